Context: an optimization exercise on an open-source flow, tuned for small area, a short achievable clock period and few clock cycles per item. The choices shown serve that exercise and are no tape-out recipe. Where RTL was checked, it was by simulation tests only, not by an equivalence proof against the original. Runs are listed by start time; runs that overlapped did not see each other's results, and the first one shown may already differ from the original design. The series may have gaps, and a smaller design here may also do less where the tests do not look. No functional check of the RTL was part of runs 1 to 3, 14 and 21. Power and IR drop assume default switching activity.

File: design/flow/config.mk
export PLATFORM = sky130hd
export DESIGN_NAME = slot_merge_unit
export DESIGN_NICKNAME = slot_merge_unit
export VERILOG_FILES = /design/flow/design.v
export SDC_FILE = /design/flow/constraint.sdc
export NUM_CORES = 8
export LEC_CHECK = 0
export CAP_MARGIN = 20
export CORE_MARGIN = 2
export CORE_UTILIZATION = 40
export PLACE_DENSITY = 0.6
export SETUP_SLACK_MARGIN = 2.0
export SLEW_MARGIN = 20
File: design/flow/constraint.sdc
create_clock -name core_clock -period 22.0 [get_ports {clk}]
set_input_delay 4.4000 -clock core_clock [delete_from_list [all_inputs] [get_ports {clk}]]
set_output_delay 4.4000 -clock core_clock [all_outputs]
set_load 0.01 [all_outputs]
File: design/flow/design.v
module merge_alu (
    input  wire [63:0] v,         
    input  wire [3:0]  op,        
    input  wire [1:0]  lane,      
    input  wire [5:0]  ofs,       
    input  wire [5:0]  width_m1,  
    input  wire [63:0] x,         
    output reg  [63:0] nv,        
    output reg         sat        
);
    localparam OP_OR = 4'h0, OP_AND = 4'h1, OP_MIN_U = 4'h2, OP_MIN_S = 4'h3,
               OP_MAX_U = 4'h4, OP_MAX_S = 4'h5, OP_BITSET = 4'h7,
               OP_SUM_U = 4'h8, OP_SUM_S = 4'h9, OP_COUNT = 4'hA, OP_XOR = 4'hB;
    reg  [6:0]  w;         
    reg  [63:0] m;         
    reg  [6:0]  wm;        
    reg  [63:0] cur;       
    reg  [63:0] xm;        
    reg         cur_neg, x_neg;
    reg  [64:0] cur_s, x_s;    
    reg  [64:0] sum_u;
    reg  [65:0] sum_s;
    reg  [65:0] smax, smin;
    reg  [64:0] cnt;
    reg  [63:0] newf;      
    always @* begin
        w = (op == OP_COUNT) ? (7'd8 << lane) : ({1'b0, width_m1} + 7'd1);
        m = (w == 7'd64) ? {64{1'b1}} : ((64'd1 << w) - 64'd1);
        cur = (v >> ofs) & m;
        xm  = x & m;
        wm = w - 7'd1;
        cur_neg = cur[wm[5:0]];
        x_neg   = xm[wm[5:0]];
        cur_s = {cur_neg, cur | (cur_neg ? ~m : 64'd0)};
        x_s   = {x_neg,   xm  | (x_neg   ? ~m : 64'd0)};
        sum_u = {1'b0, cur} + {1'b0, xm};
        sum_s = {cur_s[64], cur_s} + {x_s[64], x_s};
        smax  = {2'b00, m >> 1};
        smin  = ~smax;
        cnt   = {1'b0, cur} + {64'd0, x[0]};
        sat   = 1'b0;
        case (op)
            OP_OR:    newf = cur | xm;
            OP_AND:   newf = cur & xm;
            OP_XOR:   newf = cur ^ xm;
            OP_MIN_U: newf = (xm < cur) ? xm : cur;
            OP_MAX_U: newf = (xm > cur) ? xm : cur;
            OP_MIN_S: newf = ($signed(x_s) < $signed(cur_s)) ? xm : cur;
            OP_MAX_S: newf = ($signed(x_s) > $signed(cur_s)) ? xm : cur;
            OP_SUM_U: begin
                if ((sum_u & ~{1'b0, m}) != 65'd0) begin
                    newf = m;
                    sat  = 1'b1;
                end else begin
                    newf = sum_u[63:0];
                end
            end
            OP_SUM_S: begin
                if ($signed(sum_s) > $signed(smax)) begin
                    newf = smax[63:0];
                    sat  = 1'b1;
                end else if ($signed(sum_s) < $signed(smin)) begin
                    newf = smin[63:0];
                    sat  = 1'b1;
                end else begin
                    newf = sum_s[63:0];
                end
            end
            OP_COUNT: begin
                if ((cnt & ~{1'b0, m}) != 65'd0) begin
                    newf = m;
                    sat  = 1'b1;
                end else begin
                    newf = cnt[63:0];
                end
            end
            default:  newf = xm;   
        endcase
        if (op == OP_BITSET)
            nv = v | (64'd1 << x[5:0]);
        else
            nv = (v & ~(m << ofs)) | ((newf & m) << ofs);
    end
endmodule
module slot_merge_unit (
    input  wire        clk,
    input  wire        rst,
    input  wire        in_valid,
    output wire        in_ready,
    input  wire        in_first,
    input  wire        in_last,
    input  wire [63:0] in_v,
    input  wire        in_t,
    input  wire        in_f,
    input  wire [1:0]  in_lane,
    input  wire [2:0]  in_action,
    input  wire [3:0]  in_op,
    input  wire [5:0]  in_ofs,
    input  wire [5:0]  in_width_m1,
    input  wire        in_bad,
    input  wire        in_bad_policy,
    input  wire [63:0] in_x,
    output reg         out_valid,
    input  wire        out_ready,
    output reg  [63:0] out_v,
    output reg         out_t,
    output reg         out_f,
    output reg         out_collide,
    output reg         out_invalid,
    output reg         out_saturated,
    output reg  [3:0]  out_skipped
);
    localparam ACT_WRITE = 3'd2, ACT_MERGE = 3'd3;
    localparam OP_FIRST = 4'h6, OP_BITSET = 4'h7;
    reg [63:0] v0_q;       
    reg        t0_q, f0_q;
    reg [1:0]  lane_q;
    reg [63:0] acc_q;      
    reg [63:0] wr_q;       
    reg        any_wr_q, wr_bad_q;
    reg        any_mg_q, bp_inv_q, done_q, sat_q;
    reg [3:0]  skip_q;
    wire fire = in_valid && in_ready;
    assign in_ready = !out_valid || out_ready;
    wire [63:0] v0    = in_first ? in_v    : v0_q;
    wire        t0    = in_first ? in_t    : t0_q;
    wire        f0    = in_first ? in_f    : f0_q;
    wire [1:0]  lane  = in_first ? in_lane : lane_q;
    wire [63:0] acc   = in_first ? in_v    : acc_q;
    wire [63:0] wr    = in_first ? 64'd0   : wr_q;
    wire        any_wr = in_first ? 1'b0   : any_wr_q;
    wire        wr_bad = in_first ? 1'b0   : wr_bad_q;
    wire        any_mg = in_first ? 1'b0   : any_mg_q;
    wire        bp_inv = in_first ? 1'b0   : bp_inv_q;
    wire        done   = in_first ? 1'b0   : done_q;
    wire        sat    = in_first ? 1'b0   : sat_q;
    wire [3:0]  skip   = in_first ? 4'd0   : skip_q;
    wire is_wr = (in_action == ACT_WRITE);
    wire is_mg = (in_action == ACT_MERGE);
    wire [63:0] wmask = (in_width_m1 == 6'd63) ? {64{1'b1}}
                                               : ((64'd1 << ({1'b0, in_width_m1} + 7'd1)) - 64'd1);
    wire [63:0] wfield = (in_x & wmask) << in_ofs;
    wire [63:0] alu_v;
    wire        alu_sat;
    merge_alu u_alu (
        .v(acc), .op(in_op), .lane(lane), .ofs(in_ofs), .width_m1(in_width_m1),
        .x(in_x), .nv(alu_v), .sat(alu_sat)
    );
    wire contributes = !((in_op == OP_FIRST) && t0) && !((in_op == OP_BITSET) && in_x[7]);
    wire apply = is_mg && !in_bad && contributes;
    wire [63:0] n_acc    = apply ? alu_v : acc;
    wire [63:0] n_wr     = is_wr ? (wr | wfield) : wr;
    wire        n_any_wr = any_wr | is_wr;
    wire        n_wr_bad = wr_bad | (is_wr && in_bad);
    wire        n_any_mg = any_mg | is_mg;
    wire        n_bp_inv = bp_inv | (is_mg && in_bad && in_bad_policy);
    wire        n_done   = done | apply;
    wire        n_sat    = sat | (apply && alu_sat);
    wire [3:0]  n_skip   = skip + {3'd0, is_mg && in_bad};
    reg [63:0] r_v;
    reg        r_t, r_f, r_col, r_inv, r_sat;
    reg [3:0]  r_skip;
    always @* begin
        r_v = v0; r_t = t0; r_f = f0;
        r_col = 1'b0; r_inv = 1'b0; r_sat = 1'b0; r_skip = 4'd0;
        if (n_any_wr) begin
            if (t0) begin
                r_col = 1'b1;
            end else begin
                r_v   = n_wr;
                r_t   = 1'b1;
                r_f   = !n_wr_bad;
                r_inv = n_wr_bad;
            end
        end else if (n_any_mg) begin
            if (n_bp_inv) begin
                r_t   = 1'b1;
                r_f   = 1'b0;
                r_inv = 1'b1;
            end else begin
                r_v    = n_acc;
                r_t    = t0 | n_done;
                r_sat  = n_sat;
                r_skip = n_skip;
            end
        end
    end
    always @(posedge clk) begin
        if (rst) begin
            out_valid <= 1'b0;
        end else begin
            if (out_valid && out_ready)
                out_valid <= 1'b0;
            if (fire && in_last)
                out_valid <= 1'b1;
        end
    end
    always @(posedge clk) begin
        if (fire) begin
            v0_q     <= v0;
            t0_q     <= t0;
            f0_q     <= f0;
            lane_q   <= lane;
            acc_q    <= n_acc;
            wr_q     <= n_wr;
            any_wr_q <= n_any_wr;
            wr_bad_q <= n_wr_bad;
            any_mg_q <= n_any_mg;
            bp_inv_q <= n_bp_inv;
            done_q   <= n_done;
            sat_q    <= n_sat;
            skip_q   <= n_skip;
            if (in_last) begin
                out_v         <= r_v;
                out_t         <= r_t;
                out_f         <= r_f;
                out_collide   <= r_col;
                out_invalid   <= r_inv;
                out_saturated <= r_sat;
                out_skipped   <= r_skip;
            end
        end
    end
endmodule
File: design/flow/run.sh
#!/bin/bash
# synth_recipe.tcl (not shown) runs the flow's synth.tcl, then flattens the netlist and writes it again
# the make line also repeats each setting of config.mk as NAME=value (left out here)
make -C /OpenROAD-flow-scripts/flow DESIGN_CONFIG=/design/flow/config.mk WORK_HOME=/design/flow/orfs CLKGATE_MAP_FILE= SYNTH_SCRIPT=/design/flow/synth_recipe.tcl finish
==> results of run 1 <==
[per-stage QoR]
stage / setup TNS, ns / power, mW / setup WS, ns / util, %
2_1_floorplan: 0 / 3.29 / 4.64 / -
3_3_place_gp: -3.42 / 5.25 / -0.457 / 44.7
3_5_place_dp: -2.66 / 5.29 / -0.417 / 44.7
4_1_cts: 0 / 5.85 / 2.04 / 45.5
5_1_grt: 0 / 6.35 / 2.00 / 45.8
6_report: 0 / 6.34 / 1.71 / 45.9
[registers in the layout, summed over array words and instances, names as in the netlist, 2 cells and up]
name and cells:
acc_q 64, out_v 64, v0_q 64, wr_q 64, out_skipped 4, skip_q 4
lane_q 2
[cells in the final DEF (no fill, tap or decap), drive strengths merged, types with 145 or more instances in the layout]
cell / synthesis / routed
nor2: 865 / 865
o21ai: 830 / 831
nand2: 817 / 817
a21oi: 672 / 672
buf: 201 / 634
ha: 459 / 459
inv: 406 / 407
mux2i: 377 / 377
edfxtp: 279 / 279
nand3: 233 / 233
nor3: 231 / 231
clkdlybuf4s50: 0 / 218
a211oi: 168 / 168
mux2: 158 / 158
o211ai: 145 / 145
[worst max-delay path by stage]
stage	startpoint	depth (start not counted)	end
3_3_place_gp	in_width_m1[1]	56	out_v[61]
6_report	in_op[1]	62	out_v[48]
3_5_place_dp	in_width_m1[0]	58	out_v[45]
5_1_grt	in_op[1]	67	out_v[40]
2_1_floorplan	in_width_m1[0]	64	out_v[49]
4_1_cts	in_width_m1[2]	64	out_v[45]
[power by group]
part	leakage (nW)	internal, mW	switching (mW)	total (mW)
combinational	24.8	1.53	3.63	5.16
sequential	2.73	0.644	0.0180	0.662
clock	0.439	0.268	0.250	0.519
total	28.0	2.44	3.90	6.34
[cell usage after synthesis (82+ instances only)]
cell,number
nor2_1,861
nand2_1,813
o21ai_0,808
a21oi_1,668
clkbuf_1,503
ha_1,459
inv_1,391
mux2i_1,375
edfxtp_1,279
nand3_1,232
nor3_1,224
a211oi_1,165
mux2_2,157
o211ai_1,142
xnor2_1,136
a31oi_1,129
a21o_1,125
o22ai_1,111
nor4_1,101
o221ai_1,100
nand4_1,97
buf_1,90
a22oi_1,88
a221oi_1,82
[final cells by class]
type	instances	area (sq um)
multi-input combinational	7327	50700
inverter	427	1630
timing repair buffer	863	7230
clock buffer	35	748
antenna	78	195
sequential	280	8400
clock inverter	18	169
tap	2058	2570
fill	15770	84500
[repair_timing]
action,4_1_cts,5_1_grt
resized for setup,53,70
gates cloned,2,1
pin swaps,6,2
setup buffers,15,5
endpoints found under the setup margin,124,116
[routing by layer]
metal	global-route usage [%]	wire, microns	vias to the layer above
li1	-	-	33614
met1	66.3	168000	41684
met2	77.4	183000	9846
met3	32.8	88200	3153
met4	52.3	60000	47
met5	0.0892	414	-
[critical path, delay by kind of cell]
kind	cells	cell delay, ns
compound gates	24	5.96
simple gates	18	4.67
buf+inv	15	3.33
mux	2	0.85
fa+ha+maj	2	0.77
xor+xnor	1	0.63
[logic make-up after synthesis]
logic type               after synthesis  share of synthesized area [%]
AO/OA/AOI/OAI                       3255                           34.8
AND/OR/NAND/NOR                     2802                           21.0
buffers and inverters               1131                           7.29
multiplexers                         615                           11.7
adder cells (fa/ha/maj)              461                           9.19
flip-flops                           280                           13.4
XOR/XNOR                             192                           2.72
==> summary.txt, run 1 <==
Result of the run = no timing/DRC/antenna violations
Combined area of all synthesized cells = 0.0629 sq mm
Io pins = 234
Cell Count Post-Placement = 10,931
Cell types with the largest area share after synthesis = edfxtp_1, ha_1, o21ai_0, mux2i_1, a21oi_1
Proportion of layout cells with a drive suffix above 1 = 14.2%
Worst Setup Start Kind = primary input
Deepest clock path buffer count = 3
Kind of path behind the tightest hold check = reg -> reg
Number of buffers created by CTS = 29
Final hold slack = 0.545 ns
Max Fanout on Critical Path = 18
LEAKAGE = 28.0 nW
Relative slew margins = 1.67%
Worst IR drop on VDD = 78.4 uV
Post-synthesis average cell area = 7.20 sq um
Final setup fails = 0
DRC violations left = 0
Capture point of the worst reg-to-reg path = out_v[48]
Row cnt = 145
CP endpoint kind = flip-flop
Largest stage delay on the critical path = 0.63 ns
Last weighted congestion value of the routability-driven placer = 1.25
Clock edge transition at the registers on the reported setup and hold paths = 0.07 ns
Transition time at the pin with the least slew margin = 1.47 ns
Iter 0 DRT Violations = 19,714
Clock tree from TritonCTS = done
Vias in the first global route = 78,546
Worst min-delay path endpoint = out_valid
CTS root buf = clkbuf_16
Port-buffer cells = 233
Die X-Extent = 401 microns
Maximum number of pins on one net before global-route repair = 111
Number of endpoints with negative hold slack in the final report = 0
Crit Reg-Reg Startpoint = acc_q[56]
Via count = 88,344
Slowest stage cell on the critical path = xnor2_1
Number of cell instances on the worst register-to-register path = 58
Layout Cell Area excl Fill = 0.0717 sq mm
Syn. warnings = 2
Count of placed standard cells in the final layout, fillers left out = 11,086
Number of sinks handled by clock tree synthesis = 280
Layout Nets = 9,548
Cell Pwr Density = 88.5 mW/mm^2
Cell repeated most along the worst path = buf_4
HP Start = out_valid
Distinct cell type count of the synthesized netlist = 143
Initial core utilization = 40.3%
Quantity of hold-fixing buffers added after cts = 0
GR Util All Layers = 58.5%
Std-Cell Core Area = 0.156 sq mm
Residual overflow from global routing = 0
Total of max-cap violations = 0
Die span in y = 401 microns
Worst R2R Setup Slack = 6.17 ns
Layout-stage area growth over the synthesis result = 14.0%
Maximum achievable frequency = 49.3 MHz
Detail-routed net length per standard cell = 45.1 microns
Post-route clock period utilization = 92.2%
Unrepaired setup endpoints after global routing = no
Top FF cell, synth = edfxtp_1
Number of routed nets with antenna violations = 0
Worst Clk Skew = 0.0304 ns
Synthesized Nets = 9,356
Largest area contributor in the netlist = edfxtp_1
Class of the most critical setup path = in -> reg
Synthesized instance count = 8,736
Wire length reported by the detailed router = 500,000 microns
Area share of the leading cell type in the synthesized netlist = 13.3%
Number of enable-type register cells in the synthesized netlist = 279
Vias/cell = 7.97
Dpl cell area = 0.0699 sq mm
Initial antenna violation count = 80
Wire length of the first global-routing pass = 662,000 microns
#FFs+latches synth = 280
Floorplan die area = 0.160 sq mm
Arrival time at the worst endpoint = 20.71 ns
Final Max Slew Viols = 0
Clock latency reported for the late side of the worst-skew pair = 0.67 ns
Hold Path Stages = 2
Half-perimeter wire length after detailed placement = 394,000 microns
Pre-antenna DRT Iters = 17
Sequential share of the synthesized area = 13.4%
Min Clock Period, post-route = 20.29 ns
# H-tree levels = 1
Required @ worst endpoint = 22.42 ns
Share of async-settable or async-resettable flops after synthesis = 0%
==> run 2, diff against run 1 <==
==> design/flow/design.v (replaced) <==
module merge_alu (
    input  wire [63:0] a,         
    input  wire [63:0] xr,        
    input  wire [1:0]  lane,      
    input  wire [2:0]  tgt,       
    input  wire        sub,       
    input  wire        sgn,       
    output wire [63:0] s,         
    output wire [7:0]  ge,        
    output wire [7:0]  ovf,       
    output wire [7:0]  aneg,      
    output wire        cout_t,    
    output wire        ovf_t      
);
    reg [63:0] start, msb;
    integer i;
    always @* begin
        for (i = 0; i < 64; i = i + 1) begin
            case (lane)
                2'd0: begin start[i] = (i % 8  == 0); msb[i] = (i % 8  == 7);  end
                2'd1: begin start[i] = (i % 16 == 0); msb[i] = (i % 16 == 15); end
                2'd2: begin start[i] = (i % 32 == 0); msb[i] = (i % 32 == 31); end
                default: begin start[i] = (i == 0); msb[i] = (i == 63); end
            endcase
        end
    end
    wire [63:0] fl = msb & {64{sgn}};
    wire [63:0] aa = a ^ fl;
    wire [63:0] bb = xr ^ fl ^ {64{sub}};
    wire [63:0] p  = aa ^ bb;
    wire [63:0] g  = aa & bb;
    wire [63:0] g0 = g | (p & start & {64{sub}});
    wire [63:0] p0 = p & ~start;
    wire [63:0] gk [0:6];
    wire [63:0] pk [0:6];
    assign gk[0] = g0;
    assign pk[0] = p0;
    genvar l, j;
    generate
        for (l = 0; l < 6; l = l + 1) begin : lvl
            for (j = 0; j < 64; j = j + 1) begin : bt
                if (j >= (1 << l)) begin : cmb
                    assign gk[l+1][j] = gk[l][j] | (pk[l][j] & gk[l][j - (1 << l)]);
                    assign pk[l+1][j] = pk[l][j] & pk[l][j - (1 << l)];
                end else begin : pas
                    assign gk[l+1][j] = gk[l][j];
                    assign pk[l+1][j] = pk[l][j];
                end
            end
        end
    endgenerate
    wire [63:0] co = gk[6];
    wire [63:0] ci = ({co[62:0], 1'b0} & ~start) | (start & {64{sub}});
    assign s = p ^ ci;
    wire [7:0] cend, cmsb, amsb, bmsb;
    genvar k;
    generate
        for (k = 0; k < 8; k = k + 1) begin : byt
            assign cend[k] = co[8*k+7];
            assign cmsb[k] = ci[8*k+7];
            assign amsb[k] = a[8*k+7];
        end
    endgenerate
    wire [7:0] vend = cend ^ cmsb;
    generate
        for (k = 0; k < 8; k = k + 1) begin : sel
            wire [2:0] t1 = k | 1, t3 = k | 3;
            assign ge[k]   = (lane == 2'd0) ? cend[k] : (lane == 2'd1) ? cend[t1] :
                             (lane == 2'd2) ? cend[t3] : cend[7];
            assign ovf[k]  = (lane == 2'd0) ? vend[k] : (lane == 2'd1) ? vend[t1] :
                             (lane == 2'd2) ? vend[t3] : vend[7];
            assign aneg[k] = (lane == 2'd0) ? amsb[k] : (lane == 2'd1) ? amsb[t1] :
                             (lane == 2'd2) ? amsb[t3] : amsb[7];
        end
    endgenerate
    assign cout_t = cend[tgt];
    assign ovf_t  = vend[tgt];
endmodule
module slot_merge_unit (
    input  wire        clk,
    input  wire        rst,
    input  wire        in_valid,
    output wire        in_ready,
    input  wire        in_first,
    input  wire        in_last,
    input  wire [63:0] in_v,
    input  wire        in_t,
    input  wire        in_f,
    input  wire [1:0]  in_lane,
    input  wire [2:0]  in_action,
    input  wire [3:0]  in_op,
    input  wire [5:0]  in_ofs,
    input  wire [5:0]  in_width_m1,
    input  wire        in_bad,
    input  wire        in_bad_policy,
    input  wire [63:0] in_x,
    output reg         out_valid,
    input  wire        out_ready,
    output reg  [63:0] out_v,
    output reg         out_t,
    output reg         out_f,
    output reg         out_collide,
    output reg         out_invalid,
    output reg         out_saturated,
    output reg  [3:0]  out_skipped
);
    localparam ACT_WRITE = 3'd2, ACT_MERGE = 3'd3;
    reg        rdy_q;
    reg        s1v;
    reg [63:0] sx;
    reg [5:0]  sofs, swm1;
    reg [3:0]  sop;
    reg        swr, smg, sbad, sbp, sfirst, slast;
    reg [63:0] v0;
    reg        t0, f0;
    reg [1:0]  lane;
    assign in_ready = rdy_q;
    wire take = in_valid && rdy_q;
    always @(posedge clk) begin
        sx     <= in_x;
        sofs   <= in_ofs;
        swm1   <= in_width_m1;
        sop    <= in_op;
        swr    <= (in_action == ACT_WRITE);
        smg    <= (in_action == ACT_MERGE);
        sbad   <= in_bad;
        sbp    <= in_bad_policy;
        sfirst <= in_first;
        slast  <= in_last;
        if (take && in_first) begin
            v0   <= in_v;
            t0   <= in_t;
            f0   <= in_f;
            lane <= in_lane;
        end
    end
    reg [63:0] acc;
    reg        any_wr_q, wbad_q, bpi_q, done_q, sat_q;
    reg [3:0]  skip_q;
    reg        acc_done;
    wire op_or   = (sop == 4'h0);
    wire op_and  = (sop == 4'h1);
    wire op_min  = (sop == 4'h2) || (sop == 4'h3);
    wire op_max  = (sop == 4'h4) || (sop == 4'h5);
    wire op_sgn  = (sop == 4'h3) || (sop == 4'h5);
    wire op_fst  = (sop == 4'h6);
    wire op_bset = (sop == 4'h7);
    wire op_sumu = (sop == 4'h8) || (sop == 4'hA);
    wire op_sums = (sop == 4'h9);
    wire op_cnt  = (sop == 4'hA);
    wire op_xor  = (sop == 4'hB);
    wire op_lane = op_min || op_max || op_sumu || op_sums;
    reg [5:0] lm1;
    always @* begin
        case (lane)
            2'd0: lm1 = 6'd7;
            2'd1: lm1 = 6'd15;
            2'd2: lm1 = 6'd31;
            default: lm1 = 6'd63;
        endcase
    end
    reg [63:0] xr;
    integer i;
    always @* begin
        for (i = 0; i < 64; i = i + 1) begin
            case (lane)
                2'd0: xr[i] = op_cnt ? (i % 8  == 0) & sx[0] : sx[i % 8];
                2'd1: xr[i] = op_cnt ? (i % 16 == 0) & sx[0] : sx[i % 16];
                2'd2: xr[i] = op_cnt ? (i % 32 == 0) & sx[0] : sx[i % 32];
                default: xr[i] = op_cnt ? (i == 0) & sx[0] : sx[i];
            endcase
        end
    end
    wire [63:0] s;
    wire [7:0]  ge, ovf, aneg;
    wire        cout_t, ovf_t;
    merge_alu u_alu (
        .a(v0), .xr(xr), .lane(lane), .tgt(sofs[5:3] | lm1[5:3]),
        .sub(op_min || op_max), .sgn(op_sgn),
        .s(s), .ge(ge), .ovf(ovf), .aneg(aneg), .cout_t(cout_t), .ovf_t(ovf_t)
    );
    wire       mg_bset = smg && op_bset;
    wire [5:0] lo = mg_bset ? sx[5:0] : sofs;
    wire [5:0] hi = mg_bset ? sx[5:0] : (smg && op_lane) ? (sofs | lm1) : (sofs + swm1);
    wire [63:0] xs = sx << sofs;
    reg [63:0] fld, lmsb;
    always @* begin
        for (i = 0; i < 64; i = i + 1) begin
            fld[i] = (i >= lo) && (i <= hi);
            case (lane)
                2'd0: lmsb[i] = (i % 8  == 7);
                2'd1: lmsb[i] = (i % 16 == 15);
                2'd2: lmsb[i] = (i % 32 == 31);
                default: lmsb[i] = (i == 63);
            endcase
        end
    end
    reg [63:0] f;
    always @* begin
        for (i = 0; i < 64; i = i + 1) begin
            if (swr || op_fst)
                f[i] = xs[i];
            else if (op_or)
                f[i] = v0[i] | xs[i];
            else if (op_and)
                f[i] = v0[i] & xs[i];
            else if (op_xor)
                f[i] = v0[i] ^ xs[i];
            else if (op_bset)
                f[i] = 1'b1;
            else if (op_min)
                f[i] = ge[i/8] ? xr[i] : v0[i];
            else if (op_max)
                f[i] = ge[i/8] ? v0[i] : xr[i];
            else if (op_sums)
                f[i] = ovf[i/8] ? (lmsb[i] ? aneg[i/8] : !aneg[i/8]) : s[i];
            else
                f[i] = ge[i/8] | s[i];    
        end
    end
    wire bpi_cur  = !sfirst && bpi_q;
    wire contrib  = !(op_fst && t0) && !(op_bset && sx[7]);
    wire apply    = smg && !sbad && contrib;
    wire en       = (swr && !t0) || (apply && !bpi_cur);
    wire zero_b   = swr && !t0 && (sfirst || !any_wr_q);
    wire v0_b     = !zero_b && (sfirst || (smg && sbad && sbp));
    wire [63:0] base = zero_b ? 64'd0 : v0_b ? v0 : acc;
    wire [63:0] fm   = fld & {64{en}};
    wire [63:0] nv   = (fm & f) | (~fm & base);
    wire sat_t = (op_sumu && cout_t) || (op_sums && ovf_t);
    wire [63:0] acc_n    = s1v ? nv : acc;
    wire        any_wr_n = s1v ? ((!sfirst && any_wr_q) || swr) : any_wr_q;
    wire        wbad_n   = s1v ? ((!sfirst && wbad_q) || (swr && sbad)) : wbad_q;
    wire        bpi_n    = s1v ? (bpi_cur || (smg && sbad && sbp)) : bpi_q;
    wire        done_n   = s1v ? ((!sfirst && done_q) || apply) : done_q;
    wire        sat_n    = s1v ? ((!sfirst && sat_q) || (apply && sat_t)) : sat_q;
    wire [3:0]  skip_n   = s1v ? ((sfirst ? 4'd0 : skip_q) + {3'd0, smg && sbad}) : skip_q;
    wire out_free = !out_valid || out_ready;
    wire fin      = s1v && slast;
    wire load     = out_free && (acc_done || fin);
    wire acc_done_n = (acc_done || fin) && !out_free;
    wire out_valid_n = load || (out_valid && !out_ready);
    wire s1v_n    = take;
    always @(posedge clk) begin
        acc      <= acc_n;
        any_wr_q <= any_wr_n;
        wbad_q   <= wbad_n;
        bpi_q    <= bpi_n;
        done_q   <= done_n;
        sat_q    <= sat_n;
        skip_q   <= skip_n;
        if (load) begin
            out_v         <= acc_n;
            out_t         <= t0 || any_wr_n || bpi_n || done_n;
            out_f         <= any_wr_n ? (t0 ? f0 : !wbad_n) : (f0 && !bpi_n);
            out_collide   <= any_wr_n && t0;
            out_invalid   <= (any_wr_n && !t0 && wbad_n) || bpi_n;
            out_saturated <= sat_n && !bpi_n;
            out_skipped   <= bpi_n ? 4'd0 : skip_n;
        end
        if (rst) begin
            s1v       <= 1'b0;
            acc_done  <= 1'b0;
            out_valid <= 1'b0;
            rdy_q     <= 1'b1;
        end else begin
            s1v       <= s1v_n;
            acc_done  <= acc_done_n;
            out_valid <= out_valid_n;
            rdy_q     <= !acc_done_n && !(s1v_n && in_last && out_valid_n);
        end
    end
endmodule
==> run 2 against run 1 <==
Register-to-register slack improved by 7.7 ns. Sequential share of layout area increased by 10 points. Clock-buffer cell count increased by 21. First-iteration DRC count decreased by 75%. Via count decreased by 63%. Maximum frequency increased to 2.5 times the previous value. Synthesized cell count decreased by 58%. Wire length decreased by 68%. Area after synthesis decreased by 53%. Non-clock buffer count decreased by 531. Clock skew decreased by 0.0054 ns. Critical path type is now reg -> reg. Critical endpoint is now out_v[35]. Largest cell class unchanged. Largest power group unchanged.
==> summary.txt, run 2 <==
Number of gates given a new drive strength after cts = 0 (was 53)
Share of async-settable or async-resettable flops after synthesis = 0% (unchanged)
Combined area of all synthesized cells = 0.0293 sq mm (was 0.0629 sq mm)
Cell repeated most along the worst path = o21ai_0 (was buf_4)
Clock tree from TritonCTS = done (unchanged)
HP Start = done_q (was out_valid)
Dpl cell area = 0.0327 sq mm (was 0.0699 sq mm)
Slowest stage cell on the critical path = o21ai_0 (was xnor2_1)
Deepest clock path buffer count = 3 (unchanged)
DRC violations left = 0 (unchanged)
Worst IR drop on VDD = 62.6 uV (was 78.4 uV)
Final hold slack = 0.467 ns (was 0.545 ns)
Number of cell instances on the worst register-to-register path = 18 (was 58)
Io pins = 234 (unchanged)
Distinct cell type count of the synthesized netlist = 100 (was 143)
LEAKAGE = 13.6 nW (was 28.0 nW)
Kind of path behind the tightest hold check = reg -> reg (unchanged)
Cell Count Post-Placement = 4,739 (was 10,931)
Last weighted congestion value of the routability-driven placer = 1.05 (was 1.25)
Vias/cell = 6.74 (was 7.97)
Synthesized instance count = 3,693 (was 8,736)
Top FF cell, synth = dfxtp_1 (was edfxtp_1)
Final setup fails = 0 (unchanged)
Class of the most critical setup path = reg -> reg (was in -> reg)
Die span in y = 274 microns (was 401 microns)
# H-tree levels = 2 (was 1)
Post-synthesis average cell area = 7.92 sq um (was 7.20 sq um)
Post-synth top cells = nand2_1, nor2_1, a21oi_1, o21ai_0, ha_1 (was nor2_1, nand2_1, o21ai_0, a21oi_1, clkbuf_1)
Pre-antenna DRT Iters = 7 (was 17)
Transition time at the pin with the least slew margin = 1.36 ns (was 1.47 ns)
Result of the run = no timing/DRC/antenna violations (unchanged)
Area share of the leading cell type in the synthesized netlist = 14.5% (was 13.3%)
Hold Path Stages = 1 (was 2)
Worst Setup Start Kind = flip-flop (was primary input)
Dominant cell by count in the synthesized netlist = nand2_1 (was nor2_1)
Port-buffer cells = 233 (unchanged)
Number of buffers created by CTS = 39 (was 29)
Largest stage delay on the critical path = 1.09 ns (was 0.63 ns)
Initial core utilization = 40.2% (was 40.3%)
Cell types with the largest area share after synthesis = edfxtp_1, dfxtp_1, ha_1, nand2_1, a21oi_1 (was edfxtp_1, ha_1, o21ai_0, mux2i_1, a21oi_1)
Die X-Extent = 274 microns (was 401 microns)
Vias in the first global route = 29,073 (was 78,546)
Arrival time at the worst endpoint = 8.53 ns (was 20.71 ns)
Largest area contributor in the netlist = edfxtp_1 (unchanged)
Commonest cells after routing, fill and taps aside = nand2_1, nor2_1, a21oi_1 (was nor2_1, nand2_1, o21ai_0)
Residual overflow from global routing = 0 (unchanged)
Maximum achievable frequency = 123 MHz (was 49.3 MHz)
CP endpoint kind = flip-flop (unchanged)
Initial antenna violation count = 3 (was 80)
Overall power of the completed layout = 2.45 mW (was 6.34 mW)
Setup Buffers After CTS = 0 (was 15)
Half-perimeter wire length after detailed placement = 125,000 microns (was 394,000 microns)
Detail-routed net length per standard cell = 33.6 microns (was 45.1 microns)
Sequential share of the synthesized area = 25.6% (was 13.4%)
Post-route setup TNS = 0 ns (unchanged)
Relative slew margins = 8.13% (was 1.67%)
Crit-path cells = inv_1 -> ha_2 -> or2_2 -> a32oi_1 -> o21ai_0 -> xnor2_1 -> ha_1 -> a2111oi_0 -> o31ai_1 -> a31oi_1 -> a211oi_1 -> o31a_1 -> or3_1 -> xnor2_2 -> o22ai_2 -> o32ai_2 -> o21ai_0 -> a21oi_1
Max Fanout on Critical Path = 39 (was 18)
Wire length reported by the detailed router = 162,000 microns (was 500,000 microns)
Synthesized Nets = 4,059 (was 9,356)
Number of sinks handled by clock tree synthesis = 304 (was 280)
GR Util All Layers = 41.8% (was 58.5%)
Crit Reg-Reg Startpoint = lane[0] (was acc_q[56])
Via count = 32,416 (was 88,344)
Number of routed nets with antenna violations = 0 (unchanged)
Layout Cell Area excl Fill = 0.0340 sq mm (was 0.0717 sq mm)
Count of placed standard cells in the final layout, fillers left out = 4,813 (was 11,086)
Layout-stage area growth over the synthesis result = 16.3% (was 14.0%)
Number of endpoints with negative hold slack in the final report = 0 (unchanged)
Min Clock Period, post-route = 8.11 ns (was 20.29 ns)
#FFs+latches synth = 304 (was 280)
Std-Cell Core Area = 0.0727 sq mm (was 0.156 sq mm)
Final Max Slew Viols = 0 (unchanged)
Layout Nets = 4,188 (was 9,548)
Number of enable-type register cells in the synthesized netlist = 141 (was 279)
Cell Pwr Density = 72.0 mW/mm^2 (was 88.5 mW/mm^2)
Wire length of the first global-routing pass = 224,000 microns (was 662,000 microns)
Clock edge transition at the registers on the reported setup and hold paths = 0.06 ns (was 0.07 ns)
Proportion of layout cells with a drive suffix above 1 = 8.28% (was 14.2%)
Unrepaired setup endpoints after global routing = no (unchanged)
Total of max-cap violations = 0 (unchanged)
Required @ worst endpoint = 22.42 ns (about the same)
Most frequent standard cell in the layout excluding fill and tap cells = nand2_1 (was nor2_1)
Syn. warnings = 2 (unchanged)
Floorplan die area = 0.0753 sq mm (was 0.160 sq mm)
Quantity of hold-fixing buffers added after cts = 0 (unchanged)
Clock latency reported for the late side of the worst-skew pair = 0.60 ns (was 0.67 ns)
Capture point of the worst reg-to-reg path = out_v[35] (was out_v[48])
CTS root buf = clkbuf_16 (unchanged)
Iter 0 DRT Violations = 4,948 (was 19,714)
Maximum number of pins on one net before global-route repair = 107 (was 111)
Worst Clk Skew = 0.0250 ns (was 0.0304 ns)
Worst min-delay path endpoint = done_q (was out_valid)
Layout filler cell count = 7,247 (was 15,770)
Worst R2R Setup Slack = 13.89 ns (was 6.17 ns)
Row cnt = 99 (was 145)
Post-route clock period utilization = 36.9% (was 92.2%)
==> run 2: power breakdown <==
group / internal (mW) / leakage [nW] / switching [mW]
clock network: 0.392 / 0.642 / 0.287
registers: 0.647 / 2.68 / 0.0489
logic: 0.350 / 10.3 / 0.725
==> run 2: kinds of logic (layout without fill, tap and decap cells) <==
logic type               count (synthesis)  count (layout)  synth area share (%)
flip-flops                             304             304                  25.6
multiplexers                           235             235                  10.6
other                                    0               1                     0
buffers and inverters                  406             566                  5.30
AND/OR/NAND/NOR                       1210            1210                  18.3
adder cells (fa/ha/maj)                207             207                  8.90
XOR/XNOR                               148             148                  4.53
AO/OA/AOI/OAI                         1183            1183                  26.7
==> run 2: worst max path at each step <==
stage	from	to	slack, ns	cells after the start
2_1_floorplan	out_ready	out_collide	13.71	2
6_report	lane[0]	out_v[35]	13.89	18
4_1_cts	lane[0]	out_v[36]	14.27	18
3_5_place_dp	lane[0]	out_v[7]	14.29	18
3_3_place_gp	lane[0]	out_v[7]	14.39	18
5_1_grt	lane[0]	out_v[7]	13.72	18
==> run 2: area by class of cell <==
type | instances | area, sq um | area share, %
Clock inverter | 16 | 170 | 0.500
Clock buffer | 56 | 1150 | 3.39
Timing Repair Buffer | 332 | 3090 | 9.07
Sequential cell | 304 | 7510 | 22.1
Multi-Input combinational cell | 2983 | 20300 | 59.7
Inverter | 162 | 608 | 1.79
Antenna cell | 1 | 2.50 | 0.00735
Tap cell | 959 | 1200 | 3.52
==> run 2: worst max-delay path: cells and delay by family, from the launching register on <==
family | cells | cell delay [ns]
adders and majority gates | 2 | 0.86
DFF | 1 | 0.45
buffers and inverters | 1 | 0.15
AOI/OAI and AO/OA | 11 | 4.04
xor gates and xnor gates | 2 | 0.89
and+or+nand+nor | 2 | 1.50
==> run 2: per-stage QoR <==
step / utilization [%] / setup WS (ns)
after floorplan: - / 13.71
after global placement: 45.0 / 14.39
after detailed placement: 45.0 / 14.29
after CTS: 46.8 / 14.27
after global routing: 46.8 / 13.72
final: 46.8 / 13.89
==> run 2: routing by layer <==
metal / up-vias / routed length, microns / GRT usage [%]
met5: - / 9 / 0
met4: 2 / 12600 / 26.7
met1: 15521 / 62300 / 55.4
met2: 2532 / 62500 / 56.7
met3: 451 / 24200 / 15.1
li1: 13910 / - / -
==> run 3, diff against run 2 <==
==> design/flow/design.v (replaced) <==
module merge_alu (
    input  wire [63:0] a,         
    input  wire [63:0] b,         
    input  wire [1:0]  lane,      
    input  wire        cin,       
    output wire [63:0] s,         
    output wire [7:0]  cend,      
    output wire [7:0]  vend       
);
    reg [63:0] start;
    integer i;
    always @* begin
        for (i = 0; i < 64; i = i + 1) begin
            case (lane)
                2'd0: start[i] = (i % 8  == 0);
                2'd1: start[i] = (i % 16 == 0);
                2'd2: start[i] = (i % 32 == 0);
                default: start[i] = (i == 0);
            endcase
        end
    end
    wire [63:0] p  = a ^ b;
    wire [63:0] g  = a & b;
    wire [63:0] g0 = g | (p & start & {64{cin}});
    wire [63:0] p0 = p & ~start;
    wire [63:0] gk [0:6];
    wire [63:0] pk [0:6];
    assign gk[0] = g0;
    assign pk[0] = p0;
    genvar l, j;
    generate
        for (l = 0; l < 6; l = l + 1) begin : lvl
            for (j = 0; j < 64; j = j + 1) begin : bt
                if (j >= (1 << l)) begin : cmb
                    assign gk[l+1][j] = gk[l][j] | (pk[l][j] & gk[l][j - (1 << l)]);
                    assign pk[l+1][j] = pk[l][j] & pk[l][j - (1 << l)];
                end else begin : pas
                    assign gk[l+1][j] = gk[l][j];
                    assign pk[l+1][j] = pk[l][j];
                end
            end
        end
    endgenerate
    wire [63:0] co = gk[6];
    wire [63:0] ci = ({co[62:0], 1'b0} & ~start) | (start & {64{cin}});
    assign s = p ^ ci;
    genvar k;
    generate
        for (k = 0; k < 8; k = k + 1) begin : byt
            assign cend[k] = co[8*k+7];
            assign vend[k] = co[8*k+7] ^ ci[8*k+7];
        end
    endgenerate
endmodule
module slot_merge_unit (
    input  wire        clk,
    input  wire        rst,
    input  wire        in_valid,
    output wire        in_ready,
    input  wire        in_first,
    input  wire        in_last,
    input  wire [63:0] in_v,
    input  wire        in_t,
    input  wire        in_f,
    input  wire [1:0]  in_lane,
    input  wire [2:0]  in_action,
    input  wire [3:0]  in_op,
    input  wire [5:0]  in_ofs,
    input  wire [5:0]  in_width_m1,
    input  wire        in_bad,
    input  wire        in_bad_policy,
    input  wire [63:0] in_x,
    output reg         out_valid,
    input  wire        out_ready,
    output reg  [63:0] out_v,
    output reg         out_t,
    output reg         out_f,
    output reg         out_collide,
    output reg         out_invalid,
    output reg         out_saturated,
    output reg  [3:0]  out_skipped
);
    localparam ACT_WRITE = 3'd2, ACT_MERGE = 3'd3;
    wire in_mg  = (in_action == ACT_MERGE);
    wire in_sub = in_mg && ((in_op == 4'h2) || (in_op == 4'h3) || (in_op == 4'h4) || (in_op == 4'h5));
    wire in_cnt = in_mg && (in_op == 4'hA);
    wire [63:0] in_xc = in_cnt ? {63'd0, in_x[0]} : in_x;
    wire [63:0] in_y  = (in_xc << {in_ofs[5:3], 3'b000}) ^ {64{in_sub}};
    reg        rdy_q;
    reg        s1v;
    reg [63:0] sy;
    reg [5:0]  sofs, swm1;
    reg [3:0]  sop;
    reg        swr, smg, ssub, sbad, sbp, sfirst, slast;
    reg [63:0] v0;
    reg        t0, f0;
    reg [1:0]  lane;
    assign in_ready = rdy_q;
    wire take = in_valid && rdy_q;
    always @(posedge clk) begin
        sy     <= in_y;
        sofs   <= in_ofs;
        swm1   <= in_width_m1;
        sop    <= in_op;
        swr    <= (in_action == ACT_WRITE);
        smg    <= in_mg;
        ssub   <= in_sub;
        sbad   <= in_bad;
        sbp    <= in_bad_policy;
        sfirst <= in_first;
        slast  <= in_last;
        if (take && in_first) begin
            v0   <= in_v;
            t0   <= in_t;
            f0   <= in_f;
            lane <= in_lane;
        end
    end
    reg [63:0] acc;
    reg        any_wr_q, wbad_q, bpi_q, done_q, sat_q;
    reg [3:0]  skip_q;
    reg        acc_done;
    wire op_or   = (sop == 4'h0);
    wire op_and  = (sop == 4'h1);
    wire op_min  = (sop == 4'h2) || (sop == 4'h3);
    wire op_max  = (sop == 4'h4) || (sop == 4'h5);
    wire op_sgn  = (sop == 4'h3) || (sop == 4'h5);
    wire op_fst  = (sop == 4'h6);
    wire op_bset = (sop == 4'h7);
    wire op_sumu = (sop == 4'h8) || (sop == 4'hA);
    wire op_sums = (sop == 4'h9);
    wire op_xor  = (sop == 4'hB);
    wire op_lane = op_min || op_max || op_sumu || op_sums;
    reg [5:0] lm1;
    always @* begin
        case (lane)
            2'd0: lm1 = 6'd7;
            2'd1: lm1 = 6'd15;
            2'd2: lm1 = 6'd31;
            default: lm1 = 6'd63;
        endcase
    end
    wire [63:0] s;
    wire [7:0]  cend, vend;
    merge_alu u_alu (
        .a(v0), .b(sy), .lane(lane), .cin(ssub), .s(s), .cend(cend), .vend(vend)
    );
    reg [7:0] ge, ovf, aneg, sdif;
    reg [7:0] sel_s, sel_x, sel_v, sel_c, sel_1;
    integer g, i;
    always @* begin
        for (g = 0; g < 8; g = g + 1) begin
            case (lane)
                2'd0: begin ge[g] = cend[g];     ovf[g] = vend[g];     aneg[g] = v0[8*g+7];
                            sdif[g] = v0[8*g+7] ^ !sy[8*g+7]; end
                2'd1: begin ge[g] = cend[g|1];   ovf[g] = vend[g|1];   aneg[g] = v0[8*(g|1)+7];
                            sdif[g] = v0[8*(g|1)+7] ^ !sy[8*(g|1)+7]; end
                2'd2: begin ge[g] = cend[g|3];   ovf[g] = vend[g|3];   aneg[g] = v0[8*(g|3)+7];
                            sdif[g] = v0[8*(g|3)+7] ^ !sy[8*(g|3)+7]; end
                default: begin ge[g] = cend[7];  ovf[g] = vend[7];     aneg[g] = v0[63];
                            sdif[g] = v0[63] ^ !sy[63]; end
            endcase
            if (op_sgn && sdif[g])
                ge[g] = !aneg[g];
            sel_s[g] = (op_sumu && !ge[g]) || (op_sums && !ovf[g]);
            sel_x[g] = (op_min && ge[g]) || (op_max && !ge[g]);
            sel_v[g] = (op_min && !ge[g]) || (op_max && ge[g]);
            sel_1[g] = op_sumu && ge[g];
            sel_c[g] = op_sums && ovf[g];
        end
    end
    wire       mg_bset = smg && op_bset;
    wire [5:0] lo = mg_bset ? sy[5:0] : sofs;
    wire [5:0] hi = mg_bset ? sy[5:0] : (smg && op_lane) ? (sofs | lm1) : (sofs + swm1);
    wire [63:0] xs = sy << sofs[2:0];
    reg [63:0] fld, lmsb;
    always @* begin
        for (i = 0; i < 64; i = i + 1) begin
            fld[i] = (i >= lo) && (i <= hi);
            case (lane)
                2'd0: lmsb[i] = (i % 8  == 7);
                2'd1: lmsb[i] = (i % 16 == 15);
                2'd2: lmsb[i] = (i % 32 == 31);
                default: lmsb[i] = (i == 63);
            endcase
        end
    end
    wire bitw = swr || !op_lane;
    reg [3:0] tt;    
    always @* begin
        if (swr || op_fst) tt = 4'b1010;
        else if (op_or)    tt = 4'b1110;
        else if (op_and)   tt = 4'b1000;
        else if (op_xor)   tt = 4'b0110;
        else               tt = 4'b1111;    
    end
    reg [63:0] f;
    always @* begin
        for (i = 0; i < 64; i = i + 1) begin
            if (bitw)
                f[i] = tt[{v0[i], xs[i]}];
            else
                f[i] = (sel_s[i/8] && s[i]) || (sel_x[i/8] && !sy[i]) || (sel_v[i/8] && v0[i]) ||
                       sel_1[i/8] || (sel_c[i/8] && !(lmsb[i] ^ aneg[i/8]));
        end
    end
    wire [2:0] tgt   = sofs[5:3] | lm1[5:3];
    wire       sat_t = (op_sumu && cend[tgt]) || (op_sums && vend[tgt]);
    wire bpi_cur  = !sfirst && bpi_q;
    wire contrib  = !(op_fst && t0) && !(op_bset && sy[7]);
    wire apply    = smg && !sbad && contrib;
    wire en       = s1v && ((swr && !t0) || (apply && !bpi_cur));
    wire zero_b   = s1v && swr && !t0 && (sfirst || !any_wr_q);
    wire v0_b     = s1v && !zero_b && (sfirst || (smg && sbad && sbp));
    wire acc_b    = !zero_b && !v0_b;
    wire [63:0] base = ({64{v0_b}} & v0) | ({64{acc_b}} & acc);
    wire [63:0] fm   = fld & {64{en}};
    wire [63:0] acc_n = (fm & f) | (~fm & base);
    wire        any_wr_n = s1v ? ((!sfirst && any_wr_q) || swr) : any_wr_q;
    wire        wbad_n   = s1v ? ((!sfirst && wbad_q) || (swr && sbad)) : wbad_q;
    wire        bpi_n    = s1v ? (bpi_cur || (smg && sbad && sbp)) : bpi_q;
    wire        done_n   = s1v ? ((!sfirst && done_q) || apply) : done_q;
    wire        sat_n    = s1v ? ((!sfirst && sat_q) || (apply && sat_t)) : sat_q;
    wire [3:0]  skip_n   = s1v ? ((sfirst ? 4'd0 : skip_q) + {3'd0, smg && sbad}) : skip_q;
    wire out_free = !out_valid || out_ready;
    wire fin      = s1v && slast;
    wire load     = out_free && (acc_done || fin);
    wire acc_done_n = (acc_done || fin) && !out_free;
    wire out_valid_n = load || (out_valid && !out_ready);
    wire s1v_n    = take;
    always @(posedge clk) begin
        acc      <= acc_n;
        any_wr_q <= any_wr_n;
        wbad_q   <= wbad_n;
        bpi_q    <= bpi_n;
        done_q   <= done_n;
        sat_q    <= sat_n;
        skip_q   <= skip_n;
        if (load) begin
            out_v         <= acc_n;
            out_t         <= t0 || any_wr_n || bpi_n || done_n;
            out_f         <= any_wr_n ? (t0 ? f0 : !wbad_n) : (f0 && !bpi_n);
            out_collide   <= any_wr_n && t0;
            out_invalid   <= (any_wr_n && !t0 && wbad_n) || bpi_n;
            out_saturated <= sat_n && !bpi_n;
            out_skipped   <= bpi_n ? 4'd0 : skip_n;
        end
        if (rst) begin
            s1v       <= 1'b0;
            acc_done  <= 1'b0;
            out_valid <= 1'b0;
            rdy_q     <= 1'b1;
        end else begin
            s1v       <= s1v_n;
            acc_done  <= acc_done_n;
            out_valid <= out_valid_n;
            rdy_q     <= !acc_done_n && !(s1v_n && in_last && out_valid_n);
        end
    end
endmodule
==> design/flow/flow/run.sh (new file) <==
#!/bin/bash
# Standard synthesis, then the standard layout with a larger setup margin for
# ORFS's timing repair (the clock period and constraints are unchanged).
set -euo pipefail
bash standard.sh synth > synth.log 2>&1
sed 's/SETUP_SLACK_MARGIN=[0-9.]*/SETUP_SLACK_MARGIN=16.5/' standard.sh > layout.sh
bash layout.sh > layout.log 2>&1
==> design/flow/standard.sh (new file) <==
#!/bin/bash
# synth_recipe.tcl (not shown) runs the flow's synth.tcl, then flattens the netlist and writes it again
# the make line also repeats each setting of config.mk as NAME=value (left out here)
make -C /OpenROAD-flow-scripts/flow DESIGN_CONFIG=/design/flow/config.mk WORK_HOME=/design/flow/orfs CLKGATE_MAP_FILE= SYNTH_SCRIPT=/design/flow/synth_recipe.tcl "${@:-finish}"
removed: design/flow/run.sh
==> run 3 against run 2 <==
Die area decreased by 16%. Via count decreased by 27%. Final cell count decreased by 24%. Clock skew about the same. Critical path depth decreased by 17. Sequential power increased by 3.3%. Clock power decreased by 6.6%. Critical path type is now reg -> out.
==> summary.txt, run 3 <==
Class of the most critical setup path = reg -> out (was reg -> reg)
Wire length reported by the detailed router = 107,000 microns (was 162,000 microns)
Layout Cell Area excl Fill = 0.0292 sq mm (was 0.0340 sq mm)
P_int = 1.29 mW (was 1.39 mW)
Cell types with the largest area share after synthesis = edfxtp_1, dfxtp_1, mux4_2, mux2i_1, nand2_1 (was edfxtp_1, dfxtp_1, ha_1, nand2_1, a21oi_1)
Cell Pwr Density = 67.5 mW/mm^2 (was 72.0 mW/mm^2)
Std-Cell Core Area = 0.0604 sq mm (was 0.0727 sq mm)
Maximum achievable frequency = 179 MHz (was 123 MHz)
Final Max Slew Viols = 0 (unchanged)
Largest stage delay on the critical path = 0.45 ns (was 1.09 ns)
Area share of the leading cell type in the synthesized netlist = 17.3% (was 14.5%)
Initial core utilization = 40.5% (was 40.2%)
Crit-path cells = buf_6 (was inv_1 -> ha_2 -> or2_2 -> a32oi_1 -> o21ai_0 -> xnor2_1 -> ha_1 -> a2111oi_0 -> o31ai_1 -> a31oi_1 -> a211oi_1 -> o31a_1 -> or3_1 -> xnor2_2 -> o22ai_2 -> o32ai_2 -> o21ai_0 -> a21oi_1)
Required @ worst endpoint = 17.60 ns (was 22.42 ns)
Last weighted congestion value of the routability-driven placer = 0.981 (was 1.05)
Comb power frac = 31.4% (was 43.9%)
Layout Nets = 3,071 (was 4,188)
Most frequent standard cell in the layout excluding fill and tap cells = nand2_1 (unchanged)
Layout filler cell count = 5,667 (was 7,247)
Crit Reg-Reg Startpoint = ssub (was lane[0])
Count of buffering cells on the critical path with inverters included = 1 (unchanged)
Clock tree from TritonCTS = done (unchanged)
Residual overflow from global routing = 0 (unchanged)
# H-tree levels = 2 (unchanged)
Worst IR drop on VDD = 38.1 uV (was 62.6 uV)
Distinct cell type count of the synthesized netlist = 105 (was 100)
Io pins = 234 (unchanged)
Post-synth top cells = nand2_1, a21oi_1, mux2i_1, nor2_1, dfxtp_1 (was nand2_1, nor2_1, a21oi_1, o21ai_0, ha_1)
DRC violations left = 0 (unchanged)
Worst Clk Skew = 0.0255 ns (was 0.0250 ns)
Maximum number of pins on one net before global-route repair = 85 (was 107)
Die span in y = 251 microns (was 274 microns)
Half-perimeter wire length after detailed placement = 81,000 microns (was 125,000 microns)
Combined area of all synthesized cells = 0.0245 sq mm (was 0.0293 sq mm)
Relative slew margins = 12.7% (was 8.13%)
Commonest cells after routing, fill and taps aside = nand2_1, a21oi_1, mux2i_1 (was nand2_1, nor2_1, a21oi_1)
Via count = 23,644 (was 32,416)
Core occupancy in the finished layout = 48.4% (was 46.8%)
Number of enable-type register cells in the synthesized netlist = 141 (unchanged)
#FFs+latches synth = 305 (was 304)
Worst R2R Setup Slack = 16.55 ns (was 13.89 ns)
Post-route setup TNS = 0 ns (unchanged)
GR Util All Layers = 33.3% (was 41.8%)
Switching part of the total power = 34.8% (was 43.3%)
Net Sw Power = 0.686 mW (was 1.06 mW)
Iter 0 DRT Violations = 2,228 (was 4,948)
CP endpoint kind = primary output (was flip-flop)
Detail-routed net length per standard cell = 29.4 microns (was 33.6 microns)
Dpl cell area = 0.0277 sq mm (was 0.0327 sq mm)
Sequential share of the synthesized area = 30.7% (was 25.6%)
Synthesized instance count = 2,656 (was 3,693)
Syn. warnings = 2 (unchanged)
Slowest stage cell on the critical path = edfxtp_1 (was o21ai_0)
Final setup fails = 0 (unchanged)
Number of routed nets with antenna violations = 0 (unchanged)
Reg power frac = 36.5% (was 28.4%)
Number of buffers created by CTS = 36 (was 39)
Setup slack after placement = 15.31 ns (was 14.29 ns)
CTS root buf = clkbuf_16 (unchanged)
Final hold slack = 0.460 ns (was 0.467 ns)
Post-route clock period utilization = 25.4% (was 36.9%)
HP Start = done_q (unchanged)
Clock latency reported for the late side of the worst-skew pair = 0.58 ns (was 0.60 ns)
Kind of path behind the tightest hold check = reg -> reg (unchanged)
Largest area contributor in the netlist = edfxtp_1 (unchanged)
Capture point of the worst reg-to-reg path = out_v[21] (was out_v[35])
Floorplan die area = 0.0632 sq mm (was 0.0753 sq mm)
Vias in the first global route = 22,899 (was 29,073)
Proportion of layout cells with a drive suffix above 1 = 16.9% (was 8.28%)
Dominant cell by count in the synthesized netlist = nand2_1 (unchanged)
Launching instance or port of the critical path = out_v[59] (was lane[0])
Vias/cell = 6.49 (was 6.74)
Number of sinks handled by clock tree synthesis = 305 (was 304)
Share of async-settable or async-resettable flops after synthesis = 0% (unchanged)
Top FF cell, synth = dfxtp_1 (unchanged)
Worst Setup Start Kind = flip-flop (unchanged)
Row cnt = 90 (was 99)
Initial antenna violation count = 1 (was 3)
Deepest clock path buffer count = 3 (unchanged)
Synthesized Nets = 2,893 (was 4,059)
Worst min-delay path endpoint = done_q (unchanged)
Post-synthesis average cell area = 9.21 sq um (was 7.92 sq um)
Hold Path Stages = 1 (unchanged)
Unrepaired setup endpoints after global routing = yes (was no)
Layout-stage area growth over the synthesis result = 19.4% (was 16.3%)
Clock edge transition at the registers on the reported setup and hold paths = 0.07 ns (was 0.06 ns)
Number of endpoints with negative hold slack in the final report = 0 (unchanged)
PnR worst setup slack = 16.41 ns (was 13.89 ns)
Pre-antenna DRT Iters = 7 (unchanged)
Clock share of power = 32.1% (was 27.7%)
Arrival time at the worst endpoint = 1.19 ns (was 8.53 ns)
Result of the run = no timing/DRC/antenna violations (unchanged)
Die X-Extent = 251 microns (was 274 microns)
Port-buffer cells = 233 (unchanged)
Wire length of the first global-routing pass = 156,000 microns (was 224,000 microns)
Min Clock Period, post-route = 5.59 ns (was 8.11 ns)
Transition time at the pin with the least slew margin = 1.30 ns (was 1.36 ns)
Top Family by Delay on Critical Path = flip-flops (was compound AO/OA/AOI/OAI gates)
Total of max-cap violations = 0 (unchanged)
LEAKAGE = 11.1 nW (was 13.6 nW)
Number of cell instances on the worst register-to-register path = 15 (was 18)
Max Fanout on Critical Path = 1 (was 39)
## run 3: cell count changes in the layout (fill, tap and decap cells not counted), sizes merged, moves of 28 or more
cell / before / now
mux4: 58 / 123
a21oi: 314 / 219
o21ai: 279 / 158
inv: 169 / 59
mux2i: 156 / 192
nand2: 524 / 318
ha: 205 / 75
clkdlybuf4s50: 233 / 148
buf: 98 / 147
nor2: 327 / 177
nand3: 79 / 45
a221oi: 53 / 25
## run 3: final cells by class
class,count,area (sq um),share of cell area (%)
sequential,305,7530,25.8
inverter,55,206,0.707
clock buffer,53,1110,3.80
timing repair buffer,302,2650,9.07
antenna,1,2.50,0.00857
clock inverter,13,155,0.531
multi-input combinational,2134,16600,56.8
tap,782,978,3.35
## run 3: worst max-delay path by stage
stage,endpoint,slack [ns],cells past startpoint
final,out_v[59],16.41,1
after global routing,out_v[62],16.40,1
after CTS,out_v[62],16.41,1
after detailed placement,sy[62],15.31,6
after global placement,sy[62],15.36,6
after floorplan,out_collide,15.95,2
## run 3: worst register-to-register path: cells and delay by family, from the launching register on
kind                       cells  cell delay [ns]
AOI/OAI and AO/OA              9             2.98
adders and majority gates      2             0.75
xor gates and xnor gates       1             0.48
buffers and inverters          2             0.41
DFF                            1             0.31
and+or+nand+nor                1             0.20
## run 3: layer usage
| metal | up-vias | part of all wire (%) | track usage, % |
|---|---|---|---|
| li1 | 10467 | - | - |
| met4 | 0 | 6.0 | 17.1 |
| met3 | 280 | 8.8 | 6.79 |
| met5 | - | 0 | 0 |
| met1 | 11608 | 40 | 42.5 |
| met2 | 1289 | 45 | 53.3 |
## run 3: logic make-up after synthesis
family                     share of synthesized area [%]
DFF                                                 30.7
buffers and inverters                               3.53
and+or+nand+nor                                     15.4
AOI/OAI and AO/OA                                   21.2
xor gates and xnor gates                            5.05
muxes                                               20.0
adders and majority gates                           4.08
## run 3: power groups by stage
| stage | Sequential, mW | Combinational [mW] | Clock [mW] |
|---|---|---|---|
| 2_1_floorplan | 0.693 | 0.418 | 0 |
| 3_3_place_gp | 0.727 | 0.594 | 0 |
| 3_5_place_dp | 0.727 | 0.599 | 0 |
| 4_1_cts | 0.715 | 0.605 | 0.646 |
| 5_1_grt | 0.721 | 0.663 | 0.665 |
| 6_report | 0.719 | 0.619 | 0.634 |
## run 3: what timing repair did
item                       in CTS  in global routing
setup buffers                  19                  7
cloned                          3                  0
setup endpoints to repair     337                257
resized for setup             354                 27
pin swaps                      13                  8
hold buffers                    0                  0
## run 3: through the flow
stage / std cells / power [mW]
2_1_floorplan: 2656 / 1.11
3_5_place_dp: 3549 / 1.33
5_1_grt: 3644 / 2.05
4_1_cts: 3637 / 1.97
3_3_place_gp: 3549 / 1.32
6_report: 3645 / 1.97
==> run 4, diff against run 3 <==
--- a/design/flow/design.v
+++ b/design/flow/design.v
@@ -7,50 +7,80 @@
     output wire [7:0]  cend,      
     output wire [7:0]  vend       
 );
-    reg [63:0] start;
-    integer i;
-    always @* begin
-        for (i = 0; i < 64; i = i + 1) begin
-            case (lane)
-                2'd0: start[i] = (i % 8  == 0);
-                2'd1: start[i] = (i % 16 == 0);
-                2'd2: start[i] = (i % 32 == 0);
-                default: start[i] = (i == 0);
-            endcase
-        end
-    end
-    wire [63:0] p  = a ^ b;
-    wire [63:0] g  = a & b;
-    wire [63:0] g0 = g | (p & start & {64{cin}});
-    wire [63:0] p0 = p & ~start;
-    wire [63:0] gk [0:6];
-    wire [63:0] pk [0:6];
-    assign gk[0] = g0;
-    assign pk[0] = p0;
-    genvar l, j;
-    generate
-        for (l = 0; l < 6; l = l + 1) begin : lvl
+    wire [63:0] p = a ^ b;
+    wire [63:0] g = a & b;
+    wire [63:0] gl [0:3];
+    wire [63:0] pl [0:3];
+    assign gl[0] = g;
+    assign pl[0] = p;
+    genvar l, j, k;
+    generate
+        for (l = 0; l < 3; l = l + 1) begin : lvl
             for (j = 0; j < 64; j = j + 1) begin : bt
-                if (j >= (1 << l)) begin : cmb
-                    assign gk[l+1][j] = gk[l][j] | (pk[l][j] & gk[l][j - (1 << l)]);
-                    assign pk[l+1][j] = pk[l][j] & pk[l][j - (1 << l)];
+                if (((j % 8) >> l) & 1) begin : cmb
+                    localparam integer q = (j & ~((1 << l) - 1)) - 1;
+                    assign gl[l+1][j] = gl[l][j] | (pl[l][j] & gl[l][q]);
+                    assign pl[l+1][j] = pl[l][j] & pl[l][q];
                 end else begin : pas
-                    assign gk[l+1][j] = gk[l][j];
-                    assign pk[l+1][j] = pk[l][j];
+                    assign gl[l+1][j] = gl[l][j];
+                    assign pl[l+1][j] = pl[l][j];
                 end
             end
         end
     endgenerate
-    wire [63:0] co = gk[6];
-    wire [63:0] ci = ({co[62:0], 1'b0} & ~start) | (start & {64{cin}});
+    reg [7:0] bst;
+    always @* begin
+        case (lane)
+            2'd0: bst = 8'b1111_1111;
+            2'd1: bst = 8'b0101_0101;
+            2'd2: bst = 8'b0001_0001;
+            default: bst = 8'b0000_0001;
+        endcase
+    end
+    wire [7:0] bg0, bp0;
+    generate
+        for (k = 0; k < 8; k = k + 1) begin : bsig
+            assign bg0[k] = gl[3][8*k+7] | (bst[k] & cin & pl[3][8*k+7]);
+            assign bp0[k] = pl[3][8*k+7] & !bst[k];
+        end
+    endgenerate
+    wire [7:0] bg [0:3];
+    wire [7:0] bp [0:3];
+    assign bg[0] = bg0;
+    assign bp[0] = bp0;
+    generate
+        for (l = 0; l < 3; l = l + 1) begin : blvl
+            for (k = 0; k < 8; k = k + 1) begin : bb
+                if ((k >> l) & 1) begin : cmb
+                    localparam integer q = (k & ~((1 << l) - 1)) - 1;
+                    assign bg[l+1][k] = bg[l][k] | (bp[l][k] & bg[l][q]);
+                    assign bp[l+1][k] = bp[l][k] & bp[l][q];
+                end else begin : pas
+                    assign bg[l+1][k] = bg[l][k];
+                    assign bp[l+1][k] = bp[l][k];
+                end
+            end
+        end
+    endgenerate
+    wire [7:0] bco = bg[3];
+    wire [63:0] ci;
+    generate
+        for (k = 0; k < 8; k = k + 1) begin : cin_b
+            wire cb;
+            if (k == 0) begin : b0
+                assign cb = cin;
+            end else begin : bk
+                assign cb = bst[k] ? cin : bco[k-1];
+            end
+            assign ci[8*k] = cb;
+            for (j = 1; j < 8; j = j + 1) begin : cbit
+                assign ci[8*k+j] = gl[3][8*k+j-1] | (pl[3][8*k+j-1] & cb);
+            end
+            assign cend[k] = bco[k];
+            assign vend[k] = bco[k] ^ ci[8*k+7];
+        end
+    endgenerate
     assign s = p ^ ci;
-    genvar k;
-    generate
-        for (k = 0; k < 8; k = k + 1) begin : byt
-            assign cend[k] = co[8*k+7];
-            assign vend[k] = co[8*k+7] ^ ci[8*k+7];
-        end
-    endgenerate
 endmodule
 module slot_merge_unit (
     input  wire        clk,
==> run 4 against run 3 <==
Sequential share of layout area rose by 0.28 points. Final area shrank 1.1%. Still clean. Worst hold slack improved by 0.0015 ns. Clock power is 6.2% lower. Wire length grew 4.1%. Critical endpoint is now out_v[45]. Critical path type unchanged.
==> summary.txt, run 4 <==
Cell Pwr Density = 66.9 mW/mm^2 (was 67.5 mW/mm^2)
Deepest clock path buffer count = 3 (unchanged)
CP endpoint kind = primary output (unchanged)
Unrepaired setup endpoints after global routing = yes (unchanged)
Initial antenna violation count = 8 (was 1)
Kind of path behind the tightest hold check = reg -> reg (unchanged)
Maximum number of pins on one net before global-route repair = 84 (was 85)
P_int = 1.25 mW (was 1.29 mW)
Total of max-cap violations = 0 (unchanged)
CTS root buf = clkbuf_16 (unchanged)
Residual overflow from global routing = 0 (unchanged)
Post-synthesis average cell area = 9.47 sq um (was 9.21 sq um)
Sequential share of the synthesized area = 31.2% (was 30.7%)
Comb power frac = 32.3% (was 31.4%)
Share of async-settable or async-resettable flops after synthesis = 0% (unchanged)
Pre-antenna DRT Iters = 7 (unchanged)
Top FF cell, synth = dfxtp_1 (unchanged)
Distinct cell type count of the synthesized netlist = 106 (was 105)
Std-Cell Core Area = 0.0592 sq mm (was 0.0604 sq mm)
Transition time at the pin with the least slew margin = 1.15 ns (was 1.30 ns)
Detail-routed net length per standard cell = 31.5 microns (was 29.4 microns)
Cell types with the largest area share after synthesis = edfxtp_1, dfxtp_1, mux4_2, mux2i_1, nand2_1 (unchanged)
Via count = 23,528 (was 23,644)
Required @ worst endpoint = 17.60 ns (about the same)
Final setup fails = 0 (unchanged)
Half-perimeter wire length after detailed placement = 80,800 microns (was 81,000 microns)
DRC violations left = 0 (unchanged)
Number of buffers created by CTS = 36 (unchanged)
Iter 0 DRT Violations = 2,742 (was 2,228)
Post-synth top cells = nand2_1, a21oi_1, mux2i_1, nor2_1, dfxtp_1 (unchanged)
Last weighted congestion value of the routability-driven placer = 0.998 (was 0.981)
Most frequent standard cell in the layout excluding fill and tap cells = nand2_1 (unchanged)
Largest stage delay on the critical path = 0.43 ns (was 0.45 ns)
Number of routed nets with antenna violations = 0 (unchanged)
Port-buffer cells = 233 (unchanged)
Post-route clock period utilization = 25.1% (was 25.4%)
Die X-Extent = 249 microns (was 251 microns)
Final Max Slew Viols = 0 (unchanged)
Layout filler cell count = 5,576 (was 5,667)
Maximum achievable frequency = 181 MHz (was 179 MHz)
Max Fanout on Critical Path = 1 (unchanged)
Worst IR drop on VDD = 51.0 uV (was 38.1 uV)
Worst Clk Skew = 0.0233 ns (was 0.0255 ns)
Arrival time at the worst endpoint = 1.13 ns (was 1.19 ns)
Floorplan die area = 0.0622 sq mm (was 0.0632 sq mm)
Synthesized instance count = 2,545 (was 2,656)
Area share of the leading cell type in the synthesized netlist = 17.6% (was 17.3%)
Wire length reported by the detailed router = 112,000 microns (was 107,000 microns)
# H-tree levels = 2 (unchanged)
#FFs+latches synth = 305 (unchanged)
Commonest cells after routing, fill and taps aside = nand2_1, a21oi_1, mux2i_1 (unchanged)
Switching part of the total power = 35.4% (was 34.8%)
GR Util All Layers = 34.9% (was 33.3%)
Slowest stage cell on the critical path = edfxtp_1 (unchanged)
Clock edge transition at the registers on the reported setup and hold paths = 0.05 ns (was 0.07 ns)
LEAKAGE = 10.9 nW (was 11.1 nW)
Layout-stage area growth over the synthesis result = 19.9% (was 19.4%)
GRT met3 Usage = 6.96% (was 6.79%)
Combined area of all synthesized cells = 0.0241 sq mm (was 0.0245 sq mm)
Top Family by Delay on Critical Path = flip-flops (unchanged)
Count of buffering cells on the critical path with inverters included = 1 (unchanged)
Wire length of the first global-routing pass = 160,000 microns (was 156,000 microns)
Worst Setup Start Kind = flip-flop (unchanged)
Met2 Usage GRT = 53.4% (was 53.3%)
Crit-path cells = buf_6 (unchanged)
Largest area contributor in the netlist = edfxtp_1 (unchanged)
Reg power frac = 36.9% (was 36.5%)
Initial core utilization = 40.7% (was 40.5%)
Number of enable-type register cells in the synthesized netlist = 141 (unchanged)
Result of the run = no timing/DRC/antenna violations (unchanged)
Quantity of hold-fixing buffers added after cts = 0 (unchanged)
Die span in y = 249 microns (was 251 microns)
Layout Nets = 2,991 (was 3,071)
Clock tree from TritonCTS = done (unchanged)
Net Sw Power = 0.683 mW (was 0.686 mW)
Dominant cell by count in the synthesized netlist = nand2_1 (unchanged)
Met1 routing resource usage after global routing = 47.4% (was 42.5%)
Final hold slack = 0.461 ns (was 0.460 ns)
Post-route setup TNS = 0 ns (unchanged)
Number of endpoints with negative hold slack in the final report = 0 (unchanged)
Proportion of layout cells with a drive suffix above 1 = 18.0% (was 16.9%)
Synthesized Nets = 2,790 (was 2,893)
Clock share of power = 30.8% (was 32.1%)
Syn. warnings = 2 (unchanged)
Io pins = 234 (unchanged)
Highest-utilization routing layer at the global route stage = met2 (unchanged)
Class of the most critical setup path = reg -> out (unchanged)
Row cnt = 89 (was 90)
Number of sinks handled by clock tree synthesis = 305 (unchanged)
Vias in the first global route = 22,394 (was 22,899)
Vias/cell = 6.63 (was 6.49)
Min Clock Period, post-route = 5.53 ns (was 5.59 ns)
Clock latency reported for the late side of the worst-skew pair = 0.57 ns (was 0.58 ns)
Relative slew margins = 22.9% (was 12.7%)
-- run 4: final cells by class --
class                      count  area, sq um  share of cell area [%]
sequential                   305         7530                    26.1
timing repair buffer         315         2690                    9.31
multi-input combinational   2025        16300                    56.4
clock inverter                10          111                   0.386
inverter                      63          236                   0.819
antenna                        1         2.50                 0.00866
tap                          773          967                    3.35
clock buffer                  56         1050                    3.63
-- run 4: stage by stage --
step | total power, mW | utilization, % | instances | worst slack [ns] | instance area (sq um)
2_1_floorplan | 1.10 | - | 2545 | 15.95 | 24700
5_1_grt | 2.01 | 48.7 | 3547 | 16.43 | 28900
6_report | 1.93 | 48.7 | 3548 | 16.47 | 28900
3_5_place_dp | 1.32 | 46.6 | 3448 | 15.17 | 27600
4_1_cts | 1.93 | 48.5 | 3539 | 16.43 | 28700
3_3_place_gp | 1.32 | 46.6 | 3448 | 15.23 | 27600
-- run 4: logic make-up after synthesis --
group / share of synthesized area [%]
AO/OA/AOI/OAI: 21.7
XOR/XNOR: 4.33
adder cells (fa/ha/maj): 4.75
buffers and inverters: 3.52
flip-flops: 31.2
multiplexers: 20.2
AND/OR/NAND/NOR: 14.4
-- run 4: repair_timing --
action                     CTS  global route
cloned                       5             1
resized for setup          344            27
pin swaps                   11             8
setup endpoints to repair  314           158
setup buffers               20             7
-- run 4: routing by layer --
layer	vias to the layer above	wire [microns]
li1	10254	-
met1	11655	46000
met2	1364	49500
met3	247	10300
met4	8	5780
met5	-	75
-- run 4: final timing paths --
kind         startpoint         to  slack [ns]  depth (start not counted)
max           out_v[45]  out_v[45]       16.47                          1
min reg2reg      done_q     done_q        0.46                          1
min              done_q     done_q        0.46                          1
max reg2reg      sy[19]  out_v[32]       16.60                         11
-- run 4: power by group through the flow --
stage	Sequential, mW	Clock (mW)	Combinational (mW)
after global placement	0.722	0	0.596
after detailed placement	0.723	0	0.602
final	0.713	0.595	0.623
after floorplan	0.694	0	0.402
after global routing	0.717	0.630	0.663
after CTS	0.710	0.609	0.607
Testbench counts for the RTL of run 4, summed over its fixed seeds: cycles 50,915, slots 12,000.
==> run 5, diff against run 4 <==
--- a/design/flow/design.v
+++ b/design/flow/design.v
@@ -175,30 +175,18 @@
     merge_alu u_alu (
         .a(v0), .b(sy), .lane(lane), .cin(ssub), .s(s), .cend(cend), .vend(vend)
     );
-    reg [7:0] ge, ovf, aneg, sdif;
-    reg [7:0] sel_s, sel_x, sel_v, sel_c, sel_1;
-    integer g, i;
-    always @* begin
-        for (g = 0; g < 8; g = g + 1) begin
-            case (lane)
-                2'd0: begin ge[g] = cend[g];     ovf[g] = vend[g];     aneg[g] = v0[8*g+7];
-                            sdif[g] = v0[8*g+7] ^ !sy[8*g+7]; end
-                2'd1: begin ge[g] = cend[g|1];   ovf[g] = vend[g|1];   aneg[g] = v0[8*(g|1)+7];
-                            sdif[g] = v0[8*(g|1)+7] ^ !sy[8*(g|1)+7]; end
-                2'd2: begin ge[g] = cend[g|3];   ovf[g] = vend[g|3];   aneg[g] = v0[8*(g|3)+7];
-                            sdif[g] = v0[8*(g|3)+7] ^ !sy[8*(g|3)+7]; end
-                default: begin ge[g] = cend[7];  ovf[g] = vend[7];     aneg[g] = v0[63];
-                            sdif[g] = v0[63] ^ !sy[63]; end
-            endcase
-            if (op_sgn && sdif[g])
-                ge[g] = !aneg[g];
-            sel_s[g] = (op_sumu && !ge[g]) || (op_sums && !ovf[g]);
-            sel_x[g] = (op_min && ge[g]) || (op_max && !ge[g]);
-            sel_v[g] = (op_min && !ge[g]) || (op_max && ge[g]);
-            sel_1[g] = op_sumu && ge[g];
-            sel_c[g] = op_sums && ovf[g];
-        end
-    end
+    wire [2:0] tgt  = sofs[5:3] | lm1[5:3];
+    wire       c_t  = cend[tgt];
+    wire       v_t  = vend[tgt];
+    wire       an_t = v0[{tgt, 3'd7}];
+    wire       sd_t = an_t ^ !sy[{tgt, 3'd7}];
+    wire       ge   = (op_sgn && sd_t) ? !an_t : c_t;
+    wire       sel_s = (op_sumu && !ge) || (op_sums && !v_t);
+    wire       sel_x = (op_min && ge) || (op_max && !ge);
+    wire       sel_v = (op_min && !ge) || (op_max && ge);
+    wire       sel_1 = op_sumu && ge;
+    wire       sel_c = op_sums && v_t;
+    integer i;
     wire       mg_bset = smg && op_bset;
     wire [5:0] lo = mg_bset ? sy[5:0] : sofs;
     wire [5:0] hi = mg_bset ? sy[5:0] : (smg && op_lane) ? (sofs | lm1) : (sofs + swm1);
@@ -215,27 +203,23 @@
             endcase
         end
     end
-    wire bitw = swr || !op_lane;
     reg [3:0] tt;    
     always @* begin
         if (swr || op_fst) tt = 4'b1010;
         else if (op_or)    tt = 4'b1110;
         else if (op_and)   tt = 4'b1000;
         else if (op_xor)   tt = 4'b0110;
-        else               tt = 4'b1111;    
-    end
+        else if (op_bset)  tt = 4'b1111;
+        else               tt = {sel_v, sel_v || sel_x, 1'b0, sel_x};
+    end
+    wire sum_op = !swr && (op_sumu || op_sums);
     reg [63:0] f;
     always @* begin
-        for (i = 0; i < 64; i = i + 1) begin
-            if (bitw)
-                f[i] = tt[{v0[i], xs[i]}];
-            else
-                f[i] = (sel_s[i/8] && s[i]) || (sel_x[i/8] && !sy[i]) || (sel_v[i/8] && v0[i]) ||
-                       sel_1[i/8] || (sel_c[i/8] && !(lmsb[i] ^ aneg[i/8]));
-        end
-    end
-    wire [2:0] tgt   = sofs[5:3] | lm1[5:3];
-    wire       sat_t = (op_sumu && cend[tgt]) || (op_sums && vend[tgt]);
+        for (i = 0; i < 64; i = i + 1)
+            f[i] = tt[{v0[i], xs[i]}] ||
+                   (sum_op && ((sel_s && s[i]) || sel_1 || (sel_c && !(lmsb[i] ^ an_t))));
+    end
+    wire       sat_t = (op_sumu && c_t) || (op_sums && v_t);
     wire bpi_cur  = !sfirst && bpi_q;
     wire contrib  = !(op_fst && t0) && !(op_bset && sy[7]);
     wire apply    = smg && !sbad && contrib;
==> design/flow/flow/run.sh (replaced) <==
#!/bin/bash
# Standard synthesis, then the standard layout with two changes: ORFS's timing
# repair aims for a larger setup margin, and the port buffers are buf_1.
# The clock period and all constraints are unchanged.
set -euo pipefail
bash standard.sh synth > synth.log 2>&1
sed "s/SETUP_SLACK_MARGIN=[0-9.]*/SETUP_SLACK_MARGIN=16.5 'BUFFER_PORTS_ARGS=-buffer_cell sky130_fd_sc_hd__buf_1'/" standard.sh > layout.sh
bash layout.sh > layout.log 2>&1
==> run 5 against run 4 <==
Utilization decreased by 2.2 points. Sequential power is essentially flat. First-iteration DRC count decreased by 15%. Critical path depth stayed put. Power down 3.8%. Register-to-register slack worse by 0.09 ns.
==> summary.txt, run 5 <==
Combined area of all synthesized cells = 0.0221 sq mm (was 0.0241 sq mm)
Half-perimeter wire length after detailed placement = 72,300 microns (was 80,800 microns)
Layout Cell Area excl Fill = 0.0255 sq mm (was 0.0289 sq mm)
Sequential share of the synthesized area = 34.1% (was 31.2%)
Min Clock Period, post-route = 5.54 ns (was 5.53 ns)
Relative slew margins = 21.9% (was 22.9%)
Layout-stage area growth over the synthesis result = 15.4% (was 19.9%)
Count of buffering cells on the critical path with inverters included = 1 (unchanged)
GR Util All Layers = 33.1% (was 34.9%)
Largest area contributor in the netlist = edfxtp_1 (unchanged)
Worst Setup Start Kind = flip-flop (unchanged)
Arrival time at the worst endpoint = 1.14 ns (was 1.13 ns)
Maximum number of pins on one net before global-route repair = 85 (was 84)
Post-route clock period utilization = 25.2% (was 25.1%)
Std-Cell Core Area = 0.0548 sq mm (was 0.0592 sq mm)
Port-buffer cells = 233 (unchanged)
Wire length of the first global-routing pass = 137,000 microns (was 160,000 microns)
Pre-antenna DRT Iters = 5 (was 7)
Syn. warnings = 2 (unchanged)
Kind of path behind the tightest hold check = reg -> reg (unchanged)
Crit-path cells = buf_6 (unchanged)
Largest stage delay on the critical path = 0.42 ns (was 0.43 ns)
Die span in y = 239 microns (was 249 microns)
Post-route setup TNS = 0 ns (unchanged)
Required @ worst endpoint = 17.60 ns (about the same)
Detail-routed net length per standard cell = 29.8 microns (was 31.5 microns)
Number of sinks handled by clock tree synthesis = 305 (unchanged)
Die X-Extent = 239 microns (was 249 microns)
Core occupancy in the finished layout = 46.5% (was 48.7%)
Final setup fails = 0 (unchanged)
Number of enable-type register cells in the synthesized netlist = 141 (unchanged)
Number of routed nets with antenna violations = 0 (unchanged)
Initial antenna violation count = 7 (was 8)
# H-tree levels = 2 (unchanged)
Quantity of hold-fixing buffers added after cts = 0 (unchanged)
Iter 0 DRT Violations = 2,331 (was 2,742)
Clock tree from TritonCTS = done (unchanged)
Deepest clock path buffer count = 3 (unchanged)
Io pins = 234 (unchanged)
Layout Nets = 2,740 (was 2,991)
Wire length on met1 = 41,100 microns (was 46,000 microns)
Number of endpoints with negative hold slack in the final report = 0 (unchanged)
Post-synthesis average cell area = 9.48 sq um (was 9.47 sq um)
Maximum achievable frequency = 181 MHz (about the same)
Transition time at the pin with the least slew margin = 1.16 ns (was 1.15 ns)
Last weighted congestion value of the routability-driven placer = 1.00 (was 0.998)
Post-synth top cells = nand2_1, a21oi_1, nor2_1, dfxtp_1, o21ai_0 (was nand2_1, a21oi_1, mux2i_1, nor2_1, dfxtp_1)
Vias/cell = 6.47 (was 6.63)
Max Fanout on Critical Path = 1 (unchanged)
Clock edge transition at the registers on the reported setup and hold paths = 0.06 ns (was 0.05 ns)
Commonest cells after routing, fill and taps aside = nand2_1, buf_1, a21oi_1 (was nand2_1, a21oi_1, mux2i_1)
Routed wire length on met3 = 10,700 microns (was 10,300 microns)
CP endpoint kind = primary output (unchanged)
Antenna diode count = 0 (was 1)
Class of the most critical setup path = reg -> out (unchanged)
LEAKAGE = 9.57 nW (was 10.9 nW)
Residual overflow from global routing = 0 (unchanged)
CTS root buf = clkbuf_16 (unchanged)
Cell types with the largest area share after synthesis = edfxtp_1, dfxtp_1, mux4_2, mux2i_1, a21oi_1 (was edfxtp_1, dfxtp_1, mux4_2, mux2i_1, nand2_1)
Top Family by Delay on Critical Path = flip-flops (unchanged)
Worst Clk Skew = 0.0335 ns (was 0.0233 ns)
Synthesized instance count = 2,327 (was 2,545)
Cell Pwr Density = 72.9 mW/mm^2 (was 66.9 mW/mm^2)
Top FF cell, synth = dfxtp_1 (unchanged)
Detail Route met2 WL = 40,500 microns (was 49,500 microns)
Unrepaired setup endpoints after global routing = yes (unchanged)
Via count = 20,906 (was 23,528)
Proportion of layout cells with a drive suffix above 1 = 15.5% (was 18.0%)
Distinct cell type count of the synthesized netlist = 84 (was 106)
Final Max Slew Viols = 0 (unchanged)
Area share of the leading cell type in the synthesized netlist = 19.2% (was 17.6%)
Dpl cell area = 0.0239 sq mm (was 0.0276 sq mm)
Worst IR drop on VDD = 66.6 uV (was 51.0 uV)
Clock latency reported for the late side of the worst-skew pair = 0.57 ns (about the same)
Slowest stage cell on the critical path = edfxtp_1 (unchanged)
Initial core utilization = 40.3% (was 40.7%)
#FFs+latches synth = 305 (unchanged)
Row cnt = 86 (was 89)
Highest routing layer actually used = met5 (unchanged)
Synthesized Nets = 2,566 (was 2,790)
Floorplan die area = 0.0571 sq mm (was 0.0622 sq mm)
DRC violations left = 0 (unchanged)
Result of the run = no timing/DRC/antenna violations (unchanged)
Number of buffers created by CTS = 36 (unchanged)
Total of max-cap violations = 0 (unchanged)
Vias in the first global route = 19,603 (was 22,394)
Share of async-settable or async-resettable flops after synthesis = 0% (unchanged)
Dominant cell by count in the synthesized netlist = nand2_1 (unchanged)
Wire length reported by the detailed router = 96,200 microns (was 112,000 microns)
-- run 5: logic make-up (layout without fill, tap and decap cells) --
group	after synthesis	after routing	share of synthesized area (%)
mux	277	277	18.0
flops	305	305	34.1
buf+inv	220	418	3.87
compound gates	704	704	21.1
simple gates	617	619	13.1
fa+ha+maj	80	80	4.84
xor+xnor	124	124	4.92
-- run 5: path summary, 6_finish.rpt --
path             start         to  slack (ns)  cells after the start
min              sat_q      sat_q        0.45                      2
min reg2reg      sat_q      sat_q        0.45                      2
max          out_v[28]  out_v[28]       16.46                      1
max reg2reg      sy[2]  out_v[40]       16.51                     13
-- run 5: metrics by stage --
stage / power (mW) / setup slack [ns] / hold WS, ns / cells
detailed placement: 1.24 / 15.34 / 0.430 / 3152
CTS: 1.85 / 16.43 / 0.451 / 3227
global route: 1.93 / 16.44 / 0.490 / 3231
floorplan: 1.05 / 15.95 / 0.410 / 2327
finish: 1.86 / 16.46 / 0.452 / 3231
global placement: 1.23 / 15.41 / 0.424 / 3152
-- run 5: per-layer routing --
layer | track usage [%] | vias up
met5 | 0 | -
met4 | 12.6 | 8
met3 | 8.76 | 185
met2 | 48.7 | 1249
met1 | 46.3 | 10220
li1 | - | 9244
-- run 5: report_power, final --
group | total (mW) | switching (mW) | internal (mW)
sequential | 0.714 | 0.0564 | 0.658
combinational | 0.538 | 0.326 | 0.213
clock | 0.605 | 0.253 | 0.352
total | 1.86 | 0.635 | 1.22
-- run 5: final cells by class --
class                   count  area [sq um]
clock inverters            20           194
inverters                  68           255
clock buffers              44           972
well taps                 704           881
multi-input cells        1804         14200
repair buffers            286          1470
fillers                  5213         29300
flip-flops and latches    305          7530
-- run 5: timing repair --
action                                  CTS  global route
cloned                                    2             0
pin swaps                                 2             4
gates resized for setup                  33            44
endpoints found under the setup margin  267           154
setup buffers                             9             3
Testbench counts for the RTL of run 5, summed over its fixed seeds: cycles 50,915, slots 12,000.
==> run 6, diff against run 5 <==
==> design/flow/flow/run.sh (replaced) <==
#!/bin/bash
# Standard synthesis, then the standard layout with three changes: ORFS's
# timing repair aims for a larger setup margin, the port buffers are buf_1,
# and clock tree synthesis inserts no dummy loads. The clock period and all
# constraints are unchanged.
set -euo pipefail
bash standard.sh synth > synth.log 2>&1
sed "s/SETUP_SLACK_MARGIN=[0-9.]*/SETUP_SLACK_MARGIN=16.5 'BUFFER_PORTS_ARGS=-buffer_cell sky130_fd_sc_hd__buf_1' 'CTS_ARGS=-sink_clustering_enable -repair_clock_nets -dont_use_dummy_load'/" standard.sh > layout.sh
bash layout.sh > layout.log 2>&1
--- a/design/flow/config.mk
+++ b/design/flow/config.mk
@@ -7,7 +7,7 @@
 export LEC_CHECK = 0
 export CAP_MARGIN = 20
 export CORE_MARGIN = 2
-export CORE_UTILIZATION = 40
-export PLACE_DENSITY = 0.6
+export CORE_UTILIZATION = 60
+export PLACE_DENSITY = 0.75
 export SETUP_SLACK_MARGIN = 2.0
 export SLEW_MARGIN = 20
==> run 6 against run 5 <==
Sequential power rose by 0.6%. Global-route usage grew 14 points. Clock power fell by 17%. Sequential share of layout area increased by 0.67 points. Area after synthesis is the same. Clock-buffer cell count decreased by 9. Largest power group unchanged. Register-to-register slack lost 0.12 ns. Critical endpoint is now out_v[15]. Still clean on timing, DRC and antenna. Synthesized cell count did not move. Utilization up 22 points. Die area down 33%.
==> summary.txt, run 6 <==
Io pins = 234 (unchanged)
Slowest stage cell on the critical path = dfxtp_1 (was edfxtp_1)
Min Clock Period, post-route = 5.61 ns (was 5.54 ns)
Number of sinks handled by clock tree synthesis = 305 (unchanged)
Last weighted congestion value of the routability-driven placer = 1.07 (was 1.00)
Unrepaired setup endpoints after global routing = yes (unchanged)
Vias in the first global route = 20,480 (was 19,603)
Xor and xnor fraction of the mapped netlist area = 4.92% (unchanged)
Worst Setup Start Kind = flip-flop (unchanged)
Worst Clk Skew = 0.0463 ns (was 0.0335 ns)
Hold Path Stages = 1 (was 2)
Transition time at the pin with the least slew margin = 1.19 ns (was 1.16 ns)
Share of async-settable or async-resettable flops after synthesis = 0% (unchanged)
Clock latency reported for the late side of the worst-skew pair = 0.57 ns (about the same)
Quantity of hold-fixing buffers added after cts = 0 (unchanged)
Iter 0 DRT Violations = 3,142 (was 2,331)
Die span in y = 196 microns (was 239 microns)
Dominant cell by count in the synthesized netlist = nand2_1 (unchanged)
Post-synth top cells = nand2_1, a21oi_1, nor2_1, dfxtp_1, o21ai_0 (unchanged)
Worst IR drop on VDD = 72.2 uV (was 66.6 uV)
Post-route setup TNS = 0 ns (unchanged)
Final Max Slew Viols = 0 (unchanged)
Max Fanout on Critical Path = 58 (was 1)
Crit-path cells = ha_1 -> a21oi_1 -> o21ai_0 -> a2111oi_1 -> buf_4 -> a21o_1 -> a311o_1 -> a32oi_2 -> mux2i_2 -> a211o_1 -> a211oi_4 -> buf_8 -> o21ai_0 -> a41oi_1 (was buf_6)
Overall power of the completed layout = 1.76 mW (was 1.86 mW)
Synthesized instance count = 2,327 (unchanged)
Port-buffer cells = 233 (unchanged)
HP Start = done_q (was sat_q)
Vias/cell = 7.40 (was 6.47)
Initial core utilization = 60.6% (was 40.3%)
Maximum number of pins on one net before global-route repair = 85 (unchanged)
Detail-routed net length per standard cell = 31.0 microns (was 29.8 microns)
Capture point of the worst reg-to-reg path = out_v[15] (was out_v[40])
Cell Pwr Density = 70.9 mW/mm^2 (was 72.9 mW/mm^2)
Initial antenna violation count = 2 (was 7)
Wire length reported by the detailed router = 92,000 microns (was 96,200 microns)
Post-synthesis average cell area = 9.48 sq um (unchanged)
Post-synthesis simple-gate area fraction = 13.1% (unchanged)
Row cnt = 70 (was 86)
Fraction of the mapped netlist area in adder cells = 4.84% (unchanged)
Portion of netlist area occupied by mux cells = 18.0% (unchanged)
Relative slew margins = 20.6% (was 21.9%)
Die X-Extent = 196 microns (was 239 microns)
Deepest clock path buffer count = 3 (unchanged)
Syn. warnings = 2 (unchanged)
Maximum achievable frequency = 178 MHz (was 181 MHz)
DRC violations left = 0 (unchanged)
Post-route clock period utilization = 25.5% (was 25.2%)
Pre-antenna DRT Iters = 8 (was 5)
Number of enable-type register cells in the synthesized netlist = 141 (unchanged)
Half-perimeter wire length after detailed placement = 66,100 microns (was 72,300 microns)
Sequential share of the synthesized area = 34.1% (unchanged)
Commonest cells after routing, fill and taps aside = buf_1, nand2_1, a21oi_1 (was nand2_1, buf_1, a21oi_1)
Largest stage delay on the critical path = 0.59 ns (was 0.42 ns)
Final setup fails = 0 (unchanged)
Cell types with the largest area share after synthesis = edfxtp_1, dfxtp_1, mux4_2, mux2i_1, a21oi_1 (unchanged)
Main combinational cell family by area after synthesis = compound AO/OA/AOI/OAI gates (unchanged)
Worst min-delay path endpoint = done_q (was sat_q)
Residual overflow from global routing = 0 (unchanged)
Crit Reg-Reg Startpoint = sy[17] (was sy[2])
Combined area of all synthesized cells = 0.0221 sq mm (unchanged)
CP endpoint kind = flip-flop (was primary output)
Proportion of layout cells with a drive suffix above 1 = 14.4% (was 15.5%)
Required @ worst endpoint = 22.26 ns (was 17.60 ns)
Most frequent standard cell in the layout excluding fill and tap cells = buf_1
# H-tree levels = 2 (unchanged)
Floorplan die area = 0.0383 sq mm (was 0.0571 sq mm)
LEAKAGE = 9.36 nW (was 9.57 nW)
Number of endpoints with negative hold slack in the final report = 0 (unchanged)
Clock edge transition at the registers on the reported setup and hold paths = 0.05 ns (was 0.06 ns)
Std-Cell Core Area = 0.0364 sq mm (was 0.0548 sq mm)
Total of max-cap violations = 0 (unchanged)
CTS root buf = clkbuf_16 (unchanged)
Largest area contributor in the netlist = edfxtp_1 (unchanged)
Number of cell instances on the worst register-to-register path = 14 (was 13)
Number of buffers created by CTS = 35 (was 36)
Kind of path behind the tightest hold check = reg -> reg (unchanged)
Class of the most critical setup path = reg -> reg (was reg -> out)
Layout-stage area growth over the synthesis result = 12.8% (was 15.4%)
Number of routed nets with antenna violations = 0 (unchanged)
Top FF cell, synth = dfxtp_1 (unchanged)
Via count = 21,935 (was 20,906)
Cell repeated most along the worst path = o21ai_0
Layout Nets = 2,733 (was 2,740)
GR Util All Layers = 46.7% (was 33.1%)
#FFs+latches synth = 305 (unchanged)
Synthesized Nets = 2,566 (unchanged)
Wire length of the first global-routing pass = 132,000 microns (was 137,000 microns)
Clock tree from TritonCTS = done (unchanged)
Compound-gate portion of the synthesized area = 21.1% (unchanged)
Arrival time at the worst endpoint = 5.87 ns (was 1.14 ns)
Worst R2R Setup Slack = 16.39 ns (was 16.51 ns)
Area share of the leading cell type in the synthesized netlist = 19.2% (unchanged)
Distinct cell type count of the synthesized netlist = 84 (unchanged)
Result of the run = no timing/DRC/antenna violations (unchanged)
run 6: cell counts after synthesis:
No cell type changed its count.
run 6: worst max path at each step:
stage,from,end,slack [ns],cells after the start
floorplan,out_ready,out_collide,15.95,2
global placement,in_ofs[3],sy[48],15.45,7
detailed placement,in_ofs[3],sy[48],15.35,7
CTS,out_v[22],out_v[22],16.47,1
global route,in_ofs[5],sy[33],16.43,7
finish,sy[17],out_v[15],16.39,14
run 6: repair_timing:
item / CTS / global route
setup endpoints to repair: 243 / 109
pin swaps: 3 / 4
gates resized for setup: 28 / 40
cloned: 2 / 1
setup buffers: 6 / 3
run 6: final cells by class:
cell class                 count  area (sq um)
fill                        2782         11500
timing repair buffer         280          1360
multi-input combinational   1804         14300
inverter                      68           255
tap                          468           586
clock buffer                  35           876
sequential                   305          7530
antenna                        4          10.0
run 6: critical path, delay by kind of cell (launching register included):
| family | cells | cell delay (ns) |
|---|---|---|
| flip-flops | 1 | 0.59 |
| buffers and inverters | 2 | 0.65 |
| multiplexers | 1 | 0.21 |
| AO/OA/AOI/OAI | 10 | 3.46 |
| adder cells (fa/ha/maj) | 1 | 0.37 |
run 6: routing by layer:
layer	up-vias	track usage, %	wire (microns)	part of all wire, %
met3	447	16.6	13800	15
met4	2	28.1	6950	7.6
li1	9208	-	-	-
met5	-	0	18	0.020
met1	10396	60.9	33800	37
met2	1882	66.7	37400	41
run 6: cell families (layout without fill, tap and decap cells):
group / after synthesis / in the layout
flops: 305 / 305
compound gates: 704 / 704
buf+inv: 220 / 383
simple gates: 617 / 619
xor+xnor: 124 / 124
other cells: 0 / 4
mux: 277 / 277
fa+ha+maj: 80 / 80
run 6: where the power goes:
part / switching, mW / internal (mW)
sequential: 0.0598 / 0.658
clock: 0.225 / 0.279
combinational: 0.329 / 0.213
total: 0.614 / 1.15
run 6: per-stage QoR:
step / setup slack [ns] / hold WS [ns] / cell area, sq um / utilization, % / std cells
floorplan: 15.95 / 0.410 / 22600 / - / 2327
global placement: 15.45 / 0.419 / 23600 / 64.6 / 2913
detailed placement: 15.35 / 0.437 / 23600 / 64.6 / 2913
CTS: 16.47 / 0.453 / 24600 / 67.6 / 2956
global route: 16.43 / 0.495 / 24900 / 68.3 / 2960
finish: 16.39 / 0.451 / 24900 / 68.3 / 2964
==> run 7, diff against run 6 <==
==> design/flow/flow/run.sh (replaced) <==
#!/bin/bash
set -euo pipefail
bash standard.sh synth > synth.log 2>&1
sed "s/SETUP_SLACK_MARGIN=[0-9.]*/SETUP_SLACK_MARGIN=17.0 'BUFFER_PORTS_ARGS=-buffer_cell sky130_fd_sc_hd__buf_1' 'CTS_ARGS=-sink_clustering_enable -repair_clock_nets -dont_use_dummy_load'/" standard.sh > layout.sh
bash layout.sh > layout.log 2>&1
--- a/design/flow/config.mk
+++ b/design/flow/config.mk
@@ -7,7 +7,7 @@
 export LEC_CHECK = 0
 export CAP_MARGIN = 20
 export CORE_MARGIN = 2
-export CORE_UTILIZATION = 60
-export PLACE_DENSITY = 0.75
+export CORE_UTILIZATION = 40
+export PLACE_DENSITY = 0.6
 export SETUP_SLACK_MARGIN = 2.0
 export SLEW_MARGIN = 20
==> run 7 against run 6 <==
Utilization fell by 18 points. Clock power grew 4.6%. Power rose by 4.3%. Register-to-register slack improved by 0.66 ns. Still clean on timing, DRC and antenna. Worst hold slack got worse by 0.012 ns. Wire length up 14%. Largest cell class unchanged. Clock-buffer cell count increased by 2. Clock skew down 0.016 ns.
==> summary.txt, run 7 <==
Cell Pwr Density = 66.9 mW/mm^2 (was 70.9 mW/mm^2)
Number of routed nets with antenna violations = 0 (unchanged)
Via count = 21,971 (was 21,935)
Final Max Slew Viols = 0 (unchanged)
Launching instance or port of the critical path = in_action[1] (was sy[17])
Dominant cell by count in the synthesized netlist = nand2_1 (unchanged)
Post-route setup TNS = 0 ns (unchanged)
Number of cell instances on the worst register-to-register path = 14 (unchanged)
Quantity of hold-fixing buffers added after cts = 0 (unchanged)
CP endpoint kind = flip-flop (unchanged)
Cell types with the largest area share after synthesis = edfxtp_1, dfxtp_1, mux4_2, mux2i_1, a21oi_1 (unchanged)
Synthesized Nets = 2,566 (unchanged)
Port-buffer cells = 233 (unchanged)
Area share of the leading cell type in the synthesized netlist = 19.2% (unchanged)
Overall power of the completed layout = 1.84 mW (was 1.76 mW)
Wire length reported by the detailed router = 105,000 microns (was 92,000 microns)
Clock tree from TritonCTS = done (unchanged)
Die span in y = 239 microns (was 196 microns)
Iter 0 DRT Violations = 2,702 (was 3,142)
Die X-Extent = 239 microns (was 196 microns)
Transition time at the pin with the least slew margin = 1.06 ns (was 1.19 ns)
Layout-stage area growth over the synthesis result = 24.6% (was 12.8%)
Vias/cell = 6.66 (was 7.40)
Maximum number of pins on one net before global-route repair = 61 (was 85)
LEAKAGE = 10.6 nW (was 9.36 nW)
Deepest clock path buffer count = 3 (unchanged)
Wire length of the first global-routing pass = 146,000 microns (was 132,000 microns)
PnR worst setup slack = 16.49 ns (was 16.39 ns)
Capture point of the worst path = sy[61] (was out_v[15])
Crit-path cells = buf_1 -> and3b_2 -> and4_4 -> buf_6 -> buf_6 -> buf_16 -> buf_6 -> o31ai_4 -> a22oi_2 -> xnor2_1 (was ha_1 -> a21oi_1 -> o21ai_0 -> a2111oi_1 -> buf_4 -> a21o_1 -> a311o_1 -> a32oi_2 -> mux2i_2 -> a211o_1 -> a211oi_4 -> buf_8 -> o21ai_0 -> a41oi_1)
Pre-antenna DRT Iters = 6 (was 8)
Worst Setup Start Kind = primary input (was flip-flop)
Distinct cell type count of the synthesized netlist = 84 (unchanged)
Unrepaired setup endpoints after global routing = yes (unchanged)
Final setup fails = 0 (unchanged)
Share of async-settable or async-resettable flops after synthesis = 0% (unchanged)
Clock edge transition at the registers on the reported setup and hold paths = 0.06 ns (was 0.05 ns)
Result of the run = no timing/DRC/antenna violations (unchanged)
Syn. warnings = 2 (unchanged)
Synthesized instance count = 2,327 (unchanged)
Relative slew margins = 28.9% (was 20.6%)
Residual overflow from global routing = 0 (unchanged)
Kind of path behind the tightest hold check = reg -> reg (unchanged)
Initial antenna violation count = 7 (was 2)
GR Util All Layers = 35.4% (was 46.7%)
Vias in the first global route = 20,352 (was 20,480)
Std-Cell Core Area = 0.0548 sq mm (was 0.0364 sq mm)
Min Clock Period, post-route = 5.51 ns (was 5.61 ns)
Arrival time at the worst endpoint = 5.95 ns (was 5.87 ns)
Class of the most critical setup path = in -> reg (was reg -> reg)
Clock latency reported for the late side of the worst-skew pair = 0.56 ns (was 0.57 ns)
Crit Reg-Reg Startpoint = v0[37] (was sy[17])
Commonest cells after routing, fill and taps aside = a21oi_1, nand2_1, dfxtp_1 (was buf_1, nand2_1, a21oi_1)
Row cnt = 86 (was 70)
Largest stage delay on the critical path = 0.25 ns (was 0.59 ns)
Io pins = 234 (unchanged)
CTS root buf = clkbuf_16 (unchanged)
Last weighted congestion value of the routability-driven placer = 0.999 (was 1.07)
Number of buffers created by CTS = 37 (was 35)
Number of sinks handled by clock tree synthesis = 305 (unchanged)
Total of max-cap violations = 0 (unchanged)
DRC violations left = 0 (unchanged)
Slowest stage cell on the critical path = and3b_2 (was dfxtp_1)
Layout Nets = 2,835 (was 2,733)
Largest area contributor in the netlist = edfxtp_1 (unchanged)
Top FF cell, synth = dfxtp_1 (unchanged)
Max Fanout on Critical Path = 6 (was 58)
Number of endpoints with negative hold slack in the final report = 0 (unchanged)
Post-route clock period utilization = 25.1% (was 25.5%)
Core occupancy in the finished layout = 50.2% (was 68.3%)
Most frequent standard cell in the layout excluding fill and tap cells = a21oi_1 (was buf_1)
Sequential share of the synthesized area = 34.1% (unchanged)
Capture point of the worst reg-to-reg path = out_v[35] (was out_v[15])
Post-synth top cells = nand2_1, a21oi_1, nor2_1, dfxtp_1, o21ai_0 (unchanged)
Detail-routed net length per standard cell = 31.8 microns (was 31.0 microns)
Post-synthesis average cell area = 9.48 sq um (unchanged)
Proportion of layout cells with a drive suffix above 1 = 24.2% (was 14.4%)
Worst IR drop on VDD = 41.1 uV (was 72.2 uV)
Initial core utilization = 40.3% (was 60.6%)
Antenna diode count = 0 (was 4)
Worst R2R Setup Slack = 17.05 ns (was 16.39 ns)
Combined area of all synthesized cells = 0.0221 sq mm (unchanged)
# H-tree levels = 2 (unchanged)
Setup slack after placement = 15.29 ns (was 15.35 ns)
Cell repeated most along the worst path = buf_6 (was o21ai_0)
Number of enable-type register cells in the synthesized netlist = 141 (unchanged)
Maximum achievable frequency = 181 MHz (was 178 MHz)
#FFs+latches synth = 305 (unchanged)
Floorplan die area = 0.0571 sq mm (was 0.0383 sq mm)
Half-perimeter wire length after detailed placement = 74,100 microns (was 66,100 microns)
Required @ worst endpoint = 22.44 ns (was 22.26 ns)
Worst Clk Skew = 0.0306 ns (was 0.0463 ns)
## run 7: cell counts after synthesis
Identical to the previous run, type by type.
## run 7: worst min-delay path by stage
stage	startpoint	to	slack (ns)	cells past startpoint
6_report	sat_q	sat_q	0.44	2
5_1_grt	sat_q	sat_q	0.46	2
4_1_cts	sat_q	sat_q	0.44	2
3_5_place_dp	sat_q	sat_q	0.43	2
3_3_place_gp	sat_q	sat_q	0.42	2
2_1_floorplan	sat_q	sat_q	0.41	2
## run 7: critical path: cells and delay by family
family	cells	cell delay, ns
buffers and inverters	5	0.61
XOR/XNOR	1	0.15
AO/OA/AOI/OAI	2	0.33
AND/OR/NAND/NOR	2	0.45
## run 7: where the power goes
| group | leakage (nW) | internal [mW] | switching, mW |
|---|---|---|---|
| clock network | 0.456 | 0.295 | 0.232 |
| registers | 2.69 | 0.658 | 0.0567 |
| logic | 7.43 | 0.244 | 0.354 |
## run 7: stage by stage
step                instance area (sq um)  hold WS [ns]  cells
floorplan                           22800         0.410   2327
global placement                    23900         0.422   3153
detailed placement                  23900         0.432   3154
CTS                                 26700         0.444   3270
global route                        27500         0.460   3298
finish                              27500         0.439   3298
## run 7: kinds of logic after synthesis
family / count (synthesis) / share of synthesized area (%)
and+or+nand+nor: 617 / 13.1
xor gates and xnor gates: 124 / 4.92
adders and majority gates: 80 / 4.84
muxes: 277 / 18.0
AOI/OAI and AO/OA: 704 / 21.1
buffers and inverters: 220 / 3.87
DFF: 305 / 34.1
## run 7: cell type report
class	instances	area, sq um
clock buffers	37	926
fillers	5006	27300
inverters	68	255
multi-input cells	1806	15000
flip-flops and latches	305	7530
well taps	704	881
repair buffers	378	2860
## run 7: timing repair
action	in CTS	in global routing
gates cloned	20	4
pin swaps	66	52
setup buffers	59	24
resized for setup	184	163
endpoints found under the setup margin	379	336
## run 7: layer usage
metal  up-vias  GRT usage, %  wire length [microns]
met1     10830          49.1                  42600
met3       280          8.76                  11800
met2      1436          52.3                  44900
li1       9417             -                      -
met5         -             0                     57
met4         8          15.7                   5400
==> run 8, diff against run 7 <==
--- a/design/flow/config.mk
+++ b/design/flow/config.mk
@@ -7,7 +7,7 @@
 export LEC_CHECK = 0
 export CAP_MARGIN = 20
 export CORE_MARGIN = 2
-export CORE_UTILIZATION = 40
-export PLACE_DENSITY = 0.6
+export CORE_UTILIZATION = 50
+export PLACE_DENSITY = 0.7
 export SETUP_SLACK_MARGIN = 2.0
 export SLEW_MARGIN = 20
==> run 8 against run 7 <==
Still clean on timing, DRC and antenna. First-iteration DRC count up 5.4%. Clock power down 4.0%. Wire length grew 0.72%. Combinational power about the same. Utilization grew 13 points. Area after synthesis is the same. Clock skew rose by 0.033 ns. Sequential power is essentially flat. Sequential share of layout area up 0.067 points. Final area is 0.26% lower. Final cell count decreased by 3.5%. Synthesized cell count is the same. Critical endpoint is now out_v[47].
==> summary.txt, run 8 <==
Result of the run = no timing/DRC/antenna violations (unchanged)
Post-route clock period utilization = 25.8% (was 25.1%)
Sequential share of the synthesized area = 34.1% (unchanged)
Half-perimeter wire length after detailed placement = 70,200 microns (was 74,100 microns)
Arrival time at the worst endpoint = 1.28 ns (was 5.95 ns)
Number of endpoints with negative hold slack in the final report = 0 (unchanged)
Count of buffering cells on the critical path with inverters included = 1 (was 5)
Vias in the first global route = 21,269 (was 20,352)
Dominant cell by count in the synthesized netlist = nand2_1 (unchanged)
Iter 0 DRT Violations = 2,848 (was 2,702)
Top Family by Delay on Critical Path = flip-flops (was buffers and inverters)
#FFs+latches synth = 305 (unchanged)
Layout Nets = 2,838 (was 2,835)
Final setup fails = 0 (unchanged)
Std-Cell Core Area = 0.0434 sq mm (was 0.0548 sq mm)
Die X-Extent = 214 microns (was 239 microns)
Die span in y = 214 microns (was 239 microns)
Slowest stage cell on the critical path = edfxtp_1 (was and3b_2)
CTS root buf = clkbuf_16 (unchanged)
Portion of netlist area occupied by mux cells = 18.0% (unchanged)
# H-tree levels = 2 (unchanged)
Top FF cell, synth = dfxtp_1 (unchanged)
Clock latency reported for the late side of the worst-skew pair = 0.57 ns (was 0.56 ns)
Synthesized instance count = 2,327 (unchanged)
Clock tree from TritonCTS = done (unchanged)
Distinct cell type count of the synthesized netlist = 84 (unchanged)
Max Fanout on Critical Path = 1 (was 6)
Class of the most critical setup path = reg -> out (was in -> reg)
Io pins = 234 (unchanged)
Total of max-cap violations = 0 (unchanged)
Cell Pwr Density = 66.5 mW/mm^2 (was 66.9 mW/mm^2)
Min Clock Period, post-route = 5.68 ns (was 5.51 ns)
Largest area contributor in the netlist = edfxtp_1 (unchanged)
Layout filler cell count = 3,547 (was 5,006)
Xor and xnor fraction of the mapped netlist area = 4.92% (unchanged)
Initial core utilization = 50.9% (was 40.3%)
Post-synthesis simple-gate area fraction = 13.1% (unchanged)
Clock edge transition at the registers on the reported setup and hold paths = 0.06 ns (about the same)
Worst R2R Setup Slack = 16.99 ns (was 17.05 ns)
Share of async-settable or async-resettable flops after synthesis = 0% (unchanged)
Number of buffers created by CTS = 35 (was 37)
Required @ worst endpoint = 17.60 ns (was 22.44 ns)
Worst Clk Skew = 0.0633 ns (was 0.0306 ns)
Row cnt = 76 (was 86)
Wire length of the first global-routing pass = 148,000 microns (was 146,000 microns)
Proportion of layout cells with a drive suffix above 1 = 23.7% (was 24.2%)
Final hold slack = 0.457 ns (was 0.439 ns)
Wire length reported by the detailed router = 106,000 microns (was 105,000 microns)
Floorplan die area = 0.0458 sq mm (was 0.0571 sq mm)
Residual overflow from global routing = 0 (unchanged)
Unrepaired setup endpoints after global routing = yes (unchanged)
Commonest cells after routing, fill and taps aside = nand2_1, a21oi_1, buf_1 (was a21oi_1, nand2_1, dfxtp_1)
Largest stage delay on the critical path = 0.50 ns (was 0.25 ns)
Quantity of hold-fixing buffers added after cts = 0 (unchanged)
Count of placed standard cells in the final layout, fillers left out = 3,184 (was 3,298)
GR Util All Layers = 43.8% (was 35.4%)
Relative slew margins = 20.8% (was 28.9%)
Synthesized Nets = 2,566 (unchanged)
Dpl cell area = 0.0238 sq mm (was 0.0239 sq mm)
DRC violations left = 0 (unchanged)
Post-synthesis average cell area = 9.48 sq um (unchanged)
Layout Cell Area excl Fill = 0.0274 sq mm (was 0.0275 sq mm)
Maximum achievable frequency = 176 MHz (was 181 MHz)
Post-synth top cells = nand2_1, a21oi_1, nor2_1, dfxtp_1, o21ai_0 (unchanged)
Worst Setup Start Kind = flip-flop (was primary input)
LEAKAGE = 10.6 nW (about the same)
Compound-gate portion of the synthesized area = 21.1% (unchanged)
Via count = 22,675 (was 21,971)
Pre-antenna DRT Iters = 7 (was 6)
Number of enable-type register cells in the synthesized netlist = 141 (unchanged)
Number of routed nets with antenna violations = 0 (unchanged)
Port-buffer cells = 233 (unchanged)
Most frequent standard cell in the layout excluding fill and tap cells = nand2_1 (was a21oi_1)
Detail-routed net length per standard cell = 33.2 microns (was 31.8 microns)
Post-route setup TNS = 0 ns (unchanged)
Number of sinks handled by clock tree synthesis = 305 (unchanged)
Fraction of the mapped netlist area in adder cells = 4.84% (unchanged)
Cell types with the largest area share after synthesis = edfxtp_1, dfxtp_1, mux4_2, mux2i_1, a21oi_1 (unchanged)
Worst IR drop on VDD = 64.2 uV (was 41.1 uV)
Transition time at the pin with the least slew margin = 1.18 ns (was 1.06 ns)
Cell Count Post-Placement = 3,034 (was 3,154)
Combined area of all synthesized cells = 0.0221 sq mm (unchanged)
Initial antenna violation count = 1 (was 7)
Vias/cell = 7.12 (was 6.66)
Layout-stage area growth over the synthesis result = 24.3% (was 24.6%)
Main combinational cell family by area after synthesis = compound AO/OA/AOI/OAI gates (unchanged)
Deepest clock path buffer count = 3 (unchanged)
Final Max Slew Viols = 0 (unchanged)
Crit-path cells = buf_1 (was buf_1 -> and3b_2 -> and4_4 -> buf_6 -> buf_6 -> buf_16 -> buf_6 -> o31ai_4 -> a22oi_2 -> xnor2_1)
Area share of the leading cell type in the synthesized netlist = 19.2% (unchanged)
Kind of path behind the tightest hold check = reg -> reg (unchanged)
CP endpoint kind = primary output (was flip-flop)
Last weighted congestion value of the routability-driven placer = 1.03 (was 0.999)
Syn. warnings = 2 (unchanged)
Maximum number of pins on one net before global-route repair = 58 (was 61)
-- run 8: cell types whose count changed in the layout (fill, tap and decap cells not counted), moves of 8 or more --
| cell | before | now |
|---|---|---|
| buf_2 | 5 | 13 |
| buf_4 | 74 | 62 |
| buf_6 | 32 | 40 |
| clkbuf_2 | 67 | 54 |
| nand2_2 | 14 | 5 |
| nand2_1 | 172 | 185 |
-- run 8: kinds of logic after synthesis --
logic type,after synthesis
AOI/OAI and AO/OA,704
xor gates and xnor gates,124
adders and majority gates,80
buffers and inverters,220
DFF,305
muxes,277
and+or+nand+nor,617
-- run 8: repair_timing --
action                     CTS  global route
setup endpoints to repair  396           311
gates cloned                24             3
setup buffers               62            23
pin swaps                   42            58
gates resized for setup    171           168
-- run 8: layout make-up --
type                    instances  area (sq um)  area share (%)
repair buffers                379          3040            11.1
diodes                          2          5.00          0.0182
multi-input cells            1810         15000            54.7
inverters                      68           255           0.931
flip-flops and latches        305          7530            27.5
clock buffers                  35           876            3.19
well taps                     585           732            2.67
-- run 8: power by group --
group / switching [mW] / total [mW] / internal [mW]
sequential: 0.0603 / 0.718 / 0.658
clock: 0.226 / 0.506 / 0.279
combinational: 0.357 / 0.601 / 0.244
total: 0.644 / 1.82 / 1.18
-- run 8: stage by stage --
step	total power, mW	setup slack [ns]	util (%)
after floorplan	1.06	15.95	-
after global placement	1.22	15.28	54.8
after detailed placement	1.23	15.22	54.8
after CTS	1.77	16.33	61.2
after global routing	1.88	16.32	63.2
final	1.82	16.32	63.3
-- run 8: final timing paths --
path | from | endpoint | cells after the start
worst max-delay path | out_v[47] | out_v[47] | 1
worst min-delay path | done_q | done_q | 1
worst max register to register | sy[52] | out_v[15] | 14
worst min register to register | done_q | done_q | 1
-- run 8: layer usage --
metal / GRT usage (%) / vias to the layer above / wire, microns
met5: 0.313 / - / 11
met4: 22.9 / 2 / 7830
met3: 13.2 / 426 / 14600
met2: 64.4 / 1875 / 43700
met1: 58.3 / 10937 / 39400
li1: - / 9435 / -
==> run 9, diff against run 8 <==
--- a/design/flow/design.v
+++ b/design/flow/design.v
@@ -1,11 +1,11 @@
 module merge_alu (
     input  wire [63:0] a,         
     input  wire [63:0] b,         
-    input  wire [1:0]  lane,      
+    input  wire [2:0]  sb,        
+    input  wire [2:0]  tgt,       
     input  wire        cin,       
     output wire [63:0] s,         
-    output wire [7:0]  cend,      
-    output wire [7:0]  vend       
+    output wire        cmsb       
 );
     wire [63:0] p = a ^ b;
     wire [63:0] g = a & b;
@@ -28,20 +28,13 @@
             end
         end
     endgenerate
-    reg [7:0] bst;
-    always @* begin
-        case (lane)
-            2'd0: bst = 8'b1111_1111;
-            2'd1: bst = 8'b0101_0101;
-            2'd2: bst = 8'b0001_0001;
-            default: bst = 8'b0000_0001;
-        endcase
-    end
     wire [7:0] bg0, bp0;
     generate
         for (k = 0; k < 8; k = k + 1) begin : bsig
-            assign bg0[k] = gl[3][8*k+7] | (bst[k] & cin & pl[3][8*k+7]);
-            assign bp0[k] = pl[3][8*k+7] & !bst[k];
+            wire gk = (k == tgt) ? gl[3][8*k+6] : gl[3][8*k+7];
+            wire pk = (k == tgt) ? pl[3][8*k+6] : pl[3][8*k+7];
+            assign bg0[k] = (k > tgt) ? 1'b0 : (k == sb) ? (gk | (pk & cin)) : gk;
+            assign bp0[k] = (k > tgt) ? 1'b1 : (k == sb) ? 1'b0 : pk;
         end
     endgenerate
     wire [7:0] bg [0:3];
@@ -63,6 +56,7 @@
         end
     endgenerate
     wire [7:0] bco = bg[3];
+    assign cmsb = bco[7];
     wire [63:0] ci;
     generate
         for (k = 0; k < 8; k = k + 1) begin : cin_b
@@ -70,14 +64,12 @@
             if (k == 0) begin : b0
                 assign cb = cin;
             end else begin : bk
-                assign cb = bst[k] ? cin : bco[k-1];
+                assign cb = (k == sb) ? cin : bco[k-1];
             end
             assign ci[8*k] = cb;
             for (j = 1; j < 8; j = j + 1) begin : cbit
                 assign ci[8*k+j] = gl[3][8*k+j-1] | (pl[3][8*k+j-1] & cb);
             end
-            assign cend[k] = bco[k];
-            assign vend[k] = bco[k] ^ ci[8*k+7];
         end
     endgenerate
     assign s = p ^ ci;
@@ -170,22 +162,31 @@
             default: lm1 = 6'd63;
         endcase
     end
+    wire [2:0]  sb   = sofs[5:3];
+    wire [2:0]  tgt  = sofs[5:3] | lm1[5:3];
     wire [63:0] s;
-    wire [7:0]  cend, vend;
+    wire        cm;
     merge_alu u_alu (
-        .a(v0), .b(sy), .lane(lane), .cin(ssub), .s(s), .cend(cend), .vend(vend)
+        .a(v0), .b(sy), .sb(sb), .tgt(tgt), .cin(ssub), .s(s), .cmsb(cm)
     );
-    wire [2:0] tgt  = sofs[5:3] | lm1[5:3];
-    wire       c_t  = cend[tgt];
-    wire       v_t  = vend[tgt];
-    wire       an_t = v0[{tgt, 3'd7}];
-    wire       sd_t = an_t ^ !sy[{tgt, 3'd7}];
-    wire       ge   = (op_sgn && sd_t) ? !an_t : c_t;
-    wire       sel_s = (op_sumu && !ge) || (op_sums && !v_t);
-    wire       sel_x = (op_min && ge) || (op_max && !ge);
-    wire       sel_v = (op_min && !ge) || (op_max && ge);
-    wire       sel_1 = op_sumu && ge;
-    wire       sel_c = op_sums && v_t;
+    wire an_t = v0[{tgt, 3'd7}];
+    wire bn_t = sy[{tgt, 3'd7}];
+    wire as_t = an_t ^ op_sgn;
+    wire bs_t = bn_t ^ op_sgn;
+    wire ge1 = as_t || bs_t,  ge0 = as_t && bs_t;      
+    wire co1 = an_t || bn_t,  co0 = an_t && bn_t;      
+    wire ov1 = !an_t && !bn_t, ov0 = an_t && bn_t;     
+    wire sel_s1 = (op_sumu && !co1) || (op_sums && !ov1);
+    wire sel_s0 = (op_sumu && !co0) || (op_sums && !ov0);
+    wire sel_x1 = (op_min && ge1) || (op_max && !ge1);
+    wire sel_x0 = (op_min && ge0) || (op_max && !ge0);
+    wire sel_v1 = (op_min && !ge1) || (op_max && ge1);
+    wire sel_v0 = (op_min && !ge0) || (op_max && ge0);
+    wire sel_s = cm ? sel_s1 : sel_s0;
+    wire sel_x = cm ? sel_x1 : sel_x0;
+    wire sel_v = cm ? sel_v1 : sel_v0;
+    wire sel_1 = op_sumu && (cm ? co1 : co0);
+    wire sel_c = op_sums && (cm ? ov1 : ov0);
     integer i;
     wire       mg_bset = smg && op_bset;
     wire [5:0] lo = mg_bset ? sy[5:0] : sofs;
@@ -219,7 +220,7 @@
             f[i] = tt[{v0[i], xs[i]}] ||
                    (sum_op && ((sel_s && s[i]) || sel_1 || (sel_c && !(lmsb[i] ^ an_t))));
     end
-    wire       sat_t = (op_sumu && c_t) || (op_sums && v_t);
+    wire       sat_t = sel_1 || sel_c;
     wire bpi_cur  = !sfirst && bpi_q;
     wire contrib  = !(op_fst && t0) && !(op_bset && sy[7]);
     wire apply    = smg && !sbad && contrib;
==> design/flow/flow/run.sh (replaced) <==
#!/bin/bash
set -euo pipefail
bash standard.sh synth > synth.log 2>&1
sed "s/SETUP_SLACK_MARGIN=[0-9.]*/SETUP_SLACK_MARGIN=16.5 'BUFFER_PORTS_ARGS=-buffer_cell sky130_fd_sc_hd__buf_1' 'CTS_ARGS=-sink_clustering_enable -repair_clock_nets -dont_use_dummy_load'/" standard.sh > layout.sh
bash layout.sh > layout.log 2>&1
--- a/design/flow/config.mk
+++ b/design/flow/config.mk
@@ -7,7 +7,7 @@
 export LEC_CHECK = 0
 export CAP_MARGIN = 20
 export CORE_MARGIN = 2
-export CORE_UTILIZATION = 50
-export PLACE_DENSITY = 0.7
+export CORE_UTILIZATION = 40
+export PLACE_DENSITY = 0.6
 export SETUP_SLACK_MARGIN = 2.0
 export SLEW_MARGIN = 20
==> run 9 against run 8 <==
Non-clock buffer count shrank 92. Largest power group unchanged. Synthesized cell count fell by 2.3%. Clock-buffer cell count up 1. Area after synthesis shrank 1.5%. Global-route usage down 12 points. Final cell count shrank 1.3%. Power decreased by 2.0%. Die area increased by 23%.
==> summary.txt, run 9 <==
Result of the run = no timing/DRC/antenna violations (unchanged)
Clock tree from TritonCTS = done (unchanged)
Area share of the leading cell type in the synthesized netlist = 19.5% (was 19.2%)
Initial core utilization = 40.4% (was 50.9%)
Transition time at the pin with the least slew margin = 1.12 ns (was 1.18 ns)
Share of async-settable or async-resettable flops after synthesis = 0% (unchanged)
Number of buffers created by CTS = 36 (was 35)
Main combinational cell family by area after synthesis = compound AO/OA/AOI/OAI gates (unchanged)
Cell Pwr Density = 72.0 mW/mm^2 (was 66.5 mW/mm^2)
Largest area contributor in the netlist = edfxtp_1 (unchanged)
Wire length on met1 = 38,400 microns (was 39,400 microns)
Setup slack after placement = 14.57 ns (was 15.22 ns)
Residual overflow from global routing = 0 (unchanged)
Vias/cell = 6.44 (was 7.12)
Min Clock Period, post-route = 5.56 ns (was 5.68 ns)
CTS root buf = clkbuf_16 (unchanged)
Class of the most critical setup path = reg -> reg (was reg -> out)
Synthesized instance count = 2,273 (was 2,327)
Portion of netlist area occupied by mux cells = 19.1% (was 18.0%)
Post-synthesis simple-gate area fraction = 13.6% (was 13.1%)
CP endpoint kind = flip-flop (was primary output)
Combined area of all synthesized cells = 0.0217 sq mm (was 0.0221 sq mm)
Initial antenna violation count = 0 (was 1)
#FFs+latches synth = 305 (unchanged)
Slowest stage cell on the critical path = a41oi_1 (was edfxtp_1)
Compound-gate portion of the synthesized area = 19.3% (was 21.1%)
Detail-routed net length per standard cell = 29.5 microns (was 33.2 microns)
Xor and xnor fraction of the mapped netlist area = 4.79% (was 4.92%)
Worst Setup Start Kind = flip-flop (unchanged)
DRC violations left = 0 (unchanged)
Pre-antenna DRT Iters = 6 (was 7)
Proportion of layout cells with a drive suffix above 1 = 14.6% (was 23.7%)
Routed wire length on met3 = 9810 microns (was 14,600 microns)
Via count = 20,238 (was 22,675)
Last weighted congestion value of the routability-driven placer = 1.00 (was 1.03)
Required @ worst endpoint = 22.25 ns (was 17.60 ns)
Layout filler cell count = 5,119 (was 3,547)
Sequential cell area in the final layout = 0.00753 sq mm (about the same)
Floorplan die area = 0.0562 sq mm (was 0.0458 sq mm)
Io pins = 234 (unchanged)
Number of routed nets with antenna violations = 0 (unchanged)
Post-route clock period utilization = 25.3% (was 25.8%)
Sequential share of the synthesized area = 34.6% (was 34.1%)
Wire length of the first global-routing pass = 132,000 microns (was 148,000 microns)
Die span in y = 237 microns (was 214 microns)
Commonest cells after routing, fill and taps aside = nand2_1, buf_1, nor2_1 (was nand2_1, a21oi_1, buf_1)
Post-synthesis average cell area = 9.56 sq um (was 9.48 sq um)
Number of enable-type register cells in the synthesized netlist = 141 (unchanged)
Wire length reported by the detailed router = 92,600 microns (was 106,000 microns)
Max Fanout on Critical Path = 26 (was 1)
Overall power of the completed layout = 1.79 mW (was 1.82 mW)
Largest stage delay on the critical path = 0.81 ns (was 0.50 ns)
Vias in the first global route = 18,940 (was 21,269)
Distinct cell type count of the synthesized netlist = 83 (was 84)
Synthesized Nets = 2,512 (was 2,566)
Deepest clock path buffer count = 3 (unchanged)
Std-Cell Core Area = 0.0538 sq mm (was 0.0434 sq mm)
Worst IR drop on VDD = 44.3 uV (was 64.2 uV)
Syn. warnings = 2 (unchanged)
Arrival time at the worst endpoint = 5.81 ns (was 1.28 ns)
Post-synth top cells = nand2_1, nor2_1, a21oi_1, dfxtp_1, edfxtp_1 (was nand2_1, a21oi_1, nor2_1, dfxtp_1, o21ai_0)
Maximum number of pins on one net before global-route repair = 84 (was 58)
Half-perimeter wire length after detailed placement = 68,800 microns (was 70,200 microns)
Clock latency reported for the late side of the worst-skew pair = 0.57 ns (about the same)
Cell types with the largest area share after synthesis = edfxtp_1, dfxtp_1, mux4_2, mux2i_1, nand2_1 (was edfxtp_1, dfxtp_1, mux4_2, mux2i_1, a21oi_1)
Top FF cell, synth = dfxtp_1 (unchanged)
Core occupancy in the finished layout = 46.2% (was 63.3%)
Area occupied by multi-input gates = 0.0139 sq mm (was 0.0150 sq mm)
Kind of path behind the tightest hold check = reg -> reg (unchanged)
Clock edge transition at the registers on the reported setup and hold paths = 0.06 ns (about the same)
Maximum achievable frequency = 180 MHz (was 176 MHz)
Number of sinks handled by clock tree synthesis = 305 (unchanged)
Layout-stage area growth over the synthesis result = 14.3% (was 24.3%)
Highest routing layer actually used = met4 (was met5)
Port-buffer cells = 233 (unchanged)
LEAKAGE = 9.18 nW (was 10.6 nW)
PnR worst setup slack = 16.44 ns (was 16.32 ns)
Layout Nets = 2,686 (was 2,838)
Final Max Slew Viols = 0 (unchanged)
Count of placed standard cells in the final layout, fillers left out = 3,142 (was 3,184)
Total of max-cap violations = 0 (unchanged)
Fraction of the mapped netlist area in adder cells = 4.96% (was 4.84%)
Relative slew margins = 25.0% (was 20.8%)
Final setup fails = 0 (unchanged)
Number of endpoints with negative hold slack in the final report = 0 (unchanged)
Dominant cell by count in the synthesized netlist = nand2_1 (unchanged)
Post-route setup TNS = 0 ns (unchanged)
Unrepaired setup endpoints after global routing = yes (unchanged)
Cell Count Post-Placement = 3,088 (was 3,034)
Crit-path cells = or2_1 -> or4_1 -> a22oi_1 -> a221oi_2 -> o211ai_2 -> nand3_1 -> a31oi_4 -> buf_4 -> nand2_1 -> a41oi_1 (was buf_1)
Die X-Extent = 237 microns (was 214 microns)
Iter 0 DRT Violations = 2,543 (was 2,848)
GR Util All Layers = 32.0% (was 43.8%)
Detail Route met2 WL = 39,800 microns (was 43,700 microns)
Worst Clk Skew = 0.0478 ns (was 0.0633 ns)
# H-tree levels = 2 (unchanged)
Most frequent standard cell in the layout excluding fill and tap cells = nand2_1 (unchanged)
Row cnt = 85 (was 76)
[run 9: metal layers]
| metal | vias to the layer above | track usage, % |
|---|---|---|
| li1 | 8902 | - |
| met1 | 9869 | 44.6 |
| met2 | 1249 | 48.1 |
| met3 | 218 | 6.89 |
| met4 | 0 | 13.9 |
| met5 | - | 0 |
[run 9: cell type report]
| class | count | share of cell area [%] |
|---|---|---|
| diodes | 1 | 0.0101 |
| clock buffers | 36 | 3.63 |
| inverters | 54 | 0.816 |
| multi-input cells | 1763 | 56.0 |
| flip-flops and latches | 305 | 30.3 |
| well taps | 696 | 3.51 |
| repair buffers | 287 | 5.75 |
[run 9: report_power, final]
| group | internal [mW] | switching, mW | total [mW] |
|---|---|---|---|
| sequential | 0.655 | 0.0589 | 0.714 |
| combinational | 0.223 | 0.340 | 0.564 |
| clock | 0.286 | 0.225 | 0.512 |
| total | 1.16 | 0.624 | 1.79 |
[run 9: worst paths after layout]
path / from / to / slack, ns / cells after the start
max: lane[1] / out_v[34] / 16.44 / 10
min: done_q / done_q / 0.45 / 2
max reg2reg: lane[1] / out_v[34] / 16.44 / 10
min reg2reg: done_q / done_q / 0.45 / 2
[run 9: logic make-up after synthesis]
group	count (synthesis)
buf+inv	207
simple gates	654
fa+ha+maj	81
flops	305
mux	261
xor+xnor	119
compound gates	646
[run 9: worst max-delay path, delay by kind of cell, from the launching register on]
kind	cells	cell delay, ns
compound gates	5	2.05
buf+inv	1	0.40
flops	1	0.69
simple gates	4	2.05
[run 9: repair_timing]
item | CTS | global route
pin swaps | 3 | 6
hold endpoints to repair | 0 | 0
hold buffers | 0 | 0
setup buffers | 7 | 6
endpoints found under the setup margin | 155 | 65
cloned | 2 | 2
gates resized for setup | 29 | 20
[run 9: stage by stage]
step	area [sq um]	hold slack, ns
global placement	23600	0.434
finish	24800	0.454
CTS	24700	0.459
global route	24800	0.481
floorplan	22400	0.412
detailed placement	23600	0.439
Testbench counts for the RTL of run 9, summed over its fixed seeds: cycles 50,915, slots 12,000.
==> run 10, diff against run 9 <==
==> design/flow/flow/run.sh (replaced) <==
#!/bin/bash
set -euo pipefail
bash standard.sh synth > synth.log 2>&1
sed "s/SETUP_SLACK_MARGIN=[0-9.]*/SETUP_SLACK_MARGIN=16.7 'BUFFER_PORTS_ARGS=-buffer_cell sky130_fd_sc_hd__buf_1' 'CTS_ARGS=-sink_clustering_enable -repair_clock_nets -dont_use_dummy_load'/" standard.sh > layout.sh
bash layout.sh > layout.log 2>&1
==> run 10 against run 9 <==
Critical path depth is 9 lower. Final cell count is 2.0% higher. Clock power is 5.1% higher. Clock-buffer cell count is 3 higher. Area after synthesis stayed put. Clock skew is 0.013 ns lower. Register-to-register slack better by 0.29 ns. Largest cell class unchanged. Maximum frequency is 0.86% higher. Wire length is 5.1% higher.
==> summary.txt, run 10 <==
Sequential cell area in the final layout = 0.00752 sq mm (was 0.00753 sq mm)
Number of sinks handled by clock tree synthesis = 305 (unchanged)
Clock latency reported for the late side of the worst-skew pair = 0.57 ns (about the same)
Post-route setup TNS = 0 ns (unchanged)
Proportion of layout cells with a drive suffix above 1 = 20.8% (was 14.6%)
Main combinational cell family by area after synthesis = compound AO/OA/AOI/OAI gates (unchanged)
Worst Setup Start Kind = flip-flop (unchanged)
Post-route clock period utilization = 25.0% (was 25.3%)
Crit-path cells = clkbuf_2 (was or2_1 -> or4_1 -> a22oi_1 -> a221oi_2 -> o211ai_2 -> nand3_1 -> a31oi_4 -> buf_4 -> nand2_1 -> a41oi_1)
Distinct cell type count of the synthesized netlist = 83 (unchanged)
Net Sw Power = 0.638 mW (was 0.624 mW)
Area occupied by multi-input gates = 0.0142 sq mm (was 0.0139 sq mm)
Synthesized Nets = 2,512 (unchanged)
Floorplan die area = 0.0562 sq mm (unchanged)
Port-buffer cells = 233 (unchanged)
Xor and xnor fraction of the mapped netlist area = 4.79% (unchanged)
Clock share of power = 29.2% (was 28.6%)
LEAKAGE = 9.95 nW (was 9.18 nW)
Max Fanout on Critical Path = 1 (was 26)
Wire length reported by the detailed router = 97,300 microns (was 92,600 microns)
Required @ worst endpoint = 17.60 ns (was 22.25 ns)
P_int = 1.20 mW (was 1.16 mW)
Relative slew margins = 31.6% (was 25.0%)
Worst Clk Skew = 0.0351 ns (was 0.0478 ns)
Die X-Extent = 237 microns (unchanged)
Min Clock Period, post-route = 5.51 ns (was 5.56 ns)
Vias in the first global route = 19,283 (was 18,940)
Clock tree from TritonCTS = done (unchanged)
Reg power frac = 38.7% (was 39.9%)
HP Start = done_q (unchanged)
Number of endpoints with negative hold slack in the final report = 0 (unchanged)
CP endpoint kind = primary output (was flip-flop)
Worst IR drop on VDD = 39.1 uV (was 44.3 uV)
Top Family by Delay on Critical Path = flip-flops (was simple AND/OR/NAND/NOR gates)
Deepest clock path buffer count = 3 (unchanged)
Crit Reg-Reg Startpoint = lane[1] (unchanged)
Switching part of the total power = 34.7% (was 34.9%)
Sequential share of the synthesized area = 34.6% (unchanged)
Syn. warnings = 2 (unchanged)
Dominant cell by count in the synthesized netlist = nand2_1 (unchanged)
Std-Cell Core Area = 0.0538 sq mm (unchanged)
Layout Nets = 2,749 (was 2,686)
Count of buffering cells on the critical path with inverters included = 1 (unchanged)
Slowest stage cell on the critical path = edfxtp_1 (was a41oi_1)
#FFs+latches synth = 305 (unchanged)
Maximum number of pins on one net before global-route repair = 84 (unchanged)
Cell types with the largest area share after synthesis = edfxtp_1, dfxtp_1, mux4_2, mux2i_1, nand2_1 (unchanged)
Pre-antenna DRT Iters = 6 (unchanged)
Largest area contributor in the netlist = edfxtp_1 (unchanged)
Number of routed nets with antenna violations = 0 (unchanged)
Largest stage delay on the critical path = 0.41 ns (was 0.81 ns)
Initial core utilization = 40.4% (unchanged)
Transition time at the pin with the least slew margin = 1.02 ns (was 1.12 ns)
Most frequent standard cell in the layout excluding fill and tap cells = nand2_1 (unchanged)
Post-synthesis simple-gate area fraction = 13.6% (unchanged)
Area share of the leading cell type in the synthesized netlist = 19.5% (unchanged)
Combined area of all synthesized cells = 0.0217 sq mm (unchanged)
Quantity of hold-fixing buffers added after cts = 0 (unchanged)
Core occupancy in the finished layout = 48.6% (was 46.2%)
Maximum achievable frequency = 181 MHz (was 180 MHz)
Io pins = 234 (unchanged)
Clock edge transition at the registers on the reported setup and hold paths = 0.05 ns (was 0.06 ns)
Initial antenna violation count = 4 (was 0)
Final setup fails = 0 (unchanged)
# H-tree levels = 2 (unchanged)
Residual overflow from global routing = 0 (unchanged)
Portion of netlist area occupied by mux cells = 19.1% (unchanged)
Number of enable-type register cells in the synthesized netlist = 141 (unchanged)
Top FF cell, synth = dfxtp_1 (unchanged)
Total of max-cap violations = 0 (unchanged)
Result of the run = no timing/DRC/antenna violations (unchanged)
Kind of path behind the tightest hold check = reg -> reg (unchanged)
Vias/cell = 6.51 (was 6.44)
Final Max Slew Viols = 0 (unchanged)
Layout-stage area growth over the synthesis result = 20.2% (was 14.3%)
Iter 0 DRT Violations = 2,220 (was 2,543)
Compound-gate portion of the synthesized area = 19.3% (unchanged)
Arrival time at the worst endpoint = 1.11 ns (was 5.81 ns)
Layout filler cell count = 4,966 (was 5,119)
GR Util All Layers = 32.9% (was 32.0%)
Commonest cells after routing, fill and taps aside = nand2_1, a21oi_1, nor2_1 (was nand2_1, buf_1, nor2_1)
Number of buffers created by CTS = 39 (was 36)
Synthesized instance count = 2,273 (unchanged)
Fraction of the mapped netlist area in adder cells = 4.96% (unchanged)
Comb power frac = 32.1% (was 31.5%)
Row cnt = 85 (unchanged)
Last weighted congestion value of the routability-driven placer = 1.01 (was 1.00)
Wire length of the first global-routing pass = 135,000 microns (was 132,000 microns)
Via count = 20,863 (was 20,238)
Half-perimeter wire length after detailed placement = 70,000 microns (was 68,800 microns)
Post-synthesis average cell area = 9.56 sq um (unchanged)
Detail-routed net length per standard cell = 30.4 microns (was 29.5 microns)
DRC violations left = 0 (unchanged)
CTS root buf = clkbuf_16 (unchanged)
Share of async-settable or async-resettable flops after synthesis = 0% (unchanged)
Cell Pwr Density = 70.4 mW/mm^2 (was 72.0 mW/mm^2)
Launching instance or port of the critical path = out_v[15] (was lane[1])
Post-synth top cells = nand2_1, nor2_1, a21oi_1, dfxtp_1, edfxtp_1 (unchanged)
Class of the most critical setup path = reg -> out (was reg -> reg)
Die span in y = 237 microns (unchanged)
Unrepaired setup endpoints after global routing = yes (unchanged)
Overall power of the completed layout = 1.84 mW (was 1.79 mW)
[run 10: per-layer routing]
layer	share of wire (%)	GRT usage [%]	vias to the layer above
met5	0.063	0	-
li1	-	-	9031
met4	6.4	16.1	2
met2	43	50.0	1324
met1	40	44.6	10191
met3	10	7.06	315
[run 10: cell families (layout without fill, tap and decap cells)]
group	after synthesis	after routing
buf+inv	207	439
flops	305	305
mux	261	261
fa+ha+maj	81	81
compound gates	646	646
other cells	0	1
simple gates	654	657
xor+xnor	119	119
[run 10: final cells by class]
class | instances | area share (%)
Tap cell | 696 | 3.33
Multi-Input combinational cell | 1764 | 54.5
Clock buffer | 39 | 3.73
Timing Repair Buffer | 346 | 8.84
Inverter | 54 | 0.776
Antenna cell | 1 | 0.00958
Sequential cell | 305 | 28.8
[run 10: worst reg2reg max path: cells and delay by family, from the launching register on]
family | cells | cell delay, ns
buf+inv | 2 | 0.71
flops | 1 | 0.66
compound gates | 6 | 1.74
simple gates | 4 | 1.89
[run 10: what timing repair did]
item,4_1_cts,5_1_grt
cloned,5,10
endpoints found under the setup margin,256,262
gates resized for setup,83,139
setup buffers,37,19
pin swaps,23,36
[run 10: path summary, 6_finish.rpt]
check | endpoint | slack [ns] | depth (start not counted)
setup / recovery | out_v[15] | 16.49 | 1
hold reg to reg | done_q | 0.44 | 2
setup reg to reg | out_v[38] | 16.73 | 12
hold / removal | done_q | 0.44 | 2
[run 10: power by group through the flow]
stage | clock network, mW | registers (mW) | logic, mW
after floorplan | 0 | 0.691 | 0.384
after global placement | 0 | 0.719 | 0.542
after detailed placement | 0 | 0.719 | 0.546
after CTS | 0.548 | 0.708 | 0.560
after global routing | 0.565 | 0.713 | 0.625
final | 0.538 | 0.711 | 0.590
[run 10: per-stage QoR]
| stage | worst slack (ns) | cells | cell area, sq um | hold slack (ns) |
|---|---|---|---|---|
| 2_1_floorplan | 15.95 | 2273 | 22500 | 0.412 |
| 3_3_place_gp | 14.68 | 3094 | 23700 | 0.431 |
| 3_5_place_dp | 14.62 | 3094 | 23700 | 0.432 |
| 4_1_cts | 16.45 | 3175 | 25400 | 0.444 |
| 5_1_grt | 16.44 | 3204 | 26100 | 0.487 |
| 6_report | 16.49 | 3205 | 26100 | 0.442 |
==> run 11, diff against run 10 <==
==> design/flow/flow/run.sh (replaced) <==
#!/bin/bash
set -euo pipefail
bash standard.sh synth > synth.log 2>&1
sed "s/SETUP_SLACK_MARGIN=[0-9.]*/SETUP_SLACK_MARGIN=16.5 'BUFFER_PORTS_ARGS=-buffer_cell sky130_fd_sc_hd__buf_1' 'CTS_ARGS=-sink_clustering_enable -repair_clock_nets -dont_use_dummy_load'/" standard.sh > layout.sh
bash layout.sh > layout.log 2>&1
--- a/design/flow/config.mk
+++ b/design/flow/config.mk
@@ -8,6 +8,5 @@
 export CAP_MARGIN = 20
 export CORE_MARGIN = 2
 export CORE_UTILIZATION = 40
-export PLACE_DENSITY = 0.6
 export SETUP_SLACK_MARGIN = 2.0
-export SLEW_MARGIN = 20
+export SLEW_MARGIN = 60
==> run 11 against run 10 <==
Critical endpoint is now out_v[63]. Setup slack got worse by 0.015 ns. Die area did not move. Clock power fell by 3%. Still clean on timing, DRC and antenna.
==> summary.txt, run 11 <==
Result of the run = no timing/DRC/antenna violations (unchanged)
Max Fanout on Critical Path = 1 (unchanged)
Row cnt = 85 (unchanged)
Crit-path cells = buf_6 (was clkbuf_2)
Min Clock Period, post-route = 5.52 ns (was 5.51 ns)
Top FF cell, synth = dfxtp_1 (unchanged)
Residual overflow from global routing = 0 (unchanged)
Detail-routed net length per standard cell = 29.3 microns (was 30.4 microns)
Layout-stage area growth over the synthesis result = 16.5% (was 20.2%)
Floorplan die area = 0.0562 sq mm (unchanged)
Unrepaired setup endpoints after global routing = yes (unchanged)
Last weighted congestion value of the routability-driven placer = 1.00 (was 1.01)
Distinct cell type count of the synthesized netlist = 83 (unchanged)
Largest stage delay on the critical path = 0.43 ns (was 0.41 ns)
Post-synthesis average cell area = 9.56 sq um (unchanged)
Initial core utilization = 40.4% (unchanged)
Commonest cells after routing, fill and taps aside = nand2_1, buf_1, nor2_1 (was nand2_1, a21oi_1, nor2_1)
Count of buffering cells on the critical path with inverters included = 1 (unchanged)
Worst IR drop on VDD = 40.5 uV (was 39.1 uV)
GR Util All Layers = 32.0% (was 32.9%)
Io pins = 234 (unchanged)
Met1 routing resource usage after global routing = 44.4% (was 44.6%)
Worst Setup Start Kind = flip-flop (unchanged)
Worst Clk Skew = 0.0424 ns (was 0.0351 ns)
Number of routed nets with antenna violations = 0 (unchanged)
Die X-Extent = 237 microns (unchanged)
Combined area of all synthesized cells = 0.0217 sq mm (unchanged)
CTS root buf = clkbuf_16 (unchanged)
Port-buffer cells = 233 (unchanged)
Cell Pwr Density = 71.4 mW/mm^2 (was 70.4 mW/mm^2)
Via count = 20,309 (was 20,863)
Met2 Usage GRT = 47.3% (was 50.0%)
Number of buffers created by CTS = 37 (was 39)
Comb power frac = 31.8% (was 32.1%)
Reg power frac = 39.4% (was 38.7%)
Vias/cell = 6.43 (was 6.51)
Number of enable-type register cells in the synthesized netlist = 141 (unchanged)
Top Family by Delay on Critical Path = flip-flops (unchanged)
Maximum achievable frequency = 181 MHz (about the same)
Iter 0 DRT Violations = 2,493 (was 2,220)
Switching part of the total power = 34.8% (was 34.7%)
Synthesized Nets = 2,512 (unchanged)
# H-tree levels = 2 (unchanged)
Proportion of layout cells with a drive suffix above 1 = 16.8% (was 20.8%)
Highest-utilization routing layer at the global route stage = met2 (unchanged)
Most frequent standard cell in the layout excluding fill and tap cells = nand2_1 (unchanged)
Net Sw Power = 0.630 mW (was 0.638 mW)
Transition time at the pin with the least slew margin = 0.648 ns (was 1.02 ns)
Wire length of the first global-routing pass = 132,000 microns (was 135,000 microns)
Dominant cell by count in the synthesized netlist = nand2_1 (unchanged)
DRC violations left = 0 (unchanged)
Pre-antenna DRT Iters = 6 (unchanged)
Final setup fails = 0 (unchanged)
Sequential share of the synthesized area = 34.6% (unchanged)
Arrival time at the worst endpoint = 1.12 ns (was 1.11 ns)
#FFs+latches synth = 305 (unchanged)
Post-synth top cells = nand2_1, nor2_1, a21oi_1, dfxtp_1, edfxtp_1 (unchanged)
Layout filler cell count = 5,084 (was 4,966)
Vias in the first global route = 19,107 (was 19,283)
Total of max-cap violations = 0 (unchanged)
Layout Nets = 2,698 (was 2,749)
GRT met3 Usage = 7.42% (was 7.06%)
CP endpoint kind = primary output (unchanged)
Clock tree from TritonCTS = done (unchanged)
Share of async-settable or async-resettable flops after synthesis = 0% (unchanged)
Die span in y = 237 microns (unchanged)
Area share of the leading cell type in the synthesized netlist = 19.5% (unchanged)
Class of the most critical setup path = reg -> out (unchanged)
Largest area contributor in the netlist = edfxtp_1 (unchanged)
Post-route setup TNS = 0 ns (unchanged)
Required @ worst endpoint = 17.60 ns (about the same)
Wire length reported by the detailed router = 92,400 microns (was 97,300 microns)
Initial antenna violation count = 4 (unchanged)
Clock edge transition at the registers on the reported setup and hold paths = 0.05 ns (about the same)
Final Max Slew Viols = 0 (unchanged)
Number of endpoints with negative hold slack in the final report = 0 (unchanged)
Kind of path behind the tightest hold check = reg -> reg (unchanged)
Maximum number of pins on one net before global-route repair = 84 (unchanged)
Std-Cell Core Area = 0.0538 sq mm (unchanged)
Half-perimeter wire length after detailed placement = 69,200 microns (was 70,000 microns)
Syn. warnings = 2 (unchanged)
Number of sinks handled by clock tree synthesis = 305 (unchanged)
LEAKAGE = 9.35 nW (was 9.95 nW)
Post-route clock period utilization = 25.1% (was 25.0%)
P_int = 1.18 mW (was 1.20 mW)
Clock latency reported for the late side of the worst-skew pair = 0.57 ns (about the same)
Deepest clock path buffer count = 3 (unchanged)
Synthesized instance count = 2,273 (unchanged)
Clock share of power = 28.7% (was 29.2%)
Core occupancy in the finished layout = 47.1% (was 48.6%)
Cell types with the largest area share after synthesis = edfxtp_1, dfxtp_1, mux4_2, mux2i_1, nand2_1 (unchanged)
Relative slew margins = 56.7% (was 31.6%)
Slowest stage cell on the critical path = edfxtp_1 (unchanged)
[run 11: metrics by stage]
step / hold slack [ns] / cells / total power [mW] / setup slack, ns / area [sq um]
final: 0.456 / 3157 / 1.81 / 16.48 / 25300
after global routing: 0.474 / 3153 / 1.87 / 16.45 / 25300
after global placement: 0.434 / 3088 / 1.26 / 14.64 / 23600
after detailed placement: 0.452 / 3100 / 1.27 / 15.57 / 24000
after CTS: 0.463 / 3140 / 1.80 / 16.44 / 25000
after floorplan: 0.412 / 2273 / 1.07 / 15.95 / 22400
[run 11: path summary, 6_finish.rpt]
kind | end | start | slack, ns | cells after the start
min reg2reg | s1v | rdy_q | 0.46 | 2
max reg2reg | out_v[27] | lane[1] | 16.80 | 16
min | s1v | rdy_q | 0.46 | 2
max | out_v[63] | out_v[63] | 16.48 | 1
[run 11: cell type report]
type                       count  area [sq um]  share of cell area (%)
multi-input combinational   1761         14100                    55.7
sequential                   305          7540                    29.8
timing repair buffer         300          1670                    6.59
clock buffer                  37           926                    3.65
tap                          696           871                    3.44
inverter                      54           203                   0.800
antenna                        4          10.0                  0.0395
[run 11: repair_timing]
item                                    CTS  global route
setup buffers                             2             7
endpoints found under the setup margin   36            32
cloned                                    1             3
pin swaps                                 1             4
hold buffers                              0             0
endpoints found under the hold margin     0             0
gates resized for setup                  12            20
[run 11: power by group through the flow]
stage / Combinational (mW) / Clock, mW / Sequential [mW]
after detailed placement: 0.553 / 0 / 0.721
final: 0.576 / 0.520 / 0.713
after floorplan: 0.384 / 0 / 0.691
after CTS: 0.556 / 0.531 / 0.710
after global routing: 0.610 / 0.548 / 0.716
after global placement: 0.539 / 0 / 0.721
[run 11: per-layer routing]
| metal | part of all wire [%] | wire length [microns] |
|---|---|---|
| met4 | 5.2 | 4800 |
| met1 | 41 | 38000 |
| met3 | 11 | 9960 |
| met5 | 0.029 | 27 |
| met2 | 43 | 39600 |
[run 11: logic make-up after synthesis]
family | synth area share (%)
simple gates | 13.6
flops | 34.6
xor+xnor | 4.79
fa+ha+maj | 4.96
buf+inv | 3.74
mux | 19.1
compound gates | 19.3
==> run 12, diff against run 11 <==
--- a/design/flow/config.mk
+++ b/design/flow/config.mk
@@ -9,4 +9,4 @@
 export CORE_MARGIN = 2
 export CORE_UTILIZATION = 40
 export SETUP_SLACK_MARGIN = 2.0
-export SLEW_MARGIN = 60
+export SLEW_MARGIN = 40
==> run 12 against run 11 <==
Sequential power barely moved. Setup slack got worse by 0.0028 ns. Final cell count fell by 0.54%. Power fell by 1.2%. Non-clock buffer count fell by 14. Register-to-register slack got worse by 0.23 ns. Critical path depth did not move. Die area did not move. Wire length barely moved. Combinational power fell by 2%.
==> summary.txt, run 12 <==
Io pins = 234 (unchanged)
Proportion of layout cells with a drive suffix above 1 = 14.8% (was 16.8%)
Number of cells on the critical path = 1 (unchanged)
PnR worst setup slack = 16.47 ns (was 16.48 ns)
Largest area contributor in the netlist = edfxtp_1 (unchanged)
Vias/cell = 6.43 (about the same)
Post-synth top cells = nand2_1, nor2_1, a21oi_1, dfxtp_1, edfxtp_1 (unchanged)
CTS root buf = clkbuf_16 (unchanged)
Layout-stage area growth over the synthesis result = 14.3% (was 16.5%)
Deepest clock path buffer count = 3 (unchanged)
Initial antenna violation count = 7 (was 4)
Sequential share of the synthesized area = 34.6% (unchanged)
Syn. warnings = 2 (unchanged)
Synthesized instance count = 2,273 (unchanged)
Number of buffers created by CTS = 36 (was 37)
Final setup fails = 0 (unchanged)
Worst Setup Start Kind = flip-flop (unchanged)
Initial core utilization = 40.4% (unchanged)
Slowest stage cell on the critical path = edfxtp_1 (unchanged)
Half-perimeter wire length after detailed placement = 68,800 microns (was 69,200 microns)
Crit Reg-Reg Startpoint = lane[1] (unchanged)
Cell Pwr Density = 71.9 mW/mm^2 (was 71.4 mW/mm^2)
Worst R2R Setup Slack = 16.57 ns (was 16.80 ns)
Vias in the first global route = 18,955 (was 19,107)
Pre-antenna DRT Iters = 7 (was 6)
Total of max-cap violations = 0 (unchanged)
Required @ worst endpoint = 17.60 ns (about the same)
Wire length of the first global-routing pass = 133,000 microns (was 132,000 microns)
Hold Path Stages = 2 (unchanged)
Detail-routed net length per standard cell = 29.4 microns (was 29.3 microns)
Number of endpoints with negative hold slack in the final report = 0 (unchanged)
Share of async-settable or async-resettable flops after synthesis = 0% (unchanged)
CP endpoint kind = primary output (unchanged)
# H-tree levels = 2 (unchanged)
GR Util All Layers = 32.1% (was 32.0%)
Number of sinks handled by clock tree synthesis = 305 (unchanged)
Die span in y = 237 microns (unchanged)
Count of buffering cells on the critical path with inverters included = 1 (unchanged)
Number of routed nets with antenna violations = 0 (unchanged)
Cell Count Post-Placement = 3,089 (was 3,100)
Row cnt = 85 (unchanged)
Maximum number of pins on one net before global-route repair = 84 (unchanged)
Floorplan die area = 0.0562 sq mm (unchanged)
Layout Nets = 2,684 (was 2,698)
Die X-Extent = 237 microns (unchanged)
Post-synthesis average cell area = 9.56 sq um (unchanged)
#FFs+latches synth = 305 (unchanged)
Capture point of the worst reg-to-reg path = out_v[43] (was out_v[27])
Largest stage delay on the critical path = 0.44 ns (was 0.43 ns)
Transition time at the pin with the least slew margin = 0.902 ns (was 0.648 ns)
Most frequent standard cell in the layout excluding fill and tap cells = nand2_1 (unchanged)
Dominant cell by count in the synthesized netlist = nand2_1 (unchanged)
Result of the run = no timing/DRC/antenna violations (unchanged)
Commonest cells after routing, fill and taps aside = nand2_1, buf_1, nor2_1 (unchanged)
Via count = 20,205 (was 20,309)
Number of enable-type register cells in the synthesized netlist = 141 (unchanged)
Post-route clock period utilization = 25.1% (about the same)
Area share of the leading cell type in the synthesized netlist = 19.5% (unchanged)
Final Max Slew Viols = 0 (unchanged)
Distinct cell type count of the synthesized netlist = 83 (unchanged)
Synthesized Nets = 2,512 (unchanged)
Top Family by Delay on Critical Path = flip-flops (unchanged)
Worst IR drop on VDD = 40.5 uV (about the same)
Setup slack after placement = 15.16 ns (was 15.57 ns)
Clock tree from TritonCTS = done (unchanged)
LEAKAGE = 9.18 nW (was 9.35 nW)
Relative slew margins = 39.1% (was 56.7%)
Last weighted congestion value of the routability-driven placer = 1.00 (unchanged)
DRC violations left = 0 (unchanged)
Combined area of all synthesized cells = 0.0217 sq mm (unchanged)
Class of the most critical setup path = reg -> out (unchanged)
Min Clock Period, post-route = 5.53 ns (was 5.52 ns)
Crit-path cells = buf_6 (unchanged)
Unrepaired setup endpoints after global routing = yes (unchanged)
Post-route setup TNS = 0 ns (unchanged)
Maximum achievable frequency = 181 MHz (about the same)
Launching instance or port of the critical path = out_v[63] (unchanged)
Arrival time at the worst endpoint = 1.13 ns (was 1.12 ns)
Quantity of hold-fixing buffers added after cts = 0 (unchanged)
Top FF cell, synth = dfxtp_1 (unchanged)
Cell types with the largest area share after synthesis = edfxtp_1, dfxtp_1, mux4_2, mux2i_1, nand2_1 (unchanged)
Wire length reported by the detailed router = 92,400 microns (about the same)
Number of cell instances on the worst register-to-register path = 11 (was 16)
Iter 0 DRT Violations = 2,447 (was 2,493)
Worst Clk Skew = 0.0412 ns (was 0.0424 ns)
Count of placed standard cells in the final layout, fillers left out = 3,140 (was 3,157)
Port-buffer cells = 233 (unchanged)
Residual overflow from global routing = 0 (unchanged)
Max Fanout on Critical Path = 1 (unchanged)
Clock edge transition at the registers on the reported setup and hold paths = 0.05 ns (about the same)
Std-Cell Core Area = 0.0538 sq mm (unchanged)
Capture point of the worst path = out_v[63] (unchanged)
Clock latency reported for the late side of the worst-skew pair = 0.57 ns (about the same)
Kind of path behind the tightest hold check = reg -> reg (unchanged)
-- run 12: cell types whose count changed in the layout (fill, tap and decap cells not counted), sizes merged --
cell          previous run  this run
diode                    4         1
dlymetal6s2s             1         0
bufbuf                   1         0
clkbuf                  52        51
buf                    283       271
and2                    16        17
-- run 12: stage by stage --
stage	utilization (%)	hold WS [ns]	area [sq um]	total power, mW
after global routing	46.2	0.482	24900	1.85
final	46.2	0.447	24900	1.79
after global placement	43.9	0.434	23600	1.26
after detailed placement	44.0	0.436	23700	1.26
after CTS	45.9	0.450	24700	1.78
after floorplan	-	0.412	22400	1.07
-- run 12: cells by family after synthesis --
group | Yosys count | synth area share, %
compound gates | 646 | 19.3
xor+xnor | 119 | 4.79
fa+ha+maj | 81 | 4.96
buf+inv | 207 | 3.74
flops | 305 | 34.6
mux | 261 | 19.1
simple gates | 654 | 13.6
-- run 12: timing repair --
item / in CTS / in global routing
setup buffers: 6 / 5
endpoints found under the setup margin: 139 / 45
cloned: 1 / 2
pin swaps: 2 / 6
resized for setup: 21 / 21
-- run 12: area by class of cell --
type / count / area [sq um]
fillers: 5101 / 29000
multi-input cells: 1762 / 13900
diodes: 1 / 2.50
flip-flops and latches: 305 / 7530
repair buffers: 286 / 1440
clock buffers: 36 / 901
well taps: 696 / 871
inverters: 54 / 203
-- run 12: power by group --
group / switching [mW] / total [mW] / leakage (nW) / internal [mW]
clock network: 0.224 / 0.511 / 0.444 / 0.287
registers: 0.0590 / 0.714 / 2.69 / 0.655
logic: 0.339 / 0.563 / 6.05 / 0.224
total: 0.622 / 1.79 / 9.18 / 1.17
-- run 12: layer usage --
layer  share of wire [%]  global-route usage [%]  up-vias
li1                    -                       -     8907
met1                  41                    44.4     9900
met2                  43                    47.7     1153
met3                  10                    7.20      237
met4                 5.3                    15.4        8
met5               0.060                       0        -
-- run 12: worst min path at each step --
stage	startpoint	end	slack [ns]
finish	done_q	done_q	0.45
global route	rdy_q	s1v	0.48
CTS	done_q	done_q	0.45
detailed placement	done_q	done_q	0.44
global placement	done_q	done_q	0.43
floorplan	done_q	done_q	0.41
==> run 13, diff against run 12 <==
==> design/flow/flow/run.sh (replaced) <==
#!/bin/bash
# Standard synthesis, then the standard layout with three changes: ORFS's
# timing repair aims for a larger setup margin, the port buffers are buf_1,
# and clock tree synthesis inserts no dummy loads. The clock period and all
# constraints are unchanged.
set -euo pipefail
bash standard.sh synth > synth.log 2>&1
sed "s/SETUP_SLACK_MARGIN=[0-9.]*/SETUP_SLACK_MARGIN=16.5 'BUFFER_PORTS_ARGS=-buffer_cell sky130_fd_sc_hd__buf_1' 'CTS_ARGS=-sink_clustering_enable -repair_clock_nets -dont_use_dummy_load'/" standard.sh > layout.sh
bash layout.sh > layout.log 2>&1
==> run 13 against run 12 <==
Worst hold slack unchanged. Area after synthesis is the same. Global-route usage stayed put. Sequential power barely moved. Power did not move. Setup slack stayed put. Critical path depth is the same.
==> summary.txt, run 13 <==
Cell Pwr Density = 71.9 mW/mm^2 (unchanged)
Distinct cell type count of the synthesized netlist = 83 (unchanged)
Syn. warnings = 2 (unchanged)
Slowest stage cell on the critical path = edfxtp_1 (unchanged)
Initial antenna violation count = 7 (unchanged)
Kind of path behind the tightest hold check = reg -> reg (unchanged)
Synthesized Nets = 2,512 (unchanged)
Max Fanout on Critical Path = 1 (unchanged)
CP endpoint kind = primary output (unchanged)
Area occupied by multi-input gates = 0.0139 sq mm (unchanged)
Total of max-cap violations = 0 (unchanged)
Transition time at the pin with the least slew margin = 0.902 ns (unchanged)
#FFs+latches synth = 305 (unchanged)
Share of async-settable or async-resettable flops after synthesis = 0% (unchanged)
Last weighted congestion value of the routability-driven placer = 1.00 (unchanged)
Post-synth top cells = nand2_1, nor2_1, a21oi_1, dfxtp_1, edfxtp_1 (unchanged)
Quantity of hold-fixing buffers added after cts = 0 (unchanged)
Final Max Slew Viols = 0 (unchanged)
Worst Clk Skew = 0.0412 ns (unchanged)
Maximum achievable frequency = 181 MHz (unchanged)
Worst IR drop on VDD = 40.5 uV (unchanged)
Arrival time at the worst endpoint = 1.13 ns (about the same)
Largest area contributor in the netlist = edfxtp_1 (unchanged)
Clock latency reported for the late side of the worst-skew pair = 0.57 ns (about the same)
Layout Nets = 2,684 (unchanged)
DRC violations left = 0 (unchanged)
Wire length of the first global-routing pass = 133,000 microns (unchanged)
Maximum number of pins on one net before global-route repair = 84 (unchanged)
Pre-antenna DRT Iters = 7 (unchanged)
# H-tree levels = 2 (unchanged)
Post-route setup TNS = 0 ns (unchanged)
Final setup fails = 0 (unchanged)
Commonest cells after routing, fill and taps aside = nand2_1, buf_1, nor2_1 (unchanged)
Number of endpoints with negative hold slack in the final report = 0 (unchanged)
Die X-Extent = 237 microns (unchanged)
Class of the most critical setup path = reg -> out (unchanged)
Sequential share of the synthesized area = 34.6% (unchanged)
Port-buffer cells = 233 (unchanged)
Clock edge transition at the registers on the reported setup and hold paths = 0.05 ns (about the same)
Clock tree from TritonCTS = done (unchanged)
Number of sinks handled by clock tree synthesis = 305 (unchanged)
Floorplan die area = 0.0562 sq mm (unchanged)
Via count = 20,205 (unchanged)
Overall power of the completed layout = 1.79 mW (unchanged)
Synthesized instance count = 2,273 (unchanged)
Post-synthesis average cell area = 9.56 sq um (unchanged)
Io pins = 234 (unchanged)
Min Clock Period, post-route = 5.53 ns (unchanged)
Dominant cell by count in the synthesized netlist = nand2_1 (unchanged)
Combined area of all synthesized cells = 0.0217 sq mm (unchanged)
CTS root buf = clkbuf_16 (unchanged)
Vias in the first global route = 18,955 (unchanged)
Proportion of layout cells with a drive suffix above 1 = 14.8% (unchanged)
Initial core utilization = 40.4% (unchanged)
Number of routed nets with antenna violations = 0 (unchanged)
Most frequent standard cell in the layout excluding fill and tap cells = nand2_1 (unchanged)
Cell types with the largest area share after synthesis = edfxtp_1, dfxtp_1, mux4_2, mux2i_1, nand2_1 (unchanged)
Area share of the leading cell type in the synthesized netlist = 19.5% (unchanged)
Sequential cell area in the final layout = 0.00753 sq mm (unchanged)
Residual overflow from global routing = 0 (unchanged)
Layout filler cell count = 5,101 (unchanged)
Crit-path cells = buf_6 (unchanged)
Count of buffering cells on the critical path with inverters included = 1 (unchanged)
Detail-routed net length per standard cell = 29.4 microns (unchanged)
Row cnt = 85 (unchanged)
Number of buffers created by CTS = 36 (unchanged)
Iter 0 DRT Violations = 2,447 (unchanged)
Vias/cell = 6.43 (unchanged)
Relative slew margins = 39.1% (unchanged)
Number of enable-type register cells in the synthesized netlist = 141 (unchanged)
LEAKAGE = 9.18 nW (unchanged)
Result of the run = no timing/DRC/antenna violations (unchanged)
Half-perimeter wire length after detailed placement = 68,800 microns (unchanged)
Deepest clock path buffer count = 3 (unchanged)
Post-route clock period utilization = 25.1% (unchanged)
Top Family by Delay on Critical Path = flip-flops (unchanged)
Worst Setup Start Kind = flip-flop (unchanged)
Std-Cell Core Area = 0.0538 sq mm (unchanged)
Die span in y = 237 microns (unchanged)
Unrepaired setup endpoints after global routing = yes (unchanged)
GR Util All Layers = 32.1% (unchanged)
Largest stage delay on the critical path = 0.44 ns (about the same)
Top FF cell, synth = dfxtp_1 (unchanged)
Layout-stage area growth over the synthesis result = 14.3% (unchanged)
Wire length reported by the detailed router = 92,400 microns (unchanged)
Required @ worst endpoint = 17.60 ns (about the same)
run 13: cell counts in the layout (fill, tap and decap cells not counted):
No cell type changed its count.
run 13: worst paths after layout:
| path | start | to | slack [ns] | depth (start not counted) |
|---|---|---|---|---|
| min reg2reg | done_q | done_q | 0.45 | 2 |
| max | out_v[63] | out_v[63] | 16.47 | 1 |
| min | done_q | done_q | 0.45 | 2 |
| max reg2reg | lane[1] | out_v[43] | 16.57 | 11 |
run 13: timing repair:
action	4_1_cts	5_1_grt
pin swaps	2	6
cloned	1	2
endpoints found under the setup margin	139	45
setup buffers	6	5
resized for setup	21	21
run 13: layer usage:
metal	routed length, microns	GRT usage, %
met5	55	0
met4	4920	15.4
met3	9410	7.20
met2	39800	47.7
met1	38200	44.4
run 13: where the power goes:
part | internal, mW | switching [mW]
logic | 0.224 | 0.339
clock network | 0.287 | 0.224
registers | 0.655 | 0.0590
total | 1.17 | 0.622
run 13: area by class of cell:
class	count	share of cell area [%]
multi-input combinational	1762	56.0
tap	696	3.50
timing repair buffer	286	5.78
inverter	54	0.816
sequential	305	30.3
antenna	1	0.0101
clock buffer	36	3.62
run 13: metrics by stage:
stage	area [sq um]	hold WS (ns)	cells	util, %	setup WS [ns]
2_1_floorplan	22400	0.412	2273	-	15.95
3_5_place_dp	23700	0.436	3089	44.0	15.16
6_report	24900	0.447	3140	46.2	16.47
5_1_grt	24900	0.482	3139	46.2	16.45
4_1_cts	24700	0.450	3132	45.9	16.45
3_3_place_gp	23600	0.434	3088	43.9	14.64
run 13: logic make-up (layout without fill, tap and decap cells):
kind of cell | after synthesis | in the layout | share of synthesized area, %
AND/OR/NAND/NOR | 654 | 655 | 13.6
flip-flops | 305 | 305 | 34.6
AO/OA/AOI/OAI | 646 | 646 | 19.3
multiplexers | 261 | 261 | 19.1
other | 0 | 1 | 0
buffers and inverters | 207 | 376 | 3.74
adder cells (fa/ha/maj) | 81 | 81 | 4.96
XOR/XNOR | 119 | 119 | 4.79
run 13: worst reg2reg max path: cells and delay by family (launching register included):
kind                   cells  cell delay (ns)
buffers and inverters      1             0.34
AOI/OAI and AO/OA          6             2.48
and+or+nand+nor            4             1.70
DFF                        1             0.67
==> run 14, diff against run 13 <==
--- a/design/flow/design.v
+++ b/design/flow/design.v
@@ -108,21 +108,28 @@
     wire in_cnt = in_mg && (in_op == 4'hA);
     wire [63:0] in_xc = in_cnt ? {63'd0, in_x[0]} : in_x;
     wire [63:0] in_y  = (in_xc << {in_ofs[5:3], 3'b000}) ^ {64{in_sub}};
+    reg  [1:0] lane;
+    wire [1:0] in_ln   = in_first ? in_lane : lane;
+    wire [2:0] in_lm   = {in_ln == 2'd3, in_ln[1], in_ln != 2'd0};    
+    wire in_lop  = in_mg && ((in_op == 4'h2) || (in_op == 4'h3) || (in_op == 4'h4) || (in_op == 4'h5) ||
+                             (in_op == 4'h8) || (in_op == 4'h9) || (in_op == 4'hA));
+    wire in_bset = in_mg && (in_op == 4'h7);
+    wire [5:0] in_lo = in_bset ? in_x[5:0] : in_ofs;
+    wire [5:0] in_hi = in_bset ? in_x[5:0] : in_lop ? {in_ofs[5:3] | in_lm, 3'b111} : (in_ofs + in_width_m1);
     reg        rdy_q;
     reg        s1v;
     reg [63:0] sy;
-    reg [5:0]  sofs, swm1;
+    reg [5:0]  slo, shi;
     reg [3:0]  sop;
     reg        swr, smg, ssub, sbad, sbp, sfirst, slast;
     reg [63:0] v0;
     reg        t0, f0;
-    reg [1:0]  lane;
     assign in_ready = rdy_q;
     wire take = in_valid && rdy_q;
     always @(posedge clk) begin
         sy     <= in_y;
-        sofs   <= in_ofs;
-        swm1   <= in_width_m1;
+        slo    <= in_lo;
+        shi    <= in_hi;
         sop    <= in_op;
         swr    <= (in_action == ACT_WRITE);
         smg    <= in_mg;
@@ -152,18 +159,8 @@
     wire op_sumu = (sop == 4'h8) || (sop == 4'hA);
     wire op_sums = (sop == 4'h9);
     wire op_xor  = (sop == 4'hB);
-    wire op_lane = op_min || op_max || op_sumu || op_sums;
-    reg [5:0] lm1;
-    always @* begin
-        case (lane)
-            2'd0: lm1 = 6'd7;
-            2'd1: lm1 = 6'd15;
-            2'd2: lm1 = 6'd31;
-            default: lm1 = 6'd63;
-        endcase
-    end
-    wire [2:0]  sb   = sofs[5:3];
-    wire [2:0]  tgt  = sofs[5:3] | lm1[5:3];
+    wire [2:0]  sb   = slo[5:3];
+    wire [2:0]  tgt  = shi[5:3];
     wire [63:0] s;
     wire        cm;
     merge_alu u_alu (
@@ -188,20 +185,12 @@
     wire sel_1 = op_sumu && (cm ? co1 : co0);
     wire sel_c = op_sums && (cm ? ov1 : ov0);
     integer i;
-    wire       mg_bset = smg && op_bset;
-    wire [5:0] lo = mg_bset ? sy[5:0] : sofs;
-    wire [5:0] hi = mg_bset ? sy[5:0] : (smg && op_lane) ? (sofs | lm1) : (sofs + swm1);
-    wire [63:0] xs = sy << sofs[2:0];
+    wire [63:0] xs = sy << slo[2:0];
     reg [63:0] fld, lmsb;
     always @* begin
         for (i = 0; i < 64; i = i + 1) begin
-            fld[i] = (i >= lo) && (i <= hi);
-            case (lane)
-                2'd0: lmsb[i] = (i % 8  == 7);
-                2'd1: lmsb[i] = (i % 16 == 15);
-                2'd2: lmsb[i] = (i % 32 == 31);
-                default: lmsb[i] = (i == 63);
-            endcase
+            fld[i]  = (i >= slo) && (i <= shi);
+            lmsb[i] = (i % 8 == 7) && (i / 8 == shi[5:3]);    
         end
     end
     reg [3:0] tt;    
==> run 14 against run 13 <==
Critical path type unchanged. Non-clock buffer count increased by 4. Largest power group unchanged. Via count increased by 2.9%. Combinational power increased by 12%. Largest cell class unchanged. Synthesized cell count increased by 3.6%.
==> summary.txt, run 14 <==
Arrival time at the worst endpoint = 1.20 ns (was 1.13 ns)
Area occupied by multi-input gates = 0.0142 sq mm (was 0.0139 sq mm)
Wire length of the first global-routing pass = 136,000 microns (was 133,000 microns)
Last weighted congestion value of the routability-driven placer = 1.03 (was 1.00)
Std-Cell Core Area = 0.0548 sq mm (was 0.0538 sq mm)
P_int = 1.19 mW (was 1.17 mW)
Class of the most critical setup path = reg -> out (unchanged)
Launching instance or port of the critical path = rdy_q (was out_v[63])
Unrepaired setup endpoints after global routing = yes (unchanged)
Post-route clock period utilization = 25.4% (was 25.1%)
Fraction of the mapped netlist area in adder cells = 4.84% (was 4.96%)
Min Clock Period, post-route = 5.60 ns (was 5.53 ns)
Maximum number of pins on one net before global-route repair = 77 (was 84)
Wire length reported by the detailed router = 94,100 microns (was 92,400 microns)
Slowest stage cell on the critical path = dfxtp_2 (was edfxtp_1)
Clock tree from TritonCTS = done (unchanged)
Dominant cell by count in the synthesized netlist = nand2_1 (unchanged)
Worst Clk Skew = 0.0491 ns (was 0.0412 ns)
Sequential share of the synthesized area = 34.1% (was 34.6%)
Crit-path cells = buf_2 (was buf_6)
Clock edge transition at the registers on the reported setup and hold paths = 0.06 ns (was 0.05 ns)
Cell Pwr Density = 74.2 mW/mm^2 (was 71.9 mW/mm^2)
#FFs+latches synth = 305 (unchanged)
Cell types with the largest area share after synthesis = edfxtp_1, dfxtp_1, mux4_2, nand2_1, mux2i_1 (was edfxtp_1, dfxtp_1, mux4_2, mux2i_1, nand2_1)
Largest area contributor in the netlist = edfxtp_1 (unchanged)
Worst Setup Start Kind = flip-flop (unchanged)
Transition time at the pin with the least slew margin = 0.993 ns (was 0.902 ns)
Portion of netlist area occupied by mux cells = 16.9% (was 19.1%)
Via count = 20,788 (was 20,205)
Worst R2R Setup Slack = 16.60 ns (was 16.57 ns)
Initial antenna violation count = 4 (was 7)
Pre-antenna DRT Iters = 7 (unchanged)
LEAKAGE = 9.27 nW (was 9.18 nW)
Main combinational cell family by area after synthesis = compound AO/OA/AOI/OAI gates (unchanged)
Number of endpoints with negative hold slack in the final report = 0 (unchanged)
Number of buffers created by CTS = 37 (was 36)
Sequential cell area in the final layout = 0.00753 sq mm (about the same)
Final setup fails = 0 (unchanged)
Number of cell instances on the worst register-to-register path = 13 (was 11)
Hold Path Stages = 1 (was 2)
Post-synthesis simple-gate area fraction = 15.9% (was 13.6%)
Post-route setup TNS = 0 ns (unchanged)
Top FF cell, synth = dfxtp_1 (unchanged)
Layout Nets = 2,766 (was 2,684)
Net Sw Power = 0.684 mW (was 0.622 mW)
Detail-routed net length per standard cell = 29.1 microns (was 29.4 microns)
CTS root buf = clkbuf_16 (unchanged)
Floorplan die area = 0.0570 sq mm (was 0.0562 sq mm)
Half-perimeter wire length after detailed placement = 67,500 microns (was 68,800 microns)
Commonest cells after routing, fill and taps aside = nand2_1, buf_1, a21oi_1 (was nand2_1, buf_1, nor2_1)
CP endpoint kind = primary output (unchanged)
Dpl cell area = 0.0239 sq mm (was 0.0237 sq mm)
Worst IR drop on VDD = 41.6 uV (was 40.5 uV)
Relative slew margins = 33.1% (was 39.1%)
Layout Cell Area excl Fill = 0.0253 sq mm (was 0.0249 sq mm)
Compound-gate portion of the synthesized area = 19.4% (was 19.3%)
Most frequent standard cell in the layout excluding fill and tap cells = nand2_1 (unchanged)
Final Max Slew Viols = 0 (unchanged)
DRC violations left = 0 (unchanged)
Residual overflow from global routing = 0 (unchanged)
HP Start = sat_q (was done_q)
Share of async-settable or async-resettable flops after synthesis = 0% (unchanged)
Synthesized instance count = 2,355 (was 2,273)
Capture point of the worst reg-to-reg path = out_v[40] (was out_v[43])
Syn. warnings = 2 (unchanged)
Vias in the first global route = 20,124 (was 18,955)
Reg power frac = 38.5% (was 39.9%)
Vias/cell = 6.43 (about the same)
Switching part of the total power = 36.4% (was 34.8%)
Distinct cell type count of the synthesized netlist = 96 (was 83)
Deepest clock path buffer count = 3 (unchanged)
Area share of the leading cell type in the synthesized netlist = 19.2% (was 19.5%)
Total of max-cap violations = 0 (unchanged)
Clock share of power = 27.7% (was 28.6%)
Comb power frac = 33.7% (was 31.5%)
Number of enable-type register cells in the synthesized netlist = 141 (unchanged)
Synthesized Nets = 2,594 (was 2,512)
Number of routed nets with antenna violations = 0 (unchanged)
Row cnt = 86 (was 85)
Number of cells on the critical path = 1 (unchanged)
GR Util All Layers = 32.3% (was 32.1%)
Core occupancy in the finished layout = 46.2% (about the same)
# H-tree levels = 2 (unchanged)
Quantity of hold-fixing buffers added after cts = 0 (unchanged)
Required @ worst endpoint = 17.60 ns (about the same)
Max Fanout on Critical Path = 5 (was 1)
Maximum achievable frequency = 179 MHz (was 181 MHz)
Layout filler cell count = 5,178 (was 5,101)
Layout-stage area growth over the synthesis result = 14.7% (was 14.3%)
Post-synth top cells = nand2_1, a21oi_1, nor2_1, dfxtp_1, edfxtp_1 (was nand2_1, nor2_1, a21oi_1, dfxtp_1, edfxtp_1)
Port-buffer cells = 233 (unchanged)
Kind of path behind the tightest hold check = reg -> reg (unchanged)
Top Family by Delay on Critical Path = flip-flops (unchanged)
Die X-Extent = 239 microns (was 237 microns)
Clock latency reported for the late side of the worst-skew pair = 0.57 ns (about the same)
Xor and xnor fraction of the mapped netlist area = 4.88% (was 4.79%)
Overall power of the completed layout = 1.88 mW (was 1.79 mW)
Io pins = 234 (unchanged)
Post-synthesis average cell area = 9.37 sq um (was 9.56 sq um)
Capture point of the worst path = in_ready (was out_v[63])
Result of the run = no timing/DRC/antenna violations (unchanged)
Initial core utilization = 40.3% (was 40.4%)
Combined area of all synthesized cells = 0.0221 sq mm (was 0.0217 sq mm)
Largest stage delay on the critical path = 0.45 ns (was 0.44 ns)
Count of buffering cells on the critical path with inverters included = 1 (unchanged)
Die span in y = 239 microns (was 237 microns)
Proportion of layout cells with a drive suffix above 1 = 15.6% (was 14.8%)
Number of sinks handled by clock tree synthesis = 305 (unchanged)
Iter 0 DRT Violations = 2,033 (was 2,447)
Crit Reg-Reg Startpoint = sy[13] (was lane[1])
[run 14: metrics by stage]
stage | hold slack, ns | instances | worst slack, ns
4_1_cts | 0.459 | 3220 | 16.45
3_3_place_gp | 0.430 | 3169 | 15.30
2_1_floorplan | 0.412 | 2355 | 15.95
5_1_grt | 0.487 | 3229 | 16.40
6_report | 0.459 | 3231 | 16.40
3_5_place_dp | 0.446 | 3170 | 15.26
[run 14: power by group through the flow]
stage          logic, mW  registers, mW  clock network, mW
2_1_floorplan      0.434          0.694                  0
3_3_place_gp       0.599          0.731                  0
3_5_place_dp       0.605          0.731                  0
4_1_cts            0.612          0.720              0.527
5_1_grt            0.674          0.726              0.545
6_report           0.633          0.723              0.521
[run 14: layout make-up]
cell class                      instances  area share [%]
Antenna cell                            2          0.0198
Clock buffer                           37            3.66
Inverter                               60           0.920
Multi-Input combinational cell       1833            56.0
Sequential cell                       305            29.8
Tap cell                              704            3.48
Timing Repair Buffer                  290            6.10
[run 14: timing repair]
action                     CTS  global route
gates cloned                 4             3
setup buffers                9             6
setup endpoints to repair  177           108
gates resized for setup     23            39
pin swaps                    3            10
[run 14: worst min path at each step]
stage          endpoint  slack [ns]
2_1_floorplan    done_q        0.41
6_report          sat_q        0.46
3_3_place_gp      sat_q        0.43
5_1_grt          done_q        0.49
4_1_cts           sat_q        0.46
3_5_place_dp      sat_q        0.45
[run 14: kinds of logic after synthesis]
group,count (synthesis)
compound gates,649
flops,305
xor+xnor,123
simple gates,745
fa+ha+maj,80
mux,234
buf+inv,219
[run 14: per-layer routing]
metal / track usage (%) / routed length (microns) / vias up
met1: 41.9 / 37400 / 10094
li1: - / - / 9182
met3: 6.20 / 8490 / 308
met5: 0 / 0 / -
met4: 19.2 / 6220 / 0
met2: 50.1 / 42000 / 1204
[run 14: worst reg2reg max path: cells and delay by family, from the launching register on]
kind | cells | cell delay [ns]
compound gates | 7 | 2.15
simple gates | 3 | 0.90
fa+ha+maj | 1 | 0.40
buf+inv | 1 | 0.35
mux | 1 | 0.58
flops | 1 | 0.70
==> run 15, diff against run 14 <==
==> design/flow/design.v: back to that of run 9 <==
==> design/flow/flow/run.sh (replaced) <==
#!/bin/bash
set -euo pipefail
bash standard.sh synth > synth.log 2>&1
sed "s/SETUP_SLACK_MARGIN=[0-9.]*/SETUP_SLACK_MARGIN=16.5 'BUFFER_PORTS_ARGS=-buffer_cell sky130_fd_sc_hd__buf_1' 'CTS_ARGS=-sink_clustering_enable -repair_clock_nets -dont_use_dummy_load -sink_clustering_size 24 -sink_clustering_max_diameter 300'/" standard.sh > layout.sh
bash layout.sh > layout.log 2>&1
==> run 15 against run 14 <==
Clock skew is 0.0059 ns lower. Register-to-register slack is essentially flat. Critical endpoint is now out_v[63]. Still clean on timing, DRC and antenna. Largest cell class unchanged. Sequential cell count is the same. Wire length shrank 2.3%. Area after synthesis is 1.4% lower. Highest routed layer is now met5.
==> summary.txt, run 15 <==
Clock latency reported for the late side of the worst-skew pair = 0.56 ns (was 0.57 ns)
Post-synth top cells = nand2_1, nor2_1, a21oi_1, dfxtp_1, edfxtp_1 (was nand2_1, a21oi_1, nor2_1, dfxtp_1, edfxtp_1)
PnR worst setup slack = 16.46 ns (was 16.40 ns)
Min Clock Period, post-route = 5.54 ns (was 5.60 ns)
Required @ worst endpoint = 17.60 ns (about the same)
Top Family by Delay on Critical Path = flip-flops (unchanged)
Combined area of all synthesized cells = 0.0217 sq mm (was 0.0221 sq mm)
#FFs+latches synth = 305 (unchanged)
Initial core utilization = 40.4% (was 40.3%)
Commonest cells after routing, fill and taps aside = nand2_1, buf_1, nor2_1 (was nand2_1, buf_1, a21oi_1)
Final setup fails = 0 (unchanged)
Count of placed standard cells in the final layout, fillers left out = 3,129 (was 3,231)
Post-synthesis average cell area = 9.56 sq um (was 9.37 sq um)
Dpl cell area = 0.0237 sq mm (was 0.0239 sq mm)
Dominant cell by count in the synthesized netlist = nand2_1 (unchanged)
Io pins = 234 (unchanged)
CTS root buf = clkbuf_16 (unchanged)
Largest stage delay on the critical path = 0.44 ns (was 0.45 ns)
Number of sinks handled by clock tree synthesis = 305 (unchanged)
Clock share of power = 20.0% (was 27.7%)
Port-buffer cells = 233 (unchanged)
Pre-antenna DRT Iters = 7 (unchanged)
Synthesized instance count = 2,273 (was 2,355)
Transition time at the pin with the least slew margin = 1.03 ns (was 0.993 ns)
Count of buffering cells on the critical path with inverters included = 1 (unchanged)
Net Sw Power = 0.587 mW (was 0.684 mW)
Residual overflow from global routing = 0 (unchanged)
Worst Setup Start Kind = flip-flop (unchanged)
Layout-stage area growth over the synthesis result = 12.6% (was 14.7%)
Deepest clock path buffer count = 3 (unchanged)
Crit Reg-Reg Startpoint = lane[1] (was sy[13])
Max Fanout on Critical Path = 1 (was 5)
Slowest stage cell on the critical path = edfxtp_1 (was dfxtp_2)
Via count = 20,253 (was 20,788)
Compound-gate portion of the synthesized area = 19.3% (was 19.4%)
Post-route setup TNS = 0 ns (unchanged)
Iter 0 DRT Violations = 2,475 (was 2,033)
Die span in y = 237 microns (was 239 microns)
Wire length of the first global-routing pass = 132,000 microns (was 136,000 microns)
Sequential share of the synthesized area = 34.6% (was 34.1%)
Launching instance or port of the critical path = out_v[63] (was rdy_q)
Clock edge transition at the registers on the reported setup and hold paths = 0.09 ns (was 0.06 ns)
Wire length reported by the detailed router = 92,000 microns (was 94,100 microns)
Result of the run = no timing/DRC/antenna violations (unchanged)
Worst Clk Skew = 0.0432 ns (was 0.0491 ns)
Proportion of layout cells with a drive suffix above 1 = 15.2% (was 15.6%)
Post-route clock period utilization = 25.2% (was 25.4%)
Top FF cell, synth = dfxtp_1 (unchanged)
P_int = 1.01 mW (was 1.19 mW)
Vias/cell = 6.47 (was 6.43)
Final Max Slew Viols = 0 (unchanged)
Largest area contributor in the netlist = edfxtp_1 (unchanged)
Number of endpoints with negative hold slack in the final report = 0 (unchanged)
Area share of the leading cell type in the synthesized netlist = 19.5% (was 19.2%)
Number of routed nets with antenna violations = 0 (unchanged)
Syn. warnings = 2 (unchanged)
Layout Cell Area excl Fill = 0.0245 sq mm (was 0.0253 sq mm)
Synthesized Nets = 2,512 (was 2,594)
Total of max-cap violations = 0 (unchanged)
Initial antenna violation count = 6 (was 4)
Final hold slack = 0.453 ns (was 0.459 ns)
Unrepaired setup endpoints after global routing = yes (unchanged)
Capture point of the worst path = out_v[63] (was in_ready)
Portion of netlist area occupied by mux cells = 19.1% (was 16.9%)
Worst R2R Setup Slack = 16.59 ns (was 16.60 ns)
Xor and xnor fraction of the mapped netlist area = 4.79% (was 4.88%)
Crit-path cells = buf_6 (was buf_2)
Cell types with the largest area share after synthesis = edfxtp_1, dfxtp_1, mux4_2, mux2i_1, nand2_1 (was edfxtp_1, dfxtp_1, mux4_2, nand2_1, mux2i_1)
Cell Count Post-Placement = 3,089 (was 3,170)
GR Util All Layers = 31.8% (was 32.3%)
Setup slack after placement = 15.16 ns (was 15.26 ns)
Die X-Extent = 237 microns (was 239 microns)
Post-synthesis simple-gate area fraction = 13.6% (was 15.9%)
DRC violations left = 0 (unchanged)
Reg power frac = 44.6% (was 38.5%)
Arrival time at the worst endpoint = 1.14 ns (was 1.20 ns)
Number of cell instances on the worst register-to-register path = 11 (was 13)
Quantity of hold-fixing buffers added after cts = 0 (unchanged)
Vias in the first global route = 18,728 (was 20,124)
Maximum achievable frequency = 181 MHz (was 179 MHz)
Clock tree from TritonCTS = done (unchanged)
Number of enable-type register cells in the synthesized netlist = 141 (unchanged)
Layout Nets = 2,673 (was 2,766)
LEAKAGE = 9.05 nW (was 9.27 nW)
Class of the most critical setup path = reg -> out (unchanged)
Floorplan die area = 0.0562 sq mm (was 0.0570 sq mm)
Switching part of the total power = 36.8% (was 36.4%)
Relative slew margins = 30.8% (was 33.1%)
Maximum number of pins on one net before global-route repair = 84 (was 77)
Std-Cell Core Area = 0.0538 sq mm (was 0.0548 sq mm)
Number of buffers created by CTS = 16 (was 37)
Capture point of the worst reg-to-reg path = out_v[22] (was out_v[40])
Overall power of the completed layout = 1.60 mW (was 1.88 mW)
Core occupancy in the finished layout = 45.5% (was 46.2%)
Cell Pwr Density = 65.2 mW/mm^2 (was 74.2 mW/mm^2)
CP endpoint kind = primary output (unchanged)
Row cnt = 85 (was 86)
Detail-routed net length per standard cell = 29.4 microns (was 29.1 microns)
Distinct cell type count of the synthesized netlist = 83 (was 96)
Share of async-settable or async-resettable flops after synthesis = 0% (unchanged)
# H-tree levels = 1 (was 2)
Kind of path behind the tightest hold check = reg -> reg (unchanged)
Half-perimeter wire length after detailed placement = 68,800 microns (was 67,500 microns)
Comb power frac = 35.4% (was 33.7%)
Most frequent standard cell in the layout excluding fill and tap cells = nand2_1 (unchanged)
Worst IR drop on VDD = 40.2 uV (was 41.6 uV)
Fraction of the mapped netlist area in adder cells = 4.96% (was 4.84%)
Number of cells on the critical path = 1 (unchanged)
Main combinational cell family by area after synthesis = compound AO/OA/AOI/OAI gates (unchanged)
Last weighted congestion value of the routability-driven placer = 1.00 (was 1.03)
[run 15: logic make-up after synthesis]
group	after synthesis
AND/OR/NAND/NOR	654
AO/OA/AOI/OAI	646
flip-flops	305
multiplexers	261
buffers and inverters	207
XOR/XNOR	119
adder cells (fa/ha/maj)	81
[run 15: cell type report]
cell class	count	area, sq um
antenna	1	2.50
fill	5148	29300
multi-input combinational	1762	13900
timing repair buffer	295	1580
inverter	54	203
clock buffer	16	400
tap	696	871
sequential	305	7530
[run 15: how the worst min path moves through the flow]
stage                     cells after the start  endpoint  slack (ns)  startpoint
after detailed placement                      2    done_q        0.44      done_q
after CTS                                     2    done_q        0.46      done_q
after floorplan                               2    done_q        0.41      done_q
after global routing                          2       s1v        0.49       rdy_q
final                                         2    done_q        0.45      done_q
after global placement                        2    done_q        0.43      done_q
[run 15: timing repair]
action,in CTS,in global routing
endpoints found under the setup margin,134,62
cloned,1,3
setup buffers,5,14
resized for setup,25,48
pin swaps,2,8
[run 15: power by group through the flow]
stage	Combinational, mW	Sequential, mW	Clock (mW)
after detailed placement	0.542	0.722	0
after CTS	0.546	0.709	0.328
after floorplan	0.384	0.691	0
after global routing	0.600	0.715	0.345
after global placement	0.539	0.721	0
final	0.565	0.712	0.320
[run 15: metal layers]
layer	global-route usage [%]	part of all wire [%]	up-vias
li1	-	-	8884
met1	44.0	41	9945
met2	47.2	43	1184
met3	7.32	10	232
met4	14.8	5.5	8
met5	0	0.065	-
Testbench counts for the RTL of run 15, summed over its fixed seeds: cycles 50,915, slots 12,000.
==> run 16, diff against run 15 <==
==> design/flow/flow/run.sh (replaced) <==
#!/bin/bash
set -euo pipefail
bash standard.sh synth > synth.log 2>&1
sed "s/SETUP_SLACK_MARGIN=[0-9.]*/SETUP_SLACK_MARGIN=16.5 'BUFFER_PORTS_ARGS=-buffer_cell sky130_fd_sc_hd__buf_1' 'CTS_ARGS=-sink_clustering_enable -repair_clock_nets -dont_use_dummy_load -sink_clustering_size 20 -sink_clustering_max_diameter 300'/" standard.sh > layout.sh
bash layout.sh > layout.log 2>&1
==> run 16 against run 15 <==
Still clean on timing, DRC and antenna. Clock skew rose by 0.0055 ns. Register-to-register slack got worse by 0.05 ns. Combinational power barely moved. Die area did not move. Sequential cell count did not move. Area after synthesis did not move. Clock-buffer cell count rose by 3. Power rose by 1.8%. Maximum frequency fell by 0.22%. Wire length rose by 0.12%. Setup slack got worse by 0.012 ns. Critical path type unchanged. Critical endpoint unchanged.
==> summary.txt, run 16 <==
Count of placed standard cells in the final layout, fillers left out = 3,125 (was 3,129)
Port-buffer cells = 233 (unchanged)
Die X-Extent = 237 microns (unchanged)
Iter 0 DRT Violations = 2,414 (was 2,475)
Post-synth top cells = nand2_1, nor2_1, a21oi_1, dfxtp_1, edfxtp_1 (unchanged)
Kind of path behind the tightest hold check = reg -> reg (unchanged)
Class of the most critical setup path = reg -> out (unchanged)
Initial antenna violation count = 4 (was 6)
Maximum achievable frequency = 180 MHz (was 181 MHz)
Cell types with the largest area share after synthesis = edfxtp_1, dfxtp_1, mux4_2, mux2i_1, nand2_1 (unchanged)
Reg power frac = 43.8% (was 44.6%)
HP Start = done_q (unchanged)
Detail Route met2 WL = 39,700 microns (was 39,300 microns)
#FFs+latches synth = 305 (unchanged)
Overall power of the completed layout = 1.63 mW (was 1.60 mW)
Deepest clock path buffer count = 3 (unchanged)
Final setup fails = 0 (unchanged)
P_int = 1.03 mW (was 1.01 mW)
CTS root buf = clkbuf_16 (unchanged)
Synthesized instance count = 2,273 (unchanged)
Required @ worst endpoint = 17.60 ns (about the same)
Cell Pwr Density = 66.4 mW/mm^2 (was 65.2 mW/mm^2)
Number of routed nets with antenna violations = 0 (unchanged)
Net Sw Power = 0.594 mW (was 0.587 mW)
Total of max-cap violations = 0 (unchanged)
Proportion of layout cells with a drive suffix above 1 = 14.6% (was 15.2%)
Arrival time at the worst endpoint = 1.15 ns (was 1.14 ns)
CP endpoint kind = primary output (unchanged)
Layout-stage area growth over the synthesis result = 12.6% (about the same)
Detail-routed net length per standard cell = 29.5 microns (was 29.4 microns)
Clock edge transition at the registers on the reported setup and hold paths = 0.09 ns (about the same)
Final Max Slew Viols = 0 (unchanged)
Highest routing layer actually used = met5 (unchanged)
Area occupied by multi-input gates = 0.0139 sq mm (about the same)
Vias in the first global route = 18,729 (was 18,728)
Worst R2R Setup Slack = 16.54 ns (was 16.59 ns)
Switching part of the total power = 36.5% (was 36.8%)
Cell Count Post-Placement = 3,089 (unchanged)
Combined area of all synthesized cells = 0.0217 sq mm (unchanged)
Number of endpoints with negative hold slack in the final report = 0 (unchanged)
Capture point of the worst reg-to-reg path = out_v[43] (was out_v[22])
Crit Reg-Reg Startpoint = lane[1] (unchanged)
Commonest cells after routing, fill and taps aside = nand2_1, buf_1, nor2_1 (unchanged)
Min Clock Period, post-route = 5.55 ns (was 5.54 ns)
Post-route setup TNS = 0 ns (unchanged)
Number of cell instances on the worst register-to-register path = 11 (unchanged)
Most frequent standard cell in the layout excluding fill and tap cells = nand2_1 (unchanged)
Std-Cell Core Area = 0.0538 sq mm (unchanged)
Relative slew margins = 35.8% (was 30.8%)
GR Util All Layers = 31.8% (about the same)
Syn. warnings = 2 (unchanged)
Half-perimeter wire length after detailed placement = 68,800 microns (unchanged)
Top Family by Delay on Critical Path = flip-flops (unchanged)
Max Fanout on Critical Path = 1 (unchanged)
Final hold slack = 0.452 ns (was 0.453 ns)
Number of sinks handled by clock tree synthesis = 305 (unchanged)
Row cnt = 85 (unchanged)
Number of buffers created by CTS = 19 (was 16)
Layout Nets = 2,669 (was 2,673)
Post-route clock period utilization = 25.2% (about the same)
Synthesized Nets = 2,512 (unchanged)
Layout filler cell count = 5,146 (was 5,148)
Top FF cell, synth = dfxtp_1 (unchanged)
Wire length on met1 = 38,500 microns (was 38,000 microns)
Worst Setup Start Kind = flip-flop (unchanged)
Post-synthesis average cell area = 9.56 sq um (unchanged)
Comb power frac = 34.7% (was 35.4%)
Share of async-settable or async-resettable flops after synthesis = 0% (unchanged)
Sequential share of the synthesized area = 34.6% (unchanged)
Largest stage delay on the critical path = 0.44 ns (about the same)
Io pins = 234 (unchanged)
Slowest stage cell on the critical path = edfxtp_1 (unchanged)
Maximum number of pins on one net before global-route repair = 84 (unchanged)
Die span in y = 237 microns (unchanged)
Quantity of hold-fixing buffers added after cts = 0 (unchanged)
Worst min-delay path endpoint = done_q (unchanged)
LEAKAGE = 9.01 nW (was 9.05 nW)
Clock latency reported for the late side of the worst-skew pair = 0.56 ns (about the same)
Initial core utilization = 40.4% (unchanged)
Unrepaired setup endpoints after global routing = yes (unchanged)
Distinct cell type count of the synthesized netlist = 83 (unchanged)
Dominant cell by count in the synthesized netlist = nand2_1 (unchanged)
Worst IR drop on VDD = 46.9 uV (was 40.2 uV)
Residual overflow from global routing = 0 (unchanged)
Pre-antenna DRT Iters = 6 (was 7)
Floorplan die area = 0.0562 sq mm (unchanged)
Area share of the leading cell type in the synthesized netlist = 19.5% (unchanged)
Crit-path cells = buf_6 (unchanged)
Last weighted congestion value of the routability-driven placer = 1.00 (unchanged)
Vias/cell = 6.46 (was 6.47)
Wire length reported by the detailed router = 92,100 microns (was 92,000 microns)
Via count = 20,181 (was 20,253)
Sequential cell area in the final layout = 0.00753 sq mm (unchanged)
Largest area contributor in the netlist = edfxtp_1 (unchanged)
Count of buffering cells on the critical path with inverters included = 1 (unchanged)
Hold Path Stages = 2 (unchanged)
Wire length of the first global-routing pass = 132,000 microns (about the same)
Clock share of power = 21.5% (was 20.0%)
DRC violations left = 0 (unchanged)
# H-tree levels = 1 (unchanged)
Number of enable-type register cells in the synthesized netlist = 141 (unchanged)
Result of the run = no timing/DRC/antenna violations (unchanged)
Routed wire length on met3 = 9200 microns (was 9550 microns)
Clock tree from TritonCTS = done (unchanged)
Worst Clk Skew = 0.0487 ns (was 0.0432 ns)
Transition time at the pin with the least slew margin = 0.951 ns (was 1.03 ns)
==> run 16: cell counts after synthesis <==
Identical to the previous run, type by type.
==> run 16: kinds of logic (layout without fill, tap and decap cells) <==
group	count (synthesis)	in the layout	share of synthesized area (%)
AOI/OAI and AO/OA	646	646	19.3
xor gates and xnor gates	119	119	4.79
muxes	261	261	19.1
and+or+nand+nor	654	655	13.6
DFF	305	305	34.6
buffers and inverters	207	361	3.74
adders and majority gates	81	81	4.96
other	0	1	0
==> run 16: per-layer routing <==
layer / vias to the layer above / GRT usage [%]
li1: 8868 / -
met1: 9939 / 44.5
met2: 1181 / 47.3
met3: 191 / 6.58
met4: 2 / 14.4
met5: - / 0
==> run 16: power groups by stage <==
| stage | Combinational (mW) | Sequential [mW] | Clock [mW] |
|---|---|---|---|
| 3_3_place_gp | 0.539 | 0.721 | 0 |
| 4_1_cts | 0.546 | 0.709 | 0.358 |
| 5_1_grt | 0.599 | 0.715 | 0.374 |
| 6_report | 0.565 | 0.712 | 0.349 |
| 2_1_floorplan | 0.384 | 0.691 | 0 |
| 3_5_place_dp | 0.542 | 0.722 | 0 |
==> run 16: how the worst max path moves through the flow <==
stage	start	end	slack, ns	depth (start not counted)
after floorplan	out_ready	out_collide	15.95	2
after global placement	in_ofs[5]	sy[33]	14.64	6
after detailed placement	in_ofs[5]	sy[34]	15.16	6
after CTS	out_v[63]	out_v[63]	16.41	1
after global routing	out_v[63]	out_v[63]	16.41	1
final	out_v[63]	out_v[63]	16.45	1
==> run 16: cell type report <==
cell class	count	share of cell area (%)
timing repair buffer	288	6.10
sequential	305	30.8
clock buffer	19	1.94
inverter	54	0.828
multi-input combinational	1762	56.8
antenna	1	0.0102
tap	696	3.56
==> run 16: timing repair <==
action,in CTS,in global routing
pin swaps,2,3
cloned,1,3
endpoints found under the setup margin,130,57
setup buffers,5,7
gates resized for setup,26,27
==> run 16: stage by stage <==
step | utilization, % | cell area [sq um] | setup slack, ns
floorplan | - | 22400 | 15.95
global placement | 43.9 | 23600 | 14.64
detailed placement | 44.0 | 23700 | 15.16
CTS | 45.1 | 24300 | 16.41
global route | 45.5 | 24500 | 16.41
finish | 45.5 | 24500 | 16.45
==> run 17, diff against run 16 <==
==> design/flow/flow/run.sh (replaced) <==
#!/bin/bash
# Standard synthesis, then the standard layout with these changes: ORFS's
# timing repair aims for a larger setup margin, the port buffers are buf_1,
# and clock tree synthesis clusters up to 20 registers per leaf buffer and
# inserts no dummy loads. The clock period and all constraints are unchanged.
set -euo pipefail
bash standard.sh synth > synth.log 2>&1
sed "s/SETUP_SLACK_MARGIN=[0-9.]*/SETUP_SLACK_MARGIN=16.5 'BUFFER_PORTS_ARGS=-buffer_cell sky130_fd_sc_hd__buf_1' 'CTS_ARGS=-sink_clustering_enable -repair_clock_nets -dont_use_dummy_load -sink_clustering_size 20 -sink_clustering_max_diameter 300'/" standard.sh > layout.sh
bash layout.sh > layout.log 2>&1
==> run 17 against run 16 <==
Clock skew is the same. Non-clock buffer count did not move. Wire length is the same. Synthesized cell count is the same. Worst hold slack did not move. Combinational power barely moved. Clock power about the same. Area after synthesis stayed put. Highest routed layer unchanged. Critical endpoint unchanged. Power is the same. Still clean. Critical path depth unchanged.
==> summary.txt, run 17 <==
Number of routed nets with antenna violations = 0 (unchanged)
Required @ worst endpoint = 17.60 ns (about the same)
Final Max Slew Viols = 0 (unchanged)
Number of cells on the critical path = 1 (unchanged)
Post-route setup TNS = 0 ns (unchanged)
Min Clock Period, post-route = 5.55 ns (unchanged)
Top FF cell, synth = dfxtp_1 (unchanged)
# H-tree levels = 1 (unchanged)
Class of the most critical setup path = reg -> out (unchanged)
Kind of path behind the tightest hold check = reg -> reg (unchanged)
Comb power frac = 34.7% (about the same)
Row cnt = 85 (unchanged)
Number of cell instances on the worst register-to-register path = 11 (unchanged)
Net Sw Power = 0.594 mW (unchanged)
Reg power frac = 43.8% (about the same)
Crit-path cells = buf_6 (unchanged)
Max Fanout on Critical Path = 1 (unchanged)
Area share of the leading cell type in the synthesized netlist = 19.5% (unchanged)
#FFs+latches synth = 305 (unchanged)
Initial core utilization = 40.4% (unchanged)
Count of buffering cells on the critical path with inverters included = 1 (unchanged)
Maximum achievable frequency = 180 MHz (unchanged)
Clock latency reported for the late side of the worst-skew pair = 0.56 ns (about the same)
Sequential cell area in the final layout = 0.00753 sq mm (unchanged)
Clock share of power = 21.5% (about the same)
Hold Path Stages = 2 (unchanged)
Layout Nets = 2,669 (unchanged)
Number of enable-type register cells in the synthesized netlist = 141 (unchanged)
Combined area of all synthesized cells = 0.0217 sq mm (unchanged)
Wire length of the first global-routing pass = 132,000 microns (unchanged)
Std-Cell Core Area = 0.0538 sq mm (unchanged)
Switching part of the total power = 36.5% (unchanged)
Unrepaired setup endpoints after global routing = yes (unchanged)
Post-synthesis average cell area = 9.56 sq um (unchanged)
Worst Clk Skew = 0.0487 ns (unchanged)
Pre-antenna DRT Iters = 6 (unchanged)
CP endpoint kind = primary output (unchanged)
LEAKAGE = 9.01 nW (unchanged)
Number of sinks handled by clock tree synthesis = 305 (unchanged)
Proportion of layout cells with a drive suffix above 1 = 14.6% (unchanged)
GR Util All Layers = 31.8% (unchanged)
Syn. warnings = 2 (unchanged)
Capture point of the worst reg-to-reg path = out_v[43] (unchanged)
Iter 0 DRT Violations = 2,414 (unchanged)
Vias in the first global route = 18,729 (unchanged)
Most frequent standard cell in the layout excluding fill and tap cells = nand2_1 (unchanged)
Deepest clock path buffer count = 3 (unchanged)
Arrival time at the worst endpoint = 1.15 ns (about the same)
P_int = 1.03 mW (unchanged)
Number of buffers created by CTS = 19 (unchanged)
Die X-Extent = 237 microns (unchanged)
Crit Reg-Reg Startpoint = lane[1] (unchanged)
Die span in y = 237 microns (unchanged)
Cell types with the largest area share after synthesis = edfxtp_1, dfxtp_1, mux4_2, mux2i_1, nand2_1 (unchanged)
Clock tree from TritonCTS = done (unchanged)
Transition time at the pin with the least slew margin = 0.951 ns (unchanged)
Vias/cell = 6.46 (unchanged)
Slowest stage cell on the critical path = edfxtp_1 (unchanged)
Sequential share of the synthesized area = 34.6% (unchanged)
Post-route clock period utilization = 25.2% (unchanged)
Residual overflow from global routing = 0 (unchanged)
Commonest cells after routing, fill and taps aside = nand2_1, buf_1, nor2_1 (unchanged)
Post-synth top cells = nand2_1, nor2_1, a21oi_1, dfxtp_1, edfxtp_1 (unchanged)
Cell Pwr Density = 66.4 mW/mm^2 (unchanged)
DRC violations left = 0 (unchanged)
Maximum number of pins on one net before global-route repair = 84 (unchanged)
Via count = 20,181 (unchanged)
Total of max-cap violations = 0 (unchanged)
Port-buffer cells = 233 (unchanged)
Worst Setup Start Kind = flip-flop (unchanged)
Layout filler cell count = 5,146 (unchanged)
Quantity of hold-fixing buffers added after cts = 0 (unchanged)
Relative slew margins = 35.8% (unchanged)
Half-perimeter wire length after detailed placement = 68,800 microns (unchanged)
Synthesized instance count = 2,273 (unchanged)
HP Start = done_q (unchanged)
Floorplan die area = 0.0562 sq mm (unchanged)
Detail-routed net length per standard cell = 29.5 microns (unchanged)
Worst min-delay path endpoint = done_q (unchanged)
Clock edge transition at the registers on the reported setup and hold paths = 0.09 ns (about the same)
Wire length reported by the detailed router = 92,100 microns (unchanged)
Final setup fails = 0 (unchanged)
Worst R2R Setup Slack = 16.54 ns (about the same)
Number of endpoints with negative hold slack in the final report = 0 (unchanged)
Largest area contributor in the netlist = edfxtp_1 (unchanged)
Largest stage delay on the critical path = 0.44 ns (about the same)
Synthesized Nets = 2,512 (unchanged)
Worst IR drop on VDD = 46.9 uV (unchanged)
Setup slack after placement = 15.16 ns (unchanged)
Area occupied by multi-input gates = 0.0139 sq mm (unchanged)
Layout-stage area growth over the synthesis result = 12.6% (unchanged)
CTS root buf = clkbuf_16 (unchanged)
Dominant cell by count in the synthesized netlist = nand2_1 (unchanged)
Share of async-settable or async-resettable flops after synthesis = 0% (unchanged)
Last weighted congestion value of the routability-driven placer = 1.00 (unchanged)
Initial antenna violation count = 4 (unchanged)
PnR worst setup slack = 16.45 ns (unchanged)
Distinct cell type count of the synthesized netlist = 83 (unchanged)
Top Family by Delay on Critical Path = flip-flops (unchanged)
Io pins = 234 (unchanged)
Result of the run = no timing/DRC/antenna violations (unchanged)
==> run 17: logic make-up after synthesis <==
family	count (synthesis)	synth area share, %
muxes	261	19.1
adders and majority gates	81	4.96
buffers and inverters	207	3.74
AOI/OAI and AO/OA	646	19.3
and+or+nand+nor	654	13.6
xor gates and xnor gates	119	4.79
DFF	305	34.6
==> run 17: through the flow <==
stage               cell area (sq um)  power (mW)  instances  hold WS, ns  util (%)
floorplan                       22400        1.07       2273        0.412         -
global placement                23600        1.26       3088        0.434      43.9
detailed placement              23700        1.26       3089        0.436      44.0
CTS                             24300        1.61       3114        0.455      45.1
global route                    24500        1.69       3124        0.488      45.5
finish                          24500        1.63       3125        0.452      45.5
==> run 17: how the worst max path moves through the flow <==
stage	slack [ns]	startpoint	endpoint
5_1_grt	16.41	out_v[63]	out_v[63]
6_report	16.45	out_v[63]	out_v[63]
2_1_floorplan	15.95	out_ready	out_collide
3_3_place_gp	14.64	in_ofs[5]	sy[33]
4_1_cts	16.41	out_v[63]	out_v[63]
3_5_place_dp	15.16	in_ofs[5]	sy[34]
==> run 17: what timing repair did <==
action,4_1_cts,5_1_grt
endpoints found under the setup margin,130,57
pin swaps,2,3
setup buffers,5,7
cloned,1,3
resized for setup,26,27
==> run 17: area by class of cell <==
class,instances,area share [%]
Antenna cell,1,0.0102
Inverter,54,0.828
Sequential cell,305,30.8
Timing Repair Buffer,288,6.10
Tap cell,696,3.56
Multi-Input combinational cell,1762,56.8
Clock buffer,19,1.94
==> run 17: power by group through the flow <==
stage / clock [mW] / sequential, mW / combinational (mW)
2_1_floorplan: 0 / 0.691 / 0.384
3_3_place_gp: 0 / 0.721 / 0.539
3_5_place_dp: 0 / 0.722 / 0.542
4_1_cts: 0.358 / 0.709 / 0.546
5_1_grt: 0.374 / 0.715 / 0.599
6_report: 0.349 / 0.712 / 0.565
==> run 17: per-layer routing <==
metal,routed length (microns),up-vias,track usage [%],share of wire [%]
met1,38500,9939,44.5,42
met4,4620,2,14.4,5.0
met2,39700,1181,47.3,43
met5,12,-,0,0.013
li1,-,8868,-,-
met3,9200,191,6.58,10
==> run 18, diff against run 17 <==
--- a/design/flow/config.mk
+++ b/design/flow/config.mk
@@ -7,6 +7,7 @@
 export LEC_CHECK = 0
 export CAP_MARGIN = 20
 export CORE_MARGIN = 2
-export CORE_UTILIZATION = 40
+export CORE_UTILIZATION = 50
+export PLACE_DENSITY = 0.65
 export SETUP_SLACK_MARGIN = 2.0
 export SLEW_MARGIN = 40
==> run 18 against run 17 <==
First-iteration DRC count is 3.4% lower. Combinational power about the same. Register-to-register slack better by 0.11 ns. Critical endpoint is now out_v[27]. Largest cell class unchanged.
==> summary.txt, run 18 <==
Synthesized instance count = 2,273 (unchanged)
Vias in the first global route = 19,349 (was 18,729)
Iter 0 DRT Violations = 2,333 (was 2,414)
CP endpoint kind = primary output (unchanged)
Comb power frac = 35.0% (was 34.7%)
Crit Reg-Reg Startpoint = v0[12] (was lane[1])
Core occupancy in the finished layout = 56.8% (was 45.5%)
Initial antenna violation count = 2 (was 4)
Half-perimeter wire length after detailed placement = 68,300 microns (was 68,800 microns)
Number of cell instances on the worst register-to-register path = 13 (was 11)
Capture point of the worst reg-to-reg path = out_v[22] (was out_v[43])
Worst min-delay path endpoint = done_q (unchanged)
Vias/cell = 6.78 (was 6.46)
HP Start = done_q (unchanged)
Top FF cell, synth = dfxtp_1 (unchanged)
Via count = 20,470 (was 20,181)
#FFs+latches synth = 305 (unchanged)
Initial core utilization = 50.6% (was 40.4%)
Quantity of hold-fixing buffers added after cts = 0 (unchanged)
Required @ worst endpoint = 17.60 ns (about the same)
LEAKAGE = 9.01 nW (about the same)
# H-tree levels = 1 (unchanged)
Switching part of the total power = 36.4% (was 36.5%)
GR Util All Layers = 40.1% (was 31.8%)
Distinct cell type count of the synthesized netlist = 83 (unchanged)
Cell Count Post-Placement = 2,981 (was 3,089)
Post-synth top cells = nand2_1, nor2_1, a21oi_1, dfxtp_1, edfxtp_1 (unchanged)
Net Sw Power = 0.591 mW (was 0.594 mW)
Post-route setup TNS = 0 ns (unchanged)
Most frequent standard cell in the layout excluding fill and tap cells = nand2_1 (unchanged)
Worst Setup Start Kind = flip-flop (unchanged)
Pre-antenna DRT Iters = 6 (unchanged)
Antenna diode count = 0 (was 1)
Dominant cell by count in the synthesized netlist = nand2_1 (unchanged)
Std-Cell Core Area = 0.0430 sq mm (was 0.0538 sq mm)
Post-route clock period utilization = 25.0% (was 25.2%)
Total of max-cap violations = 0 (unchanged)
Arrival time at the worst endpoint = 1.10 ns (was 1.15 ns)
Number of enable-type register cells in the synthesized netlist = 141 (unchanged)
Number of endpoints with negative hold slack in the final report = 0 (unchanged)
Clock tree from TritonCTS = done (unchanged)
Layout-stage area growth over the synthesis result = 12.3% (was 12.6%)
Min Clock Period, post-route = 5.50 ns (was 5.55 ns)
Count of placed standard cells in the final layout, fillers left out = 3,018 (was 3,125)
Clock latency reported for the late side of the worst-skew pair = 0.54 ns (was 0.56 ns)
Cell Pwr Density = 66.5 mW/mm^2 (was 66.4 mW/mm^2)
Floorplan die area = 0.0452 sq mm (was 0.0562 sq mm)
Detail-routed net length per standard cell = 30.2 microns (was 29.5 microns)
Port-buffer cells = 233 (unchanged)
Deepest clock path buffer count = 3 (unchanged)
Slowest stage cell on the critical path = edfxtp_1 (unchanged)
Cell types with the largest area share after synthesis = edfxtp_1, dfxtp_1, mux4_2, mux2i_1, nand2_1 (unchanged)
Last weighted congestion value of the routability-driven placer = 1.02 (was 1.00)
Unrepaired setup endpoints after global routing = yes (unchanged)
Die span in y = 213 microns (was 237 microns)
Row cnt = 76 (was 85)
Crit-path cells = clkbuf_2 (was buf_6)
Syn. warnings = 2 (unchanged)
Worst R2R Setup Slack = 16.65 ns (was 16.54 ns)
Clock share of power = 21.1% (was 21.5%)
Proportion of layout cells with a drive suffix above 1 = 14.4% (was 14.6%)
P_int = 1.03 mW (about the same)
Final setup fails = 0 (unchanged)
Maximum number of pins on one net before global-route repair = 84 (unchanged)
Combined area of all synthesized cells = 0.0217 sq mm (unchanged)
Commonest cells after routing, fill and taps aside = nand2_1, buf_1, nor2_1 (unchanged)
Count of buffering cells on the critical path with inverters included = 1 (unchanged)
Clock edge transition at the registers on the reported setup and hold paths = 0.08 ns (was 0.09 ns)
Wire length reported by the detailed router = 91,200 microns (was 92,100 microns)
Wire length of the first global-routing pass = 132,000 microns (about the same)
Number of sinks handled by clock tree synthesis = 305 (unchanged)
Area share of the leading cell type in the synthesized netlist = 19.5% (unchanged)
Layout filler cell count = 3,851 (was 5,146)
Reg power frac = 43.9% (was 43.8%)
Top Family by Delay on Critical Path = flip-flops (unchanged)
Worst IR drop on VDD = 70.5 uV (was 46.9 uV)
Layout Nets = 2,674 (was 2,669)
Transition time at the pin with the least slew margin = 1.08 ns (was 0.951 ns)
Number of routed nets with antenna violations = 0 (unchanged)
Residual overflow from global routing = 0 (unchanged)
DRC violations left = 0 (unchanged)
Number of buffers created by CTS = 19 (unchanged)
Relative slew margins = 27.3% (was 35.8%)
Post-synthesis average cell area = 9.56 sq um (unchanged)
Io pins = 234 (unchanged)
Hold Path Stages = 2 (unchanged)
Largest area contributor in the netlist = edfxtp_1 (unchanged)
Final Max Slew Viols = 0 (unchanged)
Maximum achievable frequency = 182 MHz (was 180 MHz)
Largest stage delay on the critical path = 0.42 ns (was 0.44 ns)
Sequential share of the synthesized area = 34.6% (unchanged)
Class of the most critical setup path = reg -> out (unchanged)
Result of the run = no timing/DRC/antenna violations (unchanged)
Max Fanout on Critical Path = 1 (unchanged)
Share of async-settable or async-resettable flops after synthesis = 0% (unchanged)
Kind of path behind the tightest hold check = reg -> reg (unchanged)
Synthesized Nets = 2,512 (unchanged)
Die X-Extent = 213 microns (was 237 microns)
CTS root buf = clkbuf_16 (unchanged)
Worst Clk Skew = 0.0522 ns (was 0.0487 ns)
## run 18: cell counts after synthesis
Identical to the previous run, type by type.
## run 18: logic make-up after synthesis
| kind of cell | count (synthesis) | share of synthesized area [%] |
|---|---|---|
| flip-flops | 305 | 34.6 |
| buffers and inverters | 207 | 3.74 |
| multiplexers | 261 | 19.1 |
| adder cells (fa/ha/maj) | 81 | 4.96 |
| XOR/XNOR | 119 | 4.79 |
| AND/OR/NAND/NOR | 654 | 13.6 |
| AO/OA/AOI/OAI | 646 | 19.3 |
## run 18: final cells by class
cell class	count	area, sq um	share of cell area (%)
Clock buffer	19	475	1.95
Inverter	54	203	0.831
Multi-Input combinational cell	1762	13900	57.1
Sequential cell	305	7520	30.8
Tap cell	585	732	3.00
Timing Repair Buffer	293	1540	6.32
## run 18: metrics by stage
stage	hold WS [ns]	cell area, sq um	power, mW	worst slack (ns)
after detailed placement	0.438	23600	1.26	15.18
after global routing	0.490	24400	1.68	16.46
after CTS	0.459	24200	1.60	16.42
final	0.456	24400	1.62	16.50
after floorplan	0.412	22400	1.07	15.95
after global placement	0.428	23500	1.25	14.92
## run 18: power by group through the flow
| stage | registers, mW | logic (mW) | clock network, mW |
|---|---|---|---|
| floorplan | 0.691 | 0.384 | 0 |
| global placement | 0.721 | 0.533 | 0 |
| detailed placement | 0.722 | 0.542 | 0 |
| CTS | 0.709 | 0.547 | 0.348 |
| global route | 0.715 | 0.602 | 0.365 |
| finish | 0.714 | 0.568 | 0.343 |
## run 18: per-layer routing
metal	GRT usage (%)	wire, microns	vias to the layer above	part of all wire (%)
met2	60.7	39400	1440	43
li1	-	-	8870	-
met5	0	12	-	0.013
met4	20.8	5680	2	6.2
met1	53.5	35000	9855	38
met3	9.28	11000	303	12
## run 18: repair_timing
action / in CTS / in global routing
setup buffers: 7 / 8
endpoints found under the hold margin: 0 / 0
endpoints found under the setup margin: 111 / 120
gates cloned: 2 / 1
pin swaps: 2 / 8
resized for setup: 14 / 30
## run 18: worst max-delay path by stage
| stage | endpoint | cells past startpoint | from |
|---|---|---|---|
| finish | out_v[27] | 1 | out_v[27] |
| global route | out_v[27] | 1 | out_v[27] |
| CTS | sy[1] | 8 | in_action[2] |
| detailed placement | sy[34] | 7 | in_ofs[5] |
| global placement | sy[34] | 7 | in_ofs[5] |
| floorplan | out_collide | 2 | out_ready |
==> run 19, diff against run 18 <==
--- a/design/flow/config.mk
+++ b/design/flow/config.mk
@@ -7,7 +7,7 @@
 export LEC_CHECK = 0
 export CAP_MARGIN = 20
 export CORE_MARGIN = 2
-export CORE_UTILIZATION = 50
-export PLACE_DENSITY = 0.65
+export CORE_UTILIZATION = 40
+export GPL_TIMING_DRIVEN = 1
 export SETUP_SLACK_MARGIN = 2.0
 export SLEW_MARGIN = 40
==> run 19 against run 18 <==
Setup slack lost 0.047 ns. Register-to-register slack lost 0.11 ns. Wire length grew 1.0%. Via count shrank 1.4%. Sequential cell count is the same. Final cell count grew 3.5%. Final area grew 0.30%. Clock-buffer cell count is the same. Die area grew 25%. Critical endpoint is now out_v[63]. Global-route usage shrank 8.3 points. Power grew 0.14%. Still clean on timing, DRC and antenna. Combinational power is essentially flat.
==> summary.txt, run 19 <==
Count of buffering cells on the critical path with inverters included = 1 (unchanged)
Arrival time at the worst endpoint = 1.15 ns (was 1.10 ns)
Distinct cell type count of the synthesized netlist = 83 (unchanged)
Max Fanout on Critical Path = 1 (unchanged)
CP endpoint kind = primary output (unchanged)
Proportion of layout cells with a drive suffix above 1 = 14.6% (was 14.4%)
Launching instance or port of the critical path = out_v[63] (was out_v[27])
Maximum number of pins on one net before global-route repair = 84 (unchanged)
Number of cell instances on the worst register-to-register path = 11 (was 13)
# H-tree levels = 1 (unchanged)
Residual overflow from global routing = 0 (unchanged)
Dpl cell area = 0.0237 sq mm (was 0.0236 sq mm)
Worst IR drop on VDD = 46.9 uV (was 70.5 uV)
Worst Clk Skew = 0.0487 ns (was 0.0522 ns)
Commonest cells after routing, fill and taps aside = nand2_1, buf_1, nor2_1 (unchanged)
Slowest stage cell on the critical path = edfxtp_1 (unchanged)
Unrepaired setup endpoints after global routing = yes (unchanged)
PnR worst setup slack = 16.45 ns (was 16.50 ns)
#FFs+latches synth = 305 (unchanged)
Largest area contributor in the netlist = edfxtp_1 (unchanged)
GR Util All Layers = 31.8% (was 40.1%)
Detail-routed net length per standard cell = 29.5 microns (was 30.2 microns)
Wire length of the first global-routing pass = 132,000 microns (about the same)
Dominant cell by count in the synthesized netlist = nand2_1 (unchanged)
Synthesized Nets = 2,512 (unchanged)
Crit Reg-Reg Startpoint = lane[1] (was v0[12])
Number of routed nets with antenna violations = 0 (unchanged)
Number of sinks handled by clock tree synthesis = 305 (unchanged)
Initial core utilization = 40.4% (was 50.6%)
Final setup fails = 0 (unchanged)
CTS root buf = clkbuf_16 (unchanged)
Capture point of the worst path = out_v[63] (was out_v[27])
Met2 Usage GRT = 47.3% (was 60.7%)
Met1 routing resource usage after global routing = 44.5% (was 53.5%)
Number of buffers created by CTS = 19 (unchanged)
Row cnt = 85 (was 76)
Top Family by Delay on Critical Path = flip-flops (unchanged)
Layout filler cell count = 5,146 (was 3,851)
Top FF cell, synth = dfxtp_1 (unchanged)
Crit-path cells = buf_6 (was clkbuf_2)
DRC violations left = 0 (unchanged)
Setup slack after placement = 15.16 ns (was 15.18 ns)
Min Clock Period, post-route = 5.55 ns (was 5.50 ns)
Number of endpoints with negative hold slack in the final report = 0 (unchanged)
Final hold slack = 0.452 ns (was 0.456 ns)
Cell types with the largest area share after synthesis = edfxtp_1, dfxtp_1, mux4_2, mux2i_1, nand2_1 (unchanged)
Highest-utilization routing layer at the global route stage = met2 (unchanged)
Count of placed standard cells in the final layout, fillers left out = 3,125 (was 3,018)
Die X-Extent = 237 microns (was 213 microns)
Number of enable-type register cells in the synthesized netlist = 141 (unchanged)
Post-route setup TNS = 0 ns (unchanged)
Vias in the first global route = 18,729 (was 19,349)
Quantity of hold-fixing buffers added after cts = 0 (unchanged)
Final Max Slew Viols = 0 (unchanged)
Transition time at the pin with the least slew margin = 0.951 ns (was 1.08 ns)
Std-Cell Core Area = 0.0538 sq mm (was 0.0430 sq mm)
GRT met3 Usage = 6.58% (was 9.28%)
Wire length reported by the detailed router = 92,100 microns (was 91,200 microns)
Half-perimeter wire length after detailed placement = 68,800 microns (was 68,300 microns)
Post-synthesis average cell area = 9.56 sq um (unchanged)
Kind of path behind the tightest hold check = reg -> reg (unchanged)
Largest stage delay on the critical path = 0.44 ns (was 0.42 ns)
Layout Nets = 2,669 (was 2,674)
Area share of the leading cell type in the synthesized netlist = 19.5% (unchanged)
Worst Setup Start Kind = flip-flop (unchanged)
Worst R2R Setup Slack = 16.54 ns (was 16.65 ns)
Relative slew margins = 35.8% (was 27.3%)
LEAKAGE = 9.01 nW (about the same)
Pre-antenna DRT Iters = 6 (unchanged)
Class of the most critical setup path = reg -> out (unchanged)
Sequential share of the synthesized area = 34.6% (unchanged)
Post-route clock period utilization = 25.2% (was 25.0%)
Port-buffer cells = 233 (unchanged)
Post-synth top cells = nand2_1, nor2_1, a21oi_1, dfxtp_1, edfxtp_1 (unchanged)
Maximum achievable frequency = 180 MHz (was 182 MHz)
Required @ worst endpoint = 17.60 ns (about the same)
Syn. warnings = 2 (unchanged)
Cell Count Post-Placement = 3,089 (was 2,981)
Last weighted congestion value of the routability-driven placer = 1.00 (was 1.02)
Initial antenna violation count = 4 (was 2)
Result of the run = no timing/DRC/antenna violations (unchanged)
Combined area of all synthesized cells = 0.0217 sq mm (unchanged)
Most frequent standard cell in the layout excluding fill and tap cells = nand2_1 (unchanged)
Cell Pwr Density = 66.4 mW/mm^2 (was 66.5 mW/mm^2)
Capture point of the worst reg-to-reg path = out_v[43] (was out_v[22])
Clock edge transition at the registers on the reported setup and hold paths = 0.09 ns (was 0.08 ns)
Clock latency reported for the late side of the worst-skew pair = 0.56 ns (was 0.54 ns)
Io pins = 234 (unchanged)
Iter 0 DRT Violations = 2,414 (was 2,333)
Via count = 20,181 (was 20,470)
Die span in y = 237 microns (was 213 microns)
Vias/cell = 6.46 (was 6.78)
Synthesized instance count = 2,273 (unchanged)
Number of cells on the critical path = 1 (unchanged)
Layout-stage area growth over the synthesis result = 12.6% (was 12.3%)
Share of async-settable or async-resettable flops after synthesis = 0% (unchanged)
Layout Cell Area excl Fill = 0.0245 sq mm (was 0.0244 sq mm)
Total of max-cap violations = 0 (unchanged)
Floorplan die area = 0.0562 sq mm (was 0.0452 sq mm)
Clock tree from TritonCTS = done (unchanged)
Deepest clock path buffer count = 3 (unchanged)
## run 19: how the worst min path moves through the flow
stage                 from  endpoint  slack [ns]  cells past startpoint
floorplan           done_q    done_q        0.41                      2
global placement    done_q    done_q        0.43                      2
detailed placement  done_q    done_q        0.44                      2
CTS                 done_q    done_q        0.45                      2
global route         rdy_q       s1v        0.49                      2
finish              done_q    done_q        0.45                      2
## run 19: through the flow
step | utilization (%) | power [mW]
after detailed placement | 44.0 | 1.26
after floorplan | - | 1.07
final | 45.5 | 1.63
after CTS | 45.1 | 1.61
after global routing | 45.5 | 1.69
after global placement | 43.9 | 1.26
## run 19: metal layers
metal,vias up,wire length [microns]
met5,-,12
met4,2,4620
met3,191,9200
met2,1181,39700
met1,9939,38500
li1,8868,-
## run 19: report_power, final
group	internal, mW	leakage (nW)	switching [mW]
clock network	0.154	0.234	0.195
registers	0.654	2.69	0.0588
logic	0.225	6.09	0.340
## run 19: timing repair
action	in CTS	in global routing
pin swaps	2	3
cloned	1	3
resized for setup	26	27
setup endpoints to repair	130	57
setup buffers	5	7
## run 19: layout make-up
type                    instances  area [sq um]  area share [%]
inverters                      54           203           0.828
diodes                          1          2.50          0.0102
clock buffers                  19           475            1.94
well taps                     696           871            3.56
repair buffers                288          1490            6.10
flip-flops and latches        305          7530            30.8
multi-input cells            1762         13900            56.8
## run 19: kinds of logic after synthesis
group | share of synthesized area, %
xor gates and xnor gates | 4.79
and+or+nand+nor | 13.6
buffers and inverters | 3.74
adders and majority gates | 4.96
DFF | 34.6
muxes | 19.1
AOI/OAI and AO/OA | 19.3
==> run 20, diff against run 19 <==
--- a/design/flow/config.mk
+++ b/design/flow/config.mk
@@ -8,6 +8,6 @@
 export CAP_MARGIN = 20
 export CORE_MARGIN = 2
 export CORE_UTILIZATION = 40
-export GPL_TIMING_DRIVEN = 1
 export SETUP_SLACK_MARGIN = 2.0
 export SLEW_MARGIN = 40
+export TNS_END_PERCENT = 20
==> run 20 against run 19 <==
Largest cell class unchanged. Final cell count decreased by 0.38%. Highest routed layer unchanged. Largest power group unchanged. Setup slack got worse by 0.032 ns. Power decreased by 0.53%. Maximum frequency decreased by 0.58%.
==> summary.txt, run 20 <==
Comb power frac = 34.2% (was 34.7%)
Iter 0 DRT Violations = 2,445 (was 2,414)
Floorplan die area = 0.0562 sq mm (unchanged)
Hold Path Stages = 2 (unchanged)
Io pins = 234 (unchanged)
Layout-stage area growth over the synthesis result = 10.6% (was 12.6%)
GRT met3 Usage = 6.48% (was 6.58%)
Cell types with the largest area share after synthesis = edfxtp_1, dfxtp_1, mux4_2, mux2i_1, nand2_1 (unchanged)
Post-route setup TNS = 0 ns (unchanged)
Proportion of layout cells with a drive suffix above 1 = 11.3% (was 14.6%)
Die span in y = 237 microns (unchanged)
Last weighted congestion value of the routability-driven placer = 1.01 (was 1.00)
Worst Setup Start Kind = flip-flop (unchanged)
Worst R2R Setup Slack = 16.42 ns (was 16.54 ns)
Final Max Slew Viols = 0 (unchanged)
Layout Nets = 2,657 (was 2,669)
Clock share of power = 21.8% (was 21.5%)
Quantity of hold-fixing buffers added after cts = 0 (unchanged)
Crit-path cells = or2_1 -> or4_1 -> a221oi_2 -> o211ai_2 -> a211oi_4 -> nor2_2 -> o31a_1 -> buf_4 -> nor2_4 -> buf_4 -> a31oi_1 -> a31oi_1 (was buf_6)
Final setup fails = 0 (unchanged)
Area occupied by multi-input gates = 0.0137 sq mm (was 0.0139 sq mm)
Reg power frac = 44.0% (was 43.8%)
Slowest stage cell on the critical path = edfxtp_1 (unchanged)
Worst min-delay path endpoint = done_q (unchanged)
Worst IR drop on VDD = 51.9 uV (was 46.9 uV)
Capture point of the worst reg-to-reg path = out_v[46] (was out_v[43])
Unrepaired setup endpoints after global routing = yes (unchanged)
Clock latency reported for the late side of the worst-skew pair = 0.58 ns (was 0.56 ns)
Post-synth top cells = nand2_1, nor2_1, a21oi_1, dfxtp_1, edfxtp_1 (unchanged)
Residual overflow from global routing = 0 (unchanged)
Layout Cell Area excl Fill = 0.0240 sq mm (was 0.0245 sq mm)
Max Fanout on Critical Path = 20 (was 1)
Die X-Extent = 237 microns (unchanged)
Crit Reg-Reg Startpoint = lane[1] (unchanged)
Wire length of the first global-routing pass = 130,000 microns (was 132,000 microns)
Syn. warnings = 2 (unchanged)
Post-synthesis average cell area = 9.56 sq um (unchanged)
Initial core utilization = 40.4% (unchanged)
Result of the run = no timing/DRC/antenna violations (unchanged)
Number of buffers created by CTS = 19 (unchanged)
Clock tree from TritonCTS = done (unchanged)
Worst Clk Skew = 0.0566 ns (was 0.0487 ns)
Dominant cell by count in the synthesized netlist = nand2_1 (unchanged)
Vias in the first global route = 18,431 (was 18,729)
Number of sinks handled by clock tree synthesis = 305 (unchanged)
CP endpoint kind = flip-flop (was primary output)
Met1 routing resource usage after global routing = 44.3% (was 44.5%)
Deepest clock path buffer count = 3 (unchanged)
Top FF cell, synth = dfxtp_1 (unchanged)
CTS root buf = clkbuf_16 (unchanged)
Arrival time at the worst endpoint = 5.83 ns (was 1.15 ns)
Combined area of all synthesized cells = 0.0217 sq mm (unchanged)
Commonest cells after routing, fill and taps aside = nand2_1, buf_1, nor2_1 (unchanged)
Vias/cell = 6.44 (was 6.46)
Highest-utilization routing layer at the global route stage = met2 (unchanged)
Relative slew margins = 35.6% (was 35.8%)
Post-route clock period utilization = 25.4% (was 25.2%)
DRC violations left = 0 (unchanged)
Pre-antenna DRT Iters = 6 (unchanged)
Net Sw Power = 0.592 mW (was 0.594 mW)
Number of endpoints with negative hold slack in the final report = 0 (unchanged)
Most frequent standard cell in the layout excluding fill and tap cells = nand2_1 (unchanged)
Switching part of the total power = 36.6% (was 36.5%)
Sequential share of the synthesized area = 34.6% (unchanged)
Distinct cell type count of the synthesized netlist = 83 (unchanged)
Kind of path behind the tightest hold check = reg -> reg (unchanged)
HP Start = done_q (unchanged)
Largest area contributor in the netlist = edfxtp_1 (unchanged)
Required @ worst endpoint = 22.24 ns (was 17.60 ns)
Number of enable-type register cells in the synthesized netlist = 141 (unchanged)
Row cnt = 85 (unchanged)
GR Util All Layers = 31.5% (was 31.8%)
Area share of the leading cell type in the synthesized netlist = 19.5% (unchanged)
Number of routed nets with antenna violations = 0 (unchanged)
Synthesized instance count = 2,273 (unchanged)
Wire length reported by the detailed router = 91,100 microns (was 92,100 microns)
Class of the most critical setup path = reg -> reg (was reg -> out)
Synthesized Nets = 2,512 (unchanged)
Maximum number of pins on one net before global-route repair = 84 (unchanged)
Detail-routed net length per standard cell = 29.3 microns (was 29.5 microns)
Largest stage delay on the critical path = 0.69 ns (was 0.44 ns)
Met2 Usage GRT = 47.0% (was 47.3%)
Transition time at the pin with the least slew margin = 0.966 ns (was 0.951 ns)
Share of async-settable or async-resettable flops after synthesis = 0% (unchanged)
#FFs+latches synth = 305 (unchanged)
Maximum achievable frequency = 179 MHz (was 180 MHz)
Via count = 20,042 (was 20,181)
Total of max-cap violations = 0 (unchanged)
Number of cell instances on the worst register-to-register path = 12 (was 11)
Sequential cell area in the final layout = 0.00752 sq mm (was 0.00753 sq mm)
Port-buffer cells = 233 (unchanged)
Final hold slack = 0.453 ns (was 0.452 ns)
Std-Cell Core Area = 0.0538 sq mm (unchanged)
Clock edge transition at the registers on the reported setup and hold paths = 0.08 ns (was 0.09 ns)
Cell Pwr Density = 67.3 mW/mm^2 (was 66.4 mW/mm^2)
# H-tree levels = 1 (unchanged)
Core occupancy in the finished layout = 44.7% (was 45.5%)
LEAKAGE = 8.83 nW (was 9.01 nW)
P_int = 1.03 mW (about the same)
Dpl cell area = 0.0234 sq mm (was 0.0237 sq mm)
Initial antenna violation count = 5 (was 4)
Min Clock Period, post-route = 5.58 ns (was 5.55 ns)
Half-perimeter wire length after detailed placement = 69,000 microns (was 68,800 microns)
Layout filler cell count = 5,179 (was 5,146)
==> run 20: critical path, delay by kind of cell (launching register included) <==
family / cells / cell delay [ns]
AOI/OAI and AO/OA: 6 / 2.36
DFF: 1 / 0.69
and+or+nand+nor: 4 / 1.49
buffers and inverters: 2 / 0.65
==> run 20: kinds of logic (layout without fill, tap and decap cells) <==
kind of cell               Yosys count  in the layout  synth area share (%)
and+or+nand+nor                    654            654                  13.6
AOI/OAI and AO/OA                  646            646                  19.3
DFF                                305            305                  34.6
muxes                              261            261                  19.1
buffers and inverters              207            350                  3.74
xor gates and xnor gates           119            119                  4.79
adders and majority gates           81             81                  4.96
other                                0              1                     0
==> run 20: layout make-up <==
type                    count  share of cell area [%]
well taps                 696                    3.62
inverters                  54                   0.843
diodes                      1                  0.0104
repair buffers            277                    5.43
clock buffers              19                    1.98
flip-flops and latches    305                    31.3
multi-input cells        1761                    56.8
==> run 20: repair_timing <==
| action | in CTS | in global routing |
|---|---|---|
| gates cloned | 0 | 1 |
| setup endpoints to repair | 160 | 125 |
| pin swaps | 0 | 3 |
| setup buffers | 0 | 1 |
| resized for setup | 17 | 26 |
==> run 20: how the worst max path moves through the flow <==
stage / cells after the start / startpoint / end
finish: 12 / lane[1] / out_v[46]
global route: 9 / in_op[2] / sy[57]
CTS: 1 / out_v[47] / out_v[47]
detailed placement: 6 / in_ofs[5] / sy[35]
global placement: 6 / in_ofs[5] / sy[39]
floorplan: 2 / out_ready / out_collide
==> run 20: metal layers <==
| layer | up-vias | wire [microns] |
|---|---|---|
| li1 | 8830 | - |
| met1 | 9818 | 38100 |
| met2 | 1196 | 39500 |
| met3 | 196 | 9130 |
| met4 | 2 | 4440 |
| met5 | - | 9 |
==> run 20: power groups by stage <==
stage                     clock, mW  combinational [mW]  sequential, mW
after floorplan                   0               0.371           0.691
after global placement            0               0.529           0.721
after detailed placement          0               0.535           0.721
after CTS                     0.363               0.538           0.709
after global routing          0.381               0.591           0.714
final                         0.352               0.554           0.712
==> run 20: stage by stage <==
| stage | power, mW | setup slack [ns] | instances |
|---|---|---|---|
| floorplan | 1.06 | 15.95 | 2273 |
| global placement | 1.25 | 15.19 | 3091 |
| detailed placement | 1.26 | 15.16 | 3091 |
| CTS | 1.61 | 16.42 | 3110 |
| global route | 1.69 | 16.41 | 3112 |
| finish | 1.62 | 16.42 | 3113 |
==> run 21, diff against run 20 <==
--- a/design/flow/design.v
+++ b/design/flow/design.v
@@ -108,21 +108,25 @@
     wire in_cnt = in_mg && (in_op == 4'hA);
     wire [63:0] in_xc = in_cnt ? {63'd0, in_x[0]} : in_x;
     wire [63:0] in_y  = (in_xc << {in_ofs[5:3], 3'b000}) ^ {64{in_sub}};
+    reg  [1:0] lane;
+    wire [1:0] in_ln  = in_first ? in_lane : lane;
+    wire [2:0] in_tgt = in_ofs[5:3] | {in_ln == 2'd3, in_ln[1], in_ln != 2'd0};
     reg        rdy_q;
     reg        s1v;
     reg [63:0] sy;
     reg [5:0]  sofs, swm1;
+    reg [2:0]  stgt;
     reg [3:0]  sop;
     reg        swr, smg, ssub, sbad, sbp, sfirst, slast;
     reg [63:0] v0;
     reg        t0, f0;
-    reg [1:0]  lane;
     assign in_ready = rdy_q;
     wire take = in_valid && rdy_q;
     always @(posedge clk) begin
         sy     <= in_y;
         sofs   <= in_ofs;
         swm1   <= in_width_m1;
+        stgt   <= in_tgt;
         sop    <= in_op;
         swr    <= (in_action == ACT_WRITE);
         smg    <= in_mg;
@@ -153,17 +157,8 @@
     wire op_sums = (sop == 4'h9);
     wire op_xor  = (sop == 4'hB);
     wire op_lane = op_min || op_max || op_sumu || op_sums;
-    reg [5:0] lm1;
-    always @* begin
-        case (lane)
-            2'd0: lm1 = 6'd7;
-            2'd1: lm1 = 6'd15;
-            2'd2: lm1 = 6'd31;
-            default: lm1 = 6'd63;
-        endcase
-    end
     wire [2:0]  sb   = sofs[5:3];
-    wire [2:0]  tgt  = sofs[5:3] | lm1[5:3];
+    wire [2:0]  tgt  = stgt;
     wire [63:0] s;
     wire        cm;
     merge_alu u_alu (
@@ -190,18 +185,13 @@
     integer i;
     wire       mg_bset = smg && op_bset;
     wire [5:0] lo = mg_bset ? sy[5:0] : sofs;
-    wire [5:0] hi = mg_bset ? sy[5:0] : (smg && op_lane) ? (sofs | lm1) : (sofs + swm1);
+    wire [5:0] hi = mg_bset ? sy[5:0] : (smg && op_lane) ? {tgt, 3'b111} : (sofs + swm1);
     wire [63:0] xs = sy << sofs[2:0];
     reg [63:0] fld, lmsb;
     always @* begin
         for (i = 0; i < 64; i = i + 1) begin
             fld[i] = (i >= lo) && (i <= hi);
-            case (lane)
-                2'd0: lmsb[i] = (i % 8  == 7);
-                2'd1: lmsb[i] = (i % 16 == 15);
-                2'd2: lmsb[i] = (i % 32 == 31);
-                default: lmsb[i] = (i == 63);
-            endcase
+            lmsb[i] = (i % 8 == 7) && (i / 8 == tgt);    
         end
     end
     reg [3:0] tt;    
--- a/design/flow/config.mk
+++ b/design/flow/config.mk
@@ -10,4 +10,3 @@
 export CORE_UTILIZATION = 40
 export SETUP_SLACK_MARGIN = 2.0
 export SLEW_MARGIN = 40
-export TNS_END_PERCENT = 20
==> run 21 against run 20 <==
Still clean. First-iteration DRC count increased by 11%. Sequential power increased by 2%. Global-route usage increased by 1.8 points. Utilization increased by 0.57 points. Clock power about the same. Highest routed layer unchanged.
==> summary.txt, run 21 <==
Result of the run = no timing/DRC/antenna violations (unchanged)
Required @ worst endpoint = 17.60 ns (was 22.24 ns)
Total of max-cap violations = 0 (unchanged)
Wire length of the first global-routing pass = 146,000 microns (was 130,000 microns)
Transition time at the pin with the least slew margin = 0.959 ns (was 0.966 ns)
Count of buffering cells on the critical path with inverters included = 1 (was 2)
Layout-stage area growth over the synthesis result = 12.1% (was 10.6%)
Class of the most critical setup path = reg -> out (was reg -> reg)
Dominant cell by count in the synthesized netlist = nand2_1 (unchanged)
Deepest clock path buffer count = 3 (unchanged)
Synthesized Nets = 2,680 (was 2,512)
Die X-Extent = 242 microns (was 237 microns)
Crit-path cells = clkbuf_2 (was or2_1 -> or4_1 -> a221oi_2 -> o211ai_2 -> a211oi_4 -> nor2_2 -> o31a_1 -> buf_4 -> nor2_4 -> buf_4 -> a31oi_1 -> a31oi_1)
Unrepaired setup endpoints after global routing = yes (unchanged)
Number of sinks handled by clock tree synthesis = 308 (was 305)
Kind of path behind the tightest hold check = reg -> reg (unchanged)
Std-Cell Core Area = 0.0562 sq mm (was 0.0538 sq mm)
Area share of the leading cell type in the synthesized netlist = 18.7% (was 19.5%)
Half-perimeter wire length after detailed placement = 74,500 microns (was 69,000 microns)
Vias/cell = 6.56 (was 6.44)
Slowest stage cell on the critical path = edfxtp_1 (unchanged)
Share of async-settable or async-resettable flops after synthesis = 0% (unchanged)
Maximum number of pins on one net before global-route repair = 72 (was 84)
Worst Clk Skew = 0.0489 ns (was 0.0566 ns)
Setup slack after placement = 15.36 ns (was 15.16 ns)
Worst IR drop on VDD = 55.2 uV (was 51.9 uV)
CP endpoint kind = primary output (was flip-flop)
Overall power of the completed layout = 1.65 mW (was 1.62 mW)
Clock edge transition at the registers on the reported setup and hold paths = 0.09 ns (was 0.08 ns)
Residual overflow from global routing = 0 (unchanged)
Vias in the first global route = 20,597 (was 18,431)
Via count = 21,994 (was 20,042)
Number of endpoints with negative hold slack in the final report = 0 (unchanged)
# H-tree levels = 1 (unchanged)
PnR worst setup slack = 16.45 ns (was 16.42 ns)
Post-synth top cells = nand2_1, a21oi_1, nor2_1, dfxtp_1, edfxtp_1 (was nand2_1, nor2_1, a21oi_1, dfxtp_1, edfxtp_1)
Combined area of all synthesized cells = 0.0227 sq mm (was 0.0217 sq mm)
Detail-routed net length per standard cell = 29.9 microns (was 29.3 microns)
Wire length reported by the detailed router = 100,000 microns (was 91,100 microns)
Proportion of layout cells with a drive suffix above 1 = 13.0% (was 11.3%)
Row cnt = 87 (was 85)
Final Max Slew Viols = 0 (unchanged)
Synthesized instance count = 2,441 (was 2,273)
Quantity of hold-fixing buffers added after cts = 0 (unchanged)
Clock tree from TritonCTS = done (unchanged)
Distinct cell type count of the synthesized netlist = 90 (was 83)
Iter 0 DRT Violations = 2,717 (was 2,445)
Io pins = 234 (unchanged)
Initial core utilization = 40.4% (about the same)
Number of routed nets with antenna violations = 0 (unchanged)
Syn. warnings = 2 (unchanged)
Pre-antenna DRT Iters = 6 (unchanged)
Most frequent standard cell in the layout excluding fill and tap cells = nand2_1 (unchanged)
LEAKAGE = 9.51 nW (was 8.83 nW)
Relative slew margins = 36.1% (was 35.6%)
Last weighted congestion value of the routability-driven placer = 1.00 (was 1.01)
DRC violations left = 0 (unchanged)
Number of buffers created by CTS = 19 (unchanged)
Number of enable-type register cells in the synthesized netlist = 141 (unchanged)
CTS root buf = clkbuf_16 (unchanged)
Largest area contributor in the netlist = edfxtp_1 (unchanged)
Layout Nets = 2,838 (was 2,657)
Min Clock Period, post-route = 5.55 ns (was 5.58 ns)
Maximum achievable frequency = 180 MHz (was 179 MHz)
Post-synthesis average cell area = 9.29 sq um (was 9.56 sq um)
Worst Setup Start Kind = flip-flop (unchanged)
Max Fanout on Critical Path = 1 (was 20)
Floorplan die area = 0.0586 sq mm (was 0.0562 sq mm)
Top Family by Delay on Critical Path = flip-flops (was compound AO/OA/AOI/OAI gates)
Post-route clock period utilization = 25.2% (was 25.4%)
Cell types with the largest area share after synthesis = edfxtp_1, dfxtp_1, mux4_2, mux2i_1, nand2_1 (unchanged)
Initial antenna violation count = 6 (was 5)
Port-buffer cells = 233 (unchanged)
Top FF cell, synth = dfxtp_1 (unchanged)
Clock latency reported for the late side of the worst-skew pair = 0.57 ns (was 0.58 ns)
Die span in y = 242 microns (was 237 microns)
Arrival time at the worst endpoint = 1.15 ns (was 5.83 ns)
GR Util All Layers = 33.3% (was 31.5%)
Cell Pwr Density = 64.8 mW/mm^2 (was 67.3 mW/mm^2)
Final setup fails = 0 (unchanged)
Largest stage delay on the critical path = 0.42 ns (was 0.69 ns)
Sequential share of the synthesized area = 33.4% (was 34.6%)
Post-route setup TNS = 0 ns (unchanged)
#FFs+latches synth = 308 (was 305)
Commonest cells after routing, fill and taps aside = nand2_1, buf_1, a21oi_1 (was nand2_1, buf_1, nor2_1)
run 21: report_power, final:
part / internal [mW] / leakage (nW) / total, mW / switching, mW
sequential: 0.661 / 2.71 / 0.724 / 0.0634
clock: 0.154 / 0.234 / 0.351 / 0.197
combinational: 0.218 / 6.56 / 0.571 / 0.354
total: 1.03 / 9.51 / 1.65 / 0.614
run 21: area by class of cell:
class | instances | area [sq um]
flip-flops and latches | 308 | 7590
well taps | 756 | 946
repair buffers | 295 | 1510
diodes | 1 | 2.50
clock buffers | 19 | 475
multi-input cells | 1895 | 14600
fillers | 5523 | 30800
inverters | 80 | 300
run 21: path summary, 6_finish.rpt:
| kind | from | end | slack [ns] | depth (start not counted) |
|---|---|---|---|---|
| worst max-delay path | out_v[56] | out_v[56] | 16.45 | 1 |
| worst min-delay path | sat_q | sat_q | 0.45 | 2 |
| worst max register to register | sy[42] | out_v[61] | 16.63 | 13 |
| worst min register to register | sat_q | sat_q | 0.45 | 2 |
run 21: kinds of logic after synthesis:
| kind of cell | share of synthesized area [%] |
|---|---|
| AO/OA/AOI/OAI | 20.5 |
| adder cells (fa/ha/maj) | 4.71 |
| XOR/XNOR | 3.86 |
| flip-flops | 33.4 |
| multiplexers | 17.5 |
| buffers and inverters | 4.06 |
| AND/OR/NAND/NOR | 15.9 |
run 21: what timing repair did:
action | CTS | global route
endpoints found under the setup margin | 150 | 119
cloned | 1 | 2
setup buffers | 4 | 4
gates resized for setup | 21 | 32
pin swaps | 2 | 2
run 21: routing by layer:
| layer | global-route usage (%) | wire, microns |
|---|---|---|
| met5 | 0 | 46 |
| met1 | 46.6 | 41300 |
| met4 | 13.9 | 5120 |
| met3 | 7.77 | 11300 |
| met2 | 49.3 | 42500 |
run 21: stage by stage:
step | instances | hold slack (ns) | util [%] | cell area (sq um)
floorplan | 2441 | 0.410 | - | 23100
global placement | 3319 | 0.423 | 43.7 | 24500
detailed placement | 3322 | 0.425 | 43.8 | 24600
CTS | 3346 | 0.452 | 45.0 | 25300
global route | 3353 | 0.483 | 45.2 | 25400
finish | 3354 | 0.451 | 45.2 | 25400
==> run 22, diff against run 21 <==
--- a/design/flow/design.v
+++ b/design/flow/design.v
@@ -108,25 +108,21 @@
     wire in_cnt = in_mg && (in_op == 4'hA);
     wire [63:0] in_xc = in_cnt ? {63'd0, in_x[0]} : in_x;
     wire [63:0] in_y  = (in_xc << {in_ofs[5:3], 3'b000}) ^ {64{in_sub}};
-    reg  [1:0] lane;
-    wire [1:0] in_ln  = in_first ? in_lane : lane;
-    wire [2:0] in_tgt = in_ofs[5:3] | {in_ln == 2'd3, in_ln[1], in_ln != 2'd0};
     reg        rdy_q;
     reg        s1v;
     reg [63:0] sy;
     reg [5:0]  sofs, swm1;
-    reg [2:0]  stgt;
     reg [3:0]  sop;
     reg        swr, smg, ssub, sbad, sbp, sfirst, slast;
     reg [63:0] v0;
     reg        t0, f0;
+    reg [1:0]  lane;
     assign in_ready = rdy_q;
     wire take = in_valid && rdy_q;
     always @(posedge clk) begin
         sy     <= in_y;
         sofs   <= in_ofs;
         swm1   <= in_width_m1;
-        stgt   <= in_tgt;
         sop    <= in_op;
         swr    <= (in_action == ACT_WRITE);
         smg    <= in_mg;
@@ -157,8 +153,17 @@
     wire op_sums = (sop == 4'h9);
     wire op_xor  = (sop == 4'hB);
     wire op_lane = op_min || op_max || op_sumu || op_sums;
+    reg [5:0] lm1;
+    always @* begin
+        case (lane)
+            2'd0: lm1 = 6'd7;
+            2'd1: lm1 = 6'd15;
+            2'd2: lm1 = 6'd31;
+            default: lm1 = 6'd63;
+        endcase
+    end
     wire [2:0]  sb   = sofs[5:3];
-    wire [2:0]  tgt  = stgt;
+    wire [2:0]  tgt  = sofs[5:3] | lm1[5:3];
     wire [63:0] s;
     wire        cm;
     merge_alu u_alu (
@@ -185,13 +190,18 @@
     integer i;
     wire       mg_bset = smg && op_bset;
     wire [5:0] lo = mg_bset ? sy[5:0] : sofs;
-    wire [5:0] hi = mg_bset ? sy[5:0] : (smg && op_lane) ? {tgt, 3'b111} : (sofs + swm1);
+    wire [5:0] hi = mg_bset ? sy[5:0] : (smg && op_lane) ? (sofs | lm1) : (sofs + swm1);
     wire [63:0] xs = sy << sofs[2:0];
     reg [63:0] fld, lmsb;
     always @* begin
         for (i = 0; i < 64; i = i + 1) begin
             fld[i] = (i >= lo) && (i <= hi);
-            lmsb[i] = (i % 8 == 7) && (i / 8 == tgt);    
+            case (lane)
+                2'd0: lmsb[i] = (i % 8  == 7);
+                2'd1: lmsb[i] = (i % 16 == 15);
+                2'd2: lmsb[i] = (i % 32 == 31);
+                default: lmsb[i] = (i == 63);
+            endcase
         end
     end
     reg [3:0] tt;    
--- a/design/flow/config.mk
+++ b/design/flow/config.mk
@@ -9,4 +9,4 @@
 export CORE_MARGIN = 2
 export CORE_UTILIZATION = 40
 export SETUP_SLACK_MARGIN = 2.0
-export SLEW_MARGIN = 40
+export SLEW_MARGIN = 50
==> run 22 against run 21 <==
Clock-buffer cell count unchanged. Critical path depth did not move. Sequential power down 2%. Non-clock buffer count is 5 higher. Via count decreased by 8.5%. Still clean on timing, DRC and antenna. Largest power group unchanged. Maximum frequency up 0.34%. Critical endpoint is now out_v[63]. Wire length down 8.3%.
==> summary.txt, run 22 <==
Post-route clock period utilization = 25.2% (about the same)
Die span in y = 237 microns (was 242 microns)
Min Clock Period, post-route = 5.53 ns (was 5.55 ns)
Syn. warnings = 2 (unchanged)
Worst IR drop on VDD = 45.2 uV (was 55.2 uV)
#FFs+latches synth = 305 (was 308)
Final Max Slew Viols = 0 (unchanged)
Relative slew margins = 47.4% (was 36.1%)
Clock tree from TritonCTS = done (unchanged)
Floorplan die area = 0.0562 sq mm (was 0.0586 sq mm)
Via count = 20,118 (was 21,994)
GR Util All Layers = 31.8% (was 33.3%)
Post-route setup TNS = 0 ns (unchanged)
Io pins = 234 (unchanged)
Clock latency reported for the late side of the worst-skew pair = 0.56 ns (was 0.57 ns)
Slowest stage cell on the critical path = edfxtp_1 (unchanged)
Row cnt = 85 (was 87)
Capture point of the worst reg-to-reg path = out_v[31] (was out_v[61])
Layout Cell Area excl Fill = 0.0247 sq mm (was 0.0254 sq mm)
HP Start = done_q (was sat_q)
Sequential share of the synthesized area = 34.6% (was 33.4%)
CP endpoint kind = primary output (unchanged)
Dominant cell by count in the synthesized netlist = nand2_1 (unchanged)
Combined area of all synthesized cells = 0.0217 sq mm (was 0.0227 sq mm)
Worst Setup Start Kind = flip-flop (unchanged)
# H-tree levels = 1 (unchanged)
Initial core utilization = 40.4% (about the same)
Distinct cell type count of the synthesized netlist = 83 (was 90)
Clock edge transition at the registers on the reported setup and hold paths = 0.08 ns (was 0.09 ns)
Number of sinks handled by clock tree synthesis = 305 (was 308)
Commonest cells after routing, fill and taps aside = nand2_1, buf_1, nor2_1 (was nand2_1, buf_1, a21oi_1)
Synthesized instance count = 2,273 (was 2,441)
Most frequent standard cell in the layout excluding fill and tap cells = nand2_1 (unchanged)
Number of routed nets with antenna violations = 0 (unchanged)
Wire length of the first global-routing pass = 132,000 microns (was 146,000 microns)
Initial antenna violation count = 2 (was 6)
Arrival time at the worst endpoint = 1.13 ns (was 1.15 ns)
Unrepaired setup endpoints after global routing = yes (unchanged)
CTS root buf = clkbuf_16 (unchanged)
Number of endpoints with negative hold slack in the final report = 0 (unchanged)
Worst R2R Setup Slack = 16.60 ns (was 16.63 ns)
Number of buffers created by CTS = 19 (unchanged)
Half-perimeter wire length after detailed placement = 68,800 microns (was 74,500 microns)
Number of enable-type register cells in the synthesized netlist = 141 (unchanged)
Die X-Extent = 237 microns (was 242 microns)
DRC violations left = 0 (unchanged)
Result of the run = no timing/DRC/antenna violations (unchanged)
Layout-stage area growth over the synthesis result = 13.4% (was 12.1%)
Cell Pwr Density = 66.1 mW/mm^2 (was 64.8 mW/mm^2)
Largest stage delay on the critical path = 0.44 ns (was 0.42 ns)
Final setup fails = 0 (unchanged)
Max Fanout on Critical Path = 1 (unchanged)
Launching instance or port of the critical path = out_v[63] (was out_v[56])
Count of buffering cells on the critical path with inverters included = 1 (unchanged)
Deepest clock path buffer count = 3 (unchanged)
Top FF cell, synth = dfxtp_1 (unchanged)
Core occupancy in the finished layout = 45.8% (was 45.2%)
Largest area contributor in the netlist = edfxtp_1 (unchanged)
PnR worst setup slack = 16.47 ns (was 16.45 ns)
Vias in the first global route = 18,887 (was 20,597)
Total of max-cap violations = 0 (unchanged)
Transition time at the pin with the least slew margin = 0.789 ns (was 0.959 ns)
Final hold slack = 0.452 ns (was 0.451 ns)
Crit Reg-Reg Startpoint = lane[1] (was sy[42])
Maximum number of pins on one net before global-route repair = 84 (was 72)
LEAKAGE = 9.10 nW (was 9.51 nW)
Kind of path behind the tightest hold check = reg -> reg (unchanged)
Std-Cell Core Area = 0.0538 sq mm (was 0.0562 sq mm)
Dpl cell area = 0.0237 sq mm (was 0.0246 sq mm)
Area share of the leading cell type in the synthesized netlist = 19.5% (was 18.7%)
Number of cell instances on the worst register-to-register path = 10 (was 13)
Setup slack after placement = 15.39 ns (was 15.36 ns)
Crit-path cells = buf_6 (was clkbuf_2)
Synthesized Nets = 2,512 (was 2,680)
Required @ worst endpoint = 17.60 ns (about the same)
Top Family by Delay on Critical Path = flip-flops (unchanged)
Quantity of hold-fixing buffers added after cts = 0 (unchanged)
Maximum achievable frequency = 181 MHz (was 180 MHz)
Post-synthesis average cell area = 9.56 sq um (was 9.29 sq um)
Last weighted congestion value of the routability-driven placer = 1.00 (about the same)
Wire length reported by the detailed router = 92,000 microns (was 100,000 microns)
Class of the most critical setup path = reg -> out (unchanged)
Port-buffer cells = 233 (unchanged)
Pre-antenna DRT Iters = 6 (unchanged)
Vias/cell = 6.41 (was 6.56)
Cell types with the largest area share after synthesis = edfxtp_1, dfxtp_1, mux4_2, mux2i_1, nand2_1 (unchanged)
Number of cells on the critical path = 1 (unchanged)
Post-synth top cells = nand2_1, nor2_1, a21oi_1, dfxtp_1, edfxtp_1 (was nand2_1, a21oi_1, nor2_1, dfxtp_1, edfxtp_1)
Residual overflow from global routing = 0 (unchanged)
Iter 0 DRT Violations = 2,524 (was 2,717)
Worst Clk Skew = 0.0693 ns (was 0.0489 ns)
Layout Nets = 2,681 (was 2,838)
Capture point of the worst path = out_v[63] (was out_v[56])
Share of async-settable or async-resettable flops after synthesis = 0% (unchanged)
Detail-routed net length per standard cell = 29.3 microns (was 29.9 microns)
Proportion of layout cells with a drive suffix above 1 = 15.6% (was 13.0%)
run 22: worst min-delay path by stage:
stage                        end  slack (ns)  cells past startpoint
after floorplan           done_q        0.41                      2
after global routing      done_q        0.50                      2
final                     done_q        0.45                      2
after detailed placement  done_q        0.44                      2
after CTS                 done_q        0.46                      2
after global placement    done_q        0.43                      2
run 22: final cells by class:
cell class,count,area [sq um]
Antenna cell,2,5.00
Clock buffer,19,475
Fill cell,5195,29200
Inverter,54,203
Multi-Input combinational cell,1762,14000
Sequential cell,305,7530
Tap cell,696,871
Timing Repair Buffer,300,1610
run 22: stage by stage:
stage | power, mW | std cells
2_1_floorplan | 1.07 | 2273
3_3_place_gp | 1.26 | 3088
3_5_place_dp | 1.27 | 3090
4_1_cts | 1.61 | 3117
5_1_grt | 1.69 | 3136
6_report | 1.63 | 3138
run 22: what timing repair did:
item,in CTS,in global routing
setup buffers,7,16
pin swaps,2,8
hold endpoints to repair,0,0
setup endpoints to repair,102,57
resized for setup,18,32
gates cloned,1,2
run 22: cells by family after synthesis:
family / synth area share [%]
flops: 34.6
fa+ha+maj: 4.96
xor+xnor: 4.79
buf+inv: 3.74
simple gates: 13.6
compound gates: 19.3
mux: 19.1
run 22: routing by layer:
| layer | routed length [microns] | global-route usage [%] |
|---|---|---|
| met1 | 38800 | 45.0 |
| met2 | 39500 | 47.8 |
| met5 | 0 | 0 |
| met3 | 9200 | 5.84 |
| met4 | 4500 | 13.4 |
run 22: where the power goes:
group / leakage (nW) / switching [mW] / internal (mW) / total (mW)
Combinational: 6.18 / 0.342 / 0.227 / 0.569
Clock: 0.234 / 0.195 / 0.154 / 0.349
Sequential: 2.69 / 0.0589 / 0.654 / 0.712
Testbench counts for the RTL of run 22, summed over its fixed seeds: cycles 50,915, slots 12,000.
==> run 23, diff against run 22 <==
--- a/design/flow/config.mk
+++ b/design/flow/config.mk
@@ -9,4 +9,4 @@
 export CORE_MARGIN = 2
 export CORE_UTILIZATION = 40
 export SETUP_SLACK_MARGIN = 2.0
-export SLEW_MARGIN = 50
+export SLEW_MARGIN = 30
==> run 23 against run 22 <==
Clock-buffer cell count stayed put. Critical endpoint unchanged. Highest routed layer is now met5. Die area unchanged. Still clean on timing, DRC and antenna. Combinational power fell by 1%. Worst hold slack gained 0.0044 ns. Final area down 0.89%. Via count is 0.34% higher. Clock power about the same. Global-route usage increased by 0.073 points. Synthesized cell count stayed put. First-iteration DRC count down 5.7%. Area after synthesis unchanged. Register-to-register slack worse by 0.08 ns.
==> summary.txt, run 23 <==
Synthesized Nets = 2,512 (unchanged)
Half-perimeter wire length after detailed placement = 68,800 microns (about the same)
Wire length reported by the detailed router = 91,900 microns (was 92,000 microns)
Unrepaired setup endpoints after global routing = yes (unchanged)
Number of enable-type register cells in the synthesized netlist = 141 (unchanged)
Synthesized instance count = 2,273 (unchanged)
Area share of the leading cell type in the synthesized netlist = 19.5% (unchanged)
LEAKAGE = 9.01 nW (was 9.10 nW)
Number of cell instances on the worst register-to-register path = 10 (unchanged)
Maximum number of pins on one net before global-route repair = 84 (unchanged)
Pre-antenna DRT Iters = 6 (unchanged)
Overall power of the completed layout = 1.62 mW (was 1.63 mW)
Residual overflow from global routing = 0 (unchanged)
Kind of path behind the tightest hold check = reg -> reg (unchanged)
GR Util All Layers = 31.9% (was 31.8%)
Io pins = 234 (unchanged)
Distinct cell type count of the synthesized netlist = 83 (unchanged)
Initial antenna violation count = 2 (unchanged)
Layout-stage area growth over the synthesis result = 12.4% (was 13.4%)
Switching part of the total power = 36.5% (was 36.6%)
Iter 0 DRT Violations = 2,381 (was 2,524)
Met2 Usage GRT = 48.8% (was 47.8%)
Met1 routing resource usage after global routing = 45.0% (about the same)
Arrival time at the worst endpoint = 1.14 ns (was 1.13 ns)
Deepest clock path buffer count = 3 (unchanged)
Count of placed standard cells in the final layout, fillers left out = 3,122 (was 3,138)
Final setup fails = 0 (unchanged)
Reg power frac = 43.9% (was 43.7%)
Last weighted congestion value of the routability-driven placer = 1.00 (unchanged)
Max Fanout on Critical Path = 1 (unchanged)
Post-synth top cells = nand2_1, nor2_1, a21oi_1, dfxtp_1, edfxtp_1 (unchanged)
Dominant cell by count in the synthesized netlist = nand2_1 (unchanged)
Slowest stage cell on the critical path = edfxtp_1 (unchanged)
Proportion of layout cells with a drive suffix above 1 = 14.7% (was 15.6%)
Share of async-settable or async-resettable flops after synthesis = 0% (unchanged)
Count of buffering cells on the critical path with inverters included = 1 (unchanged)
Vias/cell = 6.47 (was 6.41)
Initial core utilization = 40.4% (unchanged)
Transition time at the pin with the least slew margin = 0.988 ns (was 0.789 ns)
Cell Pwr Density = 66.5 mW/mm^2 (was 66.1 mW/mm^2)
Clock latency reported for the late side of the worst-skew pair = 0.56 ns (about the same)
Number of buffers created by CTS = 19 (unchanged)
Hold Path Stages = 2 (unchanged)
CTS root buf = clkbuf_16 (unchanged)
Post-synthesis average cell area = 9.56 sq um (unchanged)
Number of cells on the critical path = 1 (unchanged)
Maximum achievable frequency = 181 MHz (about the same)
DRC violations left = 0 (unchanged)
GRT met3 Usage = 5.98% (was 5.84%)
Top FF cell, synth = dfxtp_1 (unchanged)
Std-Cell Core Area = 0.0538 sq mm (unchanged)
Port-buffer cells = 233 (unchanged)
Die X-Extent = 237 microns (unchanged)
Relative slew margins = 33.7% (was 47.4%)
P_int = 1.03 mW (about the same)
Worst IR drop on VDD = 45.6 uV (was 45.2 uV)
Min Clock Period, post-route = 5.54 ns (was 5.53 ns)
Top Family by Delay on Critical Path = flip-flops (unchanged)
Vias in the first global route = 18,727 (was 18,887)
Cell types with the largest area share after synthesis = edfxtp_1, dfxtp_1, mux4_2, mux2i_1, nand2_1 (unchanged)
Largest area contributor in the netlist = edfxtp_1 (unchanged)
Worst Clk Skew = 0.0529 ns (was 0.0693 ns)
Detail-routed net length per standard cell = 29.4 microns (was 29.3 microns)
Crit-path cells = buf_6 (unchanged)
Number of sinks handled by clock tree synthesis = 305 (unchanged)
Comb power frac = 34.6% (was 34.9%)
Clock share of power = 21.5% (was 21.4%)
Commonest cells after routing, fill and taps aside = nand2_1, buf_1, nor2_1 (unchanged)
Worst Setup Start Kind = flip-flop (unchanged)
Number of endpoints with negative hold slack in the final report = 0 (unchanged)
Wire length of the first global-routing pass = 132,000 microns (about the same)
Via count = 20,187 (was 20,118)
Net Sw Power = 0.593 mW (was 0.596 mW)
Clock edge transition at the registers on the reported setup and hold paths = 0.08 ns (about the same)
Class of the most critical setup path = reg -> out (unchanged)
Cell Count Post-Placement = 3,088 (was 3,090)
Post-route clock period utilization = 25.2% (about the same)
Combined area of all synthesized cells = 0.0217 sq mm (unchanged)
# H-tree levels = 1 (unchanged)
Number of routed nets with antenna violations = 0 (unchanged)
Largest stage delay on the critical path = 0.44 ns (about the same)
Syn. warnings = 2 (unchanged)
Floorplan die area = 0.0562 sq mm (unchanged)
Final Max Slew Viols = 0 (unchanged)
Total of max-cap violations = 0 (unchanged)
Sequential share of the synthesized area = 34.6% (unchanged)
Clock tree from TritonCTS = done (unchanged)
Most frequent standard cell in the layout excluding fill and tap cells = nand2_1 (unchanged)
Required @ worst endpoint = 17.60 ns (about the same)
Post-route setup TNS = 0 ns (unchanged)
Layout Nets = 2,666 (was 2,681)
#FFs+latches synth = 305 (unchanged)
Die span in y = 237 microns (unchanged)
Highest-utilization routing layer at the global route stage = met2 (unchanged)
Row cnt = 85 (unchanged)
Result of the run = no timing/DRC/antenna violations (unchanged)
CP endpoint kind = primary output (unchanged)
-- run 23: cell count changes in the layout (fill, tap and decap cells not counted), sizes merged --
cell and delta:
buf -21, clkbuf +5, diode -1, nor2 +1
-- run 23: cells by family after synthesis --
family	share of synthesized area, %
AO/OA/AOI/OAI	19.3
adder cells (fa/ha/maj)	4.96
flip-flops	34.6
multiplexers	19.1
AND/OR/NAND/NOR	13.6
buffers and inverters	3.74
XOR/XNOR	4.79
-- run 23: layout make-up --
cell class,count,area (sq um)
fill,5185,29400
multi-input combinational,1763,13900
inverter,54,203
antenna,1,2.50
sequential,305,7530
tap,696,871
timing repair buffer,284,1450
clock buffer,19,475
-- run 23: worst reg2reg max path: cells and delay by family, from the launching register on --
kind	cells	cell delay, ns
compound gates	8	3.50
flops	1	0.68
simple gates	2	0.97
-- run 23: metrics by stage --
stage | setup slack (ns) | hold WS, ns | area, sq um | util, %
6_report | 16.46 | 0.456 | 24400 | 45.4
5_1_grt | 16.44 | 0.488 | 24400 | 45.4
4_1_cts | 16.44 | 0.463 | 24300 | 45.1
3_5_place_dp | 14.56 | 0.439 | 23600 | 43.9
3_3_place_gp | 14.64 | 0.434 | 23600 | 43.9
2_1_floorplan | 15.95 | 0.412 | 22400 | -
-- run 23: repair_timing --
item	in CTS	in global routing
hold buffers	0	0
gates resized for setup	29	40
pin swaps	3	9
setup endpoints to repair	144	68
setup buffers	6	4
gates cloned	2	2
-- run 23: final timing paths --
kind	startpoint	to	slack, ns
min reg2reg	done_q	done_q	0.46
min	done_q	done_q	0.46
max	out_v[63]	out_v[63]	16.46
max reg2reg	lane[1]	out_v[39]	16.52
-- run 23: layer usage --
metal  up-vias  part of all wire [%]
met5         -                 0.014
met2      1240                    44
met4         2                   4.2
met3       181                    10
met1      9896                    42
li1       8868                     -
-- run 23: power groups by stage --
stage / logic [mW] / registers [mW] / clock network, mW
floorplan: 0.384 / 0.691 / 0
global placement: 0.539 / 0.721 / 0
detailed placement: 0.542 / 0.722 / 0
CTS: 0.546 / 0.709 / 0.358
global route: 0.598 / 0.715 / 0.375
finish: 0.562 / 0.713 / 0.349
==> run 24, diff against run 23 <==
==> design/flow/flow/run.sh (replaced) <==
#!/bin/bash
# Standard synthesis, then the standard layout with these changes: ORFS's
# timing repair aims for a larger setup margin, the port buffers are buf_1,
# and clock tree synthesis clusters up to 20 registers per leaf buffer and
# inserts no dummy loads. The clock period and all constraints are unchanged.
set -euo pipefail
bash standard.sh synth > synth.log 2>&1
sed "s/SETUP_SLACK_MARGIN=[0-9.]*/SETUP_SLACK_MARGIN=16.3 'BUFFER_PORTS_ARGS=-buffer_cell sky130_fd_sc_hd__buf_1' 'CTS_ARGS=-sink_clustering_enable -repair_clock_nets -dont_use_dummy_load -sink_clustering_size 20 -sink_clustering_max_diameter 300'/" standard.sh > layout.sh
bash layout.sh > layout.log 2>&1
==> run 24 against run 23 <==
Maximum frequency fell by 0.58%. First-iteration DRC count is 9.8% lower. Worst hold slack worse by 0.0032 ns. Still clean. Largest power group unchanged. Sequential share of layout area grew 0.65 points. Clock skew increased by 0.0029 ns. Global-route usage is 0.33 points lower. Clock power about the same.
==> summary.txt, run 24 <==
Number of endpoints with negative hold slack in the final report = 0 (unchanged)
Core occupancy in the finished layout = 44.5% (was 45.4%)
Clock edge transition at the registers on the reported setup and hold paths = 0.09 ns (was 0.08 ns)
Iter 0 DRT Violations = 2,147 (was 2,381)
Half-perimeter wire length after detailed placement = 68,400 microns (was 68,800 microns)
Wire length of the first global-routing pass = 131,000 microns (was 132,000 microns)
Result of the run = no timing/DRC/antenna violations (unchanged)
Clock tree from TritonCTS = done (unchanged)
Cell types with the largest area share after synthesis = edfxtp_1, dfxtp_1, mux4_2, mux2i_1, nand2_1 (unchanged)
Clock latency reported for the late side of the worst-skew pair = 0.57 ns (was 0.56 ns)
Capture point of the worst reg-to-reg path = out_v[27] (was out_v[39])
Final Max Slew Viols = 0 (unchanged)
Row cnt = 85 (unchanged)
Crit-path cells = or2_1 -> or4_1 -> a221oi_2 -> o211ai_2 -> a211oi_4 -> nor2_2 -> o31a_1 -> buf_4 -> nor2_1 -> buf_4 -> a21oi_1 -> a41oi_1 (was buf_6)
Count of placed standard cells in the final layout, fillers left out = 3,111 (was 3,122)
Synthesized Nets = 2,512 (unchanged)
Cell repeated most along the worst path = buf_4
Final hold slack = 0.453 ns (was 0.456 ns)
Class of the most critical setup path = reg -> reg (was reg -> out)
Commonest cells after routing, fill and taps aside = nand2_1, buf_1, nor2_1 (unchanged)
Pre-antenna DRT Iters = 6 (unchanged)
Residual overflow from global routing = 0 (unchanged)
Vias in the first global route = 18,782 (was 18,727)
Layout Nets = 2,656 (was 2,666)
Post-route setup TNS = 0 ns (unchanged)
Setup Buffers After CTS = 0 (was 6)
Transition time at the pin with the least slew margin = 1.10 ns (was 0.988 ns)
LEAKAGE = 8.79 nW (was 9.01 nW)
Distinct cell type count of the synthesized netlist = 83 (unchanged)
Sequential share of the synthesized area = 34.6% (unchanged)
Post-route clock period utilization = 25.3% (was 25.2%)
Floorplan die area = 0.0562 sq mm (unchanged)
Wire length reported by the detailed router = 90,600 microns (was 91,900 microns)
Min Clock Period, post-route = 5.57 ns (was 5.54 ns)
Die span in y = 237 microns (unchanged)
CTS root buf = clkbuf_16 (unchanged)
Via count = 19,837 (was 20,187)
CP endpoint kind = flip-flop (was primary output)
Maximum number of pins on one net before global-route repair = 84 (unchanged)
Io pins = 234 (unchanged)
Syn. warnings = 2 (unchanged)
Deepest clock path buffer count = 3 (unchanged)
Post-synthesis average cell area = 9.56 sq um (unchanged)
Worst min-delay path endpoint = done_q (unchanged)
Vias/cell = 6.38 (was 6.47)
Number of sinks handled by clock tree synthesis = 305 (unchanged)
Detail-routed net length per standard cell = 29.1 microns (was 29.4 microns)
Largest stage delay on the critical path = 0.66 ns (was 0.44 ns)
Dominant cell by count in the synthesized netlist = nand2_1 (unchanged)
Top FF cell, synth = dfxtp_1 (unchanged)
Port-buffer cells = 233 (unchanged)
Unrepaired setup endpoints after global routing = yes (unchanged)
Cell Count Post-Placement = 3,091 (was 3,088)
Die X-Extent = 237 microns (unchanged)
Worst R2R Setup Slack = 16.43 ns (was 16.52 ns)
Relative slew margins = 25.7% (was 33.7%)
Quantity of hold-fixing buffers added after cts = 0 (unchanged)
Hold Path Stages = 2 (unchanged)
Number of cell instances on the worst register-to-register path = 12 (was 10)
Final setup fails = 0 (unchanged)
Initial core utilization = 40.4% (unchanged)
Proportion of layout cells with a drive suffix above 1 = 10.4% (was 14.7%)
Slowest stage cell on the critical path = edfxtp_1 (unchanged)
DRC violations left = 0 (unchanged)
Most frequent standard cell in the layout excluding fill and tap cells = nand2_1 (unchanged)
Number of buffers created by CTS = 19 (unchanged)
Worst IR drop on VDD = 48.5 uV (was 45.6 uV)
Std-Cell Core Area = 0.0538 sq mm (unchanged)
#FFs+latches synth = 305 (unchanged)
Required @ worst endpoint = 22.24 ns (was 17.60 ns)
HP Start = done_q (unchanged)
Initial antenna violation count = 3 (was 2)
Kind of path behind the tightest hold check = reg -> reg (unchanged)
Combined area of all synthesized cells = 0.0217 sq mm (unchanged)
Layout-stage area growth over the synthesis result = 10.0% (was 12.4%)
Synthesized instance count = 2,273 (unchanged)
Area share of the leading cell type in the synthesized netlist = 19.5% (unchanged)
Number of routed nets with antenna violations = 0 (unchanged)
Worst Setup Start Kind = flip-flop (unchanged)
Max Fanout on Critical Path = 20 (was 1)
Maximum achievable frequency = 180 MHz (was 181 MHz)
Arrival time at the worst endpoint = 5.81 ns (was 1.14 ns)
Crit Reg-Reg Startpoint = lane[1] (unchanged)
Number of enable-type register cells in the synthesized netlist = 141 (unchanged)
Post-synth top cells = nand2_1, nor2_1, a21oi_1, dfxtp_1, edfxtp_1 (unchanged)
GR Util All Layers = 31.5% (was 31.9%)
Total of max-cap violations = 0 (unchanged)
Worst Clk Skew = 0.0557 ns (was 0.0529 ns)
Last weighted congestion value of the routability-driven placer = 0.998 (was 1.00)
Cell Pwr Density = 67.3 mW/mm^2 (was 66.5 mW/mm^2)
Antenna diode count = 0 (was 1)
Share of async-settable or async-resettable flops after synthesis = 0% (unchanged)
Largest area contributor in the netlist = edfxtp_1 (unchanged)
Overall power of the completed layout = 1.61 mW (was 1.62 mW)
# H-tree levels = 1 (unchanged)
## run 24: changes by cell type in the layout (fill, tap and decap cells not counted), sizes merged
cell | before | now
clkbuf | 50 | 21
and2 | 17 | 16
nor2 | 196 | 195
diode | 1 | 0
buf | 253 | 274
## run 24: power breakdown
group | switching (mW) | total (mW) | internal, mW
sequential | 0.0594 | 0.713 | 0.654
combinational | 0.330 | 0.547 | 0.217
clock | 0.194 | 0.348 | 0.154
## run 24: metrics by stage
stage	area (sq um)	setup WS [ns]
after floorplan	21900	15.95
after global placement	23300	15.11
after detailed placement	23400	15.04
after CTS	23900	16.36
after global routing	23900	16.30
final	23900	16.43
## run 24: worst max-delay path, delay by kind of cell, from the launching register on
kind | cells | cell delay, ns
AOI/OAI and AO/OA | 6 | 2.43
buffers and inverters | 2 | 0.73
DFF | 1 | 0.66
and+or+nand+nor | 4 | 1.38
## run 24: per-layer routing
layer,track usage [%],part of all wire [%]
met2,47.6,43
met4,14.0,5.4
met5,0,0
met3,6.93,11
met1,43.5,41
## run 24: logic make-up after synthesis
kind of cell | after synthesis | synth area share [%]
adders and majority gates | 81 | 4.96
buffers and inverters | 207 | 3.74
AOI/OAI and AO/OA | 646 | 19.3
muxes | 261 | 19.1
DFF | 305 | 34.6
xor gates and xnor gates | 119 | 4.79
and+or+nand+nor | 654 | 13.6
## run 24: worst max-delay path by stage
stage	slack (ns)	from	to
floorplan	15.95	out_ready	out_collide
global placement	15.11	in_ofs[5]	sy[36]
detailed placement	15.04	in_ofs[5]	sy[32]
CTS	16.36	in_op[1]	sy[63]
global route	16.30	in_op[1]	sy[61]
finish	16.43	lane[1]	out_v[27]
## run 24: area by class of cell
| cell class | instances | area [sq um] |
|---|---|---|
| fillers | 5276 | 29900 |
| repair buffers | 276 | 1250 |
| clock buffers | 19 | 475 |
| multi-input cells | 1761 | 13600 |
| inverters | 54 | 203 |
| flip-flops and latches | 305 | 7520 |
| well taps | 696 | 871 |
## run 24: repair_timing
item / 4_1_cts / 5_1_grt
pin swaps: 0 / 0
setup endpoints to repair: 40 / 14
gates resized for setup: 9 / 6
==> run 25, diff against run 24 <==
==> design/flow/flow/run.sh (replaced) <==
#!/bin/bash
# Standard synthesis, then the standard layout with these changes: ORFS's
# timing repair aims for a larger setup margin, the port buffers are buf_1,
# and clock tree synthesis clusters up to 20 registers per leaf buffer and
# inserts no dummy loads. The clock period and all constraints are unchanged.
set -euo pipefail
bash standard.sh synth > synth.log 2>&1
sed "s/SETUP_SLACK_MARGIN=[0-9.]*/SETUP_SLACK_MARGIN=16.6 'BUFFER_PORTS_ARGS=-buffer_cell sky130_fd_sc_hd__buf_1' 'CTS_ARGS=-sink_clustering_enable -repair_clock_nets -dont_use_dummy_load -sink_clustering_size 20 -sink_clustering_max_diameter 300'/" standard.sh > layout.sh
bash layout.sh > layout.log 2>&1
==> run 25 against run 24 <==
Clock-buffer cell count did not move. Register-to-register slack improved by 0.19 ns. Critical endpoint is now out_v[63]. Still clean. Maximum frequency barely moved. Critical path depth fell by 11.
==> summary.txt, run 25 <==
Class of the most critical setup path = reg -> out (was reg -> reg)
Clock latency reported for the late side of the worst-skew pair = 0.56 ns (was 0.57 ns)
Cell types with the largest area share after synthesis = edfxtp_1, dfxtp_1, mux4_2, mux2i_1, nand2_1 (unchanged)
LEAKAGE = 9.25 nW (was 8.79 nW)
Clock share of power = 21.5% (was 21.7%)
Required @ worst endpoint = 17.60 ns (was 22.24 ns)
Crit-path cells = clkbuf_2 (was or2_1 -> or4_1 -> a221oi_2 -> o211ai_2 -> a211oi_4 -> nor2_2 -> o31a_1 -> buf_4 -> nor2_1 -> buf_4 -> a21oi_1 -> a41oi_1)
Die span in y = 237 microns (unchanged)
Max Fanout on Critical Path = 1 (was 20)
Final Max Slew Viols = 0 (unchanged)
Arrival time at the worst endpoint = 1.17 ns (was 5.81 ns)
Setup slack after placement = 15.06 ns (was 15.04 ns)
Final setup fails = 0 (unchanged)
Syn. warnings = 2 (unchanged)
# H-tree levels = 1 (unchanged)
Combined area of all synthesized cells = 0.0217 sq mm (unchanged)
Min Clock Period, post-route = 5.57 ns (about the same)
Clock edge transition at the registers on the reported setup and hold paths = 0.08 ns (was 0.09 ns)
Area share of the leading cell type in the synthesized netlist = 19.5% (unchanged)
Post-synth top cells = nand2_1, nor2_1, a21oi_1, dfxtp_1, edfxtp_1 (unchanged)
Iter 0 DRT Violations = 2,273 (was 2,147)
Pre-antenna DRT Iters = 6 (unchanged)
Most frequent standard cell in the layout excluding fill and tap cells = nand2_1 (unchanged)
Std-Cell Core Area = 0.0538 sq mm (unchanged)
Switching part of the total power = 36.6% (was 36.3%)
Kind of path behind the tightest hold check = reg -> reg (unchanged)
Reg power frac = 43.5% (was 44.3%)
Layout Nets = 2,681 (was 2,656)
Transition time at the pin with the least slew margin = 1.14 ns (was 1.10 ns)
Unrepaired setup endpoints after global routing = yes (unchanged)
Top Family by Delay on Critical Path = flip-flops (was compound AO/OA/AOI/OAI gates)
Row cnt = 85 (unchanged)
CTS root buf = clkbuf_16 (unchanged)
GR Util All Layers = 32.7% (was 31.5%)
Top FF cell, synth = dfxtp_1 (unchanged)
Last weighted congestion value of the routability-driven placer = 0.980 (was 0.998)
Number of enable-type register cells in the synthesized netlist = 141 (unchanged)
Number of routed nets with antenna violations = 0 (unchanged)
Dominant cell by count in the synthesized netlist = nand2_1 (unchanged)
Relative slew margins = 22.7% (was 25.7%)
GRT met3 Usage = 7.61% (was 6.93%)
Net Sw Power = 0.599 mW (was 0.584 mW)
PnR worst setup slack = 16.43 ns (about the same)
Post-route clock period utilization = 25.3% (about the same)
Number of sinks handled by clock tree synthesis = 305 (unchanged)
Synthesized Nets = 2,512 (unchanged)
Initial core utilization = 40.4% (unchanged)
Maximum achievable frequency = 180 MHz (about the same)
Count of buffering cells on the critical path with inverters included = 1 (was 2)
Comb power frac = 35.0% (was 34.0%)
Cell Pwr Density = 66.0 mW/mm^2 (was 67.3 mW/mm^2)
Worst Clk Skew = 0.0649 ns (was 0.0557 ns)
Clock tree from TritonCTS = done (unchanged)
Result of the run = no timing/DRC/antenna violations (unchanged)
Met1 routing resource usage after global routing = 44.4% (was 43.5%)
Deepest clock path buffer count = 3 (unchanged)
Layout filler cell count = 5,155 (was 5,276)
CP endpoint kind = primary output (was flip-flop)
Detail-routed net length per standard cell = 30.1 microns (was 29.1 microns)
Number of buffers created by CTS = 19 (unchanged)
Sequential share of the synthesized area = 34.6% (unchanged)
Commonest cells after routing, fill and taps aside = nand2_1, nor2_1, a21oi_1 (was nand2_1, buf_1, nor2_1)
Half-perimeter wire length after detailed placement = 70,000 microns (was 68,400 microns)
Maximum number of pins on one net before global-route repair = 84 (unchanged)
Floorplan die area = 0.0562 sq mm (unchanged)
Slowest stage cell on the critical path = edfxtp_1 (unchanged)
Via count = 20,270 (was 19,837)
Highest-utilization routing layer at the global route stage = met2 (unchanged)
Met2 Usage GRT = 50.1% (was 47.6%)
P_int = 1.04 mW (was 1.02 mW)
Distinct cell type count of the synthesized netlist = 83 (unchanged)
Proportion of layout cells with a drive suffix above 1 = 16.8% (was 10.4%)
Wire length of the first global-routing pass = 135,000 microns (was 131,000 microns)
Largest area contributor in the netlist = edfxtp_1 (unchanged)
Worst Setup Start Kind = flip-flop (unchanged)
Synthesized instance count = 2,273 (unchanged)
Vias/cell = 6.46 (was 6.38)
DRC violations left = 0 (unchanged)
Vias in the first global route = 19,171 (was 18,782)
Port-buffer cells = 233 (unchanged)
Post-synthesis average cell area = 9.56 sq um (unchanged)
Worst IR drop on VDD = 47.6 uV (was 48.5 uV)
Overall power of the completed layout = 1.63 mW (was 1.61 mW)
Wire length reported by the detailed router = 94,500 microns (was 90,600 microns)
Residual overflow from global routing = 0 (unchanged)
Die X-Extent = 237 microns (unchanged)
Io pins = 234 (unchanged)
Quantity of hold-fixing buffers added after cts = 0 (unchanged)
Number of endpoints with negative hold slack in the final report = 0 (unchanged)
Final hold slack = 0.468 ns (was 0.453 ns)
Total of max-cap violations = 0 (unchanged)
Initial antenna violation count = 3 (unchanged)
Layout-stage area growth over the synthesis result = 13.9% (was 10.0%)
#FFs+latches synth = 305 (unchanged)
Largest stage delay on the critical path = 0.46 ns (was 0.66 ns)
Share of async-settable or async-resettable flops after synthesis = 0% (unchanged)
Post-route setup TNS = 0 ns (unchanged)
-- run 25: cell counts after synthesis --
Identical to the previous run, type by type.
-- run 25: layout make-up --
class | instances | area (sq um) | share of cell area (%)
clock buffers | 19 | 475 | 1.92
well taps | 696 | 871 | 3.52
repair buffers | 299 | 1730 | 6.99
flip-flops and latches | 305 | 7530 | 30.4
diodes | 1 | 2.50 | 0.0101
multi-input cells | 1763 | 14000 | 56.3
inverters | 54 | 203 | 0.819
-- run 25: repair_timing --
item,4_1_cts,5_1_grt
gates cloned,5,2
endpoints found under the hold margin,0,0
endpoints found under the setup margin,262,130
setup buffers,13,3
pin swaps,4,11
resized for setup,35,88
-- run 25: metal layers --
layer,up-vias,wire length [microns]
met4,0,4990
met3,216,9500
met5,-,0
met2,1144,41100
met1,10008,38900
li1,8902,-
-- run 25: power by group through the flow --
stage,registers (mW),clock network (mW),logic (mW)
floorplan,0.691,0,0.383
global placement,0.721,0,0.540
detailed placement,0.721,0,0.544
CTS,0.708,0.360,0.552
global route,0.714,0.376,0.607
finish,0.711,0.352,0.571
-- run 25: cells by family after synthesis --
| group | after synthesis | share of synthesized area (%) |
|---|---|---|
| adder cells (fa/ha/maj) | 81 | 4.96 |
| flip-flops | 305 | 34.6 |
| multiplexers | 261 | 19.1 |
| AND/OR/NAND/NOR | 654 | 13.6 |
| buffers and inverters | 207 | 3.74 |
| AO/OA/AOI/OAI | 646 | 19.3 |
| XOR/XNOR | 119 | 4.79 |
-- run 25: path summary, 6_finish.rpt --
path | start | end | slack (ns) | depth (start not counted)
worst max-delay path | out_v[63] | out_v[63] | 16.43 | 1
worst min-delay path | done_q | done_q | 0.47 | 2
worst max register to register | lane[1] | out_v[23] | 16.62 | 13
worst min register to register | done_q | done_q | 0.47 | 2
-- run 25: per-stage QoR --
step | cell area (sq um) | utilization [%] | instances
after floorplan | 22400 | - | 2273
after global placement | 23600 | 43.9 | 3093
after detailed placement | 23700 | 44.0 | 3094
after CTS | 24500 | 45.6 | 3131
after global routing | 24800 | 46.0 | 3136
final | 24800 | 46.0 | 3137
==> run 26, diff against run 25 <==
==> design/flow/flow/run.sh (replaced) <==
#!/bin/bash
# Standard synthesis, then the standard layout with these changes: ORFS's
# timing repair aims for a larger setup margin, the port buffers are buf_1,
# and clock tree synthesis clusters up to 20 registers per leaf buffer and
# inserts no dummy loads. The clock period and all constraints are unchanged.
set -euo pipefail
bash standard.sh synth > synth.log 2>&1
sed "s/SETUP_SLACK_MARGIN=[0-9.]*/SETUP_SLACK_MARGIN=16.5 'BUFFER_PORTS_ARGS=-buffer_cell sky130_fd_sc_hd__buf_1' 'CTS_ARGS=-sink_clustering_enable -repair_clock_nets -dont_use_dummy_load -sink_clustering_size 20 -sink_clustering_max_diameter 300'/" standard.sh > layout.sh
bash layout.sh > layout.log 2>&1
--- a/design/flow/config.mk
+++ b/design/flow/config.mk
@@ -8,5 +8,6 @@
 export CAP_MARGIN = 20
 export CORE_MARGIN = 2
 export CORE_UTILIZATION = 40
+export GPL_ROUTABILITY_DRIVEN = 0
 export SETUP_SLACK_MARGIN = 2.0
 export SLEW_MARGIN = 30
==> run 26 against run 25 <==
Still clean. Worst hold slack worse by 0.0080 ns. Register-to-register slack got worse by 0.12 ns. Synthesized cell count is the same. Die area stayed put. Combinational power is 3% lower. Area after synthesis unchanged. Global-route usage shrank 2.4 points. Clock power shrank 2%. Final cell count is 0.73% lower. Sequential cell count did not move. First-iteration DRC count rose by 21%.
==> summary.txt, run 26 <==
Iter 0 DRT Violations = 2,757 (was 2,273)
HP Start = done_q (unchanged)
Deepest clock path buffer count = 3 (unchanged)
Result of the run = no timing/DRC/antenna violations (unchanged)
Final hold slack = 0.460 ns (was 0.468 ns)
Residual overflow from global routing = 0 (unchanged)
Quantity of hold-fixing buffers added after cts = 0 (unchanged)
Via count = 20,497 (was 20,270)
Min Clock Period, post-route = 5.50 ns (was 5.57 ns)
Final Max Slew Viols = 0 (unchanged)
Crit-path cells = clkbuf_2 (unchanged)
Crit Reg-Reg Startpoint = sy[53] (was lane[1])
Number of enable-type register cells in the synthesized netlist = 141 (unchanged)
# H-tree levels = 1 (unchanged)
Layout Nets = 2,657 (was 2,681)
Largest area contributor in the netlist = edfxtp_1 (unchanged)
Initial core utilization = 40.4% (unchanged)
Wire length reported by the detailed router = 87,100 microns (was 94,500 microns)
Std-Cell Core Area = 0.0538 sq mm (unchanged)
Area share of the leading cell type in the synthesized netlist = 19.5% (unchanged)
CP endpoint kind = primary output (unchanged)
GR Util All Layers = 30.3% (was 32.7%)
Most frequent standard cell in the layout excluding fill and tap cells = nand2_1 (unchanged)
Worst R2R Setup Slack = 16.50 ns (was 16.62 ns)
Share of async-settable or async-resettable flops after synthesis = 0% (unchanged)
Dominant cell by count in the synthesized netlist = nand2_1 (unchanged)
Capture point of the worst reg-to-reg path = out_v[31] (was out_v[23])
Wire length of the first global-routing pass = 128,000 microns (was 135,000 microns)
Count of placed standard cells in the final layout, fillers left out = 3,114 (was 3,137)
Distinct cell type count of the synthesized netlist = 83 (unchanged)
Capture point of the worst path = out_v[17] (was out_v[63])
Synthesized instance count = 2,273 (unchanged)
Clock edge transition at the registers on the reported setup and hold paths = 0.08 ns (about the same)
Top FF cell, synth = dfxtp_1 (unchanged)
Vias/cell = 6.58 (was 6.46)
Number of sinks handled by clock tree synthesis = 305 (unchanged)
Number of cells on the critical path = 1 (unchanged)
Post-synthesis average cell area = 9.56 sq um (unchanged)
Clock tree from TritonCTS = done (unchanged)
Total of max-cap violations = 0 (unchanged)
Kind of path behind the tightest hold check = reg -> reg (unchanged)
Number of routed nets with antenna violations = 0 (unchanged)
Slowest stage cell on the critical path = edfxtp_1 (unchanged)
Cell Count Post-Placement = 3,080 (was 3,094)
LEAKAGE = 8.92 nW (was 9.25 nW)
Largest stage delay on the critical path = 0.41 ns (was 0.46 ns)
Die X-Extent = 237 microns (unchanged)
Transition time at the pin with the least slew margin = 1.01 ns (was 1.14 ns)
Worst Setup Start Kind = flip-flop (unchanged)
Layout-stage area growth over the synthesis result = 11.9% (was 13.9%)
Final setup fails = 0 (unchanged)
Number of buffers created by CTS = 19 (unchanged)
Sequential share of the synthesized area = 34.6% (unchanged)
Port-buffer cells = 233 (unchanged)
CTS root buf = clkbuf_16 (unchanged)
Post-route setup TNS = 0 ns (unchanged)
Number of endpoints with negative hold slack in the final report = 0 (unchanged)
Post-route clock period utilization = 25.0% (was 25.3%)
Clock latency reported for the late side of the worst-skew pair = 0.56 ns (about the same)
Required @ worst endpoint = 17.60 ns (about the same)
Vias in the first global route = 19,568 (was 19,171)
Count of buffering cells on the critical path with inverters included = 1 (unchanged)
Pre-antenna DRT Iters = 6 (unchanged)
Number of cell instances on the worst register-to-register path = 13 (unchanged)
Overall power of the completed layout = 1.61 mW (was 1.63 mW)
Arrival time at the worst endpoint = 1.10 ns (was 1.17 ns)
Cell Pwr Density = 66.2 mW/mm^2 (was 66.0 mW/mm^2)
Synthesized Nets = 2,512 (unchanged)
#FFs+latches synth = 305 (unchanged)
Max Fanout on Critical Path = 1 (unchanged)
Half-perimeter wire length after detailed placement = 64,400 microns (was 70,000 microns)
Row cnt = 85 (unchanged)
Post-synth top cells = nand2_1, nor2_1, a21oi_1, dfxtp_1, edfxtp_1 (unchanged)
Class of the most critical setup path = reg -> out (unchanged)
Worst IR drop on VDD = 41.2 uV (was 47.6 uV)
Proportion of layout cells with a drive suffix above 1 = 13.9% (was 16.8%)
Maximum number of pins on one net before global-route repair = 84 (unchanged)
Launching instance or port of the critical path = out_v[17] (was out_v[63])
Die span in y = 237 microns (unchanged)
Io pins = 234 (unchanged)
Syn. warnings = 2 (unchanged)
Top Family by Delay on Critical Path = flip-flops (unchanged)
Commonest cells after routing, fill and taps aside = nand2_1, buf_1, nor2_1 (was nand2_1, nor2_1, a21oi_1)
Detail-routed net length per standard cell = 28.0 microns (was 30.1 microns)
Floorplan die area = 0.0562 sq mm (unchanged)
Worst Clk Skew = 0.0553 ns (was 0.0649 ns)
Relative slew margins = 30.7% (was 22.7%)
Combined area of all synthesized cells = 0.0217 sq mm (unchanged)
Initial antenna violation count = 4 (was 3)
Core occupancy in the finished layout = 45.2% (was 46.0%)
DRC violations left = 0 (unchanged)
Unrepaired setup endpoints after global routing = yes (unchanged)
Cell types with the largest area share after synthesis = edfxtp_1, dfxtp_1, mux4_2, mux2i_1, nand2_1 (unchanged)
Maximum achievable frequency = 182 MHz (was 180 MHz)
## run 26: cell counts after synthesis
Identical to the previous run, type by type.
## run 26: worst min path at each step
stage / to / cells after the start
floorplan: done_q / 2
global placement: done_q / 2
detailed placement: done_q / 2
CTS: done_q / 2
global route: done_q / 2
finish: done_q / 2
## run 26: metal layers
metal / track usage (%) / routed length [microns] / vias up
met3: 8.34 / 11100 / 310
met2: 45.1 / 36800 / 1519
met5: 0 / 0 / -
met4: 15.5 / 5420 / 0
li1: - / - / 8846
met1: 40.3 / 33900 / 9822
## run 26: timing repair
action / 4_1_cts / 5_1_grt
setup buffers: 5 / 5
setup endpoints to repair: 154 / 70
gates resized for setup: 22 / 23
pin swaps: 3 / 3
cloned: 2 / 1
## run 26: kinds of logic (layout without fill, tap and decap cells)
group | Yosys count | in the layout | share of synthesized area [%]
buf+inv | 207 | 348 | 3.74
fa+ha+maj | 81 | 81 | 4.96
simple gates | 654 | 656 | 13.6
xor+xnor | 119 | 119 | 4.79
compound gates | 646 | 646 | 19.3
mux | 261 | 261 | 19.1
flops | 305 | 305 | 34.6
other cells | 0 | 2 | 0
## run 26: final cells by class
cell class / instances / area, sq um
inverter: 54 / 203
clock buffer: 19 / 475
sequential: 305 / 7530
antenna: 2 / 5.00
timing repair buffer: 275 / 1320
multi-input combinational: 1763 / 13900
tap: 696 / 871
fill: 5216 / 29500
## run 26: where the power goes
part	leakage, nW	internal [mW]	switching, mW
logic	6.00	0.220	0.332
registers	2.69	0.654	0.0591
clock network	0.234	0.154	0.191
## run 26: stage by stage
step / area [sq um] / worst slack [ns]
final: 24300 / 16.50
after detailed placement: 23600 / 14.65
after CTS: 24200 / 16.46
after global placement: 23500 / 14.72
after global routing: 24300 / 16.43
after floorplan: 22400 / 15.95
==> run 27, diff against run 26 <==
--- a/design/flow/config.mk
+++ b/design/flow/config.mk
@@ -8,6 +8,6 @@
 export CAP_MARGIN = 20
 export CORE_MARGIN = 2
 export CORE_UTILIZATION = 40
-export GPL_ROUTABILITY_DRIVEN = 0
+export PLACE_DENSITY = 0.8
 export SETUP_SLACK_MARGIN = 2.0
 export SLEW_MARGIN = 30
==> run 27 against run 26 <==
Critical endpoint is now out_v[59]. Combinational power about the same. First-iteration DRC count decreased by 5.7%. Sequential power about the same. Highest routed layer unchanged. Via count decreased by 0.80%.
==> summary.txt, run 27 <==
CTS root buf = clkbuf_16 (unchanged)
Std-Cell Core Area = 0.0538 sq mm (unchanged)
Final Max Slew Viols = 0 (unchanged)
Iter 0 DRT Violations = 2,599 (was 2,757)
Post-synth top cells = nand2_1, nor2_1, a21oi_1, dfxtp_1, edfxtp_1 (unchanged)
Commonest cells after routing, fill and taps aside = nand2_1, buf_1, nor2_1 (unchanged)
Via count = 20,332 (was 20,497)
Port-buffer cells = 233 (unchanged)
Capture point of the worst reg-to-reg path = out_v[23] (was out_v[31])
Largest area contributor in the netlist = edfxtp_1 (unchanged)
Synthesized Nets = 2,512 (unchanged)
Routed wire length on met3 = 11,600 microns (was 11,100 microns)
Number of cell instances on the worst register-to-register path = 11 (was 13)
Max Fanout on Critical Path = 1 (unchanged)
Top FF cell, synth = dfxtp_1 (unchanged)
Quantity of hold-fixing buffers added after cts = 0 (unchanged)
Number of buffers created by CTS = 19 (unchanged)
HP Start = rdy_q (was done_q)
#FFs+latches synth = 305 (unchanged)
Number of sinks handled by clock tree synthesis = 305 (unchanged)
Layout filler cell count = 5,146 (was 5,216)
Post-route setup TNS = 0 ns (unchanged)
Half-perimeter wire length after detailed placement = 63,700 microns (was 64,400 microns)
Initial antenna violation count = 3 (was 4)
Io pins = 234 (unchanged)
Wire length reported by the detailed router = 86,400 microns (was 87,100 microns)
Distinct cell type count of the synthesized netlist = 83 (unchanged)
Sequential share of the synthesized area = 34.6% (unchanged)
Most frequent standard cell in the layout excluding fill and tap cells = nand2_1 (unchanged)
Syn. warnings = 2 (unchanged)
Maximum number of pins on one net before global-route repair = 84 (unchanged)
Clock edge transition at the registers on the reported setup and hold paths = 0.08 ns (about the same)
Layout Nets = 2,663 (was 2,657)
Synthesized instance count = 2,273 (unchanged)
Top Family by Delay on Critical Path = flip-flops (unchanged)
Detail-routed net length per standard cell = 27.7 microns (was 28.0 microns)
Floorplan die area = 0.0562 sq mm (unchanged)
Slowest stage cell on the critical path = edfxtp_1 (unchanged)
LEAKAGE = 9.00 nW (was 8.92 nW)
Total of max-cap violations = 0 (unchanged)
Crit Reg-Reg Startpoint = sofs[5] (was sy[53])
Vias/cell = 6.52 (was 6.58)
Clock latency reported for the late side of the worst-skew pair = 0.59 ns (was 0.56 ns)
# H-tree levels = 1 (unchanged)
Residual overflow from global routing = 0 (unchanged)
Cell types with the largest area share after synthesis = edfxtp_1, dfxtp_1, mux4_2, mux2i_1, nand2_1 (unchanged)
Cell Pwr Density = 66.3 mW/mm^2 (was 66.2 mW/mm^2)
Class of the most critical setup path = reg -> out (unchanged)
Result of the run = no timing/DRC/antenna violations (unchanged)
Initial core utilization = 40.4% (unchanged)
Worst R2R Setup Slack = 16.59 ns (was 16.50 ns)
Count of buffering cells on the critical path with inverters included = 1 (unchanged)
Worst IR drop on VDD = 47.0 uV (was 41.2 uV)
Combined area of all synthesized cells = 0.0217 sq mm (unchanged)
DRC violations left = 0 (unchanged)
Detail Route met2 WL = 36,200 microns (was 36,800 microns)
Post-route clock period utilization = 25.3% (was 25.0%)
Vias in the first global route = 18,704 (was 19,568)
Proportion of layout cells with a drive suffix above 1 = 14.6% (was 13.9%)
Layout-stage area growth over the synthesis result = 12.4% (was 11.9%)
Highest routing layer actually used = met4 (unchanged)
Row cnt = 85 (unchanged)
Deepest clock path buffer count = 3 (unchanged)
Required @ worst endpoint = 17.60 ns (about the same)
Min Clock Period, post-route = 5.56 ns (was 5.50 ns)
Wire length on met1 = 32,800 microns (was 33,900 microns)
Number of endpoints with negative hold slack in the final report = 0 (unchanged)
Worst min-delay path endpoint = s1v (was done_q)
PnR worst setup slack = 16.44 ns (was 16.50 ns)
Dominant cell by count in the synthesized netlist = nand2_1 (unchanged)
Setup slack after placement = 14.68 ns (was 14.65 ns)
Pre-antenna DRT Iters = 6 (unchanged)
Number of enable-type register cells in the synthesized netlist = 141 (unchanged)
Overall power of the completed layout = 1.62 mW (was 1.61 mW)
Arrival time at the worst endpoint = 1.16 ns (was 1.10 ns)
Largest stage delay on the critical path = 0.44 ns (was 0.41 ns)
Crit-path cells = clkbuf_2 (unchanged)
Worst Setup Start Kind = flip-flop (unchanged)
Wire length of the first global-routing pass = 126,000 microns (was 128,000 microns)
Post-synthesis average cell area = 9.56 sq um (unchanged)
Kind of path behind the tightest hold check = reg -> reg (unchanged)
Hold Path Stages = 2 (unchanged)
Worst Clk Skew = 0.0601 ns (was 0.0553 ns)
GR Util All Layers = 29.8% (was 30.3%)
Last weighted congestion value of the routability-driven placer = 1.08
Final setup fails = 0 (unchanged)
Share of async-settable or async-resettable flops after synthesis = 0% (unchanged)
Number of routed nets with antenna violations = 0 (unchanged)
Die X-Extent = 237 microns (unchanged)
Clock tree from TritonCTS = done (unchanged)
Unrepaired setup endpoints after global routing = yes (unchanged)
Area share of the leading cell type in the synthesized netlist = 19.5% (unchanged)
Die span in y = 237 microns (unchanged)
CP endpoint kind = primary output (unchanged)
Relative slew margins = 27.7% (was 30.7%)
Maximum achievable frequency = 180 MHz (was 182 MHz)
Transition time at the pin with the least slew margin = 1.07 ns (was 1.01 ns)
run 27: per-layer routing:
metal / global-route usage, % / up-vias
met3: 7.29 / 289
met1: 40.4 / 9661
met4: 16.0 / 0
li1: - / 8864
met2: 44.0 / 1518
met5: 0 / -
run 27: what timing repair did:
action / CTS / global route
pin swaps: 3 / 6
setup buffers: 6 / 5
resized for setup: 28 / 37
endpoints found under the setup margin: 177 / 67
cloned: 2 / 3
run 27: layout make-up:
cell class / instances / area [sq um] / share of cell area, %
Multi-Input combinational cell: 1763 / 13900 / 57.0
Sequential cell: 305 / 7520 / 30.8
Timing Repair Buffer: 281 / 1430 / 5.85
Tap cell: 696 / 871 / 3.56
Clock buffer: 19 / 475 / 1.95
Inverter: 54 / 203 / 0.829
Antenna cell: 1 / 2.50 / 0.0102
run 27: cell families (layout without fill, tap and decap cells):
group,Yosys count,count (layout),synth area share (%)
compound gates,646,646,19.3
xor+xnor,119,119,4.79
fa+ha+maj,81,81,4.96
buf+inv,207,354,3.74
flops,305,305,34.6
mux,261,261,19.1
other cells,0,1,0
simple gates,654,656,13.6
run 27: report_power, final:
part / internal [mW] / switching [mW] / total [mW]
clock network: 0.154 / 0.200 / 0.354
logic: 0.223 / 0.329 / 0.551
registers: 0.654 / 0.0608 / 0.714
total: 1.03 / 0.590 / 1.62
run 27: worst max-delay path by stage:
stage,startpoint,to,slack [ns],cells past startpoint
after floorplan,out_ready,out_collide,15.95,2
after global placement,in_ofs[5],sy[34],14.68,6
after detailed placement,in_ofs[5],sy[34],14.68,6
after CTS,out_v[59],out_v[59],16.43,1
after global routing,out_v[59],out_v[59],16.42,1
final,out_v[59],out_v[59],16.44,1
run 27: through the flow:
stage	util (%)	cell area, sq um	hold WS (ns)	instances
4_1_cts	45.0	24200	0.469	3110
5_1_grt	45.4	24400	0.470	3119
3_5_place_dp	43.8	23600	0.456	3083
2_1_floorplan	-	22400	0.412	2273
6_report	45.4	24400	0.463	3119
3_3_place_gp	43.8	23600	0.431	3083

[afterwards: timing with drivers on the ports]
No port has a modelled driver above. Below, the same layouts with a new extraction and two added sets of constraints.
Step 1 (the two cells are an assumption about what drives the block):
set clk [get_ports {clk}]
set_driving_cell -lib_cell sky130_fd_sc_hd__clkbuf_16 $clk
set_driving_cell -lib_cell sky130_fd_sc_hd__buf_2 [delete_from_list [all_inputs] $clk]
Step 2, shift: input delay + t, output delay - t, t = (earliest + latest rising clock arrival at the registers) / 2. This alone moves slack from input paths to output paths.
Three values: ideal, step 1, step 2; two values: the first two.
| run | shift t [ns] | setup WS [ns] | clock arrival spread, ns | worst slew at a driven data input, ns |
|---|---|---|---|---|
| run 1 | 0.730 | 1.710 / 1.755 / 1.025 | 0.031 / 0.030 | 0.09 |
| run 2 | 0.649 | 13.886 / 13.886 / 13.886 | 0.026 / 0.026 | 0.08 |
| run 3 | 0.631 | 16.413 / 16.352 / 15.946 | 0.026 / 0.026 | 0.06 |
| run 4 | 0.619 | 16.468 / 16.411 / 15.931 | 0.024 / 0.023 | 0.07 |
| run 5 | 0.612 | 16.461 / 16.402 / 16.000 | 0.033 / 0.034 | 0.05 |
| run 6 | 0.605 | 16.387 / 16.387 / 15.927 | 0.047 / 0.047 | 0.06 |
| run 7 | 0.609 | 16.489 / 16.434 / 15.920 | 0.031 / 0.031 | 0.14 |
| run 8 | 0.597 | 16.316 / 16.260 / 15.827 | 0.064 / 0.063 | 0.06 |
| run 9 | 0.604 | 16.443 / 16.418 / 15.983 | 0.048 / 0.048 | 0.07 |
| run 10 | 0.613 | 16.490 / 16.430 / 15.966 | 0.039 / 0.039 | 0.13 |
| run 11 | 0.604 | 16.475 / 16.418 / 16.015 | 0.043 / 0.042 | 0.07 |
| run 12 | 0.605 | 16.472 / 16.415 / 16.002 | 0.042 / 0.042 | 0.08 |
| run 13 | 0.605 | 16.472 / 16.415 / 16.002 | 0.042 / 0.042 | 0.08 |
| run 14 | 0.603 | 16.405 / 16.347 / 15.965 | 0.050 / 0.049 | 0.06 |
| run 15 | 0.597 | 16.461 / 16.403 / 16.002 | 0.043 / 0.043 | 0.08 |
| run 16 | 0.597 | 16.449 / 16.391 / 16.024 | 0.049 / 0.050 | 0.07 |
| run 17 | 0.597 | 16.449 / 16.391 / 16.024 | 0.049 / 0.050 | 0.07 |
| run 18 | 0.580 | 16.495 / 16.431 / 15.991 | 0.052 / 0.052 | 0.06 |
| run 19 | 0.597 | 16.449 / 16.391 / 16.024 | 0.049 / 0.050 | 0.07 |
| run 20 | 0.613 | 16.416 / 16.410 / 15.895 | 0.056 / 0.056 | 0.07 |
| run 21 | 0.611 | 16.448 / 16.386 / 16.028 | 0.049 / 0.049 | 0.06 |
| run 22 | 0.590 | 16.466 / 16.405 / 16.011 | 0.069 / 0.070 | 0.08 |
| run 23 | 0.589 | 16.463 / 16.405 / 15.991 | 0.053 / 0.053 | 0.06 |
| run 24 | 0.595 | 16.430 / 16.377 / 15.876 | 0.055 / 0.056 | 0.04 |
| run 25 | 0.587 | 16.433 / 16.379 / 16.062 | 0.065 / 0.065 | 0.14 |
| run 26 | 0.587 | 16.499 / 16.444 / 15.998 | 0.056 / 0.056 | 0.07 |
| run 27 | 0.614 | 16.441 / 16.383 / 15.990 | 0.060 / 0.060 | 0.05 |
After both steps setup and hold are still met in every run listed. The setup slack of run 1, which loses most, moves by +0.045 ns with the drivers and by -0.685 ns with both steps.
